What follows belongs to an exercise in optimizing a design on an open flow for small area and a short achievable clock period; a production flow would make more cautious choices.
At most, simulation tests tie the RTL to the original design; equivalence was not proved.
The runs stand in the order in which they began. Some may have run side by side, so a run need not build on the results above it, and the first need not be the original design.
Some runs may be left out. An edit can pass the tests and still lose a function that they never use.
The RTL of runs 1 to 3, 6 to 9, 13 to 15, 19 and 31 was laid out without a check of its function.
The clock input has no modelled driver; a real chip could not lean on it and would need a root buffer or a full tree.

**design/flow/config.mk**
```make
export PLATFORM = sky130hd
export DESIGN_NAME = line_decoder
export DESIGN_NICKNAME = line_decoder
export VERILOG_FILES = /design/flow/design.v
export SDC_FILE = /design/flow/constraint.sdc
export NUM_CORES = 4
export LEC_CHECK = 0
export CAP_MARGIN = 40
export CORE_MARGIN = 2
export CORE_UTILIZATION = 40
export SLEW_MARGIN = 30
```
**design/flow/constraint.sdc**
```tcl
create_clock -name core_clock -period 40.0 [get_ports {clk}]
set_input_delay 8.0000 -clock core_clock [delete_from_list [all_inputs] [get_ports {clk}]]
set_output_delay 8.0000 -clock core_clock [all_outputs]
set_load 0.01 [all_outputs]
```
**design/flow/design.v**
```verilog
module line_decoder (
    input  wire         clk,
    input  wire         rst,         
    input  wire         in_valid,
    input  wire [144:0] in_code,
    output reg          out_valid,
    output reg  [127:0] out_data,
    output reg  [16:0]  out_check,
    output reg  [1:0]   out_status   
);
    localparam NBITS = 145;
    function [7:0] gf_mul;
        input [7:0] a;
        input [7:0] b;
        reg   [7:0] p;
        reg   [7:0] t;
        integer     k;
        begin
            p = 8'd0;
            t = a;
            for (k = 0; k < 8; k = k + 1) begin
                if (b[k])
                    p = p ^ t;
                t = t[7] ? ((t << 1) ^ 8'h1D) : (t << 1);
            end
            gf_mul = p;
        end
    endfunction
    function [7:0] gf_alpha_pow;
        input integer e;
        reg   [7:0]   t;
        integer       k;
        begin
            t = 8'd1;
            for (k = 0; k < (e % 255); k = k + 1)
                t = t[7] ? ((t << 1) ^ 8'h1D) : (t << 1);
            gf_alpha_pow = t;
        end
    endfunction
    function [7:0] gf_inv;
        input [7:0] a;
        reg   [7:0] r;
        reg   [7:0] sq;
        integer     k;
        begin
            r  = 8'd1;
            sq = a;
            for (k = 1; k < 8; k = k + 1) begin
                sq = gf_mul(sq, sq);    
                r  = gf_mul(r, sq);
            end
            gf_inv = r;
        end
    endfunction
    function integer bit_pos;
        input integer b;
        begin
            bit_pos = (b < 128) ? (b + 17) : (b - 128);
        end
    endfunction
    reg         r_valid;
    reg [144:0] r_code;
    always @(posedge clk) begin
        if (rst)
            r_valid <= 1'b0;
        else
            r_valid <= in_valid;
        r_code <= in_code;
    end
    reg [7:0] s1;
    reg [7:0] s3;
    reg       par;
    integer   i;
    always @* begin
        s1  = 8'd0;
        s3  = 8'd0;
        par = 1'b0;
        for (i = 0; i < NBITS; i = i + 1) begin
            if (r_code[i]) begin
                s1  = s1 ^ gf_alpha_pow(bit_pos(i));
                s3  = s3 ^ gf_alpha_pow(3 * bit_pos(i));
                par = ~par;
            end
        end
    end
    wire [7:0] s1_sq   = gf_mul(s1, s1);
    wire [7:0] s1_cube = gf_mul(s1_sq, s1);
    wire [7:0] s1_inv  = gf_inv(s1);
    wire [7:0] sigma2  = gf_mul(s3 ^ s1_cube, s1_inv);
    reg [NBITS-1:0] single_hit;
    reg [NBITS-1:0] double_hit;
    reg [7:0]       x;
    reg [7:0]       n_double;
    integer         j;
    always @* begin
        n_double = 8'd0;
        for (j = 0; j < NBITS; j = j + 1) begin
            x = gf_alpha_pow(bit_pos(j));
            single_hit[j] = (s1 == x);
            double_hit[j] = ((gf_mul(x, x) ^ gf_mul(s1, x) ^ sigma2) == 8'd0);
            n_double = n_double + {7'd0, double_hit[j]};
        end
    end
    wire syn_zero   = (s1 == 8'd0) && (s3 == 8'd0) && !par;
    wire cube_match = (s3 == s1_cube);
    wire one_ok     = par && (s1 != 8'd0) && cube_match && (|single_hit);
    wire two_ok     = !par && (s1 != 8'd0) && !cube_match && (n_double == 8'd2);
    reg [1:0]       status;
    reg [NBITS-1:0] fixed;
    always @* begin
        if (syn_zero) begin
            status = 2'd0;
            fixed  = r_code;
        end else if (one_ok) begin
            status = 2'd1;
            fixed  = r_code ^ single_hit;
        end else if (two_ok) begin
            status = 2'd2;
            fixed  = r_code ^ double_hit;
        end else begin
            status = 2'd3;
            fixed  = {NBITS{1'b0}};
        end
    end
    always @(posedge clk) begin
        if (rst)
            out_valid <= 1'b0;
        else
            out_valid <= r_valid;
        out_data   <= fixed[127:0];
        out_check  <= fixed[144:128];
        out_status <= status;
    end
endmodule
```
**design/flow/run.sh**
```bash
#!/bin/bash
# synth_recipe.tcl (not shown) runs the flow's synth.tcl, then flattens the netlist and writes it again
# the make line also repeats each setting of config.mk as NAME=value (left out here)
make -C /OpenROAD-flow-scripts/flow DESIGN_CONFIG=/design/flow/config.mk WORK_HOME=/design/flow/orfs CLKGATE_MAP_FILE= SYNTH_SCRIPT=/design/flow/synth_recipe.tcl finish
```
==> summary.md, run 1 <==
| Metric | Value |
|---|---|
| Yosys warns | `1` |
| Die Width | `383 um` |
| Clock buffer depth | `3` |
| Top FF cell, synth | `dfxtp_1` |
| Mapped Cells | `6869` |
| Cell with the most instances after synthesis | `xnor2_1` |
| Worst Path Buf+Inv | `20` |
| First-pass GRT wire length | `486 mm` |
| Required time worst endpoint | `40410 ps` |
| Crit Path Class | `reg -> reg` |
| Flip-flop and latch count after synthesis | `294` |
| Total Routing Usage GR | `48.1%` |
| Filler cells | `14104` |
| Slew Viols, Final | `0` |
| Most used cell, CP | `xnor2_1` |
| Placer Congestion | `1.13` |
| Status | `finished clean` |
| Fmax achieved | `28.6 MHz` |
| Pin count of the biggest net entering global routing | `131` |
| Syn avg cell area | `8.36 um2` |
| Async SR Flop Fraction | `0%` |
| Initial Utilization | `40.1%` |
| Critical path's top delay family | `XOR/XNOR gates` |
| Worst slew margin | `31.2%` |
| Clk slew on worst S/H paths | `70 ps` |
| Critical Path Sink Type | `register` |
| Port bufs | `295` |
| Post-route ant nets | `0` |
| Mapped Area | `57400 um2` |
| Total grt overflow | `0` |
| Hold crit path type | `reg -> reg` |
| Max incr delay on CP | `930 ps` |
| Critical Path Start Type | `register` |
| Final WS setup | `5010 ps` |
| Area leader, netlist | `xnor2_1` |
| Post-DR vias/cell | `6.41` |
| Clk_skew | `19.4 ps` |
| Drt drc | `0` |
| Core area | `143000 um2` |
| Post-Syn Nets | `7206` |
| Setup TNS | `0 ps` |
| Unrepaired setup endpoints after global routing | `no` |
| Initial antenna violation count | `22` |
| Clock sink total | `294` |
| # rows | `139` |
| Crit Path Max Fanout | `48` |
| Max_cap viols | `0` |
| CP arrival | `35400 ps` |
| Leading post-synthesis cells by cell area | `xnor2_1, dfxtp_1, xnor3_1` |
| Iteration-0 DRC Markers | `8249` |
| Post-CTS Setup Bufs | `0` |
| Area growth from synthesis to final layout | `15.2%` |
| Final hold violation count | `0` |
| Fin crit period | `34990 ps` |
| Hold Buf Count CTS | `0` |
| Design Area, Final | `66200 um2` |
| Period utilisation layout | `87.5%` |
| Pre-CTS setup slack | `5800 ps` |
| Sequential share of the synthesized area | `10.2%` |
| Distinct cells, synth | `108` |
| Worst Max-Slew Pin Slew | `1020 ps` |
| Synth top cells by count | `xnor2_1, nor2_1, nand2_1` |
| Final setup violation count | `0` |
| Die H | `383 um` |
| I/O pin total | `296` |
| CTS tree | `built` |
| Vias | `57790` |
| Number of synthesized flops with an enable pin | `0` |
| Share of cells above drive strength 1 | `11.5%` |
| Hold_ws | `446 ps` |
| Die area | `147000 um2` |
| Clock root cell | `clkbuf_16` |
| Worst skew pair latency | `610 ps` |
| DRT Pass-1 Iters | `7` |
| CP max stage cell | `xor3_4` |
| Yosys top cell area share | `26.7%` |
| Placed wire-length estimate | `281 mm` |
| H-tree depth | `1` |
| Wire per inst | `40.4 um` |
| Post-CTS Resized | `0` |
| Area after DPL | `64900 um2` |
| WL final | `364 mm` |
| Vias in the first global route | `54419` |
| Cts bufs inserted | `31` |
| Final #Nets | `7419` |
per-stage QoR:
step	utilization (%)	instances
after floorplan	-	6869
after global placement	44.9	8887
after detailed placement	45.3	8933
after CTS	46.1	8991
after global routing	46.2	9010
final	46.2	9018
routing by layer:
metal	up-vias	track usage (%)	wire, um
met3	1146	18.8	47900
met4	14	34.7	33300
met5	-	0	170
li1	23804	-	-
met2	4212	67.6	145000
met1	28614	59.4	138000
sequential cells by signal, summed over array words and instances, names as in the netlist:
name,count
out_valid,1
out_data,128
r_code,145
out_status,2
r_valid,1
out_check,17
logic make-up after synthesis:
| family | share of synthesized area (%) |
|---|---|
| AOI/OAI and AO/OA | 13.4 |
| xor gates and xnor gates | 47.9 |
| adders and majority gates | 5.84 |
| buffers and inverters | 5.91 |
| DFF | 10.2 |
| muxes | 1.81 |
| and+or+nand+nor | 14.9 |
worst reg2reg max path, delay by kind of cell (launching register included):
kind,cells,cell delay [ps]
xor gates and xnor gates,34,12170
adders and majority gates,18,8330
AOI/OAI and AO/OA,11,4500
muxes,1,190
DFF,1,790
and+or+nand+nor,15,3710
buffers and inverters,20,5140
cell usage in the layout, fill, tap and decap left out, types with 79 or more instances in the layout:
cell type / instances
a21oi_1: 209
nand4_1: 105
nor3_1: 141
xnor2_1: 1679
dfxtp_1: 293
xnor3_1: 233
fa_1: 132
mux2i_1: 88
nand2_1: 503
buf_4: 390
xnor2_2: 108
xor2_1: 470
inv_1: 210
clkdlybuf4s50_1: 295
o221ai_1: 79
nor2_1: 510
nand3_1: 165
o21ai_0: 178
path summary, 6_finish.rpt:
kind	from	end	cells past startpoint	slack, ps
worst max-delay path	r_code[26]	out_data[44]	99	5010
worst min register to register	r_valid	out_valid	1	450
worst max register to register	r_code[26]	out_data[44]	99	5010
worst min-delay path	r_valid	out_valid	1	450
layout make-up:
type | instances | area (um2) | area share (%)
Tap cell | 1903 | 2380 | 3.60
Clock buffer | 36 | 815 | 1.23
Timing Repair Buffer | 736 | 6460 | 9.76
Inverter | 230 | 863 | 1.30
Antenna cell | 8 | 20.0 | 0.0302
Clock inverter | 22 | 292 | 0.440
Multi-Input combinational cell | 5789 | 49500 | 74.7
Sequential cell | 294 | 5890 | 8.89
Power of run 1 is not shown: default switching activity piles up to over one toggle a cycle in this logic, so the estimate is an artifact.
==> inputs of run 2 (changes only) <==
==> design/flow/design.v (replaced) <==
module line_decoder (
    input  wire         clk,
    input  wire         rst,
    input  wire         in_valid,
    input  wire [144:0] in_code,
    output reg          out_valid,
    output reg  [127:0] out_data,
    output reg  [16:0]  out_check,
    output reg  [1:0]   out_status
);
    function [7:0] gf_mul;
        input [7:0] a;
        input [7:0] b;
        reg   [7:0] p;
        reg   [7:0] t;
        integer     k;
        begin
            p = 8'd0;
            t = a;
            for (k = 0; k < 8; k = k + 1) begin
                if (b[k])
                    p = p ^ t;
                t = t[7] ? ((t << 1) ^ 8'h1D) : (t << 1);
            end
            gf_mul = p;
        end
    endfunction
    function [7:0] gf_inv;
        input [7:0] a;
        reg   [7:0] r;
        reg   [7:0] sq;
        integer     k;
        begin
            r  = 8'd1;
            sq = a;
            for (k = 1; k < 8; k = k + 1) begin
                sq = gf_mul(sq, sq);
                r  = gf_mul(r, sq);
            end
            gf_inv = r;
        end
    endfunction
    reg         r_valid;
    reg [144:0] r_code;
    always @(posedge clk) begin
        if (rst) r_valid <= 1'b0;
        else     r_valid <= in_valid;
        r_code <= in_code;
    end
    wire s1_0 = r_code[1] ^ r_code[4] ^ r_code[6] ^ r_code[7] ^ r_code[8] ^ r_code[15] ^ r_code[16] ^ r_code[19] ^ r_code[22] ^ r_code[25] ^ r_code[26] ^ r_code[28] ^ r_code[29] ^ r_code[30] ^ r_code[33] ^ r_code[39] ^ r_code[41] ^ r_code[43] ^ r_code[44] ^ r_code[46] ^ r_code[47] ^ r_code[49] ^ r_code[51] ^ r_code[52] ^ r_code[55] ^ r_code[57] ^ r_code[58] ^ r_code[63] ^ r_code[64] ^ r_code[65] ^ r_code[66] ^ r_code[67] ^ r_code[69] ^ r_code[70] ^ r_code[72] ^ r_code[73] ^ r_code[74] ^ r_code[75] ^ r_code[77] ^ r_code[79] ^ r_code[80] ^ r_code[81] ^ r_code[83] ^ r_code[87] ^ r_code[92] ^ r_code[93] ^ r_code[95] ^ r_code[96] ^ r_code[100] ^ r_code[101] ^ r_code[102] ^ r_code[103] ^ r_code[106] ^ r_code[107] ^ r_code[108] ^ r_code[111] ^ r_code[112] ^ r_code[116] ^ r_code[118] ^ r_code[119] ^ r_code[121] ^ r_code[124] ^ r_code[128] ^ r_code[136] ^ r_code[140] ^ r_code[141] ^ r_code[142];
    wire s1_1 = r_code[2] ^ r_code[5] ^ r_code[7] ^ r_code[8] ^ r_code[9] ^ r_code[16] ^ r_code[17] ^ r_code[20] ^ r_code[23] ^ r_code[26] ^ r_code[27] ^ r_code[29] ^ r_code[30] ^ r_code[31] ^ r_code[34] ^ r_code[40] ^ r_code[42] ^ r_code[44] ^ r_code[45] ^ r_code[47] ^ r_code[48] ^ r_code[50] ^ r_code[52] ^ r_code[53] ^ r_code[56] ^ r_code[58] ^ r_code[59] ^ r_code[64] ^ r_code[65] ^ r_code[66] ^ r_code[67] ^ r_code[68] ^ r_code[70] ^ r_code[71] ^ r_code[73] ^ r_code[74] ^ r_code[75] ^ r_code[76] ^ r_code[78] ^ r_code[80] ^ r_code[81] ^ r_code[82] ^ r_code[84] ^ r_code[88] ^ r_code[93] ^ r_code[94] ^ r_code[96] ^ r_code[97] ^ r_code[101] ^ r_code[102] ^ r_code[103] ^ r_code[104] ^ r_code[107] ^ r_code[108] ^ r_code[109] ^ r_code[112] ^ r_code[113] ^ r_code[117] ^ r_code[119] ^ r_code[120] ^ r_code[122] ^ r_code[125] ^ r_code[129] ^ r_code[137] ^ r_code[141] ^ r_code[142] ^ r_code[143];
    wire s1_2 = r_code[1] ^ r_code[3] ^ r_code[4] ^ r_code[7] ^ r_code[9] ^ r_code[10] ^ r_code[15] ^ r_code[16] ^ r_code[17] ^ r_code[18] ^ r_code[19] ^ r_code[21] ^ r_code[22] ^ r_code[24] ^ r_code[25] ^ r_code[26] ^ r_code[27] ^ r_code[29] ^ r_code[31] ^ r_code[32] ^ r_code[33] ^ r_code[35] ^ r_code[39] ^ r_code[44] ^ r_code[45] ^ r_code[47] ^ r_code[48] ^ r_code[52] ^ r_code[53] ^ r_code[54] ^ r_code[55] ^ r_code[58] ^ r_code[59] ^ r_code[60] ^ r_code[63] ^ r_code[64] ^ r_code[68] ^ r_code[70] ^ r_code[71] ^ r_code[73] ^ r_code[76] ^ r_code[80] ^ r_code[82] ^ r_code[85] ^ r_code[87] ^ r_code[89] ^ r_code[92] ^ r_code[93] ^ r_code[94] ^ r_code[96] ^ r_code[97] ^ r_code[98] ^ r_code[100] ^ r_code[101] ^ r_code[104] ^ r_code[105] ^ r_code[106] ^ r_code[107] ^ r_code[109] ^ r_code[110] ^ r_code[111] ^ r_code[112] ^ r_code[113] ^ r_code[114] ^ r_code[116] ^ r_code[119] ^ r_code[120] ^ r_code[123] ^ r_code[124] ^ r_code[126] ^ r_code[130] ^ r_code[136] ^ r_code[138] ^ r_code[140] ^ r_code[141] ^ r_code[143] ^ r_code[144];
    wire s1_3 = r_code[0] ^ r_code[1] ^ r_code[2] ^ r_code[5] ^ r_code[6] ^ r_code[7] ^ r_code[10] ^ r_code[11] ^ r_code[15] ^ r_code[17] ^ r_code[18] ^ r_code[20] ^ r_code[23] ^ r_code[27] ^ r_code[29] ^ r_code[32] ^ r_code[34] ^ r_code[36] ^ r_code[39] ^ r_code[40] ^ r_code[41] ^ r_code[43] ^ r_code[44] ^ r_code[45] ^ r_code[47] ^ r_code[48] ^ r_code[51] ^ r_code[52] ^ r_code[53] ^ r_code[54] ^ r_code[56] ^ r_code[57] ^ r_code[58] ^ r_code[59] ^ r_code[60] ^ r_code[61] ^ r_code[63] ^ r_code[66] ^ r_code[67] ^ r_code[70] ^ r_code[71] ^ r_code[73] ^ r_code[75] ^ r_code[79] ^ r_code[80] ^ r_code[86] ^ r_code[87] ^ r_code[88] ^ r_code[90] ^ r_code[92] ^ r_code[94] ^ r_code[96] ^ r_code[97] ^ r_code[98] ^ r_code[99] ^ r_code[100] ^ r_code[103] ^ r_code[105] ^ r_code[110] ^ r_code[113] ^ r_code[114] ^ r_code[115] ^ r_code[116] ^ r_code[117] ^ r_code[118] ^ r_code[119] ^ r_code[120] ^ r_code[125] ^ r_code[127] ^ r_code[131] ^ r_code[136] ^ r_code[137] ^ r_code[139] ^ r_code[140] ^ r_code[144];
    wire s1_4 = r_code[0] ^ r_code[2] ^ r_code[3] ^ r_code[4] ^ r_code[11] ^ r_code[12] ^ r_code[15] ^ r_code[18] ^ r_code[21] ^ r_code[22] ^ r_code[24] ^ r_code[25] ^ r_code[26] ^ r_code[29] ^ r_code[35] ^ r_code[37] ^ r_code[39] ^ r_code[40] ^ r_code[42] ^ r_code[43] ^ r_code[45] ^ r_code[47] ^ r_code[48] ^ r_code[51] ^ r_code[53] ^ r_code[54] ^ r_code[59] ^ r_code[60] ^ r_code[61] ^ r_code[62] ^ r_code[63] ^ r_code[65] ^ r_code[66] ^ r_code[68] ^ r_code[69] ^ r_code[70] ^ r_code[71] ^ r_code[73] ^ r_code[75] ^ r_code[76] ^ r_code[77] ^ r_code[79] ^ r_code[83] ^ r_code[88] ^ r_code[89] ^ r_code[91] ^ r_code[92] ^ r_code[96] ^ r_code[97] ^ r_code[98] ^ r_code[99] ^ r_code[102] ^ r_code[103] ^ r_code[104] ^ r_code[107] ^ r_code[108] ^ r_code[112] ^ r_code[114] ^ r_code[115] ^ r_code[117] ^ r_code[120] ^ r_code[124] ^ r_code[126] ^ r_code[132] ^ r_code[136] ^ r_code[137] ^ r_code[138] ^ r_code[142];
    wire s1_5 = r_code[1] ^ r_code[3] ^ r_code[4] ^ r_code[5] ^ r_code[12] ^ r_code[13] ^ r_code[16] ^ r_code[19] ^ r_code[22] ^ r_code[23] ^ r_code[25] ^ r_code[26] ^ r_code[27] ^ r_code[30] ^ r_code[36] ^ r_code[38] ^ r_code[40] ^ r_code[41] ^ r_code[43] ^ r_code[44] ^ r_code[46] ^ r_code[48] ^ r_code[49] ^ r_code[52] ^ r_code[54] ^ r_code[55] ^ r_code[60] ^ r_code[61] ^ r_code[62] ^ r_code[63] ^ r_code[64] ^ r_code[66] ^ r_code[67] ^ r_code[69] ^ r_code[70] ^ r_code[71] ^ r_code[72] ^ r_code[74] ^ r_code[76] ^ r_code[77] ^ r_code[78] ^ r_code[80] ^ r_code[84] ^ r_code[89] ^ r_code[90] ^ r_code[92] ^ r_code[93] ^ r_code[97] ^ r_code[98] ^ r_code[99] ^ r_code[100] ^ r_code[103] ^ r_code[104] ^ r_code[105] ^ r_code[108] ^ r_code[109] ^ r_code[113] ^ r_code[115] ^ r_code[116] ^ r_code[118] ^ r_code[121] ^ r_code[125] ^ r_code[127] ^ r_code[133] ^ r_code[137] ^ r_code[138] ^ r_code[139] ^ r_code[143];
    wire s1_6 = r_code[2] ^ r_code[4] ^ r_code[5] ^ r_code[6] ^ r_code[13] ^ r_code[14] ^ r_code[17] ^ r_code[20] ^ r_code[23] ^ r_code[24] ^ r_code[26] ^ r_code[27] ^ r_code[28] ^ r_code[31] ^ r_code[37] ^ r_code[39] ^ r_code[41] ^ r_code[42] ^ r_code[44] ^ r_code[45] ^ r_code[47] ^ r_code[49] ^ r_code[50] ^ r_code[53] ^ r_code[55] ^ r_code[56] ^ r_code[61] ^ r_code[62] ^ r_code[63] ^ r_code[64] ^ r_code[65] ^ r_code[67] ^ r_code[68] ^ r_code[70] ^ r_code[71] ^ r_code[72] ^ r_code[73] ^ r_code[75] ^ r_code[77] ^ r_code[78] ^ r_code[79] ^ r_code[81] ^ r_code[85] ^ r_code[90] ^ r_code[91] ^ r_code[93] ^ r_code[94] ^ r_code[98] ^ r_code[99] ^ r_code[100] ^ r_code[101] ^ r_code[104] ^ r_code[105] ^ r_code[106] ^ r_code[109] ^ r_code[110] ^ r_code[114] ^ r_code[116] ^ r_code[117] ^ r_code[119] ^ r_code[122] ^ r_code[126] ^ r_code[134] ^ r_code[138] ^ r_code[139] ^ r_code[140] ^ r_code[144];
    wire s1_7 = r_code[0] ^ r_code[3] ^ r_code[5] ^ r_code[6] ^ r_code[7] ^ r_code[14] ^ r_code[15] ^ r_code[18] ^ r_code[21] ^ r_code[24] ^ r_code[25] ^ r_code[27] ^ r_code[28] ^ r_code[29] ^ r_code[32] ^ r_code[38] ^ r_code[40] ^ r_code[42] ^ r_code[43] ^ r_code[45] ^ r_code[46] ^ r_code[48] ^ r_code[50] ^ r_code[51] ^ r_code[54] ^ r_code[56] ^ r_code[57] ^ r_code[62] ^ r_code[63] ^ r_code[64] ^ r_code[65] ^ r_code[66] ^ r_code[68] ^ r_code[69] ^ r_code[71] ^ r_code[72] ^ r_code[73] ^ r_code[74] ^ r_code[76] ^ r_code[78] ^ r_code[79] ^ r_code[80] ^ r_code[82] ^ r_code[86] ^ r_code[91] ^ r_code[92] ^ r_code[94] ^ r_code[95] ^ r_code[99] ^ r_code[100] ^ r_code[101] ^ r_code[102] ^ r_code[105] ^ r_code[106] ^ r_code[107] ^ r_code[110] ^ r_code[111] ^ r_code[115] ^ r_code[117] ^ r_code[118] ^ r_code[120] ^ r_code[123] ^ r_code[127] ^ r_code[135] ^ r_code[139] ^ r_code[140] ^ r_code[141];
    wire s3_0 = r_code[3] ^ r_code[4] ^ r_code[5] ^ r_code[6] ^ r_code[7] ^ r_code[8] ^ r_code[10] ^ r_code[11] ^ r_code[12] ^ r_code[13] ^ r_code[15] ^ r_code[22] ^ r_code[23] ^ r_code[24] ^ r_code[26] ^ r_code[28] ^ r_code[29] ^ r_code[30] ^ r_code[32] ^ r_code[33] ^ r_code[36] ^ r_code[37] ^ r_code[38] ^ r_code[40] ^ r_code[41] ^ r_code[42] ^ r_code[46] ^ r_code[49] ^ r_code[51] ^ r_code[53] ^ r_code[55] ^ r_code[59] ^ r_code[60] ^ r_code[61] ^ r_code[62] ^ r_code[64] ^ r_code[65] ^ r_code[67] ^ r_code[68] ^ r_code[72] ^ r_code[74] ^ r_code[75] ^ r_code[76] ^ r_code[79] ^ r_code[80] ^ r_code[81] ^ r_code[82] ^ r_code[83] ^ r_code[88] ^ r_code[89] ^ r_code[90] ^ r_code[91] ^ r_code[92] ^ r_code[93] ^ r_code[95] ^ r_code[96] ^ r_code[97] ^ r_code[98] ^ r_code[100] ^ r_code[107] ^ r_code[108] ^ r_code[109] ^ r_code[111] ^ r_code[113] ^ r_code[114] ^ r_code[115] ^ r_code[117] ^ r_code[118] ^ r_code[121] ^ r_code[122] ^ r_code[123] ^ r_code[125] ^ r_code[126] ^ r_code[127] ^ r_code[128] ^ r_code[132] ^ r_code[134] ^ r_code[135] ^ r_code[136] ^ r_code[139] ^ r_code[140] ^ r_code[141] ^ r_code[142] ^ r_code[143];
    wire s3_1 = r_code[0] ^ r_code[2] ^ r_code[6] ^ r_code[8] ^ r_code[10] ^ r_code[11] ^ r_code[12] ^ r_code[13] ^ r_code[14] ^ r_code[16] ^ r_code[18] ^ r_code[20] ^ r_code[21] ^ r_code[23] ^ r_code[25] ^ r_code[26] ^ r_code[34] ^ r_code[36] ^ r_code[37] ^ r_code[40] ^ r_code[42] ^ r_code[43] ^ r_code[45] ^ r_code[46] ^ r_code[47] ^ r_code[49] ^ r_code[52] ^ r_code[54] ^ r_code[55] ^ r_code[56] ^ r_code[57] ^ r_code[61] ^ r_code[62] ^ r_code[65] ^ r_code[66] ^ r_code[71] ^ r_code[73] ^ r_code[76] ^ r_code[79] ^ r_code[84] ^ r_code[85] ^ r_code[87] ^ r_code[91] ^ r_code[93] ^ r_code[95] ^ r_code[96] ^ r_code[97] ^ r_code[98] ^ r_code[99] ^ r_code[101] ^ r_code[103] ^ r_code[105] ^ r_code[106] ^ r_code[108] ^ r_code[110] ^ r_code[111] ^ r_code[119] ^ r_code[121] ^ r_code[122] ^ r_code[125] ^ r_code[127] ^ r_code[131] ^ r_code[133] ^ r_code[136] ^ r_code[139] ^ r_code[144];
    wire s3_2 = r_code[6] ^ r_code[7] ^ r_code[8] ^ r_code[10] ^ r_code[12] ^ r_code[13] ^ r_code[14] ^ r_code[16] ^ r_code[17] ^ r_code[20] ^ r_code[21] ^ r_code[22] ^ r_code[24] ^ r_code[25] ^ r_code[26] ^ r_code[30] ^ r_code[33] ^ r_code[35] ^ r_code[37] ^ r_code[39] ^ r_code[43] ^ r_code[44] ^ r_code[45] ^ r_code[46] ^ r_code[48] ^ r_code[49] ^ r_code[51] ^ r_code[52] ^ r_code[56] ^ r_code[58] ^ r_code[59] ^ r_code[60] ^ r_code[63] ^ r_code[64] ^ r_code[65] ^ r_code[66] ^ r_code[67] ^ r_code[72] ^ r_code[73] ^ r_code[74] ^ r_code[75] ^ r_code[76] ^ r_code[77] ^ r_code[79] ^ r_code[80] ^ r_code[81] ^ r_code[82] ^ r_code[84] ^ r_code[91] ^ r_code[92] ^ r_code[93] ^ r_code[95] ^ r_code[97] ^ r_code[98] ^ r_code[99] ^ r_code[101] ^ r_code[102] ^ r_code[105] ^ r_code[106] ^ r_code[107] ^ r_code[109] ^ r_code[110] ^ r_code[111] ^ r_code[115] ^ r_code[118] ^ r_code[120] ^ r_code[122] ^ r_code[124] ^ r_code[132] ^ r_code[133] ^ r_code[134] ^ r_code[135] ^ r_code[136] ^ r_code[137] ^ r_code[139] ^ r_code[140] ^ r_code[141] ^ r_code[142] ^ r_code[144];
    wire s3_3 = r_code[0] ^ r_code[2] ^ r_code[3] ^ r_code[6] ^ r_code[8] ^ r_code[9] ^ r_code[11] ^ r_code[12] ^ r_code[13] ^ r_code[15] ^ r_code[18] ^ r_code[20] ^ r_code[21] ^ r_code[22] ^ r_code[23] ^ r_code[27] ^ r_code[28] ^ r_code[31] ^ r_code[32] ^ r_code[37] ^ r_code[39] ^ r_code[42] ^ r_code[45] ^ r_code[50] ^ r_code[51] ^ r_code[53] ^ r_code[57] ^ r_code[59] ^ r_code[61] ^ r_code[62] ^ r_code[63] ^ r_code[64] ^ r_code[65] ^ r_code[67] ^ r_code[69] ^ r_code[71] ^ r_code[72] ^ r_code[74] ^ r_code[76] ^ r_code[77] ^ r_code[85] ^ r_code[87] ^ r_code[88] ^ r_code[91] ^ r_code[93] ^ r_code[94] ^ r_code[96] ^ r_code[97] ^ r_code[98] ^ r_code[100] ^ r_code[103] ^ r_code[105] ^ r_code[106] ^ r_code[107] ^ r_code[108] ^ r_code[112] ^ r_code[113] ^ r_code[116] ^ r_code[117] ^ r_code[122] ^ r_code[124] ^ r_code[127] ^ r_code[129] ^ r_code[131] ^ r_code[132] ^ r_code[134] ^ r_code[136] ^ r_code[137];
    wire s3_4 = r_code[1] ^ r_code[2] ^ r_code[3] ^ r_code[9] ^ r_code[12] ^ r_code[13] ^ r_code[14] ^ r_code[15] ^ r_code[18] ^ r_code[19] ^ r_code[21] ^ r_code[23] ^ r_code[26] ^ r_code[27] ^ r_code[30] ^ r_code[33] ^ r_code[34] ^ r_code[36] ^ r_code[37] ^ r_code[38] ^ r_code[39] ^ r_code[40] ^ r_code[41] ^ r_code[42] ^ r_code[43] ^ r_code[46] ^ r_code[50] ^ r_code[51] ^ r_code[53] ^ r_code[54] ^ r_code[56] ^ r_code[59] ^ r_code[60] ^ r_code[61] ^ r_code[64] ^ r_code[66] ^ r_code[71] ^ r_code[75] ^ r_code[81] ^ r_code[82] ^ r_code[86] ^ r_code[87] ^ r_code[88] ^ r_code[94] ^ r_code[97] ^ r_code[98] ^ r_code[99] ^ r_code[100] ^ r_code[103] ^ r_code[104] ^ r_code[106] ^ r_code[108] ^ r_code[111] ^ r_code[112] ^ r_code[115] ^ r_code[118] ^ r_code[119] ^ r_code[121] ^ r_code[122] ^ r_code[123] ^ r_code[124] ^ r_code[125] ^ r_code[126] ^ r_code[127] ^ r_code[131] ^ r_code[135] ^ r_code[141] ^ r_code[142];
    wire s3_5 = r_code[2] ^ r_code[3] ^ r_code[4] ^ r_code[5] ^ r_code[6] ^ r_code[7] ^ r_code[9] ^ r_code[10] ^ r_code[11] ^ r_code[12] ^ r_code[14] ^ r_code[21] ^ r_code[22] ^ r_code[23] ^ r_code[25] ^ r_code[27] ^ r_code[28] ^ r_code[29] ^ r_code[31] ^ r_code[32] ^ r_code[35] ^ r_code[36] ^ r_code[37] ^ r_code[39] ^ r_code[40] ^ r_code[41] ^ r_code[45] ^ r_code[48] ^ r_code[50] ^ r_code[52] ^ r_code[54] ^ r_code[58] ^ r_code[59] ^ r_code[60] ^ r_code[61] ^ r_code[63] ^ r_code[64] ^ r_code[66] ^ r_code[67] ^ r_code[71] ^ r_code[73] ^ r_code[74] ^ r_code[75] ^ r_code[78] ^ r_code[79] ^ r_code[80] ^ r_code[81] ^ r_code[82] ^ r_code[87] ^ r_code[88] ^ r_code[89] ^ r_code[90] ^ r_code[91] ^ r_code[92] ^ r_code[94] ^ r_code[95] ^ r_code[96] ^ r_code[97] ^ r_code[99] ^ r_code[106] ^ r_code[107] ^ r_code[108] ^ r_code[110] ^ r_code[112] ^ r_code[113] ^ r_code[114] ^ r_code[116] ^ r_code[117] ^ r_code[120] ^ r_code[121] ^ r_code[122] ^ r_code[124] ^ r_code[125] ^ r_code[126] ^ r_code[131] ^ r_code[133] ^ r_code[134] ^ r_code[135] ^ r_code[138] ^ r_code[139] ^ r_code[140] ^ r_code[141] ^ r_code[142];
    wire s3_6 = r_code[1] ^ r_code[5] ^ r_code[7] ^ r_code[9] ^ r_code[10] ^ r_code[11] ^ r_code[12] ^ r_code[13] ^ r_code[15] ^ r_code[17] ^ r_code[19] ^ r_code[20] ^ r_code[22] ^ r_code[24] ^ r_code[25] ^ r_code[33] ^ r_code[35] ^ r_code[36] ^ r_code[39] ^ r_code[41] ^ r_code[42] ^ r_code[44] ^ r_code[45] ^ r_code[46] ^ r_code[48] ^ r_code[51] ^ r_code[53] ^ r_code[54] ^ r_code[55] ^ r_code[56] ^ r_code[60] ^ r_code[61] ^ r_code[64] ^ r_code[65] ^ r_code[70] ^ r_code[72] ^ r_code[75] ^ r_code[78] ^ r_code[83] ^ r_code[84] ^ r_code[86] ^ r_code[90] ^ r_code[92] ^ r_code[94] ^ r_code[95] ^ r_code[96] ^ r_code[97] ^ r_code[98] ^ r_code[100] ^ r_code[102] ^ r_code[104] ^ r_code[105] ^ r_code[107] ^ r_code[109] ^ r_code[110] ^ r_code[118] ^ r_code[120] ^ r_code[121] ^ r_code[124] ^ r_code[126] ^ r_code[127] ^ r_code[130] ^ r_code[132] ^ r_code[135] ^ r_code[138] ^ r_code[143] ^ r_code[144];
    wire s3_7 = r_code[2] ^ r_code[3] ^ r_code[4] ^ r_code[10] ^ r_code[13] ^ r_code[14] ^ r_code[15] ^ r_code[16] ^ r_code[19] ^ r_code[20] ^ r_code[22] ^ r_code[24] ^ r_code[27] ^ r_code[28] ^ r_code[31] ^ r_code[34] ^ r_code[35] ^ r_code[37] ^ r_code[38] ^ r_code[39] ^ r_code[40] ^ r_code[41] ^ r_code[42] ^ r_code[43] ^ r_code[44] ^ r_code[47] ^ r_code[51] ^ r_code[52] ^ r_code[54] ^ r_code[55] ^ r_code[57] ^ r_code[60] ^ r_code[61] ^ r_code[62] ^ r_code[65] ^ r_code[67] ^ r_code[72] ^ r_code[76] ^ r_code[82] ^ r_code[83] ^ r_code[87] ^ r_code[88] ^ r_code[89] ^ r_code[95] ^ r_code[98] ^ r_code[99] ^ r_code[100] ^ r_code[101] ^ r_code[104] ^ r_code[105] ^ r_code[107] ^ r_code[109] ^ r_code[112] ^ r_code[113] ^ r_code[116] ^ r_code[119] ^ r_code[120] ^ r_code[122] ^ r_code[123] ^ r_code[124] ^ r_code[125] ^ r_code[126] ^ r_code[127] ^ r_code[132] ^ r_code[136] ^ r_code[142] ^ r_code[143];
    wire par = ^r_code;
    wire [7:0] s1 = {s1_7, s1_6, s1_5, s1_4, s1_3, s1_2, s1_1, s1_0};
    wire [7:0] s3 = {s3_7, s3_6, s3_5, s3_4, s3_3, s3_2, s3_1, s3_0};
    wire [7:0] q  = gf_mul(gf_mul(s1, s1), s1);
    wire [7:0] dd = s3 ^ q;
    wire [7:0] c  = gf_mul(dd, gf_inv(q));
    wire       tr = c[5];
    wire [7:0] y0 = {c[0] ^ c[1] ^ c[2] ^ c[4], c[0] ^ c[1] ^ c[2] ^ c[4] ^ c[7], c[1] ^ c[2] ^ c[3] ^ c[4] ^ c[6], c[0] ^ c[7], c[1] ^ c[2] ^ c[3] ^ c[4], c[0] ^ c[3] ^ c[4] ^ c[6], c[0] ^ c[2] ^ c[4], 1'b0};
    wire [7:0] x1 = gf_mul(s1, y0);
    wire [7:0] x2 = x1 ^ s1;
    function is_valid;
        input [7:0] x;
        case (x)
            8'd1, 8'd2, 8'd3, 8'd4, 8'd5, 8'd6, 8'd8, 8'd10,
            8'd12, 8'd13, 8'd15, 8'd16, 8'd17, 8'd19, 8'd20, 8'd21,
            8'd23, 8'd24, 8'd26, 8'd29, 8'd30, 8'd31, 8'd32, 8'd33,
            8'd34, 8'd35, 8'd37, 8'd38, 8'd39, 8'd40, 8'd42, 8'd45,
            8'd46, 8'd47, 8'd48, 8'd51, 8'd52, 8'd53, 8'd58, 8'd59,
            8'd60, 8'd62, 8'd64, 8'd66, 8'd67, 8'd68, 8'd70, 8'd74,
            8'd76, 8'd78, 8'd79, 8'd80, 8'd84, 8'd90, 8'd91, 8'd92,
            8'd93, 8'd94, 8'd95, 8'd96, 8'd97, 8'd101, 8'd102, 8'd103,
            8'd104, 8'd105, 8'd106, 8'd107, 8'd109, 8'd111, 8'd113, 8'd116,
            8'd117, 8'd118, 8'd119, 8'd120, 8'd124, 8'd127, 8'd128, 8'd129,
            8'd132, 8'd133, 8'd134, 8'd135, 8'd136, 8'd137, 8'd140, 8'd143,
            8'd147, 8'd148, 8'd151, 8'd152, 8'd153, 8'd156, 8'd157, 8'd158,
            8'd159, 8'd160, 8'd161, 8'd163, 8'd168, 8'd169, 8'd175, 8'd177,
            8'd180, 8'd181, 8'd182, 8'd184, 8'd185, 8'd186, 8'd187, 8'd188,
            8'd189, 8'd190, 8'd192, 8'd193, 8'd194, 8'd197, 8'd199, 8'd201,
            8'd202, 8'd204, 8'd205, 8'd206, 8'd208, 8'd210, 8'd211, 8'd212,
            8'd214, 8'd217, 8'd218, 8'd222, 8'd223, 8'd225, 8'd226, 8'd231,
            8'd232, 8'd234, 8'd236, 8'd237, 8'd238, 8'd240, 8'd248, 8'd253,
            8'd254:
                is_valid = 1'b1;
            default: is_valid = 1'b0;
        endcase
    endfunction
    wire s1nz   = |s1;
    wire clean  = !s1nz && !(|s3) && !par;
    wire single = par && s1nz && !(|dd) && is_valid(s1);
    wire double = !par && s1nz && (|dd) && !tr && is_valid(x1) && is_valid(x2);
    wire ok     = clean | single | double;
    wire [1:0] status = clean ? 2'd0 : single ? 2'd1 : double ? 2'd2 : 2'd3;
    wire [144:0] flip;
    assign flip[0] = (x1 == 8'd152) | (x2 == 8'd152);
    assign flip[1] = (x1 == 8'd45) | (x2 == 8'd45);
    assign flip[2] = (x1 == 8'd90) | (x2 == 8'd90);
    assign flip[3] = (x1 == 8'd180) | (x2 == 8'd180);
    assign flip[4] = (x1 == 8'd117) | (x2 == 8'd117);
    assign flip[5] = (x1 == 8'd234) | (x2 == 8'd234);
    assign flip[6] = (x1 == 8'd201) | (x2 == 8'd201);
    assign flip[7] = (x1 == 8'd143) | (x2 == 8'd143);
    assign flip[8] = (x1 == 8'd3) | (x2 == 8'd3);
    assign flip[9] = (x1 == 8'd6) | (x2 == 8'd6);
    assign flip[10] = (x1 == 8'd12) | (x2 == 8'd12);
    assign flip[11] = (x1 == 8'd24) | (x2 == 8'd24);
    assign flip[12] = (x1 == 8'd48) | (x2 == 8'd48);
    assign flip[13] = (x1 == 8'd96) | (x2 == 8'd96);
    assign flip[14] = (x1 == 8'd192) | (x2 == 8'd192);
    assign flip[15] = (x1 == 8'd157) | (x2 == 8'd157);
    assign flip[16] = (x1 == 8'd39) | (x2 == 8'd39);
    assign flip[17] = (x1 == 8'd78) | (x2 == 8'd78);
    assign flip[18] = (x1 == 8'd156) | (x2 == 8'd156);
    assign flip[19] = (x1 == 8'd37) | (x2 == 8'd37);
    assign flip[20] = (x1 == 8'd74) | (x2 == 8'd74);
    assign flip[21] = (x1 == 8'd148) | (x2 == 8'd148);
    assign flip[22] = (x1 == 8'd53) | (x2 == 8'd53);
    assign flip[23] = (x1 == 8'd106) | (x2 == 8'd106);
    assign flip[24] = (x1 == 8'd212) | (x2 == 8'd212);
    assign flip[25] = (x1 == 8'd181) | (x2 == 8'd181);
    assign flip[26] = (x1 == 8'd119) | (x2 == 8'd119);
    assign flip[27] = (x1 == 8'd238) | (x2 == 8'd238);
    assign flip[28] = (x1 == 8'd193) | (x2 == 8'd193);
    assign flip[29] = (x1 == 8'd159) | (x2 == 8'd159);
    assign flip[30] = (x1 == 8'd35) | (x2 == 8'd35);
    assign flip[31] = (x1 == 8'd70) | (x2 == 8'd70);
    assign flip[32] = (x1 == 8'd140) | (x2 == 8'd140);
    assign flip[33] = (x1 == 8'd5) | (x2 == 8'd5);
    assign flip[34] = (x1 == 8'd10) | (x2 == 8'd10);
    assign flip[35] = (x1 == 8'd20) | (x2 == 8'd20);
    assign flip[36] = (x1 == 8'd40) | (x2 == 8'd40);
    assign flip[37] = (x1 == 8'd80) | (x2 == 8'd80);
    assign flip[38] = (x1 == 8'd160) | (x2 == 8'd160);
    assign flip[39] = (x1 == 8'd93) | (x2 == 8'd93);
    assign flip[40] = (x1 == 8'd186) | (x2 == 8'd186);
    assign flip[41] = (x1 == 8'd105) | (x2 == 8'd105);
    assign flip[42] = (x1 == 8'd210) | (x2 == 8'd210);
    assign flip[43] = (x1 == 8'd185) | (x2 == 8'd185);
    assign flip[44] = (x1 == 8'd111) | (x2 == 8'd111);
    assign flip[45] = (x1 == 8'd222) | (x2 == 8'd222);
    assign flip[46] = (x1 == 8'd161) | (x2 == 8'd161);
    assign flip[47] = (x1 == 8'd95) | (x2 == 8'd95);
    assign flip[48] = (x1 == 8'd190) | (x2 == 8'd190);
    assign flip[49] = (x1 == 8'd97) | (x2 == 8'd97);
    assign flip[50] = (x1 == 8'd194) | (x2 == 8'd194);
    assign flip[51] = (x1 == 8'd153) | (x2 == 8'd153);
    assign flip[52] = (x1 == 8'd47) | (x2 == 8'd47);
    assign flip[53] = (x1 == 8'd94) | (x2 == 8'd94);
    assign flip[54] = (x1 == 8'd188) | (x2 == 8'd188);
    assign flip[55] = (x1 == 8'd101) | (x2 == 8'd101);
    assign flip[56] = (x1 == 8'd202) | (x2 == 8'd202);
    assign flip[57] = (x1 == 8'd137) | (x2 == 8'd137);
    assign flip[58] = (x1 == 8'd15) | (x2 == 8'd15);
    assign flip[59] = (x1 == 8'd30) | (x2 == 8'd30);
    assign flip[60] = (x1 == 8'd60) | (x2 == 8'd60);
    assign flip[61] = (x1 == 8'd120) | (x2 == 8'd120);
    assign flip[62] = (x1 == 8'd240) | (x2 == 8'd240);
    assign flip[63] = (x1 == 8'd253) | (x2 == 8'd253);
    assign flip[64] = (x1 == 8'd231) | (x2 == 8'd231);
    assign flip[65] = (x1 == 8'd211) | (x2 == 8'd211);
    assign flip[66] = (x1 == 8'd187) | (x2 == 8'd187);
    assign flip[67] = (x1 == 8'd107) | (x2 == 8'd107);
    assign flip[68] = (x1 == 8'd214) | (x2 == 8'd214);
    assign flip[69] = (x1 == 8'd177) | (x2 == 8'd177);
    assign flip[70] = (x1 == 8'd127) | (x2 == 8'd127);
    assign flip[71] = (x1 == 8'd254) | (x2 == 8'd254);
    assign flip[72] = (x1 == 8'd225) | (x2 == 8'd225);
    assign flip[73] = (x1 == 8'd223) | (x2 == 8'd223);
    assign flip[74] = (x1 == 8'd163) | (x2 == 8'd163);
    assign flip[75] = (x1 == 8'd91) | (x2 == 8'd91);
    assign flip[76] = (x1 == 8'd182) | (x2 == 8'd182);
    assign flip[77] = (x1 == 8'd113) | (x2 == 8'd113);
    assign flip[78] = (x1 == 8'd226) | (x2 == 8'd226);
    assign flip[79] = (x1 == 8'd217) | (x2 == 8'd217);
    assign flip[80] = (x1 == 8'd175) | (x2 == 8'd175);
    assign flip[81] = (x1 == 8'd67) | (x2 == 8'd67);
    assign flip[82] = (x1 == 8'd134) | (x2 == 8'd134);
    assign flip[83] = (x1 == 8'd17) | (x2 == 8'd17);
    assign flip[84] = (x1 == 8'd34) | (x2 == 8'd34);
    assign flip[85] = (x1 == 8'd68) | (x2 == 8'd68);
    assign flip[86] = (x1 == 8'd136) | (x2 == 8'd136);
    assign flip[87] = (x1 == 8'd13) | (x2 == 8'd13);
    assign flip[88] = (x1 == 8'd26) | (x2 == 8'd26);
    assign flip[89] = (x1 == 8'd52) | (x2 == 8'd52);
    assign flip[90] = (x1 == 8'd104) | (x2 == 8'd104);
    assign flip[91] = (x1 == 8'd208) | (x2 == 8'd208);
    assign flip[92] = (x1 == 8'd189) | (x2 == 8'd189);
    assign flip[93] = (x1 == 8'd103) | (x2 == 8'd103);
    assign flip[94] = (x1 == 8'd206) | (x2 == 8'd206);
    assign flip[95] = (x1 == 8'd129) | (x2 == 8'd129);
    assign flip[96] = (x1 == 8'd31) | (x2 == 8'd31);
    assign flip[97] = (x1 == 8'd62) | (x2 == 8'd62);
    assign flip[98] = (x1 == 8'd124) | (x2 == 8'd124);
    assign flip[99] = (x1 == 8'd248) | (x2 == 8'd248);
    assign flip[100] = (x1 == 8'd237) | (x2 == 8'd237);
    assign flip[101] = (x1 == 8'd199) | (x2 == 8'd199);
    assign flip[102] = (x1 == 8'd147) | (x2 == 8'd147);
    assign flip[103] = (x1 == 8'd59) | (x2 == 8'd59);
    assign flip[104] = (x1 == 8'd118) | (x2 == 8'd118);
    assign flip[105] = (x1 == 8'd236) | (x2 == 8'd236);
    assign flip[106] = (x1 == 8'd197) | (x2 == 8'd197);
    assign flip[107] = (x1 == 8'd151) | (x2 == 8'd151);
    assign flip[108] = (x1 == 8'd51) | (x2 == 8'd51);
    assign flip[109] = (x1 == 8'd102) | (x2 == 8'd102);
    assign flip[110] = (x1 == 8'd204) | (x2 == 8'd204);
    assign flip[111] = (x1 == 8'd133) | (x2 == 8'd133);
    assign flip[112] = (x1 == 8'd23) | (x2 == 8'd23);
    assign flip[113] = (x1 == 8'd46) | (x2 == 8'd46);
    assign flip[114] = (x1 == 8'd92) | (x2 == 8'd92);
    assign flip[115] = (x1 == 8'd184) | (x2 == 8'd184);
    assign flip[116] = (x1 == 8'd109) | (x2 == 8'd109);
    assign flip[117] = (x1 == 8'd218) | (x2 == 8'd218);
    assign flip[118] = (x1 == 8'd169) | (x2 == 8'd169);
    assign flip[119] = (x1 == 8'd79) | (x2 == 8'd79);
    assign flip[120] = (x1 == 8'd158) | (x2 == 8'd158);
    assign flip[121] = (x1 == 8'd33) | (x2 == 8'd33);
    assign flip[122] = (x1 == 8'd66) | (x2 == 8'd66);
    assign flip[123] = (x1 == 8'd132) | (x2 == 8'd132);
    assign flip[124] = (x1 == 8'd21) | (x2 == 8'd21);
    assign flip[125] = (x1 == 8'd42) | (x2 == 8'd42);
    assign flip[126] = (x1 == 8'd84) | (x2 == 8'd84);
    assign flip[127] = (x1 == 8'd168) | (x2 == 8'd168);
    assign flip[128] = (x1 == 8'd1) | (x2 == 8'd1);
    assign flip[129] = (x1 == 8'd2) | (x2 == 8'd2);
    assign flip[130] = (x1 == 8'd4) | (x2 == 8'd4);
    assign flip[131] = (x1 == 8'd8) | (x2 == 8'd8);
    assign flip[132] = (x1 == 8'd16) | (x2 == 8'd16);
    assign flip[133] = (x1 == 8'd32) | (x2 == 8'd32);
    assign flip[134] = (x1 == 8'd64) | (x2 == 8'd64);
    assign flip[135] = (x1 == 8'd128) | (x2 == 8'd128);
    assign flip[136] = (x1 == 8'd29) | (x2 == 8'd29);
    assign flip[137] = (x1 == 8'd58) | (x2 == 8'd58);
    assign flip[138] = (x1 == 8'd116) | (x2 == 8'd116);
    assign flip[139] = (x1 == 8'd232) | (x2 == 8'd232);
    assign flip[140] = (x1 == 8'd205) | (x2 == 8'd205);
    assign flip[141] = (x1 == 8'd135) | (x2 == 8'd135);
    assign flip[142] = (x1 == 8'd19) | (x2 == 8'd19);
    assign flip[143] = (x1 == 8'd38) | (x2 == 8'd38);
    assign flip[144] = (x1 == 8'd76) | (x2 == 8'd76);
    wire [144:0] fixed = (r_code ^ flip) & {145{ok}};
    always @(posedge clk) begin
        if (rst) out_valid <= 1'b0;
        else     out_valid <= r_valid;
        out_data   <= fixed[127:0];
        out_check  <= fixed[144:128];
        out_status <= status;
    end
endmodule
==> summary.md, run 2 <==
| Metric | Value |
|---|---|
| Status | `finished clean` |
| Area leader, netlist | `xnor2_1` |
| Synth top cells by count | `xnor2_1, nor2_1, nand2_1` |
| Post-DR vias/cell | `5.63 (-12%)` |
| Post-route ant nets | `0 (unchanged)` |
| Clk slew on worst S/H paths | `70 ps (about the same)` |
| Die H | `318 um (-17%)` |
| Hold crit path type | `reg -> reg` |
| Die area | `101000 um2 (-31%)` |
| Mapped Area | `39400 um2 (-31%)` |
| Yosys warns | `1 (unchanged)` |
| R2R cell count | `99 (unchanged)` |
| H-tree depth | `1 (unchanged)` |
| Number of synthesized flops with an enable pin | `0 (unchanged)` |
| Post-CTS Setup Bufs | `0 (unchanged)` |
| Area growth from synthesis to final layout | `11.6%` |
| WL final | `152 mm (-58%)` |
| Worst Max-Slew Pin Slew | `1000 ps (-20.7 ps)` |
| Max incr delay on CP | `710 ps (-220 ps)` |
| Share of cells above drive strength 1 | `8.98% (-2.5 points)` |
| Vias | `33347 (-42%)` |
| Syn avg cell area | `8.80 um2 (+5.2%)` |
| Leading post-synthesis cells by cell area | `xnor2_1, dfxtp_1, xnor3_1` |
| Final #Nets | `4810 (-35%)` |
| Drt drc | `0 (unchanged)` |
| Critical path's top delay family | `XOR/XNOR gates` |
| Initial antenna violation count | `3 (-86%)` |
| Flip-flop and latch count after synthesis | `294 (unchanged)` |
| CP max stage cell | `ha_1` |
| Fmax achieved | `29.8 MHz (+4.2%)` |
| Cts bufs inserted | `28 (-9.7%)` |
| Yosys top cell area share | `21.5% (-5.2 points)` |
| First-pass GRT wire length | `222 mm (-54%)` |
| Wire per inst | `25.7 um (-36%)` |
| Port bufs | `295 (unchanged)` |
| Unrepaired setup endpoints after global routing | `no` |
| Cell with the most instances after synthesis | `xnor2_1` |
| Filler cells | `9514 (-33%)` |
| FF-to-FF setup slack | `6420 ps (+1410 ps)` |
| Clock sink total | `294 (unchanged)` |
| Top FF cell, synth | `dfxtp_1` |
| Post-CTS Resized | `0 (unchanged)` |
| Crit path launch | `r_code[105]` |
| Final core occ | `44.9% (-1.4 points)` |
| Largest regs | `r_code: 145 flops, out_data: 128 flops, out_check: 17 flops` |
| CTS tree | `built` |
| Mapped Cells | `4477 (-35%)` |
| Required time worst endpoint | `40480 ps (+70 ps)` |
| Worst r2r src | `r_code[105]` |
| Initial Utilization | `40.2% (+0.065 points)` |
| Crit Path Max Fanout | `66 (+38%)` |
| Clock root cell | `clkbuf_16` |
| Critical Path Sink Type | `register` |
| # rows | `115 (-17%)` |
| Largest Register | `r_code` |
| Setup TNS | `0 ps (unchanged)` |
| Clk_skew | `14.8 ps (-4.59 ps)` |
| Final hold violation count | `0 (unchanged)` |
| Worst reg2reg endpoint | `out_data[96]` |
| Crit Path Class | `reg -> reg` |
| Commonest non-fill, non-tap cell in the layout | `xnor2_1` |
| WHS Endpoint | `out_valid` |
| Async SR Flop Fraction | `0% (unchanged)` |
| Most used cell, CP | `xnor3_1` |
| Sequential share of the synthesized area | `14.9% (+4.7 points)` |
| DRT Pass-1 Iters | `6 (-1)` |
| Slew Viols, Final | `0 (unchanged)` |
| Period utilisation layout | `84.0% (-3.5 points)` |
| Total grt overflow | `0 (unchanged)` |
| Fin crit period | `33580 ps (-1410 ps)` |
| Clock buffer depth | `3 (unchanged)` |
| Vias in the first global route | `32054 (-41%)` |
| I/O pin total | `296 (unchanged)` |
| Final setup violation count | `0 (unchanged)` |
| Die Width | `318 um (-17%)` |
| Commonest cells after routing, fill and taps aside | `xnor2_1, nor2_1, nand2_1, clkdlybuf4s50_1, dfxtp_1` |
| Worst Path Buf+Inv | `20 (unchanged)` |
| Total Routing Usage GR | `29.1% (-19 points)` |
| Iteration-0 DRC Markers | `3672 (-55%)` |
| Distinct cells, synth | `119 (+10%)` |
| Max_cap viols | `0 (unchanged)` |
| Post-Syn Nets | `4670 (-35%)` |
| Placer Congestion | `1.11 (-1.4%)` |
| Core area | `98000 um2 (-32%)` |
| Hold Buf Count CTS | `0 (unchanged)` |
| Placed wire-length estimate | `118 mm (-58%)` |
| CP arrival | `34070 ps (-1330 ps)` |
| Pin count of the biggest net entering global routing | `67 (-49%)` |
| Hold Startpoint | `r_valid` |
| Worst skew pair latency | `570 ps (-40 ps)` |
| Largest register FFs | `145 (unchanged)` |
| Critical Path Start Type | `register` |
| Hold Path Depth | `1 (unchanged)` |
| Worst slew margin | `32.8% (+1.6 points)` |
[run 2: worst max-delay path by stage]
stage,cells past startpoint,slack (ps),end
after floorplan,113,12600,out_data[111]
after global placement,97,5980,out_data[12]
after detailed placement,99,6480,out_data[35]
after CTS,99,6400,out_data[80]
after global routing,103,4380,out_data[53]
final,99,6420,out_data[96]
[run 2: per-layer routing]
layer / GRT usage [%] / wire length (um) / up-vias
met2: 48.1 / 70300 / 1649
met1: 37.1 / 61400 / 15959
met3: 3.75 / 11200 / 362
met5: 0 / 0 / -
met4: 14.7 / 9300 / 0
li1: - / - / 15377
[run 2: logic make-up (layout without fill, tap and decap cells)]
group | count (synthesis) | in the layout | synth area share, %
AO/OA/AOI/OAI | 699 | 699 | 11.9
multiplexers | 114 | 114 | 3.20
XOR/XNOR | 1605 | 1605 | 47.4
AND/OR/NAND/NOR | 1322 | 1322 | 15.2
buffers and inverters | 398 | 556 | 5.98
other | 0 | 1 | 0
adder cells (fa/ha/maj) | 45 | 45 | 1.43
flip-flops | 294 | 294 | 14.9
[run 2: worst register-to-register path: cells and delay by family, from the launching register on]
family | cells | cell delay (ps)
mux | 3 | 780
fa+ha+maj | 8 | 4630
flops | 1 | 520
buf+inv | 20 | 5700
compound gates | 12 | 3050
simple gates | 13 | 2990
xor+xnor | 43 | 15860
[run 2: area by class of cell]
cell class | count | area, um2 | area share [%]
Multi-Input combinational cell | 3785 | 31300 | 71.2
Sequential cell | 294 | 5890 | 13.4
Timing Repair Buffer | 421 | 3940 | 8.95
Tap cell | 1287 | 1610 | 3.66
Clock buffer | 36 | 782 | 1.78
Inverter | 87 | 327 | 0.743
Clock inverter | 12 | 130 | 0.296
Antenna cell | 1 | 2.50 | 0.00569
[run 2: per-stage QoR]
step	worst slack (ps)	cells	instance area, um2	hold WS (ps)
3_5_place_dp	6480	5862	42900	429
6_report	6420	5923	44000	442
3_3_place_gp	5980	5843	42700	431
5_1_grt	4380	5922	44000	473
4_1_cts	6400	5910	43900	447
2_1_floorplan	12600	4477	39400	414
Power of run 2 is left out for the same reason.
--- run 3: outline of the changes from run 2 ---
design/flow/design.v: 262 -> 1831 lines; modules unchanged: 0
  line_decoder: edited, 262 -> 1747 lines, shown in part
  ld_a211oi_1: new, 3 lines
  ld_a21o_1: new, 3 lines
  ld_a21oi_1: new, 3 lines
  ld_a31oi_1: new, 3 lines
  ld_a32oi_1: new, 3 lines
  ld_and2_0: new, 3 lines
  ld_and3_1: new, 3 lines
  ld_and4_1: new, 3 lines
  ld_inv_1: new, 3 lines
  ld_nand2_1: new, 3 lines
  ld_nand2b_1: new, 3 lines
  ld_nand3_1: new, 3 lines
  ld_nand3b_1: new, 3 lines
  ld_nand4_1: new, 3 lines
  ld_nor2_1: new, 3 lines
  ld_nor2b_1: new, 3 lines
  ld_nor3_1: new, 3 lines
  ld_nor4_1: new, 3 lines
  ld_o211ai_1: new, 3 lines
  ld_o21ai_0: new, 3 lines
  ld_o21bai_1: new, 3 lines
  ld_o221ai_1: new, 3 lines
  ld_o22ai_1: new, 3 lines
  ld_o311ai_0: new, 3 lines
  ld_o31ai_1: new, 3 lines
  ld_or2_0: new, 3 lines
  ld_xnor2_1: new, 3 lines
  ld_xor2_1: new, 3 lines
==> module line_decoder, changes in run 3, first 43 of 1987 lines <==
@@ -8,255 +8,1740 @@
     output reg  [16:0]  out_check,
     output reg  [1:0]   out_status
 );
-    function [7:0] gf_mul;
-        input [7:0] a;
-        input [7:0] b;
-        reg   [7:0] p;
-        reg   [7:0] t;
-        integer     k;
-        begin
-            p = 8'd0;
-            t = a;
-            for (k = 0; k < 8; k = k + 1) begin
-                if (b[k])
-                    p = p ^ t;
-                t = t[7] ? ((t << 1) ^ 8'h1D) : (t << 1);
-            end
-            gf_mul = p;
-        end
-    endfunction
-    function [7:0] gf_inv;
-        input [7:0] a;
-        reg   [7:0] r;
-        reg   [7:0] sq;
-        integer     k;
-        begin
-            r  = 8'd1;
-            sq = a;
-            for (k = 1; k < 8; k = k + 1) begin
-                sq = gf_mul(sq, sq);
-                r  = gf_mul(r, sq);
-            end
-            gf_inv = r;
-        end
-    endfunction
     reg         r_valid;
     reg [144:0] r_code;
+    reg         m_valid;
+    reg [144:0] m_data;
+    reg [7:0]   m_s1;
+    reg [7:0]   m_c;
+    reg         m_fc, m_fs, m_fd;
==> module ld_a211oi_1 as of run 3 <==
module ld_a211oi_1 (input wire A1, input wire A2, input wire B1, input wire C1, output wire Y);
    assign Y = (~A1&~B1&~C1) | (~A2&~B1&~C1);
endmodule
==> module ld_a21o_1 as of run 3 <==
module ld_a21o_1 (input wire A1, input wire A2, input wire B1, output wire X);
    assign X = (A1&A2) | (B1);
endmodule
==> module ld_a21oi_1 as of run 3 <==
module ld_a21oi_1 (input wire A1, input wire A2, input wire B1, output wire Y);
    assign Y = (~A1&~B1) | (~A2&~B1);
endmodule
==> module ld_a31oi_1 as of run 3 <==
module ld_a31oi_1 (input wire A1, input wire A2, input wire A3, input wire B1, output wire Y);
    assign Y = (~A1&~B1) | (~A2&~B1) | (~A3&~B1);
endmodule
==> module ld_a32oi_1 as of run 3 <==
module ld_a32oi_1 (input wire A1, input wire A2, input wire A3, input wire B1, input wire B2, output wire Y);
    assign Y = (~A1&~B1) | (~A1&~B2) | (~A2&~B1) | (~A3&~B1) | (~A2&~B2) | (~A3&~B2);
endmodule
==> module ld_and2_0 as of run 3 <==
module ld_and2_0 (input wire A, input wire B, output wire X);
    assign X = (A&B);
endmodule
==> module ld_and3_1 as of run 3 <==
module ld_and3_1 (input wire A, input wire B, input wire C, output wire X);
    assign X = (A&B&C);
endmodule
==> module ld_and4_1 as of run 3 <==
module ld_and4_1 (input wire A, input wire B, input wire C, input wire D, output wire X);
    assign X = (A&B&C&D);
endmodule
==> module ld_inv_1 as of run 3 <==
module ld_inv_1 (input wire A, output wire Y);
    assign Y = (~A);
endmodule
==> module ld_nand2_1 as of run 3 <==
module ld_nand2_1 (input wire A, input wire B, output wire Y);
    assign Y = (~A) | (~B);
endmodule
==> module ld_nand2b_1 as of run 3 <==
module ld_nand2b_1 (input wire A_N, input wire B, output wire Y);
    assign Y = (A_N) | (~B);
endmodule
==> module ld_nand3_1 as of run 3 <==
module ld_nand3_1 (input wire A, input wire B, input wire C, output wire Y);
    assign Y = (~A) | (~B) | (~C);
endmodule
==> module ld_nand3b_1 as of run 3 <==
module ld_nand3b_1 (input wire A_N, input wire B, input wire C, output wire Y);
    assign Y = (A_N) | (~B) | (~C);
endmodule
==> module ld_nand4_1 as of run 3 <==
module ld_nand4_1 (input wire A, input wire B, input wire C, input wire D, output wire Y);
    assign Y = (~A) | (~B) | (~C) | (~D);
endmodule
==> module ld_nor2_1 as of run 3 <==
module ld_nor2_1 (input wire A, input wire B, output wire Y);
    assign Y = (~A&~B);
endmodule
==> module ld_nor2b_1 as of run 3 <==
module ld_nor2b_1 (input wire A, input wire B_N, output wire Y);
    assign Y = (~A&B_N);
endmodule
==> module ld_nor3_1 as of run 3 <==
module ld_nor3_1 (input wire A, input wire B, input wire C, output wire Y);
    assign Y = (~A&~B&~C);
endmodule
==> module ld_nor4_1 as of run 3 <==
module ld_nor4_1 (input wire A, input wire B, input wire C, input wire D, output wire Y);
    assign Y = (~A&~B&~C&~D);
endmodule
==> module ld_o211ai_1 as of run 3 <==
module ld_o211ai_1 (input wire A1, input wire A2, input wire B1, input wire C1, output wire Y);
    assign Y = (~A1&~A2) | (~B1) | (~C1);
endmodule
==> module ld_o21ai_0 as of run 3 <==
module ld_o21ai_0 (input wire A1, input wire A2, input wire B1, output wire Y);
    assign Y = (~A1&~A2) | (~B1);
endmodule
==> module ld_o21bai_1 as of run 3 <==
module ld_o21bai_1 (input wire A1, input wire A2, input wire B1_N, output wire Y);
    assign Y = (~A1&~A2) | (B1_N);
endmodule
==> module ld_o221ai_1 as of run 3 <==
module ld_o221ai_1 (input wire A1, input wire A2, input wire B1, input wire B2, input wire C1, output wire Y);
    assign Y = (~B1&~B2) | (~A1&~A2) | (~C1);
endmodule
==> module ld_o22ai_1 as of run 3 <==
module ld_o22ai_1 (input wire A1, input wire A2, input wire B1, input wire B2, output wire Y);
    assign Y = (~B1&~B2) | (~A1&~A2);
endmodule
==> module ld_o311ai_0 as of run 3 <==
module ld_o311ai_0 (input wire A1, input wire A2, input wire A3, input wire B1, input wire C1, output wire Y);
    assign Y = (~A1&~A2&~A3) | (~B1) | (~C1);
endmodule
==> module ld_o31ai_1 as of run 3 <==
module ld_o31ai_1 (input wire A1, input wire A2, input wire A3, input wire B1, output wire Y);
    assign Y = (~A1&~A2&~A3) | (~B1);
endmodule
==> module ld_or2_0 as of run 3 <==
module ld_or2_0 (input wire A, input wire B, output wire X);
    assign X = (A) | (B);
endmodule
==> module ld_xnor2_1 as of run 3 <==
module ld_xnor2_1 (input wire A, input wire B, output wire Y);
    assign Y = (~A&~B) | (A&B);
endmodule
==> module ld_xor2_1 as of run 3 <==
module ld_xor2_1 (input wire A, input wire B, output wire X);
    assign X = (A&~B) | (~A&B);
endmodule
--- a/design/flow/config.mk
+++ b/design/flow/config.mk
@@ -9,3 +9,4 @@
 export CORE_MARGIN = 2
 export CORE_UTILIZATION = 40
 export SLEW_MARGIN = 30
+export SYNTH_HIERARCHICAL = 1
==> summary.md, run 3 <==
| Metric | Value |
|---|---|
| Sequential share of the synthesized area | `45.3% (+30 points)` |
| Post-route ant nets | `0 (unchanged)` |
| Wire per inst | `25.0 um (-2.8%)` |
| WL final | `77.8 mm (-49%)` |
| Die Width | `229 um (-28%)` |
| Area growth from synthesis to final layout | `29.2%` |
| Area leader, netlist | `dfxtp_1` |
| Status | `finished clean` |
| Vias | `16138 (-52%)` |
| Hold Buf Count CTS | `0 (unchanged)` |
| CTS tree | `built` |
| Flip-flop and latch count after synthesis | `458 (+56%)` |
| Crit Path Max Fanout | `14 (-79%)` |
| FF-to-FF setup slack | `24750 ps (+18330 ps)` |
| Clock buffer depth | `3 (unchanged)` |
| Unrepaired setup endpoints after global routing | `no` |
| Placer Congestion | `1.00 (-9.7%)` |
| Critical Path Sink Type | `register` |
| First-pass GRT wire length | `111 mm (-50%)` |
| Final setup violation count | `0 (unchanged)` |
| Fin crit period | `15250 ps (-18330 ps)` |
| Critical Path Start Type | `register` |
| Leading post-synthesis cells by cell area | `dfxtp_1, xor2_1, xnor2_1` |
| Placed wire-length estimate | `61.7 mm (-48%)` |
| Cell with the most instances after synthesis | `xor2_1` |
| Worst skew pair latency | `610 ps (+40 ps)` |
| Critical path's top delay family | `XOR/XNOR gates` |
| Drt drc | `0 (unchanged)` |
| Pin count of the biggest net entering global routing | `77 (+15%)` |
| Die H | `229 um (-28%)` |
| Async SR Flop Fraction | `0% (unchanged)` |
| Post-Syn Nets | `2162 (-54%)` |
| Largest regs | `m_data: 145 flops, r_code: 145 flops, out_data: 128 flops` |
| Period utilisation layout | `38.1% (-46 points)` |
| CP max stage cell | `xor2_2` |
| Slew Viols, Final | `0 (unchanged)` |
| Initial Utilization | `40.4% (+0.19 points)` |
| Max incr delay on CP | `670 ps (-40 ps)` |
| Clk_skew | `43.0 ps (+28.3 ps)` |
| Clk slew on worst S/H paths | `60 ps (about the same)` |
| Final hold violation count | `0 (unchanged)` |
| Clock root cell | `clkbuf_16` |
| Yosys top cell area share | `45.3% (+24 points)` |
| Post-CTS Resized | `0 (unchanged)` |
| Post-CTS Setup Bufs | `0 (unchanged)` |
| Clock sink total | `458 (+56%)` |
| H-tree depth | `2 (+1)` |
| Iteration-0 DRC Markers | `2001 (-46%)` |
| Initial antenna violation count | `3 (unchanged)` |
| Core area | `50100 um2 (-49%)` |
| Syn avg cell area | `10.0 um2 (+14%)` |
| Total Routing Usage GR | `29.0% (-0.091 points)` |
| Commonest cells after routing, fill and taps aside | `xor2_1, dfxtp_1, clkdlybuf4s50_1, nand2_1, nor2_1` |
| Worst Max-Slew Pin Slew | `919 ps (-85.1 ps)` |
| Required time worst endpoint | `40460 ps (-20 ps)` |
| Final #Nets | `2555 (-47%)` |
| Share of cells above drive strength 1 | `7.17% (-1.8 points)` |
| Die area | `52400 um2 (-48%)` |
| Mapped Area | `20200 um2 (-49%)` |
| I/O pin total | `296 (unchanged)` |
| Total grt overflow | `0 (unchanged)` |
| Yosys warns | `7 (+6)` |
| Commonest non-fill, non-tap cell in the layout | `xor2_1` |
| Crit Path Class | `reg -> reg` |
| Hold crit path type | `reg -> reg` |
| CP arrival | `15710 ps (-18360 ps)` |
| Worst slew margin | `38.6% (+5.8 points)` |
| Worst Path Buf+Inv | `1 (-95%)` |
| Top FF cell, synth | `dfxtp_1` |
| Most used cell, CP | `xor2_1` |
| Number of synthesized flops with an enable pin | `0 (unchanged)` |
| Cts bufs inserted | `47 (+68%)` |
| Distinct cells, synth | `30 (-75%)` |
| Synth top cells by count | `xor2_1, dfxtp_1, nand2_1` |
| DRT Pass-1 Iters | `6 (unchanged)` |
| Vias in the first global route | `16039 (-50%)` |
| Max_cap viols | `0 (unchanged)` |
| Port bufs | `295 (unchanged)` |
| Setup TNS | `0 ps (unchanged)` |
| Mapped Cells | `2014 (-55%)` |
| # rows | `82 (-29%)` |
| Post-DR vias/cell | `5.18 (-8.0%)` |
| Fmax achieved | `65.6 MHz (+120%)` |
-- run 3: cell types whose count changed after synthesis, moves of 131 or more --
cell	before	now
a21oi_1	136	0
clkbuf_1	131	0
dfxtp_1	294	458
nand2_1	430	189
nor2_1	480	174
o21ai_0	152	0
xnor2_1	965	161
xnor3_1	228	0
xor2_1	293	672
-- run 3: worst reg2reg max path: cells and delay by family, from the launching register on --
family                    cells  cell delay, ps
xor gates and xnor gates     47           14140
and+or+nand+nor               4             510
DFF                           1             410
buffers and inverters         1              50
-- run 3: cells by family after synthesis --
| group | Yosys count | share of synthesized area (%) |
|---|---|---|
| flip-flops | 458 | 45.3 |
| AND/OR/NAND/NOR | 478 | 10.5 |
| buffers and inverters | 28 | 0.520 |
| XOR/XNOR | 833 | 36.1 |
| AO/OA/AOI/OAI | 217 | 7.50 |
-- run 3: area by class of cell --
cell class,count,area (um2)
antenna,2,5.00
clock buffer,62,1330
clock inverter,20,305
fill,4671,23900
inverter,28,105
multi-input combinational,1528,11000
sequential,458,9170
tap,672,841
timing repair buffer,344,3390
-- run 3: metal layers --
layer	global-route usage [%]	vias up	wire, um
li1	-	7449	-
met1	37.7	7672	32500
met3	5.55	198	6020
met5	0	-	0
met2	47.1	819	35800
met4	11.9	0	3520
-- run 3: worst paths after layout --
path / startpoint / end / cells past startpoint
min reg2reg: r_code[40] / m_data[40] / 0
max reg2reg: r_code[71] / m_fd / 52
max: r_code[71] / m_fd / 52
min: r_code[40] / m_data[40] / 0
-- run 3: metrics by stage --
stage	instance area (um2)	worst slack, ps	utilization, %	hold slack (ps)	cells
after floorplan	20200	26930	-	349	2014
after global placement	24200	24960	48.4	352	3007
after detailed placement	24400	25020	48.7	356	3022
after CTS	26000	24920	52.0	364	3104
after global routing	26100	23360	52.2	364	3112
final	26100	24750	52.2	360	3114
-- run 3: modules after synthesis (local to each module, per instance), excerpt --
module | flip-flops and latches | cells inside
ld_a211oi_1 | 0 | 1
ld_a21o_1 | 0 | 1
ld_a21oi_1 | 0 | 1
ld_a31oi_1 | 0 | 1
ld_a32oi_1 | 0 | 1
ld_inv_1 | 0 | 1
ld_nand3b_1 | 0 | 1
ld_nor3_1 | 0 | 1
ld_o21bai_1 | 0 | 1
ld_o221ai_1 | 0 | 1
ld_o22ai_1 | 0 | 1
ld_o31ai_1 | 0 | 1
ld_xor2_1 | 0 | 1
line_decoder | 458 | 461
Power of run 3 is left out for the same reason.
--- run 4: outline of the changes from run 3 ---
design/flow/design.v: 1831 -> 1929 lines; modules unchanged: 28
  line_decoder: edited, 1747 -> 1845 lines, shown in part
==> module line_decoder as of run 4, first 17 of 1845 lines <==
module line_decoder (
    input  wire         clk,
    input  wire         rst,
    input  wire         in_valid,
    input  wire [144:0] in_code,
    output reg          out_valid,
    output reg  [127:0] out_data,
    output reg  [16:0]  out_check,
    output reg  [1:0]   out_status
);
    reg         r_valid;
    reg [144:0] r_code;
    reg         m_valid;
    reg [144:0] m_data;
    reg [7:0]   m_s1;
    reg [7:0]   m_c;
    reg         m_fc, m_fs, m_fd;
==> summary.md, run 4 <==
| Metric | Value |
|---|---|
| Status | `finished clean` |
| Final core occ | `51.8% (-0.36 points)` |
| DRT Pass-1 Iters | `5 (-1)` |
| Critical path's top delay family | `buffers and inverters` |
| CTS tree | `built` |
| Required time worst endpoint | `32000 ps (-8460 ps)` |
| Fmax achieved | `105 MHz (+61%)` |
| WL final | `82.5 mm (+6.0%)` |
| Async SR Flop Fraction | `0% (unchanged)` |
| Die area | `54500 um2 (+4.2%)` |
| Iteration-0 DRC Markers | `1575 (-21%)` |
| Share of cells above drive strength 1 | `6.99% (-0.18 points)` |
| # rows | `84 (+2.4%)` |
| Largest regs | `m_data: 145 flops, r_code: 145 flops, out_data: 128 flops` |
| Critical Path Start Type | `register` |
| Setup TNS | `0 ps (unchanged)` |
| Placed Cells | `3145 (+4.1%)` |
| Commonest non-fill, non-tap cell in the layout | `xor2_1` |
| Placer Congestion | `0.977 (-2.5%)` |
| CP max stage cell | `clkdlybuf4s50_1` |
| Die H | `234 um (+2.1%)` |
| Final WS setup | `30510 ps (+5760 ps)` |
| Clk_skew | `22.0 ps (-21.0 ps)` |
| Total grt overflow | `0 (unchanged)` |
| Total Routing Usage GR | `29.8% (+0.88 points)` |
| Mapped Cells | `2112 (+4.9%)` |
| Area leader, netlist | `dfxtp_1` |
| Vias in the first global route | `16697 (+4.1%)` |
| Initial Utilization | `40.3% (-0.11 points)` |
| Syn avg cell area | `9.98 um2 (-0.59%)` |
| Distinct cells, synth | `30 (unchanged)` |
| Unrepaired setup endpoints after global routing | `no` |
| Leading post-synthesis cells by cell area | `dfxtp_1, xor2_1, xnor2_1` |
| Critical Path Sink Type | `output pin` |
| Mapped Area | `21100 um2 (+4.2%)` |
| Core area | `52300 um2 (+4.5%)` |
| Final #Nets | `2657 (+4.0%)` |
| Post-Syn Nets | `2260 (+4.5%)` |
| Worst skew pair latency | `610 ps (about the same)` |
| Die Width | `234 um (+2.1%)` |
| Yosys top cell area share | `43.5% (-1.8 points)` |
| Commonest cells after routing, fill and taps aside | `xor2_1, dfxtp_1, clkdlybuf4s50_1, nand2_1, nor2_1` |
| Post-CTS Setup Bufs | `0 (unchanged)` |
| Post-DR vias/cell | `5.23 (+0.94%)` |
| CP arrival | `1490 ps (-14220 ps)` |
| Placed wire-length estimate | `65.7 mm (+6.4%)` |
| Yosys warns | `7 (unchanged)` |
| Pre-CTS setup slack | `31110 ps (+6090 ps)` |
| Crit Path Class | `reg -> out` |
| Cells along the critical path | `clkdlybuf4s50_1` |
| Fin cells | `3239 (+4.0%)` |
| Synth top cells by count | `xor2_1, dfxtp_1, nand2_1` |
| Final setup violation count | `0 (unchanged)` |
| Flip-flop and latch count after synthesis | `458 (unchanged)` |
| Sequential share of the synthesized area | `43.5% (-1.8 points)` |
| Max incr delay on CP | `540 ps (-130 ps)` |
| First-pass GRT wire length | `115 mm (+4.4%)` |
| Hold crit path type | `reg -> reg` |
| Post-route ant nets | `0 (unchanged)` |
| Initial antenna violation count | `7 (+4)` |
| Vias | `16944 (+5.0%)` |
| Clock buffer depth | `3 (unchanged)` |
| Number of synthesized flops with an enable pin | `0 (unchanged)` |
| Slew Viols, Final | `0 (unchanged)` |
| Post-CTS Resized | `0 (unchanged)` |
| Drt drc | `0 (unchanged)` |
| Worst Max-Slew Pin Slew | `943 ps (+24.5 ps)` |
| Final hold violation count | `0 (unchanged)` |
| Max_cap viols | `0 (unchanged)` |
| Clock root cell | `clkbuf_16` |
| H-tree depth | `2 (unchanged)` |
| Top FF cell, synth | `dfxtp_1` |
| Clk slew on worst S/H paths | `70 ps (about the same)` |
| Hold Buf Count CTS | `0 (unchanged)` |
| Cell with the most instances after synthesis | `xor2_1` |
| Area growth from synthesis to final layout | `28.7%` |
| I/O pin total | `296 (unchanged)` |
| Wire per inst | `25.5 um (+1.9%)` |
| Period utilisation layout | `23.7% (-14 points)` |
| Cts bufs inserted | `47 (unchanged)` |
| Crit Path Max Fanout | `1 (-13)` |
| Fin crit period | `9490 ps (-5760 ps)` |
| Worst Path Buf+Inv | `1 (unchanged)` |
| Worst slew margin | `36.9% (-1.6 points)` |
| Port bufs | `295 (unchanged)` |
| Pin count of the biggest net entering global routing | `67 (-13%)` |
| Clock sink total | `458 (unchanged)` |
[run 4: cell count changes in the layout (fill, tap and decap cells not counted), sizes merged]
cell and change:
diode +3, buf +8, xor2 +98, clkbuf +2, inv -3, bufinv +1
[run 4: Yosys stat by module, one instance, submodules excluded, excerpt]
module	flops+latches	copies in the design	cells
ld_o31ai_1	0	4	1
ld_nor2_1	0	174	1
ld_nor4_1	0	6	1
ld_nor2b_1	0	1	1
ld_a32oi_1	0	4	1
ld_o221ai_1	0	2	1
ld_xnor2_1	0	161	1
[run 4: per-layer routing]
layer | part of all wire, % | vias up | track usage (%)
li1 | - | 7748 | -
met1 | 42 | 8127 | 39.4
met2 | 46 | 884 | 47.6
met3 | 7.7 | 185 | 5.31
met4 | 4.7 | 0 | 13.2
met5 | 0 | - | 0
[run 4: area by class of cell]
| cell class | instances | area (um2) |
|---|---|---|
| Clock inverter | 18 | 324 |
| Tap cell | 688 | 861 |
| Fill cell | 4838 | 25200 |
| Sequential cell | 458 | 9170 |
| Inverter | 28 | 105 |
| Timing Repair Buffer | 348 | 3450 |
| Clock buffer | 68 | 1350 |
| Antenna cell | 5 | 12.5 |
| Multi-Input combinational cell | 1626 | 11900 |
[run 4: kinds of logic after synthesis]
family / after synthesis / synth area share, %
xor+xnor: 931 / 38.7
simple gates: 478 / 10.1
flops: 458 / 43.5
compound gates: 217 / 7.20
buf+inv: 28 / 0.499
[run 4: worst paths after layout]
path / from / to / slack [ps] / depth (start not counted)
worst max-delay path: out_data[111] / out_data[111] / 30510 / 1
worst min-delay path: r_code[117] / m_data[117] / 370 / 0
worst max register to register: r_code[81] / m_fd / 30930 / 30
worst min register to register: r_code[117] / m_data[117] / 370 / 0
[run 4: per-stage QoR]
| stage | area (um2) | hold slack, ps |
|---|---|---|
| floorplan | 21100 | 349 |
| global placement | 25100 | 356 |
| finish | 27100 | 371 |
| CTS | 27100 | 356 |
| global route | 27100 | 377 |
| detailed placement | 25400 | 361 |
Power of run 4 is left out for the same reason.
==> inputs of run 5 (changes only) <==
==> design/flow/flow/run.sh (new file) <==
#!/bin/bash
# Standard ORFS layout (standard.sh), with the port buffers made from
# the smallest plain buffer instead of the default delay-buffer cell.
set -euo pipefail
bash standard.sh "BUFFER_PORTS_ARGS=-buffer_cell sky130_fd_sc_hd__buf_1" finish > standard.log 2>&1
==> design/flow/standard.sh (new file) <==
#!/bin/bash
# synth_recipe.tcl (not shown) runs the flow's synth.tcl, then flattens the netlist and writes it again
# the make line also repeats each setting of config.mk as NAME=value (left out here)
make -C /OpenROAD-flow-scripts/flow DESIGN_CONFIG=/design/flow/config.mk WORK_HOME=/design/flow/orfs CLKGATE_MAP_FILE= SYNTH_SCRIPT=/design/flow/synth_recipe.tcl "${@:-finish}"
removed: design/flow/run.sh
==> summary.md, run 5 <==
| Metric | Value |
|---|---|
| Share of cells above drive strength 1 | `7.32% (+0.33 points)` |
| Vias in the first global route | `16571 (-0.75%)` |
| Async SR Flop Fraction | `0% (unchanged)` |
| Yosys warns | `7 (unchanged)` |
| Worst reg2reg endpoint | `m_fd` |
| Worst Path Buf+Inv | `1 (unchanged)` |
| Post-route ant nets | `0 (unchanged)` |
| Slew Viols, Final | `0 (unchanged)` |
| Critical Path Start Type | `register` |
| Mapped Area | `21100 um2 (unchanged)` |
| Synth top cells by count | `xor2_1, dfxtp_1, nand2_1` |
| Number of synthesized flops with an enable pin | `0 (unchanged)` |
| Top FF cell, synth | `dfxtp_1` |
| Wl on met1 | `35.2 mm (+2.4%)` |
| Port bufs | `295 (unchanged)` |
| Vias | `17131 (+1.1%)` |
| Syn avg cell area | `9.98 um2 (unchanged)` |
| Worst r2r src | `r_code[32]` |
| Yosys top cell area share | `43.5% (unchanged)` |
| Final #Nets | `2662 (+0.19%)` |
| Hold Buf Count CTS | `0 (unchanged)` |
| Status | `finished clean` |
| Post-CTS Setup Bufs | `0 (unchanged)` |
| R2R cell count | `30 (unchanged)` |
| Core area | `52300 um2 (unchanged)` |
| First-pass GRT wire length | `115 mm (-0.69%)` |
| Simple-gate area share of the yosys netlist | `10.1% (unchanged)` |
| Initial antenna violation count | `6 (-1)` |
| Largest regs | `m_data: 145 flops, r_code: 145 flops, out_data: 128 flops` |
| Setup TNS | `0 ps (unchanged)` |
| Clock sink total | `458 (unchanged)` |
| Crit Path Class | `reg -> out` |
| # rows | `84 (unchanged)` |
| Area growth from synthesis to final layout | `20.3%` |
| Hold Startpoint | `r_code[2]` |
| Worst skew pair latency | `610 ps (about the same)` |
| Cts bufs inserted | `48 (+2.1%)` |
| Metal3 WL | `6.54 mm (+2.3%)` |
| Distinct cells, synth | `30 (unchanged)` |
| Area leader, netlist | `dfxtp_1` |
| Cells along the critical path | `buf_1` |
| CTS tree | `built` |
| Clk slew on worst S/H paths | `70 ps (about the same)` |
| I/O pin total | `296 (unchanged)` |
| CP max stage cell | `dfxtp_1` |
| Max incr delay on CP | `370 ps (-170 ps)` |
| Leading post-synthesis cells by cell area | `dfxtp_1, xor2_1, xnor2_1` |
| Hold crit path type | `reg -> reg` |
| Placed wire-length estimate | `65.7 mm (about the same)` |
| Clock root cell | `clkbuf_16` |
| Post-Syn Nets | `2260 (unchanged)` |
| Worst Max-Slew Pin Slew | `940 ps (-3.68 ps)` |
| Top layer in use | `met4` |
| Die area | `54500 um2 (unchanged)` |
| XOR/XNOR Fraction of Synth Area | `38.7% (unchanged)` |
| Hold Path Depth | `0 (unchanged)` |
| Commonest non-fill, non-tap cell in the layout | `xor2_1` |
| Initial Utilization | `40.3% (unchanged)` |
| DRT Pass-1 Iters | `7 (+2)` |
| H-tree depth | `2 (unchanged)` |
| Sequential share of the synthesized area | `43.5% (unchanged)` |
| CP arrival | `1160 ps (-330 ps)` |
| Cell with the most instances after synthesis | `xor2_1` |
| Crit Path Max Fanout | `1 (unchanged)` |
| Critical Path Sink Type | `output pin` |
| Unrepaired setup endpoints after global routing | `no` |
| Pin count of the biggest net entering global routing | `61 (-9.0%)` |
| Required time worst endpoint | `32000 ps (about the same)` |
| Max_cap viols | `0 (unchanged)` |
| Flip-flop and latch count after synthesis | `458 (unchanged)` |
| Iteration-0 DRC Markers | `1780 (+13%)` |
| Commonest cells after routing, fill and taps aside | `xor2_1, dfxtp_1, buf_1, nand2_1, nor2_1` |
| Compound-Gate Fraction of Synth Area | `7.20% (unchanged)` |
| Fmax achieved | `109 MHz (+3.7%)` |
| Adder-cell share of the synthesized area | `0% (unchanged)` |
| Drt drc | `0 (unchanged)` |
| Mapped Cells | `2112 (unchanged)` |
| Post-CTS Resized | `0 (unchanged)` |
| Post-DR vias/cell | `5.28 (+0.98%)` |
| FF-to-FF setup slack | `31450 ps (+520 ps)` |
| Total Routing Usage GR | `29.5% (-0.32 points)` |
| Die H | `234 um (unchanged)` |
| Placer Congestion | `1.02 (+3.9%)` |
| Clk_skew | `42.3 ps (+20.2 ps)` |
| Clock buffer depth | `3 (unchanged)` |
| Wire per inst | `25.5 um (about the same)` |
| Die Width | `234 um (unchanged)` |
| Critical path's top delay family | `flip-flops` |
| Metal2 WL | `37.3 mm (-1.3%)` |
| Final hold violation count | `0 (unchanged)` |
| Period utilisation layout | `22.9% (-0.84 points)` |
| Fin crit period | `9160 ps (-337 ps)` |
| Total grt overflow | `0 (unchanged)` |
| Main combinational cell family by area after synthesis | `XOR/XNOR gates` |
| Worst slew margin | `37.2% (+0.25 points)` |
| Mux share of post-synthesis cell area | `0% (unchanged)` |
| Final setup violation count | `0 (unchanged)` |
| WL final | `82.6 mm (+0.14%)` |
| WHS Endpoint | `m_data[2]` |
-- run 5: cell counts after synthesis --
No cell type changed its count.
-- run 5: worst max-delay path by stage --
stage | startpoint | to | slack, ps | cells past startpoint
after floorplan | m_c[4] | out_check[0] | 30270 | 19
after global placement | out_data[71] | out_data[71] | 31480 | 1
after detailed placement | r_code[75] | m_fd | 31460 | 29
after CTS | out_data[71] | out_data[71] | 30820 | 1
after global routing | out_data[71] | out_data[71] | 30820 | 1
final | out_data[97] | out_data[97] | 30840 | 1
-- run 5: logic make-up (layout without fill, tap and decap cells) --
| family | after synthesis | count (layout) |
|---|---|---|
| compound gates | 217 | 217 |
| buf+inv | 28 | 469 |
| xor+xnor | 931 | 931 |
| other cells | 0 | 2 |
| simple gates | 478 | 478 |
| flops | 458 | 458 |
-- run 5: layout make-up --
class                   instances  area, um2
clock inverters                23        363
multi-input cells            1626      11900
fillers                      4963      27000
well taps                     688        861
repair buffers                352       1650
flip-flops and latches        458       9170
diodes                          2       5.00
inverters                      28        105
clock buffers                  66       1360
-- run 5: per-layer routing --
layer / vias to the layer above / GRT usage (%)
met3: 164 / 4.74
met2: 886 / 46.8
met5: - / 0
met4: 0 / 12.0
li1: 7761 / -
met1: 8320 / 39.9
-- run 5: per-module statistics from Yosys (local to each module, per instance), a selection --
module       flip-flops and latches  cell area (um2)
ld_xor2_1                         0             8.76
ld_o211ai_1                       0             12.5
ld_and4_1                         0             8.76
ld_nand2b_1                       0             6.26
ld_nor4_1                         0             12.5
ld_inv_1                          0             3.75
ld_o21bai_1                       0             7.51
ld_o31ai_1                        0             12.5
ld_nand3b_1                       0             7.51
ld_nor3_1                         0             10.0
ld_o221ai_1                       0             15.0
ld_o21ai_0                        0             5.00
-- run 5: metrics by stage --
stage / setup WS, ps / util, % / area (um2) / instances / hold slack, ps
finish: 30840 / 48.5 / 25400 / 3243 / 379
global route: 30820 / 48.4 / 25400 / 3241 / 393
CTS: 30820 / 48.3 / 25300 / 3233 / 385
detailed placement: 31460 / 45.0 / 23600 / 3144 / 375
global placement: 31480 / 44.5 / 23300 / 3121 / 368
floorplan: 30270 / - / 21100 / 2112 / 349
Power of run 5 is left out for the same reason.
## Run 6: large edit since run 5, in outline
design/flow/design.v: 1929 -> 1838 lines; modules unchanged: 28
  line_decoder: edited, 1845 -> 1754 lines, shown in part
==> module line_decoder as of run 6, first 18 of 1754 lines <==
module line_decoder (
    input  wire         clk,
    input  wire         rst,
    input  wire         in_valid,
    input  wire [144:0] in_code,
    output reg          out_valid,
    output reg  [127:0] out_data,
    output reg  [16:0]  out_check,
    output reg  [1:0]   out_status
);
    reg         r_valid;
    reg [144:0] r_code;
    reg         m_valid;
    reg [144:0] m_data;
    reg [7:0]   m_s1;
    reg [7:0]   m_e;
    reg [3:0]   m_nv;
    reg         m_fc, m_fs, m_fd;
==> summary.md, run 6 <==
| Metric | Value |
|---|---|
| Status | `finished clean` |
| Wire per inst | `23.7 um (-7.0%)` |
| Total Routing Usage GR | `27.3% (-2.3 points)` |
| Worst slew margin | `32.6% (-4.5 points)` |
| Critical path's top delay family | `flip-flops` |
| Area leader, netlist | `dfxtp_1` |
| Worst Max-Slew Pin Slew | `1010 ps (+67.8 ps)` |
| Sequential share of the synthesized area | `45.6% (+2.1 points)` |
| Clock buffer depth | `3 (unchanged)` |
| Port bufs | `295 (unchanged)` |
| CP arrival | `1120 ps (-40 ps)` |
| Post-CTS Setup Bufs | `0 (unchanged)` |
| Setup TNS | `0 ps (unchanged)` |
| Post-Syn Nets | `2169 (-4.0%)` |
| Slew Viols, Final | `0 (unchanged)` |
| Fin crit period | `9120 ps (-41.6 ps)` |
| Post-route ant nets | `0 (unchanged)` |
| CTS tree | `built` |
| Placer Congestion | `0.986 (-2.9%)` |
| Cts bufs inserted | `48 (unchanged)` |
| Synth top cells by count | `xor2_1, dfxtp_1, nand2_1` |
| Die H | `229 um (-1.7%)` |
| Final #Nets | `2560 (-3.8%)` |
| Crit Path Class | `reg -> out` |
| Yosys top cell area share | `45.6% (+2.1 points)` |
| Final hold violation count | `0 (unchanged)` |
| Die Width | `229 um (-1.7%)` |
| Worst Path Buf+Inv | `1 (unchanged)` |
| Worst skew pair latency | `610 ps (about the same)` |
| Cells along the critical path | `buf_1` |
| WL final | `74.0 mm (-10%)` |
| Required time worst endpoint | `32000 ps (about the same)` |
| CP max stage cell | `dfxtp_1` |
| DRT Pass-1 Iters | `5 (-2)` |
| Core area | `50200 um2 (-4.1%)` |
| Final setup violation count | `0 (unchanged)` |
| FF-to-FF setup slack | `31260 ps (-190 ps)` |
| Commonest non-fill, non-tap cell in the layout | `xor2_1` |
| Syn avg cell area | `10.1 um2 (+0.83%)` |
| Clock root cell | `clkbuf_16` |
| Yosys warns | `7 (unchanged)` |
| Placed wire-length estimate | `57.9 mm (-12%)` |
| Distinct cells, synth | `30 (unchanged)` |
| Hold crit path type | `reg -> reg` |
| Pin count of the biggest net entering global routing | `75 (+23%)` |
| # rows | `82 (-2.4%)` |
| Top FF cell, synth | `dfxtp_1` |
| H-tree depth | `2 (unchanged)` |
| Vias | `16175 (-5.6%)` |
| Largest regs | `m_data: 145 flops, r_code: 145 flops, out_data: 128 flops` |
| Leading post-synthesis cells by cell area | `dfxtp_1, xor2_1, xnor2_1` |
| Critical Path Sink Type | `output pin` |
| Hold Buf Count CTS | `0 (unchanged)` |
| Mapped Area | `20300 um2 (-3.5%)` |
| Async SR Flop Fraction | `0% (unchanged)` |
| Crit Path Max Fanout | `1 (unchanged)` |
| Max_cap viols | `0 (unchanged)` |
| Area growth from synthesis to final layout | `20.2%` |
| Post-DR vias/cell | `5.18 (-2.0%)` |
| Critical Path Start Type | `register` |
| Cell with the most instances after synthesis | `xor2_1` |
| Vias in the first global route | `16037 (-3.2%)` |
| Drt drc | `0 (unchanged)` |
| Period utilisation layout | `22.8% (-0.10 points)` |
| Total grt overflow | `0 (unchanged)` |
| Iteration-0 DRC Markers | `1625 (-8.7%)` |
| Number of synthesized flops with an enable pin | `0 (unchanged)` |
| Flip-flop and latch count after synthesis | `463 (+1.1%)` |
| Share of cells above drive strength 1 | `7.06% (-0.27 points)` |
| Commonest cells after routing, fill and taps aside | `xor2_1, dfxtp_1, buf_1, nand2_1, nor2_1` |
| Post-CTS Resized | `0 (unchanged)` |
| First-pass GRT wire length | `105 mm (-8.4%)` |
| Clk_skew | `41.9 ps (-0.403 ps)` |
| I/O pin total | `296 (unchanged)` |
| Clock sink total | `463 (+1.1%)` |
| Max incr delay on CP | `350 ps (-20 ps)` |
| Clk slew on worst S/H paths | `60 ps (about the same)` |
| Initial antenna violation count | `0 (-6)` |
| Mapped Cells | `2021 (-4.3%)` |
| Unrepaired setup endpoints after global routing | `no` |
| Die area | `52700 um2 (-3.5%)` |
| Fmax achieved | `110 MHz (+0.46%)` |
| Filler cells | `4722 (-4.9%)` |
| Initial Utilization | `40.5% (+0.26 points)` |
run 6: changes by cell type after synthesis:
cell / before / now
xor2_1: 770 / 674
dfxtp_1: 458 / 463
run 6: layout make-up:
type	count	area, um2	area share [%]
clock inverters	23	357	1.46
multi-input cells	1530	11000	45.0
clock buffers	66	1370	5.61
inverters	28	105	0.430
well taps	672	841	3.44
diodes	1	2.50	0.0102
repair buffers	341	1510	6.17
flip-flops and latches	463	9270	37.9
run 6: logic make-up (layout without fill, tap and decap cells):
family                    after synthesis  after routing  share of synthesized area (%)
AOI/OAI and AO/OA                     217            217                           7.46
xor gates and xnor gates              835            835                           36.0
buffers and inverters                  28            458                          0.517
DFF                                   463            463                           45.6
other                                   0              1                              0
and+or+nand+nor                       478            478                           10.5
run 6: routing by layer:
layer  GRT usage, %  vias to the layer above  share of wire [%]
met1           34.9                     7645                 41
met5              0                        -                  0
met4           13.2                        0                5.2
li1               -                     7463                  -
met3           6.26                      221                8.4
met2           43.3                      846                 45
run 6: metrics by stage:
step	std cells	hold slack, ps	setup WS [ps]	utilization [%]	cell area, um2
3_3_place_gp	3012	355	31490	44.8	22500
3_5_place_dp	3030	354	31390	45.2	22700
4_1_cts	3119	362	30830	48.6	24400
6_report	3124	357	30880	48.7	24400
5_1_grt	3123	361	30560	48.7	24400
2_1_floorplan	2021	349	29310	-	20300
run 6: path summary, 6_finish.rpt:
| path | start | to | cells past startpoint |
|---|---|---|---|
| worst min register to register | r_code[34] | m_data[34] | 0 |
| worst min-delay path | r_code[34] | m_data[34] | 0 |
| worst max-delay path | out_data[79] | out_data[79] | 1 |
| worst max register to register | r_code[10] | m_e[5] | 28 |
run 6: modules after synthesis (local to each module, per instance), a selection:
module,copies in the design,cell area [um2],cells,flops+latches
line_decoder,1,9290,466,463
ld_o221ai_1,2,15.0,1,0
ld_xor2_1,674,8.76,1,0
ld_a32oi_1,4,8.76,1,0
ld_and4_1,1,8.76,1,0
ld_o311ai_0,8,8.76,1,0
ld_xnor2_1,161,8.76,1,0
ld_nand3b_1,1,7.51,1,0
ld_a21o_1,1,7.51,1,0
ld_nand2b_1,18,6.26,1,0
ld_nand4_1,66,6.26,1,0
ld_o21ai_0,17,5.00,1,0
ld_inv_1,28,3.75,1,0
ld_nand2_1,189,3.75,1,0
Power of run 6 is left out for the same reason.
==> inputs of run 7 (changes only) <==
--- a/design/flow/config.mk
+++ b/design/flow/config.mk
@@ -7,6 +7,9 @@
 export LEC_CHECK = 0
 export CAP_MARGIN = 40
 export CORE_MARGIN = 2
-export CORE_UTILIZATION = 40
+export CORE_UTILIZATION = 55
+export CTS_BUF_LIST = sky130_fd_sc_hd__clkbuf_16
+export CTS_CLUSTER_DIAMETER = 80
+export CTS_CLUSTER_SIZE = 24
 export SLEW_MARGIN = 30
 export SYNTH_HIERARCHICAL = 1
==> summary.md, run 7 <==
| Metric | Value |
|---|---|
| Unrepaired setup endpoints after global routing | `no` |
| Cell with the most instances after synthesis | `xor2_1` |
| Post-route ant nets | `0 (unchanged)` |
| Vias in the first global route | `15528 (-3.2%)` |
| Die Width | `196 um (-14%)` |
| GR Util met2 | `54.7% (+11 points)` |
| Commonest non-fill, non-tap cell in the layout | `xor2_1` |
| Die H | `196 um (-14%)` |
| Syn avg cell area | `10.1 um2 (unchanged)` |
| Number of synthesized flops with an enable pin | `0 (unchanged)` |
| Yosys warns | `7 (unchanged)` |
| Placed Cells | `2823 (-6.8%)` |
| Filler cells | `3114 (-34%)` |
| Largest regs | `m_data: 145 flops, r_code: 145 flops, out_data: 128 flops` |
| Final setup violation count | `0 (unchanged)` |
| DRT Pass-1 Iters | `10 (+5)` |
| CP arrival | `1120 ps (about the same)` |
| Critical Path Sink Type | `output pin` |
| Mapped Cells | `2021 (unchanged)` |
| Final #Nets | `2542 (-0.70%)` |
| Critical Path Start Type | `register` |
| Port bufs | `295 (unchanged)` |
| # rows | `70 (-15%)` |
| Cells along the critical path | `buf_1` |
| Core area | `36500 um2 (-27%)` |
| Hold Startpoint | `r_code[11]` |
| Die area | `38500 um2 (-27%)` |
| Commonest cells after routing, fill and taps aside | `xor2_1, dfxtp_1, buf_1, nand2_1, nor2_1` |
| Diode count | `0 (-1)` |
| Cts bufs inserted | `27 (-44%)` |
| Hold Path Depth | `0 (unchanged)` |
| Clk slew on worst S/H paths | `90 ps (+30 ps)` |
| Max incr delay on CP | `350 ps (about the same)` |
| Max_cap viols | `0 (unchanged)` |
| Critical path's top delay family | `flip-flops` |
| Area leader, netlist | `dfxtp_1` |
| Share of cells above drive strength 1 | `5.65% (-1.4 points)` |
| Clock sink total | `463 (unchanged)` |
| Total grt overflow | `0 (unchanged)` |
| CTS tree | `built` |
| Leading post-synthesis cells by cell area | `dfxtp_1, xor2_1, xnor2_1` |
| Flip-flop and latch count after synthesis | `463 (unchanged)` |
| Slew Viols, Final | `0 (unchanged)` |
| Post-CTS Resized | `0 (unchanged)` |
| Fin crit period | `9120 ps (+0.800 ps)` |
| Global Route met3 Usage | `7.74% (+1.5 points)` |
| Drt drc | `0 (unchanged)` |
| Mapped Area | `20300 um2 (unchanged)` |
| Iteration-0 DRC Markers | `1946 (+20%)` |
| Hold crit path type | `reg -> reg` |
| Clk_skew | `32.7 ps (-9.17 ps)` |
| Met1 usage | `48.9% (+14 points)` |
| Worst reg2reg endpoint | `m_e[6]` |
| Wire per inst | `24.3 um (+2.4%)` |
| Fin cells | `2873 (-8.0%)` |
| CP max stage cell | `dfxtp_1` |
| Required time worst endpoint | `32000 ps (about the same)` |
| Fmax achieved | `110 MHz (about the same)` |
| Post-CTS Setup Bufs | `0 (unchanged)` |
| Crit Path Class | `reg -> out` |
| Worst Path Buf+Inv | `1 (unchanged)` |
| Yosys top cell area share | `45.6% (unchanged)` |
| I/O pin total | `296 (unchanged)` |
| Synth top cells by count | `xor2_1, dfxtp_1, nand2_1` |
| Initial antenna violation count | `0 (unchanged)` |
| Worst skew pair latency | `610 ps (about the same)` |
| R2R cell count | `29 (+3.6%)` |
| Placer Congestion | `1.04 (+5.8%)` |
| Total Routing Usage GR | `35.4% (+8.1 points)` |
| Top FF cell, synth | `dfxtp_1` |
| First-pass GRT wire length | `99.8 mm (-5.0%)` |
| FF-to-FF setup slack | `31480 ps (+220 ps)` |
| Pin count of the biggest net entering global routing | `67 (-11%)` |
| Area growth from synthesis to final layout | `14.9%` |
| Distinct cells, synth | `30 (unchanged)` |
| Initial Utilization | `55.7% (+15 points)` |
| Hold Buf Count CTS | `0 (unchanged)` |
| Post-DR vias/cell | `5.63 (+8.7%)` |
| Vias | `16172 (-0.019%)` |
| Gr busiest metal | `met2` |
| WL final | `69.7 mm (-5.8%)` |
| Sequential share of the synthesized area | `45.6% (unchanged)` |
| Final hold violation count | `0 (unchanged)` |
| Post-Syn Nets | `2169 (unchanged)` |
| Setup TNS | `0 ps (unchanged)` |
| Crit Path Max Fanout | `1 (unchanged)` |
| Status | `finished clean` |
| Async SR Flop Fraction | `0% (unchanged)` |
| Clock buffer depth | `3 (unchanged)` |
| Period utilisation layout | `22.8% (about the same)` |
| WHS Endpoint | `m_data[11]` |
| Placed wire-length estimate | `54.2 mm (-6.4%)` |
| Clock root cell | `clkbuf_16` |
| H-tree depth | `1 (-1)` |
| Worst r2r src | `r_code[24]` |
| Worst Max-Slew Pin Slew | `967 ps (-40.2 ps)` |
| Worst slew margin | `35.3% (+2.7 points)` |
==> run 7: worst max-delay path by stage <==
stage,from,endpoint,slack (ps),cells past startpoint
floorplan,m_nv[2],out_check[0],29310,23
global placement,out_data[35],out_data[35],31530,1
detailed placement,out_data[16],out_data[16],31540,1
CTS,out_data[16],out_data[16],30880,1
global route,out_data[72],out_data[72],30840,1
finish,out_data[16],out_data[16],30880,1
==> run 7: logic make-up (layout without fill, tap and decap cells) <==
| logic type | after synthesis | in the layout | synth area share (%) |
|---|---|---|---|
| xor gates and xnor gates | 835 | 835 | 36.0 |
| and+or+nand+nor | 478 | 478 | 10.5 |
| DFF | 463 | 463 | 45.6 |
| AOI/OAI and AO/OA | 217 | 217 | 7.46 |
| buffers and inverters | 28 | 412 | 0.517 |
==> run 7: layout make-up <==
class                   instances  area, um2  share of cell area [%]
clock inverters                13        170                   0.728
well taps                     468        586                    2.51
repair buffers                344       1560                    6.66
flip-flops and latches        463       9270                    39.7
inverters                      28        105                   0.450
clock buffers                  27        676                    2.89
multi-input cells            1530      11000                    47.1
==> run 7: Yosys stat by module, one instance, submodules excluded, excerpt <==
module,flops+latches,times used,cells
ld_a21o_1,0,1,1
ld_inv_1,0,28,1
ld_nand2b_1,0,18,1
ld_nor3_1,0,3,1
ld_nor4_1,0,6,1
ld_o21bai_1,0,2,1
ld_o22ai_1,0,145,1
ld_xor2_1,0,674,1
line_decoder,463,1,466
==> run 7: per-layer routing <==
| metal | up-vias | part of all wire [%] |
|---|---|---|
| met3 | 191 | 11 |
| met5 | - | 0 |
| met2 | 1023 | 43 |
| met4 | 0 | 4.1 |
| li1 | 7407 | - |
| met1 | 7551 | 42 |
==> run 7: metrics by stage <==
step           utilization (%)  worst slack [ps]  hold WS [ps]  area, um2
6_report                  64.0             30880           369      23400
5_1_grt                   64.0             30840           373      23400
4_1_cts                   63.7             30880           371      23200
3_5_place_dp              61.3             31540           360      22400
3_3_place_gp              61.0             31530           353      22300
2_1_floorplan                -             29310           349      20300
Power of run 7 is left out for the same reason.
==> inputs of run 8 (changes only) <==
--- a/design/flow/config.mk
+++ b/design/flow/config.mk
@@ -5,11 +5,12 @@
 export SDC_FILE = /design/flow/constraint.sdc
 export NUM_CORES = 4
 export LEC_CHECK = 0
-export CAP_MARGIN = 40
+export CAP_MARGIN = 20
 export CORE_MARGIN = 2
 export CORE_UTILIZATION = 55
 export CTS_BUF_LIST = sky130_fd_sc_hd__clkbuf_16
 export CTS_CLUSTER_DIAMETER = 80
 export CTS_CLUSTER_SIZE = 24
-export SLEW_MARGIN = 30
+export GPL_TIMING_DRIVEN = 0
+export SLEW_MARGIN = 20
 export SYNTH_HIERARCHICAL = 1
==> summary.md, run 8 <==
| Metric | Value |
|---|---|
| Crit Path Max Fanout | `11 (+10)` |
| Clk_skew | `12.7 ps (-20.0 ps)` |
| Diode count | `0 (unchanged)` |
| # rows | `70 (unchanged)` |
| Area growth from synthesis to final layout | `14.1%` |
| Post-Syn Nets | `2169 (unchanged)` |
| Flip-flop and latch count after synthesis | `463 (unchanged)` |
| WL final | `68.4 mm (-1.8%)` |
| Unrepaired setup endpoints after global routing | `no` |
| Pre-CTS setup slack | `30760 ps (-773 ps)` |
| Die H | `196 um (unchanged)` |
| Async SR Flop Fraction | `0% (unchanged)` |
| Period utilisation layout | `23.9% (+1.2 points)` |
| Total Routing Usage GR | `34.7% (-0.73 points)` |
| Distinct cells, synth | `30 (unchanged)` |
| Clock root cell | `clkbuf_16` |
| Worst skew pair latency | `580 ps (-30 ps)` |
| Most used cell, CP | `xor2_1` |
| Largest regs | `m_data: 145 flops, r_code: 145 flops, out_data: 128 flops` |
| Slew Viols, Final | `0 (unchanged)` |
| Final hold violation count | `0 (unchanged)` |
| Leading post-synthesis cells by cell area | `dfxtp_1, xor2_1, xnor2_1` |
| Worst Max-Slew Pin Slew | `1250 ps (+280 ps)` |
| Cell with the most instances after synthesis | `xor2_1` |
| Die Width | `196 um (unchanged)` |
| Fin crit period | `9580 ps (+463 ps)` |
| Status | `finished clean` |
| Share of cells above drive strength 1 | `4.90% (-0.76 points)` |
| Worst r2r src | `r_code[63]` |
| Design Area, Final | `23200 um2 (-0.66%)` |
| Initial antenna violation count | `1 (+1)` |
| Critical Path Sink Type | `register` |
| Iteration-0 DRC Markers | `1579 (-19%)` |
| H-tree depth | `1 (unchanged)` |
| Commonest cells after routing, fill and taps aside | `xor2_1, dfxtp_1, buf_1, nand2_1, nor2_1` |
| Post-DR vias/cell | `5.64 (+0.20%)` |
| Mapped Area | `20300 um2 (unchanged)` |
| Vias in the first global route | `15287 (-1.6%)` |
| Sequential share of the synthesized area | `45.6% (unchanged)` |
| Area after DPL | `22400 um2 (-0.13%)` |
| I/O pin total | `296 (unchanged)` |
| Commonest non-fill, non-tap cell in the layout | `xor2_1` |
| Post-route ant nets | `0 (unchanged)` |
| Clock buffer depth | `3 (unchanged)` |
| Hold Buf Count CTS | `0 (unchanged)` |
| Drt drc | `0 (unchanged)` |
| Total grt overflow | `0 (unchanged)` |
| Final setup violation count | `0 (unchanged)` |
| CP max stage cell | `dfxtp_1` |
| Critical Path Start Type | `register` |
| CTS tree | `built` |
| Yosys warns | `7 (unchanged)` |
| Yosys top cell area share | `45.6% (unchanged)` |
| Final #Nets | `2508 (-1.3%)` |
| Number of synthesized flops with an enable pin | `0 (unchanged)` |
| Placed wire-length estimate | `52.4 mm (-3.3%)` |
| Syn avg cell area | `10.1 um2 (unchanged)` |
| Post-CTS Setup Bufs | `0 (unchanged)` |
| Hold Startpoint | `r_code[82]` |
| Clk slew on worst S/H paths | `90 ps (about the same)` |
| First-pass GRT wire length | `97.6 mm (-2.3%)` |
| DRT Pass-1 Iters | `10 (unchanged)` |
| Area leader, netlist | `dfxtp_1` |
| Port bufs | `295 (unchanged)` |
| Placer Congestion | `1.00 (-3.6%)` |
| Crit Path Class | `reg -> reg` |
| Top FF cell, synth | `dfxtp_1` |
| Pin count of the biggest net entering global routing | `25 (-63%)` |
| Max_cap viols | `0 (unchanged)` |
| Fmax achieved | `104 MHz (-4.8%)` |
| CP arrival | `10050 ps (+8930 ps)` |
| Initial Utilization | `55.7% (unchanged)` |
| Final WS setup | `30420 ps (-463 ps)` |
| Hold crit path type | `reg -> reg` |
| Vias | `16001 (-1.1%)` |
| Max incr delay on CP | `680 ps (+330 ps)` |
| Setup TNS | `0 ps (unchanged)` |
| Required time worst endpoint | `40480 ps (+8480 ps)` |
| Synth top cells by count | `xor2_1, dfxtp_1, nand2_1` |
| Die area | `38500 um2 (unchanged)` |
| Wire per inst | `24.1 um (-0.58%)` |
| Post-CTS Resized | `0 (unchanged)` |
| Filler cells | `3072 (-1.3%)` |
| Mapped Cells | `2021 (unchanged)` |
| Core area | `36500 um2 (unchanged)` |
| Crit path launch | `r_code[63]` |
| Final core occ | `63.5% (-0.42 points)` |
| Cts bufs inserted | `27 (unchanged)` |
| Clock sink total | `463 (unchanged)` |
| Worst slew margin | `16.6% (-19 points)` |
[run 8: cell types whose count changed in the layout (fill, tap and decap cells not counted), sizes merged]
cell | before | now
clkbuf | 30 | 27
clkinv | 7 | 5
buf | 341 | 310
[run 8: logic make-up after synthesis]
logic type,after synthesis,share of synthesized area [%]
compound gates,217,7.46
simple gates,478,10.5
xor+xnor,835,36.0
flops,463,45.6
buf+inv,28,0.517
[run 8: worst paths after layout]
path / endpoint / cells past startpoint / slack [ps]
setup / recovery: m_e[6] / 29 / 30420
hold / removal: m_data[82] / 0 / 350
setup reg to reg: m_e[6] / 29 / 30420
hold reg to reg: m_data[82] / 0 / 350
[run 8: per-stage QoR]
step | hold WS (ps) | std cells
3_3_place_gp | 356 | 2784
2_1_floorplan | 349 | 2021
6_report | 354 | 2837
5_1_grt | 361 | 2837
3_5_place_dp | 355 | 2799
4_1_cts | 355 | 2837
[run 8: layer usage]
metal	part of all wire, %	GRT usage (%)	up-vias	wire, um
li1	-	-	7336	-
met1	42	47.2	7522	28900
met2	43	53.9	934	29700
met3	9.8	7.39	209	6740
met4	4.6	13.7	0	3130
met5	0	0	-	0
[run 8: worst max-delay path: cells and delay by family (launching register included)]
family | cells | cell delay [ps]
AND/OR/NAND/NOR | 2 | 240
buffers and inverters | 1 | 220
flip-flops | 1 | 680
XOR/XNOR | 26 | 8320
[run 8: Yosys stat by module, one instance, submodules excluded, a selection]
module       flops+latches  cells inside  cell area, um2  times used
ld_o211ai_1              0             1            12.5           6
ld_a21o_1                0             1            7.51           1
ld_o21bai_1              0             1            7.51           2
ld_o31ai_1               0             1            12.5           4
ld_and3_1                0             1            6.26           3
ld_o21ai_0               0             1            5.00          17
ld_a211oi_1              0             1            12.5           3
[run 8: cell type report]
class	count	area, um2	area share (%)
clock inverter	11	148	0.636
multi-input combinational	1530	11100	47.9
inverter	28	105	0.453
clock buffer	27	676	2.91
timing repair buffer	310	1310	5.65
sequential	463	9270	39.9
tap	468	586	2.52
Power of run 8 is left out for the same reason.
==> inputs of run 9 (changes only) <==
==> design/flow/config.mk (replaced) <==
export PLATFORM = sky130hd
export DESIGN_NAME = line_decoder
export DESIGN_NICKNAME = line_decoder
export VERILOG_FILES = /design/flow/design.v
export SDC_FILE = /design/flow/constraint.sdc
export NUM_CORES = 4
export LEC_CHECK = 0
export CAP_MARGIN = 40
export CORE_MARGIN = 2
export CORE_UTILIZATION = 60
export CTS_BUF_LIST = sky130_fd_sc_hd__clkbuf_16
export CTS_CLUSTER_DIAMETER = 50
export CTS_CLUSTER_SIZE = 30
export SLEW_MARGIN = 30
export SYNTH_HIERARCHICAL = 1
==> summary.md, run 9 <==
| Metric | Value |
|---|---|
| Status | `finished clean` |
| Clock root cell | `clkbuf_16` |
| R2R cell count | `29 (unchanged)` |
| Syn avg cell area | `10.1 um2 (unchanged)` |
| Initial antenna violation count | `1 (unchanged)` |
| Sequential share of the synthesized area | `45.6% (unchanged)` |
| Total grt overflow | `0 (unchanged)` |
| FF-to-FF setup slack | `31320 ps (+900 ps)` |
| Hold Buf Count CTS | `0 (unchanged)` |
| Post-CTS Resized | `0 (unchanged)` |
| Worst r2r src | `r_code[89]` |
| Final hold violation count | `0 (unchanged)` |
| # rows | `67 (-4.3%)` |
| Critical Path Sink Type | `output pin` |
| Wire per inst | `23.6 um (-2.2%)` |
| CP arrival | `1070 ps (-8980 ps)` |
| Number of synthesized flops with an enable pin | `0 (unchanged)` |
| Port bufs | `295 (unchanged)` |
| Placed wire-length estimate | `51.7 mm (-1.4%)` |
| Crit Path Max Fanout | `1 (-10)` |
| Die area | `35400 um2 (-8.2%)` |
| Initial Utilization | `60.8% (+5.1 points)` |
| Yosys warns | `7 (unchanged)` |
| Post-CTS Setup Bufs | `0 (unchanged)` |
| Crit Path Class | `reg -> out` |
| Diode count | `0 (unchanged)` |
| Slew Viols, Final | `0 (unchanged)` |
| Mapped Area | `20300 um2 (unchanged)` |
| Share of cells above drive strength 1 | `6.71% (+1.8 points)` |
| Area after DPL | `22400 um2 (about the same)` |
| Worst skew pair latency | `570 ps (about the same)` |
| Pin count of the biggest net entering global routing | `53 (+110%)` |
| DRT Pass-1 Iters | `9 (-1)` |
| Design Area, Final | `23900 um2 (+3.1%)` |
| Yosys top cell area share | `45.6% (unchanged)` |
| Worst Max-Slew Pin Slew | `952 ps (-295 ps)` |
| Clk slew on worst S/H paths | `100 ps (about the same)` |
| Clk_skew | `24.5 ps (+11.8 ps)` |
| CTS tree | `built` |
| Fin crit period | `9070 ps (-513 ps)` |
| Post-Syn Nets | `2169 (unchanged)` |
| Die H | `188 um (-4.2%)` |
| Cell with the most instances after synthesis | `xor2_1` |
| H-tree depth | `2 (+1)` |
| Flip-flop and latch count after synthesis | `463 (unchanged)` |
| Critical path's top delay family | `flip-flops` |
| Core area | `33400 um2 (-8.4%)` |
| Clock buffer depth | `3 (unchanged)` |
| Period utilisation layout | `22.7% (-1.3 points)` |
| CP max stage cell | `dfxtp_1` |
| Distinct cells, synth | `30 (unchanged)` |
| Required time worst endpoint | `32000 ps (-8480 ps)` |
| Hold_ws | `367 ps (+12.7 ps)` |
| Area leader, netlist | `dfxtp_1` |
| Placer Congestion | `1.04 (+3.3%)` |
| Async SR Flop Fraction | `0% (unchanged)` |
| Vias | `16381 (+2.4%)` |
| Max_cap viols | `0 (unchanged)` |
| Largest regs | `m_data: 145 flops, r_code: 145 flops, out_data: 128 flops` |
| Unrepaired setup endpoints after global routing | `no` |
| Mapped Cells | `2021 (unchanged)` |
| Hold Path Depth | `0 (unchanged)` |
| Fmax achieved | `110 MHz (+5.7%)` |
| Commonest cells after routing, fill and taps aside | `xor2_1, dfxtp_1, buf_1, nand2_1, nor2_1` |
| Hold crit path type | `reg -> reg` |
| Total Routing Usage GR | `37.6% (+2.9 points)` |
| Final setup violation count | `0 (unchanged)` |
| Vias in the first global route | `15877 (+3.9%)` |
| Clock sink total | `463 (unchanged)` |
| Hold Startpoint | `r_code[54]` |
| Post-route ant nets | `0 (unchanged)` |
| Cells along the critical path | `buf_1` |
| Worst slew margin | `36.3% (+20 points)` |
| Worst reg2reg endpoint | `m_e[6]` |
| WHS Endpoint | `m_data[54]` |
| WL final | `67.9 mm (-0.77%)` |
| Worst Path Buf+Inv | `1 (unchanged)` |
| Final #Nets | `2551 (+1.7%)` |
| Cts bufs inserted | `36 (+33%)` |
| Top FF cell, synth | `dfxtp_1` |
| Max incr delay on CP | `340 ps (-340 ps)` |
| Commonest non-fill, non-tap cell in the layout | `xor2_1` |
| Area growth from synthesis to final layout | `17.6%` |
| Post-DR vias/cell | `5.69 (+0.88%)` |
| Critical Path Start Type | `register` |
| Leading post-synthesis cells by cell area | `dfxtp_1, xor2_1, xnor2_1` |
| CP Depth | `1 (-97%)` |
| I/O pin total | `296 (unchanged)` |
| Die Width | `188 um (-4.2%)` |
| Drt drc | `0 (unchanged)` |
| Setup TNS | `0 ps (unchanged)` |
| Synth top cells by count | `xor2_1, dfxtp_1, nand2_1` |
| Iteration-0 DRC Markers | `2333 (+48%)` |
| First-pass GRT wire length | `98.4 mm (+0.80%)` |
==> run 9: cell counts after synthesis <==
No cell type changed its count.
==> run 9: worst max-delay path by stage <==
| stage | startpoint | to |
|---|---|---|
| 2_1_floorplan | m_nv[2] | out_check[0] |
| 3_3_place_gp | out_data[13] | out_data[13] |
| 3_5_place_dp | r_code[115] | m_e[6] |
| 4_1_cts | out_data[13] | out_data[13] |
| 5_1_grt | r_code[115] | m_e[6] |
| 6_report | out_data[48] | out_data[48] |
==> run 9: kinds of logic after synthesis <==
kind of cell           after synthesis  synth area share (%)
AND/OR/NAND/NOR                    478                  10.5
buffers and inverters               28                 0.517
flip-flops                         463                  45.6
XOR/XNOR                           835                  36.0
AO/OA/AOI/OAI                      217                  7.46
==> run 9: final cells by class <==
type | count | area (um2)
inverters | 28 | 105
clock buffers | 38 | 951
multi-input cells | 1530 | 11000
flip-flops and latches | 463 | 9270
fillers | 2538 | 9530
well taps | 448 | 561
repair buffers | 344 | 1570
clock inverters | 28 | 450
==> run 9: per-stage QoR <==
stage          setup slack [ps]  utilization [%]  std cells
3_3_place_gp              31540             66.5       2789
4_1_cts                   30910             71.1       2867
2_1_floorplan             29310                -       2021
5_1_grt                   30720             71.5       2879
6_report                  30930             71.5       2879
3_5_place_dp              31510             66.9       2801
==> run 9: per-module statistics from Yosys, one instance, submodules excluded, a selection <==
module / cells inside / times used / area (um2) / flops+latches
ld_nand4_1: 1 / 66 / 6.26 / 0
ld_o21ai_0: 1 / 17 / 5.00 / 0
ld_o211ai_1: 1 / 6 / 12.5 / 0
ld_xnor2_1: 1 / 161 / 8.76 / 0
ld_and4_1: 1 / 1 / 8.76 / 0
ld_inv_1: 1 / 28 / 3.75 / 0
ld_o22ai_1: 1 / 145 / 6.26 / 0
ld_o221ai_1: 1 / 2 / 15.0 / 0
ld_nand3_1: 1 / 8 / 5.00 / 0
ld_nand2_1: 1 / 189 / 3.75 / 0
==> run 9: metal layers <==
| metal | part of all wire, % | vias up | track usage, % |
|---|---|---|---|
| li1 | - | 7467 | - |
| met1 | 41 | 7604 | 50.0 |
| met2 | 43 | 1069 | 58.1 |
| met3 | 11 | 241 | 9.40 |
| met4 | 5.1 | 0 | 16.4 |
| met5 | 0 | - | 0.412 |
Power of run 9 is left out for the same reason.
--- run 10: outline of the changes from run 9 ---
design/flow/design.v: 1838 -> 1787 lines; modules unchanged: 24
  line_decoder: edited, 1754 -> 1706 lines, shown in part
  ld_a21boi_0: new, 3 lines
  ld_a22oi_1: new, 3 lines
  ld_o41ai_1: new, 3 lines
  removed: ld_o211ai_1, ld_o21bai_1, ld_o221ai_1, ld_o31ai_1
==> module line_decoder as of run 10, first 18 of 1706 lines <==
module line_decoder (
    input  wire         clk,
    input  wire         rst,
    input  wire         in_valid,
    input  wire [144:0] in_code,
    output reg          out_valid,
    output reg  [127:0] out_data,
    output reg  [16:0]  out_check,
    output reg  [1:0]   out_status
);
    reg         r_valid;
    reg [144:0] r_code;
    reg         m_valid;
    reg [144:0] m_data;
    reg [7:0]   m_s1;
    reg [7:0]   m_e;
    reg [3:0]   m_nv;
    reg         m_fc, m_fs, m_fd;
==> module ld_a21boi_0 as of run 10 <==
module ld_a21boi_0 (input wire A1, input wire A2, input wire B1_N, output wire Y);
    assign Y = (~A1&B1_N) | (~A2&B1_N);
endmodule
==> module ld_a22oi_1 as of run 10 <==
module ld_a22oi_1 (input wire A1, input wire A2, input wire B1, input wire B2, output wire Y);
    assign Y = (~A1&~B1) | (~A1&~B2) | (~A2&~B1) | (~A2&~B2);
endmodule
==> module ld_o41ai_1 as of run 10 <==
module ld_o41ai_1 (input wire A1, input wire A2, input wire A3, input wire A4, input wire B1, output wire Y);
    assign Y = (~A1&~A2&~A3&~A4) | (~B1);
endmodule
--- a/design/flow/config.mk
+++ b/design/flow/config.mk
@@ -7,9 +7,9 @@
 export LEC_CHECK = 0
 export CAP_MARGIN = 40
 export CORE_MARGIN = 2
-export CORE_UTILIZATION = 60
+export CORE_UTILIZATION = 55
 export CTS_BUF_LIST = sky130_fd_sc_hd__clkbuf_16
-export CTS_CLUSTER_DIAMETER = 50
-export CTS_CLUSTER_SIZE = 30
+export CTS_CLUSTER_DIAMETER = 80
+export CTS_CLUSTER_SIZE = 24
 export SLEW_MARGIN = 30
 export SYNTH_HIERARCHICAL = 1
==> summary.md, run 10 <==
| Metric | Value |
|---|---|
| Async SR Flop Fraction | `0% (unchanged)` |
| Fin crit period | `9090 ps (+25.6 ps)` |
| Synth top cells by count | `xor2_1, dfxtp_1, nor2_1` |
| Gr busiest metal | `met2` |
| # rows | `69 (+3.0%)` |
| CTS tree | `built` |
| Hold Startpoint | `r_code[140]` |
| Met1 usage | `48.3% (-1.7 points)` |
| Commonest cells after routing, fill and taps aside | `xor2_1, dfxtp_1, buf_1, nor2_1, nand2_1` |
| Post-CTS Resized | `0 (unchanged)` |
| Placed wire-length estimate | `53.5 mm (+3.5%)` |
| Clock sink total | `463 (unchanged)` |
| Leading post-synthesis cells by cell area | `dfxtp_1, xor2_1, xnor2_1` |
| Total grt overflow | `0 (unchanged)` |
| Die H | `195 um (+3.5%)` |
| Post-CTS Setup Bufs | `0 (unchanged)` |
| H-tree depth | `1 (-1)` |
| Distinct cells, synth | `29 (-3.3%)` |
| Critical Path Sink Type | `output pin` |
| Mapped Area | `20000 um2 (-1.7%)` |
| Number of synthesized flops with an enable pin | `0 (unchanged)` |
| Hold Buf Count CTS | `0 (unchanged)` |
| Diode count | `0 (unchanged)` |
| Crit Path Class | `reg -> out` |
| Post-route ant nets | `0 (unchanged)` |
| Setup TNS | `0 ps (unchanged)` |
| Die Width | `195 um (+3.5%)` |
| Initial antenna violation count | `1 (unchanged)` |
| Crit Path Max Fanout | `1 (unchanged)` |
| Flip-flop and latch count after synthesis | `463 (unchanged)` |
| Largest regs | `m_data: 145 flops, r_code: 145 flops, out_data: 128 flops` |
| Worst slew margin | `37.3% (+1.0 points)` |
| Placer Congestion | `0.988 (-4.9%)` |
| Die area | `37900 um2 (+7.1%)` |
| Worst Max-Slew Pin Slew | `937 ps (-15.1 ps)` |
| Clock root cell | `clkbuf_16` |
| Pin count of the biggest net entering global routing | `79 (+49%)` |
| Vias in the first global route | `15677 (-1.3%)` |
| Clk slew on worst S/H paths | `100 ps (about the same)` |
| Commonest non-fill, non-tap cell in the layout | `xor2_1` |
| Clk_skew | `18.0 ps (-6.52 ps)` |
| Critical Path Start Type | `register` |
| Top FF cell, synth | `dfxtp_1` |
| Yosys warns | `7 (unchanged)` |
| Global Route met3 Usage | `8.35% (-1.0 points)` |
| Clock buffer depth | `3 (unchanged)` |
| First-pass GRT wire length | `100 mm (+1.7%)` |
| Drt drc | `0 (unchanged)` |
| Critical path's top delay family | `flip-flops` |
| Cts bufs inserted | `26 (-28%)` |
| Max_cap viols | `0 (unchanged)` |
| CP max stage cell | `dfxtp_1` |
| Final #Nets | `2500 (-2.0%)` |
| Vias | `16059 (-2.0%)` |
| CP arrival | `1090 ps (+20 ps)` |
| Worst r2r src | `r_code[139]` |
| Required time worst endpoint | `32000 ps (about the same)` |
| WL final | `69.5 mm (+2.3%)` |
| I/O pin total | `296 (unchanged)` |
| Worst Path Buf+Inv | `1 (unchanged)` |
| Worst skew pair latency | `590 ps (+20 ps)` |
| Status | `finished clean` |
| Syn avg cell area | `10.1 um2 (+0.68%)` |
| DRT Pass-1 Iters | `10 (+1)` |
| GR Util met2 | `54.9% (-3.2 points)` |
| Max incr delay on CP | `350 ps (about the same)` |
| Yosys top cell area share | `46.4% (+0.79 points)` |
| Design Area, Final | `23000 um2 (-3.9%)` |
| Period utilisation layout | `22.7% (+0.064 points)` |
| Area after DPL | `22100 um2 (-1.4%)` |
| Unrepaired setup endpoints after global routing | `no` |
| Slew Viols, Final | `0 (unchanged)` |
| Cells along the critical path | `buf_1` |
| Core area | `35700 um2 (+6.6%)` |
| Sequential share of the synthesized area | `46.4% (+0.79 points)` |
| Cell with the most instances after synthesis | `xor2_1` |
| Area growth from synthesis to final layout | `15.0%` |
| Post-Syn Nets | `2121 (-2.2%)` |
| Final hold violation count | `0 (unchanged)` |
| Total Routing Usage GR | `35.7% (-1.9 points)` |
| Post-DR vias/cell | `5.69 (about the same)` |
| Crit path launch | `out_data[121]` |
| Share of cells above drive strength 1 | `5.17% (-1.5 points)` |
| Fmax achieved | `110 MHz (-0.28%)` |
| Iteration-0 DRC Markers | `2405 (+3.1%)` |
| Initial Utilization | `56.1% (-4.7 points)` |
| Mapped Cells | `1973 (-2.4%)` |
| Wire per inst | `24.6 um (+4.5%)` |
| Port bufs | `295 (unchanged)` |
| Area leader, netlist | `dfxtp_1` |
| Hold crit path type | `reg -> reg` |
| Final setup violation count | `0 (unchanged)` |
[run 10: per-layer routing]
layer | part of all wire [%] | wire length, um
met2 | 43 | 29700
met3 | 11 | 7480
met5 | 0 | 0
met4 | 5.1 | 3540
met1 | 41 | 28800
[run 10: metrics by stage]
step / instances / hold WS [ps] / util (%) / setup slack (ps)
after global placement: 2753 / 354 / 61.3 / 31520
final: 2820 / 360 / 64.5 / 30910
after floorplan: 1973 / 349 / - / 29840
after CTS: 2806 / 360 / 64.0 / 30890
after global routing: 2820 / 366 / 64.5 / 30850
after detailed placement: 2771 / 356 / 61.8 / 31520
[run 10: kinds of logic (layout without fill, tap and decap cells)]
kind of cell	Yosys count	count (layout)	synth area share [%]
DFF	463	463	46.4
buffers and inverters	26	412	0.488
AOI/OAI and AO/OA	209	209	6.90
and+or+nand+nor	455	455	10.3
xor gates and xnor gates	820	820	35.9
[run 10: final cells by class]
class	instances	area [um2]
flip-flops and latches	463	9270
fillers	2959	12700
repair buffers	351	1630
clock buffers	27	676
well taps	461	577
inverters	26	97.6
clock inverters	8	108
multi-input cells	1484	10600
[run 10: modules after synthesis (local to each module, per instance), a selection]
module       area, um2  flops+latches
ld_nand3b_1       7.51              0
ld_inv_1          3.75              0
ld_xnor2_1        8.76              0
ld_nor2b_1        13.8              0
ld_nand2_1        3.75              0
ld_and4_1         8.76              0
ld_nor4_1         12.5              0
ld_o41ai_1        16.3              0
ld_a32oi_1        8.76              0
[run 10: path summary, 6_finish.rpt]
kind / end / slack (ps) / cells past startpoint
setup / recovery: out_data[121] / 30910 / 1
setup reg to reg: m_e[1] / 31840 / 26
hold / removal: m_data[140] / 360 / 0
hold reg to reg: m_data[140] / 360 / 0
Power of run 10 is left out for the same reason.
==> inputs of run 11 (changes only) <==
--- a/design/flow/config.mk
+++ b/design/flow/config.mk
@@ -9,7 +9,7 @@
 export CORE_MARGIN = 2
 export CORE_UTILIZATION = 55
 export CTS_BUF_LIST = sky130_fd_sc_hd__clkbuf_16
-export CTS_CLUSTER_DIAMETER = 80
-export CTS_CLUSTER_SIZE = 24
+export CTS_CLUSTER_DIAMETER = 100
+export CTS_CLUSTER_SIZE = 27
 export SLEW_MARGIN = 30
 export SYNTH_HIERARCHICAL = 1
==> summary.md, run 11 <==
| Metric | Value |
|---|---|
| Clock sink total | `463 (unchanged)` |
| Hold Startpoint | `r_code[119]` |
| Hold Buf Count CTS | `0 (unchanged)` |
| Total Routing Usage GR | `35.8% (+0.050 points)` |
| WL final | `69.4 mm (-0.15%)` |
| Yosys warns | `7 (unchanged)` |
| Yosys top cell area share | `46.4% (unchanged)` |
| Clock root cell | `clkbuf_16` |
| Hold_ws | `368 ps (+8.03 ps)` |
| Fin cells | `2814 (-0.21%)` |
| Worst slew margin | `38.0% (+0.63 points)` |
| Synth top cells by count | `xor2_1, dfxtp_1, nor2_1` |
| Sequential share of the synthesized area | `46.4% (unchanged)` |
| Drt drc | `0 (unchanged)` |
| Leading post-synthesis cells by cell area | `dfxtp_1, xor2_1, xnor2_1` |
| Mapped Cells | `1973 (unchanged)` |
| Slew Viols, Final | `0 (unchanged)` |
| Initial Utilization | `56.1% (unchanged)` |
| Number of synthesized flops with an enable pin | `0 (unchanged)` |
| Post-route ant nets | `0 (unchanged)` |
| Fin crit period | `9090 ps (-2.40 ps)` |
| Placed Cells | `2771 (unchanged)` |
| Critical path's top delay family | `flip-flops` |
| Post-CTS Resized | `0 (unchanged)` |
| Placer Congestion | `0.988 (unchanged)` |
| Vias in the first global route | `15647 (-0.19%)` |
| Post-Syn Nets | `2121 (unchanged)` |
| Clock buffer depth | `3 (unchanged)` |
| Final setup violation count | `0 (unchanged)` |
| Die area | `37900 um2 (unchanged)` |
| Critical Path Sink Type | `output pin` |
| Die H | `195 um (unchanged)` |
| Clk slew on worst S/H paths | `100 ps (about the same)` |
| Vias | `16099 (+0.25%)` |
| H-tree depth | `1 (unchanged)` |
| Area growth from synthesis to final layout | `14.3%` |
| Area leader, netlist | `dfxtp_1` |
| Fmax achieved | `110 MHz (about the same)` |
| Status | `finished clean` |
| Async SR Flop Fraction | `0% (unchanged)` |
| Top FF cell, synth | `dfxtp_1` |
| Largest regs | `m_data: 145 flops, r_code: 145 flops, out_data: 128 flops` |
| Post-DR vias/cell | `5.72 (+0.46%)` |
| CTS tree | `built` |
| Commonest non-fill, non-tap cell in the layout | `xor2_1` |
| Share of cells above drive strength 1 | `4.93% (-0.24 points)` |
| Clk_skew | `30.3 ps (+12.4 ps)` |
| Mapped Area | `20000 um2 (unchanged)` |
| Syn avg cell area | `10.1 um2 (unchanged)` |
| Crit path launch | `out_data[100]` |
| Worst Max-Slew Pin Slew | `928 ps (-9.39 ps)` |
| Die Width | `195 um (unchanged)` |
| Unrepaired setup endpoints after global routing | `no` |
| Post-CTS Setup Bufs | `0 (unchanged)` |
| Port bufs | `295 (unchanged)` |
| Wire per inst | `24.7 um (about the same)` |
| Hold crit path type | `reg -> reg` |
| Final #Nets | `2495 (-0.20%)` |
| Final hold violation count | `0 (unchanged)` |
| Initial antenna violation count | `0 (-1)` |
| Flip-flop and latch count after synthesis | `463 (unchanged)` |
| Total grt overflow | `0 (unchanged)` |
| Period utilisation layout | `22.7% (about the same)` |
| Max_cap viols | `0 (unchanged)` |
| Crit Path Class | `reg -> out` |
| Worst Path Buf+Inv | `1 (unchanged)` |
| Distinct cells, synth | `29 (unchanged)` |
| CP max stage cell | `dfxtp_1` |
| Cells along the critical path | `buf_1` |
| CP arrival | `1090 ps (about the same)` |
| Pin count of the biggest net entering global routing | `79 (unchanged)` |
| Commonest cells after routing, fill and taps aside | `xor2_1, dfxtp_1, buf_1, nor2_1, nand2_1` |
| Worst r2r src | `r_code[139]` |
| Placed wire-length estimate | `53.5 mm (unchanged)` |
| DRT Pass-1 Iters | `9 (-1)` |
| Worst skew pair latency | `590 ps (about the same)` |
| Setup TNS | `0 ps (unchanged)` |
| Core area | `35700 um2 (unchanged)` |
| Crit Path Max Fanout | `1 (unchanged)` |
| Cell with the most instances after synthesis | `xor2_1` |
| First-pass GRT wire length | `100 mm (about the same)` |
| Iteration-0 DRC Markers | `2108 (-12%)` |
| # rows | `69 (unchanged)` |
| Cts bufs inserted | `22 (-15%)` |
| Required time worst endpoint | `32000 ps (about the same)` |
| Max incr delay on CP | `350 ps (about the same)` |
| Critical Path Start Type | `register` |
| Diode count | `0 (unchanged)` |
| I/O pin total | `296 (unchanged)` |
## run 11: routing by layer
layer  vias up  GRT usage [%]  wire length, um
li1       7257              -                -
met1      7587           47.9            28600
met2      1037           55.0            29500
met3       218           9.54             7890
met4         0           14.5             3480
met5         -              0                0
## run 11: logic make-up after synthesis
family	Yosys count	synth area share [%]
AO/OA/AOI/OAI	209	6.90
AND/OR/NAND/NOR	455	10.3
flip-flops	463	46.4
buffers and inverters	26	0.488
XOR/XNOR	820	35.9
## run 11: modules after synthesis (local to each module, per instance), a selection
module        area (um2)  flops+latches
ld_a211oi_1         12.5              0
ld_nand2_1          3.75              0
ld_o311ai_0         8.76              0
ld_and2_0           6.26              0
ld_a31oi_1          6.26              0
ld_a32oi_1          8.76              0
line_decoder        9290            463
ld_a21oi_1          8.76              0
ld_and4_1           8.76              0
ld_nor2b_1          13.8              0
ld_nor3_1           10.0              0
ld_inv_1            3.75              0
ld_and3_1           6.26              0
ld_a21o_1           7.51              0
ld_xor2_1           8.76              0
## run 11: stage by stage
| step | setup slack (ps) | util [%] | cell area (um2) |
|---|---|---|---|
| 2_1_floorplan | 29840 | - | 20000 |
| 3_3_place_gp | 31520 | 61.3 | 21900 |
| 3_5_place_dp | 31520 | 61.8 | 22100 |
| 4_1_cts | 30890 | 63.7 | 22700 |
| 5_1_grt | 30870 | 64.1 | 22800 |
| 6_report | 30910 | 64.1 | 22800 |
## run 11: area by class of cell
| class | instances | area (um2) |
|---|---|---|
| clock buffer | 22 | 551 |
| clock inverter | 8 | 103 |
| fill | 2985 | 12800 |
| inverter | 26 | 97.6 |
| multi-input combinational | 1484 | 10600 |
| sequential | 463 | 9270 |
| tap | 461 | 577 |
| timing repair buffer | 350 | 1610 |
## run 11: worst register-to-register path, cell delays in order (launching register included)
cell and delay [ps]:
dfxtp_1 660, xor2_1 240, xor2_1 260, xor2_1 440, xor2_1 470, xor2_1 340
xor2_1 390, xor2_1 320, xor2_1 270, xor2_1 220, xor2_1 310, xor2_1 280
xor2_1 200, xor2_1 160, buf_4 250, nand2_1 130, xor2_1 280, xor2_1 430
xor2_1 310, xor2_1 210, xor2_1 510, xor2_1 320, nand2_1 130, xor2_1 230
xor2_1 260, xor2_1 270, xnor2_1 210
## run 11: worst paths after layout
check,endpoint,slack [ps],cells after the start
setup / recovery,out_data[100],30910,1
hold / removal,m_data[119],370,0
setup reg to reg,m_e[0],31810,26
hold reg to reg,m_data[119],370,0
Power of run 11 is left out for the same reason.
==> inputs of run 12 (changes only) <==
==> design/flow/flow/run.sh (replaced) <==
#!/bin/bash
# Standard ORFS layout (standard.sh) with two changes:
#  - port buffers use the smallest plain buffer (buf_1) instead of the default delay cell;
#  - clock tree synthesis without dummy load cells.
set -euo pipefail
bash standard.sh \
  "BUFFER_PORTS_ARGS=-buffer_cell sky130_fd_sc_hd__buf_1" \
  "CTS_ARGS=-sink_clustering_enable -repair_clock_nets -dont_use_dummy_load -sink_clustering_size 24 -sink_clustering_max_diameter 80 -buf_list sky130_fd_sc_hd__clkbuf_16" \
  finish > standard.log 2>&1
--- a/design/flow/config.mk
+++ b/design/flow/config.mk
@@ -9,7 +9,7 @@
 export CORE_MARGIN = 2
 export CORE_UTILIZATION = 55
 export CTS_BUF_LIST = sky130_fd_sc_hd__clkbuf_16
-export CTS_CLUSTER_DIAMETER = 100
-export CTS_CLUSTER_SIZE = 27
+export CTS_CLUSTER_DIAMETER = 80
+export CTS_CLUSTER_SIZE = 24
 export SLEW_MARGIN = 30
 export SYNTH_HIERARCHICAL = 1
==> summary.md, run 12 <==
| Metric | Value |
|---|---|
| Status | `finished clean` |
| Unrepaired setup endpoints after global routing | `no` |
| Yosys warns | `7 (unchanged)` |
| Area leader, netlist | `dfxtp_1` |
| Critical Path Sink Type | `output pin` |
| Die H | `195 um (unchanged)` |
| Mapped Area | `20000 um2 (unchanged)` |
| Hold Startpoint | `r_code[140]` |
| R2R cell count | `26 (unchanged)` |
| Post-CTS Setup Bufs | `0 (unchanged)` |
| Pre-CTS setup slack | `31520 ps (unchanged)` |
| Critical Path Start Type | `register` |
| Worst skew pair latency | `580 ps (about the same)` |
| Flip-flop and latch count after synthesis | `463 (unchanged)` |
| Clock buffer depth | `3 (unchanged)` |
| Crit path launch | `out_data[100]` |
| Commonest cells after routing, fill and taps aside | `xor2_1, dfxtp_1, buf_1, nor2_1, nand2_1` |
| WL final | `69.6 mm (+0.29%)` |
| Max_cap viols | `0 (unchanged)` |
| Leading post-synthesis cells by cell area | `dfxtp_1, xor2_1, xnor2_1` |
| Hold_ws | `354 ps (-13.2 ps)` |
| Wire per inst | `24.8 um (+0.40%)` |
| Total Routing Usage GR | `35.8% (about the same)` |
| Crit Path Class | `reg -> out` |
| Initial Utilization | `56.1% (unchanged)` |
| Placer Congestion | `0.988 (unchanged)` |
| Worst setup path end | `out_data[100]` |
| Pin count of the biggest net entering global routing | `79 (unchanged)` |
| Max incr delay on CP | `350 ps (about the same)` |
| Largest regs | `m_data: 145 flops, r_code: 145 flops, out_data: 128 flops` |
| Top FF cell, synth | `dfxtp_1` |
| Slew Viols, Final | `0 (unchanged)` |
| Drt drc | `0 (unchanged)` |
| Crit Path Max Fanout | `1 (unchanged)` |
| CP max stage cell | `dfxtp_1` |
| Cell with the most instances after synthesis | `xor2_1` |
| CP Depth | `1 (unchanged)` |
| Commonest non-fill, non-tap cell in the layout | `xor2_1` |
| Vias in the first global route | `15660 (+0.083%)` |
| Final #Nets | `2499 (+0.16%)` |
| Post-CTS Resized | `0 (unchanged)` |
| Post-Syn Nets | `2121 (unchanged)` |
| Final hold violation count | `0 (unchanged)` |
| Required time worst endpoint | `32000 ps (about the same)` |
| CTS tree | `built` |
| I/O pin total | `296 (unchanged)` |
| Die Width | `195 um (unchanged)` |
| DRT Pass-1 Iters | `12 (+3)` |
| Post-DR vias/cell | `5.71 (-0.24%)` |
| H-tree depth | `1 (unchanged)` |
| FF-to-FF setup slack | `31780 ps (-30 ps)` |
| # rows | `69 (unchanged)` |
| Clock root cell | `clkbuf_16` |
| Die area | `37900 um2 (unchanged)` |
| Hold Buf Count CTS | `0 (unchanged)` |
| Iteration-0 DRC Markers | `2436 (+16%)` |
| Total grt overflow | `0 (unchanged)` |
| Mapped Cells | `1973 (unchanged)` |
| Fin crit period | `9080 ps (-7.40 ps)` |
| Distinct cells, synth | `29 (unchanged)` |
| Cts bufs inserted | `26 (+18%)` |
| Period utilisation layout | `22.7% (about the same)` |
| Area growth from synthesis to final layout | `14.3% (about the same)` |
| Worst reg2reg endpoint | `m_e[0]` |
| First-pass GRT wire length | `100 mm (about the same)` |
| Design Area, Final | `22800 um2 (about the same)` |
| Vias | `16044 (-0.34%)` |
| Worst r2r src | `r_code[139]` |
| Clk_skew | `44.7 ps (+14.3 ps)` |
| Cells along the critical path | `buf_1` |
| Async SR Flop Fraction | `0% (unchanged)` |
| Number of synthesized flops with an enable pin | `0 (unchanged)` |
| Placed wire-length estimate | `53.5 mm (unchanged)` |
| Initial antenna violation count | `1 (+1)` |
| Area after DPL | `22100 um2 (unchanged)` |
| Port bufs | `295 (unchanged)` |
| CP arrival | `1080 ps (about the same)` |
| Worst slew margin | `36.5% (-1.5 points)` |
| Fmax achieved | `110 MHz (about the same)` |
| Setup TNS | `0 ps (unchanged)` |
| Sequential share of the synthesized area | `46.4% (unchanged)` |
| Clock sink total | `463 (unchanged)` |
| Final setup violation count | `0 (unchanged)` |
| Critical path's top delay family | `flip-flops` |
| Post-route ant nets | `0 (unchanged)` |
| Share of cells above drive strength 1 | `4.81% (-0.12 points)` |
| Core area | `35700 um2 (unchanged)` |
| Worst Max-Slew Pin Slew | `950 ps (+22.1 ps)` |
| Final WS setup | `30920 ps (+7.40 ps)` |
| Clk slew on worst S/H paths | `100 ps (about the same)` |
| Hold crit path type | `reg -> reg` |
| Synth top cells by count | `xor2_1, dfxtp_1, nor2_1` |
| Yosys top cell area share | `46.4% (unchanged)` |
| Syn avg cell area | `10.1 um2 (unchanged)` |
| Worst Path Buf+Inv | `1 (unchanged)` |
[run 12: cell counts after synthesis]
Identical to the previous run, type by type.
[run 12: kinds of logic (layout without fill, tap and decap cells)]
family                    count (synthesis)  after routing  share of synthesized area (%)
xor gates and xnor gates                820            820                           35.9
and+or+nand+nor                         455            455                           10.3
buffers and inverters                    26            402                          0.488
AOI/OAI and AO/OA                       209            209                           6.90
DFF                                     463            463                           46.4
other                                     0              1                              0
[run 12: worst min path at each step]
stage                  endpoint  cells past startpoint
floorplan             m_data[0]                      0
global placement     m_data[59]                      0
detailed placement  m_data[117]                      0
CTS                 m_data[140]                      0
global route        m_data[140]                      0
finish              m_data[140]                      0
[run 12: stage by stage]
step	std cells	util, %
after floorplan	1973	-
after global placement	2753	61.3
after detailed placement	2771	61.8
after CTS	2797	63.7
after global routing	2810	64.0
final	2811	64.1
[run 12: cell type report]
| cell class | instances | area, um2 |
|---|---|---|
| Fill cell | 2971 | 12800 |
| Clock buffer | 26 | 651 |
| Multi-Input combinational cell | 1484 | 10600 |
| Timing Repair Buffer | 350 | 1620 |
| Sequential cell | 463 | 9270 |
| Inverter | 26 | 97.6 |
| Tap cell | 461 | 577 |
| Antenna cell | 1 | 2.50 |
[run 12: layer usage]
layer | vias to the layer above | global-route usage (%) | wire length (um)
li1 | 7259 | - | -
met1 | 7512 | 48.6 | 28600
met2 | 1045 | 54.9 | 29500
met3 | 228 | 7.98 | 7720
met4 | 0 | 15.1 | 3720
met5 | - | 0 | 0
[run 12: per-module statistics from Yosys, one instance, submodules excluded, excerpt]
module,area (um2),cells,flops+latches
ld_inv_1,3.75,1,0
ld_o22ai_1,6.26,1,0
ld_o311ai_0,8.76,1,0
ld_nand4_1,6.26,1,0
ld_xnor2_1,8.76,1,0
ld_nand2b_1,6.26,1,0
ld_and2_0,6.26,1,0
ld_o41ai_1,16.3,1,0
Power of run 12 is left out for the same reason.
==> run 13: too many edits to list; what changed since run 12 <==
design/flow/design.v: 1787 -> 1775 lines; modules unchanged: 27
  line_decoder: edited, 1706 -> 1694 lines, shown in part
==> module line_decoder as of run 13, first 18 of 1694 lines <==
module line_decoder (
    input  wire         clk,
    input  wire         rst,
    input  wire         in_valid,
    input  wire [144:0] in_code,
    output reg          out_valid,
    output reg  [127:0] out_data,
    output reg  [16:0]  out_check,
    output reg  [1:0]   out_status
);
    reg         r_valid;
    reg [144:0] r_code;
    reg         m_valid;
    reg [144:0] m_data;
    reg [7:0]   m_s1;
    reg [7:0]   m_e;
    reg [3:0]   m_nv;
    reg         m_fc, m_fs;
==> design/flow/flow/run.sh (replaced) <==
#!/bin/bash
# Standard ORFS layout (standard.sh), with the port buffers made from
# the smallest plain buffer instead of the default delay-buffer cell.
set -euo pipefail
bash standard.sh "BUFFER_PORTS_ARGS=-buffer_cell sky130_fd_sc_hd__buf_1" finish > standard.log 2>&1
--- a/design/flow/config.mk
+++ b/design/flow/config.mk
@@ -9,7 +9,7 @@
 export CORE_MARGIN = 2
 export CORE_UTILIZATION = 55
 export CTS_BUF_LIST = sky130_fd_sc_hd__clkbuf_16
-export CTS_CLUSTER_DIAMETER = 80
-export CTS_CLUSTER_SIZE = 24
+export CTS_CLUSTER_DIAMETER = 100
+export CTS_CLUSTER_SIZE = 27
 export SLEW_MARGIN = 30
 export SYNTH_HIERARCHICAL = 1
==> summary.md, run 13 <==
| Metric | Value |
|---|---|
| Status | `finished clean` |
| Final setup violation count | `0 (unchanged)` |
| CP max stage cell | `dfxtp_1` |
| Vias | `15715 (-2.1%)` |
| Max incr delay on CP | `370 ps (+20 ps)` |
| Total grt overflow | `0 (unchanged)` |
| Vias in the first global route | `15481 (-1.1%)` |
| Die H | `194 um (-0.27%)` |
| Commonest non-fill, non-tap cell in the layout | `xor2_1` |
| DRT Pass-1 Iters | `9 (-3)` |
| Setup TNS | `0 ps (unchanged)` |
| Post-CTS Resized | `0 (unchanged)` |
| Fin crit period | `9090 ps (+5.60 ps)` |
| Core area | `35600 um2 (-0.24%)` |
| Mapped Area | `19900 um2 (-0.54%)` |
| Sequential share of the synthesized area | `46.5% (+0.15 points)` |
| Top FF cell, synth | `dfxtp_1` |
| First-pass GRT wire length | `98.3 mm (-1.7%)` |
| Critical path's top delay family | `flip-flops` |
| Unrepaired setup endpoints after global routing | `no` |
| Number of synthesized flops with an enable pin | `0 (unchanged)` |
| I/O pin total | `296 (unchanged)` |
| Wire per inst | `24.4 um (-1.6%)` |
| Yosys warns | `7 (unchanged)` |
| # rows | `69 (unchanged)` |
| Worst Path Buf+Inv | `1 (unchanged)` |
| Clk slew on worst S/H paths | `110 ps (about the same)` |
| Clk_skew | `31.5 ps (-13.2 ps)` |
| Worst slew margin | `36.4% (-0.11 points)` |
| Cell with the most instances after synthesis | `xor2_1` |
| Cts bufs inserted | `21 (-19%)` |
| Post-CTS Setup Bufs | `0 (unchanged)` |
| Largest regs | `m_data: 145 flops, r_code: 145 flops, out_data: 128 flops` |
| Pin count of the biggest net entering global routing | `80 (+1.3%)` |
| Critical Path Sink Type | `output pin` |
| Total Routing Usage GR | `35.0% (-0.76 points)` |
| Mapped Cells | `1961 (-0.61%)` |
| Distinct cells, synth | `29 (unchanged)` |
| Yosys top cell area share | `46.5% (+0.15 points)` |
| Period utilisation layout | `22.7% (about the same)` |
| Drt drc | `0 (unchanged)` |
| Initial Utilization | `55.9% (-0.17 points)` |
| Area leader, netlist | `dfxtp_1` |
| Post-DR vias/cell | `5.62 (-1.5%)` |
| Filler cells | `3057 (+2.9%)` |
| Slew Viols, Final | `0 (unchanged)` |
| Clock sink total | `462 (-0.22%)` |
| Initial antenna violation count | `1 (unchanged)` |
| Max_cap viols | `0 (unchanged)` |
| Hold crit path type | `reg -> reg` |
| Final hold violation count | `0 (unchanged)` |
| Multi-input logic area | `10600 um2 (-0.73%)` |
| Worst skew pair latency | `560 ps (-20 ps)` |
| Clock root cell | `clkbuf_16` |
| Final #Nets | `2475 (-0.96%)` |
| Synth top cells by count | `xor2_1, dfxtp_1, nor2_1` |
| Cells along the critical path | `buf_1` |
| Worst Max-Slew Pin Slew | `951 ps (+1.63 ps)` |
| Required time worst endpoint | `32000 ps (about the same)` |
| Area growth from synthesis to final layout | `13.6%` |
| Clock buffer depth | `3 (unchanged)` |
| Die Width | `194 um (-0.27%)` |
| Share of cells above drive strength 1 | `4.55% (-0.26 points)` |
| Commonest cells after routing, fill and taps aside | `xor2_1, dfxtp_1, buf_1, nor2_1, nand2_1` |
| Die area | `37700 um2 (-0.53%)` |
| Crit Path Max Fanout | `1 (unchanged)` |
| Async SR Flop Fraction | `0% (unchanged)` |
| WL final | `68.1 mm (-2.2%)` |
| Flip-flop and latch count after synthesis | `462 (-0.22%)` |
| Final core occ | `63.5% (-0.54 points)` |
| Leading post-synthesis cells by cell area | `dfxtp_1, xor2_1, xnor2_1` |
| Placed wire-length estimate | `52.8 mm (-1.2%)` |
| Post-Syn Nets | `2109 (-0.57%)` |
| Fmax achieved | `110 MHz (about the same)` |
| Syn avg cell area | `10.1 um2 (about the same)` |
| Crit Path Class | `reg -> out` |
| H-tree depth | `1 (unchanged)` |
| Hold Buf Count CTS | `0 (unchanged)` |
| Reg area | `9250 um2 (-0.22%)` |
| Port bufs | `295 (unchanged)` |
| CP arrival | `1090 ps (about the same)` |
| Placer Congestion | `1.02 (+3.7%)` |
| Critical Path Start Type | `register` |
| CTS tree | `built` |
| Post-route ant nets | `0 (unchanged)` |
| Iteration-0 DRC Markers | `1883 (-23%)` |
## run 13: changes by cell type after synthesis
cell	previous run	this run
inv_1	26	25
nor3_2	5	6
nor4_2	6	5
and2_1	4	2
dfxtp_1	463	462
xor2_1	655	647
## run 13: routing by layer
metal	global-route usage [%]	vias to the layer above	part of all wire, %
li1	-	7201	-
met1	47.1	7284	41
met2	53.2	996	42
met3	9.31	232	11
met4	14.6	2	5.3
met5	0	-	0.13
## run 13: cell families (layout without fill, tap and decap cells)
family          after synthesis  in the layout  synth area share, %
compound gates              209            209                 6.94
xor+xnor                    812            812                 35.8
buf+inv                      25            395                0.472
flops                       462            462                 46.5
other cells                   0              2                    0
simple gates                453            453                 10.3
## run 13: Yosys stat by module (local to each module, per instance), a selection
module,flops+latches,copies in the design,area (um2),cells
ld_o21ai_0,0,23,5.00,1
ld_or2_0,0,1,6.26,1
ld_a21oi_1,0,11,8.76,1
ld_nor3_1,0,6,10.0,1
ld_o41ai_1,0,2,16.3,1
ld_and3_1,0,3,6.26,1
ld_nor2b_1,0,1,13.8,1
ld_a31oi_1,0,12,6.26,1
ld_a21o_1,0,1,7.51,1
ld_nand3b_1,0,1,7.51,1
ld_o22ai_1,0,149,6.26,1
ld_and2_0,0,2,6.26,1
## run 13: worst paths after layout
path           startpoint       endpoint  slack, ps  cells after the start
max          out_data[84]   out_data[84]      30910                      1
min             r_code[2]      m_data[2]        360                      0
max reg2reg       m_nv[2]  out_data[127]      31560                     31
min reg2reg     r_code[2]      m_data[2]        360                      0
## run 13: cell type report
class | instances | share of cell area, %
Sequential cell | 462 | 40.9
Antenna cell | 2 | 0.0222
Clock buffer | 21 | 2.33
Clock inverter | 6 | 0.271
Inverter | 25 | 0.415
Tap cell | 461 | 2.55
Timing Repair Buffer | 343 | 6.77
Multi-Input combinational cell | 1474 | 46.7
## run 13: metrics by stage
step	hold slack [ps]	instance area, um2	instances	worst slack [ps]
final	365	22600	2794	30910
after global routing	373	22600	2792	30870
after CTS	373	22500	2784	30910
after detailed placement	362	21900	2757	31520
after global placement	354	21700	2739	31520
after floorplan	349	19900	1961	29720
Power of run 13 is left out for the same reason.
==> inputs of run 14 (changes only) <==
==> design/flow/flow/run.sh (replaced) <==
#!/bin/bash
# Standard ORFS layout (standard.sh) with two changes:
#  - port buffers use the smallest plain buffer (buf_1) instead of the default delay cell;
#  - clock tree synthesis without dummy load cells.
set -euo pipefail
bash standard.sh \
  "BUFFER_PORTS_ARGS=-buffer_cell sky130_fd_sc_hd__buf_1" \
  "CTS_ARGS=-sink_clustering_enable -repair_clock_nets -dont_use_dummy_load -sink_clustering_size 24 -sink_clustering_max_diameter 80 -buf_list sky130_fd_sc_hd__clkbuf_16" \
  finish > standard.log 2>&1
==> design/flow/config.mk (replaced) <==
export PLATFORM = sky130hd
export DESIGN_NAME = line_decoder
export DESIGN_NICKNAME = line_decoder
export VERILOG_FILES = /design/flow/design.v
export SDC_FILE = /design/flow/constraint.sdc
export NUM_CORES = 4
export LEC_CHECK = 0
export CAP_MARGIN = 10
export CORE_MARGIN = 2
export CORE_UTILIZATION = 55
export CTS_BUF_LIST = sky130_fd_sc_hd__clkbuf_16
export CTS_CLUSTER_DIAMETER = 80
export CTS_CLUSTER_SIZE = 24
export SLEW_MARGIN = 10
export SYNTH_HIERARCHICAL = 1
==> summary.md, run 14 <==
| Metric | Value |
|---|---|
| Sequential share of the synthesized area | `46.5% (unchanged)` |
| Total Routing Usage GR | `35.0% (+0.049 points)` |
| Adder-cell share of the synthesized area | `0% (unchanged)` |
| Core area | `35600 um2 (unchanged)` |
| Required time worst endpoint | `32000 ps (about the same)` |
| Clock root cell | `clkbuf_16` |
| Max_cap viols | `0 (unchanged)` |
| Yosys warns | `7 (unchanged)` |
| CP arrival | `1110 ps (+20 ps)` |
| Final #Nets | `2454 (-0.85%)` |
| First-pass GRT wire length | `98.2 mm (about the same)` |
| Critical path's top delay family | `flip-flops` |
| Largest regs | `m_data: 145 flops, r_code: 145 flops, out_data: 128 flops` |
| Placer Congestion | `1.02 (unchanged)` |
| Fin crit period | `9110 ps (+18.0 ps)` |
| Cts bufs inserted | `26 (+24%)` |
| Post-DR vias/cell | `5.71 (+1.6%)` |
| Hold Path Depth | `0 (unchanged)` |
| CP Depth | `1 (unchanged)` |
| XOR/XNOR Fraction of Synth Area | `35.8% (unchanged)` |
| Mux share of post-synthesis cell area | `0% (unchanged)` |
| WL final | `68.4 mm (+0.43%)` |
| Mapped Area | `19900 um2 (unchanged)` |
| CTS tree | `built` |
| Worst Path Buf+Inv | `1 (unchanged)` |
| Pin count of the biggest net entering global routing | `80 (unchanged)` |
| Worst Max-Slew Pin Slew | `1310 ps (+362 ps)` |
| Area growth from synthesis to final layout | `12.6%` |
| Final hold violation count | `0 (unchanged)` |
| Clock sink total | `462 (unchanged)` |
| Async SR Flop Fraction | `0% (unchanged)` |
| Critical Path Sink Type | `output pin` |
| Cell with the most instances after synthesis | `xor2_1` |
| Iteration-0 DRC Markers | `1873 (-0.53%)` |
| DRT Pass-1 Iters | `12 (+3)` |
| Initial antenna violation count | `3 (+2)` |
| Initial Utilization | `55.9% (unchanged)` |
| Worst skew pair latency | `590 ps (+30 ps)` |
| Area leader, netlist | `dfxtp_1` |
| Max incr delay on CP | `360 ps (about the same)` |
| Yosys top cell area share | `46.5% (unchanged)` |
| Commonest cells after routing, fill and taps aside | `xor2_1, dfxtp_1, buf_1, nor2_1, nand2_1` |
| Final setup violation count | `0 (unchanged)` |
| Synth top cells by count | `xor2_1, dfxtp_1, nor2_1` |
| Commonest non-fill, non-tap cell in the layout | `xor2_1` |
| Fmax achieved | `110 MHz (-0.20%)` |
| FF-to-FF setup slack | `31410 ps (-150 ps)` |
| Slew Viols, Final | `0 (unchanged)` |
| R2R cell count | `29 (-6.5%)` |
| Top FF cell, synth | `dfxtp_1` |
| Clock buffer depth | `3 (unchanged)` |
| Main combinational cell family by area after synthesis | `XOR/XNOR gates` |
| Post-CTS Resized | `0 (unchanged)` |
| Status | `finished clean` |
| Post-Syn Nets | `2109 (unchanged)` |
| Port bufs | `295 (unchanged)` |
| Die H | `194 um (unchanged)` |
| Hold Buf Count CTS | `0 (unchanged)` |
| Leading post-synthesis cells by cell area | `dfxtp_1, xor2_1, xnor2_1` |
| Clk slew on worst S/H paths | `90 ps (-20 ps)` |
| CP max stage cell | `dfxtp_1` |
| Flip-flop and latch count after synthesis | `462 (unchanged)` |
| # rows | `69 (unchanged)` |
| Compound-Gate Fraction of Synth Area | `6.94% (unchanged)` |
| Share of cells above drive strength 1 | `3.47% (-1.1 points)` |
| Period utilisation layout | `22.8% (+0.045 points)` |
| Worst slew margin | `12.2% (-24 points)` |
| Post-route ant nets | `0 (unchanged)` |
| Mapped Cells | `1961 (unchanged)` |
| Vias in the first global route | `15326 (-1.0%)` |
| Post-CTS Setup Bufs | `0 (unchanged)` |
| Unrepaired setup endpoints after global routing | `no` |
| Total grt overflow | `0 (unchanged)` |
| Diode count | `0 (-2)` |
| Setup TNS | `0 ps (unchanged)` |
| Distinct cells, synth | `29 (unchanged)` |
| Die Width | `194 um (unchanged)` |
| H-tree depth | `1 (unchanged)` |
| Drt drc | `0 (unchanged)` |
| I/O pin total | `296 (unchanged)` |
| Crit Path Class | `reg -> out` |
| Syn avg cell area | `10.1 um2 (unchanged)` |
| Die area | `37700 um2 (unchanged)` |
| Placed wire-length estimate | `51.6 mm (-2.3%)` |
| Critical Path Start Type | `register` |
| Crit Path Max Fanout | `1 (unchanged)` |
| Cells along the critical path | `buf_1` |
| Wire per inst | `24.7 um (+1.5%)` |
| Simple-gate area share of the yosys netlist | `10.3% (unchanged)` |
| Number of synthesized flops with an enable pin | `0 (unchanged)` |
| Vias | `15793 (+0.50%)` |
| Clk_skew | `78.8 ps (+47.3 ps)` |
| Hold crit path type | `reg -> reg` |
## run 14: worst paths after layout
path | endpoint | startpoint
worst max-delay path | out_data[84] | out_data[84]
worst min-delay path | m_data[114] | r_code[114]
worst max register to register | out_data[55] | m_nv[2]
worst min register to register | m_data[114] | r_code[114]
## run 14: metrics by stage
step | setup WS, ps | cell area (um2) | util [%] | cells | hold WS [ps]
floorplan | 29720 | 19900 | - | 1961 | 349
global placement | 31520 | 21700 | 61.1 | 2739 | 354
detailed placement | 31520 | 21700 | 61.1 | 2739 | 357
CTS | 30900 | 22400 | 62.9 | 2765 | 360
global route | 30720 | 22400 | 62.9 | 2765 | 364
finish | 30890 | 22400 | 62.9 | 2765 | 349
## run 14: worst reg2reg max path: cells and delay by family, from the launching register on
kind / cells / cell delay [ps]
AO/OA/AOI/OAI: 4 / 400
XOR/XNOR: 11 / 3310
AND/OR/NAND/NOR: 9 / 2120
flip-flops: 1 / 480
buffers and inverters: 5 / 2110
## run 14: Yosys stat by module, one instance, submodules excluded, a selection
module / cell area [um2] / flops+latches
ld_xnor2_1: 8.76 / 0
line_decoder: 9270 / 462
ld_a21o_1: 7.51 / 0
ld_and4_1: 8.76 / 0
ld_nand3b_1: 7.51 / 0
ld_a31oi_1: 6.26 / 0
ld_nor2_1: 3.75 / 0
ld_nand4_1: 6.26 / 0
## run 14: cell type report
cell class | count | area [um2]
inverter | 25 | 93.8
fill | 3052 | 13200
clock buffer | 26 | 651
multi-input combinational | 1474 | 10500
timing repair buffer | 317 | 1270
tap | 461 | 577
sequential | 462 | 9250
## run 14: cells by family (layout without fill, tap and decap cells)
family | after synthesis | count (layout)
flops | 462 | 462
simple gates | 453 | 453
buf+inv | 25 | 368
compound gates | 209 | 209
xor+xnor | 812 | 812
## run 14: layer usage
layer	vias to the layer above	global-route usage [%]	part of all wire (%)
li1	7152	-	-
met1	7408	47.5	41
met2	1006	54.0	43
met3	225	8.75	11
met4	2	13.2	4.5
met5	-	0	0.025
Power of run 14 is left out for the same reason.
==> inputs of run 15 (changes only) <==
==> design/flow/flow/run.sh (replaced) <==
#!/bin/bash
# Standard ORFS layout (standard.sh) with two changes:
#  - port buffers use the smallest plain buffer (buf_1) instead of the default delay cell;
#  - clock tree synthesis without dummy load cells.
set -euo pipefail
bash standard.sh \
  "BUFFER_PORTS_ARGS=-buffer_cell sky130_fd_sc_hd__buf_1" \
  "CTS_ARGS=-sink_clustering_enable -repair_clock_nets -dont_use_dummy_load -sink_clustering_size 16 -sink_clustering_max_diameter 60 -buf_list sky130_fd_sc_hd__clkbuf_8" \
  finish > standard.log 2>&1
==> design/flow/config.mk (replaced) <==
export PLATFORM = sky130hd
export DESIGN_NAME = line_decoder
export DESIGN_NICKNAME = line_decoder
export VERILOG_FILES = /design/flow/design.v
export SDC_FILE = /design/flow/constraint.sdc
export NUM_CORES = 4
export LEC_CHECK = 0
export CAP_MARGIN = 40
export CORE_MARGIN = 2
export CORE_UTILIZATION = 55
export CTS_BUF_LIST = sky130_fd_sc_hd__clkbuf_8
export CTS_CLUSTER_DIAMETER = 60
export CTS_CLUSTER_SIZE = 16
export SLEW_MARGIN = 30
export SYNTH_HIERARCHICAL = 1
==> summary.md, run 15 <==
| Metric | Value |
|---|---|
| Commonest cells after routing, fill and taps aside | `xor2_1, dfxtp_1, buf_1, nor2_1, nand2_1` |
| Pin count of the biggest net entering global routing | `80 (unchanged)` |
| Core area | `35600 um2 (unchanged)` |
| Iteration-0 DRC Markers | `1877 (+0.21%)` |
| Leading post-synthesis cells by cell area | `dfxtp_1, xor2_1, xnor2_1` |
| Post-route ant nets | `0 (unchanged)` |
| Crit Path Class | `reg -> out` |
| Hold Buf Count CTS | `0 (unchanged)` |
| Total Routing Usage GR | `35.3% (+0.31 points)` |
| Area after DPL | `21900 um2 (+0.85%)` |
| Die area | `37700 um2 (unchanged)` |
| Worst Max-Slew Pin Slew | `978 ps (-336 ps)` |
| Slew Viols, Final | `0 (unchanged)` |
| Initial antenna violation count | `1 (-2)` |
| WL final | `68.6 mm (+0.30%)` |
| Top FF cell, synth | `dfxtp_1` |
| Async SR Flop Fraction | `0% (unchanged)` |
| Post-CTS Setup Bufs | `0 (unchanged)` |
| Clock sink total | `462 (unchanged)` |
| Share of cells above drive strength 1 | `5.16% (+1.7 points)` |
| Fin cells | `2806 (+1.5%)` |
| Post-CTS Resized | `0 (unchanged)` |
| Final core occ | `63.5% (+0.53 points)` |
| Area leader, netlist | `dfxtp_1` |
| Sequential share of the synthesized area | `46.5% (unchanged)` |
| Design Area, Final | `22600 um2 (+0.84%)` |
| Cts bufs inserted | `39 (+50%)` |
| Flip-flop and latch count after synthesis | `462 (unchanged)` |
| Critical path's top delay family | `flip-flops` |
| H-tree depth | `2 (+1)` |
| Placed Cells | `2757 (+0.66%)` |
| Yosys warns | `7 (unchanged)` |
| Max_cap viols | `0 (unchanged)` |
| Setup TNS | `0 ps (unchanged)` |
| Final setup violation count | `0 (unchanged)` |
| Yosys top cell area share | `46.5% (unchanged)` |
| Max incr delay on CP | `360 ps (about the same)` |
| Critical Path Start Type | `register` |
| Area growth from synthesis to final layout | `13.6%` |
| Synth top cells by count | `xor2_1, dfxtp_1, nor2_1` |
| Clock buffer depth | `3 (unchanged)` |
| # rows | `69 (unchanged)` |
| Drt drc | `0 (unchanged)` |
| Post-Syn Nets | `2109 (unchanged)` |
| Initial Utilization | `55.9% (unchanged)` |
| Cell with the most instances after synthesis | `xor2_1` |
| Clk_skew | `59.3 ps (-19.5 ps)` |
| Worst skew pair latency | `620 ps (+30 ps)` |
| Status | `finished clean` |
| I/O pin total | `296 (unchanged)` |
| Critical Path Sink Type | `output pin` |
| Mapped Area | `19900 um2 (unchanged)` |
| CP arrival | `1150 ps (+40 ps)` |
| Die H | `194 um (unchanged)` |
| Distinct cells, synth | `29 (unchanged)` |
| Port bufs | `295 (unchanged)` |
| Vias in the first global route | `15597 (+1.8%)` |
| Worst slew margin | `34.6% (+22 points)` |
| Number of synthesized flops with an enable pin | `0 (unchanged)` |
| Die Width | `194 um (unchanged)` |
| Fin crit period | `9150 ps (+41.1 ps)` |
| Worst Path Buf+Inv | `1 (unchanged)` |
| Mapped Cells | `1961 (unchanged)` |
| Hold crit path type | `reg -> reg` |
| CP max stage cell | `dfxtp_1` |
| Final hold violation count | `0 (unchanged)` |
| Largest regs | `m_data: 145 flops, r_code: 145 flops, out_data: 128 flops` |
| First-pass GRT wire length | `98.7 mm (+0.47%)` |
| Total grt overflow | `0 (unchanged)` |
| Fmax achieved | `109 MHz (-0.45%)` |
| Post-DR vias/cell | `5.65 (-1.1%)` |
| CTS tree | `built` |
| Final #Nets | `2494 (+1.6%)` |
| Syn avg cell area | `10.1 um2 (unchanged)` |
| Vias | `15855 (+0.39%)` |
| Placer Congestion | `1.02 (unchanged)` |
| Period utilisation layout | `22.9% (+0.10 points)` |
| Commonest non-fill, non-tap cell in the layout | `xor2_1` |
| Cells along the critical path | `buf_1` |
| Clock root cell | `clkbuf_8` |
| Unrepaired setup endpoints after global routing | `no` |
| Placed wire-length estimate | `52.8 mm (+2.4%)` |
| Required time worst endpoint | `32000 ps (about the same)` |
| Clk slew on worst S/H paths | `110 ps (+20 ps)` |
| Crit Path Max Fanout | `1 (unchanged)` |
| DRT Pass-1 Iters | `9 (-3)` |
| Wire per inst | `24.4 um (-1.2%)` |
==> run 15: metrics by stage <==
stage | hold WS [ps] | setup slack (ps)
floorplan | 349 | 29720
global placement | 354 | 31520
detailed placement | 362 | 31520
CTS | 337 | 30830
global route | 350 | 30820
finish | 340 | 30850
==> run 15: per-layer routing <==
layer	vias up	wire (um)	track usage [%]
li1	7222	-	-
met1	7388	28000	46.2
met2	994	29100	54.0
met3	251	7930	11.6
met4	0	3480	14.3
met5	-	0	0
==> run 15: area by class of cell <==
type / instances / area, um2
inverters: 25 / 93.8
diodes: 1 / 2.50
fillers: 3051 / 13000
clock buffers: 39 / 537
flip-flops and latches: 462 / 9250
well taps: 461 / 577
multi-input cells: 1474 / 10600
repair buffers: 344 / 1570
==> run 15: cell families after synthesis <==
kind of cell / count (synthesis) / share of synthesized area [%]
flip-flops: 462 / 46.5
AND/OR/NAND/NOR: 453 / 10.3
XOR/XNOR: 812 / 35.8
AO/OA/AOI/OAI: 209 / 6.94
buffers and inverters: 25 / 0.472
==> run 15: per-module statistics from Yosys (local to each module, per instance), a selection <==
module,flip-flops and latches,cell area (um2),cells inside
line_decoder,462,9270,465
ld_a211oi_1,0,12.5,1
ld_a32oi_1,0,8.76,1
ld_xnor2_1,0,8.76,1
ld_o311ai_0,0,8.76,1
ld_a21o_1,0,7.51,1
ld_o22ai_1,0,6.26,1
ld_and2_0,0,6.26,1
ld_a31oi_1,0,6.26,1
ld_nand3_1,0,5.00,1
==> run 15: path summary, 6_finish.rpt <==
path	start	endpoint	slack [ps]	cells after the start
worst max register to register	r_code[139]	m_e[2]	31680	26
worst max-delay path	out_data[84]	out_data[84]	30850	1
worst min-delay path	r_code[2]	m_data[2]	340	0
worst min register to register	r_code[2]	m_data[2]	340	0
Power of run 15 is left out for the same reason.
--- run 16: outline of the changes from run 15 ---
design/flow/design.v: 1775 -> 1769 lines; modules unchanged: 27
  line_decoder: edited, 1694 -> 1688 lines, shown in part
==> module line_decoder as of run 16, first 18 of 1688 lines <==
module line_decoder (
    input  wire         clk,
    input  wire         rst,
    input  wire         in_valid,
    input  wire [144:0] in_code,
    output reg          out_valid,
    output reg  [127:0] out_data,
    output reg  [16:0]  out_check,
    output reg  [1:0]   out_status
);
    reg         r_valid;
    reg [144:0] r_code;
    reg         m_valid;
    reg [144:0] m_data;
    reg [7:0]   m_s1;
    reg [7:0]   m_e;
    reg [3:0]   m_nv;
    reg         m_fc, m_fs;
--- a/design/flow/config.mk
+++ b/design/flow/config.mk
@@ -5,11 +5,11 @@
 export SDC_FILE = /design/flow/constraint.sdc
 export NUM_CORES = 4
 export LEC_CHECK = 0
-export CAP_MARGIN = 40
+export CAP_MARGIN = 10
 export CORE_MARGIN = 2
 export CORE_UTILIZATION = 55
 export CTS_BUF_LIST = sky130_fd_sc_hd__clkbuf_8
 export CTS_CLUSTER_DIAMETER = 60
 export CTS_CLUSTER_SIZE = 16
-export SLEW_MARGIN = 30
+export SLEW_MARGIN = 10
 export SYNTH_HIERARCHICAL = 1
==> summary.md, run 16 <==
| Metric | Value |
|---|---|
| Fin crit period | `9150 ps (-0.500 ps)` |
| Cell with the most instances after synthesis | `xor2_1` |
| FF-to-FF setup slack | `31750 ps (+70 ps)` |
| Cells along the critical path | `buf_1` |
| Cts bufs inserted | `40 (+2.6%)` |
| Top FF cell, synth | `dfxtp_1` |
| Unrepaired setup endpoints after global routing | `no` |
| Vias in the first global route | `15307 (-1.9%)` |
| Final #Nets | `2462 (-1.3%)` |
| Area after DPL | `21700 um2 (-1.1%)` |
| Sequential share of the synthesized area | `46.6% (+0.12 points)` |
| Die Width | `194 um (-0.13%)` |
| Distinct cells, synth | `29 (unchanged)` |
| Initial Utilization | `55.7% (-0.15 points)` |
| Clock root cell | `clkbuf_8` |
| Fmax achieved | `109 MHz (about the same)` |
| Final setup violation count | `0 (unchanged)` |
| CP arrival | `1150 ps (about the same)` |
| # rows | `69 (unchanged)` |
| Max_cap viols | `0 (unchanged)` |
| Critical Path Sink Type | `output pin` |
| First-pass GRT wire length | `96.1 mm (-2.7%)` |
| Clk slew on worst S/H paths | `90 ps (-20 ps)` |
| Commonest non-fill, non-tap cell in the layout | `xor2_1` |
| Post-Syn Nets | `2103 (-0.28%)` |
| Setup TNS | `0 ps (unchanged)` |
| Number of synthesized flops with an enable pin | `0 (unchanged)` |
| Async SR Flop Fraction | `0% (unchanged)` |
| Clock sink total | `462 (unchanged)` |
| Critical Path Start Type | `register` |
| Wire per inst | `24.3 um (-0.61%)` |
| Slew Viols, Final | `0 (unchanged)` |
| Worst r2r src | `m_nv[3]` |
| Area growth from synthesis to final layout | `12.1%` |
| Hold Startpoint | `r_code[85]` |
| Crit Path Class | `reg -> out` |
| Worst skew pair latency | `650 ps (+30 ps)` |
| Post-route ant nets | `0 (unchanged)` |
| Port bufs | `295 (unchanged)` |
| Placed wire-length estimate | `51.0 mm (-3.4%)` |
| Die area | `37600 um2 (-0.26%)` |
| Vias | `15681 (-1.1%)` |
| Leading post-synthesis cells by cell area | `dfxtp_1, xor2_1, xnor2_1` |
| Final WS setup | `30850 ps (+0.500 ps)` |
| Final hold violation count | `0 (unchanged)` |
| Total Routing Usage GR | `34.6% (-0.71 points)` |
| CP max stage cell | `dfxtp_1` |
| Mapped Cells | `1955 (-0.31%)` |
| Max incr delay on CP | `350 ps (about the same)` |
| Core area | `35600 um2 (unchanged)` |
| WHS Endpoint | `m_data[85]` |
| R2R cell count | `27 (+3.8%)` |
| Post-DR vias/cell | `5.65 (about the same)` |
| Placer Congestion | `1.02 (about the same)` |
| I/O pin total | `296 (unchanged)` |
| Iteration-0 DRC Markers | `1800 (-4.1%)` |
| Hold Path Depth | `0 (unchanged)` |
| Die H | `194 um (-0.13%)` |
| Clk_skew | `80.5 ps (+21.2 ps)` |
| Diode count | `0 (-1)` |
| Worst Path Buf+Inv | `1 (unchanged)` |
| H-tree depth | `2 (unchanged)` |
| CTS tree | `built` |
| Hold crit path type | `reg -> reg` |
| Hold Buf Count CTS | `0 (unchanged)` |
| Worst reg2reg endpoint | `out_data[105]` |
| DRT Pass-1 Iters | `6 (-3)` |
| Status | `finished clean` |
| Required time worst endpoint | `32000 ps (about the same)` |
| Pin count of the biggest net entering global routing | `89 (+11%)` |
| Critical path's top delay family | `flip-flops` |
| WL final | `67.4 mm (-1.8%)` |
| Flip-flop and latch count after synthesis | `462 (unchanged)` |
| Share of cells above drive strength 1 | `4.07% (-1.1 points)` |
| Final core occ | `62.5% (-0.96 points)` |
| Yosys warns | `7 (unchanged)` |
| Mapped Area | `19800 um2 (-0.26%)` |
| Pre-CTS setup slack | `31540 ps (+21.1 ps)` |
| Worst Max-Slew Pin Slew | `1310 ps (+334 ps)` |
| Design Area, Final | `22200 um2 (-1.5%)` |
| Crit Path Max Fanout | `1 (unchanged)` |
| Yosys top cell area share | `46.6% (+0.12 points)` |
| Syn avg cell area | `10.1 um2 (about the same)` |
| Initial antenna violation count | `2 (+1)` |
| Clock buffer depth | `3 (unchanged)` |
| Commonest cells after routing, fill and taps aside | `xor2_1, dfxtp_1, buf_1, nor2_1, nand2_1` |
| Period utilisation layout | `22.9% (about the same)` |
| Area leader, netlist | `dfxtp_1` |
| Worst slew margin | `12.3% (-22 points)` |
| Drt drc | `0 (unchanged)` |
| Post-CTS Setup Bufs | `0 (unchanged)` |
| Synth top cells by count | `xor2_1, dfxtp_1, nor2_1` |
| Post-CTS Resized | `0 (unchanged)` |
| Largest regs | `m_data: 145 flops, r_code: 145 flops, out_data: 128 flops` |
| Total grt overflow | `0 (unchanged)` |
[run 16: changes by cell type in the layout (fill, tap and decap cells not counted)]
| cell | delta |
|---|---|
| buf_6 | -17 |
| xor2_1 | -5 |
| buf_4 | -4 |
| buf_2 | -3 |
| buf_16 | -1 |
| buf_8 | -1 |
| diode_2 | -1 |
| xor2_2 | -1 |
[run 16: stage by stage]
stage               hold WS, ps  cells
floorplan                   349   1955
global placement            354   2733
detailed placement          359   2733
CTS                         351   2773
global route                360   2773
finish                      363   2773
[run 16: worst max-delay path by stage]
stage	slack, ps	to	depth (start not counted)	startpoint
floorplan	29720	out_check[0]	22	m_nv[2]
global placement	31550	out_data[38]	1	out_data[38]
detailed placement	31540	out_data[45]	1	out_data[45]
CTS	30830	out_data[45]	1	out_data[45]
global route	30800	out_data[67]	1	out_data[67]
finish	30850	out_data[92]	1	out_data[92]
[run 16: kinds of logic (layout without fill, tap and decap cells)]
| kind of cell | count (synthesis) | in the layout | synth area share [%] |
|---|---|---|---|
| simple gates | 453 | 453 | 10.3 |
| compound gates | 209 | 209 | 6.95 |
| buf+inv | 25 | 382 | 0.473 |
| flops | 462 | 462 | 46.6 |
| xor+xnor | 806 | 806 | 35.6 |
[run 16: layout make-up]
| type | count | area, um2 |
|---|---|---|
| fillers | 3099 | 13300 |
| multi-input cells | 1468 | 10500 |
| flip-flops and latches | 462 | 9250 |
| repair buffers | 317 | 1270 |
| well taps | 461 | 577 |
| clock buffers | 40 | 551 |
| inverters | 25 | 93.8 |
[run 16: layer usage]
| layer | vias up | track usage [%] | wire [um] |
|---|---|---|---|
| li1 | 7147 | - | - |
| met1 | 7361 | 46.6 | 28200 |
| met2 | 946 | 52.3 | 28900 |
| met3 | 227 | 8.80 | 6770 |
| met4 | 0 | 16.3 | 3560 |
| met5 | - | 0 | 0 |
[run 16: per-module statistics from Yosys (local to each module, per instance), excerpt]
module | times used | cell area (um2) | cells | flops+latches
ld_nand4_1 | 64 | 6.26 | 1 | 0
ld_o22ai_1 | 149 | 6.26 | 1 | 0
ld_a21oi_1 | 11 | 8.76 | 1 | 0
ld_o21ai_0 | 23 | 5.00 | 1 | 0
ld_nand3_1 | 14 | 5.00 | 1 | 0
ld_and2_0 | 2 | 6.26 | 1 | 0
ld_nor4_1 | 5 | 12.5 | 1 | 0
ld_a31oi_1 | 12 | 6.26 | 1 | 0
Power of run 16 is left out for the same reason.
==> inputs of run 17 (changes only) <==
--- a/design/flow/config.mk
+++ b/design/flow/config.mk
@@ -7,7 +7,7 @@
 export LEC_CHECK = 0
 export CAP_MARGIN = 10
 export CORE_MARGIN = 2
-export CORE_UTILIZATION = 55
+export CORE_UTILIZATION = 65
 export CTS_BUF_LIST = sky130_fd_sc_hd__clkbuf_8
 export CTS_CLUSTER_DIAMETER = 60
 export CTS_CLUSTER_SIZE = 16
==> summary.md, run 17 <==
| Metric | Value |
|---|---|
| Status | `finished clean` |
| Commonest non-fill, non-tap cell in the layout | `xor2_1` |
| Post-CTS Setup Bufs | `0 (unchanged)` |
| CP arrival | `1100 ps (-50 ps)` |
| Fmax achieved | `110 MHz (+0.54%)` |
| Post-CTS Resized | `0 (unchanged)` |
| CTS tree | `built` |
| Clock sink total | `462 (unchanged)` |
| Final hold violation count | `0 (unchanged)` |
| # rows | `63 (-8.7%)` |
| Fin crit period | `9100 ps (-49.4 ps)` |
| Worst Max-Slew Pin Slew | `1310 ps (-4.46 ps)` |
| Total grt overflow | `0 (unchanged)` |
| CP max stage cell | `dfxtp_1` |
| Hold Buf Count CTS | `0 (unchanged)` |
| Final setup violation count | `0 (unchanged)` |
| Drt drc | `0 (unchanged)` |
| I/O pin total | `296 (unchanged)` |
| Initial Utilization | `66.4% (+11 points)` |
| Cell with the most instances after synthesis | `xor2_1` |
| Clk slew on worst S/H paths | `90 ps (about the same)` |
| Commonest cells after routing, fill and taps aside | `xor2_1, dfxtp_1, buf_1, nor2_1, nand2_1` |
| Total Routing Usage GR | `40.6% (+6.0 points)` |
| Period utilisation layout | `22.7% (-0.12 points)` |
| Crit Path Max Fanout | `1 (unchanged)` |
| Synth top cells by count | `xor2_1, dfxtp_1, nor2_1` |
| Area leader, netlist | `dfxtp_1` |
| Placed wire-length estimate | `49.0 mm (-4.1%)` |
| Critical Path Sink Type | `output pin` |
| Die H | `179 um (-7.8%)` |
| Worst slew margin | `12.6% (+0.30 points)` |
| WL final | `66.3 mm (-1.6%)` |
| Critical Path Start Type | `register` |
| Multi-input logic area | `10500 um2 (about the same)` |
| Wire per inst | `24.5 um (+0.99%)` |
| Iteration-0 DRC Markers | `2560 (+42%)` |
| Cts bufs inserted | `38 (-5.0%)` |
| Worst skew pair latency | `590 ps (-60 ps)` |
| Area growth from synthesis to final layout | `11.6%` |
| Die area | `31900 um2 (-15%)` |
| Placer Congestion | `1.08 (+5.9%)` |
| Slew Viols, Final | `0 (unchanged)` |
| Share of cells above drive strength 1 | `4.03% (-0.040 points)` |
| Reg area | `9250 um2 (unchanged)` |
| Distinct cells, synth | `29 (unchanged)` |
| Yosys top cell area share | `46.6% (unchanged)` |
| Core area | `29900 um2 (-16%)` |
| Critical path's top delay family | `flip-flops` |
| Max incr delay on CP | `340 ps (about the same)` |
| Sequential share of the synthesized area | `46.6% (unchanged)` |
| Cells along the critical path | `buf_1` |
| First-pass GRT wire length | `94.4 mm (-1.8%)` |
| Leading post-synthesis cells by cell area | `dfxtp_1, xor2_1, xnor2_1` |
| Initial antenna violation count | `1 (-1)` |
| Post-DR vias/cell | `5.95 (+5.3%)` |
| Pin count of the biggest net entering global routing | `82 (-7.9%)` |
| Async SR Flop Fraction | `0% (unchanged)` |
| Clock root cell | `clkbuf_8` |
| Number of synthesized flops with an enable pin | `0 (unchanged)` |
| Largest regs | `m_data: 145 flops, r_code: 145 flops, out_data: 128 flops` |
| Final #Nets | `2460 (-0.081%)` |
| Clk_skew | `66.1 ps (-14.4 ps)` |
| Vias | `16076 (+2.5%)` |
| DRT Pass-1 Iters | `8 (+2)` |
| Clock buffer depth | `3 (unchanged)` |
| Flip-flop and latch count after synthesis | `462 (unchanged)` |
| Port bufs | `295 (unchanged)` |
| Mapped Cells | `1955 (unchanged)` |
| Setup TNS | `0 ps (unchanged)` |
| Hold crit path type | `reg -> reg` |
| Required time worst endpoint | `32000 ps (about the same)` |
| Vias in the first global route | `15609 (+2.0%)` |
| Max_cap viols | `0 (unchanged)` |
| Yosys warns | `7 (unchanged)` |
| Unrepaired setup endpoints after global routing | `no` |
| Filler cells | `2218 (-28%)` |
| Top FF cell, synth | `dfxtp_1` |
| Post-Syn Nets | `2103 (unchanged)` |
| Worst Path Buf+Inv | `1 (unchanged)` |
| Syn avg cell area | `10.1 um2 (unchanged)` |
| Crit Path Class | `reg -> out` |
| H-tree depth | `2 (unchanged)` |
| Post-route ant nets | `0 (unchanged)` |
| Die Width | `179 um (-7.8%)` |
| Mapped Area | `19800 um2 (unchanged)` |
-- run 17: cell counts after synthesis --
No cell type changed its count.
-- run 17: kinds of logic after synthesis --
logic type / after synthesis / share of synthesized area [%]
AO/OA/AOI/OAI: 209 / 6.95
XOR/XNOR: 806 / 35.6
buffers and inverters: 25 / 0.473
flip-flops: 462 / 46.6
AND/OR/NAND/NOR: 453 / 10.3
-- run 17: metrics by stage --
step	setup WS (ps)	utilization, %	instance area (um2)	instances	hold slack [ps]
2_1_floorplan	29720	-	19800	1955	349
3_3_place_gp	31530	72.3	21600	2662	354
3_5_place_dp	31500	72.3	21600	2662	355
4_1_cts	30880	74.1	22100	2700	349
5_1_grt	30850	74.1	22100	2700	344
6_report	30900	74.1	22100	2701	340
-- run 17: layout make-up --
cell class	count	share of cell area (%)
Multi-Input combinational cell	1468	47.4
Tap cell	390	2.21
Antenna cell	1	0.0113
Clock buffer	38	2.36
Inverter	25	0.424
Timing Repair Buffer	317	5.75
Sequential cell	462	41.8
-- run 17: modules after synthesis (local to each module, per instance), excerpt --
module	flops+latches	cells inside
line_decoder	462	465
ld_nor4_1	0	1
ld_and4_1	0	1
ld_a32oi_1	0	1
ld_o311ai_0	0	1
ld_xor2_1	0	1
ld_o22ai_1	0	1
ld_or2_0	0	1
ld_nand3_1	0	1
ld_inv_1	0	1
-- run 17: path summary, 6_finish.rpt --
| check | from | endpoint | slack, ps | depth (start not counted) |
|---|---|---|---|---|
| worst min-delay path | r_code[81] | m_data[81] | 340 | 0 |
| worst max-delay path | out_data[17] | out_data[17] | 30900 | 1 |
| worst max register to register | r_code[144] | m_e[1] | 31620 | 27 |
| worst min register to register | r_code[81] | m_data[81] | 340 | 0 |
-- run 17: layer usage --
| layer | GRT usage, % | up-vias | routed length (um) |
|---|---|---|---|
| met4 | 18.2 | 2 | 3510 |
| met1 | 52.7 | 7405 | 26000 |
| met5 | 1.76 | - | 77 |
| met2 | 62.2 | 1240 | 28500 |
| li1 | - | 7146 | - |
| met3 | 12.4 | 283 | 8170 |
Power of run 17 is left out for the same reason.
==> inputs of run 18 (changes only) <==
--- a/design/flow/config.mk
+++ b/design/flow/config.mk
@@ -7,7 +7,7 @@
 export LEC_CHECK = 0
 export CAP_MARGIN = 10
 export CORE_MARGIN = 2
-export CORE_UTILIZATION = 65
+export CORE_UTILIZATION = 72
 export CTS_BUF_LIST = sky130_fd_sc_hd__clkbuf_8
 export CTS_CLUSTER_DIAMETER = 60
 export CTS_CLUSTER_SIZE = 16
==> summary.md, run 18 <==
| Metric | Value |
|---|---|
| Status | `finished clean` |
| Commonest cells after routing, fill and taps aside | `xor2_1, dfxtp_1, buf_1, nor2_1, nand2_1` |
| Critical Path Start Type | `register` |
| Syn avg cell area | `10.1 um2 (unchanged)` |
| Worst Path Buf+Inv | `0 (-1)` |
| CP max stage cell | `xor2_1` |
| Synth top cells by count | `xor2_1, dfxtp_1, nor2_1` |
| Core area | `27000 um2 (-9.5%)` |
| Yosys warns | `7 (unchanged)` |
| First-pass GRT wire length | `104 mm (+10%)` |
| Post-DR vias/cell | `6.53 (+9.7%)` |
| Post-CTS Setup Bufs | `0 (unchanged)` |
| Iteration-0 DRC Markers | `2981 (+16%)` |
| Pin count of the biggest net entering global routing | `87 (+6.1%)` |
| Die Width | `170 um (-4.9%)` |
| Placer Congestion | `1.07 (-1.1%)` |
| Top FF cell, synth | `dfxtp_1` |
| Most used cell, CP | `xor2_1` |
| Final #Nets | `2461 (+0.041%)` |
| Mapped Cells | `1955 (unchanged)` |
| # rows | `60 (-4.8%)` |
| Distinct cells, synth | `29 (unchanged)` |
| Area after DPL | `21500 um2 (-0.32%)` |
| Worst setup path end | `m_e[2]` |
| Drt drc | `0 (unchanged)` |
| R2R cell count | `25 (-7.4%)` |
| Crit path launch | `r_code[144]` |
| Required time worst endpoint | `40440 ps (+8440 ps)` |
| Worst skew pair latency | `610 ps (+20 ps)` |
| Crit Path Class | `reg -> reg` |
| Worst slew margin | `5.72% (-6.8 points)` |
| Total grt overflow | `0 (unchanged)` |
| Critical Path Sink Type | `register` |
| Vias | `17309 (+7.7%)` |
| Period utilisation layout | `23.0% (+0.22 points)` |
| Die area | `28900 um2 (-9.5%)` |
| Initial antenna violation count | `1 (unchanged)` |
| WL final | `72.7 mm (+9.8%)` |
| Slew Viols, Final | `0 (unchanged)` |
| H-tree depth | `2 (unchanged)` |
| Clock root cell | `clkbuf_8` |
| Async SR Flop Fraction | `0% (unchanged)` |
| Yosys top cell area share | `46.6% (unchanged)` |
| Hold crit path type | `reg -> reg` |
| Port bufs | `295 (unchanged)` |
| FF-to-FF setup slack | `30810 ps (-810 ps)` |
| Die H | `170 um (-4.9%)` |
| CTS tree | `built` |
| Worst reg2reg endpoint | `m_e[2]` |
| Diode count | `0 (-1)` |
| Post-Syn Nets | `2103 (unchanged)` |
| Final setup violation count | `0 (unchanged)` |
| Flip-flop and latch count after synthesis | `462 (unchanged)` |
| Clock sink total | `462 (unchanged)` |
| Wire per inst | `27.4 um (+12%)` |
| Post-route ant nets | `0 (unchanged)` |
| Cts bufs inserted | `38 (unchanged)` |
| CP Depth | `25 (+24)` |
| Sequential share of the synthesized area | `46.6% (unchanged)` |
| Total Routing Usage GR | `49.1% (+8.5 points)` |
| Worst Max-Slew Pin Slew | `1410 ps (+102 ps)` |
| Hold Startpoint | `r_code[7]` |
| Unrepaired setup endpoints after global routing | `no` |
| I/O pin total | `296 (unchanged)` |
| Area growth from synthesis to final layout | `11.3%` |
| Hold_ws | `329 ps (-10.4 ps)` |
| Clk slew on worst S/H paths | `100 ps (about the same)` |
| Critical path's top delay family | `XOR/XNOR gates` |
| Worst r2r src | `r_code[144]` |
| Clk_skew | `87.3 ps (+21.3 ps)` |
| Vias in the first global route | `17115 (+9.6%)` |
| Max incr delay on CP | `1030 ps (+690 ps)` |
| Number of synthesized flops with an enable pin | `0 (unchanged)` |
| Cell with the most instances after synthesis | `xor2_1` |
| DRT Pass-1 Iters | `8 (unchanged)` |
| Max_cap viols | `0 (unchanged)` |
| Crit Path Max Fanout | `11 (+10)` |
| Largest regs | `m_data: 145 flops, r_code: 145 flops, out_data: 128 flops` |
| CP arrival | `9630 ps (+8530 ps)` |
| Commonest non-fill, non-tap cell in the layout | `xor2_1` |
| Initial Utilization | `73.4% (+7.0 points)` |
| Leading post-synthesis cells by cell area | `dfxtp_1, xor2_1, xnor2_1` |
| Final hold violation count | `0 (unchanged)` |
| Fmax achieved | `109 MHz (-0.97%)` |
| Clock buffer depth | `3 (unchanged)` |
| Placed wire-length estimate | `50.8 mm (+3.8%)` |
| Setup TNS | `0 ps (unchanged)` |
| Mapped Area | `19800 um2 (unchanged)` |
| Fin crit period | `9190 ps (+89.4 ps)` |
| Hold Buf Count CTS | `0 (unchanged)` |
| Post-CTS Resized | `0 (unchanged)` |
| Area leader, netlist | `dfxtp_1` |
| Share of cells above drive strength 1 | `4.02% (about the same)` |
| Design Area, Final | `22100 um2 (-0.25%)` |
run 18: Yosys stat by module (local to each module, per instance), excerpt:
module        copies in the design  area, um2  flops+latches
line_decoder                     1       9270            462
ld_a31oi_1                      12       6.26              0
ld_nand3b_1                      1       7.51              0
ld_nor2b_1                       1       13.8              0
ld_a32oi_1                       2       8.76              0
ld_and3_1                        3       6.26              0
ld_xor2_1                      641       8.76              0
ld_a21boi_0                      2       11.3              0
ld_a211oi_1                      3       12.5              0
ld_xnor2_1                     165       8.76              0
ld_or2_0                         1       6.26              0
ld_o21ai_0                      23       5.00              0
ld_nand3_1                      14       5.00              0
ld_nand2b_1                     18       6.26              0
run 18: worst reg2reg max path: cells and delay by family (launching register included):
| kind | cells | cell delay (ps) |
|---|---|---|
| simple gates | 2 | 420 |
| flops | 1 | 450 |
| xor+xnor | 23 | 8120 |
run 18: worst min path at each step:
stage,to,slack (ps),depth (start not counted)
2_1_floorplan,m_data[0],350,0
3_3_place_gp,m_data[7],350,0
3_5_place_dp,m_data[7],350,0
4_1_cts,m_data[7],330,0
5_1_grt,m_data[7],350,0
6_report,m_data[7],330,0
run 18: per-layer routing:
metal / up-vias / global-route usage (%) / share of wire (%)
met5: - / 0 / 0.023
met4: 2 / 28.8 / 7.9
met3: 507 / 16.5 / 14
met2: 1643 / 77.3 / 43
met1: 8006 / 58.8 / 35
li1: 7151 / - / -
run 18: stage by stage:
| stage | utilization (%) | setup slack, ps | instances |
|---|---|---|---|
| global route | 81.7 | 30550 | 2652 |
| CTS | 81.6 | 30870 | 2651 |
| detailed placement | 79.7 | 31470 | 2613 |
| global placement | 79.7 | 31550 | 2613 |
| floorplan | - | 29720 | 1955 |
| finish | 81.7 | 30810 | 2652 |
run 18: logic make-up after synthesis:
logic type	after synthesis	share of synthesized area (%)
flops	462	46.6
xor+xnor	806	35.6
buf+inv	25	0.473
simple gates	453	10.3
compound gates	209	6.95
run 18: final cells by class:
type                    instances  area [um2]
clock buffers                  38         523
fillers                      1530        4960
inverters                      25        93.8
multi-input cells            1468       10500
flip-flops and latches        462        9250
well taps                     341         427
repair buffers                318        1290
Power of run 18 is left out for the same reason.
--- run 19: outline of the changes from run 18 ---
design/flow/design.v: 1769 -> 1754 lines; modules unchanged: 27
  line_decoder: edited, 1688 -> 1673 lines, shown in part
==> module line_decoder as of run 19, first 18 of 1673 lines <==
module line_decoder (
    input  wire         clk,
    input  wire         rst,
    input  wire         in_valid,
    input  wire [144:0] in_code,
    output reg          out_valid,
    output reg  [127:0] out_data,
    output reg  [16:0]  out_check,
    output reg  [1:0]   out_status
);
    reg         r_valid;
    reg [144:0] r_code;
    reg         m_valid;
    reg [144:0] m_data;
    reg [7:0]   m_s1;
    reg [7:0]   m_e;
    reg [3:0]   m_nv;
    reg         m_fc, m_fs;
--- a/design/flow/config.mk
+++ b/design/flow/config.mk
@@ -7,7 +7,7 @@
 export LEC_CHECK = 0
 export CAP_MARGIN = 10
 export CORE_MARGIN = 2
-export CORE_UTILIZATION = 72
+export CORE_UTILIZATION = 65
 export CTS_BUF_LIST = sky130_fd_sc_hd__clkbuf_8
 export CTS_CLUSTER_DIAMETER = 60
 export CTS_CLUSTER_SIZE = 16
==> summary.md, run 19 <==
| Metric | Value |
|---|---|
| Status | `finished clean` |
| Commonest non-fill, non-tap cell in the layout | `xor2_1` |
| Area leader, netlist | `dfxtp_1` |
| Mapped Area | `19700 um2 (-0.66%)` |
| Required time worst endpoint | `32000 ps (-8440 ps)` |
| Iteration-0 DRC Markers | `2098 (-30%)` |
| Share of cells above drive strength 1 | `4.01% (-0.016 points)` |
| Async SR Flop Fraction | `0% (unchanged)` |
| Worst skew pair latency | `600 ps (about the same)` |
| I/O pin total | `296 (unchanged)` |
| Leading post-synthesis cells by cell area | `dfxtp_1, xor2_1, xnor2_1` |
| Post-Syn Nets | `2088 (-0.71%)` |
| Cts bufs inserted | `37 (-2.6%)` |
| Initial Utilization | `66.3% (-7.1 points)` |
| Top FF cell, synth | `dfxtp_1` |
| Distinct cells, synth | `29 (unchanged)` |
| CP arrival | `1100 ps (-8530 ps)` |
| Commonest cells after routing, fill and taps aside | `xor2_1, dfxtp_1, buf_1, nor2_1, nand2_1` |
| Drt drc | `0 (unchanged)` |
| Wire per inst | `24.4 um (-11%)` |
| Syn avg cell area | `10.2 um2 (+0.11%)` |
| Final hold violation count | `0 (unchanged)` |
| Pin count of the biggest net entering global routing | `78 (-10%)` |
| Area growth from synthesis to final layout | `11.6%` |
| Flip-flop and latch count after synthesis | `462 (unchanged)` |
| Die H | `178 um (+4.8%)` |
| Number of synthesized flops with an enable pin | `0 (unchanged)` |
| Final #Nets | `2445 (-0.65%)` |
| Crit Path Max Fanout | `1 (-10)` |
| Setup TNS | `0 ps (unchanged)` |
| Mapped Cells | `1940 (-0.77%)` |
| Fmax achieved | `110 MHz (+0.89%)` |
| Die Width | `178 um (+4.8%)` |
| Cells along the critical path | `buf_1` |
| Clock root cell | `clkbuf_8` |
| Crit Path Class | `reg -> out` |
| Clock buffer depth | `3 (unchanged)` |
| Port bufs | `295 (unchanged)` |
| Die area | `31700 um2 (+9.8%)` |
| Slew Viols, Final | `0 (unchanged)` |
| Post-CTS Setup Bufs | `0 (unchanged)` |
| Yosys warns | `7 (unchanged)` |
| Critical path's top delay family | `flip-flops` |
| WL final | `65.6 mm (-9.8%)` |
| Post-DR vias/cell | `5.99 (-8.2%)` |
| H-tree depth | `2 (unchanged)` |
| Placer Congestion | `1.01 (-5.5%)` |
| Largest regs | `m_data: 145 flops, r_code: 145 flops, out_data: 128 flops` |
| Cell with the most instances after synthesis | `xor2_1` |
| Hold crit path type | `reg -> reg` |
| Yosys top cell area share | `47.0% (+0.31 points)` |
| Period utilisation layout | `22.8% (-0.20 points)` |
| Post-route ant nets | `0 (unchanged)` |
| Final setup violation count | `0 (unchanged)` |
| Clk_skew | `82.7 ps (-4.69 ps)` |
| CP max stage cell | `dfxtp_1` |
| Worst Path Buf+Inv | `1 (+1)` |
| CTS tree | `built` |
| Filler cells | `2152 (+41%)` |
| Total Routing Usage GR | `40.6% (-8.6 points)` |
| Diode count | `0 (unchanged)` |
| Vias in the first global route | `15419 (-9.9%)` |
| Initial antenna violation count | `0 (-1)` |
| Unrepaired setup endpoints after global routing | `no` |
| Vias | `16082 (-7.1%)` |
| Critical Path Start Type | `register` |
| Crit path launch | `out_data[115]` |
| Clock sink total | `462 (unchanged)` |
| Critical Path Sink Type | `output pin` |
| Fin crit period | `9110 ps (-80.8 ps)` |
| Max_cap viols | `0 (unchanged)` |
| Core area | `29700 um2 (+10%)` |
| Worst slew margin | `13.3% (+7.6 points)` |
| Hold Buf Count CTS | `0 (unchanged)` |
| Worst Max-Slew Pin Slew | `1300 ps (-114 ps)` |
| # rows | `63 (+5.0%)` |
| Sequential share of the synthesized area | `47.0% (+0.31 points)` |
| DRT Pass-1 Iters | `9 (+1)` |
| Placed wire-length estimate | `48.4 mm (-4.7%)` |
| Clk slew on worst S/H paths | `100 ps (about the same)` |
| Total grt overflow | `0 (unchanged)` |
| Hold Startpoint | `r_code[138]` |
| Synth top cells by count | `xor2_1, dfxtp_1, nor2_1` |
| First-pass GRT wire length | `94.3 mm (-9.5%)` |
| Worst r2r src | `r_code[60]` |
| Post-CTS Resized | `0 (unchanged)` |
| Max incr delay on CP | `340 ps (-690 ps)` |
==> run 19: cell count changes after synthesis <==
cell | previous run | this run
xor2_1 | 641 | 626
==> run 19: per-module statistics from Yosys (local to each module, per instance), excerpt <==
module | cells inside | copies in the design | flip-flops and latches
ld_nand3b_1 | 1 | 1 | 0
ld_inv_1 | 1 | 25 | 0
ld_o41ai_1 | 1 | 2 | 0
ld_and4_1 | 1 | 1 | 0
ld_o22ai_1 | 1 | 149 | 0
ld_nor3_1 | 1 | 6 | 0
ld_nor2b_1 | 1 | 1 | 0
==> run 19: per-layer routing <==
layer	track usage [%]	vias up	routed length [um]
met5	0	-	0
met4	17.1	0	3340
met3	11.7	286	8390
met2	62.9	1245	28400
met1	53.0	7440	25600
li1	-	7111	-
==> run 19: worst paths after layout <==
check / endpoint / slack, ps / cells after the start
min reg2reg: m_data[138] / 350 / 0
min: m_data[138] / 350 / 0
max: out_data[115] / 30900 / 1
max reg2reg: m_e[5] / 30940 / 29
==> run 19: final cells by class <==
| type | instances | area, um2 | share of cell area [%] |
|---|---|---|---|
| multi-input combinational | 1453 | 10400 | 47.1 |
| sequential | 462 | 9250 | 42.1 |
| timing repair buffer | 318 | 1280 | 5.82 |
| clock buffer | 37 | 509 | 2.32 |
| tap | 390 | 488 | 2.22 |
| inverter | 25 | 93.8 | 0.427 |
==> run 19: cell families (layout without fill, tap and decap cells) <==
group,after synthesis,count (layout),synth area share [%]
and+or+nand+nor,453,453,10.4
xor gates and xnor gates,791,791,35.2
buffers and inverters,25,380,0.476
DFF,462,462,47.0
AOI/OAI and AO/OA,209,209,7.00
==> run 19: through the flow <==
stage	utilization [%]	cells	hold slack [ps]	area [um2]	setup slack, ps
2_1_floorplan	-	1940	349	19700	29720
3_3_place_gp	72.2	2648	355	21500	31400
3_5_place_dp	72.2	2648	354	21500	31320
4_1_cts	74.0	2685	355	22000	30870
5_1_grt	74.0	2685	357	22000	30550
6_report	74.0	2685	354	22000	30900
Power of run 19 is left out for the same reason.
==> run 20: too many edits to list; what changed since run 19 <==
design/flow/design.v: 1754 -> 1760 lines; modules unchanged: 27
  line_decoder: edited, 1673 -> 1679 lines, shown in part
==> module line_decoder as of run 20, first 18 of 1679 lines <==
module line_decoder (
    input  wire         clk,
    input  wire         rst,
    input  wire         in_valid,
    input  wire [144:0] in_code,
    output reg          out_valid,
    output reg  [127:0] out_data,
    output reg  [16:0]  out_check,
    output reg  [1:0]   out_status
);
    reg         r_valid;
    reg [144:0] r_code;
    reg         m_valid;
    reg [144:0] m_data;
    reg [7:0]   m_s1;
    reg [7:0]   m_e;
    reg [3:0]   m_nv;
    reg         m_fc, m_fs;
==> summary.md, run 20 <==
| Metric | Value |
|---|---|
| Slew Viols, Final | `0 (unchanged)` |
| Sequential share of the synthesized area | `46.9% (about the same)` |
| Crit Path Max Fanout | `1 (unchanged)` |
| Syn avg cell area | `10.1 um2 (-0.27%)` |
| Largest regs | `m_data: 145 flops, r_code: 145 flops, out_data: 128 flops` |
| XOR/XNOR Fraction of Synth Area | `35.4% (+0.21 points)` |
| Global Route met3 Usage | `12.2% (+0.47 points)` |
| Period utilisation layout | `22.8% (about the same)` |
| Commonest non-fill, non-tap cell in the layout | `xor2_1` |
| Share of cells above drive strength 1 | `3.91% (-0.094 points)` |
| Mapped Area | `19700 um2 (about the same)` |
| Flip-flop and latch count after synthesis | `462 (unchanged)` |
| I/O pin total | `296 (unchanged)` |
| Die H | `178 um (about the same)` |
| Total grt overflow | `0 (unchanged)` |
| Drt drc | `0 (unchanged)` |
| Worst slew margin | `15.8% (+2.5 points)` |
| Worst Path Buf+Inv | `1 (unchanged)` |
| Initial antenna violation count | `1 (+1)` |
| Final #Nets | `2449 (+0.16%)` |
| Total Routing Usage GR | `40.2% (-0.38 points)` |
| # rows | `63 (unchanged)` |
| Placer Congestion | `1.04 (+2.4%)` |
| Area after DPL | `21500 um2 (about the same)` |
| Port bufs | `295 (unchanged)` |
| Max_cap viols | `0 (unchanged)` |
| Cts bufs inserted | `38 (+2.7%)` |
| Filler cells | `2201 (+2.3%)` |
| Area leader, netlist | `dfxtp_1` |
| Hold Buf Count CTS | `0 (unchanged)` |
| Initial Utilization | `66.3% (about the same)` |
| Multi-input logic area | `10400 um2 (about the same)` |
| Clock sink total | `462 (unchanged)` |
| Design Area, Final | `22000 um2 (about the same)` |
| GR Util met2 | `62.1% (-0.78 points)` |
| Iteration-0 DRC Markers | `2204 (+5.1%)` |
| Max incr delay on CP | `350 ps (about the same)` |
| CP max stage cell | `dfxtp_1` |
| Commonest cells after routing, fill and taps aside | `xor2_1, dfxtp_1, buf_1, nand2_1` |
| Fin crit period | `9100 ps (-3.00 ps)` |
| Clk slew on worst S/H paths | `90 ps (about the same)` |
| CP arrival | `1100 ps (about the same)` |
| Cell with the most instances after synthesis | `xor2_1` |
| Critical Path Sink Type | `output pin` |
| DRT Pass-1 Iters | `8 (-1)` |
| Status | `finished clean` |
| Fmax achieved | `110 MHz (about the same)` |
| Post-CTS Resized | `0 (unchanged)` |
| Distinct cells, synth | `29 (unchanged)` |
| Number of synthesized flops with an enable pin | `0 (unchanged)` |
| Clock buffer depth | `3 (unchanged)` |
| Reg area | `9250 um2 (unchanged)` |
| Area growth from synthesis to final layout | `11.6% (about the same)` |
| Post-DR vias/cell | `5.90 (-1.5%)` |
| Core area | `29700 um2 (unchanged)` |
| Required time worst endpoint | `32000 ps (about the same)` |
| Pin count of the biggest net entering global routing | `77 (-1.3%)` |
| Die area | `31700 um2 (about the same)` |
| Compound-Gate Fraction of Synth Area | `7.00% (about the same)` |
| Mux share of post-synthesis cell area | `0% (unchanged)` |
| Leading post-synthesis cells by cell area | `dfxtp_1, xor2_1, xnor2_1` |
| Gr busiest metal | `met2` |
| Final setup violation count | `0 (unchanged)` |
| H-tree depth | `2 (unchanged)` |
| Main combinational cell family by area after synthesis | `XOR/XNOR gates` |
| Crit Path Class | `reg -> out` |
| Simple-gate area share of the yosys netlist | `10.2% (-0.21 points)` |
| First-pass GRT wire length | `93.0 mm (-1.4%)` |
| CTS tree | `built` |
| Setup TNS | `0 ps (unchanged)` |
| Hold crit path type | `reg -> reg` |
| Post-Syn Nets | `2094 (+0.29%)` |
| Die Width | `178 um (about the same)` |
| Post-CTS Setup Bufs | `0 (unchanged)` |
| Critical path's top delay family | `flip-flops` |
| Adder-cell share of the synthesized area | `0% (unchanged)` |
| Vias | `15872 (-1.3%)` |
| Clk_skew | `75.2 ps (-7.49 ps)` |
| Met1 usage | `51.4% (-1.6 points)` |
| Worst Max-Slew Pin Slew | `1260 ps (-36.9 ps)` |
| Yosys top cell area share | `46.9% (about the same)` |
| Async SR Flop Fraction | `0% (unchanged)` |
| Post-route ant nets | `0 (unchanged)` |
| Clock root cell | `clkbuf_8` |
| Top FF cell, synth | `dfxtp_1` |
| Cells along the critical path | `buf_1` |
| WL final | `65.2 mm (-0.72%)` |
| Yosys warns | `7 (unchanged)` |
| Mapped Cells | `1946 (+0.31%)` |
| Unrepaired setup endpoints after global routing | `no` |
| Wire per inst | `24.2 um (-0.90%)` |
| Critical Path Start Type | `register` |
| Final hold violation count | `0 (unchanged)` |
| Worst skew pair latency | `590 ps (about the same)` |
| Synth top cells by count | `xor2_1, dfxtp_1, nand2_1` |
| Placed wire-length estimate | `48.4 mm (about the same)` |
| Vias in the first global route | `15481 (+0.40%)` |
==> run 20: Yosys stat by module, one instance, submodules excluded, excerpt <==
module / cell area [um2] / flops+latches
ld_a22oi_1: 12.5 / 0
ld_a31oi_1: 6.26 / 0
ld_and2_0: 6.26 / 0
ld_inv_1: 3.75 / 0
ld_nand2b_1: 6.26 / 0
ld_nand3b_1: 7.51 / 0
ld_nor2b_1: 13.8 / 0
ld_nor4_1: 12.5 / 0
ld_or2_0: 6.26 / 0
ld_xnor2_1: 8.76 / 0
line_decoder: 9270 / 462
==> run 20: cells by family (layout without fill, tap and decap cells) <==
logic type             count (synthesis)  count (layout)
other                                  0               1
buffers and inverters                 26             379
AND/OR/NAND/NOR                      453             453
flip-flops                           462             462
AO/OA/AOI/OAI                        209             209
XOR/XNOR                             796             796
==> run 20: layout make-up <==
| cell class | count | area share (%) |
|---|---|---|
| flip-flops and latches | 462 | 42.1 |
| clock buffers | 38 | 2.38 |
| well taps | 390 | 2.22 |
| multi-input cells | 1458 | 47.1 |
| inverters | 26 | 0.444 |
| repair buffers | 315 | 5.72 |
| diodes | 1 | 0.0114 |
==> run 20: final timing paths <==
path | slack [ps] | depth (start not counted) | from | endpoint
setup reg to reg | 31870 | 26 | m_nv[3] | out_data[64]
setup / recovery | 30900 | 1 | out_data[94] | out_data[94]
hold reg to reg | 340 | 0 | r_code[17] | m_data[17]
hold / removal | 340 | 0 | r_code[17] | m_data[17]
==> run 20: metal layers <==
| layer | share of wire [%] | wire length [um] |
|---|---|---|
| met5 | 0 | 0 |
| met4 | 5.4 | 3520 |
| met3 | 12 | 7980 |
| met2 | 43 | 28100 |
| met1 | 39 | 25600 |
==> run 20: through the flow <==
stage          util, %  hold WS, ps  setup WS (ps)  instances
2_1_floorplan        -          349          29720       1946
3_3_place_gp      72.2          353          31540       2651
3_5_place_dp      72.2          356          31510       2651
4_1_cts           74.0          349          30900       2689
5_1_grt           74.0          344          30860       2689
6_report          74.0          339          30900       2690
Power of run 20 is left out for the same reason.
==> inputs of run 21 (changes only) <==
--- a/design/flow/config.mk
+++ b/design/flow/config.mk
@@ -7,7 +7,7 @@
 export LEC_CHECK = 0
 export CAP_MARGIN = 10
 export CORE_MARGIN = 2
-export CORE_UTILIZATION = 65
+export CORE_UTILIZATION = 68
 export CTS_BUF_LIST = sky130_fd_sc_hd__clkbuf_8
 export CTS_CLUSTER_DIAMETER = 60
 export CTS_CLUSTER_SIZE = 16
==> summary.md, run 21 <==
| Metric | Value |
|---|---|
| Metal2 WL | `28.9 mm (+2.9%)` |
| Share of cells above drive strength 1 | `3.96% (+0.042 points)` |
| CTS tree | `built` |
| Hold_ws | `331 ps (-8.52 ps)` |
| Total grt overflow | `0 (unchanged)` |
| Worst r2r src | `m_nv[2]` |
| I/O pin total | `296 (unchanged)` |
| H-tree depth | `2 (unchanged)` |
| Largest regs | `m_data: 145 flops, r_code: 145 flops, out_data: 128 flops` |
| Die area | `30400 um2 (-4.3%)` |
| Syn avg cell area | `10.1 um2 (unchanged)` |
| Area leader, netlist | `dfxtp_1` |
| Cells along the critical path | `buf_1` |
| Hold crit path type | `reg -> reg` |
| Filler cells | `1890 (-14%)` |
| Commonest cells after routing, fill and taps aside | `xor2_1, dfxtp_1, buf_1, nand2_1` |
| Async SR Flop Fraction | `0% (unchanged)` |
| Commonest non-fill, non-tap cell in the layout | `xor2_1` |
| Total Routing Usage GR | `43.7% (+3.5 points)` |
| Critical Path Sink Type | `output pin` |
| Crit Path Max Fanout | `1 (unchanged)` |
| Pin count of the biggest net entering global routing | `104 (+35%)` |
| Setup TNS | `0 ps (unchanged)` |
| Cts bufs inserted | `39 (+2.6%)` |
| Slew Viols, Final | `0 (unchanged)` |
| Period utilisation layout | `22.8% (+0.044 points)` |
| Final WS setup | `30880 ps (-17.7 ps)` |
| Mapped Cells | `1946 (unchanged)` |
| Sequential share of the synthesized area | `46.9% (unchanged)` |
| Core area | `28600 um2 (-3.7%)` |
| Critical path's top delay family | `flip-flops` |
| Clock sink total | `462 (unchanged)` |
| Hold Path Depth | `0 (unchanged)` |
| Status | `finished clean` |
| Placer Congestion | `1.04 (+0.31%)` |
| Worst slew margin | `13.8% (-2.0 points)` |
| Worst skew pair latency | `600 ps (about the same)` |
| Max incr delay on CP | `360 ps (about the same)` |
| Flip-flop and latch count after synthesis | `462 (unchanged)` |
| Top layer in use | `met4` |
| Required time worst endpoint | `32000 ps (about the same)` |
| Cell with the most instances after synthesis | `xor2_1` |
| Clock buffer depth | `3 (unchanged)` |
| Synth top cells by count | `xor2_1, dfxtp_1, nand2_1` |
| Number of synthesized flops with an enable pin | `0 (unchanged)` |
| Clk_skew | `103 ps (+27.7 ps)` |
| Final hold violation count | `0 (unchanged)` |
| Unrepaired setup endpoints after global routing | `no` |
| CP arrival | `1120 ps (+20 ps)` |
| First-pass GRT wire length | `98.3 mm (+5.7%)` |
| Final setup violation count | `0 (unchanged)` |
| Post-route ant nets | `0 (unchanged)` |
| Clock root cell | `clkbuf_8` |
| Mapped Area | `19700 um2 (unchanged)` |
| FF-to-FF setup slack | `31450 ps (-420 ps)` |
| Placed wire-length estimate | `49.7 mm (+2.6%)` |
| Wire per inst | `25.4 um (+5.0%)` |
| Worst reg2reg endpoint | `out_data[19]` |
| Area growth from synthesis to final layout | `11.6% (about the same)` |
| Die Width | `174 um (-2.2%)` |
| Leading post-synthesis cells by cell area | `dfxtp_1, xor2_1, xnor2_1` |
| Fmax achieved | `110 MHz (-0.19%)` |
| R2R cell count | `25 (-3.8%)` |
| # rows | `62 (-1.6%)` |
| Critical Path Start Type | `register` |
| Final #Nets | `2450 (+0.041%)` |
| Clk slew on worst S/H paths | `100 ps (about the same)` |
| Post-CTS Resized | `0 (unchanged)` |
| Initial antenna violation count | `1 (unchanged)` |
| DRT Pass-1 Iters | `12 (+4)` |
| Worst Path Buf+Inv | `1 (unchanged)` |
| Yosys top cell area share | `46.9% (unchanged)` |
| Hold Buf Count CTS | `0 (unchanged)` |
| Port bufs | `295 (unchanged)` |
| Metal3 WL | `9.19 mm (+15%)` |
| Die H | `174 um (-2.2%)` |
| Post-Syn Nets | `2094 (unchanged)` |
| Distinct cells, synth | `29 (unchanged)` |
| WL final | `68.3 mm (+4.8%)` |
| Yosys warns | `7 (unchanged)` |
| Vias | `16497 (+3.9%)` |
| Crit Path Class | `reg -> out` |
| Iteration-0 DRC Markers | `2427 (+10%)` |
| Pre-CTS setup slack | `31520 ps (+3.50 ps)` |
| Drt drc | `0 (unchanged)` |
| CP max stage cell | `dfxtp_1` |
| Worst Max-Slew Pin Slew | `1290 ps (+30.1 ps)` |
| Initial Utilization | `68.8% (+2.5 points)` |
| Vias in the first global route | `16140 (+4.3%)` |
| WHS Endpoint | `m_data[34]` |
| Hold Startpoint | `r_code[34]` |
| Post-DR vias/cell | `6.14 (+4.1%)` |
| Fin crit period | `9120 ps (+17.7 ps)` |
| Wl on met1 | `25.2 mm (-1.5%)` |
| Max_cap viols | `0 (unchanged)` |
| Post-CTS Setup Bufs | `0 (unchanged)` |
| Top FF cell, synth | `dfxtp_1` |
-- run 21: cell types whose count changed in the layout (fill, tap and decap cells not counted) --
cell,before,now
clkbuf_8,38,39
diode_2,1,2
-- run 21: routing by layer --
metal,vias up,global-route usage (%)
met5,-,0
met1,7597,54.2
met3,390,15.2
met2,1382,66.2
met4,0,25.0
li1,7128,-
-- run 21: area by class of cell --
class                           instances  area, um2  share of cell area [%]
Multi-Input combinational cell       1458      10400                    47.1
Sequential cell                       462       9250                    42.1
Clock buffer                           39        537                    2.44
Timing Repair Buffer                  315       1260                    5.72
Tap cell                              384        480                    2.19
Antenna cell                            2       5.00                  0.0228
Inverter                               26       97.6                   0.444
-- run 21: cells by family (layout without fill, tap and decap cells) --
group                     count (synthesis)  count (layout)  share of synthesized area [%]
AOI/OAI and AO/OA                       209             209                           7.00
xor gates and xnor gates                796             796                           35.4
buffers and inverters                    26             380                          0.495
DFF                                     462             462                           46.9
other                                     0               2                              0
and+or+nand+nor                         453             453                           10.2
-- run 21: per-module statistics from Yosys, one instance, submodules excluded, a selection --
module | copies in the design | cell area [um2]
ld_and2_0 | 2 | 6.26
ld_a31oi_1 | 12 | 6.26
ld_inv_1 | 26 | 3.75
ld_nand4_1 | 64 | 6.26
ld_o22ai_1 | 149 | 6.26
ld_nand2b_1 | 2 | 6.26
ld_nor4_1 | 5 | 12.5
ld_a22oi_1 | 2 | 12.5
ld_a211oi_1 | 3 | 12.5
ld_a21boi_0 | 2 | 11.3
ld_o21ai_0 | 23 | 5.00
ld_nand3b_1 | 1 | 7.51
-- run 21: worst register-to-register path, stage by stage, from the launching register on --
cell      delay (ps)
dfxtp_1          480
nand2_1          120
xor2_1           210
xor2_1           270
xor2_1           780
xor2_1           310
xor2_1           310
xor2_1           340
nand2_1          110
xor2_1           170
xor2_1           300
xor2_1           310
xnor2_1          180
buf_4            250
xor2_1          1010
inv_1            670
nand3_1          200
o21ai_1          100
a21boi_2         140
o22ai_1          110
a22oi_2          220
o22ai_1          180
and3_1           260
nor3_4           200
buf_4            820
nor2_1           360
-- run 21: how the worst max path moves through the flow --
stage | start | to | slack, ps | cells after the start
floorplan | m_nv[2] | out_check[0] | 29720 | 22
global placement | out_data[16] | out_data[16] | 31530 | 1
detailed placement | out_data[16] | out_data[16] | 31520 | 1
CTS | out_data[104] | out_data[104] | 30880 | 1
global route | out_data[109] | out_data[109] | 30860 | 1
finish | out_data[118] | out_data[118] | 30880 | 1
-- run 21: metrics by stage --
step / cells / area [um2] / utilization, %
floorplan: 1946 / 19700 / -
CTS: 2684 / 22000 / 76.8
detailed placement: 2645 / 21400 / 74.9
finish: 2686 / 22000 / 76.8
global placement: 2645 / 21400 / 74.9
global route: 2684 / 22000 / 76.8
Power of run 21 is left out for the same reason.
==> inputs of run 22 (changes only) <==
--- a/design/flow/config.mk
+++ b/design/flow/config.mk
@@ -7,9 +7,10 @@
 export LEC_CHECK = 0
 export CAP_MARGIN = 10
 export CORE_MARGIN = 2
-export CORE_UTILIZATION = 68
+export CORE_UTILIZATION = 65
 export CTS_BUF_LIST = sky130_fd_sc_hd__clkbuf_8
 export CTS_CLUSTER_DIAMETER = 60
 export CTS_CLUSTER_SIZE = 16
+export GPL_TIMING_DRIVEN = 0
 export SLEW_MARGIN = 10
 export SYNTH_HIERARCHICAL = 1
==> summary.md, run 22 <==
| Metric | Value |
|---|---|
| Leading post-synthesis cells by cell area | `dfxtp_1, xor2_1, xnor2_1` |
| Filler cells | `2081 (+10%)` |
| Sequential share of the synthesized area | `46.9% (unchanged)` |
| Post-CTS Setup Bufs | `0 (unchanged)` |
| Required time worst endpoint | `32000 ps (about the same)` |
| Hold Path Depth | `0 (unchanged)` |
| Commonest non-fill, non-tap cell in the layout | `xor2_1` |
| Cts bufs inserted | `38 (-2.6%)` |
| Largest regs | `m_data: 145 flops, r_code: 145 flops, out_data: 128 flops` |
| Vias in the first global route | `15464 (-4.2%)` |
| Crit Path Max Fanout | `1 (unchanged)` |
| CP Depth | `1 (unchanged)` |
| Worst setup path end | `out_data[55]` |
| Hold crit path type | `reg -> reg` |
| Critical Path Sink Type | `output pin` |
| H-tree depth | `2 (unchanged)` |
| Placed wire-length estimate | `49.1 mm (-1.3%)` |
| Max_cap viols | `0 (unchanged)` |
| Cells along the critical path | `buf_1` |
| Top FF cell, synth | `dfxtp_1` |
| Fin cells | `2680 (-0.22%)` |
| Mapped Cells | `1946 (unchanged)` |
| I/O pin total | `296 (unchanged)` |
| Setup TNS | `0 ps (unchanged)` |
| WL final | `66.0 mm (-3.4%)` |
| Clk_skew | `68.0 ps (-34.9 ps)` |
| Vias | `16113 (-2.3%)` |
| Total Routing Usage GR | `40.6% (-3.1 points)` |
| Post-Syn Nets | `2094 (unchanged)` |
| Synth top cells by count | `xor2_1, dfxtp_1, nand2_1` |
| Syn avg cell area | `10.1 um2 (unchanged)` |
| Crit Path Class | `reg -> out` |
| Total grt overflow | `0 (unchanged)` |
| Period utilisation layout | `22.8% (-0.040 points)` |
| Clock buffer depth | `3 (unchanged)` |
| Worst slew margin | `10.4% (-3.4 points)` |
| Port bufs | `295 (unchanged)` |
| Fin crit period | `9100 ps (-16.0 ps)` |
| CP arrival | `1100 ps (-20 ps)` |
| Die H | `178 um (+2.2%)` |
| Clock root cell | `clkbuf_8` |
| R2R cell count | `25 (unchanged)` |
| Unrepaired setup endpoints after global routing | `no` |
| Die area | `31700 um2 (+4.5%)` |
| Crit path launch | `out_data[55]` |
| Cell with the most instances after synthesis | `xor2_1` |
| Yosys top cell area share | `46.9% (unchanged)` |
| Max incr delay on CP | `360 ps (about the same)` |
| FF-to-FF setup slack | `31320 ps (-130 ps)` |
| Final setup violation count | `0 (unchanged)` |
| Final #Nets | `2438 (-0.49%)` |
| Hold_ws | `363 ps (+31.8 ps)` |
| CP max stage cell | `dfxtp_1` |
| Post-CTS Resized | `0 (unchanged)` |
| Slew Viols, Final | `0 (unchanged)` |
| Flip-flop and latch count after synthesis | `462 (unchanged)` |
| Pin count of the biggest net entering global routing | `26 (-75%)` |
| Share of cells above drive strength 1 | `3.89% (-0.067 points)` |
| Die Width | `178 um (+2.2%)` |
| Yosys warns | `7 (unchanged)` |
| Area leader, netlist | `dfxtp_1` |
| Fmax achieved | `110 MHz (+0.18%)` |
| Multi-input logic area | `10400 um2 (+0.72%)` |
| Async SR Flop Fraction | `0% (unchanged)` |
| Worst skew pair latency | `580 ps (-20 ps)` |
| Worst Path Buf+Inv | `1 (unchanged)` |
| Wire per inst | `24.6 um (-3.2%)` |
| Mapped Area | `19700 um2 (unchanged)` |
| Critical Path Start Type | `register` |
| Worst reg2reg endpoint | `m_e[2]` |
| Critical path's top delay family | `flip-flops` |
| Core area | `29700 um2 (+3.8%)` |
| Distinct cells, synth | `29 (unchanged)` |
| Number of synthesized flops with an enable pin | `0 (unchanged)` |
| Iteration-0 DRC Markers | `2458 (+1.3%)` |
| Initial Utilization | `66.3% (-2.5 points)` |
| Clock sink total | `462 (unchanged)` |
| Drt drc | `0 (unchanged)` |
| Post-route ant nets | `0 (unchanged)` |
| Area growth from synthesis to final layout | `11.9%` |
| Final hold violation count | `0 (unchanged)` |
| Worst r2r src | `r_code[9]` |
| CTS tree | `built` |
| Reg area | `9250 um2 (unchanged)` |
| Worst Max-Slew Pin Slew | `1340 ps (+50.5 ps)` |
| Commonest cells after routing, fill and taps aside | `xor2_1, dfxtp_1, buf_1, nand2_1, nor2_1` |
| Hold Buf Count CTS | `0 (unchanged)` |
| Placed Cells | `2639 (-0.23%)` |
| Initial antenna violation count | `0 (-1)` |
| Post-DR vias/cell | `6.01 (-2.1%)` |
| Status | `finished clean` |
| DRT Pass-1 Iters | `13 (+1)` |
| # rows | `63 (+1.6%)` |
| Placer Congestion | `1.02 (-1.9%)` |
| Clk slew on worst S/H paths | `100 ps (about the same)` |
| First-pass GRT wire length | `93.6 mm (-4.8%)` |
[run 22: cell types whose count changed in the layout (fill, tap and decap cells not counted)]
cell,before,now
buf_4,20,1
buf_6,0,1
xnor2_1,168,166
buf_16,0,1
buf_8,0,6
clkbuf_8,39,38
xnor2_2,0,2
xor2_2,0,8
xor2_1,628,620
[run 22: cell type report]
type	count	area share, %
inverters	26	0.443
repair buffers	304	5.64
diodes	2	0.0227
flip-flops and latches	462	42.0
well taps	390	2.21
clock buffers	38	2.37
multi-input cells	1458	47.3
[run 22: kinds of logic after synthesis]
| logic type | share of synthesized area, % |
|---|---|
| and+or+nand+nor | 10.2 |
| AOI/OAI and AO/OA | 7.00 |
| buffers and inverters | 0.495 |
| DFF | 46.9 |
| xor gates and xnor gates | 35.4 |
[run 22: worst min path at each step]
stage / slack, ps / end / from
after floorplan: 350 / m_data[0] / r_code[0]
after global placement: 350 / m_data[35] / r_code[35]
after detailed placement: 350 / m_data[73] / r_code[73]
after CTS: 360 / m_data[114] / r_code[114]
after global routing: 360 / m_data[114] / r_code[114]
final: 360 / m_data[73] / r_code[73]
[run 22: layer usage]
metal,vias up,wire length [um],share of wire (%),global-route usage [%]
met1,7503,25300,38,52.3
li1,7096,-,-,-
met3,281,8660,13,11.5
met5,-,0,0,0
met4,0,3790,5.7,19.9
met2,1233,28300,43,62.7
[run 22: Yosys stat by module (local to each module, per instance), excerpt]
module / cell area (um2) / flip-flops and latches / cells
ld_o21ai_0: 5.00 / 0 / 1
ld_xor2_1: 8.76 / 0 / 1
line_decoder: 9270 / 462 / 465
ld_nand2_1: 3.75 / 0 / 1
ld_nand4_1: 6.26 / 0 / 1
ld_o311ai_0: 8.76 / 0 / 1
ld_a22oi_1: 12.5 / 0 / 1
[run 22: per-stage QoR]
| stage | setup slack [ps] | utilization (%) | area (um2) |
|---|---|---|---|
| CTS | 30870 | 74.0 | 22000 |
| global placement | 25240 | 71.7 | 21300 |
| detailed placement | 31490 | 72.2 | 21500 |
| finish | 30900 | 74.2 | 22000 |
| global route | 30850 | 74.2 | 22000 |
| floorplan | 29720 | - | 19700 |
Power of run 22 is left out for the same reason.
==> inputs of run 23 (changes only) <==
==> design/flow/flow/run.sh (replaced) <==
#!/bin/bash
# Standard ORFS layout (standard.sh) with two changes:
#  - port buffers use the smallest plain buffer (buf_1) instead of the default delay cell;
#  - clock tree synthesis without dummy load cells.
set -euo pipefail
bash standard.sh \
  "BUFFER_PORTS_ARGS=-buffer_cell sky130_fd_sc_hd__buf_1" \
  "CTS_ARGS=-sink_clustering_enable -repair_clock_nets -dont_use_dummy_load -sink_clustering_size 20 -sink_clustering_max_diameter 60 -buf_list sky130_fd_sc_hd__clkbuf_8" \
  finish > standard.log 2>&1
--- a/design/flow/config.mk
+++ b/design/flow/config.mk
@@ -10,7 +10,6 @@
 export CORE_UTILIZATION = 65
 export CTS_BUF_LIST = sky130_fd_sc_hd__clkbuf_8
 export CTS_CLUSTER_DIAMETER = 60
-export CTS_CLUSTER_SIZE = 16
-export GPL_TIMING_DRIVEN = 0
+export CTS_CLUSTER_SIZE = 20
 export SLEW_MARGIN = 10
 export SYNTH_HIERARCHICAL = 1
==> summary.md, run 23 <==
| Metric | Value |
|---|---|
| Design Area, Final | `21900 um2 (-0.79%)` |
| Post-route ant nets | `0 (unchanged)` |
| Post-Syn Nets | `2094 (unchanged)` |
| CP arrival | `1140 ps (+40 ps)` |
| H-tree depth | `1 (-1)` |
| Die H | `178 um (unchanged)` |
| Yosys warns | `7 (unchanged)` |
| Iteration-0 DRC Markers | `1995 (-19%)` |
| Worst Max-Slew Pin Slew | `1260 ps (-81.0 ps)` |
| Filler cells | `2206 (+6.0%)` |
| Yosys top cell area share | `46.9% (unchanged)` |
| Hold Buf Count CTS | `0 (unchanged)` |
| Die area | `31700 um2 (unchanged)` |
| Fmax achieved | `109 MHz (-0.43%)` |
| Slew Viols, Final | `0 (unchanged)` |
| CTS tree | `built` |
| Worst skew pair latency | `630 ps (+50 ps)` |
| Final core occ | `73.6% (-0.59 points)` |
| CP max stage cell | `dfxtp_1` |
| Area leader, netlist | `dfxtp_1` |
| Placer Congestion | `1.04 (+1.7%)` |
| Crit Path Max Fanout | `1 (unchanged)` |
| WL final | `64.7 mm (-2.0%)` |
| Hold Path Depth | `0 (unchanged)` |
| I/O pin total | `296 (unchanged)` |
| Critical Path Start Type | `register` |
| R2R cell count | `26 (+4.0%)` |
| Drt drc | `0 (unchanged)` |
| Crit Path Class | `reg -> out` |
| Hold Startpoint | `r_code[73]` |
| Area growth from synthesis to final layout | `11.0%` |
| Initial antenna violation count | `1 (+1)` |
| Cell with the most instances after synthesis | `xor2_1` |
| Total grt overflow | `0 (unchanged)` |
| Die Width | `178 um (unchanged)` |
| FF-to-FF setup slack | `31800 ps (+480 ps)` |
| Async SR Flop Fraction | `0% (unchanged)` |
| Fin crit period | `9140 ps (+39.6 ps)` |
| Worst r2r src | `m_nv[2]` |
| Clock buffer depth | `3 (unchanged)` |
| Hold_ws | `321 ps (-41.9 ps)` |
| Sequential share of the synthesized area | `46.9% (unchanged)` |
| Worst Path Buf+Inv | `1 (unchanged)` |
| Setup TNS | `0 ps (unchanged)` |
| DRT Pass-1 Iters | `8 (-5)` |
| Status | `finished clean` |
| Vias in the first global route | `15275 (-1.2%)` |
| Distinct cells, synth | `29 (unchanged)` |
| Critical path's top delay family | `flip-flops` |
| Port bufs | `295 (unchanged)` |
| Initial Utilization | `66.3% (unchanged)` |
| Hold crit path type | `reg -> reg` |
| Clock sink total | `462 (unchanged)` |
| Worst slew margin | `15.8% (+5.5 points)` |
| Cells along the critical path | `buf_1` |
| Cts bufs inserted | `30 (-21%)` |
| Leading post-synthesis cells by cell area | `dfxtp_1, xor2_1, xnor2_1` |
| Share of cells above drive strength 1 | `3.58% (-0.31 points)` |
| Clk_skew | `39.1 ps (-28.9 ps)` |
| Commonest cells after routing, fill and taps aside | `xor2_1, dfxtp_1, buf_1, nand2_1` |
| Area after DPL | `21500 um2 (about the same)` |
| Vias | `15834 (-1.7%)` |
| Post-CTS Resized | `0 (unchanged)` |
| Mapped Cells | `1946 (unchanged)` |
| Top FF cell, synth | `dfxtp_1` |
| First-pass GRT wire length | `92.8 mm (-0.82%)` |
| Largest regs | `m_data: 145 flops, r_code: 145 flops, out_data: 128 flops` |
| Period utilisation layout | `22.9% (+0.099 points)` |
| Post-DR vias/cell | `5.90 (-1.8%)` |
| Synth top cells by count | `xor2_1, dfxtp_1, nand2_1` |
| Flip-flop and latch count after synthesis | `462 (unchanged)` |
| Max_cap viols | `0 (unchanged)` |
| Worst reg2reg endpoint | `out_data[74]` |
| WHS Endpoint | `m_data[73]` |
| Commonest non-fill, non-tap cell in the layout | `xor2_1` |
| Number of synthesized flops with an enable pin | `0 (unchanged)` |
| Clk slew on worst S/H paths | `120 ps (+20 ps)` |
| Mapped Area | `19700 um2 (unchanged)` |
| Total Routing Usage GR | `39.9% (-0.68 points)` |
| Critical Path Sink Type | `output pin` |
| # rows | `63 (unchanged)` |
| Unrepaired setup endpoints after global routing | `no` |
| Required time worst endpoint | `32000 ps (about the same)` |
| Wire per inst | `24.1 um (-2.1%)` |
| Placed wire-length estimate | `48.4 mm (-1.3%)` |
| Final setup violation count | `0 (unchanged)` |
| Pin count of the biggest net entering global routing | `77 (+200%)` |
| Core area | `29700 um2 (unchanged)` |
| Syn avg cell area | `10.1 um2 (unchanged)` |
| Clock root cell | `clkbuf_8` |
| Final #Nets | `2441 (+0.12%)` |
| Max incr delay on CP | `360 ps (about the same)` |
| Post-CTS Setup Bufs | `0 (unchanged)` |
| Final hold violation count | `0 (unchanged)` |
## run 23: logic make-up (layout without fill, tap and decap cells)
logic type / count (synthesis) / count (layout) / synth area share (%)
buffers and inverters: 26 / 371 / 0.495
flip-flops: 462 / 462 / 46.9
XOR/XNOR: 796 / 796 / 35.4
AND/OR/NAND/NOR: 453 / 453 / 10.2
AO/OA/AOI/OAI: 209 / 209 / 7.00
other: 0 / 1 / 0
## run 23: final cells by class
cell class                      count  area (um2)  share of cell area, %
Clock buffer                       30         413                   1.89
Timing Repair Buffer              315        1260                   5.75
Inverter                           26        97.6                  0.446
Multi-Input combinational cell   1458       10400                   47.4
Sequential cell                   462        9250                   42.3
Antenna cell                        1        2.50                 0.0114
Tap cell                          390         488                   2.23
## run 23: worst max-delay path by stage
stage | depth (start not counted) | end | from | slack [ps]
finish | 1 | out_data[11] | out_data[11] | 30860
detailed placement | 1 | out_data[66] | out_data[66] | 31510
CTS | 1 | out_data[64] | out_data[64] | 30830
global route | 1 | out_data[64] | out_data[64] | 30800
floorplan | 22 | out_check[0] | m_nv[2] | 29720
global placement | 1 | out_data[80] | out_data[80] | 31540
## run 23: per-stage QoR
stage	std cells	setup slack (ps)
after floorplan	1946	29720
after global placement	2651	31540
after detailed placement	2651	31510
after CTS	2681	30830
after global routing	2681	30800
final	2682	30860
## run 23: metal layers
layer	global-route usage, %	vias to the layer above	share of wire, %
li1	-	7093	-
met1	51.8	7382	39
met2	62.3	1117	43
met3	10.8	242	13
met4	18.0	0	5.3
met5	0	-	0
## run 23: Yosys stat by module (local to each module, per instance), excerpt
| module | cells inside | copies in the design | flops+latches |
|---|---|---|---|
| ld_a32oi_1 | 1 | 2 | 0 |
| ld_nand2_1 | 1 | 182 | 0 |
| ld_o41ai_1 | 1 | 2 | 0 |
| ld_or2_0 | 1 | 1 | 0 |
| ld_nor3_1 | 1 | 6 | 0 |
| ld_a31oi_1 | 1 | 12 | 0 |
| ld_a22oi_1 | 1 | 2 | 0 |
| ld_o311ai_0 | 1 | 2 | 0 |
| ld_nand4_1 | 1 | 64 | 0 |
| ld_nor2b_1 | 1 | 1 | 0 |
| ld_and4_1 | 1 | 1 | 0 |
| ld_nand3b_1 | 1 | 1 | 0 |
| ld_xor2_1 | 1 | 628 | 0 |
| ld_inv_1 | 1 | 26 | 0 |
| ld_nand3_1 | 1 | 14 | 0 |
Power of run 23 is left out for the same reason.
==> inputs of run 24 (changes only) <==
==> design/flow/flow/run.sh (replaced) <==
#!/bin/bash
# Standard ORFS layout (standard.sh) with two changes:
#  - port buffers use the smallest plain buffer (buf_1) instead of the default delay cell;
#  - clock tree synthesis without dummy load cells.
set -euo pipefail
bash standard.sh \
  "BUFFER_PORTS_ARGS=-buffer_cell sky130_fd_sc_hd__buf_1" \
  "CTS_ARGS=-sink_clustering_enable -repair_clock_nets -dont_use_dummy_load -sink_clustering_size 16 -sink_clustering_max_diameter 60 -root_buf sky130_fd_sc_hd__clkbuf_16 -buf_list sky130_fd_sc_hd__clkbuf_16 -sink_clustering_buffer sky130_fd_sc_hd__clkbuf_8" \
  finish > standard.log 2>&1
--- a/design/flow/config.mk
+++ b/design/flow/config.mk
@@ -10,6 +10,6 @@
 export CORE_UTILIZATION = 65
 export CTS_BUF_LIST = sky130_fd_sc_hd__clkbuf_8
 export CTS_CLUSTER_DIAMETER = 60
-export CTS_CLUSTER_SIZE = 20
+export CTS_CLUSTER_SIZE = 16
 export SLEW_MARGIN = 10
 export SYNTH_HIERARCHICAL = 1
==> summary.md, run 24 <==
| Metric | Value |
|---|---|
| Post-DR vias/cell | `5.86 (-0.74%)` |
| Drt drc | `0 (unchanged)` |
| Required time worst endpoint | `32000 ps (about the same)` |
| Pre-CTS setup slack | `31510 ps (unchanged)` |
| Pin count of the biggest net entering global routing | `77 (unchanged)` |
| Die Width | `178 um (unchanged)` |
| Commonest cells after routing, fill and taps aside | `xor2_1, dfxtp_1, buf_1, nand2_1` |
| Post-CTS Resized | `0 (unchanged)` |
| Placer Congestion | `1.04 (unchanged)` |
| CP max stage cell | `dfxtp_1` |
| Status | `finished clean` |
| Syn avg cell area | `10.1 um2 (unchanged)` |
| Yosys top cell area share | `46.9% (unchanged)` |
| Initial Utilization | `66.3% (unchanged)` |
| Cells along the critical path | `buf_1` |
| Critical path's top delay family | `flip-flops` |
| Synth top cells by count | `xor2_1, dfxtp_1, nand2_1` |
| Critical Path Start Type | `register` |
| Total grt overflow | `0 (unchanged)` |
| Die H | `178 um (unchanged)` |
| First-pass GRT wire length | `93.1 mm (+0.30%)` |
| Max_cap viols | `0 (unchanged)` |
| Flip-flop and latch count after synthesis | `462 (unchanged)` |
| H-tree depth | `2 (+1)` |
| Worst Path Buf+Inv | `1 (unchanged)` |
| Final core occ | `74.1% (+0.55 points)` |
| Share of cells above drive strength 1 | `3.91% (+0.34 points)` |
| Clk_skew | `61.0 ps (+21.9 ps)` |
| Slew Viols, Final | `0 (unchanged)` |
| Number of synthesized flops with an enable pin | `0 (unchanged)` |
| Initial antenna violation count | `1 (unchanged)` |
| Final WS setup | `30960 ps (+105 ps)` |
| Distinct cells, synth | `29 (unchanged)` |
| Commonest non-fill, non-tap cell in the layout | `xor2_1` |
| Area growth from synthesis to final layout | `11.8%` |
| Diode count | `0 (-1)` |
| Post-route ant nets | `0 (unchanged)` |
| Die area | `31700 um2 (unchanged)` |
| Clock root cell | `clkbuf_16` |
| Final #Nets | `2449 (+0.33%)` |
| Placed wire-length estimate | `48.4 mm (unchanged)` |
| Core area | `29700 um2 (unchanged)` |
| Iteration-0 DRC Markers | `2274 (+14%)` |
| CP arrival | `1040 ps (-100 ps)` |
| Clk slew on worst S/H paths | `90 ps (-30 ps)` |
| Vias | `15758 (-0.48%)` |
| Cell with the most instances after synthesis | `xor2_1` |
| Clock buffer depth | `3 (unchanged)` |
| Yosys warns | `7 (unchanged)` |
| Crit Path Class | `reg -> out` |
| Max incr delay on CP | `350 ps (about the same)` |
| Fmax achieved | `111 MHz (+1.2%)` |
| I/O pin total | `296 (unchanged)` |
| Mapped Cells | `1946 (unchanged)` |
| Period utilisation layout | `22.6% (-0.26 points)` |
| WL final | `65.2 mm (+0.72%)` |
| Sequential share of the synthesized area | `46.9% (unchanged)` |
| Critical Path Sink Type | `output pin` |
| Clock sink total | `462 (unchanged)` |
| Cts bufs inserted | `38 (+27%)` |
| # rows | `63 (unchanged)` |
| Final hold violation count | `0 (unchanged)` |
| Leading post-synthesis cells by cell area | `dfxtp_1, xor2_1, xnor2_1` |
| DRT Pass-1 Iters | `13 (+5)` |
| Post-Syn Nets | `2094 (unchanged)` |
| Total Routing Usage GR | `40.2% (+0.28 points)` |
| Post-CTS Setup Bufs | `0 (unchanged)` |
| Crit Path Max Fanout | `1 (unchanged)` |
| CTS tree | `built` |
| Hold crit path type | `reg -> reg` |
| Worst slew margin | `16.3% (+0.51 points)` |
| Vias in the first global route | `15457 (+1.2%)` |
| Async SR Flop Fraction | `0% (unchanged)` |
| Largest regs | `m_data: 145 flops, r_code: 145 flops, out_data: 128 flops` |
| Fin crit period | `9040 ps (-105 ps)` |
| Wire per inst | `24.2 um (+0.45%)` |
| Final setup violation count | `0 (unchanged)` |
| Unrepaired setup endpoints after global routing | `no` |
| Worst skew pair latency | `530 ps (-100 ps)` |
| Top FF cell, synth | `dfxtp_1` |
| Area leader, netlist | `dfxtp_1` |
| Worst Max-Slew Pin Slew | `1250 ps (-7.66 ps)` |
| Mapped Area | `19700 um2 (unchanged)` |
| Hold Buf Count CTS | `0 (unchanged)` |
| Setup TNS | `0 ps (unchanged)` |
| Port bufs | `295 (unchanged)` |
-- run 24: layout make-up --
cell class,count,area [um2]
multi-input combinational,1458,10400
timing repair buffer,315,1260
tap,390,488
fill,2191,7680
inverter,26,97.6
clock buffer,38,579
sequential,462,9250
-- run 24: worst paths after layout --
kind                     start            to  slack, ps  depth (start not counted)
hold / removal      r_code[17]    m_data[17]        340                          0
setup reg to reg       m_nv[3]  out_data[30]      31920                         26
setup / recovery  out_data[94]  out_data[94]      30960                          1
hold reg to reg     r_code[17]    m_data[17]        340                          0
-- run 24: per-stage QoR --
step | hold slack (ps) | cells | area, um2
after floorplan | 349 | 1946 | 19700
after CTS | 351 | 2689 | 22000
final | 336 | 2689 | 22000
after detailed placement | 356 | 2651 | 21500
after global placement | 353 | 2651 | 21500
after global routing | 352 | 2689 | 22000
-- run 24: logic make-up after synthesis --
family	Yosys count	synth area share (%)
compound gates	209	7.00
xor+xnor	796	35.4
buf+inv	26	0.495
flops	462	46.9
simple gates	453	10.2
-- run 24: per-module statistics from Yosys, one instance, submodules excluded, a selection --
| module | times used | flip-flops and latches | cells | cell area (um2) |
|---|---|---|---|---|
| ld_o22ai_1 | 149 | 0 | 1 | 6.26 |
| ld_and3_1 | 3 | 0 | 1 | 6.26 |
| ld_xor2_1 | 628 | 0 | 1 | 8.76 |
| ld_a31oi_1 | 12 | 0 | 1 | 6.26 |
| ld_a32oi_1 | 2 | 0 | 1 | 8.76 |
| line_decoder | 1 | 462 | 465 | 9270 |
| ld_nand2_1 | 182 | 0 | 1 | 3.75 |
| ld_nand3_1 | 14 | 0 | 1 | 5.00 |
| ld_inv_1 | 26 | 0 | 1 | 3.75 |
| ld_nor3_1 | 6 | 0 | 1 | 10.0 |
| ld_o41ai_1 | 2 | 0 | 1 | 16.3 |
| ld_a21oi_1 | 11 | 0 | 1 | 8.76 |
| ld_a211oi_1 | 3 | 0 | 1 | 12.5 |
| ld_and2_0 | 2 | 0 | 1 | 6.26 |
| ld_nor2b_1 | 1 | 0 | 1 | 13.8 |
-- run 24: metal layers --
layer | part of all wire, % | track usage (%) | up-vias
met5 | 0 | 0 | -
met3 | 12 | 12.0 | 230
met2 | 43 | 62.2 | 1074
met1 | 39 | 51.4 | 7347
li1 | - | - | 7107
met4 | 5.2 | 19.2 | 0
Power of run 24 is left out for the same reason.
==> inputs of run 25 (changes only) <==
==> design/flow/flow/run.sh (replaced) <==
#!/bin/bash
# Standard ORFS layout (standard.sh) with two changes:
#  - port buffers use the smallest plain buffer (buf_1) instead of the default delay cell;
#  - clock tree synthesis without dummy load cells.
set -euo pipefail
bash standard.sh \
  "BUFFER_PORTS_ARGS=-buffer_cell sky130_fd_sc_hd__buf_1" \
  "CTS_ARGS=-sink_clustering_enable -repair_clock_nets -dont_use_dummy_load -sink_clustering_size 27 -sink_clustering_max_diameter 100 -root_buf sky130_fd_sc_hd__clkbuf_16 -buf_list sky130_fd_sc_hd__clkbuf_16 -sink_clustering_buffer sky130_fd_sc_hd__clkbuf_16" \
  finish > standard.log 2>&1
--- a/design/flow/config.mk
+++ b/design/flow/config.mk
@@ -8,8 +8,8 @@
 export CAP_MARGIN = 10
 export CORE_MARGIN = 2
 export CORE_UTILIZATION = 65
-export CTS_BUF_LIST = sky130_fd_sc_hd__clkbuf_8
-export CTS_CLUSTER_DIAMETER = 60
-export CTS_CLUSTER_SIZE = 16
+export CTS_BUF_LIST = sky130_fd_sc_hd__clkbuf_16
+export CTS_CLUSTER_DIAMETER = 100
+export CTS_CLUSTER_SIZE = 27
 export SLEW_MARGIN = 10
 export SYNTH_HIERARCHICAL = 1
==> summary.md, run 25 <==
| Metric | Value |
|---|---|
| I/O pin total | `296 (unchanged)` |
| Worst reg2reg endpoint | `out_data[54]` |
| Final core occ | `74.0% (-0.16 points)` |
| Post-DR vias/cell | `5.96 (+1.6%)` |
| Leading post-synthesis cells by cell area | `dfxtp_1, xor2_1, xnor2_1` |
| Worst skew pair latency | `560 ps (+30 ps)` |
| Flip-flop and latch count after synthesis | `462 (unchanged)` |
| Crit Path Class | `reg -> out` |
| Commonest non-fill, non-tap cell in the layout | `xor2_1` |
| Status | `finished clean` |
| Syn avg cell area | `10.1 um2 (unchanged)` |
| Worst Max-Slew Pin Slew | `1300 ps (+50.9 ps)` |
| CTS tree | `built` |
| Critical Path Start Type | `register` |
| Required time worst endpoint | `32000 ps (about the same)` |
| Max_cap viols | `0 (unchanged)` |
| Final setup violation count | `0 (unchanged)` |
| Clk slew on worst S/H paths | `120 ps (+30 ps)` |
| H-tree depth | `1 (-1)` |
| Yosys top cell area share | `46.9% (unchanged)` |
| Initial antenna violation count | `2 (+1)` |
| # rows | `63 (unchanged)` |
| Max incr delay on CP | `360 ps (about the same)` |
| Setup TNS | `0 ps (unchanged)` |
| Hold Path Depth | `0 (unchanged)` |
| Worst r2r src | `m_nv[2]` |
| Clock root cell | `clkbuf_16` |
| Async SR Flop Fraction | `0% (unchanged)` |
| CP arrival | `1080 ps (+40 ps)` |
| Mapped Cells | `1946 (unchanged)` |
| Hold crit path type | `reg -> reg` |
| Post-Syn Nets | `2094 (unchanged)` |
| Mapped Area | `19700 um2 (unchanged)` |
| Worst slew margin | `12.9% (-3.4 points)` |
| Number of synthesized flops with an enable pin | `0 (unchanged)` |
| R2R cell count | `26 (unchanged)` |
| Post-route ant nets | `0 (unchanged)` |
| Placer Congestion | `1.04 (unchanged)` |
| Critical path's top delay family | `flip-flops` |
| Clock buffer depth | `3 (unchanged)` |
| Largest regs | `m_data: 145 flops, r_code: 145 flops, out_data: 128 flops` |
| Post-CTS Resized | `0 (unchanged)` |
| Hold Startpoint | `r_code[73]` |
| Die area | `31700 um2 (unchanged)` |
| Area growth from synthesis to final layout | `11.6%` |
| Port bufs | `295 (unchanged)` |
| Period utilisation layout | `22.7% (+0.11 points)` |
| Final #Nets | `2432 (-0.69%)` |
| Iteration-0 DRC Markers | `2226 (-2.1%)` |
| Synth top cells by count | `xor2_1, dfxtp_1, nand2_1` |
| Area leader, netlist | `dfxtp_1` |
| Placed wire-length estimate | `48.4 mm (unchanged)` |
| Post-CTS Setup Bufs | `0 (unchanged)` |
| Wire per inst | `24.6 um (+1.4%)` |
| Vias in the first global route | `15457 (unchanged)` |
| First-pass GRT wire length | `94.0 mm (+0.97%)` |
| Sequential share of the synthesized area | `46.9% (unchanged)` |
| Die H | `178 um (unchanged)` |
| Cts bufs inserted | `21 (-45%)` |
| Commonest cells after routing, fill and taps aside | `xor2_1, dfxtp_1, buf_1, nand2_1` |
| Crit path launch | `out_data[123]` |
| Yosys warns | `7 (unchanged)` |
| Cell with the most instances after synthesis | `xor2_1` |
| Total grt overflow | `0 (unchanged)` |
| Fmax achieved | `110 MHz (-0.47%)` |
| Final hold violation count | `0 (unchanged)` |
| CP Depth | `1 (unchanged)` |
| DRT Pass-1 Iters | `9 (-4)` |
| FF-to-FF setup slack | `31720 ps (-200 ps)` |
| Hold Buf Count CTS | `0 (unchanged)` |
| Unrepaired setup endpoints after global routing | `no` |
| Worst Path Buf+Inv | `1 (unchanged)` |
| Fin crit period | `9080 ps (+42.8 ps)` |
| Core area | `29700 um2 (unchanged)` |
| WHS Endpoint | `m_data[73]` |
| Pin count of the biggest net entering global routing | `77 (unchanged)` |
| Total Routing Usage GR | `40.5% (+0.26 points)` |
| Crit Path Max Fanout | `1 (unchanged)` |
| Vias | `15926 (+1.1%)` |
| Top FF cell, synth | `dfxtp_1` |
| Clk_skew | `48.1 ps (-12.9 ps)` |
| Share of cells above drive strength 1 | `3.20% (-0.72 points)` |
| Clock sink total | `462 (unchanged)` |
| CP max stage cell | `dfxtp_1` |
| Distinct cells, synth | `29 (unchanged)` |
| Slew Viols, Final | `0 (unchanged)` |
| WL final | `65.7 mm (+0.79%)` |
| Die Width | `178 um (unchanged)` |
| Drt drc | `0 (unchanged)` |
| Cells along the critical path | `buf_1` |
| Critical Path Sink Type | `output pin` |
| Initial Utilization | `66.3% (unchanged)` |
==> run 25: cell types whose count changed in the layout (fill, tap and decap cells not counted) <==
| cell | previous run | this run |
|---|---|---|
| clkbuf_8 | 33 | 0 |
| clkbuf_16 | 5 | 21 |
| diode_2 | 0 | 2 |
==> run 25: worst max path at each step <==
stage,end,slack (ps)
6_report,out_data[123],30920
5_1_grt,out_data[64],30890
4_1_cts,out_data[123],30910
3_5_place_dp,out_data[66],31510
3_3_place_gp,out_data[80],31540
2_1_floorplan,out_check[0],29720
==> run 25: routing by layer <==
layer | up-vias | wire length, um | share of wire, % | GRT usage [%]
met5 | - | 0 | 0 | 0
met4 | 0 | 3900 | 5.9 | 20.2
met3 | 279 | 8140 | 12 | 11.4
met2 | 1139 | 28300 | 43 | 62.8
met1 | 7436 | 25300 | 39 | 51.7
li1 | 7072 | - | - | -
==> run 25: final cells by class <==
| class | instances | area, um2 |
|---|---|---|
| Antenna cell | 2 | 5.00 |
| Clock buffer | 21 | 526 |
| Fill cell | 2186 | 7730 |
| Inverter | 26 | 97.6 |
| Multi-Input combinational cell | 1458 | 10400 |
| Sequential cell | 462 | 9250 |
| Tap cell | 390 | 488 |
| Timing Repair Buffer | 315 | 1260 |
==> run 25: kinds of logic after synthesis <==
family,after synthesis,share of synthesized area (%)
XOR/XNOR,796,35.4
flip-flops,462,46.9
AND/OR/NAND/NOR,453,10.2
AO/OA/AOI/OAI,209,7.00
buffers and inverters,26,0.495
==> run 25: per-module statistics from Yosys (local to each module, per instance), excerpt <==
module / cell area [um2] / copies in the design / cells inside / flip-flops and latches
ld_o21ai_0: 5.00 / 23 / 1 / 0
ld_nand2_1: 3.75 / 182 / 1 / 0
ld_a22oi_1: 12.5 / 2 / 1 / 0
ld_a21boi_0: 11.3 / 2 / 1 / 0
ld_nand4_1: 6.26 / 64 / 1 / 0
ld_nor2_1: 3.75 / 168 / 1 / 0
ld_o311ai_0: 8.76 / 2 / 1 / 0
ld_nor2b_1: 13.8 / 1 / 1 / 0
==> run 25: metrics by stage <==
step                instance area [um2]  setup WS (ps)  hold WS (ps)  instances
CTS                               22000          30910           315       2672
global placement                  21500          31540           353       2651
finish                            22000          30920           309       2674
floorplan                         19700          29720           349       1946
global route                      22000          30890           326       2673
detailed placement                21500          31510           356       2651
Power of run 25 is left out for the same reason.
==> inputs of run 26 (changes only) <==
==> design/flow/flow/run.sh (replaced) <==
#!/bin/bash
# Standard ORFS layout (standard.sh) with two changes:
#  - port buffers use the smallest plain buffer (buf_1) instead of the default delay cell;
#  - clock tree synthesis without dummy load cells.
set -euo pipefail
bash standard.sh \
  "BUFFER_PORTS_ARGS=-buffer_cell sky130_fd_sc_hd__buf_1" \
  "CTS_ARGS=-sink_clustering_enable -repair_clock_nets -dont_use_dummy_load -sink_clustering_size 20 -sink_clustering_max_diameter 60 -root_buf sky130_fd_sc_hd__clkbuf_16 -buf_list sky130_fd_sc_hd__clkbuf_16 -sink_clustering_buffer sky130_fd_sc_hd__clkbuf_8" \
  finish > standard.log 2>&1
--- a/design/flow/config.mk
+++ b/design/flow/config.mk
@@ -8,8 +8,8 @@
 export CAP_MARGIN = 10
 export CORE_MARGIN = 2
 export CORE_UTILIZATION = 65
-export CTS_BUF_LIST = sky130_fd_sc_hd__clkbuf_16
-export CTS_CLUSTER_DIAMETER = 100
-export CTS_CLUSTER_SIZE = 27
+export CTS_BUF_LIST = sky130_fd_sc_hd__clkbuf_8
+export CTS_CLUSTER_DIAMETER = 60
+export CTS_CLUSTER_SIZE = 20
 export SLEW_MARGIN = 10
 export SYNTH_HIERARCHICAL = 1
==> summary.md, run 26 <==
| Metric | Value |
|---|---|
| GR Util met2 | `62.0% (-0.81 points)` |
| Post-CTS Resized | `0 (unchanged)` |
| Final setup violation count | `0 (unchanged)` |
| Worst r2r src | `m_nv[2]` |
| Max_cap viols | `0 (unchanged)` |
| Worst reg2reg endpoint | `out_check[4]` |
| Die Width | `178 um (unchanged)` |
| Top FF cell, synth | `dfxtp_1` |
| Critical Path Sink Type | `output pin` |
| Period utilisation layout | `22.7% (about the same)` |
| Clock buffer depth | `3 (unchanged)` |
| Status | `finished clean` |
| Unrepaired setup endpoints after global routing | `no` |
| Clk_skew | `38.6 ps (-9.47 ps)` |
| Fmax achieved | `110 MHz (about the same)` |
| Required time worst endpoint | `32000 ps (about the same)` |
| Pre-CTS setup slack | `31510 ps (unchanged)` |
| Hold crit path type | `reg -> reg` |
| Mapped Cells | `1946 (unchanged)` |
| Clk slew on worst S/H paths | `110 ps (about the same)` |
| Vias | `15783 (-0.90%)` |
| Mapped Area | `19700 um2 (unchanged)` |
| Worst skew pair latency | `550 ps (about the same)` |
| Iteration-0 DRC Markers | `2141 (-3.8%)` |
| Largest regs | `m_data: 145 flops, r_code: 145 flops, out_data: 128 flops` |
| Clock sink total | `462 (unchanged)` |
| Distinct cells, synth | `29 (unchanged)` |
| Area leader, netlist | `dfxtp_1` |
| Vias in the first global route | `15311 (-0.94%)` |
| Worst slew margin | `15.1% (+2.2 points)` |
| Post-DR vias/cell | `5.89 (-1.2%)` |
| Worst Path Buf+Inv | `1 (unchanged)` |
| Post-route ant nets | `0 (unchanged)` |
| Area growth from synthesis to final layout | `11.2%` |
| Hold Buf Count CTS | `0 (unchanged)` |
| Initial antenna violation count | `1 (-1)` |
| H-tree depth | `1 (unchanged)` |
| Setup TNS | `0 ps (unchanged)` |
| Max incr delay on CP | `350 ps (about the same)` |
| Flip-flop and latch count after synthesis | `462 (unchanged)` |
| Wire per inst | `24.1 um (-1.8%)` |
| Yosys top cell area share | `46.9% (unchanged)` |
| Placer Congestion | `1.04 (unchanged)` |
| Share of cells above drive strength 1 | `3.58% (+0.38 points)` |
| Post-Syn Nets | `2094 (unchanged)` |
| WL final | `64.7 mm (-1.6%)` |
| Fin crit period | `9070 ps (-8.70 ps)` |
| Die H | `178 um (unchanged)` |
| Cells along the critical path | `buf_1` |
| FF-to-FF setup slack | `31810 ps (+90 ps)` |
| R2R cell count | `26 (unchanged)` |
| Global Route met3 Usage | `10.1% (-1.2 points)` |
| Drt drc | `0 (unchanged)` |
| Async SR Flop Fraction | `0% (unchanged)` |
| Number of synthesized flops with an enable pin | `0 (unchanged)` |
| Die area | `31700 um2 (unchanged)` |
| Syn avg cell area | `10.1 um2 (unchanged)` |
| Post-CTS Setup Bufs | `0 (unchanged)` |
| Gr busiest metal | `met2` |
| Yosys warns | `7 (unchanged)` |
| Hold Startpoint | `r_code[73]` |
| DRT Pass-1 Iters | `9 (unchanged)` |
| Final hold violation count | `0 (unchanged)` |
| Commonest non-fill, non-tap cell in the layout | `xor2_1` |
| Core area | `29700 um2 (unchanged)` |
| WHS Endpoint | `m_data[73]` |
| Final WS setup | `30930 ps (+8.70 ps)` |
| Final #Nets | `2441 (+0.37%)` |
| CP max stage cell | `dfxtp_1` |
| CTS tree | `built` |
| Crit Path Max Fanout | `1 (unchanged)` |
| Initial Utilization | `66.3% (unchanged)` |
| Cell with the most instances after synthesis | `xor2_1` |
| Placed wire-length estimate | `48.4 mm (unchanged)` |
| Final core occ | `73.7% (-0.28 points)` |
| Synth top cells by count | `xor2_1, dfxtp_1, nand2_1` |
| Critical path's top delay family | `flip-flops` |
| Hold Path Depth | `0 (unchanged)` |
| Total grt overflow | `0 (unchanged)` |
| Diode count | `0 (-2)` |
| Pin count of the biggest net entering global routing | `77 (unchanged)` |
| Worst Max-Slew Pin Slew | `1270 ps (-32.9 ps)` |
| Total Routing Usage GR | `40.0% (-0.42 points)` |
| CP arrival | `1070 ps (about the same)` |
| Clock root cell | `clkbuf_16` |
| # rows | `63 (unchanged)` |
| Commonest cells after routing, fill and taps aside | `xor2_1, dfxtp_1, buf_1, nand2_1` |
| Critical Path Start Type | `register` |
| Leading post-synthesis cells by cell area | `dfxtp_1, xor2_1, xnor2_1` |
| Sequential share of the synthesized area | `46.9% (unchanged)` |
| Port bufs | `295 (unchanged)` |
| First-pass GRT wire length | `93.0 mm (-1.0%)` |
| Crit Path Class | `reg -> out` |
| Met1 usage | `52.4% (+0.73 points)` |
| Cts bufs inserted | `30 (+43%)` |
| I/O pin total | `296 (unchanged)` |
| Slew Viols, Final | `0 (unchanged)` |
run 26: cell counts after synthesis:
No cell type changed its count.
run 26: per-module statistics from Yosys, one instance, submodules excluded, excerpt:
module | cells | copies in the design | area, um2
ld_nor2_1 | 1 | 168 | 3.75
ld_a31oi_1 | 1 | 12 | 6.26
ld_inv_1 | 1 | 26 | 3.75
ld_a21boi_0 | 1 | 2 | 11.3
ld_nor4_1 | 1 | 5 | 12.5
line_decoder | 465 | 1 | 9270
ld_a21oi_1 | 1 | 11 | 8.76
ld_nor2b_1 | 1 | 1 | 13.8
ld_o311ai_0 | 1 | 2 | 8.76
ld_o21ai_0 | 1 | 23 | 5.00
ld_o41ai_1 | 1 | 2 | 16.3
ld_nand3_1 | 1 | 14 | 5.00
ld_a32oi_1 | 1 | 2 | 8.76
ld_a21o_1 | 1 | 1 | 7.51
ld_nand2b_1 | 1 | 2 | 6.26
ld_nand3b_1 | 1 | 1 | 7.51
run 26: cell families after synthesis:
| group | count (synthesis) | synth area share (%) |
|---|---|---|
| simple gates | 453 | 10.2 |
| flops | 462 | 46.9 |
| xor+xnor | 796 | 35.4 |
| buf+inv | 26 | 0.495 |
| compound gates | 209 | 7.00 |
run 26: metal layers:
metal / vias up / wire length (um)
met5: - / 0
met4: 0 / 3740
met3: 246 / 7540
met2: 1051 / 27800
met1: 7383 / 25600
li1: 7103 / -
run 26: how the worst max path moves through the flow:
stage | start | endpoint | cells past startpoint
final | out_data[66] | out_data[66] | 1
after global routing | out_data[64] | out_data[64] | 1
after CTS | out_data[64] | out_data[64] | 1
after detailed placement | out_data[66] | out_data[66] | 1
after global placement | out_data[80] | out_data[80] | 1
after floorplan | m_nv[2] | out_check[0] | 22
run 26: through the flow:
step	instances	instance area [um2]	hold WS, ps
2_1_floorplan	1946	19700	349
3_3_place_gp	2651	21500	353
3_5_place_dp	2651	21500	356
4_1_cts	2681	21900	326
5_1_grt	2681	21900	336
6_report	2681	21900	319
run 26: final cells by class:
cell class | count | area (um2)
multi-input combinational | 1458 | 10400
clock buffer | 30 | 447
fill | 2206 | 7820
sequential | 462 | 9250
timing repair buffer | 315 | 1260
inverter | 26 | 97.6
tap | 390 | 488
Power of run 26 is left out for the same reason.
==> inputs of run 27 (changes only) <==
==> design/flow/flow/run.sh (replaced) <==
#!/bin/bash
# Standard ORFS layout (standard.sh) with these changes:
#  - port buffers use the smallest plain buffer (buf_1) instead of the default delay cell;
#  - clock tree: clkbuf_16 for the upper levels, clkbuf_8 leaf buffers, no dummy loads;
set -euo pipefail
ARGS=(
  "BUFFER_PORTS_ARGS=-buffer_cell sky130_fd_sc_hd__buf_1"
  "CTS_ARGS=-sink_clustering_enable -repair_clock_nets -dont_use_dummy_load -sink_clustering_size 16 -sink_clustering_max_diameter 60 -root_buf sky130_fd_sc_hd__clkbuf_16 -buf_list sky130_fd_sc_hd__clkbuf_16 -sink_clustering_buffer sky130_fd_sc_hd__clkbuf_8"
)
bash standard.sh "${ARGS[@]}" cts > standard_cts.log 2>&1
RR_ODB="$PWD/orfs/results/$FLOW_PLATFORM/line_decoder/base/4_cts.odb" \
  openroad -no_init -exit flow/remove_root.tcl > remove_root.log 2>&1
bash standard.sh "${ARGS[@]}" finish > standard.log 2>&1
==> design/flow/flow/remove_root.tcl (new file) <==
set odb $::env(RR_ODB)
read_db $odb
set block [ord::get_db_block]
set inst [$block findInst clkbuf_0_clk]
if {$inst == "NULL"} { puts "remove_root: no root buffer, unchanged"; exit 0 }
set a [$inst findITerm A]
set x [$inst findITerm X]
set in_net [$a getNet]
set out_net [$x getNet]
set loads {}
foreach it [$out_net getITerms] { if {[$it getId] != [$x getId]} { lappend loads $it } }
set other 0
foreach it [$in_net getITerms] { if {[$it getId] != [$a getId]} { incr other } }
if {[llength $loads] + $other > 4 || [llength [$out_net getBTerms]] > 0 || [llength [$in_net getBTerms]] != 1} {
  puts "remove_root: port would feed [expr {[llength $loads] + $other}] pins, unchanged"
  exit 0
}
foreach it $loads { $it disconnect; $it connect $in_net }
$a disconnect
$x disconnect
odb::dbInst_destroy $inst
odb::dbNet_destroy $out_net
puts "remove_root: clock port now drives [llength [$in_net getITerms]] pins"
write_db $odb
--- a/design/flow/config.mk
+++ b/design/flow/config.mk
@@ -10,6 +10,6 @@
 export CORE_UTILIZATION = 65
 export CTS_BUF_LIST = sky130_fd_sc_hd__clkbuf_8
 export CTS_CLUSTER_DIAMETER = 60
-export CTS_CLUSTER_SIZE = 20
+export CTS_CLUSTER_SIZE = 16
 export SLEW_MARGIN = 10
 export SYNTH_HIERARCHICAL = 1
==> summary.md, run 27 <==
| Metric | Value |
|---|---|
| Status | `finished clean` |
| Yosys warns | `7 (unchanged)` |
| Required time worst endpoint | `32000 ps (about the same)` |
| Clk slew on worst S/H paths | `90 ps (-20 ps)` |
| Flip-flop and latch count after synthesis | `462 (unchanged)` |
| Critical Path Start Type | `register` |
| Slew Viols, Final | `0 (unchanged)` |
| Crit Path Class | `reg -> out` |
| Core area | `29700 um2 (unchanged)` |
| Distinct cells, synth | `29 (unchanged)` |
| Iteration-0 DRC Markers | `2037 (-4.9%)` |
| Fin crit period | `8870 ps (-202 ps)` |
| Gr busiest metal | `met2` |
| Largest regs | `m_data: 145 flops, r_code: 145 flops, out_data: 128 flops` |
| Pre-CTS setup slack | `31510 ps (unchanged)` |
| Yosys top cell area share | `46.9% (unchanged)` |
| GR Util met2 | `61.6% (-0.40 points)` |
| Die Width | `178 um (unchanged)` |
| DRT Pass-1 Iters | `6 (-3)` |
| Vias | `15869 (+0.54%)` |
| Port bufs | `295 (unchanged)` |
| Met1 usage | `50.8% (-1.6 points)` |
| Initial antenna violation count | `1 (unchanged)` |
| Total Routing Usage GR | `40.1% (about the same)` |
| Worst reg2reg endpoint | `out_data[64]` |
| Pin count of the biggest net entering global routing | `77 (unchanged)` |
| Cell with the most instances after synthesis | `xor2_1` |
| CP max stage cell | `dfxtp_1` |
| Total grt overflow | `0 (unchanged)` |
| Mapped Area | `19700 um2 (unchanged)` |
| Max_cap viols | `0 (unchanged)` |
| Final hold violation count | `0 (unchanged)` |
| WL final | `64.9 mm (+0.42%)` |
| Async SR Flop Fraction | `0% (unchanged)` |
| Worst Path Buf+Inv | `1 (unchanged)` |
| Crit path launch | `out_data[94]` |
| Worst slew margin | `15.9% (+0.75 points)` |
| Area leader, netlist | `dfxtp_1` |
| Final WS setup | `31130 ps (+202 ps)` |
| Commonest cells after routing, fill and taps aside | `xor2_1, dfxtp_1, buf_1, nand2_1` |
| Synth top cells by count | `xor2_1, dfxtp_1, nand2_1` |
| Syn avg cell area | `10.1 um2 (unchanged)` |
| Vias in the first global route | `15468 (+1.0%)` |
| # rows | `63 (unchanged)` |
| R2R cell count | `26 (unchanged)` |
| Sequential share of the synthesized area | `46.9% (unchanged)` |
| Worst r2r src | `m_nv[3]` |
| Crit Path Max Fanout | `1 (unchanged)` |
| Hold crit path type | `reg -> reg` |
| Placed wire-length estimate | `48.4 mm (unchanged)` |
| Placer Congestion | `1.04 (unchanged)` |
| Global Route met3 Usage | `12.7% (+2.6 points)` |
| Worst skew pair latency | `360 ps (-190 ps)` |
| Hold Buf Count CTS | `0 (unchanged)` |
| Worst setup path end | `out_data[94]` |
| Clk_skew | `56.2 ps (+17.5 ps)` |
| Leading post-synthesis cells by cell area | `dfxtp_1, xor2_1, xnor2_1` |
| Critical path's top delay family | `flip-flops` |
| Mapped Cells | `1946 (unchanged)` |
| Number of synthesized flops with an enable pin | `0 (unchanged)` |
| Critical Path Sink Type | `output pin` |
| Initial Utilization | `66.3% (unchanged)` |
| Post-DR vias/cell | `5.90 (+0.25%)` |
| Die H | `178 um (unchanged)` |
| Area growth from synthesis to final layout | `11.7%` |
| Drt drc | `0 (unchanged)` |
| Die area | `31700 um2 (unchanged)` |
| First-pass GRT wire length | `93.0 mm (about the same)` |
| Final #Nets | `2448 (+0.29%)` |
| I/O pin total | `296 (unchanged)` |
| Share of cells above drive strength 1 | `3.87% (+0.29 points)` |
| Wire per inst | `24.2 um (+0.12%)` |
| Filler cells | `2193 (-0.59%)` |
| Worst Max-Slew Pin Slew | `1260 ps (-11.2 ps)` |
| Fmax achieved | `113 MHz (+2.3%)` |
| Setup TNS | `0 ps (unchanged)` |
| Post-route ant nets | `0 (unchanged)` |
| Post-Syn Nets | `2094 (unchanged)` |
| Clock sink total | `462 (unchanged)` |
| Top FF cell, synth | `dfxtp_1` |
| CP arrival | `870 ps (-200 ps)` |
| Cells along the critical path | `buf_1` |
| Max incr delay on CP | `350 ps (about the same)` |
| CP Depth | `1 (unchanged)` |
| Post-CTS Resized | `0 (unchanged)` |
| Unrepaired setup endpoints after global routing | `no` |
| Post-CTS Setup Bufs | `0 (unchanged)` |
| Commonest non-fill, non-tap cell in the layout | `xor2_1` |
| FF-to-FF setup slack | `31960 ps (+150 ps)` |
| Period utilisation layout | `22.2% (-0.50 points)` |
| Final setup violation count | `0 (unchanged)` |
-- run 27: through the flow --
step | util (%) | area [um2] | cells | hold WS [ps]
2_1_floorplan | - | 19700 | 1946 | 349
5_1_grt | 74.1 | 22000 | 2688 | 352
6_report | 74.1 | 22000 | 2689 | 333
3_3_place_gp | 72.2 | 21500 | 2651 | 353
3_5_place_dp | 72.2 | 21500 | 2651 | 356
4_1_cts | 74.1 | 22000 | 2689 | 351
-- run 27: kinds of logic (layout without fill, tap and decap cells) --
kind of cell	count (synthesis)	in the layout	share of synthesized area, %
AOI/OAI and AO/OA	209	209	7.00
xor gates and xnor gates	796	796	35.4
buffers and inverters	26	378	0.495
DFF	462	462	46.9
other	0	1	0
and+or+nand+nor	453	453	10.2
-- run 27: layout make-up --
type | count | area, um2 | share of cell area, %
diodes | 1 | 2.50 | 0.0114
clock buffers | 37 | 554 | 2.52
inverters | 26 | 97.6 | 0.443
multi-input cells | 1458 | 10400 | 47.1
flip-flops and latches | 462 | 9250 | 42.0
well taps | 390 | 488 | 2.22
repair buffers | 315 | 1260 | 5.71
-- run 27: Yosys stat by module, one instance, submodules excluded, a selection --
module	cell area [um2]	cells inside	flip-flops and latches	times used
ld_nand4_1	6.26	1	0	64
ld_inv_1	3.75	1	0	26
ld_and4_1	8.76	1	0	1
ld_a22oi_1	12.5	1	0	2
ld_nor4_1	12.5	1	0	5
ld_nand3_1	5.00	1	0	14
ld_nand2b_1	6.26	1	0	2
ld_o311ai_0	8.76	1	0	2
ld_a21boi_0	11.3	1	0	2
ld_nand3b_1	7.51	1	0	1
-- run 27: worst min-delay path by stage --
stage / startpoint / endpoint / slack [ps] / cells after the start
after global placement: r_code[27] / m_data[27] / 350 / 0
final: r_code[17] / m_data[17] / 330 / 0
after global routing: r_code[17] / m_data[17] / 350 / 0
after detailed placement: r_code[139] / m_data[139] / 360 / 0
after floorplan: r_code[0] / m_data[0] / 350 / 0
after CTS: r_code[17] / m_data[17] / 350 / 0
-- run 27: metal layers --
| layer | up-vias | share of wire, % |
|---|---|---|
| met5 | - | 0 |
| met4 | 0 | 5.5 |
| met3 | 259 | 13 |
| met2 | 1153 | 43 |
| met1 | 7348 | 39 |
| li1 | 7109 | - |
Power of run 27 is left out for the same reason.
==> inputs of run 28 (changes only) <==
--- a/design/flow/flow/run.sh
+++ b/design/flow/flow/run.sh
@@ -5,7 +5,7 @@
 set -euo pipefail
 ARGS=(
   "BUFFER_PORTS_ARGS=-buffer_cell sky130_fd_sc_hd__buf_1"
-  "CTS_ARGS=-sink_clustering_enable -repair_clock_nets -dont_use_dummy_load -sink_clustering_size 16 -sink_clustering_max_diameter 60 -root_buf sky130_fd_sc_hd__clkbuf_16 -buf_list sky130_fd_sc_hd__clkbuf_16 -sink_clustering_buffer sky130_fd_sc_hd__clkbuf_8"
+  "CTS_ARGS=-sink_clustering_enable -repair_clock_nets -dont_use_dummy_load -sink_clustering_size 20 -sink_clustering_max_diameter 60 -root_buf sky130_fd_sc_hd__clkbuf_16 -buf_list sky130_fd_sc_hd__clkbuf_16 -sink_clustering_buffer sky130_fd_sc_hd__clkbuf_8"
 )
 bash standard.sh "${ARGS[@]}" cts > standard_cts.log 2>&1
 RR_ODB="$PWD/orfs/results/$FLOW_PLATFORM/line_decoder/base/4_cts.odb" \
--- a/design/flow/config.mk
+++ b/design/flow/config.mk
@@ -10,6 +10,6 @@
 export CORE_UTILIZATION = 65
 export CTS_BUF_LIST = sky130_fd_sc_hd__clkbuf_8
 export CTS_CLUSTER_DIAMETER = 60
-export CTS_CLUSTER_SIZE = 16
+export CTS_CLUSTER_SIZE = 20
 export SLEW_MARGIN = 10
 export SYNTH_HIERARCHICAL = 1
==> summary.md, run 28 <==
| Metric | Value |
|---|---|
| Core area | `29700 um2 (unchanged)` |
| Mapped Cells | `1946 (unchanged)` |
| Worst skew pair latency | `420 ps (+60 ps)` |
| Total Routing Usage GR | `40.0% (-0.11 points)` |
| First-pass GRT wire length | `93.0 mm (about the same)` |
| Area after DPL | `21500 um2 (unchanged)` |
| Worst Path Buf+Inv | `1 (unchanged)` |
| Pin count of the biggest net entering global routing | `77 (unchanged)` |
| Worst slew margin | `13.9% (-2.0 points)` |
| Critical Path Sink Type | `output pin` |
| Sequential share of the synthesized area | `46.9% (unchanged)` |
| Die H | `178 um (unchanged)` |
| Largest regs | `m_data: 145 flops, r_code: 145 flops, out_data: 128 flops` |
| Die area | `31700 um2 (unchanged)` |
| Period utilisation layout | `22.4% (+0.18 points)` |
| # rows | `63 (unchanged)` |
| Initial Utilization | `66.3% (unchanged)` |
| Hold crit path type | `reg -> reg` |
| Cell with the most instances after synthesis | `xor2_1` |
| Commonest non-fill, non-tap cell in the layout | `xor2_1` |
| Filler cells | `2208 (+0.68%)` |
| Max_cap viols | `0 (unchanged)` |
| CP max stage cell | `dfxtp_1` |
| Placed wire-length estimate | `48.4 mm (unchanged)` |
| Synth top cells by count | `xor2_1, dfxtp_1, nand2_1` |
| Commonest cells after routing, fill and taps aside | `xor2_1, dfxtp_1, buf_1, nand2_1` |
| Cells along the critical path | `buf_1` |
| Wire per inst | `24.1 um (about the same)` |
| Critical path's top delay family | `flip-flops` |
| WL final | `64.7 mm (-0.42%)` |
| Diode count | `0 (-1)` |
| Worst setup path end | `out_data[66]` |
| Critical Path Start Type | `register` |
| Clk_skew | `41.5 ps (-14.7 ps)` |
| Fin crit period | `8940 ps (+72.1 ps)` |
| Post-DR vias/cell | `5.92 (+0.33%)` |
| Flip-flop and latch count after synthesis | `462 (unchanged)` |
| Clk slew on worst S/H paths | `110 ps (+20 ps)` |
| Post-CTS Setup Bufs | `0 (unchanged)` |
| CP Depth | `1 (unchanged)` |
| Area growth from synthesis to final layout | `11.0%` |
| Async SR Flop Fraction | `0% (unchanged)` |
| Share of cells above drive strength 1 | `3.54% (-0.34 points)` |
| Required time worst endpoint | `32000 ps (about the same)` |
| CP arrival | `940 ps (+70 ps)` |
| Max incr delay on CP | `350 ps (about the same)` |
| Leading post-synthesis cells by cell area | `dfxtp_1, xor2_1, xnor2_1` |
| Post-Syn Nets | `2094 (unchanged)` |
| DRT Pass-1 Iters | `7 (+1)` |
| Iteration-0 DRC Markers | `2180 (+7.0%)` |
| Crit Path Class | `reg -> out` |
| Worst reg2reg endpoint | `out_check[4]` |
| Drt drc | `0 (unchanged)` |
| I/O pin total | `296 (unchanged)` |
| Number of synthesized flops with an enable pin | `0 (unchanged)` |
| Status | `finished clean` |
| Setup TNS | `0 ps (unchanged)` |
| Crit Path Max Fanout | `1 (unchanged)` |
| Top FF cell, synth | `dfxtp_1` |
| Area leader, netlist | `dfxtp_1` |
| Post-CTS Resized | `0 (unchanged)` |
| Total grt overflow | `0 (unchanged)` |
| FF-to-FF setup slack | `31770 ps (-190 ps)` |
| Yosys warns | `7 (unchanged)` |
| Worst r2r src | `m_nv[2]` |
| Port bufs | `295 (unchanged)` |
| Fmax achieved | `112 MHz (-0.81%)` |
| R2R cell count | `26 (unchanged)` |
| Crit path launch | `out_data[66]` |
| Distinct cells, synth | `29 (unchanged)` |
| Hold Buf Count CTS | `0 (unchanged)` |
| Mapped Area | `19700 um2 (unchanged)` |
| Vias | `15868 (-0.0063%)` |
| Clock sink total | `462 (unchanged)` |
| Worst Max-Slew Pin Slew | `1290 ps (+29.5 ps)` |
| Syn avg cell area | `10.1 um2 (unchanged)` |
| Final setup violation count | `0 (unchanged)` |
| Yosys top cell area share | `46.9% (unchanged)` |
| Design Area, Final | `21900 um2 (-0.61%)` |
| Final hold violation count | `0 (unchanged)` |
| Placer Congestion | `1.04 (unchanged)` |
| Slew Viols, Final | `0 (unchanged)` |
| Die Width | `178 um (unchanged)` |
| Post-route ant nets | `0 (unchanged)` |
| Vias in the first global route | `15287 (-1.2%)` |
| Unrepaired setup endpoints after global routing | `no` |
| Initial antenna violation count | `1 (unchanged)` |
| Final #Nets | `2440 (-0.33%)` |
==> run 28: cell counts after synthesis <==
No cell type changed its count.
==> run 28: cells by family after synthesis <==
group | count (synthesis) | share of synthesized area (%)
compound gates | 209 | 7.00
buf+inv | 26 | 0.495
simple gates | 453 | 10.2
xor+xnor | 796 | 35.4
flops | 462 | 46.9
==> run 28: routing by layer <==
metal / up-vias / global-route usage (%) / part of all wire (%)
li1: 7094 / - / -
met1: 7387 / 52.4 / 39
met2: 1142 / 62.0 / 43
met3: 245 / 10.0 / 12
met4: 0 / 18.6 / 5.6
met5: - / 0 / 0
==> run 28: area by class of cell <==
class	count	area, um2	share of cell area (%)
Tap cell	390	488	2.23
Inverter	26	97.6	0.446
Clock buffer	29	422	1.93
Timing Repair Buffer	315	1260	5.75
Multi-Input combinational cell	1458	10400	47.4
Sequential cell	462	9250	42.3
==> run 28: worst min-delay path by stage <==
| stage | startpoint | endpoint | slack (ps) | cells after the start |
|---|---|---|---|---|
| 3_5_place_dp | r_code[139] | m_data[139] | 360 | 0 |
| 4_1_cts | r_code[73] | m_data[73] | 330 | 0 |
| 2_1_floorplan | r_code[0] | m_data[0] | 350 | 0 |
| 3_3_place_gp | r_code[27] | m_data[27] | 350 | 0 |
| 6_report | r_code[73] | m_data[73] | 320 | 0 |
| 5_1_grt | r_code[73] | m_data[73] | 340 | 0 |
==> run 28: modules after synthesis, one instance, submodules excluded, excerpt <==
module	flops+latches	times used	cells inside
ld_o22ai_1	0	149	1
ld_nand2_1	0	182	1
ld_a22oi_1	0	2	1
ld_a31oi_1	0	12	1
ld_nor2b_1	0	1	1
line_decoder	462	1	465
ld_o311ai_0	0	2	1
ld_xnor2_1	0	168	1
ld_nor4_1	0	5	1
ld_o41ai_1	0	2	1
==> run 28: per-stage QoR <==
step	setup slack [ps]	hold WS, ps	util (%)	std cells
after floorplan	29720	349	-	1946
after global placement	31540	353	72.2	2651
after detailed placement	31510	356	72.2	2651
after CTS	30920	326	73.7	2681
after global routing	31020	336	73.6	2680
final	31060	321	73.6	2680
Power of run 28 is left out for the same reason.
==> inputs of run 29 (changes only) <==
--- a/design/flow/flow/run.sh
+++ b/design/flow/flow/run.sh
@@ -5,7 +5,7 @@
 set -euo pipefail
 ARGS=(
   "BUFFER_PORTS_ARGS=-buffer_cell sky130_fd_sc_hd__buf_1"
-  "CTS_ARGS=-sink_clustering_enable -repair_clock_nets -dont_use_dummy_load -sink_clustering_size 20 -sink_clustering_max_diameter 60 -root_buf sky130_fd_sc_hd__clkbuf_16 -buf_list sky130_fd_sc_hd__clkbuf_16 -sink_clustering_buffer sky130_fd_sc_hd__clkbuf_8"
+  "CTS_ARGS=-sink_clustering_enable -repair_clock_nets -dont_use_dummy_load -sink_clustering_size 16 -sink_clustering_max_diameter 60 -root_buf sky130_fd_sc_hd__clkbuf_16 -buf_list sky130_fd_sc_hd__clkbuf_16 -sink_clustering_buffer sky130_fd_sc_hd__clkbuf_8"
 )
 bash standard.sh "${ARGS[@]}" cts > standard_cts.log 2>&1
 RR_ODB="$PWD/orfs/results/$FLOW_PLATFORM/line_decoder/base/4_cts.odb" \
==> design/flow/config.mk (replaced) <==
export PLATFORM = sky130hd
export DESIGN_NAME = line_decoder
export DESIGN_NICKNAME = line_decoder
export VERILOG_FILES = /design/flow/design.v
export SDC_FILE = /design/flow/constraint.sdc
export NUM_CORES = 4
export LEC_CHECK = 0
export CAP_MARGIN = 0
export CORE_MARGIN = 2
export CORE_UTILIZATION = 65
export CTS_BUF_LIST = sky130_fd_sc_hd__clkbuf_8
export CTS_CLUSTER_DIAMETER = 60
export CTS_CLUSTER_SIZE = 16
export SLEW_MARGIN = 0
export SYNTH_HIERARCHICAL = 1
==> summary.md, run 29 <==
| Metric | Value |
|---|---|
| Post-DR vias/cell | `5.90 (-0.33%)` |
| Slew Viols, Final | `0 (unchanged)` |
| Vias | `15869 (+0.0063%)` |
| Die area | `31700 um2 (unchanged)` |
| Sequential share of the synthesized area | `46.9% (unchanged)` |
| Worst Path Buf+Inv | `1 (unchanged)` |
| Synth top cells by count | `xor2_1, dfxtp_1, nand2_1` |
| Hold crit path type | `reg -> reg` |
| I/O pin total | `296 (unchanged)` |
| Initial Utilization | `66.3% (unchanged)` |
| Syn avg cell area | `10.1 um2 (unchanged)` |
| Total grt overflow | `0 (unchanged)` |
| Mapped Cells | `1946 (unchanged)` |
| Top FF cell, synth | `dfxtp_1` |
| Flip-flop and latch count after synthesis | `462 (unchanged)` |
| Vias in the first global route | `15468 (+1.2%)` |
| Total Routing Usage GR | `40.1% (+0.11 points)` |
| Mapped Area | `19700 um2 (unchanged)` |
| Final setup violation count | `0 (unchanged)` |
| Max incr delay on CP | `350 ps (about the same)` |
| Setup TNS | `0 ps (unchanged)` |
| Async SR Flop Fraction | `0% (unchanged)` |
| Core area | `29700 um2 (unchanged)` |
| WL final | `64.9 mm (+0.42%)` |
| Leading post-synthesis cells by cell area | `dfxtp_1, xor2_1, xnor2_1` |
| Initial antenna violation count | `1 (unchanged)` |
| Port bufs | `295 (unchanged)` |
| Wire per inst | `24.2 um (about the same)` |
| Hold_ws | `333 ps (+12.0 ps)` |
| Area leader, netlist | `dfxtp_1` |
| Filler cells | `2193 (-0.68%)` |
| Largest regs | `m_data: 145 flops, r_code: 145 flops, out_data: 128 flops` |
| Worst skew pair latency | `360 ps (-60 ps)` |
| Cells along the critical path | `buf_1` |
| Final #Nets | `2448 (+0.33%)` |
| Critical Path Start Type | `register` |
| Clock sink total | `462 (unchanged)` |
| Required time worst endpoint | `32000 ps (about the same)` |
| Area growth from synthesis to final layout | `11.7%` |
| Hold Buf Count CTS | `0 (unchanged)` |
| Final hold violation count | `0 (unchanged)` |
| Period utilisation layout | `22.2% (-0.18 points)` |
| Cell with the most instances after synthesis | `xor2_1` |
| Die H | `178 um (unchanged)` |
| Crit Path Max Fanout | `1 (unchanged)` |
| DRT Pass-1 Iters | `6 (-1)` |
| Iteration-0 DRC Markers | `2037 (-6.6%)` |
| Commonest cells after routing, fill and taps aside | `xor2_1, dfxtp_1, buf_1, nand2_1` |
| Post-Syn Nets | `2094 (unchanged)` |
| Post-CTS Resized | `0 (unchanged)` |
| First-pass GRT wire length | `93.0 mm (about the same)` |
| Die Width | `178 um (unchanged)` |
| Post-route ant nets | `0 (unchanged)` |
| # rows | `63 (unchanged)` |
| Placed wire-length estimate | `48.4 mm (unchanged)` |
| Commonest non-fill, non-tap cell in the layout | `xor2_1` |
| Drt drc | `0 (unchanged)` |
| Distinct cells, synth | `29 (unchanged)` |
| Post-CTS Setup Bufs | `0 (unchanged)` |
| Fmax achieved | `113 MHz (+0.81%)` |
| Yosys top cell area share | `46.9% (unchanged)` |
| Placer Congestion | `1.04 (unchanged)` |
| Clk slew on worst S/H paths | `90 ps (-20 ps)` |
| Critical Path Sink Type | `output pin` |
| CP arrival | `870 ps (-70 ps)` |
| Number of synthesized flops with an enable pin | `0 (unchanged)` |
| CP max stage cell | `dfxtp_1` |
| Unrepaired setup endpoints after global routing | `no` |
| Crit Path Class | `reg -> out` |
| Status | `finished clean` |
| Max_cap viols | `0 (unchanged)` |
| Clk_skew | `56.2 ps (+14.7 ps)` |
| FF-to-FF setup slack | `31960 ps (+190 ps)` |
| Critical path's top delay family | `flip-flops` |
| Pin count of the biggest net entering global routing | `77 (unchanged)` |
| Share of cells above drive strength 1 | `3.87% (+0.34 points)` |
| Worst slew margin | `15.9% (+2.0 points)` |
| Yosys warns | `7 (unchanged)` |
| Worst Max-Slew Pin Slew | `1260 ps (-29.5 ps)` |
| Fin crit period | `8870 ps (-72.1 ps)` |
==> run 29: logic make-up (layout without fill, tap and decap cells) <==
group                     count (synthesis)  count (layout)  synth area share, %
xor gates and xnor gates                796             796                 35.4
other                                     0               1                    0
buffers and inverters                    26             378                0.495
AOI/OAI and AO/OA                       209             209                 7.00
and+or+nand+nor                         453             453                 10.2
DFF                                     462             462                 46.9
==> run 29: metal layers <==
| layer | routed length [um] | track usage (%) |
|---|---|---|
| met4 | 3590 | 19.8 |
| met1 | 25100 | 50.8 |
| met2 | 28000 | 61.6 |
| met3 | 8250 | 12.7 |
| met5 | 0 | 0 |
==> run 29: Yosys stat by module, one instance, submodules excluded, a selection <==
module | times used | cell area (um2) | cells inside
ld_o41ai_1 | 2 | 16.3 | 1
ld_nand2_1 | 182 | 3.75 | 1
ld_and4_1 | 1 | 8.76 | 1
ld_a22oi_1 | 2 | 12.5 | 1
ld_nor3_1 | 6 | 10.0 | 1
ld_nand2b_1 | 2 | 6.26 | 1
ld_nor2b_1 | 1 | 13.8 | 1
ld_xor2_1 | 628 | 8.76 | 1
ld_and3_1 | 3 | 6.26 | 1
ld_or2_0 | 1 | 6.26 | 1
ld_nand3_1 | 14 | 5.00 | 1
ld_inv_1 | 26 | 3.75 | 1
ld_a31oi_1 | 12 | 6.26 | 1
ld_o22ai_1 | 149 | 6.26 | 1
==> run 29: stage by stage <==
step	cells	worst slack, ps	area, um2	utilization (%)
finish	2689	31130	22000	74.1
global route	2688	31100	22000	74.1
CTS	2689	30970	22000	74.1
detailed placement	2651	31510	21500	72.2
global placement	2651	31540	21500	72.2
floorplan	1946	29720	19700	-
==> run 29: final timing paths <==
path | startpoint | endpoint | cells past startpoint
max | out_data[94] | out_data[94] | 1
min | r_code[17] | m_data[17] | 0
max reg2reg | m_nv[3] | out_data[64] | 26
min reg2reg | r_code[17] | m_data[17] | 0
==> run 29: layout make-up <==
cell class	count	area, um2	share of cell area [%]
tap	390	488	2.22
multi-input combinational	1458	10400	47.1
inverter	26	97.6	0.443
timing repair buffer	315	1260	5.71
antenna	1	2.50	0.0114
sequential	462	9250	42.0
clock buffer	37	554	2.52
Power of run 29 is left out for the same reason.
==> inputs of run 30 (changes only) <==
==> design/flow/config.mk (replaced) <==
export PLATFORM = sky130hd
export DESIGN_NAME = line_decoder
export DESIGN_NICKNAME = line_decoder
export VERILOG_FILES = /design/flow/design.v
export SDC_FILE = /design/flow/constraint.sdc
export NUM_CORES = 4
export LEC_CHECK = 0
export CAP_MARGIN = 10
export CORE_MARGIN = 2
export CORE_UTILIZATION = 60
export CTS_BUF_LIST = sky130_fd_sc_hd__clkbuf_8
export CTS_CLUSTER_DIAMETER = 60
export CTS_CLUSTER_SIZE = 16
export SLEW_MARGIN = 10
export SYNTH_HIERARCHICAL = 1
==> summary.md, run 30 <==
| Metric | Value |
|---|---|
| Pin count of the biggest net entering global routing | `98 (+27%)` |
| Number of synthesized flops with an enable pin | `0 (unchanged)` |
| WL final | `67.4 mm (+3.8%)` |
| First-pass GRT wire length | `95.7 mm (+2.9%)` |
| Final hold violation count | `0 (unchanged)` |
| Final core occ | `68.1% (-6.0 points)` |
| Hold_ws | `327 ps (-5.29 ps)` |
| Synth top cells by count | `xor2_1, dfxtp_1, nand2_1` |
| Initial antenna violation count | `2 (+1)` |
| Distinct cells, synth | `29 (unchanged)` |
| Required time worst endpoint | `32000 ps (about the same)` |
| Crit Path Max Fanout | `1 (unchanged)` |
| Hold crit path type | `reg -> reg` |
| Max_cap viols | `0 (unchanged)` |
| Hold Path Depth | `0 (unchanged)` |
| Worst r2r src | `m_nv[3]` |
| R2R cell count | `27 (+3.8%)` |
| # rows | `66 (+4.8%)` |
| Mapped Cells | `1946 (unchanged)` |
| Commonest cells after routing, fill and taps aside | `xor2_1, dfxtp_1, buf_1, nand2_1` |
| Wire per inst | `24.6 um (+1.7%)` |
| Cells along the critical path | `buf_1` |
| Total grt overflow | `0 (unchanged)` |
| Die Width | `185 um (+4.0%)` |
| Cell with the most instances after synthesis | `xor2_1` |
| Fin cells | `2744 (+2.0%)` |
| Slew Viols, Final | `0 (unchanged)` |
| Fmax achieved | `113 MHz (-0.13%)` |
| Sequential share of the synthesized area | `46.9% (unchanged)` |
| Post-CTS Resized | `0 (unchanged)` |
| Port bufs | `295 (unchanged)` |
| Drt drc | `0 (unchanged)` |
| Initial Utilization | `60.7% (-5.6 points)` |
| Worst Max-Slew Pin Slew | `1350 ps (+96.6 ps)` |
| Multi-input logic area | `10400 um2 (unchanged)` |
| Share of cells above drive strength 1 | `4.00% (+0.13 points)` |
| Post-Syn Nets | `2094 (unchanged)` |
| Mapped Area | `19700 um2 (unchanged)` |
| Final setup violation count | `0 (unchanged)` |
| Crit Path Class | `reg -> out` |
| Unrepaired setup endpoints after global routing | `no` |
| Status | `finished clean` |
| Yosys top cell area share | `46.9% (unchanged)` |
| Filler cells | `2596 (+18%)` |
| Clk slew on worst S/H paths | `100 ps (about the same)` |
| Critical Path Start Type | `register` |
| Reg area | `9250 um2 (unchanged)` |
| Max incr delay on CP | `350 ps (about the same)` |
| CP arrival | `880 ps (about the same)` |
| Flip-flop and latch count after synthesis | `462 (unchanged)` |
| I/O pin total | `296 (unchanged)` |
| Syn avg cell area | `10.1 um2 (unchanged)` |
| Iteration-0 DRC Markers | `1855 (-8.9%)` |
| Post-route ant nets | `0 (unchanged)` |
| Placed wire-length estimate | `50.4 mm (+4.2%)` |
| Leading post-synthesis cells by cell area | `dfxtp_1, xor2_1, xnor2_1` |
| CP max stage cell | `dfxtp_1` |
| Post-CTS Setup Bufs | `0 (unchanged)` |
| Worst slew margin | `9.42% (-6.5 points)` |
| Commonest non-fill, non-tap cell in the layout | `xor2_1` |
| Placed Cells | `2706 (+2.1%)` |
| Total Routing Usage GR | `38.6% (-1.4 points)` |
| WHS Endpoint | `m_data[55]` |
| Hold Buf Count CTS | `0 (unchanged)` |
| FF-to-FF setup slack | `31910 ps (-50 ps)` |
| Post-DR vias/cell | `5.71 (-3.2%)` |
| Vias | `15678 (-1.2%)` |
| Hold Startpoint | `r_code[55]` |
| Clk_skew | `80.0 ps (+23.9 ps)` |
| Fin crit period | `8880 ps (+11.8 ps)` |
| Top FF cell, synth | `dfxtp_1` |
| Worst Path Buf+Inv | `1 (unchanged)` |
| Worst skew pair latency | `360 ps (about the same)` |
| Setup TNS | `0 ps (unchanged)` |
| Critical path's top delay family | `flip-flops` |
| Worst reg2reg endpoint | `out_data[125]` |
| Async SR Flop Fraction | `0% (unchanged)` |
| Placer Congestion | `0.992 (-4.3%)` |
| Final #Nets | `2451 (+0.12%)` |
| Area leader, netlist | `dfxtp_1` |
| Period utilisation layout | `22.2% (+0.030 points)` |
| Core area | `32500 um2 (+9.2%)` |
| DRT Pass-1 Iters | `6 (unchanged)` |
| Vias in the first global route | `15089 (-2.5%)` |
| Clock sink total | `462 (unchanged)` |
| Die area | `34300 um2 (+8.1%)` |
| Die H | `185 um (+4.0%)` |
| Largest regs | `m_data: 145 flops, r_code: 145 flops, out_data: 128 flops` |
| Critical Path Sink Type | `output pin` |
| Area growth from synthesis to final layout | `12.2%` |
| Yosys warns | `7 (unchanged)` |
-- run 30: cell count changes in the layout (fill, tap and decap cells not counted), sizes merged --
cell | previous run | this run
buf | 315 | 318
-- run 30: worst max-delay path by stage --
stage | start | endpoint | slack [ps] | depth (start not counted)
after floorplan | m_nv[2] | out_check[0] | 29720 | 22
after global placement | out_data[86] | out_data[86] | 31530 | 1
after detailed placement | out_check[9] | out_check[9] | 31520 | 1
after CTS | out_data[16] | out_data[16] | 30940 | 1
after global routing | out_data[16] | out_data[16] | 31090 | 1
final | out_data[16] | out_data[16] | 31120 | 1
-- run 30: cell families (layout without fill, tap and decap cells) --
kind of cell | count (synthesis) | after routing | share of synthesized area [%]
flops | 462 | 462 | 46.9
other cells | 0 | 1 | 0
compound gates | 209 | 209 | 7.00
xor+xnor | 796 | 796 | 35.4
simple gates | 453 | 453 | 10.2
buf+inv | 26 | 381 | 0.495
-- run 30: cell type report --
type / instances / area share [%]
Antenna cell: 1 / 0.0113
Clock buffer: 37 / 2.51
Inverter: 26 / 0.442
Multi-Input combinational cell: 1458 / 46.9
Sequential cell: 462 / 41.9
Tap cell: 442 / 2.50
Timing Repair Buffer: 318 / 5.79
-- run 30: metrics by stage --
step                setup slack (ps)  instance area, um2
CTS                            30940               22100
detailed placement             31520               21500
global route                   31090               22100
finish                         31120               22100
floorplan                      29720               19700
global placement               31530               21500
-- run 30: Yosys stat by module, one instance, submodules excluded, a selection --
module / cells / flip-flops and latches / copies in the design / area [um2]
ld_nand4_1: 1 / 0 / 64 / 6.26
ld_and3_1: 1 / 0 / 3 / 6.26
ld_nor3_1: 1 / 0 / 6 / 10.0
ld_a32oi_1: 1 / 0 / 2 / 8.76
ld_nand2b_1: 1 / 0 / 2 / 6.26
ld_nand3b_1: 1 / 0 / 1 / 7.51
ld_and2_0: 1 / 0 / 2 / 6.26
ld_a31oi_1: 1 / 0 / 12 / 6.26
ld_nand2_1: 1 / 0 / 182 / 3.75
ld_xnor2_1: 1 / 0 / 168 / 8.76
ld_nor4_1: 1 / 0 / 5 / 12.5
ld_nand3_1: 1 / 0 / 14 / 5.00
ld_or2_0: 1 / 0 / 1 / 6.26
ld_a21oi_1: 1 / 0 / 11 / 8.76
-- run 30: routing by layer --
| layer | wire length, um | vias to the layer above | global-route usage, % |
|---|---|---|---|
| met3 | 7060 | 196 | 8.42 |
| met4 | 3110 | 0 | 16.7 |
| met5 | 0 | - | 0 |
| li1 | - | 7117 | - |
| met1 | 27600 | 7367 | 51.8 |
| met2 | 29600 | 998 | 60.1 |
Power of run 30 is left out for the same reason.
## Run 31: large edit since run 30, in outline
design/flow/design.v: 1760 -> 1753 lines; modules unchanged: 27
  line_decoder: edited, 1679 -> 1672 lines, shown in part
==> module line_decoder as of run 31, first 18 of 1672 lines <==
module line_decoder (
    input  wire         clk,
    input  wire         rst,
    input  wire         in_valid,
    input  wire [144:0] in_code,
    output reg          out_valid,
    output reg  [127:0] out_data,
    output reg  [16:0]  out_check,
    output reg  [1:0]   out_status
);
    reg         r_valid;
    reg [144:0] r_code;
    reg         m_valid;
    reg [144:0] m_data;
    reg [7:0]   m_s1;
    reg [7:0]   m_e;
    reg [3:0]   m_nv;
    reg         m_fc, m_fs;
--- a/design/flow/config.mk
+++ b/design/flow/config.mk
@@ -7,7 +7,7 @@
 export LEC_CHECK = 0
 export CAP_MARGIN = 10
 export CORE_MARGIN = 2
-export CORE_UTILIZATION = 60
+export CORE_UTILIZATION = 65
 export CTS_BUF_LIST = sky130_fd_sc_hd__clkbuf_8
 export CTS_CLUSTER_DIAMETER = 60
 export CTS_CLUSTER_SIZE = 16
==> summary.md, run 31 <==
| Metric | Value |
|---|---|
| Status | `finished clean` |
| Max incr delay on CP | `330 ps (-20 ps)` |
| Pin count of the biggest net entering global routing | `91 (-7.1%)` |
| Final hold violation count | `0 (unchanged)` |
| Diode count | `0 (-1)` |
| I/O pin total | `296 (unchanged)` |
| Top FF cell, synth | `dfxtp_1` |
| Flip-flop and latch count after synthesis | `462 (unchanged)` |
| WL final | `65.8 mm (-2.3%)` |
| Die H | `178 um (-4.0%)` |
| Worst Path Buf+Inv | `1 (unchanged)` |
| Yosys warns | `7 (unchanged)` |
| Clk slew on worst S/H paths | `100 ps (about the same)` |
| Fin crit period | `8860 ps (-20.2 ps)` |
| Drt drc | `0 (unchanged)` |
| Commonest cells after routing, fill and taps aside | `xor2_1, dfxtp_1, buf_1, nand2_1` |
| Total grt overflow | `0 (unchanged)` |
| Cell with the most instances after synthesis | `xor2_1` |
| Hold crit path type | `reg -> reg` |
| Sequential share of the synthesized area | `47.1% (+0.15 points)` |
| Share of cells above drive strength 1 | `4.05% (+0.054 points)` |
| Post-route ant nets | `0 (unchanged)` |
| Distinct cells, synth | `29 (unchanged)` |
| Worst skew pair latency | `350 ps (about the same)` |
| Yosys top cell area share | `47.1% (+0.15 points)` |
| Worst slew margin | `11.6% (+2.2 points)` |
| DRT Pass-1 Iters | `10 (+4)` |
| Fmax achieved | `113 MHz (+0.23%)` |
| Area leader, netlist | `dfxtp_1` |
| CP max stage cell | `dfxtp_1` |
| Number of synthesized flops with an enable pin | `0 (unchanged)` |
| Largest regs | `m_data: 145 flops, r_code: 145 flops, out_data: 128 flops` |
| # rows | `63 (-4.5%)` |
| Critical path's top delay family | `flip-flops` |
| Commonest non-fill, non-tap cell in the layout | `xor2_1` |
| Crit Path Max Fanout | `1 (unchanged)` |
| Initial Utilization | `66.1% (+5.4 points)` |
| Port bufs | `295 (unchanged)` |
| Final #Nets | `2445 (-0.24%)` |
| Vias | `16092 (+2.6%)` |
| Post-CTS Setup Bufs | `0 (unchanged)` |
| Cells along the critical path | `buf_1` |
| First-pass GRT wire length | `94.7 mm (-1.1%)` |
| Max_cap viols | `0 (unchanged)` |
| Crit Path Class | `reg -> out` |
| Placer Congestion | `1.01 (+1.4%)` |
| Mapped Area | `19600 um2 (-0.31%)` |
| Area growth from synthesis to final layout | `11.9%` |
| Synth top cells by count | `xor2_1, dfxtp_1, nand2_1` |
| Die Width | `178 um (-4.0%)` |
| Die area | `31600 um2 (-7.8%)` |
| Async SR Flop Fraction | `0% (unchanged)` |
| Post-Syn Nets | `2087 (-0.33%)` |
| Unrepaired setup endpoints after global routing | `no` |
| CP arrival | `860 ps (-20 ps)` |
| Clk_skew | `52.9 ps (-27.2 ps)` |
| Period utilisation layout | `22.2% (-0.050 points)` |
| Required time worst endpoint | `32000 ps (about the same)` |
| Post-CTS Resized | `0 (unchanged)` |
| Worst Max-Slew Pin Slew | `1320 ps (-32.3 ps)` |
| Final setup violation count | `0 (unchanged)` |
| Iteration-0 DRC Markers | `2296 (+24%)` |
| Leading post-synthesis cells by cell area | `dfxtp_1, xor2_1, xnor2_1` |
| Vias in the first global route | `15653 (+3.7%)` |
| Syn avg cell area | `10.1 um2 (about the same)` |
| Total Routing Usage GR | `40.9% (+2.2 points)` |
| Placed wire-length estimate | `49.1 mm (-2.7%)` |
| Hold Buf Count CTS | `0 (unchanged)` |
| Clock sink total | `462 (unchanged)` |
| Critical Path Start Type | `register` |
| Wire per inst | `24.5 um (-0.17%)` |
| Setup TNS | `0 ps (unchanged)` |
| Post-DR vias/cell | `5.99 (+4.9%)` |
| Critical Path Sink Type | `output pin` |
| Core area | `29700 um2 (-8.4%)` |
| Mapped Cells | `1939 (-0.36%)` |
| Initial antenna violation count | `1 (-1)` |
| Slew Viols, Final | `0 (unchanged)` |
## run 31: path summary, 6_finish.rpt
kind	slack [ps]	from	endpoint	cells past startpoint
setup / recovery	31140	out_data[73]	out_data[73]	1
hold / removal	330	r_code[54]	m_data[54]	0
setup reg to reg	31330	m_nv[2]	out_data[13]	27
hold reg to reg	330	r_code[54]	m_data[54]	0
## run 31: per-stage QoR
stage / instances / setup slack, ps / util (%) / hold WS, ps / area, um2
2_1_floorplan: 1939 / 29720 / - / 349 / 19600
3_3_place_gp: 2648 / 31550 / 72.1 / 353 / 21400
3_5_place_dp: 2648 / 31520 / 72.1 / 356 / 21400
4_1_cts: 2685 / 30980 / 74.0 / 331 / 22000
5_1_grt: 2685 / 30510 / 74.0 / 328 / 22000
6_report: 2685 / 31140 / 74.0 / 330 / 22000
## run 31: per-module statistics from Yosys (local to each module, per instance), a selection
| module | area [um2] | flip-flops and latches |
|---|---|---|
| ld_o22ai_1 | 6.26 | 0 |
| ld_xnor2_1 | 8.76 | 0 |
| ld_a21oi_1 | 8.76 | 0 |
| ld_a22oi_1 | 12.5 | 0 |
| ld_and3_1 | 6.26 | 0 |
| ld_a31oi_1 | 6.26 | 0 |
| ld_a21boi_0 | 11.3 | 0 |
| ld_nor4_1 | 12.5 | 0 |
| line_decoder | 9270 | 462 |
| ld_nor3_1 | 10.0 | 0 |
| ld_inv_1 | 3.75 | 0 |
## run 31: layout make-up
cell class | count | area [um2]
inverters | 26 | 97.6
flip-flops and latches | 462 | 9250
repair buffers | 320 | 1300
clock buffers | 36 | 541
fillers | 2153 | 7740
well taps | 390 | 488
multi-input cells | 1451 | 10300
## run 31: logic make-up (layout without fill, tap and decap cells)
kind of cell	Yosys count	in the layout	synth area share (%)
AO/OA/AOI/OAI	209	209	7.02
XOR/XNOR	789	789	35.2
buffers and inverters	26	382	0.497
flip-flops	462	462	47.1
AND/OR/NAND/NOR	453	453	10.2
## run 31: per-layer routing
layer / vias to the layer above / wire [um] / GRT usage, %
met5: - / 12 / 0
met4: 2 / 3920 / 20.1
li1: 7085 / - / -
met1: 7488 / 25500 / 53.2
met2: 1222 / 28200 / 62.9
met3: 295 / 8170 / 10.9
Power of run 31 is left out for the same reason.

-- port drivers added, routing unchanged --
The results above use ideal ports. As a check the final layouts listed here were re-extracted and re-timed, cells and wires unchanged. Step 1 (the two cells are an assumption about what drives the block):
set clk [get_ports {clk}]
set_driving_cell -lib_cell sky130_fd_sc_hd__clkbuf_16 $clk
set_driving_cell -lib_cell sky130_fd_sc_hd__buf_2 [delete_from_list [all_inputs] $clk]
Step 2 moves the port delays by t, midway between the first and last clock arrival at a register: inputs arrive t later, outputs are due t later. That takes back most of the time a late clock gives input paths. a / b / c = ideal / step 1 / step 2; a / b = the first two.
run | t (ns) | slack for setup (ns) | worst setup path at the end
run 1 | 0.649 | 5.007 / 5.007 / 5.007 | register to register
run 2 | 0.623 | 6.415 / 6.415 / 6.415 | register to register
run 3 | 0.639 | 24.745 / 24.745 / 24.745 | register to register
run 4 | 0.657 | 30.506 / 30.450 / 30.930 | register to register
run 5 | 0.648 | 30.843 / 30.789 / 31.437 | register to output
run 6 | 0.644 | 30.884 / 30.828 / 31.260 | register to register
run 7 | 0.653 | 30.884 / 30.828 / 31.479 | register to register
run 8 | 0.631 | 30.421 / 30.421 / 30.421 | register to register
run 9 | 0.608 | 30.934 / 30.880 / 31.319 | register to register
run 10 | 0.631 | 30.909 / 30.853 / 31.485 | register to output
run 11 | 0.630 | 30.911 / 30.856 / 31.486 | register to output
run 12 | 0.615 | 30.918 / 30.864 / 31.479 | register to output
run 13 | 0.606 | 30.913 / 30.854 / 31.460 | register to output
run 14 | 0.605 | 30.895 / 30.837 / 31.411 | register to register
run 15 | 0.655 | 30.854 / 30.803 / 31.459 | register to output
run 16 | 0.653 | 30.854 / 30.802 / 31.455 | register to output
run 17 | 0.600 | 30.904 / 30.852 / 31.452 | register to output
run 18 | 0.612 | 30.814 / 30.804 / 30.814 | register to register
run 19 | 0.595 | 30.895 / 30.846 / 30.944 | register to register
run 20 | 0.596 | 30.898 / 30.849 / 31.444 | register to output
run 21 | 0.598 | 30.880 / 30.830 / 31.428 | register to output
run 22 | 0.596 | 30.896 / 30.846 / 31.319 | register to register
run 23 | 0.661 | 30.857 / 30.808 / 31.470 | register to output
run 24 | 0.544 | 30.962 / 30.908 / 31.452 | register to output
run 25 | 0.597 | 30.919 / 30.864 / 31.461 | register to output
run 26 | 0.585 | 30.928 / 30.875 / 31.460 | register to output
run 27 | 0.420 | 31.129 / 31.037 / 31.457 | register to output
run 28 | 0.470 | 31.057 / 30.989 / 31.459 | register to output
run 29 | 0.420 | 31.129 / 31.037 / 31.457 | register to output
run 30 | 0.431 | 31.118 / 31.015 / 31.447 | register to output
run 31 | 0.422 | 31.138 / 31.042 / 31.326 | register to register
After both steps every run listed still meets setup and hold.
